This design comes from an exercise in tuning for small area, a short achievable clock period and few clock cycles per item on the open sky130 flow, not from production work. Where RTL was checked, it was by simulation tests only, not by an equivalence proof against the original. The runs stand in the order in which they began. Some may have run side by side, so a run need not build on the results above it, and the first need not be the original design. Not every run is shown, and edits may drop behaviour that the tests do not exercise. The RTL of runs 1 and 20 was laid out without a check of its function.

File: config.mk
export PLATFORM = sky130hd
export DESIGN_NAME = pixcorr
export DESIGN_NICKNAME = pixcorr
export VERILOG_FILES = /design/flow/design.v
export SDC_FILE = /design/flow/constraint.sdc
export NUM_CORES = 4
export LEC_CHECK = 0
export CAP_MARGIN = 20
export CORE_MARGIN = 2
export CORE_UTILIZATION = 40
export SLEW_MARGIN = 20
File: constraint.sdc
create_clock -name core_clock -period 34.0 [get_ports {clk}]
set_input_delay 6.8000 -clock core_clock [delete_from_list [all_inputs] [get_ports {clk}]]
set_output_delay 6.8000 -clock core_clock [all_outputs]
set_load 0.01 [all_outputs]
File: design.v
module pixcorr (
    input  wire        clk,
    input  wire        rst,
    input  wire        in_valid,
    input  wire        in_last,      
    input  wire [15:0] in_data,      
    input  wire        in_sat,       
    input  wire        in_defpix,    
    input  wire        in_uncorr,    
    input  wire [15:0] dark_a,       
    input  wire [15:0] gain_a,       
    input  wire [15:0] dark_b,
    input  wire [15:0] gain_b,
    input  wire [7:0]  weight,
    output reg         out_valid,
    output reg         out_last,
    output reg  [15:0] out_data,
    output reg         out_sat,
    output reg         out_defpix,
    output reg         out_interp
);
    localparam [1:0] K_GOOD  = 2'd0;    
    localparam [1:0] K_FAULT = 2'd1;    
    localparam [1:0] K_GAIN0 = 2'd2;    
    reg        s1_valid, s1_last, s1_sat, s1_def, s1_unc;
    reg [15:0] s1_data, s1_da, s1_ga, s1_db, s1_gb;
    reg [7:0]  s1_f;
    always @(posedge clk) begin
        if (rst) s1_valid <= 1'b0;
        else     s1_valid <= in_valid;
        s1_last <= in_last;
        s1_data <= in_data;
        s1_sat  <= in_sat;
        s1_def  <= in_defpix;
        s1_unc  <= in_uncorr;
        s1_da   <= dark_a;
        s1_ga   <= gain_a;
        s1_db   <= dark_b;
        s1_gb   <= gain_b;
        s1_f    <= weight;
    end
    wire signed [16:0] d_diff = $signed({s1_db[15], s1_db}) - $signed({s1_da[15], s1_da});
    wire signed [16:0] g_diff = $signed({1'b0, s1_gb}) - $signed({1'b0, s1_ga});
    wire signed [25:0] d_prod = d_diff * $signed({1'b0, s1_f});
    wire signed [25:0] g_prod = g_diff * $signed({1'b0, s1_f});
    wire signed [25:0] d_rnd  = (d_prod + 26'sd128) >>> 8;
    wire signed [25:0] g_rnd  = (g_prod + 26'sd128) >>> 8;
    wire signed [17:0] d_int  = $signed({{2{s1_da[15]}}, s1_da}) + d_rnd[17:0];
    wire signed [17:0] g_int  = $signed({2'b00, s1_ga}) + g_rnd[17:0];
    reg        s2_valid, s2_last, s2_sat;
    reg [1:0]  s2_kind;
    reg [15:0] s2_data, s2_d, s2_g;
    always @(posedge clk) begin
        if (rst) s2_valid <= 1'b0;
        else     s2_valid <= s1_valid;
        s2_last <= s1_last;
        s2_sat  <= s1_sat;
        s2_data <= s1_data;
        s2_d    <= d_int[15:0];
        s2_g    <= g_int[15:0];
        if (s1_def || s1_unc)
            s2_kind <= K_FAULT;
        else if (s1_ga == 16'd0 || s1_gb == 16'd0)
            s2_kind <= K_GAIN0;
        else
            s2_kind <= K_GOOD;
    end
    wire signed [17:0] y     = $signed({2'b00, s2_data}) - $signed({{2{s2_d[15]}}, s2_d});
    wire signed [34:0] yg    = y * $signed({1'b0, s2_g});
    wire signed [34:0] z     = (yg + 35'sd8192) >>> 14;
    reg  [15:0] corr_val;
    reg         corr_sat;
    always @* begin
        if (s2_sat) begin
            corr_val = 16'hFFFF;
            corr_sat = 1'b1;
        end else if (z < 0) begin
            corr_val = 16'h0000;
            corr_sat = 1'b0;
        end else if (z > 35'sd65535) begin
            corr_val = 16'hFFFF;
            corr_sat = 1'b1;
        end else begin
            corr_val = z[15:0];
            corr_sat = 1'b0;
        end
        if (s2_kind != K_GOOD) begin
            corr_val = 16'h0000;
            corr_sat = 1'b0;
        end
    end
    reg        w_valid [0:4];
    reg        w_last  [0:4];
    reg [1:0]  w_kind  [0:4];
    reg [15:0] w_val   [0:4];
    reg        w_sat   [0:4];
    integer i;
    always @(posedge clk) begin
        if (rst) begin
            for (i = 0; i < 5; i = i + 1)
                w_valid[i] <= 1'b0;
        end else begin
            for (i = 4; i > 0; i = i - 1)
                w_valid[i] <= w_valid[i-1];
            w_valid[0] <= s2_valid;
        end
        for (i = 4; i > 0; i = i - 1) begin
            w_last[i] <= w_last[i-1];
            w_kind[i] <= w_kind[i-1];
            w_val[i]  <= w_val[i-1];
            w_sat[i]  <= w_sat[i-1];
        end
        w_last[0] <= s2_last;
        w_kind[0] <= s2_kind;
        w_val[0]  <= corr_val;
        w_sat[0]  <= corr_sat;
    end
    wire l1 = w_valid[3] && w_kind[3] == K_GOOD && !w_last[3];
    wire l2 = w_valid[4] && w_kind[4] == K_GOOD && !w_last[4] && !w_last[3];
    wire r1 = w_valid[1] && w_kind[1] == K_GOOD && !w_last[2];
    wire r2 = w_valid[0] && w_kind[0] == K_GOOD && !w_last[2] && !w_last[1];
    wire        have_l = l1 || l2;
    wire        have_r = r1 || r2;
    wire [15:0] lval   = l1 ? w_val[3] : w_val[4];
    wire        lsat   = l1 ? w_sat[3] : w_sat[4];
    wire [1:0]  dl     = l1 ? 2'd1 : 2'd2;
    wire [15:0] rval   = r1 ? w_val[1] : w_val[0];
    wire        rsat   = r1 ? w_sat[1] : w_sat[0];
    wire [1:0]  dr     = r1 ? 2'd1 : 2'd2;
    wire [2:0]  dsum   = {1'b0, dl} + {1'b0, dr};
    wire [18:0] num    = lval * dr + rval * dl + dsum / 2;
    wire [18:0] quo    = num / dsum;
    reg [15:0] rep_val;
    reg        rep_sat, rep_def, rep_int;
    always @* begin
        rep_def = 1'b0;
        rep_int = 1'b0;
        if (w_kind[2] == K_GOOD) begin
            rep_val = w_val[2];
            rep_sat = w_sat[2];
        end else begin
            if (have_l && have_r) begin
                rep_val = quo[15:0];
                rep_sat = lsat | rsat;
            end else if (have_l) begin
                rep_val = lval;
                rep_sat = lsat;
            end else if (have_r) begin
                rep_val = rval;
                rep_sat = rsat;
            end else begin
                rep_val = 16'h0000;
                rep_sat = 1'b0;
                rep_def = 1'b1;
            end
            rep_int = !rep_def && (w_kind[2] == K_FAULT);
        end
    end
    always @(posedge clk) begin
        if (rst) out_valid <= 1'b0;
        else     out_valid <= w_valid[2];
        out_last   <= w_last[2];
        out_data   <= rep_val;
        out_sat    <= rep_sat;
        out_defpix <= rep_def;
        out_interp <= rep_int;
    end
endmodule
File: run.sh
#!/bin/bash
# synth_recipe.tcl (not shown) runs the flow's synth.tcl, then flattens the netlist and writes it again
# the make line also repeats each setting of config.mk as NAME=value (left out here)
make -C /OpenROAD-flow-scripts/flow DESIGN_CONFIG=/design/flow/config.mk WORK_HOME=/design/flow/orfs CLKGATE_MAP_FILE= SYNTH_SCRIPT=/design/flow/synth_recipe.tcl finish
==> run_results.csv, run 1 <==
group,metric,value,unit
sta,tns,0,ns
logic_synthesis,synthArstFlopShare,0,%
worst_setup_path,critPathCaptureType,"flip-flop",
logic_synthesis,synth_comb_area_leader,"adder cells",
sta,final-hold-violation-count,0,
routing,drc,0,
logic_synthesis,syn_area,37200,µm²
clock_network,cts_max_level,1,
logic_synthesis,synth_xor_area_share,4.05,%
placed_design,io_buffers,115,
sta,skew,0.0261,ns
clock_network,clock_latency,0.62,ns
worst_setup_path,crit_top_cell,"ha_1",
floorplan,start_util,40.4,%
logic_synthesis,syn_inst,4147,
logic_synthesis,synth-compound-area-share,12.8,%
floorplan,core-area,91900,µm²
layout,diodes,0,
clock_network,clk_pin_slew_worst_paths,0.06,ns
worst_setup_path,crit_path_top_delay_cell,"or4_4",
layout,area_delta_synth_final,14.5,%
logic_synthesis,synth_cell_types,118,
clock_network,cts_root_buffer,"clkbuf_16",
floorplan,die_y,309,µm
logic_synthesis,synth_edf_count,0,
logic_synthesis,synth-simple-area-share,16.3,%
grt,grt_max_degree,36,
worst_setup_path,cp_max_fo,7,
routing,dr_total_vias,28332,
logic_synthesis,synth_common_cells,"inv_1, fa_1, ha_1",
worst_setup_path,cp-start-kind,"flip-flop",
logic_synthesis,yosysMostFrequentCell,"inv_1",
worst_setup_path,slowest_delay,0.57,ns
placed_design,placed_area,40500,µm²
worst_setup_path,crit_arrival,32.41,ns
logic_synthesis,synthAdderAreaFrac,41.1,%
grt,grt_remaining_overflow,0,
layout,final_core_util,46.3,%
logic_synthesis,synth.mux.area_fraction,2.47,%
sta,timing.final.ws_setup,2.05,ns
floorplan,die_w,309,µm
routing,wl,90400,µm
routing,post_drt_via_cell_ratio,5.04,
clock_network,cts_tree,"done",
grt,grt_use_total,19.2,%
worst_hold_path,hp-class,"reg2reg",
worst_setup_path,cp.required,34.46,ns
clock_network,ctsHoldBuffers,0,
layout,fin_nets,5363,
grt,first_global_vias,29596,
sta,drv_slew,0,
floorplan,pin_count,116,
logic_synthesis,synth.area.top_cells,"fa_1, dfxtp_1, ha_1",
placed_design,dp_hpwl,75500,µm
floorplan,rows,111,
layout,drive_gt1_share,9.77,%
logic_synthesis,yosysSeqAreaShare,14.5,%
flow_run,maxCapViolCount,0,
logic_synthesis,yosysWarnings,6,
outcome,outcome,"finished clean",
grt,grt_pass1_wl,150000,µm
sta,maxSlewHeadroom,29.4,%
logic_synthesis,synth-seq-cells,270,
routing,drt-initial-drc-count,1387,
sta,worstMarginPinSlew,1.05,ns
logic_synthesis,synth-main-ff-cell,"dfxtp_1",
layout,finalInstanceArea,42600,µm²
sta,fmax,0.0313,GHz
sta,min_period,31.95,ns
routing,drtAntennaViolNets,0,
logic_synthesis,netlist.area_leader.share,28.0,%
clock_network,clock-sinks,270,
clock_network,cts_buffer_depth,3,
routing,routedWlPerCell,16.1,µm
routing,drtPass1Iterations,5,
clock_network,cts_buffers,31,
sta,setup_violations,0,
placed_design,pre_cts_slack,-0.971,ns
sta,fin_crit_sh,94.0,%
placed_design,gp_congestion,0.875,
worst_setup_path,path_class,"reg2reg",
floorplan,dieArea,95400,µm²
logic_synthesis,synth_top_cell_by_area,"fa_1",
logic_synthesis,synth.avg_cell_area,8.96,µm²
grt,antenna_found_initial,1,
logic_synthesis,synth.net_count,5151,
logic make-up (layout without fill, tap and decap cells):
group,after synthesis,count (layout)
multiplexers,89,89
adder cells (fa/ha/maj),909,909
AO/OA/AOI/OAI,677,677
flip-flops,270,270
XOR/XNOR,170,170
AND/OR/NAND/NOR,1167,1167
buffers and inverters,865,1097
sequential cells by signal, indices dropped and copies added (netlist names), 8 cells and up:
register  count
out_data     16
s1_gb        16
s1_ga        16
s1_data      16
w_kind       10
s2_g         16
s2_d         16
w_val        80
s1_db        16
s1_da        16
s2_data      16
s1_f          8
worst paths after layout:
check | slack, ns | depth (start not counted) | end | startpoint
setup / recovery | 2.05 | 166 | out_data[0]$_DFF_P_ | w_last[2]$_DFF_P_
hold / removal | 0.32 | 0 | w_last[1]$_DFF_P_ | w_last[0]$_DFF_P_
setup reg to reg | 2.05 | 166 | out_data[0]$_DFF_P_ | w_last[2]$_DFF_P_
hold reg to reg | 0.32 | 0 | w_last[1]$_DFF_P_ | w_last[0]$_DFF_P_
routing by layer:
metal | vias up | share of wire (%) | track usage [%]
met4 | 0 | 2.0 | 4.02
met1 | 13916 | 45 | 25.1
met2 | 463 | 49 | 34.3
met3 | 116 | 3.5 | 2.10
met5 | - | 0 | 0
li1 | 13837 | - | -
worst max-delay path, delay by kind of cell (launching register included):
family	cells	cell delay, ns
muxes	13	3.18
adders and majority gates	22	6.59
and+or+nand+nor	54	9.72
DFF	1	0.34
AOI/OAI and AO/OA	63	10.02
buffers and inverters	14	1.85
timing repair:
item	CTS	global route
gates cloned	0	3
gates resized for setup	23	124
setup buffers	14	24
pin swaps	4	55
endpoints found under the hold margin	0	0
endpoints found under the setup margin	1	3
metrics by stage:
stage               hold slack (ns)  instances
floorplan                     0.310       4147
global placement              0.312       5528
detailed placement            0.313       5528
CTS                           0.317       5595
global route                  0.314       5622
finish                        0.317       5622
final cells by class:
cell class / count / area (µm²)
fill: 8913 / 49400
multi-input combinational: 3012 / 29200
sequential: 270 / 5410
inverter: 755 / 2830
timing repair buffer: 289 / 2530
tap: 1243 / 1560
clock buffer: 38 / 822
clock inverter: 15 / 194
cells in the final DEF, fill, tap and decap left out, types with 20 or more instances in the layout:
cell type / Yosys / routed
xor2_1: 55 / 51
clkbuf_16: 0 / 33
o211ai_1: 20 / 20
nand2_1: 340 / 337
nor2_1: 173 / 168
nor2b_1: 55 / 48
a31oi_1: 23 / 21
o21ai_0: 75 / 60
a211oi_1: 24 / 23
o22ai_1: 23 / 22
o21a_1: 65 / 65
clkdlybuf4s50_1: 0 / 115
dfxtp_1: 270 / 270
nand3_1: 37 / 34
nand2b_1: 53 / 52
mux2i_1: 69 / 52
o21bai_1: 54 / 54
fa_1: 520 / 519
nor3_1: 87 / 77
xnor2_1: 113 / 113
and2_1: 287 / 284
a21o_1: 78 / 78
o21ai_1: 18 / 21
a21oi_1: 168 / 158
buf_4: 2 / 166
ha_1: 389 / 381
inv_1: 754 / 753
Power of run 1 is left out: the tool's default activity adds up to more than one toggle a clock period on the data nets, which glitch-free logic cannot reach.
==> run 2, diff against run 1 <==
==> design.v (replaced) <==
module pixcorr (
    input  wire        clk,
    input  wire        rst,
    input  wire        in_valid,
    input  wire        in_last,
    input  wire [15:0] in_data,
    input  wire        in_sat,
    input  wire        in_defpix,
    input  wire        in_uncorr,
    input  wire [15:0] dark_a,
    input  wire [15:0] gain_a,
    input  wire [15:0] dark_b,
    input  wire [15:0] gain_b,
    input  wire [7:0]  weight,
    output reg         out_valid,
    output reg         out_last,
    output reg  [15:0] out_data,
    output reg         out_sat,
    output reg         out_defpix,
    output reg         out_interp
);
    reg        r0_valid, r0_last, r0_sat, r0_fault;
    reg [15:0] r0_x, r0_da, r0_ga, r0_db, r0_gb;
    reg [7:0]  r0_f;
    always @(posedge clk) begin
        if (rst) r0_valid <= 1'b0;
        else     r0_valid <= in_valid;
        r0_last  <= in_last;
        r0_sat   <= in_sat;
        r0_fault <= in_defpix | in_uncorr;
        r0_x     <= in_data;
        r0_da    <= dark_a;
        r0_ga    <= gain_a;
        r0_db    <= dark_b;
        r0_gb    <= gain_b;
        r0_f     <= weight;
    end
    wire signed [16:0] d_diff = $signed({r0_db[15], r0_db}) - $signed({r0_da[15], r0_da});
    wire signed [16:0] g_diff = $signed({1'b0, r0_gb}) - $signed({1'b0, r0_ga});
    wire signed [8:0]  f_s    = $signed({1'b0, r0_f});
    wire signed [26:0] y_sum = $signed({3'b000, r0_x, 8'h00})
                             - $signed({{3{r0_da[15]}}, r0_da, 8'h00})
                             - d_diff * f_s + 27'sd127;
    wire signed [25:0] g_sum = $signed({2'b00, r0_ga, 8'h00}) + g_diff * f_s + 26'sd128;
    wire        y_pos  = !y_sum[26] && (y_sum[25:8] != 18'd0);
    wire        gain0  = (r0_ga == 16'd0) || (r0_gb == 16'd0);
    reg        r1_valid, r1_last, r1_good, r1_fault, r1_fsat, r1_fzero;
    reg [16:0] r1_y;
    reg [15:0] r1_g;
    always @(posedge clk) begin
        if (rst) r1_valid <= 1'b0;
        else     r1_valid <= r0_valid;
        r1_last  <= r0_last;
        r1_good  <= !r0_fault && !gain0;
        r1_fault <= r0_fault;
        r1_fsat  <= r0_sat;
        r1_fzero <= !y_pos;
        r1_y     <= y_sum[24:8];
        r1_g     <= g_sum[23:8];
    end
    wire [32:0] prod = r1_y * r1_g + 33'd8192;
    wire        ovf  = |prod[32:30];
    reg [15:0] c_val;
    reg        c_sat;
    always @* begin
        if (r1_fsat || (ovf && !r1_fzero)) begin
            c_val = 16'hFFFF;
            c_sat = 1'b1;
        end else if (r1_fzero) begin
            c_val = 16'h0000;
            c_sat = 1'b0;
        end else begin
            c_val = prod[29:14];
            c_sat = 1'b0;
        end
    end
    reg        a_valid, a_last, a_good, a_fault, a_sat;
    reg [15:0] a_val;
    reg        b_valid, b_last, b_good, b_fault, b_sat;
    reg [15:0] b_val;
    reg        p_valid, p_last, p_good, p_fault;
    reg        m_sat;
    reg [15:0] m_val;
    reg        l1, l2;       
    always @(posedge clk) begin
        if (rst) begin
            a_valid <= 1'b0;
            b_valid <= 1'b0;
            p_valid <= 1'b0;
        end else begin
            a_valid <= r1_valid;
            b_valid <= a_valid;
            p_valid <= b_valid;
        end
        a_last  <= r1_last;
        a_good  <= r1_good;
        a_fault <= r1_fault;
        a_sat   <= c_sat;
        a_val   <= c_val;
        b_last  <= a_last;
        b_good  <= a_good;
        b_fault <= a_fault;
        b_sat   <= a_sat;
        b_val   <= a_val;
        p_last  <= b_last;
        p_good  <= b_good;
        p_fault <= b_fault;
        if (b_good) begin
            m_val <= b_val;
            m_sat <= b_sat;
        end
        l1 <= p_valid && p_good && !p_last;
        l2 <= p_valid && l1 && !p_last;
    end
    wire        r1n = b_valid && b_good && !p_last;
    wire        r2n = a_valid && a_good && !p_last && !b_last;
    wire        have_l = l1 || l2;
    wire        have_r = r1n || r2n;
    wire [15:0] r_val  = r1n ? b_val : a_val;
    wire        r_sat  = r1n ? b_sat : a_sat;
    wire        uneq   = l1 != r1n;
    wire [15:0] near   = l1 ? m_val : r_val;
    wire [15:0] far    = l1 ? r_val : m_val;
    wire [17:0] num    = (uneq ? {1'b0, near, 1'b0} : {2'b00, near}) + {2'b00, far} + 18'd1;
    function [1:0] add3(input [1:0] p, input [1:0] q);
        reg [2:0] s;
        begin
            s = p + q;
            add3 = (s >= 3) ? s - 3 : s[1:0];
        end
    endfunction
    reg [1:0]  sc [0:18];    
    reg [1:0]  tmp [0:18];
    reg [15:0] quo3;
    reg [1:0]  rem;
    integer    i, k;
    always @* begin
        for (i = 0; i < 18; i = i + 1)
            sc[i] = num[i] ? ((i % 2 == 0) ? 2'd1 : 2'd2) : 2'd0;
        sc[18] = 2'd0;
        for (k = 1; k < 18; k = k * 2) begin
            for (i = 0; i < 19; i = i + 1)
                tmp[i] = sc[i];
            for (i = 0; i + k < 19; i = i + 1)
                sc[i] = add3(tmp[i], tmp[i + k]);
        end
        for (i = 0; i < 16; i = i + 1) begin
            rem = (i % 2 == 1) ? sc[i + 1] : (sc[i + 1] == 2'd0 ? 2'd0 : 2'd3 - sc[i + 1]);
            quo3[i] = (rem == 2'd2) || (rem == 2'd1 && num[i]);
        end
    end
    wire [15:0] mean = uneq ? quo3 : num[16:1];
    reg [15:0] rep_val;
    reg        rep_sat, rep_def, rep_int;
    always @* begin
        rep_def = 1'b0;
        rep_int = 1'b0;
        if (p_good) begin
            rep_val = m_val;
            rep_sat = m_sat;
        end else begin
            if (have_l && have_r) begin
                rep_val = mean;
                rep_sat = m_sat | r_sat;
            end else if (have_l) begin
                rep_val = m_val;
                rep_sat = m_sat;
            end else if (have_r) begin
                rep_val = r_val;
                rep_sat = r_sat;
            end else begin
                rep_val = 16'h0000;
                rep_sat = 1'b0;
                rep_def = 1'b1;
            end
            rep_int = !rep_def && p_fault;
        end
    end
    always @(posedge clk) begin
        if (rst) out_valid <= 1'b0;
        else     out_valid <= p_valid;
        out_last   <= p_last;
        out_data   <= rep_val;
        out_sat    <= rep_sat;
        out_defpix <= rep_def;
        out_interp <= rep_int;
    end
endmodule
==> run_results.csv, run 2 <==
group,metric,value,unit
outcome,outcome,"finished clean",
layout,top_register,"r1_y",
routing,routedWlPerCell,16.0,µm
worst_setup_path,crit_top_cell,"ha_1",
routing,post_drt_via_cell_ratio,5.01,
clock_network,clock-sinks,217,
worst_hold_path,hold_start,"r1_fault$_DFF_P_",
routing,drt-initial-drc-count,965,
grt,first_global_vias,23104,
sta,fmax,0.0963,GHz
clock_network,cts-resized-gates,0,
clock_network,cts_buffers,26,
logic_synthesis,synthArstFlopShare,0,%
logic_synthesis,synth_cell_types,70,
worst_setup_path,r2r-start,"b_good$_DFF_P_",
worst_hold_path,hp-class,"reg2reg",
layout,fillers,7410,
sta,maxSlewHeadroom,35.1,%
logic_synthesis,yosysWarnings,3,
flow_run,maxCapViolCount,0,
sta,tns,0,ns
worst_setup_path,critPathCaptureType,"flip-flop",
worst_setup_path,cp_max_fo,19,
worst_setup_path,worstPathBufferInverterCount,2,
logic_synthesis,yosysMostFrequentCell,"inv_1",
floorplan,rows,101,
sta,min_period,10.39,ns
grt,grt_use_total,18.4,%
sta,setup_violations,0,
floorplan,pin_count,116,
layout,diodes,0,
worst_setup_path,cp-start-kind,"flip-flop",
clock_network,ctsHoldBuffers,0,
clock_network,cts_tree,"done",
clock_network,clock_latency,0.56,ns
clock_network,cts_root_buffer,"clkbuf_16",
logic_synthesis,synth-main-ff-cell,"dfxtp_1",
worst_setup_path,crit_path_top_delay_cell,"dfxtp_1",
sta,worstMarginPinSlew,0.961,ns
layout,area_delta_synth_final,10.0,%
layout,final_common_cell,"inv_1",
routing,wl,69700,µm
placed_design,gp_congestion,0.870,
grt,antenna_found_initial,0,
clock_network,post_cts_buffers,0,
logic_synthesis,synth.avg_cell_area,9.35,µm²
logic_synthesis,yosysSeqAreaShare,14.8,%
logic_synthesis,netlist.area_leader.share,33.7,%
worst_setup_path,cp_top_family,"adder cells",
layout,largest_reg_flops,17,
logic_synthesis,synth.area.top_cells,"fa_1, ha_1, dfxtp_1",
logic_synthesis,syn_inst,3274,
layout,fin_nets,4300,
sta,drv_slew,0,
logic_synthesis,synth_edf_count,17,
worst_setup_path,slowest_delay,0.82,ns
routing,drtPass1Iterations,5,
logic_synthesis,synth_top_cell_by_area,"fa_1",
worst_setup_path,crit_arrival,10.84,ns
clock_network,cts_buffer_depth,3,
grt,grt_max_degree,49,
logic_synthesis,syn_area,30600,µm²
worst_setup_path,cp.required,34.46,ns
placed_design,dp_hpwl,57400,µm
sta,final-hold-violation-count,0,
floorplan,die_y,281,µm
clock_network,clk_pin_slew_worst_paths,0.06,ns
worst_setup_path,critPathLaunch,"b_good$_DFF_P_",
sta,rsz0062_at_grt,"no",
logic_synthesis,synth-seq-cells,217,
routing,drc,0,
worst_setup_path,path_class,"reg2reg",
layout,drive_gt1_share,3.44,%
floorplan,dieArea,78700,µm²
routing,drtAntennaViolNets,0,
routing,dr_total_vias,21757,
grt,grt_pass1_wl,118000,µm
grt,grt_remaining_overflow,0,
sta,skew,0.0172,ns
sta,fin_crit_sh,30.5,%
floorplan,die_w,281,µm
clock_network,cts_max_level,1,
logic_synthesis,synth.net_count,4225,
layout,final_cell_mix,"inv_1, fa_1, nand2_1, ha_1, and2_1",
floorplan,start_util,40.4,%
floorplan,core-area,75800,µm²
placed_design,io_buffers,115,
logic_synthesis,synth_common_cells,"inv_1, fa_1, nand2_1",
-- run 2: cell types whose count changed in the layout (fill, tap and decap cells not counted), moves of 37 or more --
cell      previous run  this run
buf_4              166        27
inv_1              753       618
dfxtp_1            270       198
nor2_1             168       112
o21a_1              65        15
a21oi_1            158       110
xnor2_1            113        68
o21bai_1            54        10
and2_1             284       241
a21o_1              78        36
nand2b_1            52        11
ha_1               381       341
nor3_1              77        40
-- run 2: cell families (layout without fill, tap and decap cells) --
logic type	count (synthesis)	in the layout	synth area share (%)
adder cells (fa/ha/maj)	856	856	47.6
AO/OA/AOI/OAI	385	385	8.33
multiplexers	36	36	1.84
AND/OR/NAND/NOR	964	964	15.7
buffers and inverters	713	808	8.75
XOR/XNOR	103	103	2.95
flip-flops	217	217	14.8
-- run 2: worst register-to-register path: cells and delay by family, from the launching register on --
family	cells	cell delay, ns
adder cells (fa/ha/maj)	12	3.90
buffers and inverters	2	0.19
flip-flops	1	0.82
XOR/XNOR	1	0.41
AND/OR/NAND/NOR	10	1.91
AO/OA/AOI/OAI	15	3.04
-- run 2: path summary, 6_finish.rpt --
| kind | endpoint | slack [ns] | depth (start not counted) |
|---|---|---|---|
| min reg2reg | a_fault$_DFF_P_ | 0.32 | 0 |
| max reg2reg | out_data[0]$_DFF_P_ | 23.61 | 40 |
| min | a_fault$_DFF_P_ | 0.32 | 0 |
| max | out_data[0]$_DFF_P_ | 23.61 | 40 |
-- run 2: through the flow --
step | worst slack, ns | cells | util (%) | hold slack (ns) | cell area (µm²)
2_1_floorplan | 24.17 | 3274 | - | 0.310 | 30600
3_3_place_gp | 23.78 | 4299 | 43.3 | 0.311 | 32800
3_5_place_dp | 23.62 | 4299 | 43.3 | 0.312 | 32800
4_1_cts | 23.59 | 4347 | 44.4 | 0.323 | 33700
5_1_grt | 22.71 | 4347 | 44.4 | 0.332 | 33700
6_report | 23.61 | 4347 | 44.4 | 0.324 | 33700
-- run 2: cell type report --
class,instances,area [µm²],share of cell area [%]
clock buffers,32,713,2.12
repair buffers,142,1350,4.02
inverters,618,2320,6.89
well taps,978,1220,3.63
flip-flops and latches,217,4520,13.4
multi-input cells,2344,23400,69.5
clock inverters,16,131,0.390
-- run 2: layer usage --
metal  routed length, µm  GRT usage, %
met2               34200          32.8
met1               31600          24.2
met5                   0             0
met4                1500          4.17
met3                2350          1.69
Testbench counts for the RTL of run 2, summed over its fixed seeds: cycles 105,949, pixels 105,901.
Power of run 2 is left out for the same reason.
--- run 3: outline of the changes from run 2 ---
design.v: 188 -> 2658 lines; modules unchanged: 0
  pixcorr: edited, 188 -> 199 lines
  pc_dsub: new, 202 lines
  pc_gsub: new, 202 lines
  pc_iy: new, 538 lines, not shown
  pc_ig: new, 467 lines, not shown
  pc_mul: new, 850 lines, shown in part
  pc_add18: new, 200 lines
==> module pixcorr as of run 3 <==
module pixcorr (
    input  wire        clk,
    input  wire        rst,
    input  wire        in_valid,
    input  wire        in_last,
    input  wire [15:0] in_data,
    input  wire        in_sat,
    input  wire        in_defpix,
    input  wire        in_uncorr,
    input  wire [15:0] dark_a,
    input  wire [15:0] gain_a,
    input  wire [15:0] dark_b,
    input  wire [15:0] gain_b,
    input  wire [7:0]  weight,
    output reg         out_valid,
    output reg         out_last,
    output reg  [15:0] out_data,
    output reg         out_sat,
    output reg         out_defpix,
    output reg         out_interp
);
    reg        r0_valid, r0_last, r0_sat, r0_fault;
    reg [15:0] r0_x, r0_da, r0_ga, r0_db, r0_gb;
    reg [7:0]  r0_f;
    always @(posedge clk) begin
        if (rst) r0_valid <= 1'b0;
        else     r0_valid <= in_valid;
        r0_last  <= in_last;
        r0_sat   <= in_sat;
        r0_fault <= in_defpix | in_uncorr;
        r0_x     <= in_data;
        r0_da    <= dark_a;
        r0_ga    <= gain_a;
        r0_db    <= dark_b;
        r0_gb    <= gain_b;
        r0_f     <= weight;
    end
    wire [16:0] d_diff, g_diff;      
    wire [17:0] y;
    wire [15:0] g;
    pc_dsub u_dsub (.a(r0_da), .b(r0_db), .e(d_diff));
    pc_gsub u_gsub (.a(r0_ga), .b(r0_gb), .e(g_diff));
    pc_iy   u_iy   (.x(r0_x), .da(r0_da), .e(d_diff), .f(r0_f), .y(y));
    pc_ig   u_ig   (.ga(r0_ga), .e(g_diff), .f(r0_f), .g(g));
    wire        gain0 = (r0_ga == 16'd0) || (r0_gb == 16'd0);
    reg        r1_valid, r1_last, r1_good, r1_fault, r1_fsat;
    reg [17:0] r1_y;
    reg [15:0] r1_g;
    always @(posedge clk) begin
        if (rst) r1_valid <= 1'b0;
        else     r1_valid <= r0_valid;
        r1_last  <= r0_last;
        r1_good  <= !r0_fault && !gain0;
        r1_fault <= r0_fault;
        r1_fsat  <= r0_sat;
        r1_y     <= y;
        r1_g     <= g;
    end
    wire [15:0] z;
    wire        ovf;
    wire        r1_fzero = r1_y[17] || (r1_y[16:0] == 17'd0);    
    pc_mul u_mul (.y(r1_y[16:0]), .g(r1_g), .z(z), .ovf(ovf));
    reg [15:0] c_val;
    reg        c_sat;
    always @* begin
        if (r1_fsat || (ovf && !r1_fzero)) begin
            c_val = 16'hFFFF;
            c_sat = 1'b1;
        end else if (r1_fzero) begin
            c_val = 16'h0000;
            c_sat = 1'b0;
        end else begin
            c_val = z;
            c_sat = 1'b0;
        end
    end
    reg        a_valid, a_last, a_good, a_fault, a_sat;
    reg [15:0] a_val;
    reg        b_valid, b_last, b_good, b_fault, b_sat;
    reg [15:0] b_val;
    reg        p_valid, p_last, p_good, p_fault;
    reg        m_sat;
    reg [15:0] m_val;
    reg        l1, l2;       
    reg        r1n, r2n;     
    reg        uneq;         
    always @(posedge clk) begin
        if (rst) begin
            a_valid <= 1'b0;
            b_valid <= 1'b0;
            p_valid <= 1'b0;
        end else begin
            a_valid <= r1_valid;
            b_valid <= a_valid;
            p_valid <= b_valid;
        end
        a_last  <= r1_last;
        a_good  <= r1_good;
        a_fault <= r1_fault;
        a_sat   <= c_sat;
        a_val   <= c_val;
        b_last  <= a_last;
        b_good  <= a_good;
        b_fault <= a_fault;
        b_sat   <= a_sat;
        b_val   <= a_val;
        p_last  <= b_last;
        p_good  <= b_good;
        p_fault <= b_fault;
        if (b_good) begin
            m_val <= b_val;
            m_sat <= b_sat;
        end
        l1   <= p_valid && p_good && !p_last;
        l2   <= p_valid && l1 && !p_last;
        r1n  <= a_valid && a_good && !b_last;
        r2n  <= r1_valid && r1_good && !b_last && !a_last;
        uneq <= (p_valid && p_good && !p_last) != (a_valid && a_good && !b_last);
    end
    wire        have_l = l1 || l2;
    wire        have_r = r1n || r2n;
    wire [15:0] r_val  = r1n ? b_val : a_val;
    wire        r_sat  = r1n ? b_sat : a_sat;
    wire [15:0] near   = l1 ? m_val : r_val;
    wire [15:0] far    = l1 ? r_val : m_val;
    wire [17:0] num;
    pc_add18 u_add (.a(uneq ? {1'b0, near, 1'b0} : {2'b00, near}), .b({2'b00, far}), .s(num));
    function [2:0] add3(input [2:0] p, input [2:0] q);
        add3 = {(p[0] & q[2]) | (p[1] & q[1]) | (p[2] & q[0]),
                (p[0] & q[1]) | (p[1] & q[0]) | (p[2] & q[2]),
                (p[0] & q[0]) | (p[1] & q[2]) | (p[2] & q[1])};
    endfunction
    reg [2:0]  dm [0:8];     
    reg [2:0]  rm [0:7];     
    reg [2:0]  a87, a65, a43, a21, a8765;
    reg [15:0] quo3;
    reg [1:0]  d;
    integer    k;
    always @* begin
        for (k = 0; k < 9; k = k + 1) begin
            d = num[2*k +: 2];
            dm[k] = {d == 2'd2, d == 2'd1, d == 2'd0 || d == 2'd3};
        end
        a87   = add3(dm[8], dm[7]);
        a65   = add3(dm[6], dm[5]);
        a43   = add3(dm[4], dm[3]);
        a21   = add3(dm[2], dm[1]);
        a8765 = add3(a87, a65);
        rm[7] = dm[8];
        rm[6] = a87;
        rm[5] = add3(a87, dm[6]);
        rm[4] = a8765;
        rm[3] = add3(a8765, dm[4]);
        rm[2] = add3(a8765, a43);
        rm[1] = add3(a8765, add3(a43, dm[2]));
        rm[0] = add3(a8765, add3(a43, a21));
        for (k = 0; k < 8; k = k + 1) begin
            d = num[2*k +: 2];
            quo3[2*k + 1] = rm[k][2] | (rm[k][1] & d[1]);
            quo3[2*k]     = (rm[k][0] & d[1] & d[0]) | (rm[k][1] & !d[1]) | (rm[k][2] & (d[1] | d[0]));
        end
    end
    wire [15:0] mean = uneq ? quo3 : num[16:1];
    reg [15:0] rep_val;
    reg        rep_sat, rep_def, rep_int;
    always @* begin
        rep_def = 1'b0;
        rep_int = 1'b0;
        if (p_good) begin
            rep_val = m_val;
            rep_sat = m_sat;
        end else begin
            if (have_l && have_r) begin
                rep_val = mean;
                rep_sat = m_sat | r_sat;
            end else if (have_l) begin
                rep_val = m_val;
                rep_sat = m_sat;
            end else if (have_r) begin
                rep_val = r_val;
                rep_sat = r_sat;
            end else begin
                rep_val = 16'h0000;
                rep_sat = 1'b0;
                rep_def = 1'b1;
            end
            rep_int = !rep_def && p_fault;
        end
    end
    always @(posedge clk) begin
        if (rst) out_valid <= 1'b0;
        else     out_valid <= p_valid;
        out_last   <= p_last;
        out_data   <= rep_val;
        out_sat    <= rep_sat;
        out_defpix <= rep_def;
        out_interp <= rep_int;
    end
endmodule
==> module pc_dsub as of run 3 <==
module pc_dsub (
    input wire [15:0] a,
    input wire [15:0] b,
    output wire [16:0] e
);
    wire t0 = ~a[15];
    wire t1 = ~b[0];
    wire t2 = ~b[1];
    wire t3 = ~b[2];
    wire t4 = ~b[3];
    wire t5 = ~b[4];
    wire t6 = ~b[5];
    wire t7 = ~b[6];
    wire t8 = ~b[7];
    wire t9 = ~b[8];
    wire t10 = ~b[9];
    wire t11 = ~b[10];
    wire t12 = ~b[11];
    wire t13 = ~b[12];
    wire t14 = ~b[13];
    wire t15 = ~b[14];
    wire t16 = ~a[0];
    wire t17 = a[1] ^ t2;
    wire t18 = a[1] & t2;
    wire t19 = a[2] ^ t3;
    wire t20 = a[2] & t3;
    wire t21 = a[3] ^ t4;
    wire t22 = a[3] & t4;
    wire t23 = a[4] ^ t5;
    wire t24 = a[4] & t5;
    wire t25 = a[5] ^ t6;
    wire t26 = a[5] & t6;
    wire t27 = a[6] ^ t7;
    wire t28 = a[6] & t7;
    wire t29 = a[7] ^ t8;
    wire t30 = a[7] & t8;
    wire t31 = a[8] ^ t9;
    wire t32 = a[8] & t9;
    wire t33 = a[9] ^ t10;
    wire t34 = a[9] & t10;
    wire t35 = a[10] ^ t11;
    wire t36 = a[10] & t11;
    wire t37 = a[11] ^ t12;
    wire t38 = a[11] & t12;
    wire t39 = a[12] ^ t13;
    wire t40 = a[12] & t13;
    wire t41 = a[13] ^ t14;
    wire t42 = a[13] & t14;
    wire t43 = a[14] ^ t15;
    wire t44 = a[14] & t15;
    wire t45 = b[15] ^ t0;
    wire t46 = b[15] & t0;
    wire t47 = t16 ^ t1;
    wire t48 = t16 & t1;
    wire t49 = a[0] ^ t17;
    wire t50 = a[0] & t17;
    wire t51 = t18 ^ t19;
    wire t52 = t18 & t19;
    wire t53 = t20 ^ t21;
    wire t54 = t20 & t21;
    wire t55 = t22 ^ t23;
    wire t56 = t22 & t23;
    wire t57 = t24 ^ t25;
    wire t58 = t24 & t25;
    wire t59 = t26 ^ t27;
    wire t60 = t26 & t27;
    wire t61 = t28 ^ t29;
    wire t62 = t28 & t29;
    wire t63 = t30 ^ t31;
    wire t64 = t30 & t31;
    wire t65 = t32 ^ t33;
    wire t66 = t32 & t33;
    wire t67 = t34 ^ t35;
    wire t68 = t34 & t35;
    wire t69 = t36 ^ t37;
    wire t70 = t36 & t37;
    wire t71 = t38 ^ t39;
    wire t72 = t38 & t39;
    wire t73 = t40 ^ t41;
    wire t74 = t40 & t41;
    wire t75 = t42 ^ t43;
    wire t76 = t42 & t43;
    wire t77 = t44 ^ t45;
    wire t78 = t44 & t45;
    wire t79 = ~t46;
    wire t80 = t49 & t48;
    wire t81 = t50 | t80;
    wire t82 = t49 & t47;
    wire t83 = t53 & t52;
    wire t84 = t54 | t83;
    wire t85 = t53 & t51;
    wire t86 = t57 & t56;
    wire t87 = t58 | t86;
    wire t88 = t57 & t55;
    wire t89 = t61 & t60;
    wire t90 = t62 | t89;
    wire t91 = t61 & t59;
    wire t92 = t65 & t64;
    wire t93 = t66 | t92;
    wire t94 = t65 & t63;
    wire t95 = t69 & t68;
    wire t96 = t70 | t95;
    wire t97 = t69 & t67;
    wire t98 = t73 & t72;
    wire t99 = t74 | t98;
    wire t100 = t73 & t71;
    wire t101 = t77 & t76;
    wire t102 = t78 | t101;
    wire t103 = t77 & t75;
    wire t104 = t51 & t81;
    wire t105 = t52 | t104;
    wire t106 = t51 & t82;
    wire t107 = t85 & t81;
    wire t108 = t84 | t107;
    wire t109 = t85 & t82;
    wire t110 = t59 & t87;
    wire t111 = t60 | t110;
    wire t112 = t59 & t88;
    wire t113 = t91 & t87;
    wire t114 = t90 | t113;
    wire t115 = t91 & t88;
    wire t116 = t67 & t93;
    wire t117 = t68 | t116;
    wire t118 = t67 & t94;
    wire t119 = t97 & t93;
    wire t120 = t96 | t119;
    wire t121 = t97 & t94;
    wire t122 = t75 & t99;
    wire t123 = t76 | t122;
    wire t124 = t75 & t100;
    wire t125 = t103 & t99;
    wire t126 = t102 | t125;
    wire t127 = t103 & t100;
    wire t128 = t55 & t108;
    wire t129 = t56 | t128;
    wire t130 = t55 & t109;
    wire t131 = t88 & t108;
    wire t132 = t87 | t131;
    wire t133 = t88 & t109;
    wire t134 = t112 & t108;
    wire t135 = t111 | t134;
    wire t136 = t112 & t109;
    wire t137 = t115 & t108;
    wire t138 = t114 | t137;
    wire t139 = t115 & t109;
    wire t140 = t71 & t120;
    wire t141 = t72 | t140;
    wire t142 = t71 & t121;
    wire t143 = t100 & t120;
    wire t144 = t99 | t143;
    wire t145 = t100 & t121;
    wire t146 = t124 & t120;
    wire t147 = t123 | t146;
    wire t148 = t124 & t121;
    wire t149 = t127 & t120;
    wire t150 = t126 | t149;
    wire t151 = t127 & t121;
    wire t152 = t63 & t138;
    wire t153 = t64 | t152;
    wire t154 = t63 & t139;
    wire t155 = t94 & t138;
    wire t156 = t93 | t155;
    wire t157 = t94 & t139;
    wire t158 = t118 & t138;
    wire t159 = t117 | t158;
    wire t160 = t118 & t139;
    wire t161 = t121 & t138;
    wire t162 = t120 | t161;
    wire t163 = t121 & t139;
    wire t164 = t142 & t138;
    wire t165 = t141 | t164;
    wire t166 = t142 & t139;
    wire t167 = t145 & t138;
    wire t168 = t144 | t167;
    wire t169 = t145 & t139;
    wire t170 = t148 & t138;
    wire t171 = t147 | t170;
    wire t172 = t148 & t139;
    wire t173 = t151 & t138;
    wire t174 = t150 | t173;
    wire t175 = t151 & t139;
    wire t176 = t79 & t174;
    wire t177 = t46 | t176;
    wire t178 = t79 & t175;
    wire t179 = t49 ^ t48;
    wire t180 = t51 ^ t81;
    wire t181 = t53 ^ t105;
    wire t182 = t55 ^ t108;
    wire t183 = t57 ^ t129;
    wire t184 = t59 ^ t132;
    wire t185 = t61 ^ t135;
    wire t186 = t63 ^ t138;
    wire t187 = t65 ^ t153;
    wire t188 = t67 ^ t156;
    wire t189 = t69 ^ t159;
    wire t190 = t71 ^ t162;
    wire t191 = t73 ^ t165;
    wire t192 = t75 ^ t168;
    wire t193 = t77 ^ t171;
    wire t194 = t79 ^ t174;
    assign e = {t194, t193, t192, t191, t190, t189, t188, t187, t186, t185, t184, t183, t182, t181, t180, t179, t47};
endmodule
==> module pc_gsub as of run 3 <==
module pc_gsub (
    input wire [15:0] a,
    input wire [15:0] b,
    output wire [16:0] e
);
    wire t0 = ~a[0];
    wire t1 = ~a[1];
    wire t2 = ~a[2];
    wire t3 = ~a[3];
    wire t4 = ~a[4];
    wire t5 = ~a[5];
    wire t6 = ~a[6];
    wire t7 = ~a[7];
    wire t8 = ~a[8];
    wire t9 = ~a[9];
    wire t10 = ~a[10];
    wire t11 = ~a[11];
    wire t12 = ~a[12];
    wire t13 = ~a[13];
    wire t14 = ~a[14];
    wire t15 = ~a[15];
    wire t16 = ~b[0];
    wire t17 = b[1] ^ t1;
    wire t18 = b[1] & t1;
    wire t19 = b[2] ^ t2;
    wire t20 = b[2] & t2;
    wire t21 = b[3] ^ t3;
    wire t22 = b[3] & t3;
    wire t23 = b[4] ^ t4;
    wire t24 = b[4] & t4;
    wire t25 = b[5] ^ t5;
    wire t26 = b[5] & t5;
    wire t27 = b[6] ^ t6;
    wire t28 = b[6] & t6;
    wire t29 = b[7] ^ t7;
    wire t30 = b[7] & t7;
    wire t31 = b[8] ^ t8;
    wire t32 = b[8] & t8;
    wire t33 = b[9] ^ t9;
    wire t34 = b[9] & t9;
    wire t35 = b[10] ^ t10;
    wire t36 = b[10] & t10;
    wire t37 = b[11] ^ t11;
    wire t38 = b[11] & t11;
    wire t39 = b[12] ^ t12;
    wire t40 = b[12] & t12;
    wire t41 = b[13] ^ t13;
    wire t42 = b[13] & t13;
    wire t43 = b[14] ^ t14;
    wire t44 = b[14] & t14;
    wire t45 = b[15] ^ t15;
    wire t46 = b[15] & t15;
    wire t47 = t16 ^ t0;
    wire t48 = t16 & t0;
    wire t49 = b[0] ^ t17;
    wire t50 = b[0] & t17;
    wire t51 = t18 ^ t19;
    wire t52 = t18 & t19;
    wire t53 = t20 ^ t21;
    wire t54 = t20 & t21;
    wire t55 = t22 ^ t23;
    wire t56 = t22 & t23;
    wire t57 = t24 ^ t25;
    wire t58 = t24 & t25;
    wire t59 = t26 ^ t27;
    wire t60 = t26 & t27;
    wire t61 = t28 ^ t29;
    wire t62 = t28 & t29;
    wire t63 = t30 ^ t31;
    wire t64 = t30 & t31;
    wire t65 = t32 ^ t33;
    wire t66 = t32 & t33;
    wire t67 = t34 ^ t35;
    wire t68 = t34 & t35;
    wire t69 = t36 ^ t37;
    wire t70 = t36 & t37;
    wire t71 = t38 ^ t39;
    wire t72 = t38 & t39;
    wire t73 = t40 ^ t41;
    wire t74 = t40 & t41;
    wire t75 = t42 ^ t43;
    wire t76 = t42 & t43;
    wire t77 = t44 ^ t45;
    wire t78 = t44 & t45;
    wire t79 = ~t46;
    wire t80 = t49 & t48;
    wire t81 = t50 | t80;
    wire t82 = t49 & t47;
    wire t83 = t53 & t52;
    wire t84 = t54 | t83;
    wire t85 = t53 & t51;
    wire t86 = t57 & t56;
    wire t87 = t58 | t86;
    wire t88 = t57 & t55;
    wire t89 = t61 & t60;
    wire t90 = t62 | t89;
    wire t91 = t61 & t59;
    wire t92 = t65 & t64;
    wire t93 = t66 | t92;
    wire t94 = t65 & t63;
    wire t95 = t69 & t68;
    wire t96 = t70 | t95;
    wire t97 = t69 & t67;
    wire t98 = t73 & t72;
    wire t99 = t74 | t98;
    wire t100 = t73 & t71;
    wire t101 = t77 & t76;
    wire t102 = t78 | t101;
    wire t103 = t77 & t75;
    wire t104 = t51 & t81;
    wire t105 = t52 | t104;
    wire t106 = t51 & t82;
    wire t107 = t85 & t81;
    wire t108 = t84 | t107;
    wire t109 = t85 & t82;
    wire t110 = t59 & t87;
    wire t111 = t60 | t110;
    wire t112 = t59 & t88;
    wire t113 = t91 & t87;
    wire t114 = t90 | t113;
    wire t115 = t91 & t88;
    wire t116 = t67 & t93;
    wire t117 = t68 | t116;
    wire t118 = t67 & t94;
    wire t119 = t97 & t93;
    wire t120 = t96 | t119;
    wire t121 = t97 & t94;
    wire t122 = t75 & t99;
    wire t123 = t76 | t122;
    wire t124 = t75 & t100;
    wire t125 = t103 & t99;
    wire t126 = t102 | t125;
    wire t127 = t103 & t100;
    wire t128 = t55 & t108;
    wire t129 = t56 | t128;
    wire t130 = t55 & t109;
    wire t131 = t88 & t108;
    wire t132 = t87 | t131;
    wire t133 = t88 & t109;
    wire t134 = t112 & t108;
    wire t135 = t111 | t134;
    wire t136 = t112 & t109;
    wire t137 = t115 & t108;
    wire t138 = t114 | t137;
    wire t139 = t115 & t109;
    wire t140 = t71 & t120;
    wire t141 = t72 | t140;
    wire t142 = t71 & t121;
    wire t143 = t100 & t120;
    wire t144 = t99 | t143;
    wire t145 = t100 & t121;
    wire t146 = t124 & t120;
    wire t147 = t123 | t146;
    wire t148 = t124 & t121;
    wire t149 = t127 & t120;
    wire t150 = t126 | t149;
    wire t151 = t127 & t121;
    wire t152 = t63 & t138;
    wire t153 = t64 | t152;
    wire t154 = t63 & t139;
    wire t155 = t94 & t138;
    wire t156 = t93 | t155;
    wire t157 = t94 & t139;
    wire t158 = t118 & t138;
    wire t159 = t117 | t158;
    wire t160 = t118 & t139;
    wire t161 = t121 & t138;
    wire t162 = t120 | t161;
    wire t163 = t121 & t139;
    wire t164 = t142 & t138;
    wire t165 = t141 | t164;
    wire t166 = t142 & t139;
    wire t167 = t145 & t138;
    wire t168 = t144 | t167;
    wire t169 = t145 & t139;
    wire t170 = t148 & t138;
    wire t171 = t147 | t170;
    wire t172 = t148 & t139;
    wire t173 = t151 & t138;
    wire t174 = t150 | t173;
    wire t175 = t151 & t139;
    wire t176 = t79 & t174;
    wire t177 = t46 | t176;
    wire t178 = t79 & t175;
    wire t179 = t49 ^ t48;
    wire t180 = t51 ^ t81;
    wire t181 = t53 ^ t105;
    wire t182 = t55 ^ t108;
    wire t183 = t57 ^ t129;
    wire t184 = t59 ^ t132;
    wire t185 = t61 ^ t135;
    wire t186 = t63 ^ t138;
    wire t187 = t65 ^ t153;
    wire t188 = t67 ^ t156;
    wire t189 = t69 ^ t159;
    wire t190 = t71 ^ t162;
    wire t191 = t73 ^ t165;
    wire t192 = t75 ^ t168;
    wire t193 = t77 ^ t171;
    wire t194 = t79 ^ t174;
    assign e = {t194, t193, t192, t191, t190, t189, t188, t187, t186, t185, t184, t183, t182, t181, t180, t179, t47};
endmodule
==> module pc_mul as of run 3, first 65 of 850 lines <==
module pc_mul (
    input wire [16:0] y,
    input wire [15:0] g,
    output wire [15:0] z,
    output wire ovf
);
    wire t0 = g[0] & y[0];
    wire t1 = g[0] & y[1];
    wire t2 = g[0] & y[2];
    wire t3 = g[0] & y[3];
    wire t4 = g[0] & y[4];
    wire t5 = g[0] & y[5];
    wire t6 = g[0] & y[6];
    wire t7 = g[0] & y[7];
    wire t8 = g[0] & y[8];
    wire t9 = g[0] & y[9];
    wire t10 = g[0] & y[10];
    wire t11 = g[0] & y[11];
    wire t12 = g[0] & y[12];
    wire t13 = g[0] & y[13];
    wire t14 = g[0] & y[14];
    wire t15 = g[0] & y[15];
    wire t16 = g[0] & y[16];
    wire t17 = g[1] & y[0];
    wire t18 = g[1] & y[1];
    wire t19 = g[1] & y[2];
    wire t20 = g[1] & y[3];
    wire t21 = g[1] & y[4];
    wire t22 = g[1] & y[5];
    wire t23 = g[1] & y[6];
    wire t24 = g[1] & y[7];
    wire t25 = g[1] & y[8];
    wire t26 = g[1] & y[9];
    wire t27 = g[1] & y[10];
    wire t28 = g[1] & y[11];
    wire t29 = g[1] & y[12];
    wire t30 = g[1] & y[13];
    wire t31 = g[1] & y[14];
    wire t32 = g[1] & y[15];
    wire t33 = g[1] & y[16];
    wire t34 = g[2] & y[0];
    wire t35 = g[2] & y[1];
    wire t36 = g[2] & y[2];
    wire t37 = g[2] & y[3];
    wire t38 = g[2] & y[4];
    wire t39 = g[2] & y[5];
    wire t40 = g[2] & y[6];
    wire t41 = g[2] & y[7];
    wire t42 = g[2] & y[8];
    wire t43 = g[2] & y[9];
    wire t44 = g[2] & y[10];
    wire t45 = g[2] & y[11];
    wire t46 = g[2] & y[12];
    wire t47 = g[2] & y[13];
    wire t48 = g[2] & y[14];
    wire t49 = g[2] & y[15];
    wire t50 = g[2] & y[16];
    wire t51 = g[3] & y[0];
    wire t52 = g[3] & y[1];
    wire t53 = g[3] & y[2];
    wire t54 = g[3] & y[3];
    wire t55 = g[3] & y[4];
    wire t56 = g[3] & y[5];
    wire t57 = g[3] & y[6];
    wire t58 = g[3] & y[7];
==> module pc_add18 as of run 3 <==
module pc_add18 (
    input wire [17:0] a,
    input wire [17:0] b,
    output wire [17:0] s
);
    wire t0 = ~a[0];
    wire t1 = a[1] ^ b[1];
    wire t2 = a[1] & b[1];
    wire t3 = a[2] ^ b[2];
    wire t4 = a[2] & b[2];
    wire t5 = a[3] ^ b[3];
    wire t6 = a[3] & b[3];
    wire t7 = a[4] ^ b[4];
    wire t8 = a[4] & b[4];
    wire t9 = a[5] ^ b[5];
    wire t10 = a[5] & b[5];
    wire t11 = a[6] ^ b[6];
    wire t12 = a[6] & b[6];
    wire t13 = a[7] ^ b[7];
    wire t14 = a[7] & b[7];
    wire t15 = a[8] ^ b[8];
    wire t16 = a[8] & b[8];
    wire t17 = a[9] ^ b[9];
    wire t18 = a[9] & b[9];
    wire t19 = a[10] ^ b[10];
    wire t20 = a[10] & b[10];
    wire t21 = a[11] ^ b[11];
    wire t22 = a[11] & b[11];
    wire t23 = a[12] ^ b[12];
    wire t24 = a[12] & b[12];
    wire t25 = a[13] ^ b[13];
    wire t26 = a[13] & b[13];
    wire t27 = a[14] ^ b[14];
    wire t28 = a[14] & b[14];
    wire t29 = a[15] ^ b[15];
    wire t30 = a[15] & b[15];
    wire t31 = a[16] ^ b[16];
    wire t32 = a[16] & b[16];
    wire t33 = a[17] ^ b[17];
    wire t34 = a[17] & b[17];
    wire t35 = t0 ^ b[0];
    wire t36 = t0 & b[0];
    wire t37 = a[0] ^ t1;
    wire t38 = a[0] & t1;
    wire t39 = t2 ^ t3;
    wire t40 = t2 & t3;
    wire t41 = t4 ^ t5;
    wire t42 = t4 & t5;
    wire t43 = t6 ^ t7;
    wire t44 = t6 & t7;
    wire t45 = t8 ^ t9;
    wire t46 = t8 & t9;
    wire t47 = t10 ^ t11;
    wire t48 = t10 & t11;
    wire t49 = t12 ^ t13;
    wire t50 = t12 & t13;
    wire t51 = t14 ^ t15;
    wire t52 = t14 & t15;
    wire t53 = t16 ^ t17;
    wire t54 = t16 & t17;
    wire t55 = t18 ^ t19;
    wire t56 = t18 & t19;
    wire t57 = t20 ^ t21;
    wire t58 = t20 & t21;
    wire t59 = t22 ^ t23;
    wire t60 = t22 & t23;
    wire t61 = t24 ^ t25;
    wire t62 = t24 & t25;
    wire t63 = t26 ^ t27;
    wire t64 = t26 & t27;
    wire t65 = t28 ^ t29;
    wire t66 = t28 & t29;
    wire t67 = t30 ^ t31;
    wire t68 = t30 & t31;
    wire t69 = t32 ^ t33;
    wire t70 = t32 & t33;
    wire t71 = t37 & t36;
    wire t72 = t38 | t71;
    wire t73 = t37 & t35;
    wire t74 = t41 & t40;
    wire t75 = t42 | t74;
    wire t76 = t41 & t39;
    wire t77 = t45 & t44;
    wire t78 = t46 | t77;
    wire t79 = t45 & t43;
    wire t80 = t49 & t48;
    wire t81 = t50 | t80;
    wire t82 = t49 & t47;
    wire t83 = t53 & t52;
    wire t84 = t54 | t83;
    wire t85 = t53 & t51;
    wire t86 = t57 & t56;
    wire t87 = t58 | t86;
    wire t88 = t57 & t55;
    wire t89 = t61 & t60;
    wire t90 = t62 | t89;
    wire t91 = t61 & t59;
    wire t92 = t65 & t64;
    wire t93 = t66 | t92;
    wire t94 = t65 & t63;
    wire t95 = t69 & t68;
    wire t96 = t70 | t95;
    wire t97 = t69 & t67;
    wire t98 = t39 & t72;
    wire t99 = t40 | t98;
    wire t100 = t39 & t73;
    wire t101 = t76 & t72;
    wire t102 = t75 | t101;
    wire t103 = t76 & t73;
    wire t104 = t47 & t78;
    wire t105 = t48 | t104;
    wire t106 = t47 & t79;
    wire t107 = t82 & t78;
    wire t108 = t81 | t107;
    wire t109 = t82 & t79;
    wire t110 = t55 & t84;
    wire t111 = t56 | t110;
    wire t112 = t55 & t85;
    wire t113 = t88 & t84;
    wire t114 = t87 | t113;
    wire t115 = t88 & t85;
    wire t116 = t63 & t90;
    wire t117 = t64 | t116;
    wire t118 = t63 & t91;
    wire t119 = t94 & t90;
    wire t120 = t93 | t119;
    wire t121 = t94 & t91;
    wire t122 = t43 & t102;
    wire t123 = t44 | t122;
    wire t124 = t43 & t103;
    wire t125 = t79 & t102;
    wire t126 = t78 | t125;
    wire t127 = t79 & t103;
    wire t128 = t106 & t102;
    wire t129 = t105 | t128;
    wire t130 = t106 & t103;
    wire t131 = t109 & t102;
    wire t132 = t108 | t131;
    wire t133 = t109 & t103;
    wire t134 = t59 & t114;
    wire t135 = t60 | t134;
    wire t136 = t59 & t115;
    wire t137 = t91 & t114;
    wire t138 = t90 | t137;
    wire t139 = t91 & t115;
    wire t140 = t118 & t114;
    wire t141 = t117 | t140;
    wire t142 = t118 & t115;
    wire t143 = t121 & t114;
    wire t144 = t120 | t143;
    wire t145 = t121 & t115;
    wire t146 = t51 & t132;
    wire t147 = t52 | t146;
    wire t148 = t51 & t133;
    wire t149 = t85 & t132;
    wire t150 = t84 | t149;
    wire t151 = t85 & t133;
    wire t152 = t112 & t132;
    wire t153 = t111 | t152;
    wire t154 = t112 & t133;
    wire t155 = t115 & t132;
    wire t156 = t114 | t155;
    wire t157 = t115 & t133;
    wire t158 = t136 & t132;
    wire t159 = t135 | t158;
    wire t160 = t136 & t133;
    wire t161 = t139 & t132;
    wire t162 = t138 | t161;
    wire t163 = t139 & t133;
    wire t164 = t142 & t132;
    wire t165 = t141 | t164;
    wire t166 = t142 & t133;
    wire t167 = t145 & t132;
    wire t168 = t144 | t167;
    wire t169 = t145 & t133;
    wire t170 = t67 & t168;
    wire t171 = t68 | t170;
    wire t172 = t67 & t169;
    wire t173 = t97 & t168;
    wire t174 = t96 | t173;
    wire t175 = t97 & t169;
    wire t176 = t37 ^ t36;
    wire t177 = t39 ^ t72;
    wire t178 = t41 ^ t99;
    wire t179 = t43 ^ t102;
    wire t180 = t45 ^ t123;
    wire t181 = t47 ^ t126;
    wire t182 = t49 ^ t129;
    wire t183 = t51 ^ t132;
    wire t184 = t53 ^ t147;
    wire t185 = t55 ^ t150;
    wire t186 = t57 ^ t153;
    wire t187 = t59 ^ t156;
    wire t188 = t61 ^ t159;
    wire t189 = t63 ^ t162;
    wire t190 = t65 ^ t165;
    wire t191 = t67 ^ t168;
    wire t192 = t69 ^ t171;
    assign s = {t192, t191, t190, t189, t188, t187, t186, t185, t184, t183, t182, t181, t180, t179, t178, t177, t176, t35};
endmodule
==> run_results.csv, run 3 <==
group,metric,value,unit
outcome,outcome,"finished clean",
floorplan,pin_count,116,
worst_setup_path,cp_cell_sequence,"clkdlybuf4s50_1",
layout,final_cell_mix,"inv_1, fa_1, and2_1, nand2_1, ha_1",
worst_setup_path,crit_path_top_delay_cell,"clkdlybuf4s50_1",
grt,grt_pass1_wl,104000,µm
logic_synthesis,syn_area,26700,µm²
floorplan,die_w,262,µm
floorplan,core-area,65900,µm²
sta,fin_crit_sh,24.4,%
logic_synthesis,synthArstFlopShare,0,%
logic_synthesis,synth.area.top_cells,"fa_1, dfxtp_1, ha_1",
logic_synthesis,synth_edf_count,17,
logic_synthesis,synth-main-ff-cell,"dfxtp_1",
floorplan,start_util,40.5,%
worst_setup_path,cp-start-kind,"flip-flop",
sta,setup_violations,0,
logic_synthesis,yosysSeqAreaShare,17.1,%
routing,post_drt_via_cell_ratio,5.02,
worst_setup_path,worstPathBufferInverterCount,1,
clock_network,cts-resized-gates,0,
worst_setup_path,cp.required,27.20,ns
worst_setup_path,cp_max_fo,1,
placed_design,gp_congestion,0.840,
clock_network,cts_root_buffer,"clkbuf_16",
logic_synthesis,yosysWarnings,3,
logic_synthesis,synth_top_cell_by_area,"fa_1",
grt,grt_remaining_overflow,0,
floorplan,dieArea,68800,µm²
clock_network,post_cts_buffers,0,
layout,diodes,0,
sta,min_period,8.29,ns
clock_network,cts_buffer_depth,3,
logic_synthesis,synth_cell_types,80,
grt,grt_max_degree,50,
layout,fin_nets,3664,
worst_setup_path,r2r.worst_path.cells,32,
routing,routedWlPerCell,16.2,µm
layout,final_common_cell,"inv_1",
layout,top_register,"r1_y",
worst_setup_path,slowest_delay,0.55,ns
worst_setup_path,path_class,"reg2out",
logic_synthesis,netlist.area_leader.share,33.8,%
worst_setup_path,r2r-start,"r0_da[2]$_DFF_P_",
worst_setup_path,crit_arrival,1.49,ns
layout,largest_reg_flops,18,
clock_network,cts_max_level,1,
layout,drive_gt1_share,4.75,%
sta,fmax,0.121,GHz
clock_network,cts_tree,"done",
logic_synthesis,syn_inst,2829,
worst_hold_path,hold_start,"r0_sat$_DFF_P_",
routing,drt-initial-drc-count,937,
placed_design,io_buffers,115,
clock_network,clock-sinks,220,
clock_network,clk_pin_slew_worst_paths,0.07,ns
sta,tns,0,ns
grt,first_global_vias,21133,
sta,maxSlewHeadroom,32.5,%
worst_hold_path,hp-class,"reg2reg",
sta,rsz0062_at_grt,"no",
logic_synthesis,synth.net_count,3582,
clock_network,clock_latency,0.57,ns
sta,worstMarginPinSlew,1.01,ns
routing,drtAntennaViolNets,0,
grt,antenna_found_initial,1,
logic_synthesis,synth.avg_cell_area,9.43,µm²
logic_synthesis,synth-seq-cells,220,
placed_design,dp_hpwl,48300,µm
grt,grt_use_total,18.0,%
worst_setup_path,worst-r2r-setup-slack,25.80,ns
routing,drc,0,
routing,dr_total_vias,19044,
worst_setup_path,rr_endpoint,"r1_y[17]$_DFF_P_",
sta,skew,0.0292,ns
flow_run,maxCapViolCount,0,
logic_synthesis,synth_common_cells,"inv_1, fa_1, and2_1",
worst_setup_path,cp_top_family,"buffers and inverters",
sta,final-hold-violation-count,0,
worst_hold_path,hold_depth,0,
worst_setup_path,critPathCaptureType,"output pin",
sta,drv_slew,0,
clock_network,cts_buffers,24,
layout,area_delta_synth_final,11.0,%
routing,drtPass1Iterations,5,
logic_synthesis,yosysMostFrequentCell,"inv_1",
worst_hold_path,worstHoldEndpoint,"r1_fsat$_DFF_P_",
routing,wl,61400,µm
clock_network,ctsHoldBuffers,0,
floorplan,die_y,262,µm
layout,fillers,6291,
floorplan,rows,94,
[run 3: final cells by class]
| class | count | area (µm²) | area share (%) |
|---|---|---|---|
| sequential | 220 | 4580 | 15.5 |
| clock inverter | 11 | 130 | 0.439 |
| clock buffer | 33 | 726 | 2.45 |
| timing repair buffer | 135 | 1300 | 4.39 |
| multi-input combinational | 1953 | 19600 | 66.3 |
| tap | 864 | 1080 | 3.65 |
| inverter | 577 | 2170 | 7.31 |
[run 3: cell families after synthesis]
kind of cell    synth area share, %
flops                          17.1
simple gates                   16.2
fa+ha+maj                      43.6
compound gates                 7.90
mux                            3.32
xor+xnor                       2.61
buf+inv                        9.26
[run 3: metal layers]
metal  up-vias  track usage [%]  share of wire, %
li1       8927                -                 -
met1      9599             23.0                44
met2       421             32.5                50
met3        97             2.09               4.2
met4         0             4.36               2.1
met5         -                0                 0
[run 3: metrics by stage]
stage	setup WS [ns]	util (%)	hold slack, ns	cell area, µm²	cells
after floorplan	26.81	-	0.310	26700	2829
after global placement	25.99	43.7	0.313	28800	3749
after detailed placement	25.77	43.7	0.313	28800	3749
after CTS	25.68	45.0	0.328	29600	3793
after global routing	25.13	45.0	0.339	29600	3793
final	25.71	45.0	0.325	29600	3793
[run 3: worst reg2reg max path, delay by kind of cell, from the launching register on]
kind | cells | cell delay (ns)
flops | 1 | 0.33
compound gates | 17 | 4.11
buf+inv | 3 | 0.20
simple gates | 4 | 0.50
fa+ha+maj | 8 | 3.01
[run 3: how the worst max path moves through the flow]
stage                   startpoint               end  slack [ns]  depth (start not counted)
4_1_cts        out_data[6]$_DFF_P_       out_data[6]       25.68                          1
3_5_place_dp      r0_da[2]$_DFF_P_  r1_y[17]$_DFF_P_       25.77                         32
6_report       out_data[6]$_DFF_P_       out_data[6]       25.71                          1
5_1_grt           r0_da[2]$_DFF_P_  r1_y[17]$_DFF_P_       25.13                         32
3_3_place_gp      r0_da[2]$_DFF_P_  r1_y[17]$_DFF_P_       25.99                         32
2_1_floorplan            in_uncorr  r0_fault$_DFF_P_       26.81                          1
Testbench counts for the RTL of run 3, summed over its fixed seeds: cycles 105,949, pixels 105,901.
Power of run 3 is left out for the same reason.
==> run 4, diff against run 3 <==
==> flow/run.sh (new file) <==
#!/bin/bash
# Standard layout, logged.
cp standard.sh standard.sh.txt
bash standard.sh > standard.log 2>&1
==> standard.sh (new file) <==
#!/bin/bash
# synth_recipe.tcl (not shown) runs the flow's synth.tcl, then flattens the netlist and writes it again
# the make line also repeats each setting of config.mk as NAME=value (left out here)
make -C /OpenROAD-flow-scripts/flow DESIGN_CONFIG=/design/flow/config.mk WORK_HOME=/design/flow/orfs CLKGATE_MAP_FILE= SYNTH_SCRIPT=/design/flow/synth_recipe.tcl "${@:-finish}"
removed: run.sh
==> run_results.csv, run 4 <==
group,metric,value,unit
sta,min_period,8.29,ns
sta,maxSlewHeadroom,32.5,%
grt,grt_max_degree,50,
logic_synthesis,synth-seq-cells,220,
logic_synthesis,synth-main-ff-cell,"dfxtp_1",
worst_hold_path,worstHoldEndpoint,"r1_fsat$_DFF_P_",
sta,worstMarginPinSlew,1.01,ns
worst_setup_path,rr_endpoint,"r1_y[17]$_DFF_P_",
logic_synthesis,synthAdderAreaFrac,43.6,%
sta,setup_violations,0,
worst_setup_path,cp.required,27.20,ns
logic_synthesis,yosysSeqAreaShare,17.1,%
placed_design,gp_congestion,0.840,
clock_network,cts_max_level,1,
logic_synthesis,yosysWarnings,3,
grt,antenna_found_initial,1,
clock_network,cts_tree,"done",
worst_setup_path,cp_top_family,"buffers and inverters",
sta,drv_slew,0,
layout,seqCellArea,4580,µm²
sta,rsz0062_at_grt,"no",
routing,drtPass1Iterations,5,
sta,fmax,0.121,GHz
worst_setup_path,path_class,"reg2out",
clock_network,cts_buffer_depth,3,
sta,final-hold-violation-count,0,
layout,top_register,"r1_y",
logic_synthesis,netlist.area_leader.share,33.8,%
sta,fin_crit_sh,24.4,%
worst_setup_path,worstPathBufferInverterCount,1,
clock_network,clock-sinks,220,
logic_synthesis,synth-simple-area-share,16.2,%
worst_setup_path,r2r.worst_path.cells,32,
worst_setup_path,cp_max_fo,1,
grt,first_global_vias,21133,
flow_run,maxCapViolCount,0,
worst_setup_path,r2r-start,"r0_da[2]$_DFF_P_",
logic_synthesis,synth.avg_cell_area,9.43,µm²
sta,tns,0,ns
clock_network,clock_latency,0.57,ns
layout,final_common_cell,"inv_1",
routing,wl,61400,µm
worst_hold_path,hp-class,"reg2reg",
logic_synthesis,synth_edf_count,17,
logic_synthesis,synth.mux.area_fraction,3.32,%
floorplan,rows,94,
logic_synthesis,yosysMostFrequentCell,"inv_1",
clock_network,cts-resized-gates,0,
worst_setup_path,slowest_delay,0.55,ns
grt,grt_pass1_wl,104000,µm
routing,drc,0,
placed_design,io_buffers,115,
logic_synthesis,synth_top_cell_by_area,"fa_1",
worst_hold_path,hold_start,"r0_sat$_DFF_P_",
grt,grt_remaining_overflow,0,
floorplan,pin_count,116,
grt,grt_use_total,18.0,%
logic_synthesis,synth_comb_area_leader,"adder cells",
logic_synthesis,synth.net_count,3582,
logic_synthesis,syn_inst,2829,
worst_setup_path,cp-start-kind,"flip-flop",
worst_setup_path,cp_cell_sequence,"clkdlybuf4s50_1",
routing,drt-initial-drc-count,937,
layout,final_cell_mix,"inv_1, fa_1, and2_1, nand2_1, ha_1",
routing,post_drt_via_cell_ratio,5.02,
outcome,outcome,"finished clean",
logic_synthesis,synth_cell_types,80,
layout,diodes,0,
layout,largest_reg_flops,18,
logic_synthesis,synth_common_cells,"inv_1, fa_1, and2_1",
routing,routedWlPerCell,16.2,µm
worst_setup_path,crit_arrival,1.49,ns
layout,fin_nets,3664,
routing,dr_total_vias,19044,
routing,drtAntennaViolNets,0,
worst_setup_path,worst-r2r-setup-slack,25.80,ns
layout,fillers,6291,
logic_synthesis,synth-compound-area-share,7.90,%
floorplan,dieArea,68800,µm²
worst_hold_path,hold_depth,0,
logic_synthesis,synth_xor_area_share,2.61,%
floorplan,die_y,262,µm
logic_synthesis,synth.area.top_cells,"fa_1, dfxtp_1, ha_1",
sta,skew,0.0292,ns
worst_setup_path,critPathCaptureType,"output pin",
floorplan,die_w,262,µm
floorplan,start_util,40.5,%
placed_design,dp_hpwl,48300,µm
logic_synthesis,syn_area,26700,µm²
logic_synthesis,synthArstFlopShare,0,%
clock_network,ctsHoldBuffers,0,
layout,drive_gt1_share,4.75,%
clock_network,clk_pin_slew_worst_paths,0.07,ns
layout,area_delta_synth_final,11.0,%
layout,multi_input_area,19600,µm²
floorplan,core-area,65900,µm²
clock_network,cts_buffers,24,
worst_setup_path,crit_path_top_delay_cell,"clkdlybuf4s50_1",
clock_network,cts_root_buffer,"clkbuf_16",
clock_network,post_cts_buffers,0,
-- run 4: routing by layer --
layer  wire [µm]  share of wire [%]  up-vias  track usage (%)
li1            -                  -     8927                -
met1       27000                 44     9599             23.0
met2       30500                 50      421             32.5
met3        2580                4.2       97             2.09
met4        1280                2.1        0             4.36
met5           0                  0        -                0
-- run 4: per-stage QoR --
step | std cells | hold slack (ns) | setup slack [ns] | instance area [µm²] | utilization, %
3_5_place_dp | 3749 | 0.313 | 25.77 | 28800 | 43.7
2_1_floorplan | 2829 | 0.310 | 26.81 | 26700 | -
6_report | 3793 | 0.325 | 25.71 | 29600 | 45.0
3_3_place_gp | 3749 | 0.313 | 25.99 | 28800 | 43.7
5_1_grt | 3793 | 0.339 | 25.13 | 29600 | 45.0
4_1_cts | 3793 | 0.328 | 25.68 | 29600 | 45.0
-- run 4: area by class of cell --
type                       instances  area share [%]
tap                              864            3.65
multi-input combinational       1953            66.3
inverter                         577            7.31
timing repair buffer             135            4.39
clock buffer                      33            2.45
sequential                       220            15.5
clock inverter                    11           0.439
-- run 4: worst max-delay path by stage --
stage | endpoint | startpoint | depth (start not counted)
6_report | out_data[6] | out_data[6]$_DFF_P_ | 1
5_1_grt | r1_y[17]$_DFF_P_ | r0_da[2]$_DFF_P_ | 32
4_1_cts | out_data[6] | out_data[6]$_DFF_P_ | 1
3_5_place_dp | r1_y[17]$_DFF_P_ | r0_da[2]$_DFF_P_ | 32
3_3_place_gp | r1_y[17]$_DFF_P_ | r0_da[2]$_DFF_P_ | 32
2_1_floorplan | r0_fault$_DFF_P_ | in_uncorr | 1
-- run 4: cell families (layout without fill, tap and decap cells) --
group / Yosys count / count (layout)
compound gates: 307 / 307
fa+ha+maj: 659 / 659
buf+inv: 656 / 756
mux: 65 / 65
simple gates: 844 / 844
xor+xnor: 78 / 78
flops: 220 / 220
Power of run 4 is left out for the same reason.
==> run 5, diff against run 4 <==
==> flow/run.sh (replaced) <==
#!/bin/bash
# The standard layout with two changes:
#  - after synthesis, flow/fixpol.py removes the inverters that Yosys's
#    full-adder extraction leaves around full adders (flipping adders and
#    swapping simple gates for their complements instead);
#  - the port buffers are buf_2 cells instead of the resizer's default.
# Each tool's output goes to a log file of its own in this folder.
set -euo pipefail
R=$PWD/orfs/results/$FLOW_PLATFORM/pixcorr/base
LIB=$FLOW_HOME/platforms/$FLOW_PLATFORM/lib/sky130_fd_sc_hd__tt_025C_1v80.lib
EXTRA=(BUFFER_PORTS_ARGS="-buffer_cell sky130_fd_sc_hd__buf_2")
bash standard.sh "${EXTRA[@]}" "$R/1_2_yosys.v" > synth.log 2>&1
cp "$R/1_2_yosys.v" yosys_netlist.v
python3 flow/fixpol.py "$LIB" yosys_netlist.v "$R/1_2_yosys.v" > fixpol.log 2>&1
bash standard.sh "${EXTRA[@]}" > layout.log 2>&1
==> flow/fixpol.py (new file) <==
#!/usr/bin/env python3
"""Polarity clean-up of a Yosys gate-level netlist for sky130hd.

Yosys's full-adder extraction leaves many inverters between full adders and
their neighbours. A full adder is self-dual, fa(~a,~b,~c) = ~fa(a,b,c), so
each one may be flipped (inputs and outputs complemented), and a simple gate
may be swapped for its complement (and2 <-> nand2, ...). This script removes
every inverter that does not drive a port, chooses flips and swaps by local
search to minimise the area of the inverters it then has to put back plus the
area change of the swapped gates, and writes the netlist again. Registers and
every other cell are kept as they are.

usage: fixpol.py LIB IN.v OUT.v
"""

import re
import sys

P = "sky130_fd_sc_hd__"
OUT_PINS = {"X", "Y", "Q", "Q_N", "SUM", "COUT", "HI", "LO"}
PAIRS = [
    ("and2_1", "X", "nand2_1", "Y"), ("or2_1", "X", "nor2_1", "Y"),
    ("xor2_1", "X", "xnor2_1", "Y"), ("and3_1", "X", "nand3_1", "Y"),
    ("or3_1", "X", "nor3_1", "Y"), ("and4_1", "X", "nand4_1", "Y"),
    ("or4_1", "X", "nor4_1", "Y"), ("a21o_1", "X", "a21oi_1", "Y"),
    ("o21a_1", "X", "o21ai_0", "Y"), ("a22o_1", "X", "a22oi_1", "Y"),
    ("o22a_1", "X", "o22ai_1", "Y"), ("a211o_1", "X", "a211oi_1", "Y"),
    ("o211a_1", "X", "o211ai_1", "Y"), ("a31o_1", "X", "a31oi_1", "Y"),
    ("o31a_1", "X", "o31ai_1", "Y"), ("a32o_1", "X", "a32oi_1", "Y"),
    ("a2bb2o_1", "X", "a2bb2oi_1", "Y"), ("o2bb2a_1", "X", "o2bb2ai_1", "Y"),
    ("xnor3_1", "X", "xor3_1", "X"),
]
COMP = {}
for a, pa, b, pb in PAIRS:
    COMP[P + a] = (P + b, pa, pb)
    COMP[P + b] = (P + a, pb, pa)
INV = re.compile(r"^sky130_fd_sc_hd__(clk)?inv_\d+$")


def lib_areas(path):
    areas = {}
    cell = None
    for line in open(path):
        m = re.match(r"\s*cell\s*\(\s*\"?([\w]+)\"?\s*\)", line)
        if m:
            cell = m.group(1)
            continue
        m = re.match(r"\s*area\s*:\s*([0-9.]+)", line)
        if m and cell and cell not in areas:
            areas[cell] = float(m.group(1))
    return areas


def main():
    lib, src, dst = sys.argv[1:4]
    areas = lib_areas(lib)
    a_inv = areas[P + "inv_1"]
    text = open(src).read()
    mstart = text.index("module ")
    header_end = text.index(");", mstart) + 2
    header = text[mstart:header_end]
    body = text[header_end:text.rindex("endmodule")]

    outputs = set()
    for m in re.finditer(r"^\s*output\s+(\[[^\]]+\]\s*)?([^;]+);", body, re.M):
        rng, names = m.group(1), m.group(2)
        for nm in names.split(","):
            nm = nm.strip()
            if rng:
                hi, lo = [int(x) for x in rng.strip()[1:-1].split(":")]
                for i in range(min(hi, lo), max(hi, lo) + 1):
                    outputs.add("%s[%d]" % (nm, i))
            else:
                outputs.add(nm)

    decl_lines = []
    insts = []
    pos = 0
    inst_re = re.compile(r"^\s*(sky130_fd_sc_hd__\w+)\s+(\S+)\s*\((.*?)\);\s*$", re.M | re.S)
    first_inst = None
    for m in inst_re.finditer(body):
        if first_inst is None:
            first_inst = m.start()
        conns = {}
        for pm in re.finditer(r"\.(\w+)\(([^()]*)\)", m.group(3)):
            conns[pm.group(1)] = pm.group(2).strip()
        insts.append([m.group(1), m.group(2), conns])
    decls = body[:first_inst]
    rest = body[first_inst:]
    # anything but instances after the first instance would be lost
    leftover = inst_re.sub("", rest).strip()
    if leftover:
        raise SystemExit("unexpected netlist text: %r" % leftover[:200])

    driver = {}
    for k, (cell, name, conns) in enumerate(insts):
        for pin, net in conns.items():
            if pin in OUT_PINS:
                driver[net] = (k, pin)

    removable = set()
    for k, (cell, name, conns) in enumerate(insts):
        if INV.match(cell) and conns["Y"] not in outputs:
            removable.add(k)

    lit_cache = {}

    def lit(net):
        if net in lit_cache:
            return lit_cache[net]
        d = driver.get(net)
        if d is not None and d[0] in removable:
            r, p = lit(insts[d[0]][2]["A"])
            res = (r, p ^ 1)
        else:
            res = (net, 0)
        lit_cache[net] = res
        return res

    # variables: FA flips and gate swaps; root -> variable
    fa_ids = [k for k, (c, n, cc) in enumerate(insts) if c == P + "fa_1" and k not in removable]
    var_of_root = {}
    var_cost = {}
    var_roots = {}
    for k in fa_ids:
        conns = insts[k][2]
        rs = [conns["SUM"], conns["COUT"]]
        if any(r in outputs for r in rs):
            continue
        v = ("fa", k)
        for r in rs:
            var_of_root[r] = v
        var_cost[v] = 0.0
        var_roots[v] = rs
    for k, (cell, name, conns) in enumerate(insts):
        if cell in COMP and k not in removable:
            comp, pin, _ = COMP[cell]
            r = conns.get(pin)
            if r is None or r in outputs or comp not in areas:
                continue
            v = ("g", k)
            var_of_root[r] = v
            var_cost[v] = areas[comp] - areas[cell]
            var_roots[v] = [r]

    # demands: root -> list of (pol, var or None)
    demands = {}
    fa_inputs = {}
    for k, (cell, name, conns) in enumerate(insts):
        if k in removable:
            continue
        is_fa = ("fa", k) in var_cost
        for pin, net in conns.items():
            if pin in OUT_PINS:
                continue
            r, p = lit(net)
            demands.setdefault(r, []).append((p, ("fa", k) if is_fa else None))
    for net in outputs:
        r, p = lit(net)
        if (r, p) != (net, 0):
            raise SystemExit("output %s behind a removable inverter" % net)

    val = {v: 0 for v in var_cost}
    var_demand_roots = {}
    for r, ds in demands.items():
        for p, v in ds:
            if v is not None:
                var_demand_roots.setdefault(v, set()).add(r)

    def root_cost(r):
        ds = demands.get(r)
        if not ds:
            return 0.0
        v = var_of_root.get(r)
        pr = val[v] if v is not None else 0
        for p, dv in ds:
            q = p ^ (val[dv] if dv is not None else 0)
            if q != pr:
                return a_inv
        return 0.0

    def affected(v):
        s = set(var_roots.get(v, []))
        s |= var_demand_roots.get(v, set())
        return s

    def total():
        c = sum(root_cost(r) for r in demands)
        c += sum(var_cost[v] for v in val if val[v])
        return c

    start = total()
    order = sorted(val)

    def greedy():
        for it in range(30):
            improved = 0
            for v in order:
                rs = affected(v)
                before = sum(root_cost(r) for r in rs) + (var_cost[v] if val[v] else 0)
                val[v] ^= 1
                after = sum(root_cost(r) for r in rs) + (var_cost[v] if val[v] else 0)
                if after < before - 1e-9:
                    improved += 1
                else:
                    val[v] ^= 1
            if not improved:
                break

    greedy()
    # simulated annealing from the greedy result, keeping the best state
    import math
    import random
    rnd = random.Random(1)
    cur = total()
    best, best_val = cur, dict(val)
    aff = {v: list(affected(v)) for v in order}
    moves = 40 * len(order) + 1
    for step in range(moves):
        temp = 4.0 * (0.002 / 4.0) ** (step / moves)
        v = order[rnd.randrange(len(order))]
        rs = aff[v]
        before = sum(root_cost(r) for r in rs) + (var_cost[v] if val[v] else 0)
        val[v] ^= 1
        after = sum(root_cost(r) for r in rs) + (var_cost[v] if val[v] else 0)
        d = after - before
        if d <= 0 or rnd.random() < math.exp(-d / temp):
            cur += d
            if cur < best - 1e-9:
                best, best_val = cur, dict(val)
        else:
            val[v] ^= 1
    val.update(best_val)
    greedy()
    end = total()

    # rewrite
    new_wires = []
    inv_of = {}
    out_insts = []
    ninv = [0]

    def phys(r, q):
        v = var_of_root.get(r)
        pr = val[v] if v is not None else 0
        if q == pr:
            return r
        if r not in inv_of:
            ninv[0] += 1
            w = "fxn_%d" % ninv[0]
            new_wires.append(w)
            inv_of[r] = w
            out_insts.append([P + "inv_1", "fxinv_%d" % ninv[0], {"A": r, "Y": w}])
        return inv_of[r]

    kept = []
    for k, (cell, name, conns) in enumerate(insts):
        if k in removable:
            continue
        flip = 0
        if ("fa", k) in val:
            flip = val[("fa", k)]
        newconns = {}
        for pin, net in conns.items():
            if pin in OUT_PINS:
                newconns[pin] = net
                continue
            r, p = lit(net)
            newconns[pin] = phys(r, p ^ flip)
        if ("g", k) in val and val[("g", k)]:
            comp, pin, cpin = COMP[cell]
            newconns[cpin] = newconns.pop(pin)
            cell = comp
        kept.append([cell, name, newconns])

    lines = [text[:mstart], header, decls]
    for w in new_wires:
        lines.append("  wire %s;\n" % w)
    for cell, name, conns in kept + out_insts:
        cs = ",\n".join("    .%s(%s)" % (p, n if not n.startswith("\\") else n + " ") for p, n in conns.items())
        lines.append("  %s %s (\n%s\n  );\n" % (cell, name, cs))
    lines.append("endmodule\n")
    open(dst, "w").write("".join(lines))
    sys.stderr.write("fixpol: %d inverters removed, %d added; %d fa flipped, %d gates swapped; "
                     "area %.1f -> %.1f (inverters + swaps)\n" % (
                         len(removable), ninv[0],
                         sum(1 for v in val if v[0] == "fa" and val[v]),
                         sum(1 for v in val if v[0] == "g" and val[v]),
                         start + 0, end))


if __name__ == "__main__":
    main()
==> run_results.csv, run 5 <==
group,metric,value,unit
grt,grt_use_total,18.8,%
clock_network,ctsHoldBuffers,0,
worst_setup_path,path_class,"reg2reg",
sta,fmax,0.120,GHz
floorplan,die_y,257,µm
routing,drc,0,
sta,tns,0,ns
layout,fin_nets,3367,
layout,fillers,5986,
clock_network,cts_root_buffer,"clkbuf_16",
worst_setup_path,cp-start-kind,"flip-flop",
worst_setup_path,crit_top_cell,"fa_1",
floorplan,dieArea,66100,µm²
clock_network,cts-resized-gates,0,
layout,drive_gt1_share,9.61,%
logic_synthesis,synth.avg_cell_area,10.1,µm²
routing,wl,59900,µm
sta,maxSlewHeadroom,36.9,%
layout,final_cell_mix,"fa_1, and2_1, inv_1, nand2_1, ha_1",
floorplan,die_w,257,µm
flow_run,maxCapViolCount,0,
clock_network,clock-sinks,220,
clock_network,cts_tree,"done",
worst_hold_path,hp-class,"reg2reg",
placed_design,io_buffers,115,
sta,min_period,8.31,ns
grt,grt_max_degree,50,
floorplan,pin_count,116,
outcome,outcome,"finished clean",
routing,drtPass1Iterations,6,
sta,drv_slew,0,
logic_synthesis,syn_inst,2530,
grt,first_global_vias,20228,
routing,drtAntennaViolNets,0,
layout,largest_reg_flops,18,
placed_design,dp_hpwl,47200,µm
worst_setup_path,cp.required,34.50,ns
layout,final_common_cell,"fa_1",
logic_synthesis,syn_area,25600,µm²
floorplan,rows,92,
worst_setup_path,cp_max_fo,8,
routing,post_drt_via_cell_ratio,5.15,
sta,setup_violations,0,
worst_setup_path,critPathCaptureType,"flip-flop",
layout,top_register,"r1_y",
layout,diodes,0,
worst_setup_path,crit_path_top_delay_cell,"fa_1",
clock_network,post_cts_buffers,0,
grt,grt_pass1_wl,102000,µm
worst_setup_path,slowest_delay,0.53,ns
worst_setup_path,crit_arrival,8.82,ns
routing,drt-initial-drc-count,911,
grt,grt_remaining_overflow,0,
clock_network,clock_latency,0.58,ns
clock_network,clk_pin_slew_worst_paths,0.06,ns
routing,dr_total_vias,17911,
logic_synthesis,synth.net_count,3283,
floorplan,start_util,40.6,%
sta,fin_crit_sh,24.5,%
floorplan,core-area,63200,µm²
clock_network,cts_max_level,1,
sta,worstMarginPinSlew,0.946,ns
placed_design,gp_congestion,0.846,
grt,antenna_found_initial,0,
layout,area_delta_synth_final,9.22,%
sta,final-hold-violation-count,0,
logic_synthesis,yosysWarnings,3,
clock_network,cts_buffers,26,
sta,skew,0.0409,ns
routing,routedWlPerCell,17.2,µm
sta,rsz0062_at_grt,"no",
clock_network,cts_buffer_depth,3,
-- run 5: layer usage --
| metal | vias up | share of wire (%) | track usage, % |
|---|---|---|---|
| met5 | - | 0 | 0 |
| met4 | 0 | 2.4 | 5.12 |
| met3 | 84 | 4.7 | 2.28 |
| met2 | 431 | 49 | 33.0 |
| met1 | 9064 | 44 | 24.4 |
| li1 | 8332 | - | - |
-- run 5: worst paths after layout --
kind	start	end	slack (ns)	depth (start not counted)
worst max register to register	r0_db[1]$_DFF_P_	r1_y[17]$_DFF_P_	25.69	33
worst min-delay path	r1_fault$_DFF_P_	a_fault$_DFF_P_	0.32	0
worst max-delay path	r0_db[1]$_DFF_P_	r1_y[17]$_DFF_P_	25.69	33
worst min register to register	r1_fault$_DFF_P_	a_fault$_DFF_P_	0.32	0
-- run 5: area by class of cell --
class / count / area (µm²) / share of cell area (%)
Clock inverter: 11 / 113 / 0.402
Timing Repair Buffer: 135 / 726 / 2.59
Clock buffer: 36 / 769 / 2.75
Sequential cell: 220 / 4580 / 16.3
Tap cell: 846 / 1060 / 3.78
Multi-Input combinational cell: 1953 / 19700 / 70.4
Inverter: 278 / 1040 / 3.73
-- run 5: critical path, delay by kind of cell (launching register included) --
family / cells / cell delay, ns
compound gates: 17 / 4.04
fa+ha+maj: 8 / 3.21
buf+inv: 4 / 0.23
flops: 1 / 0.32
simple gates: 4 / 0.48
-- run 5: metrics by stage --
| stage | hold slack [ns] | instance area (µm²) | setup WS [ns] | util [%] | cells |
|---|---|---|---|---|---|
| 4_1_cts | 0.317 | 28000 | 25.69 | 44.3 | 3479 |
| 6_report | 0.317 | 28000 | 25.69 | 44.3 | 3479 |
| 5_1_grt | 0.318 | 28000 | 25.09 | 44.3 | 3479 |
| 3_3_place_gp | 0.318 | 27100 | 25.98 | 42.9 | 3432 |
| 2_1_floorplan | 0.310 | 25600 | 26.72 | - | 2530 |
| 3_5_place_dp | 0.318 | 27100 | 25.65 | 42.9 | 3432 |
Power of run 5 is left out for the same reason.
==> run 6, diff against run 5 <==
--- a/design.v
+++ b/design.v
@@ -1029,114 +1029,244 @@
     wire t418 = x[15] ^ t372;
     wire t419 = x[15] & t372;
-    wire t420 = t373 ^ t32 ^ t15;
-    wire t421 = (t373 & t32) | (t373 & t15) | (t32 & t15);
-    wire t422 = t16 ^ t374 ^ t421;
-    wire t423 = (t16 & t374) | (t16 & t421) | (t374 & t421);
-    wire t424 = t375 ^ t376 ^ t423;
-    wire t425 = (t375 & t376) | (t375 & t423) | (t376 & t423);
-    wire t426 = t377 ^ t378 ^ t425;
-    wire t427 = (t377 & t378) | (t377 & t425) | (t378 & t425);
-    wire t428 = t379 ^ t380 ^ t427;
-    wire t429 = (t379 & t380) | (t379 & t427) | (t380 & t427);
-    wire t430 = t381 ^ t382 ^ t429;
-    wire t431 = (t381 & t382) | (t381 & t429) | (t382 & t429);
-    wire t432 = t383 ^ t384 ^ t431;
-    wire t433 = (t383 & t384) | (t383 & t431) | (t384 & t431);
-    wire t434 = t385 ^ t386;
-    wire t435 = t385 & t386;
-    wire t436 = ~(t385 ^ t386);
-    wire t437 = t385 | t386;
-    wire t438 = t387 ^ t388 ^ t435;
-    wire t439 = (t387 & t388) | (t387 & t435) | (t388 & t435);
-    wire t440 = t387 ^ t388 ^ t437;
-    wire t441 = (t387 & t388) | (t387 & t437) | (t388 & t437);
-    wire t442 = t389 ^ t390 ^ t439;
-    wire t443 = (t389 & t390) | (t389 & t439) | (t390 & t439);
-    wire t444 = t389 ^ t390 ^ t441;
-    wire t445 = (t389 & t390) | (t389 & t441) | (t390 & t441);
-    wire t446 = t391 ^ t392 ^ t443;
-    wire t447 = (t391 & t392) | (t391 & t443) | (t392 & t443);
-    wire t448 = t391 ^ t392 ^ t445;
-    wire t449 = (t391 & t392) | (t391 & t445) | (t392 & t445);
-    wire t450 = t433 ? t436 : t434;
-    wire t451 = t433 ? t440 : t438;
-    wire t452 = t433 ? t444 : t442;
-    wire t453 = t433 ? t448 : t446;
-    wire t454 = t433 ? t449 : t447;
-    wire t455 = t393 ^ t394;
-    wire t456 = t393 & t394;
-    wire t457 = ~(t393 ^ t394);
-    wire t458 = t393 | t394;
-    wire t459 = t395 ^ t396 ^ t456;
-    wire t460 = (t395 & t396) | (t395 & t456) | (t396 & t456);
-    wire t461 = t395 ^ t396 ^ t458;
-    wire t462 = (t395 & t396) | (t395 & t458) | (t396 & t458);
-    wire t463 = t397 ^ t398 ^ t460;
-    wire t464 = (t397 & t398) | (t397 & t460) | (t398 & t460);
-    wire t465 = t397 ^ t398 ^ t462;
-    wire t466 = (t397 & t398) | (t397 & t462) | (t398 & t462);
-    wire t467 = t399 ^ t400 ^ t464;
-    wire t468 = (t399 & t400) | (t399 & t464) | (t400 & t464);
-    wire t469 = t399 ^ t400 ^ t466;
-    wire t470 = (t399 & t400) | (t399 & t466) | (t400 & t466);
-    wire t471 = t454 ? t457 : t455;
-    wire t472 = t454 ? t461 : t459;
-    wire t473 = t454 ? t465 : t463;
-    wire t474 = t454 ? t469 : t467;
-    wire t475 = t454 ? t470 : t468;
-    wire t476 = t401 ^ t402;
-    wire t477 = t401 & t402;
-    wire t478 = ~(t401 ^ t402);
-    wire t479 = t401 | t402;
-    wire t480 = t403 ^ t404 ^ t477;
-    wire t481 = (t403 & t404) | (t403 & t477) | (t404 & t477);
-    wire t482 = t403 ^ t404 ^ t479;
-    wire t483 = (t403 & t404) | (t403 & t479) | (t404 & t479);
-    wire t484 = t405 ^ t406 ^ t481;
-    wire t485 = (t405 & t406) | (t405 & t481) | (t406 & t481);
-    wire t486 = t405 ^ t406 ^ t483;
-    wire t487 = (t405 & t406) | (t405 & t483) | (t406 & t483);
-    wire t488 = t407 ^ t408 ^ t485;
-    wire t489 = (t407 & t408) | (t407 & t485) | (t408 & t485);
-    wire t490 = t407 ^ t408 ^ t487;
-    wire t491 = (t407 & t408) | (t407 & t487) | (t408 & t487);
-    wire t492 = t475 ? t478 : t476;
-    wire t493 = t475 ? t482 : t480;
-    wire t494 = t475 ? t486 : t484;
-    wire t495 = t475 ? t490 : t488;
-    wire t496 = t475 ? t491 : t489;
-    wire t497 = t409 ^ t410;
-    wire t498 = t409 & t410;
-    wire t499 = ~(t409 ^ t410);
-    wire t500 = t409 | t410;
-    wire t501 = t411 ^ t412 ^ t498;
-    wire t502 = (t411 & t412) | (t411 & t498) | (t412 & t498);
-    wire t503 = t411 ^ t412 ^ t500;
-    wire t504 = (t411 & t412) | (t411 & t500) | (t412 & t500);
-    wire t505 = t413 ^ t414 ^ t502;
-    wire t506 = (t413 & t414) | (t413 & t502) | (t414 & t502);
-    wire t507 = t413 ^ t414 ^ t504;
-    wire t508 = (t413 & t414) | (t413 & t504) | (t414 & t504);
-    wire t509 = t415 ^ t416 ^ t506;
-    wire t510 = (t415 & t416) | (t415 & t506) | (t416 & t506);
-    wire t511 = t415 ^ t416 ^ t508;
-    wire t512 = (t415 & t416) | (t415 & t508) | (t416 & t508);
-    wire t513 = t496 ? t499 : t497;
-    wire t514 = t496 ? t503 : t501;
-    wire t515 = t496 ? t507 : t505;
-    wire t516 = t496 ? t511 : t509;
-    wire t517 = t496 ? t512 : t510;
-    wire t518 = t417 ^ t418;
-    wire t519 = t417 & t418;
-    wire t520 = ~(t417 ^ t418);
-    wire t521 = t417 | t418;
-    wire t522 = ~(t419 ^ t519);
-    wire t523 = t419 | t519;
-    wire t524 = ~(t419 ^ t521);
-    wire t525 = t419 | t521;
-    wire t526 = t517 ? t520 : t518;
-    wire t527 = t517 ? t524 : t522;
-    wire t528 = t517 ? t525 : t523;
-    assign y = {t527, t526, t516, t515, t514, t513, t495, t494, t493, t492, t474, t473, t472, t471, t453, t452, t451, t450};
+    wire t420 = ~t15;
+    wire t421 = t373 ^ t32;
+    wire t422 = t373 & t32;
+    wire t423 = t16 ^ t374;
+    wire t424 = t16 & t374;
+    wire t425 = t375 ^ t376;
+    wire t426 = t375 & t376;
+    wire t427 = t377 ^ t378;
+    wire t428 = t377 & t378;
+    wire t429 = t379 ^ t380;
+    wire t430 = t379 & t380;
+    wire t431 = t381 ^ t382;
+    wire t432 = t381 & t382;
+    wire t433 = t383 ^ t384;
+    wire t434 = t383 & t384;
+    wire t435 = t385 ^ t386;
+    wire t436 = t385 & t386;
+    wire t437 = t387 ^ t388;
+    wire t438 = t387 & t388;
+    wire t439 = t389 ^ t390;
+    wire t440 = t389 & t390;
+    wire t441 = t391 ^ t392;
+    wire t442 = t391 & t392;
+    wire t443 = t393 ^ t394;
+    wire t444 = t393 & t394;
+    wire t445 = t395 ^ t396;
+    wire t446 = t395 & t396;
+    wire t447 = t397 ^ t398;
+    wire t448 = t397 & t398;
+    wire t449 = t399 ^ t400;
+    wire t450 = t399 & t400;
+    wire t451 = t401 ^ t402;
+    wire t452 = t401 & t402;
+    wire t453 = t403 ^ t404;
+    wire t454 = t403 & t404;
+    wire t455 = t405 ^ t406;
+    wire t456 = t405 & t406;
+    wire t457 = t407 ^ t408;
+    wire t458 = t407 & t408;
+    wire t459 = t409 ^ t410;
+    wire t460 = t409 & t410;
+    wire t461 = t411 ^ t412;
+    wire t462 = t411 & t412;
+    wire t463 = t413 ^ t414;
+    wire t464 = t413 & t414;
+    wire t465 = t415 ^ t416;
+    wire t466 = t415 & t416;
+    wire t467 = t417 ^ t418;
+    wire t468 = t417 & t418;
+    wire t469 = ~t419;
+    wire t470 = t421 & t15;
+    wire t471 = t422 | t470;
+    wire t472 = t421 & t420;
+    wire t473 = t425 & t424;
+    wire t474 = t426 | t473;
+    wire t475 = t425 & t423;
+    wire t476 = t429 & t428;
+    wire t477 = t430 | t476;
+    wire t478 = t429 & t427;
+    wire t479 = t433 & t432;
+    wire t480 = t434 | t479;
+    wire t481 = t433 & t431;
+    wire t482 = t437 & t436;
+    wire t483 = t438 | t482;
+    wire t484 = t437 & t435;
+    wire t485 = t441 & t440;
+    wire t486 = t442 | t485;
+    wire t487 = t441 & t439;
+    wire t488 = t445 & t444;
+    wire t489 = t446 | t488;
+    wire t490 = t445 & t443;
+    wire t491 = t449 & t448;
+    wire t492 = t450 | t491;
+    wire t493 = t449 & t447;
+    wire t494 = t453 & t452;
+    wire t495 = t454 | t494;
+    wire t496 = t453 & t451;
+    wire t497 = t457 & t456;
+    wire t498 = t458 | t497;
+    wire t499 = t457 & t455;
+    wire t500 = t461 & t460;
+    wire t501 = t462 | t500;
+    wire t502 = t461 & t459;
+    wire t503 = t465 & t464;
+    wire t504 = t466 | t503;
+    wire t505 = t465 & t463;
+    wire t506 = t469 & t468;
+    wire t507 = t419 | t506;
+    wire t508 = t469 & t467;
+    wire t509 = t423 & t471;
+    wire t510 = t424 | t509;
+    wire t511 = t423 & t472;
+    wire t512 = t475 & t471;
+    wire t513 = t474 | t512;
+    wire t514 = t475 & t472;
+    wire t515 = t431 & t477;
+    wire t516 = t432 | t515;
+    wire t517 = t431 & t478;
+    wire t518 = t481 & t477;
+    wire t519 = t480 | t518;
+    wire t520 = t481 & t478;
+    wire t521 = t439 & t483;
+    wire t522 = t440 | t521;
+    wire t523 = t439 & t484;
+    wire t524 = t487 & t483;
+    wire t525 = t486 | t524;
+    wire t526 = t487 & t484;
+    wire t527 = t447 & t489;
+    wire t528 = t448 | t527;
+    wire t529 = t447 & t490;
+    wire t530 = t493 & t489;
+    wire t531 = t492 | t530;
+    wire t532 = t493 & t490;
+    wire t533 = t455 & t495;
+    wire t534 = t456 | t533;
+    wire t535 = t455 & t496;
+    wire t536 = t499 & t495;
+    wire t537 = t498 | t536;
+    wire t538 = t499 & t496;
+    wire t539 = t463 & t501;
+    wire t540 = t464 | t539;
+    wire t541 = t463 & t502;
+    wire t542 = t505 & t501;
+    wire t543 = t504 | t542;
+    wire t544 = t505 & t502;
+    wire t545 = t427 & t513;
+    wire t546 = t428 | t545;
+    wire t547 = t427 & t514;
+    wire t548 = t478 & t513;
+    wire t549 = t477 | t548;
+    wire t550 = t478 & t514;
+    wire t551 = t517 & t513;
+    wire t552 = t516 | t551;
+    wire t553 = t517 & t514;
+    wire t554 = t520 & t513;
+    wire t555 = t519 | t554;
+    wire t556 = t520 & t514;
+    wire t557 = t443 & t525;
+    wire t558 = t444 | t557;
+    wire t559 = t443 & t526;
+    wire t560 = t490 & t525;
+    wire t561 = t489 | t560;
+    wire t562 = t490 & t526;
+    wire t563 = t529 & t525;
+    wire t564 = t528 | t563;
+    wire t565 = t529 & t526;
+    wire t566 = t532 & t525;
+    wire t567 = t531 | t566;
+    wire t568 = t532 & t526;
+    wire t569 = t459 & t537;
+    wire t570 = t460 | t569;
+    wire t571 = t459 & t538;
+    wire t572 = t502 & t537;
+    wire t573 = t501 | t572;
+    wire t574 = t502 & t538;
+    wire t575 = t541 & t537;
+    wire t576 = t540 | t575;
+    wire t577 = t541 & t538;
+    wire t578 = t544 & t537;
+    wire t579 = t543 | t578;
+    wire t580 = t544 & t538;
+    wire t581 = t435 & t555;
+    wire t582 = t436 | t581;
+    wire t583 = t435 & t556;
+    wire t584 = t484 & t555;
+    wire t585 = t483 | t584;
+    wire t586 = t484 & t556;
+    wire t587 = t523 & t555;
+    wire t588 = t522 | t587;
+    wire t589 = t523 & t556;
+    wire t590 = t526 & t555;
+    wire t591 = t525 | t590;
+    wire t592 = t526 & t556;
+    wire t593 = t559 & t555;
+    wire t594 = t558 | t593;
+    wire t595 = t559 & t556;
+    wire t596 = t562 & t555;
+    wire t597 = t561 | t596;
+    wire t598 = t562 & t556;
+    wire t599 = t565 & t555;
+    wire t600 = t564 | t599;
+    wire t601 = t565 & t556;
+    wire t602 = t568 & t555;
+    wire t603 = t567 | t602;
+    wire t604 = t568 & t556;
+    wire t605 = t467 & t579;
+    wire t606 = t468 | t605;
+    wire t607 = t467 & t580;
+    wire t608 = t508 & t579;
+    wire t609 = t507 | t608;
+    wire t610 = t508 & t580;
+    wire t611 = t451 & t603;
+    wire t612 = t452 | t611;
+    wire t613 = t451 & t604;
+    wire t614 = t496 & t603;
+    wire t615 = t495 | t614;
+    wire t616 = t496 & t604;
+    wire t617 = t535 & t603;
+    wire t618 = t534 | t617;
+    wire t619 = t535 & t604;
+    wire t620 = t538 & t603;
+    wire t621 = t537 | t620;
+    wire t622 = t538 & t604;
+    wire t623 = t571 & t603;
+    wire t624 = t570 | t623;
+    wire t625 = t571 & t604;
+    wire t626 = t574 & t603;
+    wire t627 = t573 | t626;
+    wire t628 = t574 & t604;
+    wire t629 = t577 & t603;
+    wire t630 = t576 | t629;
+    wire t631 = t577 & t604;
+    wire t632 = t580 & t603;
+    wire t633 = t579 | t632;
+    wire t634 = t580 & t604;
+    wire t635 = t607 & t603;
+    wire t636 = t606 | t635;
+    wire t637 = t607 & t604;
+    wire t638 = t610 & t603;
+    wire t639 = t609 | t638;
+    wire t640 = t610 & t604;
+    wire t641 = t435 ^ t555;
+    wire t642 = t437 ^ t582;
+    wire t643 = t439 ^ t585;
+    wire t644 = t441 ^ t588;
+    wire t645 = t443 ^ t591;
+    wire t646 = t445 ^ t594;
+    wire t647 = t447 ^ t597;
+    wire t648 = t449 ^ t600;
+    wire t649 = t451 ^ t603;
+    wire t650 = t453 ^ t612;
+    wire t651 = t455 ^ t615;
+    wire t652 = t457 ^ t618;
+    wire t653 = t459 ^ t621;
+    wire t654 = t461 ^ t624;
+    wire t655 = t463 ^ t627;
+    wire t656 = t465 ^ t630;
+    wire t657 = t467 ^ t633;
+    wire t658 = t469 ^ t636;
+    assign y = {t658, t657, t656, t655, t654, t653, t652, t651, t650, t649, t648, t647, t646, t645, t644, t643, t642, t641};
 endmodule
 module pc_ig (
@@ -1509,101 +1639,219 @@
     wire t361 = t1 ^ t17;
     wire t362 = t1 & t17;
-    wire t363 = t317 ^ t34 ^ t362;
-    wire t364 = (t317 & t34) | (t317 & t362) | (t34 & t362);
-    wire t365 = t318 ^ t319 ^ t364;
-    wire t366 = (t318 & t319) | (t318 & t364) | (t319 & t364);
-    wire t367 = t320 ^ t321 ^ t366;
-    wire t368 = (t320 & t321) | (t320 & t366) | (t321 & t366);
-    wire t369 = t322 ^ t323 ^ t368;
-    wire t370 = (t322 & t323) | (t322 & t368) | (t323 & t368);
-    wire t371 = t324 ^ t325 ^ t370;
-    wire t372 = (t324 & t325) | (t324 & t370) | (t325 & t370);
-    wire t373 = t326 ^ t327 ^ t372;
-    wire t374 = (t326 & t327) | (t326 & t372) | (t327 & t372);
+    wire t363 = t317 ^ t34;
+    wire t364 = t317 & t34;
+    wire t365 = t318 ^ t319;
+    wire t366 = t318 & t319;
+    wire t367 = t320 ^ t321;
+    wire t368 = t320 & t321;
+    wire t369 = t322 ^ t323;
+    wire t370 = t322 & t323;
+    wire t371 = t324 ^ t325;
+    wire t372 = t324 & t325;
+    wire t373 = t326 ^ t327;
+    wire t374 = t326 & t327;
     wire t375 = t328 ^ t329;
     wire t376 = t328 & t329;
-    wire t377 = ~(t328 ^ t329);
-    wire t378 = t328 | t329;
-    wire t379 = t330 ^ t331 ^ t376;
-    wire t380 = (t330 & t331) | (t330 & t376) | (t331 & t376);
-    wire t381 = t330 ^ t331 ^ t378;
-    wire t382 = (t330 & t331) | (t330 & t378) | (t331 & t378);
-    wire t383 = t332 ^ t333 ^ t380;
-    wire t384 = (t332 & t333) | (t332 & t380) | (t333 & t380);
-    wire t385 = t332 ^ t333 ^ t382;
-    wire t386 = (t332 & t333) | (t332 & t382) | (t333 & t382);
-    wire t387 = t334 ^ t335 ^ t384;
-    wire t388 = (t334 & t335) | (t334 & t384) | (t335 & t384);
-    wire t389 = t334 ^ t335 ^ t386;
-    wire t390 = (t334 & t335) | (t334 & t386) | (t335 & t386);
-    wire t391 = t374 ? t377 : t375;
-    wire t392 = t374 ? t381 : t379;
-    wire t393 = t374 ? t385 : t383;
-    wire t394 = t374 ? t389 : t387;
-    wire t395 = t374 ? t390 : t388;
-    wire t396 = t336 ^ t337;
-    wire t397 = t336 & t337;
-    wire t398 = ~(t336 ^ t337);
-    wire t399 = t336 | t337;
-    wire t400 = t338 ^ t339 ^ t397;
-    wire t401 = (t338 & t339) | (t338 & t397) | (t339 & t397);
-    wire t402 = t338 ^ t339 ^ t399;
-    wire t403 = (t338 & t339) | (t338 & t399) | (t339 & t399);
-    wire t404 = t340 ^ t341 ^ t401;
-    wire t405 = (t340 & t341) | (t340 & t401) | (t341 & t401);
-    wire t406 = t340 ^ t341 ^ t403;
-    wire t407 = (t340 & t341) | (t340 & t403) | (t341 & t403);
-    wire t408 = t342 ^ t343 ^ t405;
-    wire t409 = (t342 & t343) | (t342 & t405) | (t343 & t405);
-    wire t410 = t342 ^ t343 ^ t407;
-    wire t411 = (t342 & t343) | (t342 & t407) | (t343 & t407);
-    wire t412 = t395 ? t398 : t396;
-    wire t413 = t395 ? t402 : t400;
-    wire t414 = t395 ? t406 : t404;
-    wire t415 = t395 ? t410 : t408;
-    wire t416 = t395 ? t411 : t409;
-    wire t417 = t344 ^ t345;
-    wire t418 = t344 & t345;
-    wire t419 = ~(t344 ^ t345);
-    wire t420 = t344 | t345;
-    wire t421 = t346 ^ t347 ^ t418;
-    wire t422 = (t346 & t347) | (t346 & t418) | (t347 & t418);
-    wire t423 = t346 ^ t347 ^ t420;
-    wire t424 = (t346 & t347) | (t346 & t420) | (t347 & t420);
-    wire t425 = t348 ^ t349 ^ t422;
-    wire t426 = (t348 & t349) | (t348 & t422) | (t349 & t422);
-    wire t427 = t348 ^ t349 ^ t424;
-    wire t428 = (t348 & t349) | (t348 & t424) | (t349 & t424);
-    wire t429 = t350 ^ t351 ^ t426;
-    wire t430 = (t350 & t351) | (t350 & t426) | (t351 & t426);
-    wire t431 = t350 ^ t351 ^ t428;
-    wire t432 = (t350 & t351) | (t350 & t428) | (t351 & t428);
-    wire t433 = t416 ? t419 : t417;
-    wire t434 = t416 ? t423 : t421;
-    wire t435 = t416 ? t427 : t425;
-    wire t436 = t416 ? t431 : t429;
-    wire t437 = t416 ? t432 : t430;
-    wire t438 = t352 ^ t353;
-    wire t439 = t352 & t353;
-    wire t440 = ~(t352 ^ t353);
-    wire t441 = t352 | t353;
-    wire t442 = t354 ^ t355 ^ t439;
-    wire t443 = (t354 & t355) | (t354 & t439) | (t355 & t439);
-    wire t444 = t354 ^ t355 ^ t441;
-    wire t445 = (t354 & t355) | (t354 & t441) | (t355 & t441);
-    wire t446 = t356 ^ t357 ^ t443;
-    wire t447 = (t356 & t357) | (t356 & t443) | (t357 & t443);
-    wire t448 = t356 ^ t357 ^ t445;
-    wire t449 = (t356 & t357) | (t356 & t445) | (t357 & t445);
-    wire t450 = t358 ^ t359 ^ t447;
-    wire t451 = (t358 & t359) | (t358 & t447) | (t359 & t447);
-    wire t452 = t358 ^ t359 ^ t449;
-    wire t453 = (t358 & t359) | (t358 & t449) | (t359 & t449);
-    wire t454 = t437 ? t440 : t438;
-    wire t455 = t437 ? t444 : t442;
-    wire t456 = t437 ? t448 : t446;
-    wire t457 = t437 ? t452 : t450;
-    wire t458 = t437 ? t453 : t451;
-    assign g = {t457, t456, t455, t454, t436, t435, t434, t433, t415, t414, t413, t412, t394, t393, t392, t391};
+    wire t377 = t330 ^ t331;
+    wire t378 = t330 & t331;
+    wire t379 = t332 ^ t333;
+    wire t380 = t332 & t333;
+    wire t381 = t334 ^ t335;
+    wire t382 = t334 & t335;
+    wire t383 = t336 ^ t337;
+    wire t384 = t336 & t337;
+    wire t385 = t338 ^ t339;
+    wire t386 = t338 & t339;
+    wire t387 = t340 ^ t341;
+    wire t388 = t340 & t341;
+    wire t389 = t342 ^ t343;
+    wire t390 = t342 & t343;
+    wire t391 = t344 ^ t345;
+    wire t392 = t344 & t345;
+    wire t393 = t346 ^ t347;
+    wire t394 = t346 & t347;
+    wire t395 = t348 ^ t349;
+    wire t396 = t348 & t349;
+    wire t397 = t350 ^ t351;
+    wire t398 = t350 & t351;
+    wire t399 = t352 ^ t353;
+    wire t400 = t352 & t353;
+    wire t401 = t354 ^ t355;
+    wire t402 = t354 & t355;
+    wire t403 = t356 ^ t357;
+    wire t404 = t356 & t357;
+    wire t405 = t358 ^ t359;
+    wire t406 = t358 & t359;
+    wire t407 = t361 & t0;
+    wire t408 = t365 & t364;
+    wire t409 = t366 | t408;
+    wire t410 = t365 & t363;
+    wire t411 = t369 & t368;
+    wire t412 = t370 | t411;
+    wire t413 = t369 & t367;
+    wire t414 = t373 & t372;
+    wire t415 = t374 | t414;
+    wire t416 = t373 & t371;
+    wire t417 = t377 & t376;
+    wire t418 = t378 | t417;
+    wire t419 = t377 & t375;
+    wire t420 = t381 & t380;
+    wire t421 = t382 | t420;
+    wire t422 = t381 & t379;
+    wire t423 = t385 & t384;
+    wire t424 = t386 | t423;
+    wire t425 = t385 & t383;
+    wire t426 = t389 & t388;
+    wire t427 = t390 | t426;
+    wire t428 = t389 & t387;
+    wire t429 = t393 & t392;
+    wire t430 = t394 | t429;
+    wire t431 = t393 & t391;
+    wire t432 = t397 & t396;
+    wire t433 = t398 | t432;
+    wire t434 = t397 & t395;
+    wire t435 = t401 & t400;
+    wire t436 = t402 | t435;
+    wire t437 = t401 & t399;
+    wire t438 = t405 & t404;
+    wire t439 = t406 | t438;
+    wire t440 = t405 & t403;
+    wire t441 = t363 & t362;
+    wire t442 = t364 | t441;
+    wire t443 = t363 & t407;
+    wire t444 = t410 & t362;
+    wire t445 = t409 | t444;
+    wire t446 = t410 & t407;
+    wire t447 = t371 & t412;
+    wire t448 = t372 | t447;
+    wire t449 = t371 & t413;
+    wire t450 = t416 & t412;
+    wire t451 = t415 | t450;
+    wire t452 = t416 & t413;
+    wire t453 = t379 & t418;
+    wire t454 = t380 | t453;
+    wire t455 = t379 & t419;
+    wire t456 = t422 & t418;
+    wire t457 = t421 | t456;
+    wire t458 = t422 & t419;
+    wire t459 = t387 & t424;
+    wire t460 = t388 | t459;
+    wire t461 = t387 & t425;
+    wire t462 = t428 & t424;
+    wire t463 = t427 | t462;
+    wire t464 = t428 & t425;
+    wire t465 = t395 & t430;
+    wire t466 = t396 | t465;
+    wire t467 = t395 & t431;
+    wire t468 = t434 & t430;
+    wire t469 = t433 | t468;
+    wire t470 = t434 & t431;
+    wire t471 = t403 & t436;
+    wire t472 = t404 | t471;
+    wire t473 = t403 & t437;
+    wire t474 = t440 & t436;
+    wire t475 = t439 | t474;
+    wire t476 = t440 & t437;
+    wire t477 = t367 & t445;
+    wire t478 = t368 | t477;
+    wire t479 = t367 & t446;
+    wire t480 = t413 & t445;
+    wire t481 = t412 | t480;
+    wire t482 = t413 & t446;
+    wire t483 = t449 & t445;
+    wire t484 = t448 | t483;
+    wire t485 = t449 & t446;
+    wire t486 = t452 & t445;
+    wire t487 = t451 | t486;
+    wire t488 = t452 & t446;
+    wire t489 = t383 & t457;
+    wire t490 = t384 | t489;
+    wire t491 = t383 & t458;
+    wire t492 = t425 & t457;
+    wire t493 = t424 | t492;
+    wire t494 = t425 & t458;
+    wire t495 = t461 & t457;
+    wire t496 = t460 | t495;
+    wire t497 = t461 & t458;
+    wire t498 = t464 & t457;
+    wire t499 = t463 | t498;
+    wire t500 = t464 & t458;
+    wire t501 = t399 & t469;
+    wire t502 = t400 | t501;
+    wire t503 = t399 & t470;
+    wire t504 = t437 & t469;
+    wire t505 = t436 | t504;
+    wire t506 = t437 & t470;
+    wire t507 = t473 & t469;
+    wire t508 = t472 | t507;
+    wire t509 = t473 & t470;
+    wire t510 = t476 & t469;
+    wire t511 = t475 | t510;
+    wire t512 = t476 & t470;
+    wire t513 = t375 & t487;
+    wire t514 = t376 | t513;
+    wire t515 = t375 & t488;
+    wire t516 = t419 & t487;
+    wire t517 = t418 | t516;
+    wire t518 = t419 & t488;
+    wire t519 = t455 & t487;
+    wire t520 = t454 | t519;
+    wire t521 = t455 & t488;
+    wire t522 = t458 & t487;
+    wire t523 = t457 | t522;
+    wire t524 = t458 & t488;
+    wire t525 = t491 & t487;
+    wire t526 = t490 | t525;
+    wire t527 = t491 & t488;
+    wire t528 = t494 & t487;
+    wire t529 = t493 | t528;
+    wire t530 = t494 & t488;
+    wire t531 = t497 & t487;
+    wire t532 = t496 | t531;
+    wire t533 = t497 & t488;
+    wire t534 = t500 & t487;
+    wire t535 = t499 | t534;
+    wire t536 = t500 & t488;
+    wire t537 = t391 & t535;
+    wire t538 = t392 | t537;
+    wire t539 = t391 & t536;
+    wire t540 = t431 & t535;
+    wire t541 = t430 | t540;
+    wire t542 = t431 & t536;
+    wire t543 = t467 & t535;
+    wire t544 = t466 | t543;
+    wire t545 = t467 & t536;
+    wire t546 = t470 & t535;
+    wire t547 = t469 | t546;
+    wire t548 = t470 & t536;
+    wire t549 = t503 & t535;
+    wire t550 = t502 | t549;
+    wire t551 = t503 & t536;
+    wire t552 = t506 & t535;
+    wire t553 = t505 | t552;
+    wire t554 = t506 & t536;
+    wire t555 = t509 & t535;
+    wire t556 = t508 | t555;
+    wire t557 = t509 & t536;
+    wire t558 = t512 & t535;
+    wire t559 = t511 | t558;
+    wire t560 = t512 & t536;
+    wire t561 = t375 ^ t487;
+    wire t562 = t377 ^ t514;
+    wire t563 = t379 ^ t517;
+    wire t564 = t381 ^ t520;
+    wire t565 = t383 ^ t523;
+    wire t566 = t385 ^ t526;
+    wire t567 = t387 ^ t529;
+    wire t568 = t389 ^ t532;
+    wire t569 = t391 ^ t535;
+    wire t570 = t393 ^ t538;
+    wire t571 = t395 ^ t541;
+    wire t572 = t397 ^ t544;
+    wire t573 = t399 ^ t547;
+    wire t574 = t401 ^ t550;
+    wire t575 = t403 ^ t553;
+    wire t576 = t405 ^ t556;
+    assign g = {t576, t575, t574, t573, t572, t571, t570, t569, t568, t567, t566, t565, t564, t563, t562, t561};
 endmodule
 module pc_mul (
@@ -2335,125 +2583,322 @@
     wire t720 = t1 ^ t17;
     wire t721 = t1 & t17;
-    wire t722 = t662 ^ t34 ^ t721;
-    wire t723 = (t662 & t34) | (t662 & t721) | (t34 & t721);
-    wire t724 = t663 ^ t664 ^ t723;
-    wire t725 = (t663 & t664) | (t663 & t723) | (t664 & t723);
-    wire t726 = t665 ^ t666 ^ t725;
-    wire t727 = (t665 & t666) | (t665 & t725) | (t666 & t725);
-    wire t728 = t667 ^ t668 ^ t727;
-    wire t729 = (t667 & t668) | (t667 & t727) | (t668 & t727);
-    wire t730 = t669 ^ t670 ^ t729;
-    wire t731 = (t669 & t670) | (t669 & t729) | (t670 & t729);
-    wire t732 = t671 ^ t672 ^ t731;
-    wire t733 = (t671 & t672) | (t671 & t731) | (t672 & t731);
-    wire t734 = t673 ^ t674 ^ t733;
-    wire t735 = (t673 & t674) | (t673 & t733) | (t674 & t733);
-    wire t736 = t675 ^ t676 ^ t735;
-    wire t737 = (t675 & t676) | (t675 & t735) | (t676 & t735);
-    wire t738 = t677 ^ t678 ^ t737;
-    wire t739 = (t677 & t678) | (t677 & t737) | (t678 & t737);
-    wire t740 = t679 ^ t680 ^ t739;
-    wire t741 = (t679 & t680) | (t679 & t739) | (t680 & t739);
-    wire t742 = t681 ^ t682 ^ t741;
-    wire t743 = (t681 & t682) | (t681 & t741) | (t682 & t741);
-    wire t744 = t683 ^ t684 ^ t743;
-    wire t745 = (t683 & t684) | (t683 & t743) | (t684 & t743);
+    wire t722 = t662 ^ t34;
+    wire t723 = t662 & t34;
+    wire t724 = t663 ^ t664;
+    wire t725 = t663 & t664;
+    wire t726 = t665 ^ t666;
+    wire t727 = t665 & t666;
+    wire t728 = t667 ^ t668;
+    wire t729 = t667 & t668;
+    wire t730 = t669 ^ t670;
+    wire t731 = t669 & t670;
+    wire t732 = t671 ^ t672;
+    wire t733 = t671 & t672;
+    wire t734 = t673 ^ t674;
+    wire t735 = t673 & t674;
+    wire t736 = t675 ^ t676;
+    wire t737 = t675 & t676;
+    wire t738 = t677 ^ t678;
+    wire t739 = t677 & t678;
+    wire t740 = t679 ^ t680;
+    wire t741 = t679 & t680;
+    wire t742 = t681 ^ t682;
+    wire t743 = t681 & t682;
+    wire t744 = t683 ^ t684;
+    wire t745 = t683 & t684;
     wire t746 = t685 ^ t686;
     wire t747 = t685 & t686;
-    wire t748 = ~(t685 ^ t686);
-    wire t749 = t685 | t686;
-    wire t750 = t687 ^ t688 ^ t747;
-    wire t751 = (t687 & t688) | (t687 & t747) | (t688 & t747);
-    wire t752 = t687 ^ t688 ^ t749;
-    wire t753 = (t687 & t688) | (t687 & t749) | (t688 & t749);
-    wire t754 = t689 ^ t690 ^ t751;
-    wire t755 = (t689 & t690) | (t689 & t751) | (t690 & t751);
-    wire t756 = t689 ^ t690 ^ t753;
-    wire t757 = (t689 & t690) | (t689 & t753) | (t690 & t753);
-    wire t758 = t691 ^ t692 ^ t755;
-    wire t759 = (t691 & t692) | (t691 & t755) | (t692 & t755);
-    wire t760 = t691 ^ t692 ^ t757;
-    wire t761 = (t691 & t692) | (t691 & t757) | (t692 & t757);
-    wire t762 = t745 ? t748 : t746;
-    wire t763 = t745 ? t752 : t750;
-    wire t764 = t745 ? t756 : t754;
-    wire t765 = t745 ? t760 : t758;
-    wire t766 = t745 ? t761 : t759;
-    wire t767 = t693 ^ t694;
-    wire t768 = t693 & t694;
-    wire t769 = ~(t693 ^ t694);
-    wire t770 = t693 | t694;
-    wire t771 = t695 ^ t696 ^ t768;
-    wire t772 = (t695 & t696) | (t695 & t768) | (t696 & t768);
-    wire t773 = t695 ^ t696 ^ t770;
-    wire t774 = (t695 & t696) | (t695 & t770) | (t696 & t770);
-    wire t775 = t697 ^ t698 ^ t772;
-    wire t776 = (t697 & t698) | (t697 & t772) | (t698 & t772);
-    wire t777 = t697 ^ t698 ^ t774;
-    wire t778 = (t697 & t698) | (t697 & t774) | (t698 & t774);
-    wire t779 = t699 ^ t700 ^ t776;
-    wire t780 = (t699 & t700) | (t699 & t776) | (t700 & t776);
-    wire t781 = t699 ^ t700 ^ t778;
-    wire t782 = (t699 & t700) | (t699 & t778) | (t700 & t778);
-    wire t783 = t766 ? t769 : t767;
-    wire t784 = t766 ? t773 : t771;
-    wire t785 = t766 ? t777 : t775;
-    wire t786 = t766 ? t781 : t779;
-    wire t787 = t766 ? t782 : t780;
-    wire t788 = t701 ^ t702;
-    wire t789 = t701 & t702;
-    wire t790 = ~(t701 ^ t702);
-    wire t791 = t701 | t702;
-    wire t792 = t703 ^ t704 ^ t789;
-    wire t793 = (t703 & t704) | (t703 & t789) | (t704 & t789);
-    wire t794 = t703 ^ t704 ^ t791;
-    wire t795 = (t703 & t704) | (t703 & t791) | (t704 & t791);
-    wire t796 = t705 ^ t706 ^ t793;
-    wire t797 = (t705 & t706) | (t705 & t793) | (t706 & t793);
-    wire t798 = t705 ^ t706 ^ t795;
-    wire t799 = (t705 & t706) | (t705 & t795) | (t706 & t795);
-    wire t800 = t707 ^ t708 ^ t797;
-    wire t801 = (t707 & t708) | (t707 & t797) | (t708 & t797);
-    wire t802 = t707 ^ t708 ^ t799;
-    wire t803 = (t707 & t708) | (t707 & t799) | (t708 & t799);
-    wire t804 = t787 ? t790 : t788;
-    wire t805 = t787 ? t794 : t792;
-    wire t806 = t787 ? t798 : t796;
-    wire t807 = t787 ? t802 : t800;
-    wire t808 = t787 ? t803 : t801;
-    wire t809 = t709 ^ t710;
-    wire t810 = t709 & t710;
-    wire t811 = ~(t709 ^ t710);
-    wire t812 = t709 | t710;
-    wire t813 = t711 ^ t712 ^ t810;
-    wire t814 = (t711 & t712) | (t711 & t810) | (t712 & t810);
-    wire t815 = t711 ^ t712 ^ t812;
-    wire t816 = (t711 & t712) | (t711 & t812) | (t712 & t812);
-    wire t817 = t713 ^ t714 ^ t814;
-    wire t818 = (t713 & t714) | (t713 & t814) | (t714 & t814);
-    wire t819 = t713 ^ t714 ^ t816;
-    wire t820 = (t713 & t714) | (t713 & t816) | (t714 & t816);
-    wire t821 = t715 ^ t716 ^ t818;
-    wire t822 = (t715 & t716) | (t715 & t818) | (t716 & t818);
-    wire t823 = t715 ^ t716 ^ t820;
-    wire t824 = (t715 & t716) | (t715 & t820) | (t716 & t820);
-    wire t825 = t808 ? t811 : t809;
-    wire t826 = t808 ? t815 : t813;
-    wire t827 = t808 ? t819 : t817;
-    wire t828 = t808 ? t823 : t821;
-    wire t829 = t808 ? t824 : t822;
-    wire t830 = t717 ^ t718;
-    wire t831 = t717 & t718;
-    wire t832 = ~(t717 ^ t718);
-    wire t833 = t717 | t718;
-    wire t834 = t719 ^ t271 ^ t831;
-    wire t835 = (t719 & t271) | (t719 & t831) | (t271 & t831);
-    wire t836 = t719 ^ t271 ^ t833;
-    wire t837 = (t719 & t271) | (t719 & t833) | (t271 & t833);
-    wire t838 = t829 ? t832 : t830;
-    wire t839 = t829 ? t836 : t834;
-    wire t840 = t829 ? t837 : t835;
-    assign z = {t828, t827, t826, t825, t807, t806, t805, t804, t786, t785, t784, t783, t765, t764, t763, t762};
-    assign ovf = t838 | t839 | t840;
+    wire t748 = t687 ^ t688;
+    wire t749 = t687 & t688;
+    wire t750 = t689 ^ t690;
+    wire t751 = t689 & t690;
+    wire t752 = t691 ^ t692;
+    wire t753 = t691 & t692;
+    wire t754 = t693 ^ t694;
+    wire t755 = t693 & t694;
+    wire t756 = t695 ^ t696;
+    wire t757 = t695 & t696;
+    wire t758 = t697 ^ t698;
+    wire t759 = t697 & t698;
+    wire t760 = t699 ^ t700;
+    wire t761 = t699 & t700;
+    wire t762 = t701 ^ t702;
+    wire t763 = t701 & t702;
+    wire t764 = t703 ^ t704;
+    wire t765 = t703 & t704;
+    wire t766 = t705 ^ t706;
+    wire t767 = t705 & t706;
+    wire t768 = t707 ^ t708;
+    wire t769 = t707 & t708;
+    wire t770 = t709 ^ t710;
+    wire t771 = t709 & t710;
+    wire t772 = t711 ^ t712;
+    wire t773 = t711 & t712;
+    wire t774 = t713 ^ t714;
+    wire t775 = t713 & t714;
+    wire t776 = t715 ^ t716;
+    wire t777 = t715 & t716;
+    wire t778 = t717 ^ t718;
+    wire t779 = t717 & t718;
+    wire t780 = t719 ^ t271;
+    wire t781 = t719 & t271;
+    wire t782 = t720 & t0;
+    wire t783 = t724 & t723;
+    wire t784 = t725 | t783;
+    wire t785 = t724 & t722;
+    wire t786 = t728 & t727;
+    wire t787 = t729 | t786;
+    wire t788 = t728 & t726;
+    wire t789 = t732 & t731;
+    wire t790 = t733 | t789;
+    wire t791 = t732 & t730;
+    wire t792 = t736 & t735;
+    wire t793 = t737 | t792;
+    wire t794 = t736 & t734;
+    wire t795 = t740 & t739;
+    wire t796 = t741 | t795;
+    wire t797 = t740 & t738;
+    wire t798 = t744 & t743;
+    wire t799 = t745 | t798;
+    wire t800 = t744 & t742;
+    wire t801 = t748 & t747;
+    wire t802 = t749 | t801;
+    wire t803 = t748 & t746;
+    wire t804 = t752 & t751;
+    wire t805 = t753 | t804;
+    wire t806 = t752 & t750;
+    wire t807 = t756 & t755;
+    wire t808 = t757 | t807;
+    wire t809 = t756 & t754;
+    wire t810 = t760 & t759;
+    wire t811 = t761 | t810;
+    wire t812 = t760 & t758;
+    wire t813 = t764 & t763;
+    wire t814 = t765 | t813;
+    wire t815 = t764 & t762;
+    wire t816 = t768 & t767;
+    wire t817 = t769 | t816;
+    wire t818 = t768 & t766;
+    wire t819 = t772 & t771;
+    wire t820 = t773 | t819;
+    wire t821 = t772 & t770;
+    wire t822 = t776 & t775;
+    wire t823 = t777 | t822;
+    wire t824 = t776 & t774;
+    wire t825 = t780 & t779;
+    wire t826 = t781 | t825;
+    wire t827 = t780 & t778;
+    wire t828 = t722 & t721;
+    wire t829 = t723 | t828;
+    wire t830 = t722 & t782;
+    wire t831 = t785 & t721;
+    wire t832 = t784 | t831;
+    wire t833 = t785 & t782;
+    wire t834 = t730 & t787;
+    wire t835 = t731 | t834;
+    wire t836 = t730 & t788;
+    wire t837 = t791 & t787;
+    wire t838 = t790 | t837;
+    wire t839 = t791 & t788;
+    wire t840 = t738 & t793;
+    wire t841 = t739 | t840;
+    wire t842 = t738 & t794;
+    wire t843 = t797 & t793;
+    wire t844 = t796 | t843;
+    wire t845 = t797 & t794;
+    wire t846 = t746 & t799;
+    wire t847 = t747 | t846;
+    wire t848 = t746 & t800;
+    wire t849 = t803 & t799;
+    wire t850 = t802 | t849;
+    wire t851 = t803 & t800;
+    wire t852 = t754 & t805;
+    wire t853 = t755 | t852;
+    wire t854 = t754 & t806;
+    wire t855 = t809 & t805;
+    wire t856 = t808 | t855;
+    wire t857 = t809 & t806;
+    wire t858 = t762 & t811;
+    wire t859 = t763 | t858;
+    wire t860 = t762 & t812;
+    wire t861 = t815 & t811;
+    wire t862 = t814 | t861;
+    wire t863 = t815 & t812;
+    wire t864 = t770 & t817;
+    wire t865 = t771 | t864;
+    wire t866 = t770 & t818;
+    wire t867 = t821 & t817;
+    wire t868 = t820 | t867;
+    wire t869 = t821 & t818;
+    wire t870 = t778 & t823;
+    wire t871 = t779 | t870;
+    wire t872 = t778 & t824;
+    wire t873 = t827 & t823;
+    wire t874 = t826 | t873;
+    wire t875 = t827 & t824;
+    wire t876 = t726 & t832;
+    wire t877 = t727 | t876;
+    wire t878 = t726 & t833;
+    wire t879 = t788 & t832;
+    wire t880 = t787 | t879;
+    wire t881 = t788 & t833;
+    wire t882 = t836 & t832;
+    wire t883 = t835 | t882;
+    wire t884 = t836 & t833;
+    wire t885 = t839 & t832;
+    wire t886 = t838 | t885;
+    wire t887 = t839 & t833;
+    wire t888 = t742 & t844;
+    wire t889 = t743 | t888;
+    wire t890 = t742 & t845;
+    wire t891 = t800 & t844;
+    wire t892 = t799 | t891;
+    wire t893 = t800 & t845;
+    wire t894 = t848 & t844;
+    wire t895 = t847 | t894;
+    wire t896 = t848 & t845;
+    wire t897 = t851 & t844;
+    wire t898 = t850 | t897;
+    wire t899 = t851 & t845;
+    wire t900 = t758 & t856;
+    wire t901 = t759 | t900;
+    wire t902 = t758 & t857;
+    wire t903 = t812 & t856;
+    wire t904 = t811 | t903;
+    wire t905 = t812 & t857;
+    wire t906 = t860 & t856;
+    wire t907 = t859 | t906;
+    wire t908 = t860 & t857;
+    wire t909 = t863 & t856;
+    wire t910 = t862 | t909;
+    wire t911 = t863 & t857;
+    wire t912 = t774 & t868;
+    wire t913 = t775 | t912;
+    wire t914 = t774 & t869;
+    wire t915 = t824 & t868;
+    wire t916 = t823 | t915;
+    wire t917 = t824 & t869;
+    wire t918 = t872 & t868;
+    wire t919 = t871 | t918;
+    wire t920 = t872 & t869;
+    wire t921 = t875 & t868;
+    wire t922 = t874 | t921;
+    wire t923 = t875 & t869;
+    wire t924 = t734 & t886;
+    wire t925 = t735 | t924;
+    wire t926 = t734 & t887;
+    wire t927 = t794 & t886;
+    wire t928 = t793 | t927;
+    wire t929 = t794 & t887;
+    wire t930 = t842 & t886;
+    wire t931 = t841 | t930;
+    wire t932 = t842 & t887;
+    wire t933 = t845 & t886;
+    wire t934 = t844 | t933;
+    wire t935 = t845 & t887;
+    wire t936 = t890 & t886;
+    wire t937 = t889 | t936;
+    wire t938 = t890 & t887;
+    wire t939 = t893 & t886;
+    wire t940 = t892 | t939;
+    wire t941 = t893 & t887;
+    wire t942 = t896 & t886;
+    wire t943 = t895 | t942;
+    wire t944 = t896 & t887;
+    wire t945 = t899 & t886;
+    wire t946 = t898 | t945;
+    wire t947 = t899 & t887;
+    wire t948 = t766 & t910;
+    wire t949 = t767 | t948;
+    wire t950 = t766 & t911;
+    wire t951 = t818 & t910;
+    wire t952 = t817 | t951;
+    wire t953 = t818 & t911;
+    wire t954 = t866 & t910;
+    wire t955 = t865 | t954;
+    wire t956 = t866 & t911;
+    wire t957 = t869 & t910;
+    wire t958 = t868 | t957;
+    wire t959 = t869 & t911;
+    wire t960 = t914 & t910;
+    wire t961 = t913 | t960;
+    wire t962 = t914 & t911;
+    wire t963 = t917 & t910;
+    wire t964 = t916 | t963;
+    wire t965 = t917 & t911;
+    wire t966 = t920 & t910;
+    wire t967 = t919 | t966;
+    wire t968 = t920 & t911;
+    wire t969 = t923 & t910;
+    wire t970 = t922 | t969;
+    wire t971 = t923 & t911;
+    wire t972 = t750 & t946;
+    wire t973 = t751 | t972;
+    wire t974 = t750 & t947;
+    wire t975 = t806 & t946;
+    wire t976 = t805 | t975;
+    wire t977 = t806 & t947;
+    wire t978 = t854 & t946;
+    wire t979 = t853 | t978;
+    wire t980 = t854 & t947;
+    wire t981 = t857 & t946;
+    wire t982 = t856 | t981;
+    wire t983 = t857 & t947;
+    wire t984 = t902 & t946;
+    wire t985 = t901 | t984;
+    wire t986 = t902 & t947;
+    wire t987 = t905 & t946;
+    wire t988 = t904 | t987;
+    wire t989 = t905 & t947;
+    wire t990 = t908 & t946;
+    wire t991 = t907 | t990;
+    wire t992 = t908 & t947;
+    wire t993 = t911 & t946;
+    wire t994 = t910 | t993;
+    wire t995 = t911 & t947;
+    wire t996 = t950 & t946;
+    wire t997 = t949 | t996;
+    wire t998 = t950 & t947;
+    wire t999 = t953 & t946;
+    wire t1000 = t952 | t999;
+    wire t1001 = t953 & t947;
+    wire t1002 = t956 & t946;
+    wire t1003 = t955 | t1002;
+    wire t1004 = t956 & t947;
+    wire t1005 = t959 & t946;
+    wire t1006 = t958 | t1005;
+    wire t1007 = t959 & t947;
+    wire t1008 = t962 & t946;
+    wire t1009 = t961 | t1008;
+    wire t1010 = t962 & t947;
+    wire t1011 = t965 & t946;
+    wire t1012 = t964 | t1011;
+    wire t1013 = t965 & t947;
+    wire t1014 = t968 & t946;
+    wire t1015 = t967 | t1014;
+    wire t1016 = t968 & t947;
+    wire t1017 = t971 & t946;
+    wire t1018 = t970 | t1017;
+    wire t1019 = t971 & t947;
+    wire t1020 = t746 ^ t940;
+    wire t1021 = t748 ^ t943;
+    wire t1022 = t750 ^ t946;
+    wire t1023 = t752 ^ t973;
+    wire t1024 = t754 ^ t976;
+    wire t1025 = t756 ^ t979;
+    wire t1026 = t758 ^ t982;
+    wire t1027 = t760 ^ t985;
+    wire t1028 = t762 ^ t988;
+    wire t1029 = t764 ^ t991;
+    wire t1030 = t766 ^ t994;
+    wire t1031 = t768 ^ t997;
+    wire t1032 = t770 ^ t1000;
+    wire t1033 = t772 ^ t1003;
+    wire t1034 = t774 ^ t1006;
+    wire t1035 = t776 ^ t1009;
+    wire t1036 = t778 ^ t1012;
+    wire t1037 = t780 ^ t1015;
+    assign z = {t1035, t1034, t1033, t1032, t1031, t1030, t1029, t1028, t1027, t1026, t1025, t1024, t1023, t1022, t1021, t1020};
+    assign ovf = t1036 | t1037 | t1018;
 endmodule
 module pc_add18 (
==> run_results.csv, run 6 <==
group,metric,value,unit
outcome,outcome,"finished clean",
worst_setup_path,cp_cell_sequence,"buf_2",
layout,instances_no_fill,3338,
sta,skew,0.0214,ns
logic_synthesis,synth.avg_cell_area,10.4,µm²
worst_setup_path,path_class,"reg2out",
routing,drt-initial-drc-count,973,
sta,worstMarginPinSlew,0.971,ns
routing,wl,58400,µm
layout,final_cell_mix,"fa_1, and2_1, nand2_1, inv_1, ha_1",
grt,first_global_vias,19113,
worst_setup_path,crit_arrival,1.00,ns
clock_network,clock-sinks,220,
floorplan,dieArea,64500,µm²
logic_synthesis,syn_area,25000,µm²
routing,drtAntennaViolNets,0,
worst_setup_path,critPathCaptureType,"output pin",
placed_design,pre_cts_slack,26.44,ns
sta,fmax,0.128,GHz
clock_network,cts_buffers,28,
floorplan,pin_count,116,
placed_design,io_buffers,115,
clock_network,cts_buffer_depth,3,
routing,routedWlPerCell,17.5,µm
worst_hold_path,hp-class,"reg2reg",
sta,tns,0,ns
layout,fin_nets,3250,
layout,multi_input_area,19200,µm²
worst_setup_path,cp-start-kind,"flip-flop",
layout,drive_gt1_share,9.28,%
grt,antenna_found_initial,1,
clock_network,cts-resized-gates,0,
floorplan,rows,91,
floorplan,die_y,254,µm
layout,largest_reg_flops,18,
grt,grt_remaining_overflow,0,
logic_synthesis,syn_inst,2406,
grt,grt_max_degree,45,
placed_design,gp_congestion,0.840,
sta,drv_slew,0,
layout,top_register,"r1_y",
grt,grt_use_total,19.0,%
layout,diodes,0,
worst_setup_path,slowest_delay,0.31,ns
layout,area_delta_synth_final,9.86,%
sta,timing.final.ws_setup,26.20,ns
clock_network,cts_root_buffer,"clkbuf_16",
placed_design,dp.cells,3288,
routing,dr_total_vias,17205,
sta,maxSlewHeadroom,35.2,%
clock_network,cts_tree,"done",
layout,fillers,5955,
clock_network,clock_latency,0.57,ns
logic_synthesis,yosysWarnings,3,
floorplan,start_util,40.5,%
sta,rsz0062_at_grt,"no",
floorplan,core-area,61700,µm²
logic_synthesis,synth.net_count,3175,
routing,post_drt_via_cell_ratio,5.15,
grt,grt_pass1_wl,98400,µm
worst_setup_path,cp_max_fo,1,
worst_setup_path,cp_top_family,"flip-flops",
clock_network,ctsHoldBuffers,0,
routing,drc,0,
clock_network,cts_max_level,1,
layout,seqCellArea,4570,µm²
layout,final_core_util,44.5,%
routing,drtPass1Iterations,5,
sta,fin_crit_sh,22.9,%
clock_network,post_cts_buffers,0,
flow_run,maxCapViolCount,0,
clock_network,clk_pin_slew_worst_paths,0.05,ns
sta,final-hold-violation-count,0,
sta,min_period,7.80,ns
floorplan,die_w,254,µm
worst_setup_path,cp.required,27.20,ns
sta,setup_violations,0,
layout,final_common_cell,"fa_1",
placed_design,dp_hpwl,45300,µm
worst_setup_path,worstPathBufferInverterCount,1,
worst_setup_path,crit_path_top_delay_cell,"dfxtp_1",
run 6: metrics by stage:
step	cell area, µm²	hold slack [ns]
floorplan	25000	0.310
global placement	26400	0.313
detailed placement	26400	0.312
CTS	27400	0.325
global route	27400	0.332
finish	27400	0.325
run 6: per-layer routing:
metal | vias to the layer above | track usage, % | share of wire (%)
li1 | 7977 | - | -
met4 | 0 | 4.05 | 1.6
met1 | 8787 | 25.5 | 45
met2 | 371 | 33.0 | 49
met5 | - | 0 | 0
met3 | 70 | 2.13 | 4.3
run 6: area by class of cell:
type                    instances  area share (%)
multi-input cells            1859            69.9
repair buffers                128            2.45
clock inverters                16            1.04
clock buffers                  34            2.79
well taps                     837            3.82
inverters                     244            3.34
flip-flops and latches        220            16.7
run 6: path summary, 6_finish.rpt:
| path | startpoint | end | slack, ns | cells after the start |
|---|---|---|---|---|
| min | r0_sat$_DFF_P_ | r1_fsat$_DFF_P_ | 0.32 | 0 |
| min reg2reg | r0_sat$_DFF_P_ | r1_fsat$_DFF_P_ | 0.32 | 0 |
| max | out_data[14]$_DFF_P_ | out_data[14] | 26.20 | 1 |
| max reg2reg | r0_ga[1]$_DFF_P_ | r1_g[15]$_DFF_P_ | 26.40 | 25 |
Testbench counts for the RTL of run 6, summed over its fixed seeds: cycles 105,949, pixels 105,901.
Power of run 6 is left out for the same reason.
==> run 7, diff against run 6 <==
--- a/config.mk
+++ b/config.mk
@@ -9,3 +9,4 @@
 export CORE_MARGIN = 2
 export CORE_UTILIZATION = 40
+export CTS_BUF_LIST = sky130_fd_sc_hd__clkbuf_4 sky130_fd_sc_hd__clkbuf_8
 export SLEW_MARGIN = 20
==> run_results.csv, run 7 <==
group,metric,value,unit
worst_setup_path,path_class,"reg2out",
floorplan,die_y,254,µm
sta,tns,0,ns
worst_hold_path,hold_start,"r0_sat$_DFF_P_",
clock_network,cts_root_buffer,"clkbuf_8",
worst_hold_path,hold_depth,0,
grt,antenna_found_initial,2,
sta,timing.final.ws_setup,26.16,ns
sta,fmax,0.127,GHz
routing,post_drt_via_cell_ratio,5.14,
grt,grt_pass1_wl,98900,µm
worst_setup_path,r2r.worst_path.cells,25,
sta,maxSlewHeadroom,35.0,%
clock_network,cts_buffer_depth,3,
sta,drv_slew,0,
floorplan,dieArea,64500,µm²
sta,skew,0.0309,ns
worst_setup_path,cp_cell_sequence,"buf_2",
grt,first_global_vias,19300,
layout,fin_nets,3262,
sta,min_period,7.84,ns
routing,drt-initial-drc-count,1003,
logic_synthesis,syn_area,25000,µm²
clock_network,post_cts_buffers,0,
outcome,outcome,"finished clean",
routing,dr_total_vias,17275,
worst_hold_path,worstHoldEndpoint,"r1_fsat$_DFF_P_",
clock_network,cts-resized-gates,0,
logic_synthesis,yosysWarnings,3,
floorplan,pin_count,116,
grt,grt_use_total,19.2,%
routing,wl,58800,µm
layout,drive_gt1_share,10.2,%
layout,final_common_cell,"fa_1",
layout,final_cell_mix,"fa_1, and2_1, nand2_1, inv_1, ha_1",
clock_network,clk_pin_slew_worst_paths,0.06,ns
worst_setup_path,cp-start-kind,"flip-flop",
sta,rsz0062_at_grt,"no",
worst_setup_path,cp_top_family,"flip-flops",
placed_design,placed_area,26400,µm²
grt,grt_max_degree,45,
worst_setup_path,slowest_delay,0.31,ns
floorplan,die_w,254,µm
worst_setup_path,critPathCaptureType,"output pin",
clock_network,cts_tree,"done",
placed_design,gp_congestion,0.840,
routing,drtPass1Iterations,5,
layout,area_delta_synth_final,9.12,%
layout,finalInstanceArea,27300,µm²
sta,fin_crit_sh,23.1,%
logic_synthesis,synth.avg_cell_area,10.4,µm²
flow_run,maxCapViolCount,0,
routing,drc,0,
worst_setup_path,worstPathBufferInverterCount,1,
worst_setup_path,cp.required,27.20,ns
floorplan,core-area,61700,µm²
worst_setup_path,worst-r2r-setup-slack,26.38,ns
logic_synthesis,synth.net_count,3175,
worst_setup_path,cp_max_fo,1,
sta,setup_violations,0,
routing,routedWlPerCell,17.5,µm
routing,drtAntennaViolNets,0,
floorplan,rows,91,
placed_design,io_buffers,115,
worst_setup_path,crit_path_top_delay_cell,"dfxtp_1",
logic_synthesis,syn_inst,2406,
worst_setup_path,rr_endpoint,"r1_g[15]$_DFF_P_",
grt,grt_remaining_overflow,0,
placed_design,dp_hpwl,45300,µm
sta,worstMarginPinSlew,0.973,ns
layout,largest_reg_flops,18,
sta,final-hold-violation-count,0,
worst_setup_path,crit_arrival,1.04,ns
clock_network,clock_latency,0.62,ns
clock_network,clock-sinks,220,
layout,top_register,"r1_y",
worst_setup_path,r2r-start,"r0_ga[1]$_DFF_P_",
floorplan,start_util,40.5,%
clock_network,ctsHoldBuffers,0,
placed_design,pre_cts_slack,26.44,ns
worst_hold_path,hp-class,"reg2reg",
clock_network,cts_buffers,40,
clock_network,cts_max_level,2,
==> run 7: cell count changes in the layout (fill, tap and decap cells not counted), moves of 2 or more <==
cell / change
clkinvlp_4: -2
clkbuf_1: -3
bufinv_16: -5
clkbuf_16: -29
clkinv_4: +2
clkinv_2: +6
clkbuf_4: +9
clkbuf_8: +44
==> run 7: stage by stage <==
step | hold WS [ns] | utilization [%] | cells
2_1_floorplan | 0.310 | - | 2406
3_3_place_gp | 0.313 | 42.8 | 3288
3_5_place_dp | 0.312 | 42.8 | 3288
4_1_cts | 0.326 | 44.2 | 3359
5_1_grt | 0.333 | 44.2 | 3360
6_report | 0.326 | 44.2 | 3360
==> run 7: area by class of cell <==
type / instances / area, µm²
clock buffer: 55 / 701
multi-input combinational: 1859 / 19200
antenna: 1 / 2.50
sequential: 220 / 4570
fill: 5994 / 34500
tap: 837 / 1050
timing repair buffer: 128 / 673
clock inverter: 16 / 161
inverter: 244 / 916
==> run 7: routing by layer <==
layer	track usage [%]	vias up	wire length, µm
met5	0	-	0
met3	2.85	68	2630
met1	25.3	8840	26500
li1	-	8004	-
met2	33.1	363	28700
met4	4.84	0	1050
==> run 7: worst max-delay path by stage <==
stage               slack, ns                  end  depth (start not counted)                 start
finish                  26.16         out_data[15]                          1  out_data[15]$_DFF_P_
global route            25.85  out_data[0]$_DFF_P_                         24           r1n$_DFF_P_
CTS                     26.08         out_data[15]                          1  out_data[15]$_DFF_P_
detailed placement      26.44     r1_y[16]$_DFF_P_                         27      r0_da[0]$_DFF_P_
global placement        26.62     r1_y[16]$_DFF_P_                         26      r0_db[6]$_DFF_P_
floorplan               26.81     r0_fault$_DFF_P_                          1             in_uncorr
Power of run 7 is left out for the same reason.
==> run 8, diff against run 7 <==
--- a/design.v
+++ b/design.v
@@ -219,184 +219,136 @@
     wire t14 = ~b[13];
     wire t15 = ~b[14];
-    wire t16 = ~a[0];
-    wire t17 = a[1] ^ t2;
-    wire t18 = a[1] & t2;
-    wire t19 = a[2] ^ t3;
-    wire t20 = a[2] & t3;
-    wire t21 = a[3] ^ t4;
-    wire t22 = a[3] & t4;
-    wire t23 = a[4] ^ t5;
-    wire t24 = a[4] & t5;
-    wire t25 = a[5] ^ t6;
-    wire t26 = a[5] & t6;
-    wire t27 = a[6] ^ t7;
-    wire t28 = a[6] & t7;
-    wire t29 = a[7] ^ t8;
-    wire t30 = a[7] & t8;
-    wire t31 = a[8] ^ t9;
-    wire t32 = a[8] & t9;
-    wire t33 = a[9] ^ t10;
-    wire t34 = a[9] & t10;
-    wire t35 = a[10] ^ t11;
-    wire t36 = a[10] & t11;
-    wire t37 = a[11] ^ t12;
-    wire t38 = a[11] & t12;
-    wire t39 = a[12] ^ t13;
-    wire t40 = a[12] & t13;
-    wire t41 = a[13] ^ t14;
-    wire t42 = a[13] & t14;
-    wire t43 = a[14] ^ t15;
-    wire t44 = a[14] & t15;
-    wire t45 = b[15] ^ t0;
-    wire t46 = b[15] & t0;
-    wire t47 = t16 ^ t1;
-    wire t48 = t16 & t1;
-    wire t49 = a[0] ^ t17;
-    wire t50 = a[0] & t17;
-    wire t51 = t18 ^ t19;
-    wire t52 = t18 & t19;
-    wire t53 = t20 ^ t21;
-    wire t54 = t20 & t21;
-    wire t55 = t22 ^ t23;
-    wire t56 = t22 & t23;
-    wire t57 = t24 ^ t25;
-    wire t58 = t24 & t25;
-    wire t59 = t26 ^ t27;
-    wire t60 = t26 & t27;
-    wire t61 = t28 ^ t29;
-    wire t62 = t28 & t29;
-    wire t63 = t30 ^ t31;
-    wire t64 = t30 & t31;
-    wire t65 = t32 ^ t33;
-    wire t66 = t32 & t33;
-    wire t67 = t34 ^ t35;
-    wire t68 = t34 & t35;
-    wire t69 = t36 ^ t37;
-    wire t70 = t36 & t37;
-    wire t71 = t38 ^ t39;
-    wire t72 = t38 & t39;
-    wire t73 = t40 ^ t41;
-    wire t74 = t40 & t41;
-    wire t75 = t42 ^ t43;
-    wire t76 = t42 & t43;
-    wire t77 = t44 ^ t45;
-    wire t78 = t44 & t45;
-    wire t79 = ~t46;
-    wire t80 = t49 & t48;
-    wire t81 = t50 | t80;
-    wire t82 = t49 & t47;
-    wire t83 = t53 & t52;
-    wire t84 = t54 | t83;
-    wire t85 = t53 & t51;
-    wire t86 = t57 & t56;
-    wire t87 = t58 | t86;
-    wire t88 = t57 & t55;
-    wire t89 = t61 & t60;
-    wire t90 = t62 | t89;
-    wire t91 = t61 & t59;
-    wire t92 = t65 & t64;
-    wire t93 = t66 | t92;
-    wire t94 = t65 & t63;
-    wire t95 = t69 & t68;
-    wire t96 = t70 | t95;
-    wire t97 = t69 & t67;
-    wire t98 = t73 & t72;
-    wire t99 = t74 | t98;
-    wire t100 = t73 & t71;
-    wire t101 = t77 & t76;
-    wire t102 = t78 | t101;
-    wire t103 = t77 & t75;
-    wire t104 = t51 & t81;
-    wire t105 = t52 | t104;
-    wire t106 = t51 & t82;
-    wire t107 = t85 & t81;
-    wire t108 = t84 | t107;
-    wire t109 = t85 & t82;
-    wire t110 = t59 & t87;
-    wire t111 = t60 | t110;
-    wire t112 = t59 & t88;
-    wire t113 = t91 & t87;
-    wire t114 = t90 | t113;
-    wire t115 = t91 & t88;
-    wire t116 = t67 & t93;
-    wire t117 = t68 | t116;
-    wire t118 = t67 & t94;
-    wire t119 = t97 & t93;
-    wire t120 = t96 | t119;
-    wire t121 = t97 & t94;
-    wire t122 = t75 & t99;
-    wire t123 = t76 | t122;
-    wire t124 = t75 & t100;
-    wire t125 = t103 & t99;
-    wire t126 = t102 | t125;
-    wire t127 = t103 & t100;
-    wire t128 = t55 & t108;
-    wire t129 = t56 | t128;
-    wire t130 = t55 & t109;
-    wire t131 = t88 & t108;
-    wire t132 = t87 | t131;
-    wire t133 = t88 & t109;
-    wire t134 = t112 & t108;
-    wire t135 = t111 | t134;
-    wire t136 = t112 & t109;
-    wire t137 = t115 & t108;
-    wire t138 = t114 | t137;
-    wire t139 = t115 & t109;
-    wire t140 = t71 & t120;
-    wire t141 = t72 | t140;
-    wire t142 = t71 & t121;
-    wire t143 = t100 & t120;
-    wire t144 = t99 | t143;
-    wire t145 = t100 & t121;
-    wire t146 = t124 & t120;
-    wire t147 = t123 | t146;
-    wire t148 = t124 & t121;
-    wire t149 = t127 & t120;
-    wire t150 = t126 | t149;
-    wire t151 = t127 & t121;
-    wire t152 = t63 & t138;
-    wire t153 = t64 | t152;
-    wire t154 = t63 & t139;
-    wire t155 = t94 & t138;
-    wire t156 = t93 | t155;
-    wire t157 = t94 & t139;
-    wire t158 = t118 & t138;
-    wire t159 = t117 | t158;
-    wire t160 = t118 & t139;
-    wire t161 = t121 & t138;
-    wire t162 = t120 | t161;
-    wire t163 = t121 & t139;
-    wire t164 = t142 & t138;
-    wire t165 = t141 | t164;
-    wire t166 = t142 & t139;
-    wire t167 = t145 & t138;
-    wire t168 = t144 | t167;
-    wire t169 = t145 & t139;
-    wire t170 = t148 & t138;
-    wire t171 = t147 | t170;
-    wire t172 = t148 & t139;
-    wire t173 = t151 & t138;
-    wire t174 = t150 | t173;
-    wire t175 = t151 & t139;
-    wire t176 = t79 & t174;
-    wire t177 = t46 | t176;
-    wire t178 = t79 & t175;
-    wire t179 = t49 ^ t48;
-    wire t180 = t51 ^ t81;
-    wire t181 = t53 ^ t105;
-    wire t182 = t55 ^ t108;
-    wire t183 = t57 ^ t129;
-    wire t184 = t59 ^ t132;
-    wire t185 = t61 ^ t135;
-    wire t186 = t63 ^ t138;
-    wire t187 = t65 ^ t153;
-    wire t188 = t67 ^ t156;
-    wire t189 = t69 ^ t159;
-    wire t190 = t71 ^ t162;
-    wire t191 = t73 ^ t165;
-    wire t192 = t75 ^ t168;
-    wire t193 = t77 ^ t171;
-    wire t194 = t79 ^ t174;
-    assign e = {t194, t193, t192, t191, t190, t189, t188, t187, t186, t185, t184, t183, t182, t181, t180, t179, t47};
+    wire t16 = a[0] ^ t1;
+    wire t17 = a[0] & t1;
+    wire t18 = a[1] ^ t2;
+    wire t19 = a[1] & t2;
+    wire t20 = a[2] ^ t3;
+    wire t21 = a[2] & t3;
+    wire t22 = a[3] ^ t4;
+    wire t23 = a[3] & t4;
+    wire t24 = a[4] ^ t5;
+    wire t25 = a[4] & t5;
+    wire t26 = a[5] ^ t6;
+    wire t27 = a[5] & t6;
+    wire t28 = a[6] ^ t7;
+    wire t29 = a[6] & t7;
+    wire t30 = a[7] ^ t8;
+    wire t31 = a[7] & t8;
+    wire t32 = a[8] ^ t9;
+    wire t33 = a[8] & t9;
+    wire t34 = a[9] ^ t10;
+    wire t35 = a[9] & t10;
+    wire t36 = a[10] ^ t11;
+    wire t37 = a[10] & t11;
+    wire t38 = a[11] ^ t12;
+    wire t39 = a[11] & t12;
+    wire t40 = a[12] ^ t13;
+    wire t41 = a[12] & t13;
+    wire t42 = a[13] ^ t14;
+    wire t43 = a[13] & t14;
+    wire t44 = a[14] ^ t15;
+    wire t45 = a[14] & t15;
+    wire t46 = t0 ^ b[15];
+    wire t47 = t0 & b[15];
+    wire t48 = t17 | t16;
+    wire t49 = t18 & t48;
+    wire t50 = t19 | t49;
+    wire t51 = t22 & t21;
+    wire t52 = t23 | t51;
+    wire t53 = t22 & t20;
+    wire t54 = t26 & t25;
+    wire t55 = t27 | t54;
+    wire t56 = t26 & t24;
+    wire t57 = t30 & t29;
+    wire t58 = t31 | t57;
+    wire t59 = t30 & t28;
+    wire t60 = t34 & t33;
+    wire t61 = t35 | t60;
+    wire t62 = t34 & t32;
+    wire t63 = t38 & t37;
+    wire t64 = t39 | t63;
+    wire t65 = t38 & t36;
+    wire t66 = t42 & t41;
+    wire t67 = t43 | t66;
+    wire t68 = t42 & t40;
+    wire t69 = t46 & t45;
+    wire t70 = t47 | t69;
+    wire t71 = t46 & t44;
+    wire t72 = t20 & t50;
+    wire t73 = t21 | t72;
+    wire t74 = t53 & t50;
+    wire t75 = t52 | t74;
+    wire t76 = t28 & t55;
+    wire t77 = t29 | t76;
+    wire t78 = t28 & t56;
+    wire t79 = t59 & t55;
+    wire t80 = t58 | t79;
+    wire t81 = t59 & t56;
+    wire t82 = t36 & t61;
+    wire t83 = t37 | t82;
+    wire t84 = t36 & t62;
+    wire t85 = t65 & t61;
+    wire t86 = t64 | t85;
+    wire t87 = t65 & t62;
+    wire t88 = t44 & t67;
+    wire t89 = t45 | t88;
+    wire t90 = t44 & t68;
+    wire t91 = t71 & t67;
+    wire t92 = t70 | t91;
+    wire t93 = t71 & t68;
+    wire t94 = t24 & t75;
+    wire t95 = t25 | t94;
+    wire t96 = t56 & t75;
+    wire t97 = t55 | t96;
+    wire t98 = t78 & t75;
+    wire t99 = t77 | t98;
+    wire t100 = t81 & t75;
+    wire t101 = t80 | t100;
+    wire t102 = t40 & t86;
+    wire t103 = t41 | t102;
+    wire t104 = t40 & t87;
+    wire t105 = t68 & t86;
+    wire t106 = t67 | t105;
+    wire t107 = t68 & t87;
+    wire t108 = t90 & t86;
+    wire t109 = t89 | t108;
+    wire t110 = t90 & t87;
+    wire t111 = t93 & t86;
+    wire t112 = t92 | t111;
+    wire t113 = t93 & t87;
+    wire t114 = t32 & t101;
+    wire t115 = t33 | t114;
+    wire t116 = t62 & t101;
+    wire t117 = t61 | t116;
+    wire t118 = t84 & t101;
+    wire t119 = t83 | t118;
+    wire t120 = t87 & t101;
+    wire t121 = t86 | t120;
+    wire t122 = t104 & t101;
+    wire t123 = t103 | t122;
+    wire t124 = t107 & t101;
+    wire t125 = t106 | t124;
+    wire t126 = t110 & t101;
+    wire t127 = t109 | t126;
+    wire t128 = t113 & t101;
+    wire t129 = t112 | t128;
+    wire t130 = ~t16;
+    wire t131 = t18 ^ t48;
+    wire t132 = t20 ^ t50;
+    wire t133 = t22 ^ t73;
+    wire t134 = t24 ^ t75;
+    wire t135 = t26 ^ t95;
+    wire t136 = t28 ^ t97;
+    wire t137 = t30 ^ t99;
+    wire t138 = t32 ^ t101;
+    wire t139 = t34 ^ t115;
+    wire t140 = t36 ^ t117;
+    wire t141 = t38 ^ t119;
+    wire t142 = t40 ^ t121;
+    wire t143 = t42 ^ t123;
+    wire t144 = t44 ^ t125;
+    wire t145 = t46 ^ t127;
+    wire t146 = ~t129;
+    assign e = {t146, t145, t144, t143, t142, t141, t140, t139, t138, t137, t136, t135, t134, t133, t132, t131, t130};
 endmodule
 module pc_gsub (
@@ -421,184 +373,136 @@
     wire t14 = ~a[14];
     wire t15 = ~a[15];
-    wire t16 = ~b[0];
-    wire t17 = b[1] ^ t1;
-    wire t18 = b[1] & t1;
-    wire t19 = b[2] ^ t2;
-    wire t20 = b[2] & t2;
-    wire t21 = b[3] ^ t3;
-    wire t22 = b[3] & t3;
-    wire t23 = b[4] ^ t4;
-    wire t24 = b[4] & t4;
-    wire t25 = b[5] ^ t5;
-    wire t26 = b[5] & t5;
-    wire t27 = b[6] ^ t6;
-    wire t28 = b[6] & t6;
-    wire t29 = b[7] ^ t7;
-    wire t30 = b[7] & t7;
-    wire t31 = b[8] ^ t8;
-    wire t32 = b[8] & t8;
-    wire t33 = b[9] ^ t9;
-    wire t34 = b[9] & t9;
-    wire t35 = b[10] ^ t10;
-    wire t36 = b[10] & t10;
-    wire t37 = b[11] ^ t11;
-    wire t38 = b[11] & t11;
-    wire t39 = b[12] ^ t12;
-    wire t40 = b[12] & t12;
-    wire t41 = b[13] ^ t13;
-    wire t42 = b[13] & t13;
-    wire t43 = b[14] ^ t14;
-    wire t44 = b[14] & t14;
-    wire t45 = b[15] ^ t15;
-    wire t46 = b[15] & t15;
-    wire t47 = t16 ^ t0;
-    wire t48 = t16 & t0;
-    wire t49 = b[0] ^ t17;
-    wire t50 = b[0] & t17;
-    wire t51 = t18 ^ t19;
-    wire t52 = t18 & t19;
-    wire t53 = t20 ^ t21;
-    wire t54 = t20 & t21;
-    wire t55 = t22 ^ t23;
-    wire t56 = t22 & t23;
-    wire t57 = t24 ^ t25;
-    wire t58 = t24 & t25;
-    wire t59 = t26 ^ t27;
-    wire t60 = t26 & t27;
-    wire t61 = t28 ^ t29;
-    wire t62 = t28 & t29;
-    wire t63 = t30 ^ t31;
-    wire t64 = t30 & t31;
-    wire t65 = t32 ^ t33;
-    wire t66 = t32 & t33;
-    wire t67 = t34 ^ t35;
-    wire t68 = t34 & t35;
-    wire t69 = t36 ^ t37;
-    wire t70 = t36 & t37;
-    wire t71 = t38 ^ t39;
-    wire t72 = t38 & t39;
-    wire t73 = t40 ^ t41;
-    wire t74 = t40 & t41;
-    wire t75 = t42 ^ t43;
-    wire t76 = t42 & t43;
-    wire t77 = t44 ^ t45;
-    wire t78 = t44 & t45;
-    wire t79 = ~t46;
-    wire t80 = t49 & t48;
-    wire t81 = t50 | t80;
-    wire t82 = t49 & t47;
-    wire t83 = t53 & t52;
-    wire t84 = t54 | t83;
-    wire t85 = t53 & t51;
-    wire t86 = t57 & t56;
-    wire t87 = t58 | t86;
-    wire t88 = t57 & t55;
-    wire t89 = t61 & t60;
-    wire t90 = t62 | t89;
-    wire t91 = t61 & t59;
-    wire t92 = t65 & t64;
-    wire t93 = t66 | t92;
-    wire t94 = t65 & t63;
-    wire t95 = t69 & t68;
-    wire t96 = t70 | t95;
-    wire t97 = t69 & t67;
-    wire t98 = t73 & t72;
-    wire t99 = t74 | t98;
-    wire t100 = t73 & t71;
-    wire t101 = t77 & t76;
-    wire t102 = t78 | t101;
-    wire t103 = t77 & t75;
-    wire t104 = t51 & t81;
-    wire t105 = t52 | t104;
-    wire t106 = t51 & t82;
-    wire t107 = t85 & t81;
-    wire t108 = t84 | t107;
-    wire t109 = t85 & t82;
-    wire t110 = t59 & t87;
-    wire t111 = t60 | t110;
-    wire t112 = t59 & t88;
-    wire t113 = t91 & t87;
-    wire t114 = t90 | t113;
-    wire t115 = t91 & t88;
-    wire t116 = t67 & t93;
-    wire t117 = t68 | t116;
-    wire t118 = t67 & t94;
-    wire t119 = t97 & t93;
-    wire t120 = t96 | t119;
-    wire t121 = t97 & t94;
-    wire t122 = t75 & t99;
-    wire t123 = t76 | t122;
-    wire t124 = t75 & t100;
-    wire t125 = t103 & t99;
-    wire t126 = t102 | t125;
-    wire t127 = t103 & t100;
-    wire t128 = t55 & t108;
-    wire t129 = t56 | t128;
-    wire t130 = t55 & t109;
-    wire t131 = t88 & t108;
-    wire t132 = t87 | t131;
-    wire t133 = t88 & t109;
-    wire t134 = t112 & t108;
-    wire t135 = t111 | t134;
-    wire t136 = t112 & t109;
-    wire t137 = t115 & t108;
-    wire t138 = t114 | t137;
-    wire t139 = t115 & t109;
-    wire t140 = t71 & t120;
-    wire t141 = t72 | t140;
-    wire t142 = t71 & t121;
-    wire t143 = t100 & t120;
-    wire t144 = t99 | t143;
-    wire t145 = t100 & t121;
-    wire t146 = t124 & t120;
-    wire t147 = t123 | t146;
-    wire t148 = t124 & t121;
-    wire t149 = t127 & t120;
-    wire t150 = t126 | t149;
-    wire t151 = t127 & t121;
-    wire t152 = t63 & t138;
-    wire t153 = t64 | t152;
-    wire t154 = t63 & t139;
-    wire t155 = t94 & t138;
-    wire t156 = t93 | t155;
-    wire t157 = t94 & t139;
-    wire t158 = t118 & t138;
-    wire t159 = t117 | t158;
-    wire t160 = t118 & t139;
-    wire t161 = t121 & t138;
-    wire t162 = t120 | t161;
-    wire t163 = t121 & t139;
-    wire t164 = t142 & t138;
-    wire t165 = t141 | t164;
-    wire t166 = t142 & t139;
-    wire t167 = t145 & t138;
-    wire t168 = t144 | t167;
-    wire t169 = t145 & t139;
-    wire t170 = t148 & t138;
-    wire t171 = t147 | t170;
-    wire t172 = t148 & t139;
-    wire t173 = t151 & t138;
-    wire t174 = t150 | t173;
-    wire t175 = t151 & t139;
-    wire t176 = t79 & t174;
-    wire t177 = t46 | t176;
-    wire t178 = t79 & t175;
-    wire t179 = t49 ^ t48;
-    wire t180 = t51 ^ t81;
-    wire t181 = t53 ^ t105;
-    wire t182 = t55 ^ t108;
-    wire t183 = t57 ^ t129;
-    wire t184 = t59 ^ t132;
-    wire t185 = t61 ^ t135;
-    wire t186 = t63 ^ t138;
-    wire t187 = t65 ^ t153;
-    wire t188 = t67 ^ t156;
-    wire t189 = t69 ^ t159;
-    wire t190 = t71 ^ t162;
-    wire t191 = t73 ^ t165;
-    wire t192 = t75 ^ t168;
-    wire t193 = t77 ^ t171;
-    wire t194 = t79 ^ t174;
-    assign e = {t194, t193, t192, t191, t190, t189, t188, t187, t186, t185, t184, t183, t182, t181, t180, t179, t47};
+    wire t16 = b[0] ^ t0;
+    wire t17 = b[0] & t0;
+    wire t18 = b[1] ^ t1;
+    wire t19 = b[1] & t1;
+    wire t20 = b[2] ^ t2;
+    wire t21 = b[2] & t2;
+    wire t22 = b[3] ^ t3;
+    wire t23 = b[3] & t3;
+    wire t24 = b[4] ^ t4;
+    wire t25 = b[4] & t4;
+    wire t26 = b[5] ^ t5;
+    wire t27 = b[5] & t5;
+    wire t28 = b[6] ^ t6;
+    wire t29 = b[6] & t6;
+    wire t30 = b[7] ^ t7;
+    wire t31 = b[7] & t7;
+    wire t32 = b[8] ^ t8;
+    wire t33 = b[8] & t8;
+    wire t34 = b[9] ^ t9;
+    wire t35 = b[9] & t9;
+    wire t36 = b[10] ^ t10;
+    wire t37 = b[10] & t10;
+    wire t38 = b[11] ^ t11;
+    wire t39 = b[11] & t11;
+    wire t40 = b[12] ^ t12;
+    wire t41 = b[12] & t12;
+    wire t42 = b[13] ^ t13;
+    wire t43 = b[13] & t13;
+    wire t44 = b[14] ^ t14;
+    wire t45 = b[14] & t14;
+    wire t46 = b[15] ^ t15;
+    wire t47 = b[15] & t15;
+    wire t48 = t17 | t16;
+    wire t49 = t18 & t48;
+    wire t50 = t19 | t49;
+    wire t51 = t22 & t21;
+    wire t52 = t23 | t51;
+    wire t53 = t22 & t20;
+    wire t54 = t26 & t25;
+    wire t55 = t27 | t54;
+    wire t56 = t26 & t24;
+    wire t57 = t30 & t29;
+    wire t58 = t31 | t57;
+    wire t59 = t30 & t28;
+    wire t60 = t34 & t33;
+    wire t61 = t35 | t60;
+    wire t62 = t34 & t32;
+    wire t63 = t38 & t37;
+    wire t64 = t39 | t63;
+    wire t65 = t38 & t36;
+    wire t66 = t42 & t41;
+    wire t67 = t43 | t66;
+    wire t68 = t42 & t40;
+    wire t69 = t46 & t45;
+    wire t70 = t47 | t69;
+    wire t71 = t46 & t44;
+    wire t72 = t20 & t50;
+    wire t73 = t21 | t72;
+    wire t74 = t53 & t50;
+    wire t75 = t52 | t74;
+    wire t76 = t28 & t55;
+    wire t77 = t29 | t76;
+    wire t78 = t28 & t56;
+    wire t79 = t59 & t55;
+    wire t80 = t58 | t79;
+    wire t81 = t59 & t56;
+    wire t82 = t36 & t61;
+    wire t83 = t37 | t82;
+    wire t84 = t36 & t62;
+    wire t85 = t65 & t61;
+    wire t86 = t64 | t85;
+    wire t87 = t65 & t62;
+    wire t88 = t44 & t67;
+    wire t89 = t45 | t88;
+    wire t90 = t44 & t68;
+    wire t91 = t71 & t67;
+    wire t92 = t70 | t91;
+    wire t93 = t71 & t68;
+    wire t94 = t24 & t75;
+    wire t95 = t25 | t94;
+    wire t96 = t56 & t75;
+    wire t97 = t55 | t96;
+    wire t98 = t78 & t75;
+    wire t99 = t77 | t98;
+    wire t100 = t81 & t75;
+    wire t101 = t80 | t100;
+    wire t102 = t40 & t86;
+    wire t103 = t41 | t102;
+    wire t104 = t40 & t87;
+    wire t105 = t68 & t86;
+    wire t106 = t67 | t105;
+    wire t107 = t68 & t87;
+    wire t108 = t90 & t86;
+    wire t109 = t89 | t108;
+    wire t110 = t90 & t87;
+    wire t111 = t93 & t86;
+    wire t112 = t92 | t111;
+    wire t113 = t93 & t87;
+    wire t114 = t32 & t101;
+    wire t115 = t33 | t114;
+    wire t116 = t62 & t101;
+    wire t117 = t61 | t116;
+    wire t118 = t84 & t101;
+    wire t119 = t83 | t118;
+    wire t120 = t87 & t101;
+    wire t121 = t86 | t120;
+    wire t122 = t104 & t101;
+    wire t123 = t103 | t122;
+    wire t124 = t107 & t101;
+    wire t125 = t106 | t124;
+    wire t126 = t110 & t101;
+    wire t127 = t109 | t126;
+    wire t128 = t113 & t101;
+    wire t129 = t112 | t128;
+    wire t130 = ~t16;
+    wire t131 = t18 ^ t48;
+    wire t132 = t20 ^ t50;
+    wire t133 = t22 ^ t73;
+    wire t134 = t24 ^ t75;
+    wire t135 = t26 ^ t95;
+    wire t136 = t28 ^ t97;
+    wire t137 = t30 ^ t99;
+    wire t138 = t32 ^ t101;
+    wire t139 = t34 ^ t115;
+    wire t140 = t36 ^ t117;
+    wire t141 = t38 ^ t119;
+    wire t142 = t40 ^ t121;
+    wire t143 = t42 ^ t123;
+    wire t144 = t44 ^ t125;
+    wire t145 = t46 ^ t127;
+    wire t146 = ~t129;
+    assign e = {t146, t145, t144, t143, t142, t141, t140, t139, t138, t137, t136, t135, t134, t133, t132, t131, t130};
 endmodule
 module pc_iy (
@@ -1029,244 +933,218 @@
     wire t418 = x[15] ^ t372;
     wire t419 = x[15] & t372;
-    wire t420 = ~t15;
-    wire t421 = t373 ^ t32;
-    wire t422 = t373 & t32;
-    wire t423 = t16 ^ t374;
-    wire t424 = t16 & t374;
-    wire t425 = t375 ^ t376;
-    wire t426 = t375 & t376;
-    wire t427 = t377 ^ t378;
-    wire t428 = t377 & t378;
-    wire t429 = t379 ^ t380;
-    wire t430 = t379 & t380;
-    wire t431 = t381 ^ t382;
-    wire t432 = t381 & t382;
-    wire t433 = t383 ^ t384;
-    wire t434 = t383 & t384;
-    wire t435 = t385 ^ t386;
-    wire t436 = t385 & t386;
-    wire t437 = t387 ^ t388;
-    wire t438 = t387 & t388;
-    wire t439 = t389 ^ t390;
-    wire t440 = t389 & t390;
-    wire t441 = t391 ^ t392;
-    wire t442 = t391 & t392;
-    wire t443 = t393 ^ t394;
-    wire t444 = t393 & t394;
-    wire t445 = t395 ^ t396;
-    wire t446 = t395 & t396;
-    wire t447 = t397 ^ t398;
-    wire t448 = t397 & t398;
-    wire t449 = t399 ^ t400;
-    wire t450 = t399 & t400;
-    wire t451 = t401 ^ t402;
-    wire t452 = t401 & t402;
-    wire t453 = t403 ^ t404;
-    wire t454 = t403 & t404;
-    wire t455 = t405 ^ t406;
-    wire t456 = t405 & t406;
-    wire t457 = t407 ^ t408;
-    wire t458 = t407 & t408;
-    wire t459 = t409 ^ t410;
-    wire t460 = t409 & t410;
-    wire t461 = t411 ^ t412;
-    wire t462 = t411 & t412;
-    wire t463 = t413 ^ t414;
-    wire t464 = t413 & t414;
-    wire t465 = t415 ^ t416;
-    wire t466 = t415 & t416;
-    wire t467 = t417 ^ t418;
-    wire t468 = t417 & t418;
-    wire t469 = ~t419;
-    wire t470 = t421 & t15;
-    wire t471 = t422 | t470;
-    wire t472 = t421 & t420;
-    wire t473 = t425 & t424;
-    wire t474 = t426 | t473;
-    wire t475 = t425 & t423;
-    wire t476 = t429 & t428;
-    wire t477 = t430 | t476;
-    wire t478 = t429 & t427;
-    wire t479 = t433 & t432;
-    wire t480 = t434 | t479;
-    wire t481 = t433 & t431;
-    wire t482 = t437 & t436;
-    wire t483 = t438 | t482;
-    wire t484 = t437 & t435;
-    wire t485 = t441 & t440;
-    wire t486 = t442 | t485;
-    wire t487 = t441 & t439;
-    wire t488 = t445 & t444;
-    wire t489 = t446 | t488;
-    wire t490 = t445 & t443;
-    wire t491 = t449 & t448;
-    wire t492 = t450 | t491;
-    wire t493 = t449 & t447;
-    wire t494 = t453 & t452;
-    wire t495 = t454 | t494;
-    wire t496 = t453 & t451;
-    wire t497 = t457 & t456;
-    wire t498 = t458 | t497;
-    wire t499 = t457 & t455;
-    wire t500 = t461 & t460;
-    wire t501 = t462 | t500;
-    wire t502 = t461 & t459;
-    wire t503 = t465 & t464;
-    wire t504 = t466 | t503;
-    wire t505 = t465 & t463;
-    wire t506 = t469 & t468;
-    wire t507 = t419 | t506;
-    wire t508 = t469 & t467;
-    wire t509 = t423 & t471;
-    wire t510 = t424 | t509;
-    wire t511 = t423 & t472;
-    wire t512 = t475 & t471;
-    wire t513 = t474 | t512;
-    wire t514 = t475 & t472;
-    wire t515 = t431 & t477;
-    wire t516 = t432 | t515;
-    wire t517 = t431 & t478;
-    wire t518 = t481 & t477;
-    wire t519 = t480 | t518;
-    wire t520 = t481 & t478;
-    wire t521 = t439 & t483;
-    wire t522 = t440 | t521;
-    wire t523 = t439 & t484;
-    wire t524 = t487 & t483;
-    wire t525 = t486 | t524;
-    wire t526 = t487 & t484;
-    wire t527 = t447 & t489;
-    wire t528 = t448 | t527;
-    wire t529 = t447 & t490;
-    wire t530 = t493 & t489;
-    wire t531 = t492 | t530;
-    wire t532 = t493 & t490;
-    wire t533 = t455 & t495;
-    wire t534 = t456 | t533;
-    wire t535 = t455 & t496;
-    wire t536 = t499 & t495;
-    wire t537 = t498 | t536;
-    wire t538 = t499 & t496;
-    wire t539 = t463 & t501;
-    wire t540 = t464 | t539;
-    wire t541 = t463 & t502;
-    wire t542 = t505 & t501;
-    wire t543 = t504 | t542;
-    wire t544 = t505 & t502;
-    wire t545 = t427 & t513;
-    wire t546 = t428 | t545;
-    wire t547 = t427 & t514;
-    wire t548 = t478 & t513;
-    wire t549 = t477 | t548;
-    wire t550 = t478 & t514;
-    wire t551 = t517 & t513;
-    wire t552 = t516 | t551;
-    wire t553 = t517 & t514;
-    wire t554 = t520 & t513;
-    wire t555 = t519 | t554;
-    wire t556 = t520 & t514;
-    wire t557 = t443 & t525;
-    wire t558 = t444 | t557;
-    wire t559 = t443 & t526;
-    wire t560 = t490 & t525;
-    wire t561 = t489 | t560;
-    wire t562 = t490 & t526;
-    wire t563 = t529 & t525;
-    wire t564 = t528 | t563;
-    wire t565 = t529 & t526;
-    wire t566 = t532 & t525;
-    wire t567 = t531 | t566;
-    wire t568 = t532 & t526;
-    wire t569 = t459 & t537;
-    wire t570 = t460 | t569;
-    wire t571 = t459 & t538;
-    wire t572 = t502 & t537;
-    wire t573 = t501 | t572;
-    wire t574 = t502 & t538;
-    wire t575 = t541 & t537;
-    wire t576 = t540 | t575;
-    wire t577 = t541 & t538;
-    wire t578 = t544 & t537;
-    wire t579 = t543 | t578;
-    wire t580 = t544 & t538;
-    wire t581 = t435 & t555;
-    wire t582 = t436 | t581;
-    wire t583 = t435 & t556;
-    wire t584 = t484 & t555;
-    wire t585 = t483 | t584;
-    wire t586 = t484 & t556;
-    wire t587 = t523 & t555;
-    wire t588 = t522 | t587;
-    wire t589 = t523 & t556;
-    wire t590 = t526 & t555;
-    wire t591 = t525 | t590;
-    wire t592 = t526 & t556;
-    wire t593 = t559 & t555;
-    wire t594 = t558 | t593;
-    wire t595 = t559 & t556;
-    wire t596 = t562 & t555;
-    wire t597 = t561 | t596;
-    wire t598 = t562 & t556;
-    wire t599 = t565 & t555;
-    wire t600 = t564 | t599;
-    wire t601 = t565 & t556;
-    wire t602 = t568 & t555;
-    wire t603 = t567 | t602;
-    wire t604 = t568 & t556;
-    wire t605 = t467 & t579;
-    wire t606 = t468 | t605;
-    wire t607 = t467 & t580;
-    wire t608 = t508 & t579;
-    wire t609 = t507 | t608;
-    wire t610 = t508 & t580;
-    wire t611 = t451 & t603;
-    wire t612 = t452 | t611;
-    wire t613 = t451 & t604;
-    wire t614 = t496 & t603;
-    wire t615 = t495 | t614;
-    wire t616 = t496 & t604;
-    wire t617 = t535 & t603;
-    wire t618 = t534 | t617;
-    wire t619 = t535 & t604;
-    wire t620 = t538 & t603;
-    wire t621 = t537 | t620;
-    wire t622 = t538 & t604;
-    wire t623 = t571 & t603;
-    wire t624 = t570 | t623;
-    wire t625 = t571 & t604;
-    wire t626 = t574 & t603;
-    wire t627 = t573 | t626;
-    wire t628 = t574 & t604;
-    wire t629 = t577 & t603;
-    wire t630 = t576 | t629;
-    wire t631 = t577 & t604;
-    wire t632 = t580 & t603;
-    wire t633 = t579 | t632;
-    wire t634 = t580 & t604;
-    wire t635 = t607 & t603;
-    wire t636 = t606 | t635;
-    wire t637 = t607 & t604;
-    wire t638 = t610 & t603;
-    wire t639 = t609 | t638;
-    wire t640 = t610 & t604;
-    wire t641 = t435 ^ t555;
-    wire t642 = t437 ^ t582;
-    wire t643 = t439 ^ t585;
-    wire t644 = t441 ^ t588;
-    wire t645 = t443 ^ t591;
-    wire t646 = t445 ^ t594;
-    wire t647 = t447 ^ t597;
-    wire t648 = t449 ^ t600;
-    wire t649 = t451 ^ t603;
-    wire t650 = t453 ^ t612;
-    wire t651 = t455 ^ t615;
-    wire t652 = t457 ^ t618;
-    wire t653 = t459 ^ t621;
-    wire t654 = t461 ^ t624;
-    wire t655 = t463 ^ t627;
-    wire t656 = t465 ^ t630;
-    wire t657 = t467 ^ t633;
-    wire t658 = t469 ^ t636;
-    assign y = {t658, t657, t656, t655, t654, t653, t652, t651, t650, t649, t648, t647, t646, t645, t644, t643, t642, t641};
+    wire t420 = t373 ^ t32;
+    wire t421 = t373 & t32;
+    wire t422 = t16 ^ t374;
+    wire t423 = t16 & t374;
+    wire t424 = t375 ^ t376;
+    wire t425 = t375 & t376;
+    wire t426 = t377 ^ t378;
+    wire t427 = t377 & t378;
+    wire t428 = t379 ^ t380;
+    wire t429 = t379 & t380;
+    wire t430 = t381 ^ t382;
+    wire t431 = t381 & t382;
+    wire t432 = t383 ^ t384;
+    wire t433 = t383 & t384;
+    wire t434 = t385 ^ t386;
+    wire t435 = t385 & t386;
+    wire t436 = t387 ^ t388;
+    wire t437 = t387 & t388;
+    wire t438 = t389 ^ t390;
+    wire t439 = t389 & t390;
+    wire t440 = t391 ^ t392;
+    wire t441 = t391 & t392;
+    wire t442 = t393 ^ t394;
+    wire t443 = t393 & t394;
+    wire t444 = t395 ^ t396;
+    wire t445 = t395 & t396;
+    wire t446 = t397 ^ t398;
+    wire t447 = t397 & t398;
+    wire t448 = t399 ^ t400;
+    wire t449 = t399 & t400;
+    wire t450 = t401 ^ t402;
+    wire t451 = t401 & t402;
+    wire t452 = t403 ^ t404;
+    wire t453 = t403 & t404;
+    wire t454 = t405 ^ t406;
+    wire t455 = t405 & t406;
+    wire t456 = t407 ^ t408;
+    wire t457 = t407 & t408;
+    wire t458 = t409 ^ t410;
+    wire t459 = t409 & t410;
+    wire t460 = t411 ^ t412;
+    wire t461 = t411 & t412;
+    wire t462 = t413 ^ t414;
+    wire t463 = t413 & t414;
+    wire t464 = t415 ^ t416;
+    wire t465 = t415 & t416;
+    wire t466 = t417 ^ t418;
+    wire t467 = t417 & t418;
+    wire t468 = ~t419;
+    wire t469 = t420 & t15;
+    wire t470 = t421 | t469;
+    wire t471 = t424 & t423;
+    wire t472 = t425 | t471;
+    wire t473 = t424 & t422;
+    wire t474 = t428 & t427;
+    wire t475 = t429 | t474;
+    wire t476 = t428 & t426;
+    wire t477 = t432 & t431;
+    wire t478 = t433 | t477;
+    wire t479 = t432 & t430;
+    wire t480 = t436 & t435;
+    wire t481 = t437 | t480;
+    wire t482 = t436 & t434;
+    wire t483 = t440 & t439;
+    wire t484 = t441 | t483;
+    wire t485 = t440 & t438;
+    wire t486 = t444 & t443;
+    wire t487 = t445 | t486;
+    wire t488 = t444 & t442;
+    wire t489 = t448 & t447;
+    wire t490 = t449 | t489;
+    wire t491 = t448 & t446;
+    wire t492 = t452 & t451;
+    wire t493 = t453 | t492;
+    wire t494 = t452 & t450;
+    wire t495 = t456 & t455;
+    wire t496 = t457 | t495;
+    wire t497 = t456 & t454;
+    wire t498 = t460 & t459;
+    wire t499 = t461 | t498;
+    wire t500 = t460 & t458;
+    wire t501 = t464 & t463;
+    wire t502 = t465 | t501;
+    wire t503 = t464 & t462;
+    wire t504 = t468 & t467;
+    wire t505 = t419 | t504;
+    wire t506 = t468 & t466;
+    wire t507 = t422 & t470;
+    wire t508 = t423 | t507;
+    wire t509 = t473 & t470;
+    wire t510 = t472 | t509;
+    wire t511 = t430 & t475;
+    wire t512 = t431 | t511;
+    wire t513 = t430 & t476;
+    wire t514 = t479 & t475;
+    wire t515 = t478 | t514;
+    wire t516 = t479 & t476;
+    wire t517 = t438 & t481;
+    wire t518 = t439 | t517;
+    wire t519 = t438 & t482;
+    wire t520 = t485 & t481;
+    wire t521 = t484 | t520;
+    wire t522 = t485 & t482;
+    wire t523 = t446 & t487;
+    wire t524 = t447 | t523;
+    wire t525 = t446 & t488;
+    wire t526 = t491 & t487;
+    wire t527 = t490 | t526;
+    wire t528 = t491 & t488;
+    wire t529 = t454 & t493;
+    wire t530 = t455 | t529;
+    wire t531 = t454 & t494;
+    wire t532 = t497 & t493;
+    wire t533 = t496 | t532;
+    wire t534 = t497 & t494;
+    wire t535 = t462 & t499;
+    wire t536 = t463 | t535;
+    wire t537 = t462 & t500;
+    wire t538 = t503 & t499;
+    wire t539 = t502 | t538;
+    wire t540 = t503 & t500;
+    wire t541 = t426 & t510;
+    wire t542 = t427 | t541;
+    wire t543 = t476 & t510;
+    wire t544 = t475 | t543;
+    wire t545 = t513 & t510;
+    wire t546 = t512 | t545;
+    wire t547 = t516 & t510;
+    wire t548 = t515 | t547;
+    wire t549 = t442 & t521;
+    wire t550 = t443 | t549;
+    wire t551 = t442 & t522;
+    wire t552 = t488 & t521;
+    wire t553 = t487 | t552;
+    wire t554 = t488 & t522;
+    wire t555 = t525 & t521;
+    wire t556 = t524 | t555;
+    wire t557 = t525 & t522;
+    wire t558 = t528 & t521;
+    wire t559 = t527 | t558;
+    wire t560 = t528 & t522;
+    wire t561 = t458 & t533;
+    wire t562 = t459 | t561;
+    wire t563 = t458 & t534;
+    wire t564 = t500 & t533;
+    wire t565 = t499 | t564;
+    wire t566 = t500 & t534;
+    wire t567 = t537 & t533;
+    wire t568 = t536 | t567;
+    wire t569 = t537 & t534;
+    wire t570 = t540 & t533;
+    wire t571 = t539 | t570;
+    wire t572 = t540 & t534;
+    wire t573 = t434 & t548;
+    wire t574 = t435 | t573;
+    wire t575 = t482 & t548;
+    wire t576 = t481 | t575;
+    wire t577 = t519 & t548;
+    wire t578 = t518 | t577;
+    wire t579 = t522 & t548;
+    wire t580 = t521 | t579;
+    wire t581 = t551 & t548;
+    wire t582 = t550 | t581;
+    wire t583 = t554 & t548;
+    wire t584 = t553 | t583;
+    wire t585 = t557 & t548;
+    wire t586 = t556 | t585;
+    wire t587 = t560 & t548;
+    wire t588 = t559 | t587;
+    wire t589 = t466 & t571;
+    wire t590 = t467 | t589;
+    wire t591 = t466 & t572;
+    wire t592 = t506 & t571;
+    wire t593 = t505 | t592;
+    wire t594 = t506 & t572;
+    wire t595 = t450 & t588;
+    wire t596 = t451 | t595;
+    wire t597 = t494 & t588;
+    wire t598 = t493 | t597;
+    wire t599 = t531 & t588;
+    wire t600 = t530 | t599;
+    wire t601 = t534 & t588;
+    wire t602 = t533 | t601;
+    wire t603 = t563 & t588;
+    wire t604 = t562 | t603;
+    wire t605 = t566 & t588;
+    wire t606 = t565 | t605;
+    wire t607 = t569 & t588;
+    wire t608 = t568 | t607;
+    wire t609 = t572 & t588;
+    wire t610 = t571 | t609;
+    wire t611 = t591 & t588;
+    wire t612 = t590 | t611;
+    wire t613 = t594 & t588;
+    wire t614 = t593 | t613;
+    wire t615 = t434 ^ t548;
+    wire t616 = t436 ^ t574;
+    wire t617 = t438 ^ t576;
+    wire t618 = t440 ^ t578;
+    wire t619 = t442 ^ t580;
+    wire t620 = t444 ^ t582;
+    wire t621 = t446 ^ t584;
+    wire t622 = t448 ^ t586;
+    wire t623 = t450 ^ t588;
+    wire t624 = t452 ^ t596;
+    wire t625 = t454 ^ t598;
+    wire t626 = t456 ^ t600;
+    wire t627 = t458 ^ t602;
+    wire t628 = t460 ^ t604;
+    wire t629 = t462 ^ t606;
+    wire t630 = t464 ^ t608;
+    wire t631 = t466 ^ t610;
+    wire t632 = t468 ^ t612;
+    assign y = {t632, t631, t630, t629, t628, t627, t626, t625, t624, t623, t622, t621, t620, t619, t618, t617, t616, t615};
 endmodule
 module pc_ig (
@@ -2907,197 +2785,147 @@
     output wire [17:0] s
 );
-    wire t0 = ~a[0];
-    wire t1 = a[1] ^ b[1];
-    wire t2 = a[1] & b[1];
-    wire t3 = a[2] ^ b[2];
-    wire t4 = a[2] & b[2];
-    wire t5 = a[3] ^ b[3];
-    wire t6 = a[3] & b[3];
-    wire t7 = a[4] ^ b[4];
-    wire t8 = a[4] & b[4];
-    wire t9 = a[5] ^ b[5];
-    wire t10 = a[5] & b[5];
-    wire t11 = a[6] ^ b[6];
-    wire t12 = a[6] & b[6];
-    wire t13 = a[7] ^ b[7];
-    wire t14 = a[7] & b[7];
-    wire t15 = a[8] ^ b[8];
-    wire t16 = a[8] & b[8];
-    wire t17 = a[9] ^ b[9];
-    wire t18 = a[9] & b[9];
-    wire t19 = a[10] ^ b[10];
-    wire t20 = a[10] & b[10];
-    wire t21 = a[11] ^ b[11];
-    wire t22 = a[11] & b[11];
-    wire t23 = a[12] ^ b[12];
-    wire t24 = a[12] & b[12];
-    wire t25 = a[13] ^ b[13];
-    wire t26 = a[13] & b[13];
-    wire t27 = a[14] ^ b[14];
-    wire t28 = a[14] & b[14];
-    wire t29 = a[15] ^ b[15];
-    wire t30 = a[15] & b[15];
-    wire t31 = a[16] ^ b[16];
-    wire t32 = a[16] & b[16];
-    wire t33 = a[17] ^ b[17];
-    wire t34 = a[17] & b[17];
-    wire t35 = t0 ^ b[0];
-    wire t36 = t0 & b[0];
-    wire t37 = a[0] ^ t1;
-    wire t38 = a[0] & t1;
-    wire t39 = t2 ^ t3;
-    wire t40 = t2 & t3;
-    wire t41 = t4 ^ t5;
-    wire t42 = t4 & t5;
-    wire t43 = t6 ^ t7;
-    wire t44 = t6 & t7;
-    wire t45 = t8 ^ t9;
-    wire t46 = t8 & t9;
-    wire t47 = t10 ^ t11;
-    wire t48 = t10 & t11;
-    wire t49 = t12 ^ t13;
-    wire t50 = t12 & t13;
-    wire t51 = t14 ^ t15;
-    wire t52 = t14 & t15;
-    wire t53 = t16 ^ t17;
-    wire t54 = t16 & t17;
-    wire t55 = t18 ^ t19;
-    wire t56 = t18 & t19;
-    wire t57 = t20 ^ t21;
-    wire t58 = t20 & t21;
-    wire t59 = t22 ^ t23;
-    wire t60 = t22 & t23;
-    wire t61 = t24 ^ t25;
-    wire t62 = t24 & t25;
-    wire t63 = t26 ^ t27;
-    wire t64 = t26 & t27;
-    wire t65 = t28 ^ t29;
-    wire t66 = t28 & t29;
-    wire t67 = t30 ^ t31;
-    wire t68 = t30 & t31;
-    wire t69 = t32 ^ t33;
-    wire t70 = t32 & t33;
-    wire t71 = t37 & t36;
-    wire t72 = t38 | t71;
-    wire t73 = t37 & t35;
-    wire t74 = t41 & t40;
-    wire t75 = t42 | t74;
-    wire t76 = t41 & t39;
-    wire t77 = t45 & t44;
-    wire t78 = t46 | t77;
-    wire t79 = t45 & t43;
-    wire t80 = t49 & t48;
-    wire t81 = t50 | t80;
-    wire t82 = t49 & t47;
-    wire t83 = t53 & t52;
-    wire t84 = t54 | t83;
-    wire t85 = t53 & t51;
-    wire t86 = t57 & t56;
-    wire t87 = t58 | t86;
-    wire t88 = t57 & t55;
-    wire t89 = t61 & t60;
-    wire t90 = t62 | t89;
-    wire t91 = t61 & t59;
-    wire t92 = t65 & t64;
-    wire t93 = t66 | t92;
-    wire t94 = t65 & t63;
-    wire t95 = t69 & t68;
-    wire t96 = t70 | t95;
-    wire t97 = t69 & t67;
-    wire t98 = t39 & t72;
-    wire t99 = t40 | t98;
-    wire t100 = t39 & t73;
-    wire t101 = t76 & t72;
-    wire t102 = t75 | t101;
-    wire t103 = t76 & t73;
-    wire t104 = t47 & t78;
-    wire t105 = t48 | t104;
-    wire t106 = t47 & t79;
-    wire t107 = t82 & t78;
-    wire t108 = t81 | t107;
-    wire t109 = t82 & t79;
-    wire t110 = t55 & t84;
-    wire t111 = t56 | t110;
-    wire t112 = t55 & t85;
-    wire t113 = t88 & t84;
-    wire t114 = t87 | t113;
-    wire t115 = t88 & t85;
-    wire t116 = t63 & t90;
-    wire t117 = t64 | t116;
-    wire t118 = t63 & t91;
-    wire t119 = t94 & t90;
-    wire t120 = t93 | t119;
-    wire t121 = t94 & t91;
-    wire t122 = t43 & t102;
-    wire t123 = t44 | t122;
-    wire t124 = t43 & t103;
-    wire t125 = t79 & t102;
-    wire t126 = t78 | t125;
-    wire t127 = t79 & t103;
-    wire t128 = t106 & t102;
-    wire t129 = t105 | t128;
-    wire t130 = t106 & t103;
-    wire t131 = t109 & t102;
-    wire t132 = t108 | t131;
-    wire t133 = t109 & t103;
-    wire t134 = t59 & t114;
-    wire t135 = t60 | t134;
-    wire t136 = t59 & t115;
-    wire t137 = t91 & t114;
-    wire t138 = t90 | t137;
-    wire t139 = t91 & t115;
-    wire t140 = t118 & t114;
-    wire t141 = t117 | t140;
-    wire t142 = t118 & t115;
-    wire t143 = t121 & t114;
-    wire t144 = t120 | t143;
-    wire t145 = t121 & t115;
-    wire t146 = t51 & t132;
-    wire t147 = t52 | t146;
-    wire t148 = t51 & t133;
-    wire t149 = t85 & t132;
-    wire t150 = t84 | t149;
-    wire t151 = t85 & t133;
-    wire t152 = t112 & t132;
-    wire t153 = t111 | t152;
-    wire t154 = t112 & t133;
-    wire t155 = t115 & t132;
-    wire t156 = t114 | t155;
-    wire t157 = t115 & t133;
-    wire t158 = t136 & t132;
-    wire t159 = t135 | t158;
-    wire t160 = t136 & t133;
-    wire t161 = t139 & t132;
-    wire t162 = t138 | t161;
-    wire t163 = t139 & t133;
-    wire t164 = t142 & t132;
-    wire t165 = t141 | t164;
-    wire t166 = t142 & t133;
-    wire t167 = t145 & t132;
-    wire t168 = t144 | t167;
-    wire t169 = t145 & t133;
-    wire t170 = t67 & t168;
-    wire t171 = t68 | t170;
-    wire t172 = t67 & t169;
-    wire t173 = t97 & t168;
-    wire t174 = t96 | t173;
-    wire t175 = t97 & t169;
-    wire t176 = t37 ^ t36;
-    wire t177 = t39 ^ t72;
-    wire t178 = t41 ^ t99;
-    wire t179 = t43 ^ t102;
-    wire t180 = t45 ^ t123;
-    wire t181 = t47 ^ t126;
-    wire t182 = t49 ^ t129;
-    wire t183 = t51 ^ t132;
-    wire t184 = t53 ^ t147;
-    wire t185 = t55 ^ t150;
-    wire t186 = t57 ^ t153;
-    wire t187 = t59 ^ t156;
-    wire t188 = t61 ^ t159;
-    wire t189 = t63 ^ t162;
-    wire t190 = t65 ^ t165;
-    wire t191 = t67 ^ t168;
-    wire t192 = t69 ^ t171;
-    assign s = {t192, t191, t190, t189, t188, t187, t186, t185, t184, t183, t182, t181, t180, t179, t178, t177, t176, t35};
+    wire t0 = a[0] ^ b[0];
+    wire t1 = a[0] & b[0];
+    wire t2 = a[1] ^ b[1];
+    wire t3 = a[1] & b[1];
+    wire t4 = a[2] ^ b[2];
+    wire t5 = a[2] & b[2];
+    wire t6 = a[3] ^ b[3];
+    wire t7 = a[3] & b[3];
+    wire t8 = a[4] ^ b[4];
+    wire t9 = a[4] & b[4];
+    wire t10 = a[5] ^ b[5];
+    wire t11 = a[5] & b[5];
+    wire t12 = a[6] ^ b[6];
+    wire t13 = a[6] & b[6];
+    wire t14 = a[7] ^ b[7];
+    wire t15 = a[7] & b[7];
+    wire t16 = a[8] ^ b[8];
+    wire t17 = a[8] & b[8];
+    wire t18 = a[9] ^ b[9];
+    wire t19 = a[9] & b[9];
+    wire t20 = a[10] ^ b[10];
+    wire t21 = a[10] & b[10];
+    wire t22 = a[11] ^ b[11];
+    wire t23 = a[11] & b[11];
+    wire t24 = a[12] ^ b[12];
+    wire t25 = a[12] & b[12];
+    wire t26 = a[13] ^ b[13];
+    wire t27 = a[13] & b[13];
+    wire t28 = a[14] ^ b[14];
+    wire t29 = a[14] & b[14];
+    wire t30 = a[15] ^ b[15];
+    wire t31 = a[15] & b[15];
+    wire t32 = a[16] ^ b[16];
+    wire t33 = a[16] & b[16];
+    wire t34 = a[17] ^ b[17];
+    wire t35 = a[17] & b[17];
+    wire t36 = t1 | t0;
+    wire t37 = t2 & t36;
+    wire t38 = t3 | t37;
+    wire t39 = t6 & t5;
+    wire t40 = t7 | t39;
+    wire t41 = t6 & t4;
+    wire t42 = t10 & t9;
+    wire t43 = t11 | t42;
+    wire t44 = t10 & t8;
+    wire t45 = t14 & t13;
+    wire t46 = t15 | t45;
+    wire t47 = t14 & t12;
+    wire t48 = t18 & t17;
+    wire t49 = t19 | t48;
+    wire t50 = t18 & t16;
+    wire t51 = t22 & t21;
+    wire t52 = t23 | t51;
+    wire t53 = t22 & t20;
+    wire t54 = t26 & t25;
+    wire t55 = t27 | t54;
+    wire t56 = t26 & t24;
+    wire t57 = t30 & t29;
+    wire t58 = t31 | t57;
+    wire t59 = t30 & t28;
+    wire t60 = t34 & t33;
+    wire t61 = t35 | t60;
+    wire t62 = t34 & t32;
+    wire t63 = t4 & t38;
+    wire t64 = t5 | t63;
+    wire t65 = t41 & t38;
+    wire t66 = t40 | t65;
+    wire t67 = t12 & t43;
+    wire t68 = t13 | t67;
+    wire t69 = t12 & t44;
+    wire t70 = t47 & t43;
+    wire t71 = t46 | t70;
+    wire t72 = t47 & t44;
+    wire t73 = t20 & t49;
+    wire t74 = t21 | t73;
+    wire t75 = t20 & t50;
+    wire t76 = t53 & t49;
+    wire t77 = t52 | t76;
+    wire t78 = t53 & t50;
+    wire t79 = t28 & t55;
+    wire t80 = t29 | t79;
+    wire t81 = t28 & t56;
+    wire t82 = t59 & t55;
+    wire t83 = t58 | t82;
+    wire t84 = t59 & t56;
+    wire t85 = t8 & t66;
+    wire t86 = t9 | t85;
+    wire t87 = t44 & t66;
+    wire t88 = t43 | t87;
+    wire t89 = t69 & t66;
+    wire t90 = t68 | t89;
+    wire t91 = t72 & t66;
+    wire t92 = t71 | t91;
+    wire t93 = t24 & t77;
+    wire t94 = t25 | t93;
+    wire t95 = t24 & t78;
+    wire t96 = t56 & t77;
+    wire t97 = t55 | t96;
+    wire t98 = t56 & t78;
+    wire t99 = t81 & t77;
+    wire t100 = t80 | t99;
+    wire t101 = t81 & t78;
+    wire t102 = t84 & t77;
+    wire t103 = t83 | t102;
+    wire t104 = t84 & t78;
+    wire t105 = t16 & t92;
+    wire t106 = t17 | t105;
+    wire t107 = t50 & t92;
+    wire t108 = t49 | t107;
+    wire t109 = t75 & t92;
+    wire t110 = t74 | t109;
+    wire t111 = t78 & t92;
+    wire t112 = t77 | t111;
+    wire t113 = t95 & t92;
+    wire t114 = t94 | t113;
+    wire t115 = t98 & t92;
+    wire t116 = t97 | t115;
+    wire t117 = t101 & t92;
+    wire t118 = t100 | t117;
+    wire t119 = t104 & t92;
+    wire t120 = t103 | t119;
+    wire t121 = t32 & t120;
+    wire t122 = t33 | t121;
+    wire t123 = t62 & t120;
+    wire t124 = t61 | t123;
+    wire t125 = ~t0;
+    wire t126 = t2 ^ t36;
+    wire t127 = t4 ^ t38;
+    wire t128 = t6 ^ t64;
+    wire t129 = t8 ^ t66;
+    wire t130 = t10 ^ t86;
+    wire t131 = t12 ^ t88;
+    wire t132 = t14 ^ t90;
+    wire t133 = t16 ^ t92;
+    wire t134 = t18 ^ t106;
+    wire t135 = t20 ^ t108;
+    wire t136 = t22 ^ t110;
+    wire t137 = t24 ^ t112;
+    wire t138 = t26 ^ t114;
+    wire t139 = t28 ^ t116;
+    wire t140 = t30 ^ t118;
+    wire t141 = t32 ^ t120;
+    wire t142 = t34 ^ t122;
+    assign s = {t142, t141, t140, t139, t138, t137, t136, t135, t134, t133, t132, t131, t130, t129, t128, t127, t126, t125};
 endmodule
--- a/config.mk
+++ b/config.mk
@@ -9,4 +9,5 @@
 export CORE_MARGIN = 2
 export CORE_UTILIZATION = 40
-export CTS_BUF_LIST = sky130_fd_sc_hd__clkbuf_4 sky130_fd_sc_hd__clkbuf_8
+export CTS_CLUSTER_DIAMETER = 100
+export CTS_CLUSTER_SIZE = 30
 export SLEW_MARGIN = 20
==> run_results.csv, run 8 <==
group,metric,value,unit
outcome,outcome,"finished clean",
grt,grt_pass1_wl,97700,µm
worst_setup_path,path_class,"reg2out",
sta,worstMarginPinSlew,1.04,ns
floorplan,pin_count,116,
layout,fin_nets,3215,
logic_synthesis,synth.net_count,3141,
clock_network,cts_tree,"done",
routing,drt-initial-drc-count,930,
layout,final_cell_mix,"fa_1, and2_1, nand2_1, inv_1, dfxtp_1",
worst_setup_path,cp_top_family,"flip-flops",
worst_setup_path,slowest_delay,0.33,ns
clock_network,cts_buffer_depth,3,
routing,drtAntennaViolNets,0,
grt,grt_remaining_overflow,0,
logic_synthesis,synth.avg_cell_area,10.1,µm²
layout,top_register,"r1_y",
worst_setup_path,cp.required,27.20,ns
layout,final_common_cell,"fa_1",
routing,wl,59100,µm
floorplan,dieArea,63300,µm²
layout,fillers,5693,
worst_setup_path,crit_arrival,1.01,ns
worst_hold_path,hp-class,"reg2reg",
clock_network,cts_root_buffer,"clkbuf_16",
floorplan,die_y,252,µm
floorplan,start_util,40.5,%
logic_synthesis,syn_area,24500,µm²
worst_setup_path,crit_path_top_delay_cell,"dfxtp_1",
sta,drv_slew,0,
clock_network,clk_pin_slew_worst_paths,0.11,ns
worst_setup_path,critPathCaptureType,"output pin",
routing,drtPass1Iterations,7,
grt,antenna_found_initial,0,
floorplan,die_w,252,µm
sta,setup_violations,0,
worst_setup_path,worstPathBufferInverterCount,1,
sta,skew,0.0603,ns
routing,drc,0,
logic_synthesis,syn_inst,2418,
worst_setup_path,cp_cell_sequence,"buf_2",
logic_synthesis,yosysWarnings,3,
sta,min_period,7.81,ns
clock_network,cts-resized-gates,0,
floorplan,rows,90,
routing,dr_total_vias,17290,
routing,post_drt_via_cell_ratio,5.26,
flow_run,maxCapViolCount,0,
worst_setup_path,cp_max_fo,1,
sta,tns,0,ns
clock_network,clock_latency,0.56,ns
placed_design,gp_congestion,0.831,
clock_network,cts_buffers,17,
grt,first_global_vias,19009,
sta,rsz0062_at_grt,"no",
floorplan,core-area,60500,µm²
sta,fmax,0.128,GHz
clock_network,cts_max_level,1,
layout,largest_reg_flops,18,
clock_network,ctsHoldBuffers,0,
layout,drive_gt1_share,7.63,%
placed_design,dp_hpwl,46000,µm
worst_setup_path,cp-start-kind,"flip-flop",
clock_network,post_cts_buffers,0,
sta,fin_crit_sh,23.0,%
placed_design,io_buffers,115,
sta,maxSlewHeadroom,30.6,%
grt,grt_max_degree,42,
grt,grt_use_total,19.2,%
layout,area_delta_synth_final,8.40,%
layout,diodes,0,
clock_network,clock-sinks,220,
routing,routedWlPerCell,18.0,µm
sta,final-hold-violation-count,0,
## run 8: path summary, 6_finish.rpt
path | cells after the start | slack, ns | start | to
hold reg to reg | 0 | 0.32 | a_val[9]$_SDFF_PP1_ | b_val[9]$_DFF_P_
hold / removal | 0 | 0.32 | a_val[9]$_SDFF_PP1_ | b_val[9]$_DFF_P_
setup reg to reg | 27 | 26.59 | r0_da[0]$_DFF_P_ | r1_y[17]$_DFF_P_
setup / recovery | 1 | 26.19 | out_data[0]$_DFF_P_ | out_data[0]
## run 8: routing by layer
layer | global-route usage (%) | up-vias | routed length [µm]
met2 | 34.4 | 457 | 29400
met3 | 2.04 | 99 | 2880
met5 | 0 | - | 0
met4 | 5.97 | 0 | 1550
met1 | 24.4 | 8740 | 25300
li1 | - | 7994 | -
## run 8: layout make-up
| cell class | count | area, µm² | share of cell area, % |
|---|---|---|---|
| well taps | 782 | 978 | 3.68 |
| multi-input cells | 1871 | 18700 | 70.4 |
| repair buffers | 134 | 726 | 2.73 |
| flip-flops and latches | 220 | 4570 | 17.2 |
| inverters | 248 | 931 | 3.50 |
| clock buffers | 18 | 429 | 1.62 |
| clock inverters | 12 | 238 | 0.895 |
## run 8: per-stage QoR
stage	hold slack [ns]	utilization, %	instances	worst slack [ns]	cell area, µm²
2_1_floorplan	0.310	-	2418	26.81	24500
3_3_place_gp	0.315	42.8	3254	26.70	25900
3_5_place_dp	0.312	42.8	3254	26.61	25900
4_1_cts	0.329	43.9	3284	26.14	26600
5_1_grt	0.326	43.9	3285	26.10	26600
6_report	0.324	43.9	3285	26.19	26600
Testbench counts for the RTL of run 8, summed over its fixed seeds: cycles 105,949, pixels 105,901.
Power of run 8 is left out for the same reason.
==> run 9, diff against run 8 <==
--- a/config.mk
+++ b/config.mk
@@ -9,5 +9,5 @@
 export CORE_MARGIN = 2
 export CORE_UTILIZATION = 40
-export CTS_CLUSTER_DIAMETER = 100
-export CTS_CLUSTER_SIZE = 30
+export CTS_CLUSTER_DIAMETER = 80
+export CTS_CLUSTER_SIZE = 25
 export SLEW_MARGIN = 20
==> run_results.csv, run 9 <==
group,metric,value,unit
clock_network,ctsHoldBuffers,0,
clock_network,clock_latency,0.56,ns
layout,area_delta_synth_final,8.66,%
worst_setup_path,cp-start-kind,"flip-flop",
placed_design,io_buffers,115,
routing,drc,0,
floorplan,rows,90,
worst_setup_path,r2r-start,"r0_da[0]$_DFF_P_",
worst_setup_path,rr_endpoint,"r1_y[17]$_DFF_P_",
clock_network,clock-sinks,220,
layout,fin_nets,3217,
worst_setup_path,slowest_delay,0.33,ns
placed_design,pre_cts_slack,26.61,ns
layout,multi_input_area,18700,µm²
flow_run,maxCapViolCount,0,
worst_setup_path,cp_num_cells,1,
routing,drtPass1Iterations,6,
grt,grt_pass1_wl,97500,µm
routing,drt-initial-drc-count,927,
grt,grt_use_total,19.2,%
worst_setup_path,cp_max_fo,1,
worst_setup_path,cp.required,27.20,ns
worst_hold_path,hold_depth,0,
layout,final_cell_mix,"fa_1, and2_1, nand2_1, inv_1, dfxtp_1",
layout,diodes,0,
worst_setup_path,crit_path_top_delay_cell,"dfxtp_1",
clock_network,clk_pin_slew_worst_paths,0.09,ns
routing,routedWlPerCell,17.9,µm
sta,rsz0062_at_grt,"no",
floorplan,die_y,252,µm
logic_synthesis,yosysWarnings,3,
grt,antenna_found_initial,1,
routing,met2_length,29300,µm
floorplan,start_util,40.5,%
outcome,outcome,"finished clean",
clock_network,cts-resized-gates,0,
clock_network,cts_buffer_depth,3,
floorplan,pin_count,116,
floorplan,core-area,60500,µm²
clock_network,cts_tree,"done",
placed_design,gp_congestion,0.831,
floorplan,dieArea,63300,µm²
worst_setup_path,critPathCaptureType,"output pin",
layout,final_common_cell,"fa_1",
sta,drv_slew,0,
clock_network,post_cts_buffers,0,
grt,grt_remaining_overflow,0,
worst_setup_path,r2r.worst_path.cells,27,
layout,fillers,5684,
sta,skew,0.0386,ns
routing,wl,58900,µm
sta,min_period,7.80,ns
logic_synthesis,syn_inst,2418,
worst_setup_path,worstPathBufferInverterCount,1,
routing,drtAntennaViolNets,0,
layout,largest_reg_flops,18,
routing,top_layer,"met5",
routing,dr_total_vias,17284,
grt,grt_max_degree,42,
routing,wl_met3,2900,µm
sta,worstMarginPinSlew,1.00,ns
placed_design,dp.cells,3254,
sta,timing.final.ws_setup,26.20,ns
sta,fin_crit_sh,23.0,%
grt,first_global_vias,18965,
layout,drive_gt1_share,7.78,%
sta,setup_violations,0,
worst_setup_path,cp_cell_sequence,"buf_2",
sta,fmax,0.128,GHz
worst_setup_path,path_class,"reg2out",
routing,post_drt_via_cell_ratio,5.26,
layout,seqCellArea,4570,µm²
worst_setup_path,cp_top_family,"flip-flops",
floorplan,die_w,252,µm
worst_setup_path,worst-r2r-setup-slack,26.63,ns
layout,instances_no_fill,3289,
routing,wirelength_met1,25300,µm
placed_design,dp_hpwl,46000,µm
worst_setup_path,crit_arrival,1.00,ns
logic_synthesis,synth.net_count,3141,
sta,maxSlewHeadroom,31.4,%
sta,tns,0,ns
logic_synthesis,syn_area,24500,µm²
worst_hold_path,hp-class,"reg2reg",
clock_network,cts_buffers,19,
clock_network,cts_root_buffer,"clkbuf_16",
sta,final-hold-violation-count,0,
logic_synthesis,synth.avg_cell_area,10.1,µm²
worst_hold_path,worstHoldEndpoint,"a_last$_DFF_P_",
clock_network,cts_max_level,1,
layout,top_register,"r1_y",
worst_hold_path,hold_start,"r1_last$_DFF_P_",
-- run 9: cell types whose count changed in the layout (fill, tap and decap cells not counted), sizes merged --
cell,previous run,this run
clkinv,7,4
clkbuf,18,20
bufinv,0,1
inv,253,257
-- run 9: through the flow --
stage	hold WS [ns]	util [%]	cell area, µm²
2_1_floorplan	0.310	-	24500
3_3_place_gp	0.315	42.8	25900
3_5_place_dp	0.312	42.8	25900
4_1_cts	0.331	44.0	26600
5_1_grt	0.346	44.0	26600
6_report	0.334	44.0	26600
-- run 9: area by class of cell --
cell class / instances / area share [%]
Clock buffer: 20 / 1.80
Inverter: 248 / 3.50
Sequential cell: 220 / 17.2
Clock inverter: 14 / 0.944
Tap cell: 782 / 3.67
Multi-Input combinational cell: 1871 / 70.2
Timing Repair Buffer: 134 / 2.72
-- run 9: worst max-delay path by stage --
stage | from | end | slack, ns
floorplan | in_uncorr | r0_fault$_DFF_P_ | 26.81
global placement | in_uncorr | r0_fault$_DFF_P_ | 26.70
detailed placement | r0_da[0]$_DFF_P_ | r1_y[17]$_DFF_P_ | 26.61
CTS | out_data[0]$_DFF_P_ | out_data[0] | 26.16
global route | r0_da[0]$_DFF_P_ | r1_y[17]$_DFF_P_ | 26.10
finish | out_data[1]$_DFF_P_ | out_data[1] | 26.20
-- run 9: layer usage --
layer | GRT usage [%] | vias up
li1 | - | 8003
met1 | 24.4 | 8711
met2 | 34.1 | 461
met3 | 2.36 | 107
met4 | 5.66 | 2
met5 | 0 | -
-- run 9: worst reg2reg max path: cells and delay by family (launching register included) --
| family | cells | cell delay [ns] |
|---|---|---|
| AOI/OAI and AO/OA | 14 | 3.23 |
| adders and majority gates | 8 | 3.11 |
| buffers and inverters | 3 | 0.32 |
| and+or+nand+nor | 2 | 0.28 |
| DFF | 1 | 0.32 |
Power of run 9 is left out for the same reason.
==> run 10, diff against run 9 <==
--- a/flow/run.sh
+++ b/flow/run.sh
@@ -4,10 +4,12 @@
 #    full-adder extraction leaves around full adders (flipping adders and
 #    swapping simple gates for their complements instead);
-#  - the port buffers are buf_2 cells instead of the resizer's default.
+#  - the port buffers are buf_2 cells instead of the resizer's default;
+#  - clock tree synthesis adds no dummy loads.
 # Each tool's output goes to a log file of its own in this folder.
 set -euo pipefail
 R=$PWD/orfs/results/$FLOW_PLATFORM/pixcorr/base
 LIB=$FLOW_HOME/platforms/$FLOW_PLATFORM/lib/sky130_fd_sc_hd__tt_025C_1v80.lib
-EXTRA=(BUFFER_PORTS_ARGS="-buffer_cell sky130_fd_sc_hd__buf_2")
+EXTRA=(BUFFER_PORTS_ARGS="-buffer_cell sky130_fd_sc_hd__buf_2"
+       CTS_ARGS="-sink_clustering_enable -repair_clock_nets -dont_use_dummy_load -sink_clustering_size 30 -sink_clustering_max_diameter 100")
 bash standard.sh "${EXTRA[@]}" "$R/1_2_yosys.v" > synth.log 2>&1
 cp "$R/1_2_yosys.v" yosys_netlist.v
--- a/config.mk
+++ b/config.mk
@@ -9,5 +9,3 @@
 export CORE_MARGIN = 2
 export CORE_UTILIZATION = 40
-export CTS_CLUSTER_DIAMETER = 80
-export CTS_CLUSTER_SIZE = 25
 export SLEW_MARGIN = 20
==> run_results.csv, run 10 <==
group,metric,value,unit
grt,grt_max_degree,42,
worst_setup_path,crit_arrival,1.00,ns
clock_network,cts_buffer_depth,3,
routing,drtPass1Iterations,5,
layout,multi_input_area,18700,µm²
flow_run,maxCapViolCount,0,
logic_synthesis,yosysWarnings,3,
clock_network,clock_latency,0.56,ns
routing,drc,0,
logic_synthesis,synth.net_count,3141,
floorplan,core-area,60500,µm²
layout,diodes,0,
routing,drt-initial-drc-count,1005,
grt,grt_use_total,19.2,%
worst_setup_path,cp-start-kind,"flip-flop",
clock_network,cts_tree,"done",
clock_network,cts_buffers,17,
layout,largest_reg_flops,18,
clock_network,cts_root_buffer,"clkbuf_16",
clock_network,ctsHoldBuffers,0,
placed_design,gp_congestion,0.831,
routing,wl,59000,µm
sta,rsz0062_at_grt,"no",
floorplan,die_y,252,µm
floorplan,rows,90,
layout,final_cell_mix,"fa_1, and2_1, nand2_1, inv_1, dfxtp_1",
logic_synthesis,synth.avg_cell_area,10.1,µm²
worst_hold_path,hp-class,"reg2reg",
sta,final-hold-violation-count,0,
worst_setup_path,cp_top_family,"flip-flops",
routing,routedWlPerCell,18.0,µm
floorplan,start_util,40.5,%
sta,worstMarginPinSlew,1.04,ns
clock_network,cts-resized-gates,0,
floorplan,dieArea,63300,µm²
sta,fmax,0.128,GHz
worst_setup_path,cp_max_fo,1,
routing,post_drt_via_cell_ratio,5.28,
clock_network,clock-sinks,220,
sta,fin_crit_sh,22.9,%
grt,grt_remaining_overflow,0,
sta,whs,0.280,ns
layout,fillers,5711,
layout,drive_gt1_share,7.19,%
sta,min_period,7.80,ns
grt,antenna_found_initial,0,
routing,dr_total_vias,17281,
clock_network,post_cts_buffers,0,
worst_setup_path,path_class,"reg2out",
worst_setup_path,cp.required,27.20,ns
worst_setup_path,cp_cell_sequence,"buf_2",
floorplan,pin_count,116,
placed_design,dp_hpwl,46000,µm
layout,top_register,"r1_y",
sta,drv_slew,0,
layout,area_delta_synth_final,7.41,%
grt,first_global_vias,18925,
worst_setup_path,worstPathBufferInverterCount,1,
layout,seqCellArea,4570,µm²
outcome,outcome,"finished clean",
routing,drtAntennaViolNets,0,
clock_network,clk_pin_slew_worst_paths,0.11,ns
layout,fin_nets,3215,
floorplan,die_w,252,µm
worst_setup_path,critPathCaptureType,"output pin",
layout,final_common_cell,"fa_1",
sta,setup_violations,0,
sta,tns,0,ns
logic_synthesis,syn_inst,2418,
sta,maxSlewHeadroom,30.4,%
clock_network,cts_max_level,1,
placed_design,io_buffers,115,
grt,grt_pass1_wl,97500,µm
worst_setup_path,crit_path_top_delay_cell,"dfxtp_1",
sta,skew,0.102,ns
logic_synthesis,syn_area,24500,µm²
worst_setup_path,slowest_delay,0.31,ns
worst_setup_path,worst-r2r-setup-slack,26.57,ns
-- run 10: final cells by class --
cell class / count / area share (%)
tap: 782 / 3.72
timing repair buffer: 134 / 2.76
clock buffer: 17 / 1.62
sequential: 220 / 17.4
multi-input combinational: 1871 / 71.0
inverter: 248 / 3.54
-- run 10: per-layer routing --
layer | GRT usage [%] | share of wire [%]
met5 | 0 | 0
met4 | 5.83 | 2.7
met1 | 24.4 | 43
met2 | 34.2 | 49
met3 | 2.13 | 5.1
-- run 10: metrics by stage --
stage          instances  util (%)  setup slack [ns]  area [µm²]
3_3_place_gp        3254      42.8             26.70       25900
4_1_cts             3271      43.5             26.17       26300
5_1_grt             3272      43.5             26.09       26300
6_report            3272      43.5             26.20       26300
3_5_place_dp        3254      42.8             26.61       25900
2_1_floorplan       2418         -             26.81       24500
-- run 10: final timing paths --
path	start	depth (start not counted)	to
max	out_data[11]$_DFF_P_	1	out_data[11]
max reg2reg	r0_da[0]$_DFF_P_	27	r1_y[17]$_DFF_P_
min	a_val[9]$_SDFF_PP1_	0	b_val[9]$_DFF_P_
min reg2reg	a_val[9]$_SDFF_PP1_	0	b_val[9]$_DFF_P_
Power of run 10 is left out for the same reason.
==> run 11, diff against run 10 <==
--- a/flow/run.sh
+++ b/flow/run.sh
@@ -11,5 +11,5 @@
 LIB=$FLOW_HOME/platforms/$FLOW_PLATFORM/lib/sky130_fd_sc_hd__tt_025C_1v80.lib
 EXTRA=(BUFFER_PORTS_ARGS="-buffer_cell sky130_fd_sc_hd__buf_2"
-       CTS_ARGS="-sink_clustering_enable -repair_clock_nets -dont_use_dummy_load -sink_clustering_size 30 -sink_clustering_max_diameter 100")
+       CTS_ARGS="-sink_clustering_enable -repair_clock_nets -dont_use_dummy_load")
 bash standard.sh "${EXTRA[@]}" "$R/1_2_yosys.v" > synth.log 2>&1
 cp "$R/1_2_yosys.v" yosys_netlist.v
==> run_results.csv, run 11 <==
group,metric,value,unit
worst_setup_path,critPathCaptureType,"output pin",
placed_design,dp_hpwl,46000,µm
floorplan,die_y,252,µm
sta,maxSlewHeadroom,31.0,%
worst_setup_path,rr_endpoint,"r1_y[17]$_DFF_P_",
sta,setup_violations,0,
sta,drv_slew,0,
placed_design,io_buffers,115,
placed_design,dp.cells,3254,
layout,diodes,0,
layout,fin_nets,3224,
clock_network,post_cts_buffers,0,
routing,post_drt_via_cell_ratio,5.28,
grt,grt_use_total,19.2,%
clock_network,cts_tree,"done",
clock_network,ctsHoldBuffers,0,
sta,fmax,0.128,GHz
clock_network,cts_max_level,1,
logic_synthesis,syn_inst,2418,
clock_network,clk_pin_slew_worst_paths,0.06,ns
sta,tns,0,ns
clock_network,cts_buffers,26,
worst_setup_path,crit_path_top_delay_cell,"dfxtp_1",
worst_setup_path,cp_top_family,"flip-flops",
grt,antenna_found_initial,0,
logic_synthesis,synth.net_count,3141,
layout,largest_reg_flops,18,
floorplan,die_w,252,µm
clock_network,cts-resized-gates,0,
worst_setup_path,worst-r2r-setup-slack,26.62,ns
sta,rsz0062_at_grt,"no",
sta,fin_crit_sh,23.0,%
logic_synthesis,syn_area,24500,µm²
routing,drtAntennaViolNets,0,
grt,grt_max_degree,42,
layout,instances_no_fill,3281,
routing,drtPass1Iterations,8,
floorplan,core-area,60500,µm²
clock_network,cts_buffer_depth,3,
grt,grt_remaining_overflow,0,
clock_network,clock_latency,0.57,ns
worst_setup_path,cp_max_fo,1,
sta,skew,0.0531,ns
placed_design,pre_cts_slack,26.61,ns
routing,drc,0,
worst_hold_path,worstHoldEndpoint,"a_last$_DFF_P_",
worst_hold_path,hold_depth,0,
floorplan,dieArea,63300,µm²
layout,top_register,"r1_y",
layout,drive_gt1_share,7.52,%
worst_setup_path,cp.required,27.20,ns
layout,final_cell_mix,"fa_1, and2_1, nand2_1, inv_1, dfxtp_1",
flow_run,maxCapViolCount,0,
logic_synthesis,synth.avg_cell_area,10.1,µm²
grt,grt_pass1_wl,97400,µm
floorplan,start_util,40.5,%
routing,drt-initial-drc-count,986,
worst_setup_path,slowest_delay,0.32,ns
worst_setup_path,cp_cell_sequence,"buf_2",
worst_hold_path,hp-class,"reg2reg",
sta,worstMarginPinSlew,1.03,ns
floorplan,pin_count,116,
worst_setup_path,cp-start-kind,"flip-flop",
clock_network,clock-sinks,220,
layout,area_delta_synth_final,8.33,%
worst_hold_path,hold_start,"r1_last$_DFF_P_",
worst_setup_path,r2r-start,"r0_da[0]$_DFF_P_",
worst_setup_path,crit_arrival,1.01,ns
outcome,outcome,"finished clean",
routing,dr_total_vias,17326,
sta,min_period,7.81,ns
layout,final_common_cell,"fa_1",
worst_setup_path,path_class,"reg2out",
grt,first_global_vias,18998,
logic_synthesis,yosysWarnings,3,
worst_setup_path,r2r.worst_path.cells,27,
floorplan,rows,90,
worst_setup_path,critPathLaunch,"out_data[0]$_DFF_P_",
sta,final-hold-violation-count,0,
sta,timing.final.ws_setup,26.19,ns
worst_setup_path,worstPathBufferInverterCount,1,
clock_network,cts_root_buffer,"clkbuf_16",
routing,wl,59000,µm
placed_design,gp_congestion,0.831,
routing,routedWlPerCell,18.0,µm
-- run 11: cell types whose count changed in the layout (fill, tap and decap cells not counted), sizes merged --
cell / change
clkbuf: +9
-- run 11: worst max-delay path by stage --
stage	slack, ns	cells after the start	to
global route	26.11	23	r1_g[15]$_DFF_P_
floorplan	26.81	1	r0_fault$_DFF_P_
global placement	26.70	2	r0_fault$_DFF_P_
finish	26.19	1	out_data[0]
detailed placement	26.61	27	r1_y[17]$_DFF_P_
CTS	26.15	1	out_data[0]
-- run 11: layer usage --
metal / up-vias / part of all wire (%) / GRT usage, %
li1: 8003 / - / -
met1: 8749 / 43 / 24.5
met2: 462 / 50 / 34.0
met3: 112 / 4.8 / 2.22
met4: 0 / 2.8 / 5.94
met5: - / 0 / 0
-- run 11: metrics by stage --
stage	area [µm²]	hold WS [ns]	util [%]
floorplan	24500	0.310	-
global placement	25900	0.315	42.8
detailed placement	25900	0.312	42.8
CTS	26500	0.324	43.9
global route	26600	0.335	43.9
finish	26600	0.320	43.9
-- run 11: cell type report --
type                            count  area, µm²
Clock buffer                       26        651
Fill cell                        5690      33900
Inverter                          248        931
Multi-Input combinational cell   1871      18700
Sequential cell                   220       4570
Tap cell                          782        978
Timing Repair Buffer              134        726
Power of run 11 is left out for the same reason.
==> run 12, diff against run 11 <==
==> flow/run.sh (replaced) <==
#!/bin/bash
# The standard layout with these changes:
#  - after synthesis, flow/fixpol.py removes the inverters that Yosys's
#    full-adder extraction leaves around full adders (flipping adders and
#    swapping simple gates for their complements instead);
#  - the port buffers are buf_2 cells instead of the resizer's default, and
#    flow/swapbuf.tcl makes the input ones buf_1 after global placement;
#  - clock tree synthesis adds no dummy loads.
# Each tool's output goes to a log file of its own in this folder.
set -euo pipefail
R=$PWD/orfs/results/$FLOW_PLATFORM/pixcorr/base
LIB=$FLOW_HOME/platforms/$FLOW_PLATFORM/lib/sky130_fd_sc_hd__tt_025C_1v80.lib
EXTRA=(BUFFER_PORTS_ARGS="-buffer_cell sky130_fd_sc_hd__buf_2"
       CTS_ARGS="-sink_clustering_enable -repair_clock_nets -dont_use_dummy_load -sink_clustering_size 30 -sink_clustering_max_diameter 100")
bash standard.sh "${EXTRA[@]}" "$R/1_2_yosys.v" > synth.log 2>&1
cp "$R/1_2_yosys.v" yosys_netlist.v
python3 flow/fixpol.py "$LIB" yosys_netlist.v "$R/1_2_yosys.v" > fixpol.log 2>&1
bash standard.sh "${EXTRA[@]}" "$R/3_3_place_gp.odb" > place.log 2>&1
SWAP_ODB="$R/3_3_place_gp.odb" openroad -no_init -exit flow/swapbuf.tcl > swapbuf.log 2>&1
bash standard.sh "${EXTRA[@]}" > layout.log 2>&1
--- a/flow/fixpol.py
+++ b/flow/fixpol.py
@@ -216,5 +216,5 @@
     best, best_val = cur, dict(val)
     aff = {v: list(affected(v)) for v in order}
-    moves = 40 * len(order) + 1
+    moves = 4000 * len(order) + 1
     for step in range(moves):
         temp = 4.0 * (0.002 / 4.0) ** (step / moves)
==> flow/swapbuf.tcl (new file) <==
# Input port buffers: buf_1 instead of buf_2 (each drives one flip-flop).
read_db $::env(SWAP_ODB)
set block [ord::get_db_block]
set m [[ord::get_db] findMaster sky130_fd_sc_hd__buf_1]
set n 0
foreach inst [$block getInsts] {
  if {[[$inst getMaster] getName] ne "sky130_fd_sc_hd__buf_2"} { continue }
  set net [[$inst findITerm A] getNet]
  if {$net eq "NULL" || [$net getSigType] eq "CLOCK" || [$net getName] eq "clk"} { continue }
  set bterms [$net getBTerms]
  if {[llength $bterms] != 1 || [[lindex $bterms 0] getIoType] ne "INPUT"} { continue }
  $inst swapMaster $m
  incr n
}
puts "swapbuf: $n input buffers now buf_1"
write_db $::env(SWAP_ODB)
--- a/config.mk
+++ b/config.mk
@@ -8,4 +8,4 @@
 export CAP_MARGIN = 20
 export CORE_MARGIN = 2
-export CORE_UTILIZATION = 40
+export CORE_UTILIZATION = 65
 export SLEW_MARGIN = 20
==> run_results.csv, run 12 <==
group,metric,value,unit
layout,area_delta_synth_final,5.33,%
logic_synthesis,syn_area,24100,µm²
sta,final-hold-violation-count,0,
grt,use_met2,51.4,%
worst_setup_path,r2r-start,"r0_da[0]$_DFF_P_",
layout,final_cell_mix,"fa_1, nand2_1, inv_1, dfxtp_1, ha_1",
layout,multi_input_area,18300,µm²
sta,tns,0,ns
worst_setup_path,path_class,"reg2out",
floorplan,pin_count,116,
worst_setup_path,cp_cell_sequence,"buf_2",
worst_setup_path,rr_endpoint,"r1_y[17]$_DFF_P_",
worst_hold_path,hp-class,"reg2reg",
clock_network,cts_max_level,1,
grt,grt_pass1_wl,93600,µm
placed_design,io_buffers,115,
sta,setup_violations,0,
grt,met1_usage,41.3,%
floorplan,start_util,66.0,%
grt,grt_remaining_overflow,0,
clock_network,ctsHoldBuffers,0,
flow_run,maxCapViolCount,0,
layout,final_common_cell,"fa_1",
worst_setup_path,cp_num_cells,1,
worst_setup_path,crit_path_top_delay_cell,"dfxtp_1",
worst_setup_path,cp_top_family,"flip-flops",
worst_setup_path,critPathCaptureType,"output pin",
worst_hold_path,worstHoldEndpoint,"b_val[1]$_DFF_P_",
clock_network,cts-resized-gates,0,
worst_setup_path,slowest_delay,0.34,ns
floorplan,core-area,36500,µm²
sta,rsz0062_at_grt,"no",
layout,drive_gt1_share,3.57,%
placed_design,dp_hpwl,43500,µm
clock_network,cts_tree,"done",
clock_network,clock_latency,0.51,ns
worst_setup_path,worstPathBufferInverterCount,1,
worst_setup_path,crit_arrival,0.97,ns
worst_setup_path,cp_max_fo,1,
grt,antenna_found_initial,0,
sta,maxSlewHeadroom,24.7,%
worst_setup_path,cp.required,27.20,ns
floorplan,dieArea,38600,µm²
sta,drv_slew,0,
floorplan,die_w,197,µm
clock_network,cts_root_buffer,"clkbuf_16",
grt,first_global_vias,18875,
clock_network,cts_buffer_depth,3,
sta,fin_crit_sh,22.9,%
sta,worstMarginPinSlew,1.13,ns
layout,fin_nets,3220,
routing,drtAntennaViolNets,0,
floorplan,die_y,197,µm
placed_design,placed_area,25000,µm²
grt,grt_max_degree,42,
layout,seqCellArea,4570,µm²
routing,drtPass1Iterations,10,
logic_synthesis,syn_inst,2419,
routing,dr_total_vias,17582,
worst_setup_path,critPathLaunch,"out_data[2]$_DFF_P_",
routing,routedWlPerCell,19.0,µm
routing,post_drt_via_cell_ratio,5.93,
worst_setup_path,worst-r2r-setup-slack,26.73,ns
layout,top_register,"r1_y",
outcome,outcome,"finished clean",
layout,finalInstanceArea,25400,µm²
layout,diodes,0,
logic_synthesis,synth.net_count,3142,
logic_synthesis,yosysWarnings,3,
grt,top_usage_layer,"met2",
clock_network,post_cts_buffers,0,
routing,drc,0,
layout,fillers,2877,
clock_network,clock-sinks,220,
worst_hold_path,hold_depth,0,
clock_network,cts_buffers,14,
placed_design,gp_congestion,0.865,
worst_setup_path,cp-start-kind,"flip-flop",
floorplan,rows,70,
logic_synthesis,synth.avg_cell_area,9.96,µm²
sta,skew,0.0605,ns
layout,largest_reg_flops,18,
grt,grt_use_total,30.5,%
worst_hold_path,hold_start,"a_val[1]$_SDFF_PP1_",
sta,min_period,7.77,ns
worst_setup_path,r2r.worst_path.cells,26,
grt,grtUsageMet3,4.40,%
sta,fmax,0.129,GHz
clock_network,clk_pin_slew_worst_paths,0.11,ns
routing,drt-initial-drc-count,1127,
routing,wl,56200,µm
[run 12: metrics by stage]
step	cells	hold WS [ns]	util [%]	setup slack [ns]
floorplan	2419	0.310	-	26.81
global route	2963	0.312	69.5	26.19
CTS	2962	0.311	69.5	26.22
detailed placement	2948	0.320	68.5	26.74
global placement	2948	0.311	68.8	26.70
finish	2963	0.318	69.5	26.23
[run 12: how the worst max path moves through the flow]
stage / end / slack, ns
finish: out_data[2] / 26.23
global route: out_data[2] / 26.19
CTS: out_data[2] / 26.22
detailed placement: r0_fault$_DFF_P_ / 26.74
global placement: r0_fault$_DFF_P_ / 26.70
floorplan: r0_fault$_DFF_P_ / 26.81
[run 12: layout make-up]
cell class                 count  share of cell area [%]
timing repair buffer         141                    2.60
tap                          468                    2.31
clock buffer                  14                    1.38
sequential                   220                    18.0
multi-input combinational   1871                    72.0
inverter                     249                    3.68
[run 12: routing by layer]
layer	wire length [µm]	up-vias
met1	23400	8782
met4	1570	0
met5	0	-
met3	4010	135
met2	27200	683
li1	-	7982
Power of run 12 is left out for the same reason.
==> run 13, diff against run 12 <==
--- a/config.mk
+++ b/config.mk
@@ -8,4 +8,4 @@
 export CAP_MARGIN = 20
 export CORE_MARGIN = 2
-export CORE_UTILIZATION = 65
+export CORE_UTILIZATION = 40
 export SLEW_MARGIN = 20
==> run_results.csv, run 13 <==
group,metric,value,unit
outcome,outcome,"finished clean",
worst_setup_path,cp_top_family,"flip-flops",
grt,grt_max_degree,42,
routing,post_drt_via_cell_ratio,5.35,
logic_synthesis,synth.net_count,3142,
clock_network,post_cts_buffers,0,
worst_setup_path,critPathCaptureType,"output pin",
clock_network,cts_max_level,1,
clock_network,cts_root_buffer,"clkbuf_16",
clock_network,cts_tree,"done",
worst_setup_path,crit_path_top_delay_cell,"dfxtp_1",
worst_setup_path,slowest_delay,0.33,ns
sta,skew,0.0584,ns
grt,grt_pass1_wl,98000,µm
worst_hold_path,hp-class,"reg2reg",
layout,final_common_cell,"fa_1",
sta,fmax,0.129,GHz
sta,tns,0,ns
routing,dr_total_vias,17469,
placed_design,io_buffers,115,
clock_network,clk_pin_slew_worst_paths,0.10,ns
sta,min_period,7.78,ns
worst_setup_path,worst-r2r-setup-slack,26.47,ns
sta,maxSlewHeadroom,27.0,%
worst_hold_path,worstHoldEndpoint,"b_val[5]$_DFF_P_",
routing,drtAntennaViolNets,0,
grt,antenna_found_initial,1,
sta,whs,0.294,ns
routing,drtPass1Iterations,5,
floorplan,die_y,249,µm
placed_design,gp_congestion,0.889,
worst_setup_path,cp_cell_sequence,"buf_2",
logic_synthesis,synth.avg_cell_area,9.96,µm²
logic_synthesis,yosysWarnings,3,
sta,fin_crit_sh,22.9,%
layout,diodes,0,
worst_setup_path,rr_endpoint,"r1_y[17]$_DFF_P_",
routing,routedWlPerCell,17.8,µm
grt,grt_use_total,19.2,%
sta,worstMarginPinSlew,1.09,ns
worst_setup_path,worstPathBufferInverterCount,1,
floorplan,core-area,59200,µm²
floorplan,die_w,249,µm
clock_network,cts_buffers,16,
clock_network,ctsHoldBuffers,0,
layout,finalInstanceArea,25800,µm²
floorplan,start_util,40.7,%
layout,drive_gt1_share,3.53,%
worst_setup_path,cp.required,27.20,ns
worst_hold_path,hold_depth,0,
worst_setup_path,path_class,"reg2out",
layout,largest_reg_flops,18,
sta,drv_slew,0,
layout,final_cell_mix,"fa_1, nand2_1, inv_1, dfxtp_1, ha_1",
layout,area_delta_synth_final,6.97,%
clock_network,cts_buffer_depth,3,
floorplan,rows,89,
worst_setup_path,cp-start-kind,"flip-flop",
worst_hold_path,hold_start,"a_val[5]$_SDFF_PP1_",
routing,drc,0,
grt,first_global_vias,19378,
routing,wl,58100,µm
layout,top_register,"r1_y",
floorplan,dieArea,62200,µm²
sta,final-hold-violation-count,0,
grt,grt_remaining_overflow,0,
worst_setup_path,r2r.worst_path.cells,26,
placed_design,dp_hpwl,44800,µm
logic_synthesis,syn_inst,2419,
sta,rsz0062_at_grt,"no",
flow_run,maxCapViolCount,0,
logic_synthesis,syn_area,24100,µm²
sta,setup_violations,0,
placed_design,placed_area,25400,µm²
layout,fin_nets,3218,
floorplan,pin_count,116,
clock_network,cts-resized-gates,0,
clock_network,clock_latency,0.52,ns
routing,drt-initial-drc-count,1018,
worst_setup_path,r2r-start,"r0_da[0]$_DFF_P_",
clock_network,clock-sinks,220,
worst_setup_path,cp_max_fo,1,
worst_setup_path,crit_arrival,0.98,ns
==> run 13: worst max-delay path by stage <==
stage | from | endpoint | slack (ns) | cells past startpoint
global route | l1$_DFF_P_ | out_data[4]$_DFF_P_ | 25.70 | 22
finish | out_last$_DFF_P_ | out_last | 26.22 | 1
CTS | out_last$_DFF_P_ | out_last | 26.19 | 1
global placement | r0_da[0]$_DFF_P_ | r1_y[17]$_DFF_P_ | 26.50 | 26
floorplan | in_uncorr | r0_fault$_DFF_P_ | 26.81 | 1
detailed placement | r0_da[0]$_DFF_P_ | r1_y[17]$_DFF_P_ | 26.47 | 26
==> run 13: per-layer routing <==
layer | track usage, % | share of wire [%]
met1 | 24.9 | 43
met2 | 33.9 | 49
met3 | 2.12 | 4.9
met4 | 5.34 | 2.5
met5 | 0 | 0
==> run 13: area by class of cell <==
class | count | area (µm²)
clock buffers | 16 | 400
fillers | 5731 | 33500
inverters | 249 | 935
multi-input cells | 1871 | 18300
flip-flops and latches | 220 | 4580
well taps | 773 | 967
repair buffers | 137 | 623
==> run 13: through the flow <==
step | setup slack [ns] | cells | util, %
6_report | 26.22 | 3266 | 43.5
4_1_cts | 26.19 | 3266 | 43.5
3_3_place_gp | 26.50 | 3250 | 43.0
3_5_place_dp | 26.47 | 3250 | 42.8
2_1_floorplan | 26.81 | 2419 | -
5_1_grt | 25.70 | 3266 | 43.5
Power of run 13 is left out for the same reason.
==> run 14, diff against run 13 <==
--- a/flow/run.sh
+++ b/flow/run.sh
@@ -1,4 +1,7 @@
 #!/bin/bash
 # The standard layout with these changes:
+#  - synthesis skips the early "abc -fast" pass inside Yosys's synth command
+#    (SYNTH_ARGS=-noabc), so full adders are extracted from the RTL's own
+#    gate structure; registers and the rest of the synthesis are unchanged;
 #  - after synthesis, flow/fixpol.py removes the inverters that Yosys's
 #    full-adder extraction leaves around full adders (flipping adders and
@@ -11,5 +14,6 @@
 R=$PWD/orfs/results/$FLOW_PLATFORM/pixcorr/base
 LIB=$FLOW_HOME/platforms/$FLOW_PLATFORM/lib/sky130_fd_sc_hd__tt_025C_1v80.lib
-EXTRA=(BUFFER_PORTS_ARGS="-buffer_cell sky130_fd_sc_hd__buf_2"
+EXTRA=(SYNTH_ARGS=-noabc
+       BUFFER_PORTS_ARGS="-buffer_cell sky130_fd_sc_hd__buf_2"
        CTS_ARGS="-sink_clustering_enable -repair_clock_nets -dont_use_dummy_load -sink_clustering_size 30 -sink_clustering_max_diameter 100")
 bash standard.sh "${EXTRA[@]}" "$R/1_2_yosys.v" > synth.log 2>&1
==> run_results.csv, run 14 <==
group,metric,value,unit
floorplan,rows,89,
sta,tns,0,ns
placed_design,pre_cts_slack,26.02,ns
routing,drt-initial-drc-count,899,
layout,fillers,5692,
logic_synthesis,syn_inst,2342,
floorplan,dieArea,61700,µm²
routing,drtAntennaViolNets,0,
floorplan,core-area,59000,µm²
logic_synthesis,synth.net_count,3067,
sta,worstMarginPinSlew,0.917,ns
worst_hold_path,hp-class,"reg2reg",
logic_synthesis,synth.avg_cell_area,10.2,µm²
clock_network,cts_root_buffer,"clkbuf_16",
layout,largest_reg_flops,18,
placed_design,io_buffers,115,
grt,antenna_found_initial,0,
layout,finalInstanceArea,25500,µm²
worst_setup_path,cp-start-kind,"flip-flop",
layout,diodes,0,
sta,setup_violations,0,
layout,instances_no_fill,3185,
floorplan,pin_count,116,
clock_network,cts_tree,"done",
routing,post_drt_via_cell_ratio,5.28,
routing,wl,56700,µm
layout,area_delta_synth_final,6.89,%
worst_setup_path,r2r.worst_path.cells,27,
worst_hold_path,hold_start,"r0_sat$_DFF_P_",
worst_setup_path,cp_max_fo,8,
grt,grt_pass1_wl,95700,µm
sta,rsz0062_at_grt,"no",
layout,final_cell_mix,"fa_1, nand2_1, dfxtp_1, inv_1, and2_1",
clock_network,cts_buffer_depth,3,
worst_setup_path,critPathLaunch,"r0_da[0]$_DFF_P_",
clock_network,ctsHoldBuffers,0,
clock_network,clock_latency,0.54,ns
sta,final-hold-violation-count,0,
layout,fin_nets,3139,
flow_run,maxCapViolCount,0,
grt,grt_remaining_overflow,0,
routing,drc,0,
worst_setup_path,cp.required,34.41,ns
sta,skew,0.0798,ns
clock_network,clock-sinks,220,
placed_design,dp.cells,3169,
grt,first_global_vias,18527,
layout,final_common_cell,"fa_1",
clock_network,cts-resized-gates,0,
sta,min_period,7.95,ns
routing,dr_total_vias,16810,
logic_synthesis,syn_area,23900,µm²
placed_design,placed_area,25200,µm²
floorplan,die_w,248,µm
routing,drtPass1Iterations,6,
worst_setup_path,crit_arrival,8.37,ns
grt,grt_max_degree,35,
floorplan,start_util,40.5,%
clock_network,clk_pin_slew_worst_paths,0.09,ns
floorplan,die_y,248,µm
sta,fmax,0.126,GHz
clock_network,post_cts_buffers,0,
clock_network,cts_buffers,15,
worst_hold_path,hold_depth,0,
clock_network,cts_max_level,1,
worst_setup_path,path_class,"reg2reg",
placed_design,dp_hpwl,44100,µm
logic_synthesis,yosysWarnings,3,
worst_setup_path,critPathCaptureType,"flip-flop",
sta,drv_slew,0,
outcome,outcome,"finished clean",
placed_design,gp_congestion,0.865,
sta,fin_crit_sh,23.4,%
layout,drive_gt1_share,3.32,%
worst_setup_path,slowest_delay,0.52,ns
sta,maxSlewHeadroom,38.8,%
worst_setup_path,r2r-start,"r0_da[0]$_DFF_P_",
worst_setup_path,crit_top_cell,"fa_1",
routing,routedWlPerCell,17.8,µm
worst_setup_path,crit_path_top_delay_cell,"fa_1",
sta,timing.final.ws_setup,26.05,ns
grt,grt_use_total,18.6,%
layout,top_register,"r1_y",
==> run 14: layout make-up <==
| type | count | area, µm² | area share, % |
|---|---|---|---|
| clock buffers | 15 | 375 | 1.47 |
| inverters | 203 | 762 | 2.98 |
| multi-input cells | 1841 | 18300 | 71.5 |
| flip-flops and latches | 220 | 4570 | 17.9 |
| well taps | 773 | 967 | 3.79 |
| repair buffers | 133 | 591 | 2.31 |
==> run 14: layer usage <==
layer | up-vias | global-route usage [%] | routed length [µm]
met5 | - | 0 | 0
met4 | 0 | 3.87 | 948
met3 | 69 | 2.07 | 2830
met2 | 456 | 32.2 | 27800
met1 | 8584 | 25.2 | 25100
li1 | 7701 | - | -
==> run 14: worst paths after layout <==
kind	end	slack, ns
worst max-delay path	r1_y[17]$_DFF_P_	26.05
worst min-delay path	r1_fsat$_DFF_P_	0.33
worst max register to register	r1_y[17]$_DFF_P_	26.05
worst min register to register	r1_fsat$_DFF_P_	0.33
==> run 14: through the flow <==
| stage | hold slack, ns | util (%) |
|---|---|---|
| 6_report | 0.331 | 43.3 |
| 5_1_grt | 0.342 | 43.3 |
| 4_1_cts | 0.338 | 43.3 |
| 3_5_place_dp | 0.312 | 42.6 |
| 3_3_place_gp | 0.317 | 42.8 |
| 2_1_floorplan | 0.310 | - |
==> run 14: critical path, delay by kind of cell, from the launching register on <==
kind	cells	cell delay (ns)
simple gates	4	0.87
flops	1	0.34
xor+xnor	2	0.58
buf+inv	1	0.05
compound gates	12	2.65
fa+ha+maj	8	3.40
Power of run 14 is left out for the same reason.
==> run 15, diff against run 14 <==
--- a/flow/run.sh
+++ b/flow/run.sh
@@ -1,7 +1,4 @@
 #!/bin/bash
 # The standard layout with these changes:
-#  - synthesis skips the early "abc -fast" pass inside Yosys's synth command
-#    (SYNTH_ARGS=-noabc), so full adders are extracted from the RTL's own
-#    gate structure; registers and the rest of the synthesis are unchanged;
 #  - after synthesis, flow/fixpol.py removes the inverters that Yosys's
 #    full-adder extraction leaves around full adders (flipping adders and
@@ -14,6 +11,5 @@
 R=$PWD/orfs/results/$FLOW_PLATFORM/pixcorr/base
 LIB=$FLOW_HOME/platforms/$FLOW_PLATFORM/lib/sky130_fd_sc_hd__tt_025C_1v80.lib
-EXTRA=(SYNTH_ARGS=-noabc
-       BUFFER_PORTS_ARGS="-buffer_cell sky130_fd_sc_hd__buf_2"
+EXTRA=(BUFFER_PORTS_ARGS="-buffer_cell sky130_fd_sc_hd__buf_2"
        CTS_ARGS="-sink_clustering_enable -repair_clock_nets -dont_use_dummy_load -sink_clustering_size 30 -sink_clustering_max_diameter 100")
 bash standard.sh "${EXTRA[@]}" "$R/1_2_yosys.v" > synth.log 2>&1
--- a/flow/fixpol.py
+++ b/flow/fixpol.py
@@ -133,4 +133,11 @@
         var_cost[v] = 0.0
         var_roots[v] = rs
+    # a half adder may take both inputs complemented if it is rebuilt as
+    # xor2 (sum) + nor2 (carry), of the same area; its outputs stay as they are
+    for k, (cell, name, conns) in enumerate(insts):
+        if cell == P + "ha_1" and k not in removable:
+            v = ("ha", k)
+            var_cost[v] = 0.0
+            var_roots[v] = []
     for k, (cell, name, conns) in enumerate(insts):
         if cell in COMP and k not in removable:
@@ -150,10 +157,10 @@
         if k in removable:
             continue
-        is_fa = ("fa", k) in var_cost
+        iv = ("fa", k) if ("fa", k) in var_cost else ("ha", k) if ("ha", k) in var_cost else None
         for pin, net in conns.items():
             if pin in OUT_PINS:
                 continue
             r, p = lit(net)
-            demands.setdefault(r, []).append((p, ("fa", k) if is_fa else None))
+            demands.setdefault(r, []).append((p, iv))
     for net in outputs:
         r, p = lit(net)
@@ -261,4 +268,6 @@
         if ("fa", k) in val:
             flip = val[("fa", k)]
+        if ("ha", k) in val:
+            flip = val[("ha", k)]
         newconns = {}
         for pin, net in conns.items():
@@ -272,4 +281,9 @@
             newconns[cpin] = newconns.pop(pin)
             cell = comp
+        if ("ha", k) in val and val[("ha", k)]:
+            ia, ib = newconns["A"], newconns["B"]
+            kept.append([P + "xor2_1", name + "_hx", {"A": ia, "B": ib, "X": newconns["SUM"]}])
+            kept.append([P + "nor2_1", name + "_hn", {"A": ia, "B": ib, "Y": newconns["COUT"]}])
+            continue
         kept.append([cell, name, newconns])
 
@@ -282,4 +296,5 @@
     lines.append("endmodule\n")
     open(dst, "w").write("".join(lines))
+    sys.stderr.write("fixpol: %d half adders split into xor2 + nor2\n" % sum(1 for v in val if v[0] == "ha" and val[v]))
     sys.stderr.write("fixpol: %d inverters removed, %d added; %d fa flipped, %d gates swapped; "
                      "area %.1f -> %.1f (inverters + swaps)\n" % (
==> run_results.csv, run 15 <==
group,metric,value,unit
worst_setup_path,cp_top_family,"flip-flops",
sta,timing.final.ws_setup,26.24,ns
worst_setup_path,cp.required,27.20,ns
worst_setup_path,crit_arrival,0.96,ns
worst_setup_path,slowest_delay,0.32,ns
sta,worstMarginPinSlew,1.02,ns
logic_synthesis,synth.net_count,3048,
sta,tns,0,ns
floorplan,dieArea,60500,µm²
grt,grt_use_total,19.2,%
worst_hold_path,hp-class,"reg2reg",
logic_synthesis,syn_area,23400,µm²
grt,grt_remaining_overflow,0,
worst_setup_path,crit_path_top_delay_cell,"dfxtp_1",
worst_hold_path,hold_depth,0,
sta,drv_slew,0,
worst_setup_path,worstPathBufferInverterCount,1,
grt,antenna_found_initial,0,
clock_network,clk_pin_slew_worst_paths,0.10,ns
grt,grt_pass1_wl,94900,µm
layout,area_delta_synth_final,6.92,%
sta,rsz0062_at_grt,"no",
clock_network,clock_latency,0.52,ns
clock_network,ctsHoldBuffers,0,
placed_design,pre_cts_slack,26.73,ns
routing,drt-initial-drc-count,1233,
routing,drtAntennaViolNets,0,
routing,drtPass1Iterations,9,
floorplan,die_y,246,µm
worst_setup_path,cp-start-kind,"flip-flop",
routing,wl,56100,µm
layout,drive_gt1_share,3.35,%
layout,instances_no_fill,3271,
placed_design,dp.cells,3255,
layout,final_cell_mix,"nand2_1, fa_1, dfxtp_1, nor2_1, inv_1",
floorplan,die_w,246,µm
layout,final_core_util,43.3,%
clock_network,cts-resized-gates,0,
floorplan,pin_count,116,
grt,grt_max_degree,42,
floorplan,core-area,57800,µm²
routing,dr_total_vias,17427,
sta,min_period,7.76,ns
layout,top_register,"r1_y",
layout,fin_nets,3120,
clock_network,post_cts_buffers,0,
worst_setup_path,cp_cell_sequence,"buf_2",
worst_setup_path,cp_num_cells,1,
floorplan,start_util,40.5,%
routing,drc,0,
routing,post_drt_via_cell_ratio,5.33,
logic_synthesis,syn_inst,2436,
clock_network,cts_root_buffer,"clkbuf_16",
floorplan,rows,88,
clock_network,cts_tree,"done",
placed_design,io_buffers,115,
sta,skew,0.0572,ns
flow_run,maxCapViolCount,0,
clock_network,clock-sinks,220,
layout,final_common_cell,"nand2_1",
placed_design,dp_hpwl,43400,µm
grt,first_global_vias,18960,
placed_design,gp_congestion,0.847,
logic_synthesis,synth.avg_cell_area,9.61,µm²
sta,final-hold-violation-count,0,
outcome,outcome,"finished clean",
sta,maxSlewHeadroom,31.8,%
sta,setup_violations,0,
worst_setup_path,cp_max_fo,1,
clock_network,cts_max_level,1,
layout,largest_reg_flops,18,
clock_network,cts_buffers,15,
sta,fin_crit_sh,22.8,%
worst_setup_path,critPathCaptureType,"output pin",
worst_setup_path,r2r.worst_path.cells,24,
layout,diodes,0,
worst_setup_path,path_class,"reg2out",
routing,routedWlPerCell,17.2,µm
clock_network,cts_buffer_depth,3,
sta,fmax,0.129,GHz
logic_synthesis,yosysWarnings,3,
run 15: cell types whose count changed in the layout (fill, tap and decap cells not counted), moves of 51 or more:
cell,change
ha_1,-113
nor2b_1,-51
xor2_1,+100
and2_1,-158
nand2_1,+200
nor2_1,+103
run 15: worst paths after layout:
check                                          start               end  slack [ns]
worst max-delay path            out_data[14]$_DFF_P_      out_data[14]       26.24
worst min-delay path             a_val[8]$_SDFF_PP1_  b_val[8]$_DFF_P_        0.28
worst min register to register   a_val[8]$_SDFF_PP1_  b_val[8]$_DFF_P_        0.28
worst max register to register      r0_ga[2]$_DFF_P_  r1_g[12]$_DFF_P_       26.79
run 15: final cells by class:
cell class,instances,area (µm²)
clock buffer,15,375
fill,5619,32800
inverter,161,604
multi-input combinational,1976,17900
sequential,220,4580
tap,765,957
timing repair buffer,134,598
run 15: per-stage QoR:
stage | hold WS [ns] | cell area, µm²
2_1_floorplan | 0.310 | 23400
3_3_place_gp | 0.316 | 24800
3_5_place_dp | 0.319 | 24600
4_1_cts | 0.284 | 25000
5_1_grt | 0.277 | 25000
6_report | 0.282 | 25000
run 15: metal layers:
layer	track usage (%)	vias to the layer above	wire length, µm	part of all wire, %
met1	25.3	8744	24400	44
met3	2.10	81	3150	5.6
met4	5.01	0	1130	2.0
li1	-	8029	-	-
met2	33.5	573	27400	49
met5	0	-	0	0
Power of run 15 is left out for the same reason.
==> run 16, diff against run 15 <==
--- a/flow/fixpol.py
+++ b/flow/fixpol.py
@@ -5,5 +5,7 @@
 their neighbours. A full adder is self-dual, fa(~a,~b,~c) = ~fa(a,b,c), so
 each one may be flipped (inputs and outputs complemented), and a simple gate
-may be swapped for its complement (and2 <-> nand2, ...). This script removes
+may be swapped for its complement (and2 <-> nand2, ...), and a half adder
+may take both inputs complemented when rebuilt as xor2 (sum) + nor2 (carry),
+of the same area. This script removes
 every inverter that does not drive a port, chooses flips and swaps by local
 search to minimise the area of the inverters it then has to put back plus the
==> run_results.csv, run 16 <==
group,metric,value,unit
logic_synthesis,syn_inst,2436,
worst_setup_path,cp_max_fo,1,
sta,worstMarginPinSlew,1.02,ns
logic_synthesis,synth.avg_cell_area,9.61,µm²
routing,drtPass1Iterations,9,
layout,fillers,5619,
placed_design,dp_hpwl,43400,µm
layout,final_common_cell,"nand2_1",
grt,grt_max_degree,42,
routing,dr_total_vias,17427,
clock_network,cts_buffer_depth,3,
layout,seqCellArea,4580,µm²
routing,routedWlPerCell,17.2,µm
routing,wl,56100,µm
layout,finalInstanceArea,25000,µm²
clock_network,cts-resized-gates,0,
floorplan,rows,88,
logic_synthesis,yosysWarnings,3,
floorplan,dieArea,60500,µm²
sta,timing.final.ws_setup,26.24,ns
worst_setup_path,cp_top_family,"flip-flops",
sta,drv_slew,0,
routing,drtAntennaViolNets,0,
sta,fin_crit_sh,22.8,%
outcome,outcome,"finished clean",
layout,area_delta_synth_final,6.92,%
floorplan,start_util,40.5,%
grt,grt_pass1_wl,94900,µm
clock_network,cts_root_buffer,"clkbuf_16",
clock_network,clock_latency,0.52,ns
worst_setup_path,crit_arrival,0.96,ns
routing,drt-initial-drc-count,1233,
sta,skew,0.0572,ns
logic_synthesis,syn_area,23400,µm²
worst_setup_path,cp-start-kind,"flip-flop",
clock_network,ctsHoldBuffers,0,
worst_hold_path,hp-class,"reg2reg",
placed_design,pre_cts_slack,26.73,ns
worst_setup_path,worst-r2r-setup-slack,26.79,ns
sta,tns,0,ns
floorplan,die_w,246,µm
grt,grt_remaining_overflow,0,
clock_network,cts_buffers,15,
logic_synthesis,synth.net_count,3048,
layout,diodes,0,
clock_network,clock-sinks,220,
routing,post_drt_via_cell_ratio,5.33,
layout,multi_input_area,17900,µm²
grt,first_global_vias,18960,
layout,drive_gt1_share,3.35,%
floorplan,die_y,246,µm
sta,rsz0062_at_grt,"no",
floorplan,pin_count,116,
routing,drc,0,
worst_setup_path,cp_cell_sequence,"buf_2",
layout,largest_reg_flops,18,
sta,final-hold-violation-count,0,
floorplan,core-area,57800,µm²
clock_network,cts_tree,"done",
worst_setup_path,slowest_delay,0.32,ns
placed_design,io_buffers,115,
sta,fmax,0.129,GHz
worst_setup_path,path_class,"reg2out",
layout,fin_nets,3120,
worst_setup_path,crit_path_top_delay_cell,"dfxtp_1",
clock_network,cts_max_level,1,
placed_design,placed_area,24600,µm²
placed_design,gp_congestion,0.847,
layout,final_cell_mix,"nand2_1, fa_1, dfxtp_1, nor2_1, inv_1",
flow_run,maxCapViolCount,0,
sta,setup_violations,0,
sta,min_period,7.76,ns
worst_setup_path,worstPathBufferInverterCount,1,
clock_network,post_cts_buffers,0,
worst_setup_path,critPathCaptureType,"output pin",
layout,final_core_util,43.3,%
worst_setup_path,cp.required,27.20,ns
grt,antenna_found_initial,0,
grt,grt_use_total,19.2,%
sta,maxSlewHeadroom,31.8,%
clock_network,clk_pin_slew_worst_paths,0.10,ns
layout,top_register,"r1_y",
run 16: final timing paths:
path | startpoint | end | depth (start not counted)
hold reg to reg | a_val[8]$_SDFF_PP1_ | b_val[8]$_DFF_P_ | 0
setup reg to reg | r0_ga[2]$_DFF_P_ | r1_g[12]$_DFF_P_ | 24
hold / removal | a_val[8]$_SDFF_PP1_ | b_val[8]$_DFF_P_ | 0
setup / recovery | out_data[14]$_DFF_P_ | out_data[14] | 1
run 16: area by class of cell:
cell class,instances,area share (%)
multi-input cells,1976,71.6
flip-flops and latches,220,18.3
well taps,765,3.82
inverters,161,2.41
repair buffers,134,2.39
clock buffers,15,1.50
run 16: per-stage QoR:
step | instances | hold slack (ns)
2_1_floorplan | 2436 | 0.310
5_1_grt | 3271 | 0.277
3_5_place_dp | 3255 | 0.319
4_1_cts | 3270 | 0.284
3_3_place_gp | 3255 | 0.316
6_report | 3271 | 0.282
run 16: routing by layer:
layer  GRT usage, %  part of all wire, %
met5              0                    0
met4           5.01                  2.0
met2           33.5                   49
met3           2.10                  5.6
met1           25.3                   44
Power of run 16 is left out for the same reason.
==> run 17, diff against run 16 <==
--- a/flow/run.sh
+++ b/flow/run.sh
@@ -12,5 +12,5 @@
 LIB=$FLOW_HOME/platforms/$FLOW_PLATFORM/lib/sky130_fd_sc_hd__tt_025C_1v80.lib
 EXTRA=(BUFFER_PORTS_ARGS="-buffer_cell sky130_fd_sc_hd__buf_2"
-       CTS_ARGS="-sink_clustering_enable -repair_clock_nets -dont_use_dummy_load -sink_clustering_size 30 -sink_clustering_max_diameter 100")
+       CTS_ARGS="-sink_clustering_enable -repair_clock_nets -dont_use_dummy_load -sink_clustering_size 30 -sink_clustering_max_diameter 100 -branching_point_buffers_distance 400 -distance_between_buffers 400")
 bash standard.sh "${EXTRA[@]}" "$R/1_2_yosys.v" > synth.log 2>&1
 cp "$R/1_2_yosys.v" yosys_netlist.v
==> run_results.csv, run 17 <==
group,metric,value,unit
grt,grt_remaining_overflow,0,
worst_setup_path,critPathLaunch,"out_data[14]$_DFF_P_",
worst_setup_path,cp_max_fo,1,
clock_network,post_cts_buffers,0,
logic_synthesis,synth.avg_cell_area,9.61,µm²
grt,grt_pass1_wl,94900,µm
logic_synthesis,synth.net_count,3048,
worst_setup_path,cp.required,27.20,ns
worst_hold_path,hold_start,"a_val[8]$_SDFF_PP1_",
layout,final_common_cell,"nand2_1",
logic_synthesis,yosysWarnings,3,
floorplan,pin_count,116,
sta,setup_violations,0,
worst_setup_path,critPathCaptureType,"output pin",
clock_network,cts_tree,"done",
routing,dr_total_vias,17427,
floorplan,core-area,57800,µm²
routing,routedWlPerCell,17.2,µm
clock_network,cts-resized-gates,0,
layout,final_cell_mix,"nand2_1, fa_1, dfxtp_1, nor2_1, inv_1",
clock_network,cts_buffer_depth,3,
sta,skew,0.0572,ns
worst_setup_path,rr_endpoint,"r1_g[12]$_DFF_P_",
clock_network,clk_pin_slew_worst_paths,0.10,ns
floorplan,rows,88,
grt,grt_max_degree,42,
floorplan,dieArea,60500,µm²
worst_setup_path,slowest_delay,0.32,ns
sta,tns,0,ns
placed_design,io_buffers,115,
routing,wl,56100,µm
routing,drt-initial-drc-count,1233,
placed_design,gp_congestion,0.847,
placed_design,pre_cts_slack,26.73,ns
clock_network,cts_max_level,1,
logic_synthesis,syn_inst,2436,
floorplan,die_w,246,µm
clock_network,clock-sinks,220,
clock_network,cts_buffers,15,
worst_setup_path,r2r.worst_path.cells,24,
floorplan,start_util,40.5,%
routing,drtAntennaViolNets,0,
layout,top_register,"r1_y",
clock_network,clock_latency,0.52,ns
routing,drc,0,
clock_network,ctsHoldBuffers,0,
worst_setup_path,cp-start-kind,"flip-flop",
flow_run,maxCapViolCount,0,
grt,first_global_vias,18960,
clock_network,cts_root_buffer,"clkbuf_16",
routing,post_drt_via_cell_ratio,5.33,
worst_setup_path,cp_cell_sequence,"buf_2",
layout,area_delta_synth_final,6.92,%
worst_setup_path,worst-r2r-setup-slack,26.79,ns
sta,rsz0062_at_grt,"no",
grt,grt_use_total,19.2,%
outcome,outcome,"finished clean",
layout,drive_gt1_share,3.35,%
worst_setup_path,cp_top_family,"flip-flops",
placed_design,dp_hpwl,43400,µm
worst_setup_path,worstPathBufferInverterCount,1,
layout,fin_nets,3120,
worst_hold_path,hp-class,"reg2reg",
sta,fmax,0.129,GHz
sta,maxSlewHeadroom,31.8,%
placed_design,placed_area,24600,µm²
sta,worstMarginPinSlew,1.02,ns
worst_setup_path,crit_arrival,0.96,ns
worst_setup_path,path_class,"reg2out",
grt,antenna_found_initial,0,
logic_synthesis,syn_area,23400,µm²
layout,finalInstanceArea,25000,µm²
worst_hold_path,hold_depth,0,
routing,drtPass1Iterations,9,
layout,diodes,0,
sta,drv_slew,0,
sta,min_period,7.76,ns
layout,largest_reg_flops,18,
sta,final-hold-violation-count,0,
worst_setup_path,crit_path_top_delay_cell,"dfxtp_1",
sta,timing.final.ws_setup,26.24,ns
sta,fin_crit_sh,22.8,%
worst_setup_path,r2r-start,"r0_ga[2]$_DFF_P_",
floorplan,die_y,246,µm
worst_hold_path,worstHoldEndpoint,"b_val[8]$_DFF_P_",
[run 17: metrics by stage]
stage	cells	util, %	hold slack [ns]
after floorplan	2436	-	0.310
after global placement	3255	42.8	0.316
after detailed placement	3255	42.6	0.319
after CTS	3270	43.3	0.284
after global routing	3271	43.3	0.277
final	3271	43.3	0.282
[run 17: final cells by class]
type	count	area, µm²
clock buffer	15	375
fill	5619	32800
inverter	161	604
multi-input combinational	1976	17900
sequential	220	4580
tap	765	957
timing repair buffer	134	598
[run 17: how the worst max path moves through the flow]
stage	to	slack, ns	depth (start not counted)
global route	out_data[14]	26.18	1
floorplan	r0_fault$_DFF_P_	26.81	1
detailed placement	r0_fault$_DFF_P_	26.73	2
finish	out_data[14]	26.24	1
CTS	out_data[14]	26.21	1
global placement	r0_fault$_DFF_P_	26.70	2
[run 17: metal layers]
metal  up-vias  GRT usage [%]  wire length, µm
met5         -              0                0
met1      8744           25.3            24400
met4         0           5.01             1130
met3        81           2.10             3150
met2       573           33.5            27400
li1       8029              -                -
Power of run 17 is left out for the same reason.
==> run 18, diff against run 17 <==
--- a/flow/run.sh
+++ b/flow/run.sh
@@ -12,5 +12,5 @@
 LIB=$FLOW_HOME/platforms/$FLOW_PLATFORM/lib/sky130_fd_sc_hd__tt_025C_1v80.lib
 EXTRA=(BUFFER_PORTS_ARGS="-buffer_cell sky130_fd_sc_hd__buf_2"
-       CTS_ARGS="-sink_clustering_enable -repair_clock_nets -dont_use_dummy_load -sink_clustering_size 30 -sink_clustering_max_diameter 100 -branching_point_buffers_distance 400 -distance_between_buffers 400")
+       CTS_ARGS="-sink_clustering_enable -repair_clock_nets -dont_use_dummy_load -sink_clustering_size 30 -sink_clustering_max_diameter 100")
 bash standard.sh "${EXTRA[@]}" "$R/1_2_yosys.v" > synth.log 2>&1
 cp "$R/1_2_yosys.v" yosys_netlist.v
--- a/flow/fixpol.py
+++ b/flow/fixpol.py
@@ -5,11 +5,13 @@
 their neighbours. A full adder is self-dual, fa(~a,~b,~c) = ~fa(a,b,c), so
 each one may be flipped (inputs and outputs complemented), and a simple gate
-may be swapped for its complement (and2 <-> nand2, ...), and a half adder
+may be swapped for its complement (and2 <-> nand2, ...), a half adder
 may take both inputs complemented when rebuilt as xor2 (sum) + nor2 (carry),
-of the same area. This script removes
+of the same area, and an xor2 may take an input complemented by becoming an
+xnor2. This script removes
 every inverter that does not drive a port, chooses flips and swaps by local
 search to minimise the area of the inverters it then has to put back plus the
-area change of the swapped gates, and writes the netlist again. Registers and
-every other cell are kept as they are.
+area change of the swapped gates, then swaps any gate whose only load is one
+of the inverters it put back for the gate's complement, and writes the
+netlist again. Registers and every other cell are kept as they are.
 
 usage: fixpol.py LIB IN.v OUT.v
@@ -31,5 +33,8 @@
     ("o31a_1", "X", "o31ai_1", "Y"), ("a32o_1", "X", "a32oi_1", "Y"),
     ("a2bb2o_1", "X", "a2bb2oi_1", "Y"), ("o2bb2a_1", "X", "o2bb2ai_1", "Y"),
-    ("xnor3_1", "X", "xor3_1", "X"),
+    ("xnor3_1", "X", "xor3_1", "X"), ("or2b_1", "X", "nor2b_1", "Y"),
+    ("and2b_1", "X", "nand2b_1", "Y"), ("a21bo_1", "X", "a21boi_0", "Y"),
+    ("o21ba_1", "X", "o21bai_1", "Y"), ("or3b_1", "X", "nor3b_1", "Y"),
+    ("and3b_1", "X", "nand3b_1", "Y"),
 ]
 COMP = {}
@@ -142,4 +147,13 @@
             var_cost[v] = 0.0
             var_roots[v] = []
+    # each input of an xor2/xnor2 may be taken complemented if the gate
+    # turns into the other of the two (same area); the output stays the same
+    XORS = {P + "xor2_1": P + "xnor2_1", P + "xnor2_1": P + "xor2_1"}
+    for k, (cell, name, conns) in enumerate(insts):
+        if cell in XORS and k not in removable:
+            for pin in ("A", "B"):
+                v = ("x" + pin, k)
+                var_cost[v] = 0.0
+                var_roots[v] = []
     for k, (cell, name, conns) in enumerate(insts):
         if cell in COMP and k not in removable:
@@ -164,5 +178,6 @@
                 continue
             r, p = lit(net)
-            demands.setdefault(r, []).append((p, iv))
+            pv = ("x" + pin, k) if ("x" + pin, k) in var_cost else iv
+            demands.setdefault(r, []).append((p, pv))
     for net in outputs:
         r, p = lit(net)
@@ -278,6 +293,15 @@
                 continue
             r, p = lit(net)
-            newconns[pin] = phys(r, p ^ flip)
-        if ("g", k) in val and val[("g", k)]:
+            xf = val.get(("x" + pin, k), 0)
+            newconns[pin] = phys(r, p ^ flip ^ xf)
+        if cell in XORS:
+            # xor2 (output X) and xnor2 (output Y): complemented output and
+            # complemented inputs each turn one into the other
+            t = val.get(("xA", k), 0) ^ val.get(("xB", k), 0) ^ val.get(("g", k), 0)
+            outnet = newconns.pop("X" if cell == P + "xor2_1" else "Y")
+            if t:
+                cell = XORS[cell]
+            newconns["X" if cell == P + "xor2_1" else "Y"] = outnet
+        elif ("g", k) in val and val[("g", k)]:
             comp, pin, cpin = COMP[cell]
             newconns[cpin] = newconns.pop(pin)
@@ -290,4 +314,36 @@
         kept.append([cell, name, newconns])
 
+    # a gate whose only load is one of the added inverters becomes its
+    # complement and drives the inverter's loads itself
+    inv_by_in = {}
+    for i in out_insts:
+        inv_by_in[i[2]["A"]] = i
+    nload = {}
+    for cell, name, conns in kept + out_insts:
+        for pin, net in conns.items():
+            if pin not in OUT_PINS:
+                nload[net] = nload.get(net, 0) + 1
+    dropped = set()
+    nswap = 0
+    for inst in kept:
+        cell, name, conns = inst
+        if cell not in COMP:
+            continue
+        comp, pin, cpin = COMP[cell]
+        net = conns.get(pin)
+        iv = inv_by_in.get(net)
+        if iv is None or nload.get(net) != 1 or net in outputs:
+            continue
+        if comp not in areas or areas[comp] - areas[cell] >= a_inv:
+            continue
+        conns.pop(pin)
+        conns[cpin] = iv[2]["Y"]
+        inst[0] = comp
+        dropped.add(iv[1])
+        nswap += 1
+    out_insts = [i for i in out_insts if i[1] not in dropped]
+    ninv[0] = len(out_insts)
+    sys.stderr.write("fixpol: %d gates driving only an added inverter swapped for their complement\n" % nswap)
+
     lines = [text[:mstart], header, decls]
     for w in new_wires:
==> run_results.csv, run 18 <==
group,metric,value,unit
clock_network,cts_buffer_depth,3,
layout,seqCellArea,4580,µm²
routing,post_drt_via_cell_ratio,5.36,
floorplan,rows,88,
sta,timing.final.ws_setup,26.27,ns
worst_hold_path,hp-class,"reg2reg",
logic_synthesis,synth.net_count,2983,
sta,rsz0062_at_grt,"no",
layout,fin_nets,3056,
routing,routedWlPerCell,17.6,µm
sta,fmax,0.129,GHz
sta,fin_crit_sh,22.7,%
worst_setup_path,slowest_delay,0.31,ns
layout,final_common_cell,"nand2_1",
routing,drtAntennaViolNets,0,
worst_setup_path,cp-start-kind,"flip-flop",
routing,wirelength_met1,23900,µm
layout,largest_reg_flops,18,
worst_setup_path,rr_endpoint,"out_data[4]$_DFF_P_",
logic_synthesis,yosysWarnings,3,
placed_design,pre_cts_slack,26.68,ns
logic_synthesis,synth.avg_cell_area,9.77,µm²
sta,skew,0.0732,ns
layout,diodes,0,
routing,drc,0,
sta,min_period,7.73,ns
routing,drt-initial-drc-count,1018,
grt,grt_remaining_overflow,0,
logic_synthesis,syn_area,23200,µm²
worst_setup_path,cp_max_fo,1,
sta,tns,0,ns
grt,grt_max_degree,42,
clock_network,ctsHoldBuffers,0,
floorplan,start_util,40.3,%
worst_setup_path,r2r-start,"l1$_DFF_P_",
routing,top_layer,"met4",
placed_design,dp_hpwl,43800,µm
clock_network,cts_max_level,1,
worst_setup_path,path_class,"reg2out",
clock_network,clk_pin_slew_worst_paths,0.08,ns
flow_run,maxCapViolCount,0,
sta,maxSlewHeadroom,27.2,%
grt,antenna_found_initial,0,
grt,first_global_vias,18976,
worst_setup_path,worstPathBufferInverterCount,1,
worst_setup_path,crit_arrival,0.93,ns
floorplan,dieArea,60000,µm²
worst_setup_path,cp_cell_sequence,"buf_2",
worst_setup_path,critPathLaunch,"out_data[15]$_DFF_P_",
logic_synthesis,syn_inst,2375,
worst_setup_path,cp_top_family,"flip-flops",
layout,finalInstanceArea,24900,µm²
clock_network,cts_tree,"done",
placed_design,placed_area,24500,µm²
grt,grt_pass1_wl,95600,µm
grt,grt_use_total,19.5,%
worst_setup_path,crit_path_top_delay_cell,"dfxtp_1",
worst_setup_path,r2r.worst_path.cells,22,
layout,area_delta_synth_final,7.09,%
routing,dr_total_vias,17214,
worst_setup_path,worst-r2r-setup-slack,26.49,ns
clock_network,clock_latency,0.52,ns
layout,drive_gt1_share,3.48,%
outcome,outcome,"finished clean",
routing,wl_met3,3080,µm
routing,drtPass1Iterations,5,
sta,drv_slew,0,
worst_setup_path,cp.required,27.20,ns
worst_setup_path,critPathCaptureType,"output pin",
routing,wl,56400,µm
routing,met2_length,27800,µm
clock_network,clock-sinks,220,
floorplan,pin_count,116,
layout,multi_input_area,17900,µm²
layout,top_register,"r1_y",
floorplan,die_y,245,µm
worst_setup_path,crit_path_end,"out_data[15]",
sta,final-hold-violation-count,0,
placed_design,gp_congestion,0.863,
sta,setup_violations,0,
clock_network,post_cts_buffers,0,
clock_network,cts_buffers,16,
layout,final_cell_mix,"nand2_1, fa_1, dfxtp_1, nor2_1, xor2_1",
floorplan,core-area,57600,µm²
clock_network,cts_root_buffer,"clkbuf_16",
sta,worstMarginPinSlew,1.09,ns
floorplan,die_w,245,µm
layout,fillers,5550,
worst_setup_path,cp_num_cells,1,
clock_network,cts-resized-gates,0,
placed_design,io_buffers,115,
[run 18: stage by stage]
step,utilization [%],instances,hold WS (ns)
after floorplan,-,2375,0.310
after global placement,42.7,3195,0.316
after detailed placement,42.5,3195,0.315
after CTS,43.2,3211,0.320
after global routing,43.2,3211,0.307
final,43.2,3211,0.314
[run 18: worst min-delay path by stage]
stage	slack [ns]	cells past startpoint	from	endpoint
2_1_floorplan	0.31	0	r1_fault$_DFF_P_	a_fault$_DFF_P_
3_3_place_gp	0.32	0	r1_last$_DFF_P_	a_last$_DFF_P_
3_5_place_dp	0.31	0	r0_last$_DFF_P_	r1_last$_DFF_P_
4_1_cts	0.32	0	a_val[7]$_SDFF_PP1_	b_val[7]$_DFF_P_
5_1_grt	0.31	0	a_val[7]$_SDFF_PP1_	b_val[7]$_DFF_P_
6_report	0.31	0	a_val[7]$_SDFF_PP1_	b_val[7]$_DFF_P_
[run 18: routing by layer]
metal  track usage, %  up-vias
li1                 -     7891
met2             34.4      551
met1             25.3     8663
met3             2.18      109
met4             5.94        0
met5                0        -
[run 18: cell type report]
| class | instances | share of cell area (%) |
|---|---|---|
| Clock buffer | 16 | 1.61 |
| Sequential cell | 220 | 18.4 |
| Tap cell | 765 | 3.85 |
| Timing Repair Buffer | 134 | 2.42 |
| Inverter | 101 | 1.52 |
| Multi-Input combinational cell | 1975 | 72.2 |
Power of run 18 is left out for the same reason.
==> run 19, diff against run 18 <==
--- a/flow/run.sh
+++ b/flow/run.sh
@@ -12,5 +12,5 @@
 LIB=$FLOW_HOME/platforms/$FLOW_PLATFORM/lib/sky130_fd_sc_hd__tt_025C_1v80.lib
 EXTRA=(BUFFER_PORTS_ARGS="-buffer_cell sky130_fd_sc_hd__buf_2"
-       CTS_ARGS="-sink_clustering_enable -repair_clock_nets -dont_use_dummy_load -sink_clustering_size 30 -sink_clustering_max_diameter 100")
+       CTS_ARGS="-sink_clustering_enable -repair_clock_nets -dont_use_dummy_load -sink_clustering_size 34 -sink_clustering_max_diameter 110")
 bash standard.sh "${EXTRA[@]}" "$R/1_2_yosys.v" > synth.log 2>&1
 cp "$R/1_2_yosys.v" yosys_netlist.v
==> run_results.csv, run 19 <==
group,metric,value,unit
routing,wl,56500,µm
worst_setup_path,cp_top_family,"flip-flops",
floorplan,die_w,245,µm
sta,rsz0062_at_grt,"no",
floorplan,rows,88,
grt,antenna_found_initial,0,
grt,first_global_vias,19036,
placed_design,pre_cts_slack,26.68,ns
logic_synthesis,synth.avg_cell_area,9.77,µm²
worst_setup_path,crit_arrival,1.00,ns
sta,fmax,0.128,GHz
layout,drive_gt1_share,3.36,%
floorplan,dieArea,60000,µm²
placed_design,dp_hpwl,43800,µm
clock_network,cts_buffers,13,
logic_synthesis,syn_inst,2375,
clock_network,clock_latency,0.55,ns
sta,drv_slew,0,
logic_synthesis,synth.net_count,2983,
grt,grt_use_total,19.6,%
routing,drc,0,
worst_hold_path,hp-class,"reg2reg",
worst_setup_path,critPathCaptureType,"output pin",
layout,instances_no_fill,3208,
placed_design,placed_area,24500,µm²
routing,drtAntennaViolNets,0,
sta,fin_crit_sh,22.9,%
sta,min_period,7.80,ns
layout,final_cell_mix,"nand2_1, fa_1, dfxtp_1, nor2_1, xor2_1",
worst_setup_path,path_class,"reg2out",
clock_network,ctsHoldBuffers,0,
flow_run,maxCapViolCount,0,
outcome,outcome,"finished clean",
clock_network,cts_tree,"done",
layout,largest_reg_flops,18,
sta,maxSlewHeadroom,31.5,%
worst_setup_path,cp_cell_sequence,"buf_2",
floorplan,core-area,57600,µm²
worst_setup_path,worstPathBufferInverterCount,1,
grt,grt_pass1_wl,95700,µm
worst_setup_path,slowest_delay,0.33,ns
floorplan,pin_count,116,
layout,fin_nets,3053,
layout,top_register,"r1_y",
layout,finalInstanceArea,24800,µm²
worst_setup_path,crit_path_top_delay_cell,"dfxtp_1",
placed_design,io_buffers,115,
sta,final-hold-violation-count,0,
clock_network,cts_max_level,1,
routing,drtPass1Iterations,6,
layout,area_delta_synth_final,6.77,%
floorplan,start_util,40.3,%
sta,tns,0,ns
layout,diodes,0,
logic_synthesis,syn_area,23200,µm²
clock_network,cts-resized-gates,0,
worst_setup_path,cp_max_fo,1,
routing,drt-initial-drc-count,1001,
clock_network,cts_buffer_depth,3,
layout,final_common_cell,"nand2_1",
clock_network,post_cts_buffers,0,
placed_design,gp_congestion,0.863,
logic_synthesis,yosysWarnings,3,
grt,grt_remaining_overflow,0,
routing,routedWlPerCell,17.6,µm
sta,worstMarginPinSlew,1.03,ns
clock_network,clock-sinks,220,
floorplan,die_y,245,µm
worst_setup_path,cp.required,27.20,ns
clock_network,clk_pin_slew_worst_paths,0.12,ns
routing,dr_total_vias,17227,
routing,post_drt_via_cell_ratio,5.37,
sta,setup_violations,0,
grt,grt_max_degree,42,
sta,timing.final.ws_setup,26.20,ns
sta,skew,0.0990,ns
clock_network,cts_root_buffer,"clkbuf_16",
placed_design,dp.cells,3195,
worst_setup_path,cp-start-kind,"flip-flop",
[run 19: final timing paths]
| kind | start | to | slack, ns | cells after the start |
|---|---|---|---|---|
| worst min-delay path | a_val[3]$_SDFF_PP1_ | b_val[3]$_DFF_P_ | 0.30 | 0 |
| worst max-delay path | out_last$_DFF_P_ | out_last | 26.20 | 1 |
| worst max register to register | l1$_DFF_P_ | out_data[4]$_DFF_P_ | 26.48 | 22 |
| worst min register to register | a_val[3]$_SDFF_PP1_ | b_val[3]$_DFF_P_ | 0.30 | 0 |
[run 19: area by class of cell]
| type | instances | area, µm² |
|---|---|---|
| clock buffers | 13 | 325 |
| flip-flops and latches | 220 | 4580 |
| repair buffers | 134 | 601 |
| multi-input cells | 1975 | 17900 |
| inverters | 101 | 379 |
| fillers | 5566 | 32800 |
| well taps | 765 | 957 |
[run 19: metal layers]
layer | wire (µm) | up-vias | GRT usage (%)
met2 | 28000 | 541 | 34.5
met1 | 24000 | 8715 | 25.3
met4 | 1410 | 0 | 6.03
met3 | 3090 | 87 | 2.04
li1 | - | 7884 | -
met5 | 0 | - | 0
[run 19: through the flow]
stage	util [%]	hold slack (ns)
after global routing	43.0	0.307
final	43.0	0.297
after detailed placement	42.5	0.315
after floorplan	-	0.310
after global placement	42.7	0.316
after CTS	43.0	0.297
Power of run 19 is left out for the same reason.
==> run 20, diff against run 19 <==
--- a/design.v
+++ b/design.v
@@ -933,18 +933,18 @@
     wire t418 = x[15] ^ t372;
     wire t419 = x[15] & t372;
-    wire t420 = t373 ^ t32;
-    wire t421 = t373 & t32;
-    wire t422 = t16 ^ t374;
-    wire t423 = t16 & t374;
-    wire t424 = t375 ^ t376;
-    wire t425 = t375 & t376;
-    wire t426 = t377 ^ t378;
-    wire t427 = t377 & t378;
-    wire t428 = t379 ^ t380;
-    wire t429 = t379 & t380;
-    wire t430 = t381 ^ t382;
-    wire t431 = t381 & t382;
-    wire t432 = t383 ^ t384;
-    wire t433 = t383 & t384;
+    wire t420 = t373 & t32;
+    wire t421 = t373 | t32;
+    wire t422 = t16 & t374;
+    wire t423 = t16 | t374;
+    wire t424 = t375 & t376;
+    wire t425 = t375 | t376;
+    wire t426 = t377 & t378;
+    wire t427 = t377 | t378;
+    wire t428 = t379 & t380;
+    wire t429 = t379 | t380;
+    wire t430 = t381 & t382;
+    wire t431 = t381 | t382;
+    wire t432 = t383 & t384;
+    wire t433 = t383 | t384;
     wire t434 = t385 ^ t386;
     wire t435 = t385 & t386;
@@ -982,15 +982,15 @@
     wire t467 = t417 & t418;
     wire t468 = ~t419;
-    wire t469 = t420 & t15;
-    wire t470 = t421 | t469;
-    wire t471 = t424 & t423;
-    wire t472 = t425 | t471;
-    wire t473 = t424 & t422;
-    wire t474 = t428 & t427;
-    wire t475 = t429 | t474;
-    wire t476 = t428 & t426;
-    wire t477 = t432 & t431;
-    wire t478 = t433 | t477;
-    wire t479 = t432 & t430;
+    wire t469 = t421 & t15;
+    wire t470 = t420 | t469;
+    wire t471 = t425 & t422;
+    wire t472 = t424 | t471;
+    wire t473 = t425 & t423;
+    wire t474 = t429 & t426;
+    wire t475 = t428 | t474;
+    wire t476 = t429 & t427;
+    wire t477 = t433 & t430;
+    wire t478 = t432 | t477;
+    wire t479 = t433 & t431;
     wire t480 = t436 & t435;
     wire t481 = t437 | t480;
@@ -1020,11 +1020,11 @@
     wire t505 = t419 | t504;
     wire t506 = t468 & t466;
-    wire t507 = t422 & t470;
-    wire t508 = t423 | t507;
+    wire t507 = t423 & t470;
+    wire t508 = t422 | t507;
     wire t509 = t473 & t470;
     wire t510 = t472 | t509;
-    wire t511 = t430 & t475;
-    wire t512 = t431 | t511;
-    wire t513 = t430 & t476;
+    wire t511 = t431 & t475;
+    wire t512 = t430 | t511;
+    wire t513 = t431 & t476;
     wire t514 = t479 & t475;
     wire t515 = t478 | t514;
@@ -1054,6 +1054,6 @@
     wire t539 = t502 | t538;
     wire t540 = t503 & t500;
-    wire t541 = t426 & t510;
-    wire t542 = t427 | t541;
+    wire t541 = t427 & t510;
+    wire t542 = t426 | t541;
     wire t543 = t476 & t510;
     wire t544 = t475 | t543;
@@ -1515,18 +1515,18 @@
     wire t359 = ga[15] ^ t135 ^ t316;
     wire t360 = (ga[15] & t135) | (ga[15] & t316) | (t135 & t316);
-    wire t361 = t1 ^ t17;
-    wire t362 = t1 & t17;
-    wire t363 = t317 ^ t34;
-    wire t364 = t317 & t34;
-    wire t365 = t318 ^ t319;
-    wire t366 = t318 & t319;
-    wire t367 = t320 ^ t321;
-    wire t368 = t320 & t321;
-    wire t369 = t322 ^ t323;
-    wire t370 = t322 & t323;
-    wire t371 = t324 ^ t325;
-    wire t372 = t324 & t325;
-    wire t373 = t326 ^ t327;
-    wire t374 = t326 & t327;
+    wire t361 = t1 & t17;
+    wire t362 = t1 | t17;
+    wire t363 = t317 & t34;
+    wire t364 = t317 | t34;
+    wire t365 = t318 & t319;
+    wire t366 = t318 | t319;
+    wire t367 = t320 & t321;
+    wire t368 = t320 | t321;
+    wire t369 = t322 & t323;
+    wire t370 = t322 | t323;
+    wire t371 = t324 & t325;
+    wire t372 = t324 | t325;
+    wire t373 = t326 & t327;
+    wire t374 = t326 | t327;
     wire t375 = t328 ^ t329;
     wire t376 = t328 & t329;
@@ -1561,14 +1561,14 @@
     wire t405 = t358 ^ t359;
     wire t406 = t358 & t359;
-    wire t407 = t361 & t0;
-    wire t408 = t365 & t364;
-    wire t409 = t366 | t408;
-    wire t410 = t365 & t363;
-    wire t411 = t369 & t368;
-    wire t412 = t370 | t411;
-    wire t413 = t369 & t367;
-    wire t414 = t373 & t372;
-    wire t415 = t374 | t414;
-    wire t416 = t373 & t371;
+    wire t407 = t362 & t0;
+    wire t408 = t366 & t363;
+    wire t409 = t365 | t408;
+    wire t410 = t366 & t364;
+    wire t411 = t370 & t367;
+    wire t412 = t369 | t411;
+    wire t413 = t370 & t368;
+    wire t414 = t374 & t371;
+    wire t415 = t373 | t414;
+    wire t416 = t374 & t372;
     wire t417 = t377 & t376;
     wire t418 = t378 | t417;
@@ -1595,13 +1595,13 @@
     wire t439 = t406 | t438;
     wire t440 = t405 & t403;
-    wire t441 = t363 & t362;
-    wire t442 = t364 | t441;
-    wire t443 = t363 & t407;
-    wire t444 = t410 & t362;
+    wire t441 = t364 & t361;
+    wire t442 = t363 | t441;
+    wire t443 = t364 & t407;
+    wire t444 = t410 & t361;
     wire t445 = t409 | t444;
     wire t446 = t410 & t407;
-    wire t447 = t371 & t412;
-    wire t448 = t372 | t447;
-    wire t449 = t371 & t413;
+    wire t447 = t372 & t412;
+    wire t448 = t371 | t447;
+    wire t449 = t372 & t413;
     wire t450 = t416 & t412;
     wire t451 = t415 | t450;
@@ -1631,7 +1631,7 @@
     wire t475 = t439 | t474;
     wire t476 = t440 & t437;
-    wire t477 = t367 & t445;
-    wire t478 = t368 | t477;
-    wire t479 = t367 & t446;
+    wire t477 = t368 & t445;
+    wire t478 = t367 | t477;
+    wire t479 = t368 & t446;
     wire t480 = t413 & t445;
     wire t481 = t412 | t480;
@@ -2459,30 +2459,30 @@
     wire t718 = t254 ^ t270 ^ t661;
     wire t719 = (t254 & t270) | (t254 & t661) | (t270 & t661);
-    wire t720 = t1 ^ t17;
-    wire t721 = t1 & t17;
-    wire t722 = t662 ^ t34;
-    wire t723 = t662 & t34;
-    wire t724 = t663 ^ t664;
-    wire t725 = t663 & t664;
-    wire t726 = t665 ^ t666;
-    wire t727 = t665 & t666;
-    wire t728 = t667 ^ t668;
-    wire t729 = t667 & t668;
-    wire t730 = t669 ^ t670;
-    wire t731 = t669 & t670;
-    wire t732 = t671 ^ t672;
-    wire t733 = t671 & t672;
-    wire t734 = t673 ^ t674;
-    wire t735 = t673 & t674;
-    wire t736 = t675 ^ t676;
-    wire t737 = t675 & t676;
-    wire t738 = t677 ^ t678;
-    wire t739 = t677 & t678;
-    wire t740 = t679 ^ t680;
-    wire t741 = t679 & t680;
-    wire t742 = t681 ^ t682;
-    wire t743 = t681 & t682;
-    wire t744 = t683 ^ t684;
-    wire t745 = t683 & t684;
+    wire t720 = t1 & t17;
+    wire t721 = t1 | t17;
+    wire t722 = t662 & t34;
+    wire t723 = t662 | t34;
+    wire t724 = t663 & t664;
+    wire t725 = t663 | t664;
+    wire t726 = t665 & t666;
+    wire t727 = t665 | t666;
+    wire t728 = t667 & t668;
+    wire t729 = t667 | t668;
+    wire t730 = t669 & t670;
+    wire t731 = t669 | t670;
+    wire t732 = t671 & t672;
+    wire t733 = t671 | t672;
+    wire t734 = t673 & t674;
+    wire t735 = t673 | t674;
+    wire t736 = t675 & t676;
+    wire t737 = t675 | t676;
+    wire t738 = t677 & t678;
+    wire t739 = t677 | t678;
+    wire t740 = t679 & t680;
+    wire t741 = t679 | t680;
+    wire t742 = t681 & t682;
+    wire t743 = t681 | t682;
+    wire t744 = t683 & t684;
+    wire t745 = t683 | t684;
     wire t746 = t685 ^ t686;
     wire t747 = t685 & t686;
@@ -2521,23 +2521,23 @@
     wire t780 = t719 ^ t271;
     wire t781 = t719 & t271;
-    wire t782 = t720 & t0;
-    wire t783 = t724 & t723;
-    wire t784 = t725 | t783;
-    wire t785 = t724 & t722;
-    wire t786 = t728 & t727;
-    wire t787 = t729 | t786;
-    wire t788 = t728 & t726;
-    wire t789 = t732 & t731;
-    wire t790 = t733 | t789;
-    wire t791 = t732 & t730;
-    wire t792 = t736 & t735;
-    wire t793 = t737 | t792;
-    wire t794 = t736 & t734;
-    wire t795 = t740 & t739;
-    wire t796 = t741 | t795;
-    wire t797 = t740 & t738;
-    wire t798 = t744 & t743;
-    wire t799 = t745 | t798;
-    wire t800 = t744 & t742;
+    wire t782 = t721 & t0;
+    wire t783 = t725 & t722;
+    wire t784 = t724 | t783;
+    wire t785 = t725 & t723;
+    wire t786 = t729 & t726;
+    wire t787 = t728 | t786;
+    wire t788 = t729 & t727;
+    wire t789 = t733 & t730;
+    wire t790 = t732 | t789;
+    wire t791 = t733 & t731;
+    wire t792 = t737 & t734;
+    wire t793 = t736 | t792;
+    wire t794 = t737 & t735;
+    wire t795 = t741 & t738;
+    wire t796 = t740 | t795;
+    wire t797 = t741 & t739;
+    wire t798 = t745 & t742;
+    wire t799 = t744 | t798;
+    wire t800 = t745 & t743;
     wire t801 = t748 & t747;
     wire t802 = t749 | t801;
@@ -2567,19 +2567,19 @@
     wire t826 = t781 | t825;
     wire t827 = t780 & t778;
-    wire t828 = t722 & t721;
-    wire t829 = t723 | t828;
-    wire t830 = t722 & t782;
-    wire t831 = t785 & t721;
+    wire t828 = t723 & t720;
+    wire t829 = t722 | t828;
+    wire t830 = t723 & t782;
+    wire t831 = t785 & t720;
     wire t832 = t784 | t831;
     wire t833 = t785 & t782;
-    wire t834 = t730 & t787;
-    wire t835 = t731 | t834;
-    wire t836 = t730 & t788;
+    wire t834 = t731 & t787;
+    wire t835 = t730 | t834;
+    wire t836 = t731 & t788;
     wire t837 = t791 & t787;
     wire t838 = t790 | t837;
     wire t839 = t791 & t788;
-    wire t840 = t738 & t793;
-    wire t841 = t739 | t840;
-    wire t842 = t738 & t794;
+    wire t840 = t739 & t793;
+    wire t841 = t738 | t840;
+    wire t842 = t739 & t794;
     wire t843 = t797 & t793;
     wire t844 = t796 | t843;
@@ -2615,7 +2615,7 @@
     wire t874 = t826 | t873;
     wire t875 = t827 & t824;
-    wire t876 = t726 & t832;
-    wire t877 = t727 | t876;
-    wire t878 = t726 & t833;
+    wire t876 = t727 & t832;
+    wire t877 = t726 | t876;
+    wire t878 = t727 & t833;
     wire t879 = t788 & t832;
     wire t880 = t787 | t879;
@@ -2627,7 +2627,7 @@
     wire t886 = t838 | t885;
     wire t887 = t839 & t833;
-    wire t888 = t742 & t844;
-    wire t889 = t743 | t888;
-    wire t890 = t742 & t845;
+    wire t888 = t743 & t844;
+    wire t889 = t742 | t888;
+    wire t890 = t743 & t845;
     wire t891 = t800 & t844;
     wire t892 = t799 | t891;
@@ -2663,7 +2663,7 @@
     wire t922 = t874 | t921;
     wire t923 = t875 & t869;
-    wire t924 = t734 & t886;
-    wire t925 = t735 | t924;
-    wire t926 = t734 & t887;
+    wire t924 = t735 & t886;
+    wire t925 = t734 | t924;
+    wire t926 = t735 & t887;
     wire t927 = t794 & t886;
     wire t928 = t793 | t927;
--- a/flow/run.sh
+++ b/flow/run.sh
@@ -12,5 +12,5 @@
 LIB=$FLOW_HOME/platforms/$FLOW_PLATFORM/lib/sky130_fd_sc_hd__tt_025C_1v80.lib
 EXTRA=(BUFFER_PORTS_ARGS="-buffer_cell sky130_fd_sc_hd__buf_2"
-       CTS_ARGS="-sink_clustering_enable -repair_clock_nets -dont_use_dummy_load -sink_clustering_size 34 -sink_clustering_max_diameter 110")
+       CTS_ARGS="-sink_clustering_enable -repair_clock_nets -dont_use_dummy_load -sink_clustering_size 30 -sink_clustering_max_diameter 100")
 bash standard.sh "${EXTRA[@]}" "$R/1_2_yosys.v" > synth.log 2>&1
 cp "$R/1_2_yosys.v" yosys_netlist.v
==> run_results.csv, run 20 <==
group,metric,value,unit
worst_setup_path,worstPathBufferInverterCount,4,
grt,first_global_vias,18275,
clock_network,ctsHoldBuffers,0,
sta,final-hold-violation-count,0,
sta,min_period,7.81,ns
grt,grt_remaining_overflow,0,
floorplan,rows,87,
sta,whs,0.287,ns
worst_setup_path,cp.required,34.44,ns
placed_design,gp_congestion,0.843,
clock_network,clock-sinks,220,
layout,drive_gt1_share,4.62,%
layout,diodes,0,
worst_setup_path,worst-r2r-setup-slack,26.19,ns
worst_setup_path,r2r-start,"r0_da[0]$_DFF_P_",
clock_network,clk_pin_slew_worst_paths,0.11,ns
worst_setup_path,crit_path_top_delay_cell,"a2111oi_0",
sta,skew,0.0670,ns
clock_network,cts_root_buffer,"clkbuf_16",
sta,maxSlewHeadroom,26.3,%
worst_setup_path,critPathLaunch,"r0_da[0]$_DFF_P_",
sta,setup_violations,0,
grt,grt_max_degree,45,
sta,tns,0,ns
logic_synthesis,syn_inst,2311,
worst_setup_path,path_class,"reg2reg",
sta,rsz0062_at_grt,"no",
placed_design,io_buffers,115,
worst_hold_path,hp-class,"reg2reg",
routing,drtPass1Iterations,6,
layout,fin_nets,2983,
layout,largest_reg_flops,18,
floorplan,start_util,40.6,%
worst_setup_path,crit_arrival,8.26,ns
grt,antenna_found_initial,0,
worst_setup_path,cp_top_family,"compound AO/OA/AOI/OAI gates",
layout,top_register,"r1_y",
worst_setup_path,cp_max_fo,8,
clock_network,cts_buffers,14,
clock_network,cts_buffer_depth,3,
floorplan,die_y,244,µm
sta,fmax,0.128,GHz
floorplan,dieArea,59400,µm²
grt,grt_pass1_wl,92600,µm
grt,grt_use_total,18.9,%
layout,final_core_util,43.5,%
layout,final_common_cell,"nand2_1",
worst_hold_path,hold_start,"a_val[6]$_SDFF_PP1_",
flow_run,maxCapViolCount,0,
routing,drtAntennaViolNets,0,
logic_synthesis,synth.net_count,2912,
logic_synthesis,synth.avg_cell_area,9.95,µm²
sta,fin_crit_sh,23.0,%
worst_setup_path,cp-start-kind,"flip-flop",
clock_network,cts_max_level,1,
routing,wl,54200,µm
placed_design,dp_hpwl,42300,µm
clock_network,cts_tree,"done",
worst_setup_path,crit_top_cell,"fa_1",
floorplan,pin_count,116,
placed_design,dp.cells,3122,
clock_network,clock_latency,0.50,ns
routing,drc,0,
layout,instances_no_fill,3136,
outcome,outcome,"finished clean",
floorplan,core-area,56600,µm²
logic_synthesis,yosysWarnings,3,
layout,final_cell_mix,"nand2_1, fa_1, dfxtp_1, nor2_1, inv_1",
layout,area_delta_synth_final,7.00,%
floorplan,die_w,244,µm
worst_setup_path,slowest_delay,0.59,ns
routing,drt-initial-drc-count,996,
worst_setup_path,critPathCaptureType,"flip-flop",
routing,dr_total_vias,16686,
logic_synthesis,syn_area,23000,µm²
routing,routedWlPerCell,17.3,µm
sta,drv_slew,0,
clock_network,cts-resized-gates,0,
clock_network,post_cts_buffers,0,
routing,post_drt_via_cell_ratio,5.32,
sta,worstMarginPinSlew,1.10,ns
## run 20: changes by cell type in the layout (fill, tap and decap cells not counted), moves of 14 or more
cell	before	now
mux4_2	0	14
a21oi_1	87	66
inv_1	101	123
mux2_2	8	28
mux2i_1	35	7
nor2_1	178	152
## run 20: path summary, 6_finish.rpt
check,endpoint,cells after the start
max,r1_y[17]$_DFF_P_,28
min,b_val[6]$_DFF_P_,0
max reg2reg,r1_y[17]$_DFF_P_,28
min reg2reg,b_val[6]$_DFF_P_,0
## run 20: metal layers
layer  global-route usage [%]  vias up  wire length [µm]
li1                         -     7636                 -
met1                     25.1     8479             23400
met2                     33.4      492             27000
met3                     2.27       79              2900
met4                     3.80        0               949
met5                        0        -                 0
## run 20: layout make-up
type / instances / area (µm²)
fill: 5505 / 32000
multi-input combinational: 1885 / 17600
sequential: 220 / 4570
tap: 756 / 946
timing repair buffer: 138 / 631
inverter: 123 / 462
clock buffer: 14 / 350
## run 20: per-stage QoR
stage,worst slack (ns),instance area [µm²]
2_1_floorplan,26.81,23000
3_3_place_gp,26.29,24400
3_5_place_dp,26.18,24300
4_1_cts,26.18,24600
5_1_grt,25.41,24600
6_report,26.19,24600
Power of run 20 is left out for the same reason.
==> run 21, diff against run 20 <==
--- a/design.v
+++ b/design.v
@@ -933,18 +933,18 @@
     wire t418 = x[15] ^ t372;
     wire t419 = x[15] & t372;
-    wire t420 = t373 & t32;
-    wire t421 = t373 | t32;
-    wire t422 = t16 & t374;
-    wire t423 = t16 | t374;
-    wire t424 = t375 & t376;
-    wire t425 = t375 | t376;
-    wire t426 = t377 & t378;
-    wire t427 = t377 | t378;
-    wire t428 = t379 & t380;
-    wire t429 = t379 | t380;
-    wire t430 = t381 & t382;
-    wire t431 = t381 | t382;
-    wire t432 = t383 & t384;
-    wire t433 = t383 | t384;
+    wire t420 = t373 ^ t32;
+    wire t421 = t373 & t32;
+    wire t422 = t16 ^ t374;
+    wire t423 = t16 & t374;
+    wire t424 = t375 ^ t376;
+    wire t425 = t375 & t376;
+    wire t426 = t377 ^ t378;
+    wire t427 = t377 & t378;
+    wire t428 = t379 ^ t380;
+    wire t429 = t379 & t380;
+    wire t430 = t381 ^ t382;
+    wire t431 = t381 & t382;
+    wire t432 = t383 ^ t384;
+    wire t433 = t383 & t384;
     wire t434 = t385 ^ t386;
     wire t435 = t385 & t386;
@@ -982,15 +982,15 @@
     wire t467 = t417 & t418;
     wire t468 = ~t419;
-    wire t469 = t421 & t15;
-    wire t470 = t420 | t469;
-    wire t471 = t425 & t422;
-    wire t472 = t424 | t471;
-    wire t473 = t425 & t423;
-    wire t474 = t429 & t426;
-    wire t475 = t428 | t474;
-    wire t476 = t429 & t427;
-    wire t477 = t433 & t430;
-    wire t478 = t432 | t477;
-    wire t479 = t433 & t431;
+    wire t469 = t420 & t15;
+    wire t470 = t421 | t469;
+    wire t471 = t424 & t423;
+    wire t472 = t425 | t471;
+    wire t473 = t424 & t422;
+    wire t474 = t428 & t427;
+    wire t475 = t429 | t474;
+    wire t476 = t428 & t426;
+    wire t477 = t432 & t431;
+    wire t478 = t433 | t477;
+    wire t479 = t432 & t430;
     wire t480 = t436 & t435;
     wire t481 = t437 | t480;
@@ -1020,11 +1020,11 @@
     wire t505 = t419 | t504;
     wire t506 = t468 & t466;
-    wire t507 = t423 & t470;
-    wire t508 = t422 | t507;
+    wire t507 = t422 & t470;
+    wire t508 = t423 | t507;
     wire t509 = t473 & t470;
     wire t510 = t472 | t509;
-    wire t511 = t431 & t475;
-    wire t512 = t430 | t511;
-    wire t513 = t431 & t476;
+    wire t511 = t430 & t475;
+    wire t512 = t431 | t511;
+    wire t513 = t430 & t476;
     wire t514 = t479 & t475;
     wire t515 = t478 | t514;
@@ -1054,6 +1054,6 @@
     wire t539 = t502 | t538;
     wire t540 = t503 & t500;
-    wire t541 = t427 & t510;
-    wire t542 = t426 | t541;
+    wire t541 = t426 & t510;
+    wire t542 = t427 | t541;
     wire t543 = t476 & t510;
     wire t544 = t475 | t543;
@@ -1515,18 +1515,18 @@
     wire t359 = ga[15] ^ t135 ^ t316;
     wire t360 = (ga[15] & t135) | (ga[15] & t316) | (t135 & t316);
-    wire t361 = t1 & t17;
-    wire t362 = t1 | t17;
-    wire t363 = t317 & t34;
-    wire t364 = t317 | t34;
-    wire t365 = t318 & t319;
-    wire t366 = t318 | t319;
-    wire t367 = t320 & t321;
-    wire t368 = t320 | t321;
-    wire t369 = t322 & t323;
-    wire t370 = t322 | t323;
-    wire t371 = t324 & t325;
-    wire t372 = t324 | t325;
-    wire t373 = t326 & t327;
-    wire t374 = t326 | t327;
+    wire t361 = t1 ^ t17;
+    wire t362 = t1 & t17;
+    wire t363 = t317 ^ t34;
+    wire t364 = t317 & t34;
+    wire t365 = t318 ^ t319;
+    wire t366 = t318 & t319;
+    wire t367 = t320 ^ t321;
+    wire t368 = t320 & t321;
+    wire t369 = t322 ^ t323;
+    wire t370 = t322 & t323;
+    wire t371 = t324 ^ t325;
+    wire t372 = t324 & t325;
+    wire t373 = t326 ^ t327;
+    wire t374 = t326 & t327;
     wire t375 = t328 ^ t329;
     wire t376 = t328 & t329;
@@ -1561,14 +1561,14 @@
     wire t405 = t358 ^ t359;
     wire t406 = t358 & t359;
-    wire t407 = t362 & t0;
-    wire t408 = t366 & t363;
-    wire t409 = t365 | t408;
-    wire t410 = t366 & t364;
-    wire t411 = t370 & t367;
-    wire t412 = t369 | t411;
-    wire t413 = t370 & t368;
-    wire t414 = t374 & t371;
-    wire t415 = t373 | t414;
-    wire t416 = t374 & t372;
+    wire t407 = t361 & t0;
+    wire t408 = t365 & t364;
+    wire t409 = t366 | t408;
+    wire t410 = t365 & t363;
+    wire t411 = t369 & t368;
+    wire t412 = t370 | t411;
+    wire t413 = t369 & t367;
+    wire t414 = t373 & t372;
+    wire t415 = t374 | t414;
+    wire t416 = t373 & t371;
     wire t417 = t377 & t376;
     wire t418 = t378 | t417;
@@ -1595,13 +1595,13 @@
     wire t439 = t406 | t438;
     wire t440 = t405 & t403;
-    wire t441 = t364 & t361;
-    wire t442 = t363 | t441;
-    wire t443 = t364 & t407;
-    wire t444 = t410 & t361;
+    wire t441 = t363 & t362;
+    wire t442 = t364 | t441;
+    wire t443 = t363 & t407;
+    wire t444 = t410 & t362;
     wire t445 = t409 | t444;
     wire t446 = t410 & t407;
-    wire t447 = t372 & t412;
-    wire t448 = t371 | t447;
-    wire t449 = t372 & t413;
+    wire t447 = t371 & t412;
+    wire t448 = t372 | t447;
+    wire t449 = t371 & t413;
     wire t450 = t416 & t412;
     wire t451 = t415 | t450;
@@ -1631,7 +1631,7 @@
     wire t475 = t439 | t474;
     wire t476 = t440 & t437;
-    wire t477 = t368 & t445;
-    wire t478 = t367 | t477;
-    wire t479 = t368 & t446;
+    wire t477 = t367 & t445;
+    wire t478 = t368 | t477;
+    wire t479 = t367 & t446;
     wire t480 = t413 & t445;
     wire t481 = t412 | t480;
==> run_results.csv, run 21 <==
group,metric,value,unit
layout,multi_input_area,17700,µm²
worst_setup_path,crit_arrival,1.00,ns
layout,top_register,"r1_y",
routing,drc,0,
layout,final_common_cell,"nand2_1",
layout,diodes,0,
floorplan,die_y,244,µm
clock_network,cts_buffers,13,
sta,fmax,0.128,GHz
worst_setup_path,path_class,"reg2out",
clock_network,clock_latency,0.53,ns
layout,fillers,5413,
layout,final_core_util,43.4,%
layout,drive_gt1_share,5.07,%
logic_synthesis,synth.avg_cell_area,10.0,µm²
worst_setup_path,cp.required,27.20,ns
sta,rsz0062_at_grt,"no",
logic_synthesis,syn_area,23000,µm²
worst_setup_path,critPathCaptureType,"output pin",
routing,wl,54200,µm
logic_synthesis,syn_inst,2300,
worst_setup_path,cp_num_cells,1,
layout,largest_reg_flops,18,
grt,grt_remaining_overflow,0,
worst_setup_path,cp-start-kind,"flip-flop",
sta,maxSlewHeadroom,34.7,%
worst_setup_path,critPathLaunch,"out_data[13]$_DFF_P_",
flow_run,maxCapViolCount,0,
logic_synthesis,yosysWarnings,3,
worst_hold_path,hold_depth,0,
clock_network,cts_root_buffer,"clkbuf_16",
routing,drt-initial-drc-count,1041,
layout,area_delta_synth_final,6.81,%
worst_setup_path,worstPathBufferInverterCount,1,
worst_setup_path,r2r.worst_path.cells,26,
sta,setup_violations,0,
floorplan,dieArea,59500,µm²
floorplan,rows,87,
clock_network,cts_buffer_depth,3,
layout,final_cell_mix,"nand2_1, fa_1, dfxtp_1, nor2_1, xor2_1",
clock_network,clk_pin_slew_worst_paths,0.11,ns
sta,drv_slew,0,
grt,antenna_found_initial,0,
outcome,outcome,"finished clean",
clock_network,cts_max_level,1,
grt,grt_max_degree,46,
sta,tns,0,ns
grt,grt_use_total,18.7,%
clock_network,post_cts_buffers,0,
routing,post_drt_via_cell_ratio,5.33,
placed_design,gp_congestion,0.860,
layout,fin_nets,2974,
sta,min_period,7.80,ns
sta,skew,0.0786,ns
clock_network,ctsHoldBuffers,0,
worst_setup_path,slowest_delay,0.35,ns
grt,first_global_vias,18185,
sta,worstMarginPinSlew,0.978,ns
worst_hold_path,hp-class,"reg2reg",
floorplan,core-area,56700,µm²
logic_synthesis,synth.net_count,2906,
floorplan,start_util,40.6,%
routing,routedWlPerCell,17.4,µm
clock_network,cts-resized-gates,0,
placed_design,io_buffers,115,
worst_setup_path,cp_max_fo,1,
routing,drtAntennaViolNets,0,
sta,fin_crit_sh,22.9,%
worst_hold_path,hold_start,"r1_fault$_DFF_P_",
worst_setup_path,crit_path_top_delay_cell,"dfxtp_1",
routing,dr_total_vias,16650,
floorplan,die_w,244,µm
worst_setup_path,cp_cell_sequence,"buf_2",
placed_design,dp_hpwl,42900,µm
clock_network,cts_tree,"done",
worst_setup_path,r2r-start,"r0_da[0]$_DFF_P_",
clock_network,clock-sinks,220,
sta,final-hold-violation-count,0,
grt,grt_pass1_wl,90700,µm
layout,seqCellArea,4580,µm²
floorplan,pin_count,116,
routing,drtPass1Iterations,8,
worst_setup_path,cp_top_family,"flip-flops",
-- run 21: worst register-to-register path, stage by stage (launching register included) --
cell      delay, ns
dfxtp_1        0.32
inv_1          0.09
ha_1           0.17
inv_1          0.05
fa_1           0.39
a21o_1         0.20
a21oi_1        0.21
o21bai_1       0.09
a21oi_1        0.37
o211ai_1       0.26
nand4_1        0.18
a21oi_1        0.11
a31oi_1        0.54
nand2_1        0.15
fa_1           0.52
fa_1           0.42
fa_1           0.39
fa_1           0.47
fa_1           0.53
xor2_1         0.27
nand4_1        0.16
o31ai_1        0.45
a41oi_1        0.28
o21ai_1        0.29
o41a_1         0.19
a21oi_1        0.08
xor2_1         0.14
-- run 21: cell type report --
| cell class | instances | share of cell area [%] |
|---|---|---|
| Timing Repair Buffer | 135 | 2.47 |
| Multi-Input combinational cell | 1892 | 72.1 |
| Tap cell | 756 | 3.85 |
| Inverter | 106 | 1.62 |
| Sequential cell | 220 | 18.6 |
| Clock buffer | 13 | 1.32 |
-- run 21: per-stage QoR --
step	instances	hold slack (ns)	worst slack, ns	instance area [µm²]
floorplan	2300	0.310	26.81	23000
global placement	3109	0.312	26.68	24400
detailed placement	3109	0.317	26.53	24300
CTS	3122	0.333	26.17	24600
global route	3122	0.331	25.79	24600
finish	3122	0.329	26.20	24600
-- run 21: routing by layer --
layer / GRT usage, % / up-vias / part of all wire (%)
met3: 1.87 / 91 / 4.9
met2: 33.2 / 478 / 51
met1: 24.0 / 8467 / 42
met4: 5.58 / 0 / 2.7
li1: - / 7614 / -
met5: 0 / - / 0
-- run 21: path summary, 6_finish.rpt --
kind                                    endpoint  slack (ns)
worst min-delay path             a_fault$_DFF_P_        0.33
worst max register to register  r1_y[17]$_DFF_P_       26.50
worst min register to register   a_fault$_DFF_P_        0.33
worst max-delay path                out_data[13]       26.20
Testbench counts for the RTL of run 21, summed over its fixed seeds: cycles 105,949, pixels 105,901.
Power of run 21 is left out for the same reason.

==> separate check: timing with driven ports <==
In the flow no input, the clock included, has a driving cell. The finished layouts below were timed again as built, in two steps.
Step 1 assumes that a clkbuf_16 drives the clock port and a buf_2 every other input.
Step 2 adds t to the input delays and takes it off the output delays; t is the mean of the earliest and latest rising clock arrival at the registers after step 1. Input paths then give back, and output paths get back, about the clock's delay inside the block.
Slacks: ideal ports / drivers / drivers and shift; pairs: ideal ports / drivers.
| run | t, ns | setup slack, ns | worst hold slack (ns) | clock arrival spread, ns |
|---|---|---|---|---|
| run 1 | 0.663 | 2.049 / 2.049 / 2.049 | 0.317 / 0.317 / 0.317 | 0.026 / 0.026 |
| run 2 | 0.620 | 23.613 / 23.613 / 23.613 | 0.324 / 0.324 / 0.324 | 0.019 / 0.018 |
| run 3 | 0.613 | 25.713 / 25.655 / 25.804 | 0.325 / 0.325 / 0.325 | 0.037 / 0.037 |
| run 4 | 0.613 | 25.713 / 25.655 / 25.804 | 0.325 / 0.325 / 0.325 | 0.037 / 0.037 |
| run 5 | 0.615 | 25.686 / 25.686 / 25.686 | 0.317 / 0.317 / 0.317 | 0.043 / 0.043 |
| run 6 | 0.615 | 26.204 / 26.147 / 26.403 | 0.325 / 0.325 / 0.325 | 0.022 / 0.021 |
| run 7 | 0.659 | 26.156 / 26.097 / 26.384 | 0.326 / 0.326 / 0.326 | 0.031 / 0.031 |
| run 8 | 0.587 | 26.194 / 26.140 / 26.591 | 0.324 / 0.324 / 0.324 | 0.060 / 0.061 |
| run 9 | 0.591 | 26.197 / 26.142 / 26.630 | 0.334 / 0.334 / 0.334 | 0.040 / 0.040 |
| run 10 | 0.564 | 26.204 / 26.149 / 26.573 | 0.280 / 0.280 / 0.280 | 0.102 / 0.102 |
| run 11 | 0.592 | 26.193 / 26.138 / 26.616 | 0.320 / 0.320 / 0.320 | 0.062 / 0.061 |
| run 12 | 0.533 | 26.228 / 26.175 / 26.708 | 0.318 / 0.318 / 0.318 | 0.064 / 0.064 |
| run 13 | 0.553 | 26.221 / 26.160 / 26.474 | 0.294 / 0.294 / 0.294 | 0.059 / 0.059 |
| run 14 | 0.547 | 26.047 / 26.047 / 26.047 | 0.331 / 0.331 / 0.331 | 0.093 / 0.093 |
| run 15 | 0.548 | 26.238 / 26.183 / 26.732 | 0.282 / 0.282 / 0.282 | 0.058 / 0.059 |
| run 16 | 0.548 | 26.238 / 26.183 / 26.732 | 0.282 / 0.282 / 0.282 | 0.058 / 0.059 |
| run 17 | 0.548 | 26.238 / 26.183 / 26.732 | 0.282 / 0.282 / 0.282 | 0.058 / 0.059 |
| run 18 | 0.548 | 26.273 / 26.215 / 26.488 | 0.314 / 0.314 / 0.314 | 0.082 / 0.082 |
| run 19 | 0.555 | 26.205 / 26.144 / 26.479 | 0.297 / 0.297 / 0.297 | 0.106 / 0.106 |
| run 20 | 0.525 | 26.187 / 26.187 / 26.187 | 0.287 / 0.287 / 0.287 | 0.069 / 0.070 |
| run 21 | 0.547 | 26.199 / 26.143 / 26.496 | 0.329 / 0.329 / 0.329 | 0.079 / 0.080 |
After both steps every run listed still meets setup and hold.
